Source: an optimization exercise on an open RTL-to-GDS flow (aim: small area). Production flows keep margins and buffers that such runs may drop. Where RTL was checked, it was by simulation tests only, not by an equivalence proof against the original. Order is by start time. A run may have started before the one above it ended, and the first run may already hold edits. Not every run is shown, and edits may drop behaviour that the tests do not exercise. For runs 3 to 5, only the layout was checked, not whether the RTL still works. Power is estimated from default activity; no workload was simulated.

[flow/design.v]
module sdfe_fgroup (
    input  wire         clk,
    input  wire         rst,         
    input  wire [1:0]   decim,       
    input  wire [63:0]  oc_lim,      
    input  wire         sd_valid,    
    input  wire [15:0]  sd_bits,     
    output reg          smp_valid,
    output reg  [255:0] smp_data,    
    output reg  [3:0]   oc_fault,
    output reg  [3:0]   sd_lost
);
    localparam W = 25;               
    reg [7:0] last_phase;            
    reg [3:0] shift;                 
    always @(*) begin
        case (decim)
            2'd1:    begin last_phase = 8'd63;  shift = 4'd2; end
            2'd2:    begin last_phase = 8'd127; shift = 4'd5; end
            default: begin last_phase = 8'd255; shift = 4'd8; end
        endcase
    end
    reg  [7:0] phase;
    wire       dec_now = sd_valid && (phase == last_phase);
    always @(posedge clk) begin
        if (rst)
            phase <= 8'd0;
        else if (sd_valid)
            phase <= dec_now ? 8'd0 : phase + 8'd1;
    end
    reg [W-1:0] int1 [0:15];
    reg [W-1:0] int2 [0:15];
    reg [W-1:0] int3 [0:15];
    reg [W-1:0] dly1 [0:15];
    reg [W-1:0] dly2 [0:15];
    reg [W-1:0] dly3 [0:15];
    reg [W-1:0] i1n [0:15];
    reg [W-1:0] i2n [0:15];
    reg [W-1:0] i3n [0:15];
    reg [W-1:0] c1  [0:15];
    reg [W-1:0] c2  [0:15];
    reg [W-1:0] c3  [0:15];
    reg [W-1:0] scaled [0:15];
    reg [15:0]  sample [0:15];
    reg [16:0]  mag    [0:15];
    reg [15:0]  over;
    integer c;
    always @(*) begin
        for (c = 0; c < 16; c = c + 1) begin
            i1n[c] = int1[c] + {{(W-1){1'b0}}, sd_bits[c]};
            i2n[c] = int2[c] + i1n[c];
            i3n[c] = int3[c] + i2n[c];
            c1[c]  = i3n[c] - dly1[c];
            c2[c]  = c1[c]  - dly2[c];
            c3[c]  = c2[c]  - dly3[c];
            scaled[c] = c3[c] >> shift;
            if (scaled[c] > 25'd65535)
                sample[c] = 16'h7fff;
            else
                sample[c] = {~scaled[c][15], scaled[c][14:0]};
            mag[c]  = sample[c][15] ? (17'd0 - {1'b1, sample[c]}) : {1'b0, sample[c]};
            over[c] = (oc_lim[16*(c/4) +: 16] != 16'd0) &&
                      (mag[c] > {1'b0, oc_lim[16*(c/4) +: 16]});
        end
    end
    always @(posedge clk) begin
        for (c = 0; c < 16; c = c + 1) begin
            if (rst) begin
                int1[c] <= {W{1'b0}};
                int2[c] <= {W{1'b0}};
                int3[c] <= {W{1'b0}};
                dly1[c] <= {W{1'b0}};
                dly2[c] <= {W{1'b0}};
                dly3[c] <= {W{1'b0}};
            end else if (sd_valid) begin
                int1[c] <= i1n[c];
                int2[c] <= i2n[c];
                int3[c] <= i3n[c];
                if (dec_now) begin
                    dly1[c] <= i3n[c];
                    dly2[c] <= c1[c];
                    dly3[c] <= c2[c];
                end
            end
        end
    end
    integer l;
    always @(posedge clk) begin
        if (rst) begin
            smp_valid <= 1'b0;
            smp_data  <= 256'd0;
            oc_fault  <= 4'd0;
        end else begin
            smp_valid <= dec_now;
            if (dec_now) begin
                for (c = 0; c < 16; c = c + 1)
                    smp_data[16*c +: 16] <= sample[c];
                for (l = 0; l < 4; l = l + 1)
                    if (|over[4*l +: 4])
                        oc_fault[l] <= 1'b1;
            end
        end
    end
    reg [15:0] prev_bit;
    reg [7:0]  run [0:15];
    reg [15:0] lost_now;
    always @(*) begin
        for (c = 0; c < 16; c = c + 1)
            lost_now[c] = sd_valid && (sd_bits[c] == prev_bit[c]) && (run[c] == 8'd127);
    end
    always @(posedge clk) begin
        if (rst) begin
            prev_bit <= 16'd0;
            sd_lost  <= 4'd0;
            for (c = 0; c < 16; c = c + 1)
                run[c] <= 8'd0;
        end else if (sd_valid) begin
            prev_bit <= sd_bits;
            for (c = 0; c < 16; c = c + 1) begin
                if (sd_bits[c] != prev_bit[c])
                    run[c] <= 8'd0;
                else if (run[c] != 8'd128)
                    run[c] <= run[c] + 8'd1;
            end
            for (l = 0; l < 4; l = l + 1)
                if (|lost_now[4*l +: 4])
                    sd_lost[l] <= 1'b1;
        end
    end
endmodule
[flow/constraint.sdc]
create_clock -name core_clock -period 20.0 [get_ports {clk}]
set_input_delay 4.0000 -clock core_clock [delete_from_list [all_inputs] [get_ports {clk}]]
set_output_delay 4.0000 -clock core_clock [all_outputs]
set_load 0.01 [all_outputs]
[flow/config.mk]
export PLATFORM = sky130hd
export DESIGN_NAME = sdfe_fgroup
export DESIGN_NICKNAME = sdfe_fgroup
export VERILOG_FILES = /design/flow/design.v
export SDC_FILE = /design/flow/constraint.sdc
export NUM_CORES = 4
export LEC_CHECK = 0
export CAP_MARGIN = 20
export CORE_MARGIN = 2
export CORE_UTILIZATION = 40
export PLACE_DENSITY = 0.6
export SLEW_MARGIN = 20
[flow/run.sh]
#!/bin/bash
# synth_recipe.tcl (not shown) runs the flow's synth.tcl, then flattens the netlist and writes it again
# the make line also repeats each setting of config.mk as NAME=value (left out here)
make -C /OpenROAD-flow-scripts/flow DESIGN_CONFIG=/design/flow/config.mk WORK_HOME=/design/flow/orfs CLKGATE_MAP_FILE= SYNTH_SCRIPT=/design/flow/synth_recipe.tcl finish
==> reports/summary.txt, run 1 <==
worst slew slack as a fraction of its limit - 5.71%
post-synthesis net count - 30900
top cells by instance count after synthesis - sky130_fd_sc_hd__nand2_1, sky130_fd_sc_hd__nor2_1, sky130_fd_sc_hd__dfxtp_1
Crit Path Max Fanout - 27
Final Net Count - 30700
effective utilization at floorplan - 40.1%
Setup-failing EPs final - 0
number of search-and-repair iterations in the first detailed-routing pass - 6
worst hold path class - flop to flop
number of antenna violations at the first check in global routing - 48
YS warnings - 17
register bit count reported by yosys - 2817
Max Clk Rate - 54.1 MHz
cell type of the slowest stage on the worst timing path - sky130_fd_sc_hd__xor2_1
number of H-tree branching levels - 5
critical path required time - 20.85 ns
number of distinct library cells after synthesis - 112
buffers from clock root to sink, at most - 4
root buffer cell - sky130_fd_sc_hd__clkbuf_16
top_reg_cell synth - sky130_fd_sc_hd__dfxtp_1
worst path bufs/invs - 2
Filler cells - 54800
share of async-settable or async-resettable flops after synthesis - 0%
post-synthesis area per instance - 7.72 sq um
Post-Syn Area - 219000 sq um
Core Rows - 272
share of the clock period used by the worst path after layout - 92.4%
vias in the first global route - 178000
Detailed Route Iter0 Violations - 15100
Placeable Area - 548000 sq um
latest clock arrival within the worst-skew pair - 1.02 ns
detail-routed via count per cell - 5.42
DRC violation count after routing - 0
Max Slew Vio Count - 0
kind of start point of the critical path - input pin
unrepaired setup endpoints after global routing - no
global-route total usage across every layer - 22.3%
clock tree from TritonCTS - built
Final Cell Area - 242000 sq um
total count of hold-check failures in the final report - 0
wire length of the first global-routing pass - 1000000 microns
share of the synthesized area in the top cell type - 25.7%
cts repair resizes - 0
leading post-synthesis cells by cell area - sky130_fd_sc_hd__dfxtp_1, sky130_fd_sc_hd__ha_1, sky130_fd_sc_hd__nand2_1, sky130_fd_sc_hd__xnor2_1, sky130_fd_sc_hd__a21oi_1
total wirelength of the detailed-routed design - 648000 microns
total via count after detailed routing - 194000
CP peak stage delay - 0.86 ns
most frequent cell after synthesis - sky130_fd_sc_hd__nand2_1
remaining global-route overflow - 0
sequential share of the synthesized area - 25.7%
maximum number of pins on one net before global-route repair - 211
Setup Total Neg Slack - 0 ns
time the final worst path needs with I/O delays and setup - 18.48 ns
ratio of cells with drive above 1 in the final layout - 4.14%
clock sink count - 2817
cell taking the most area after synthesis - sky130_fd_sc_hd__dfxtp_1
residual antenna-violating net count after detailed routing - 0
Layout Area Growth over Synthesis - 10.5%
Final Skew - 0.0685 ns
final weighted congestion in routability-driven placement - 0.941
max-cap violation count - 0
slew of the pin with the lowest slew margin - 1.40 ns
total clock buffers created by CTS - 351
count of boundary I/O pins - 350
count of buffers added by post-CTS timing repair for setup - 0
floorplan die area - 554000 sq um
Top delay family on crit path - compound AO/OA/AOI/OAI gates
arrival time reported for the critical path endpoint - 19.33 ns
category of the worst setup path capture point - flop
dpl cell area - 230000 sq um
outcome - timing/DRC/antenna clean
gate count of the mapped netlist - 28400
average wire length per cell after detail routing - 18.1 microns
count of port buffers added during placement - 349
Worst Path Class, Setup - input pin to flop
EDFF count, synth - 0
floorplan die height - 745 microns
chip width - 745 microns
quantity of hold-fixing buffers added after cts - 0
clock transition at the registers of the reported paths - 0.06 ns
hpwl dp - 484000 microns
-- metrics by stage --
step | util, % | worst slack [ns] | hold WS [ns] | instances
after CTS | 44.3 | 1.87 | 0.450 | 35800
final | 44.3 | 1.52 | 0.447 | 35800
after floorplan | - | 3.81 | 0.432 | 28400
after detailed placement | 42.0 | 0.853 | 0.442 | 35100
after global routing | 44.3 | 0.511 | 0.466 | 35800
after global placement | 42.0 | 1.12 | 0.432 | 35100
-- metal layers --
metal | vias to the layer above | track usage [%] | wire length (microns)
met4 | 26 | 5.37 | 15500
met5 | - | 0 | 188
met2 | 4675 | 33.4 | 263000
met3 | 806 | 4.51 | 49600
met1 | 90300 | 32.4 | 320000
li1 | 98200 | - | -
-- cell usage in the layout (no fill, tap or decap), types with 77 or more instances in the layout --
master	instances
sky130_fd_sc_hd__nand2_1	3489
sky130_fd_sc_hd__nor2_1	3228
sky130_fd_sc_hd__dfxtp_1	2817
sky130_fd_sc_hd__a21oi_1	2539
sky130_fd_sc_hd__ha_1	2308
sky130_fd_sc_hd__inv_1	1993
sky130_fd_sc_hd__xnor2_1	1464
sky130_fd_sc_hd__xor2_1	1208
sky130_fd_sc_hd__o21ai_0	1095
sky130_fd_sc_hd__mux2i_1	911
sky130_fd_sc_hd__a21o_1	650
sky130_fd_sc_hd__a211oi_1	512
sky130_fd_sc_hd__nor3_1	495
sky130_fd_sc_hd__nand3_1	450
sky130_fd_sc_hd__o21a_1	412
sky130_fd_sc_hd__clkbuf_16	356
sky130_fd_sc_hd__clkdlybuf4s50_1	347
sky130_fd_sc_hd__and3_1	322
sky130_fd_sc_hd__nor2b_1	288
sky130_fd_sc_hd__nand2b_1	231
sky130_fd_sc_hd__nand4_1	221
sky130_fd_sc_hd__o21bai_1	210
sky130_fd_sc_hd__buf_4	193
sky130_fd_sc_hd__a31oi_1	168
sky130_fd_sc_hd__or3_1	156
sky130_fd_sc_hd__a21boi_0	137
sky130_fd_sc_hd__and2_1	137
sky130_fd_sc_hd__a311oi_1	127
sky130_fd_sc_hd__o211ai_1	101
sky130_fd_sc_hd__nor4_1	94
sky130_fd_sc_hd__clkbuf_8	91
sky130_fd_sc_hd__or2_2	86
sky130_fd_sc_hd__o31ai_1	85
sky130_fd_sc_hd__mux2_2	82
sky130_fd_sc_hd__fa_1	80
sky130_fd_sc_hd__o22ai_1	77
-- sequential cells by signal, indices dropped and copies added (netlist names) --
name	cells
run	128
dly2	400
prev_bit	16
sd_lost	4
int3	400
smp_valid	1
phase	8
dly1	400
dly3	400
int2	400
oc_fault	4
int1	400
smp_data	256
-- kinds of logic (layout without fill, tap and decap cells) --
group | count (synthesis) | after routing | share of synthesized area (%)
AO/OA/AOI/OAI | 6876 | 6876 | 19.8
XOR/XNOR | 2703 | 2703 | 11.0
adder cells (fa/ha/maj) | 2390 | 2390 | 13.9
buffers and inverters | 3105 | 3210 | 5.33
flip-flops | 2817 | 2817 | 25.7
multiplexers | 1054 | 1054 | 5.20
other | 0 | 22 | 0
AND/OR/NAND/NOR | 9468 | 9468 | 19.1
-- worst min-delay path, cell delays in order, from the launching register on --
cell and delay (ns):
sky130_fd_sc_hd__dfxtp_1 0.31, sky130_fd_sc_hd__nand2_1 0.05, sky130_fd_sc_hd__nand2_1 0.04
-- cell type report --
cell class,count,area [sq um],share of cell area [%]
Clock buffer,503,10400,4.27
Tap cell,7261,9080,3.75
Sequential cell,2817,56400,23.3
Antenna cell,22,55.1,0.0227
Inverter,2000,7540,3.11
Timing Repair Buffer,565,5420,2.23
Multi-Input combinational cell,22500,151000,62.5
Clock inverter,142,2110,0.872
-- path summary, 6_finish.rpt --
check                start             to  slack [ns]  cells after the start
min reg2reg  smp_data[147]  smp_data[147]        0.45                      2
max reg2reg     int1[5][0]    oc_fault[1]        4.76                     69
min          smp_data[147]  smp_data[147]        0.45                      2
max             sd_bits[5]    oc_fault[1]        1.52                     70
Power of run 1 is not shown: default switching activity piles up to over one toggle a cycle in this logic, so the estimate is an artifact.
==> run 2, diff against run 1 <==
==> flow/design.v (replaced) <==
module sdfe_fgroup (
    input  wire         clk,
    input  wire         rst,         
    input  wire [1:0]   decim,       
    input  wire [63:0]  oc_lim,      
    input  wire         sd_valid,    
    input  wire [15:0]  sd_bits,     
    output reg          smp_valid,
    output wire [255:0] smp_data,    
    output reg  [3:0]   oc_fault,
    output reg  [3:0]   sd_lost
);
    integer i, c;
    wire m64  = (decim == 2'd1);
    wire m128 = (decim == 2'd2);
    wire m256 = !m64 && !m128;
    wire acc = sd_valid && !rst;                 
    reg  [7:0]  P;           
    reg  [15:0] Q;           
    reg  [15:0] vh;          
    reg  [4:0]  K;           
    reg  [3:0]  h;           
    reg  [4:0]  rc;          
    reg         anybit;      
    wire last = m64  ? (&P[5:0]) :
                m128 ? (&P[6:0]) : (&P[7:0]);
    wire dec  = acc && last;                     
    wire [8:0]  V    = (m64 ? 9'd65 : m128 ? 9'd129 : 9'd257) - {1'b0, P};
    wire [15:0] Qrst = m64 ? 16'd2145 : m128 ? 16'd8385 : 16'd33153;
    always @(posedge clk) begin
        if (rst || dec) begin
            P <= 8'd0;
            Q <= Qrst;
        end else if (acc) begin
            P <= P + 8'd1;
            Q <= Q - {7'd0, V};
        end
        if (rst) begin
            vh <= 16'd0;
            K  <= 5'd0;
            h  <= 4'd0;
            rc <= 5'd0;
            anybit <= 1'b0;
        end else begin
            vh <= {vh[14:0], acc};
            K  <= K + {4'd0, acc} - {4'd0, vh[15]};
            h  <= h + 4'd1;
            if (!rc[4]) rc <= rc + 5'd1;
            if (acc) anybit <= 1'b1;
        end
    end
    reg [15:0] sbuf [0:15];      
    always @(posedge clk)
        for (c = 0; c < 16; c = c + 1)
            if (acc) sbuf[c] <= {sbuf[c][14:0], sd_bits[c]};
    wire [15:0] xw = sbuf[h];
    reg [15:0] nm, om;
    always @(*)
        for (i = 0; i < 16; i = i + 1) begin
            nm[i] = (K > i) && (P > i);
            om[i] = (K > i) && !(P > i);
        end
    wire [15:0] xn = xw & nm;                
    wire [15:0] xo = xw & om;                
    wire [15:0] yo = xo >> P[3:0];           
    reg [4:0]  T0N, T0O;
    reg [6:0]  m1N;
    reg [9:0]  mcN, T2O;
    reg [7:0]  T1O;
    always @(*) begin
        T0N = 5'd0; m1N = 7'd0; mcN = 10'd0;
        T0O = 5'd0; T1O = 8'd0; T2O = 10'd0;
        for (i = 0; i < 16; i = i + 1) begin
            T0N = T0N + {4'd0, xn[i]};
            m1N = m1N + (xn[i] ? i : 0);
            mcN = mcN + (xn[i] ? (i * (i + 1) / 2) : 0);
            T0O = T0O + {4'd0, yo[i]};
            T1O = T1O + (yo[i] ? (i + 1) : 0);
            T2O = T2O + (yo[i] ? ((i + 1) * (i + 2) / 2) : 0);
        end
    end
    wire [12:0] T1N = V * T0N + m1N;
    wire [19:0] T2N = Q * T0N + V * m1N + mcN;
    function [24:0] mulM;        
        input [24:0] x;
        begin
            mulM = m64 ? (x << 6) : m128 ? (x << 7) : (x << 8);
        end
    endfunction
    function [24:0] mulH;        
        input [24:0] x;
        begin
            mulH = m64 ? (x << 11) : m128 ? (x << 13) : (x << 15);
        end
    endfunction
    function [24:0] mulL;        
        input [24:0] x;
        begin
            mulL = m64 ? (x << 5) : m128 ? (x << 6) : (x << 7);
        end
    endfunction
    wire [24:0] MT1N = mulM({12'd0, T1N});
    wire [24:0] MT1O = mulM({17'd0, T1O});
    wire [24:0] HN   = mulH({20'd0, T0N});
    wire [24:0] LN   = mulL({20'd0, T0N});
    wire [24:0] HO   = mulH({20'd0, T0O});
    wire [24:0] LO   = mulL({20'd0, T0O});
    wire [24:0] F1N = MT1N + HN + LN - {4'd0, T2N, 1'b0};
    wire [24:0] F2N = {5'd0, T2N} - MT1N + HN - LN;
    wire [24:0] F1O = MT1O + HO + LO - {14'd0, T2O, 1'b0};
    wire [24:0] F2O = {15'd0, T2O} - MT1O + HO - LO;
    reg  [70:0] ring [0:15];
    wire        clr   = !rc[4];
    wire        split = (P[7:4] == 4'd0) && ({1'b0, P[3:0]} < K);
    wire [24:0] S0h = clr ? 25'd0 : ring[0][24:0];
    wire [23:0] S1h = clr ? 24'd0 : ring[0][48:25];
    wire [21:0] S2h = clr ? 22'd0 : ring[0][70:49];
    wire [24:0] A0 = split ? {1'b0, S1h} : S0h;
    wire [23:0] A1 = split ? {2'd0, S2h} : S1h;
    wire [21:0] A2 = split ? 22'd0 : S2h;
    wire [24:0] S0n = A0 + F1O + {5'd0, T2N};
    wire [23:0] S1n = A1 + F2O[23:0] + F1N[23:0];
    wire [21:0] S2n = A2 + F2N[21:0];
    always @(posedge clk) begin
        for (i = 0; i < 15; i = i + 1)
            ring[i] <= ring[i + 1];
        ring[15] <= {S2n, S1n, S0n};
    end
    wire [24:0] y  = S0h + {15'd0, T2O};
    wire [16:0] ys = m64 ? y[18:2] : m128 ? y[21:5] : y[24:8];
    wire [15:0] s  = ys[16] ? 16'hffff : ys[15:0];
    wire [15:0] smp = {~s[15], s[14:0]};
    wire [15:0] lim = oc_lim[16*h[3:2] +: 16];
    wire [16:0] mag = smp[15] ? (17'd0 - {1'b1, smp}) : {1'b0, smp};
    wire        over = (lim != 16'd0) && (mag > {1'b0, lim});
    reg [15:0] orng [0:15];
    always @(posedge clk) begin
        for (i = 0; i < 15; i = i + 1)
            orng[i] <= orng[i + 1];
        orng[15] <= split ? smp : orng[0];
    end
    genvar g;
    generate
        for (g = 0; g < 16; g = g + 1) begin : g_out
            assign smp_data[16*g +: 16] = orng[g];
        end
    endgenerate
    reg [4:0] cnt16;             
    reg       rdy;               
    reg [3:0] opend;             
    wire      all_in = rdy || (cnt16 == 5'd1);
    always @(posedge clk) begin
        if (rst) begin
            cnt16     <= 5'd0;
            rdy       <= 1'b0;
            smp_valid <= 1'b0;
            opend     <= 4'd0;
            oc_fault  <= 4'd0;
        end else begin
            if (dec)
                cnt16 <= 5'd16;
            else if (cnt16 != 5'd0)
                cnt16 <= cnt16 - 5'd1;
            rdy       <= all_in && (h != 4'd15);
            smp_valid <= all_in && (h == 4'd15);
            if (smp_valid) begin
                oc_fault <= oc_fault | opend;
                opend    <= 4'd0;
            end else if (split && over)
                opend[h[3:2]] <= 1'b1;
        end
    end
    reg [6:0] run [0:15];
    reg [15:0] lost_now;
    always @(*)
        for (c = 0; c < 16; c = c + 1)
            lost_now[c] = acc && (sd_bits[c] == (anybit && sbuf[c][0])) && (&run[c]);
    always @(posedge clk) begin
        for (c = 0; c < 16; c = c + 1)
            if (rst)
                run[c] <= 7'd0;
            else if (acc)
                run[c] <= (sd_bits[c] == (anybit && sbuf[c][0])) ? run[c] + 7'd1 : 7'd0;
        if (rst)
            sd_lost <= 4'd0;
        else
            for (c = 0; c < 4; c = c + 1)
                if (|lost_now[4*c +: 4]) sd_lost[c] <= 1'b1;
    end
endmodule
==> reports/summary.txt, run 2 <==
FF-to-FF Start - h[3]
number of antenna violations at the first check in global routing - 2
Worst Path Class, Setup - flop to flop
length in cells of the worst reg-to-reg path - 50
unrepaired setup endpoints after global routing - no
average wire length per cell after detail routing - 19.0 microns
time the final worst path needs with I/O delays and setup - 16.43 ns
worst hold path startpoint - ring[9][34]
total clock buffers created by CTS - 177
share of the synthesized area in the top cell type - 44.2%
number of search-and-repair iterations in the first detailed-routing pass - 6
register bit count reported by yosys - 1834
Core Rows - 154
flip-flop count of the largest register, all copies and words added - 1136
arrival time reported for the critical path endpoint - 17.19 ns
quantity of hold-fixing buffers added after cts - 0
total via count after detailed routing - 43600
combined flip-flop and latch cell area - 39400 sq um
YS warnings - 5
Critical Path Most Common Cell - sky130_fd_sc_hd__fa_1
Max Clk Rate - 60.9 MHz
kind of start point of the critical path - flop
Worst Hold Path Cells - 0
total count of hold-check failures in the final report - 0
clock sink count - 1834
commonest non-fill, non-tap cell in the layout - sky130_fd_sc_hd__dfxtp_1
remaining global-route overflow - 0
effective utilization at floorplan - 40.2%
global-route total usage across every layer - 18.8%
area used by multi-input combinational logic - 28400 sq um
count of buffers added by post-CTS timing repair for setup - 0
ratio of cells with drive above 1 in the final layout - 6.83%
floorplan die height - 425 microns
buffers from clock root to sink, at most - 3
cell taking the most area after synthesis - sky130_fd_sc_hd__dfxtp_1
R2R Setup Slk - 3.57 ns
number of H-tree branching levels - 4
post-synthesis net count - 6933
terminating pin of the worst hold path - ring[8][34]
Placeable Area - 176000 sq um
Detailed Route Iter0 Violations - 3393
hpwl dp - 127000 microns
count of port buffers added during placement - 349
critical path required time - 20.76 ns
gate count of the mapped netlist - 6016
share of the clock period used by the worst path after layout - 82.1%
Crit Path Max Fanout - 57
number of distinct library cells after synthesis - 91
Max Slew Vio Count - 0
Filler cells - 15800
sequential share of the synthesized area - 55.7%
EDFF count, synth - 272
Setup Total Neg Slack - 0 ns
count of boundary I/O pins - 350
worst slew slack as a fraction of its limit - 25.0%
residual antenna-violating net count after detailed routing - 0
top cells by instance count after synthesis - sky130_fd_sc_hd__dfxtp_1, sky130_fd_sc_hd__inv_1, sky130_fd_sc_hd__nand2_1
outcome - timing/DRC/antenna clean
clock transition at the registers of the reported paths - 0.06 ns
R2R Path End - ring[15][47]
largest registers ranked by flip-flop count - ring: 1136 flops, orng: 256 flops, sbuf: 256 flops
max-cap violation count - 0
Final Net Count - 7346
most frequent cell after synthesis - sky130_fd_sc_hd__dfxtp_1
total wirelength of the detailed-routed design - 169000 microns
logic depth of the worst setup path including buffers - 50
floorplan die area - 180000 sq um
DRC violation count after routing - 0
final weighted congestion in routability-driven placement - 0.924
maximum number of pins on one net before global-route repair - 131
chip width - 425 microns
worst hold path class - flop to flop
latest clock arrival within the worst-skew pair - 0.85 ns
largest register by flop count - ring
slew of the pin with the lowest slew margin - 1.12 ns
CP peak stage delay - 0.80 ns
cts repair resizes - 0
detail-routed via count per cell - 4.88
vias in the first global route - 43400
root buffer cell - sky130_fd_sc_hd__clkbuf_16
category of the worst setup path capture point - flop
worst path bufs/invs - 10
Final Skew - 0.0807 ns
top library cells by usage in the layout, fill and taps aside - sky130_fd_sc_hd__dfxtp_1, sky130_fd_sc_hd__inv_1, sky130_fd_sc_hd__nand2_1, sky130_fd_sc_hd__ha_1, sky130_fd_sc_hd__fa_1
top_reg_cell synth - sky130_fd_sc_hd__dfxtp_1
Setup-failing EPs final - 0
share of async-settable or async-resettable flops after synthesis - 0%
Post-Syn Area - 70800 sq um
cell type of the slowest stage on the worst timing path - sky130_fd_sc_hd__nor2b_1
leading post-synthesis cells by cell area - sky130_fd_sc_hd__dfxtp_1, sky130_fd_sc_hd__edfxtp_1, sky130_fd_sc_hd__fa_1, sky130_fd_sc_hd__ha_1, sky130_fd_sc_hd__inv_1
post-synthesis area per instance - 11.8 sq um
wire length of the first global-routing pass - 260000 microns
clock tree from TritonCTS - built
Layout Area Growth over Synthesis - 17.8%
Top delay family on crit path - adder cells
## run 2: kinds of logic after synthesis
logic type | synth area share [%]
adder cells (fa/ha/maj) | 19.0
AND/OR/NAND/NOR | 9.00
buffers and inverters | 4.32
multiplexers | 1.41
AO/OA/AOI/OAI | 7.79
flip-flops | 55.7
XOR/XNOR | 2.80
## run 2: how the worst max path moves through the flow
stage,start,end,slack (ns)
after floorplan,P[1],ring[15][47],5.38
after global placement,h[3],ring[15][47],3.98
after detailed placement,h[3],ring[15][47],3.72
after CTS,h[3],ring[15][47],3.68
after global routing,h[3],ring[15][47],2.77
final,h[3],ring[15][47],3.57
## run 2: through the flow
step	util [%]	cell area, sq um	hold slack, ns	setup WS, ns	cells
2_1_floorplan	-	70800	0.310	5.38	6016
3_3_place_gp	43.7	77000	0.310	3.98	8589
3_5_place_dp	43.7	77000	0.312	3.72	8589
4_1_cts	47.3	83400	0.275	3.68	8923
5_1_grt	47.4	83400	0.283	2.77	8924
6_report	47.4	83400	0.287	3.57	8925
## run 2: area by class of cell
cell class | instances | area share, %
Antenna cell | 1 | 0.00300
Clock buffer | 238 | 6.06
Clock inverter | 96 | 1.58
Inverter | 637 | 2.88
Multi-Input combinational cell | 3380 | 34.0
Sequential cell | 1834 | 47.3
Tap cell | 2340 | 3.51
Timing Repair Buffer | 399 | 4.66
## run 2: routing by layer
| metal | global-route usage (%) | up-vias | share of wire, % |
|---|---|---|---|
| met5 | 0 | - | 0 |
| met4 | 7.71 | 0 | 3.9 |
| met3 | 3.14 | 275 | 6.0 |
| met2 | 30.2 | 1302 | 46 |
| met1 | 25.3 | 21200 | 45 |
| li1 | - | 20800 | - |
Power of run 2 is left out for the same reason.
==> run 3, diff against run 2 <==
--- a/flow/design.v
+++ b/flow/design.v
@@ -55,59 +55,13 @@
             if (acc) sbuf[c] <= {sbuf[c][14:0], sd_bits[c]};
     wire [15:0] xw = sbuf[h];
-    reg [15:0] nm, om;
+    reg [15:0] km, om;
     always @(*)
         for (i = 0; i < 16; i = i + 1) begin
-            nm[i] = (K > i) && (P > i);
+            km[i] = (K > i);
             om[i] = (K > i) && !(P > i);
         end
-    wire [15:0] xn = xw & nm;                
+    wire [15:0] xa = xw & km;                
     wire [15:0] xo = xw & om;                
     wire [15:0] yo = xo >> P[3:0];           
-    reg [4:0]  T0N, T0O;
-    reg [6:0]  m1N;
-    reg [9:0]  mcN, T2O;
-    reg [7:0]  T1O;
-    always @(*) begin
-        T0N = 5'd0; m1N = 7'd0; mcN = 10'd0;
-        T0O = 5'd0; T1O = 8'd0; T2O = 10'd0;
-        for (i = 0; i < 16; i = i + 1) begin
-            T0N = T0N + {4'd0, xn[i]};
-            m1N = m1N + (xn[i] ? i : 0);
-            mcN = mcN + (xn[i] ? (i * (i + 1) / 2) : 0);
-            T0O = T0O + {4'd0, yo[i]};
-            T1O = T1O + (yo[i] ? (i + 1) : 0);
-            T2O = T2O + (yo[i] ? ((i + 1) * (i + 2) / 2) : 0);
-        end
-    end
-    wire [12:0] T1N = V * T0N + m1N;
-    wire [19:0] T2N = Q * T0N + V * m1N + mcN;
-    function [24:0] mulM;        
-        input [24:0] x;
-        begin
-            mulM = m64 ? (x << 6) : m128 ? (x << 7) : (x << 8);
-        end
-    endfunction
-    function [24:0] mulH;        
-        input [24:0] x;
-        begin
-            mulH = m64 ? (x << 11) : m128 ? (x << 13) : (x << 15);
-        end
-    endfunction
-    function [24:0] mulL;        
-        input [24:0] x;
-        begin
-            mulL = m64 ? (x << 5) : m128 ? (x << 6) : (x << 7);
-        end
-    endfunction
-    wire [24:0] MT1N = mulM({12'd0, T1N});
-    wire [24:0] MT1O = mulM({17'd0, T1O});
-    wire [24:0] HN   = mulH({20'd0, T0N});
-    wire [24:0] LN   = mulL({20'd0, T0N});
-    wire [24:0] HO   = mulH({20'd0, T0O});
-    wire [24:0] LO   = mulL({20'd0, T0O});
-    wire [24:0] F1N = MT1N + HN + LN - {4'd0, T2N, 1'b0};
-    wire [24:0] F2N = {5'd0, T2N} - MT1N + HN - LN;
-    wire [24:0] F1O = MT1O + HO + LO - {14'd0, T2O, 1'b0};
-    wire [24:0] F2O = {15'd0, T2O} - MT1O + HO - LO;
     reg  [70:0] ring [0:15];
     wire        clr   = !rc[4];
@@ -119,7 +73,1855 @@
     wire [23:0] A1 = split ? {2'd0, S2h} : S1h;
     wire [21:0] A2 = split ? 22'd0 : S2h;
-    wire [24:0] S0n = A0 + F1O + {5'd0, T2N};
-    wire [23:0] S1n = A1 + F2O[23:0] + F1N[23:0];
-    wire [21:0] S2n = A2 + F2N[21:0];
+    wire [24:0] S0r = ring[0][24:0];
+    wire [24:0] S0n;
+    wire [23:0] S1n;
+    wire [21:0] S2n;
+    wire [24:0] y;
+    wire u_1s, u_1c;
+    wire u_2s, u_2c;
+    wire u_3s, u_3c;
+    wire u_4s, u_4c;
+    wire u_5s, u_5c;
+    wire u_6s, u_6c;
+    wire u_7s, u_7c;
+    wire u_8s, u_8c;
+    wire u_9s, u_9c;
+    wire u_10s, u_10c;
+    wire u_11s, u_11c;
+    wire u_12s, u_12c;
+    wire u_13s, u_13c;
+    wire u_14s, u_14c;
+    wire u_15s, u_15c;
+    wire u_16s, u_16c;
+    wire u_17s, u_17c;
+    wire u_18s, u_18c;
+    wire u_19s, u_19c;
+    wire u_20s, u_20c;
+    wire u_21s, u_21c;
+    wire u_22s, u_22c;
+    wire u_23s, u_23c;
+    wire u_24s, u_24c;
+    wire u_25s, u_25c;
+    wire u_26s, u_26c;
+    wire u_27s, u_27c;
+    wire u_28s, u_28c;
+    wire u_29s, u_29c;
+    wire u_30s, u_30c;
+    wire u_31s, u_31c;
+    wire u_32s, u_32c;
+    wire u_33s, u_33c;
+    wire u_34s, u_34c;
+    wire u_35s, u_35c;
+    wire u_36s, u_36c;
+    wire u_37s, u_37c;
+    wire u_38s, u_38c;
+    wire u_39s, u_39c;
+    wire u_40s, u_40c;
+    wire u_41s, u_41c;
+    wire u_42s, u_42c;
+    wire u_43s, u_43c;
+    wire u_44s, u_44c;
+    wire u_45s, u_45c;
+    wire u_46s, u_46c;
+    wire u_47s, u_47c;
+    wire u_48s, u_48c;
+    wire u_49s, u_49c;
+    wire u_50s, u_50c;
+    wire u_51s, u_51c;
+    wire u_52s, u_52c;
+    wire u_53s, u_53c;
+    wire u_54s, u_54c;
+    wire u_55s, u_55c;
+    wire u_56s, u_56c;
+    wire u_57s, u_57c;
+    wire u_58s, u_58c;
+    wire u_59s, u_59c;
+    wire u_60s, u_60c;
+    wire u_61s, u_61c;
+    wire u_62s, u_62c;
+    wire u_63s, u_63c;
+    wire u_64s, u_64c;
+    wire u_65s, u_65c;
+    wire u_66s, u_66c;
+    wire u_67s, u_67c;
+    wire u_68s, u_68c;
+    wire u_69s, u_69c;
+    wire u_70s, u_70c;
+    wire u_71s, u_71c;
+    wire u_72s, u_72c;
+    wire u_73s, u_73c;
+    wire u_74s, u_74c;
+    wire u_75s, u_75c;
+    wire u_76s, u_76c;
+    wire u_77s, u_77c;
+    wire u_78s, u_78c;
+    wire u_79s, u_79c;
+    wire u_80s, u_80c;
+    wire u_81s, u_81c;
+    wire u_82s, u_82c;
+    wire u_83s, u_83c;
+    wire u_84s, u_84c;
+    wire u_85s, u_85c;
+    wire u_86s, u_86c;
+    wire u_87s, u_87c;
+    wire u_88s, u_88c;
+    wire u_89s, u_89c;
+    wire u_90s, u_90c;
+    wire u_91s, u_91c;
+    wire u_92s, u_92c;
+    wire u_93s, u_93c;
+    wire u_94s, u_94c;
+    wire u_95s, u_95c;
+    wire u_96s, u_96c;
+    wire u_97s, u_97c;
+    wire u_98s, u_98c;
+    wire u_99;
+    wire u_100;
+    wire u_101;
+    wire u_102;
+    wire u_103;
+    wire u_104;
+    wire u_105;
+    wire u_106;
+    wire u_107;
+    wire u_108;
+    wire u_109;
+    wire u_110;
+    wire u_111;
+    wire u_112;
+    wire u_113;
+    wire u_114;
+    wire u_115;
+    wire u_116;
+    wire u_117;
+    wire u_118;
+    wire u_119;
+    wire u_120;
+    wire u_121;
+    wire u_122;
+    wire u_123;
+    wire u_124;
+    wire u_125;
+    wire u_126;
+    wire u_127;
+    wire u_128;
+    wire u_129;
+    wire u_130;
+    wire u_131;
+    wire u_132;
+    wire u_133;
+    wire u_134;
+    wire u_135;
+    wire u_136;
+    wire u_137;
+    wire u_138;
+    wire u_139;
+    wire u_140;
+    wire u_141;
+    wire u_142;
+    wire u_143;
+    wire u_144s, u_144c;
+    wire u_145s, u_145c;
+    wire u_146s, u_146c;
+    wire u_147s, u_147c;
+    wire u_148s, u_148c;
+    wire u_149s, u_149c;
+    wire u_150s, u_150c;
+    wire u_151s, u_151c;
+    wire u_152s, u_152c;
+    wire u_153s, u_153c;
+    wire u_154s, u_154c;
+    wire u_155s, u_155c;
+    wire u_156s, u_156c;
+    wire u_157s, u_157c;
+    wire u_158s, u_158c;
+    wire u_159s, u_159c;
+    wire u_160s, u_160c;
+    wire u_161s, u_161c;
+    wire u_162s, u_162c;
+    wire u_163s, u_163c;
+    wire u_164s, u_164c;
+    wire u_165s, u_165c;
+    wire u_166s, u_166c;
+    wire u_167s, u_167c;
+    wire u_168s, u_168c;
+    wire u_169s, u_169c;
+    wire u_170s, u_170c;
+    wire u_171s, u_171c;
+    wire u_172s, u_172c;
+    wire u_173s, u_173c;
+    wire u_174s, u_174c;
+    wire u_175s, u_175c;
+    wire u_176s, u_176c;
+    wire u_177s, u_177c;
+    wire u_178s, u_178c;
+    wire u_179s, u_179c;
+    wire u_180s, u_180c;
+    wire u_181s, u_181c;
+    wire u_182s, u_182c;
+    wire u_183s, u_183c;
+    wire u_184s, u_184c;
+    wire u_185s, u_185c;
+    wire u_186s, u_186c;
+    wire u_187s, u_187c;
+    wire u_188s, u_188c;
+    wire u_189;
+    wire u_190;
+    wire u_191;
+    wire u_192;
+    wire u_193;
+    wire u_194;
+    wire u_195;
+    wire u_196;
+    wire u_197;
+    wire u_198;
+    wire u_199;
+    wire u_200;
+    wire u_201;
+    wire u_202;
+    wire u_203;
+    wire u_204;
+    wire u_205;
+    wire u_206;
+    wire u_207;
+    wire u_208;
+    wire u_209;
+    wire u_210;
+    wire u_211;
+    wire u_212;
+    wire u_213;
+    wire u_214;
+    wire u_215;
+    wire u_216;
+    wire u_217;
+    wire u_218;
+    wire u_219;
+    wire u_220;
+    wire u_221;
+    wire u_222;
+    wire u_223;
+    wire u_224;
+    wire u_225;
+    wire u_226;
+    wire u_227;
+    wire u_228;
+    wire u_229;
+    wire u_230;
+    wire u_231;
+    wire u_232;
+    wire u_233;
+    wire u_234;
+    wire u_235;
+    wire u_236;
+    wire u_237;
+    wire u_238;
+    wire u_239;
+    wire u_240;
+    wire u_241;
+    wire u_242;
+    wire u_243;
+    wire u_244;
+    wire u_245;
+    wire u_246;
+    wire u_247;
+    wire u_248;
+    wire u_249;
+    wire u_250;
+    wire u_251;
+    wire u_252;
+    wire u_253;
+    wire u_254;
+    wire u_255;
+    wire u_256;
+    wire u_257;
+    wire u_258;
+    wire u_259;
+    wire u_260;
+    wire u_261;
+    wire u_262;
+    wire u_263;
+    wire u_264;
+    wire u_265;
+    wire u_266;
+    wire u_267;
+    wire u_268;
+    wire u_269;
+    wire u_270;
+    wire u_271;
+    wire u_272;
+    wire u_273;
+    wire u_274;
+    wire u_275;
+    wire u_276;
+    wire u_277;
+    wire u_278;
+    wire u_279;
+    wire u_280;
+    wire u_281;
+    wire u_282;
+    wire u_283;
+    wire u_284;
+    wire u_285;
+    wire u_286;
+    wire u_287;
+    wire u_288;
+    wire u_289;
+    wire u_290;
+    wire u_291;
+    wire u_292;
+    wire u_293;
+    wire u_294;
+    wire u_295;
+    wire u_296;
+    wire u_297;
+    wire u_298;
+    wire u_299;
+    wire u_300;
+    wire u_301;
+    wire u_302;
+    wire u_303;
+    wire u_304;
+    wire u_305;
+    wire u_306;
+    wire u_307;
+    wire u_308;
+    wire u_309;
+    wire u_310;
+    wire u_311;
+    wire u_312;
+    wire u_313;
+    wire u_314;
+    wire u_315;
+    wire u_316;
+    wire u_317;
+    wire u_318;
+    wire u_319;
+    wire u_320;
+    wire u_321;
+    wire u_322;
+    wire u_323;
+    wire u_324;
+    wire u_325;
+    wire u_326;
+    wire u_327;
+    wire u_328;
+    wire u_329;
+    wire u_330;
+    wire u_331;
+    wire u_332s, u_332c;
+    wire u_333s, u_333c;
+    wire u_334s, u_334c;
+    wire u_335s, u_335c;
+    wire u_336s, u_336c;
+    wire u_337s, u_337c;
+    wire u_338s, u_338c;
+    wire u_339s, u_339c;
+    wire u_340s, u_340c;
+    wire u_341s, u_341c;
+    wire u_342s, u_342c;
+    wire u_343s, u_343c;
+    wire u_344s, u_344c;
+    wire u_345s, u_345c;
+    wire u_346s, u_346c;
+    wire u_347s, u_347c;
+    wire u_348s, u_348c;
+    wire u_349s, u_349c;
+    wire u_350s, u_350c;
+    wire u_351s, u_351c;
+    wire u_352s, u_352c;
+    wire u_353s, u_353c;
+    wire u_354s, u_354c;
+    wire u_355s, u_355c;
+    wire u_356s, u_356c;
+    wire u_357s, u_357c;
+    wire u_358s, u_358c;
+    wire u_359s, u_359c;
+    wire u_360s, u_360c;
+    wire u_361s, u_361c;
+    wire u_362s, u_362c;
+    wire u_363s, u_363c;
+    wire u_364s, u_364c;
+    wire u_365s, u_365c;
+    wire u_366s, u_366c;
+    wire u_367s, u_367c;
+    wire u_368s, u_368c;
+    wire u_369s, u_369c;
+    wire u_370s, u_370c;
+    wire u_371s, u_371c;
+    wire u_372s, u_372c;
+    wire u_373s, u_373c;
+    wire u_374s, u_374c;
+    wire u_375s, u_375c;
+    wire u_376s, u_376c;
+    wire u_377s, u_377c;
+    wire u_378s, u_378c;
+    wire u_379s, u_379c;
+    wire u_380s, u_380c;
+    wire u_381s, u_381c;
+    wire u_382s, u_382c;
+    wire u_383s, u_383c;
+    wire u_384s, u_384c;
+    wire u_385s, u_385c;
+    wire u_386s, u_386c;
+    wire u_387s, u_387c;
+    wire u_388s, u_388c;
+    wire u_389s, u_389c;
+    wire u_390s, u_390c;
+    wire u_391s, u_391c;
+    wire u_392s, u_392c;
+    wire u_393s, u_393c;
+    wire u_394s, u_394c;
+    wire u_395s, u_395c;
+    wire u_396s, u_396c;
+    wire u_397s, u_397c;
+    wire u_398s, u_398c;
+    wire u_399s, u_399c;
+    wire u_400s, u_400c;
+    wire u_401s, u_401c;
+    wire u_402s, u_402c;
+    wire u_403s, u_403c;
+    wire u_404s, u_404c;
+    wire u_405s, u_405c;
+    wire u_406s, u_406c;
+    wire u_407s, u_407c;
+    wire u_408s, u_408c;
+    wire u_409s, u_409c;
+    wire u_410s, u_410c;
+    wire u_411s, u_411c;
+    wire u_412s, u_412c;
+    wire u_413s, u_413c;
+    wire u_414s, u_414c;
+    wire u_415s, u_415c;
+    wire u_416s, u_416c;
+    wire u_417s, u_417c;
+    wire u_418s, u_418c;
+    wire u_419s, u_419c;
+    wire u_420s, u_420c;
+    wire u_421s, u_421c;
+    wire u_422s, u_422c;
+    wire u_423s, u_423c;
+    wire u_424s, u_424c;
+    wire u_425s, u_425c;
+    wire u_426s, u_426c;
+    wire u_427s, u_427c;
+    wire u_428s, u_428c;
+    wire u_429s, u_429c;
+    wire u_430s, u_430c;
+    wire u_431s, u_431c;
+    wire u_432s, u_432c;
+    wire u_433s, u_433c;
+    wire u_434s, u_434c;
+    wire u_435s, u_435c;
+    wire u_436s, u_436c;
+    wire u_437s, u_437c;
+    wire u_438s, u_438c;
+    wire u_439s, u_439c;
+    wire u_440s, u_440c;
+    wire u_441s, u_441c;
+    wire u_442s, u_442c;
+    wire u_443s, u_443c;
+    wire u_444s, u_444c;
+    wire u_445s, u_445c;
+    wire u_446s, u_446c;
+    wire u_447s, u_447c;
+    wire u_448s, u_448c;
+    wire u_449s, u_449c;
+    wire u_450s, u_450c;
+    wire u_451s, u_451c;
+    wire u_452s, u_452c;
+    wire u_453s, u_453c;
+    wire u_454s, u_454c;
+    wire u_455s, u_455c;
+    wire u_456s, u_456c;
+    wire u_457s, u_457c;
+    wire u_458s, u_458c;
+    wire u_459s, u_459c;
+    wire u_460s, u_460c;
+    wire u_461s, u_461c;
+    wire u_462s, u_462c;
+    wire u_463s, u_463c;
+    wire u_464s, u_464c;
+    wire u_465s, u_465c;
+    wire u_466s, u_466c;
+    wire u_467s, u_467c;
+    wire u_468s, u_468c;
+    wire u_469s, u_469c;
+    wire u_470s, u_470c;
+    wire u_471s, u_471c;
+    wire u_472s, u_472c;
+    wire u_473s, u_473c;
+    wire u_474s, u_474c;
+    wire u_475s, u_475c;
+    wire u_476s, u_476c;
+    wire u_477s, u_477c;
+    wire u_478s, u_478c;
+    wire u_479s, u_479c;
+    wire u_480s, u_480c;
+    wire u_481s, u_481c;
+    wire u_482s, u_482c;
+    wire u_483s, u_483c;
+    wire u_484s, u_484c;
+    wire u_485s, u_485c;
+    wire u_486s, u_486c;
+    wire u_487s, u_487c;
+    wire u_488s, u_488c;
+    wire u_489s, u_489c;
+    wire u_490s, u_490c;
+    wire u_491s, u_491c;
+    wire u_492s, u_492c;
+    wire u_493s, u_493c;
+    wire u_494s, u_494c;
+    wire u_495s, u_495c;
+    wire u_496s, u_496c;
+    wire u_497s, u_497c;
+    wire u_498s, u_498c;
+    wire u_499s, u_499c;
+    wire u_500s, u_500c;
+    wire u_501s, u_501c;
+    wire u_502s, u_502c;
+    wire u_503s, u_503c;
+    wire u_504s, u_504c;
+    wire u_505s, u_505c;
+    wire u_506s, u_506c;
+    wire u_507s, u_507c;
+    wire u_508s, u_508c;
+    wire u_509s, u_509c;
+    wire u_510s, u_510c;
+    wire u_511s, u_511c;
+    wire u_512s, u_512c;
+    wire u_513s, u_513c;
+    wire u_514s, u_514c;
+    wire u_515s, u_515c;
+    wire u_516s, u_516c;
+    wire u_517s, u_517c;
+    wire u_518;
+    wire u_519;
+    wire u_520;
+    wire u_521;
+    wire u_522;
+    wire u_523;
+    wire u_524;
+    wire u_525;
+    wire u_526;
+    wire u_527;
+    wire u_528;
+    wire u_529;
+    wire u_530;
+    wire u_531;
+    wire u_532;
+    wire u_533;
+    wire u_534;
+    wire u_535;
+    wire u_536;
+    wire u_537;
+    wire u_538;
+    wire u_539;
+    wire u_540;
+    wire u_541;
+    wire u_542;
+    wire u_543;
+    wire u_544;
+    wire u_545;
+    wire u_546;
+    wire u_547;
+    wire u_548;
+    wire u_549;
+    wire u_550;
+    wire u_551;
+    wire u_552;
+    wire u_553;
+    wire u_554;
+    wire u_555;
+    wire u_556;
+    wire u_557;
+    wire u_558;
+    wire u_559;
+    wire u_560;
+    wire u_561;
+    wire u_562;
+    wire u_563;
+    wire u_564;
+    wire u_565;
+    wire u_566;
+    wire u_567;
+    wire u_568;
+    wire u_569;
+    wire u_570;
+    wire u_571;
+    wire u_572;
+    wire u_573;
+    wire u_574;
+    wire u_575;
+    wire u_576s, u_576c;
+    wire u_577;
+    wire u_578s, u_578c;
+    wire u_579s, u_579c;
+    wire u_580s, u_580c;
+    wire u_581s, u_581c;
+    wire u_582s, u_582c;
+    wire u_583s, u_583c;
+    wire u_584s, u_584c;
+    wire u_585s, u_585c;
+    wire u_586s, u_586c;
+    wire u_587s, u_587c;
+    wire u_588s, u_588c;
+    wire u_589s, u_589c;
+    wire u_590s, u_590c;
+    wire u_591s, u_591c;
+    wire u_592s, u_592c;
+    wire u_593s, u_593c;
+    wire u_594s, u_594c;
+    wire u_595s, u_595c;
+    wire u_596s, u_596c;
+    wire u_597s, u_597c;
+    wire u_598s, u_598c;
+    wire u_599s, u_599c;
+    wire u_600s, u_600c;
+    wire u_601;
+    wire u_602;
+    wire u_603s, u_603c;
+    wire u_604;
+    wire u_605;
+    wire u_606s, u_606c;
+    wire u_607;
+    wire u_608;
+    wire u_609s, u_609c;
+    wire u_610;
+    wire u_611;
+    wire u_612s, u_612c;
+    wire u_613;
+    wire u_614;
+    wire u_615s, u_615c;
+    wire u_616;
+    wire u_617;
+    wire u_618s, u_618c;
+    wire u_619;
+    wire u_620;
+    wire u_621s, u_621c;
+    wire u_622;
+    wire u_623;
+    wire u_624s, u_624c;
+    wire u_625;
+    wire u_626s, u_626c;
+    wire u_627;
+    wire u_628s, u_628c;
+    wire u_629;
+    wire u_630s, u_630c;
+    wire u_631;
+    wire u_632s, u_632c;
+    wire u_633;
+    wire u_634;
+    wire u_635;
+    wire u_636;
+    wire u_637;
+    wire u_638;
+    wire u_639;
+    wire u_640;
+    wire u_641;
+    wire u_642;
+    wire u_643;
+    wire u_644;
+    wire u_645;
+    wire u_646;
+    wire u_647;
+    wire u_648;
+    wire u_649;
+    wire u_650;
+    wire u_651;
+    wire u_652;
+    wire u_653;
+    wire u_654s, u_654c;
+    wire u_655s, u_655c;
+    wire u_656;
+    wire u_657;
+    wire u_658s, u_658c;
+    wire u_659s, u_659c;
+    wire u_660s, u_660c;
+    wire u_661s, u_661c;
+    wire u_662s, u_662c;
+    wire u_663s, u_663c;
+    wire u_664s, u_664c;
+    wire u_665s, u_665c;
+    wire u_666s, u_666c;
+    wire u_667s, u_667c;
+    wire u_668s, u_668c;
+    wire u_669s, u_669c;
+    wire u_670s, u_670c;
+    wire u_671s, u_671c;
+    wire u_672s, u_672c;
+    wire u_673s, u_673c;
+    wire u_674s, u_674c;
+    wire u_675s, u_675c;
+    wire u_676s, u_676c;
+    wire u_677s, u_677c;
+    wire u_678s, u_678c;
+    wire u_679s, u_679c;
+    wire u_680s, u_680c;
+    wire u_681s, u_681c;
+    wire u_682s, u_682c;
+    wire u_683s, u_683c;
+    wire u_684s, u_684c;
+    wire u_685s, u_685c;
+    wire u_686s, u_686c;
+    wire u_687s, u_687c;
+    wire u_688s, u_688c;
+    wire u_689s, u_689c;
+    wire u_690s, u_690c;
+    wire u_691s, u_691c;
+    wire u_692s, u_692c;
+    wire u_693s, u_693c;
+    wire u_694s, u_694c;
+    wire u_695s, u_695c;
+    wire u_696s, u_696c;
+    wire u_697s, u_697c;
+    wire u_698s, u_698c;
+    wire u_699s, u_699c;
+    wire u_700s, u_700c;
+    wire u_701s, u_701c;
+    wire u_702s, u_702c;
+    wire u_703s, u_703c;
+    wire u_704s, u_704c;
+    wire u_705s, u_705c;
+    wire u_706s, u_706c;
+    wire u_707s, u_707c;
+    wire u_708s, u_708c;
+    wire u_709s, u_709c;
+    wire u_710s, u_710c;
+    wire u_711s, u_711c;
+    wire u_712s, u_712c;
+    wire u_713s, u_713c;
+    wire u_714s, u_714c;
+    wire u_715s, u_715c;
+    wire u_716s, u_716c;
+    wire u_717s, u_717c;
+    wire u_718s, u_718c;
+    wire u_719s, u_719c;
+    wire u_720s, u_720c;
+    wire u_721s, u_721c;
+    wire u_722s, u_722c;
+    wire u_723s, u_723c;
+    wire u_724s, u_724c;
+    wire u_725s, u_725c;
+    wire u_726s, u_726c;
+    wire u_727;
+    wire u_728;
+    wire u_729s, u_729c;
+    wire u_730;
+    wire u_731s, u_731c;
+    wire u_732;
+    wire u_733;
+    wire u_734;
+    wire u_735;
+    wire u_736;
+    wire u_737;
+    wire u_738;
+    wire u_739;
+    wire u_740;
+    wire u_741;
+    wire u_742;
+    wire u_743;
+    wire u_744;
+    wire u_745;
+    wire u_746;
+    wire u_747;
+    wire u_748;
+    wire u_749;
+    wire u_750;
+    wire u_751;
+    wire u_752;
+    wire u_753;
+    wire u_754;
+    wire u_755;
+    wire u_756;
+    wire u_757;
+    wire u_758;
+    wire u_759;
+    wire u_760;
+    wire u_761;
+    wire u_762;
+    wire u_763;
+    wire u_764;
+    wire u_765s, u_765c;
+    wire u_766;
+    wire u_767s, u_767c;
+    wire u_768s, u_768c;
+    wire u_769s, u_769c;
+    wire u_770s, u_770c;
+    wire u_771s, u_771c;
+    wire u_772s, u_772c;
+    wire u_773s, u_773c;
+    wire u_774s, u_774c;
+    wire u_775s, u_775c;
+    wire u_776s, u_776c;
+    wire u_777;
+    wire u_778;
+    wire u_779s, u_779c;
+    wire u_780s, u_780c;
+    wire u_781s, u_781c;
+    wire u_782;
+    wire u_783;
+    wire u_784s, u_784c;
+    wire u_785s, u_785c;
+    wire u_786s, u_786c;
+    wire u_787s, u_787c;
+    wire u_788s, u_788c;
+    wire u_789s, u_789c;
+    wire u_790s, u_790c;
+    wire u_791s, u_791c;
+    wire u_792s, u_792c;
+    wire u_793s, u_793c;
+    wire u_794s, u_794c;
+    wire u_795s, u_795c;
+    wire u_796s, u_796c;
+    wire u_797s, u_797c;
+    wire u_798s, u_798c;
+    wire u_799;
+    wire u_800;
+    wire u_801s, u_801c;
+    wire u_802s, u_802c;
+    wire u_803s, u_803c;
+    wire u_804s, u_804c;
+    wire u_805;
+    wire u_806s, u_806c;
+    wire u_807s, u_807c;
+    wire u_808s, u_808c;
+    wire u_809s, u_809c;
+    wire u_810s, u_810c;
+    wire u_811s, u_811c;
+    wire u_812s, u_812c;
+    wire u_813;
+    wire u_814;
+    wire u_815s, u_815c;
+    wire u_816s, u_816c;
+    wire u_817s, u_817c;
+    wire u_818;
+    wire u_819;
+    wire u_820s, u_820c;
+    wire u_821s, u_821c;
+    wire u_822s, u_822c;
+    wire u_823;
+    wire u_824;
+    wire u_825s, u_825c;
+    wire u_826s, u_826c;
+    wire u_827s, u_827c;
+    wire u_828;
+    wire u_829;
+    wire u_830s, u_830c;
+    wire u_831s, u_831c;
+    wire u_832s, u_832c;
+    wire u_833;
+    wire u_834;
+    wire u_835s, u_835c;
+    wire u_836s, u_836c;
+    wire u_837s, u_837c;
+    wire u_838;
+    wire u_839;
+    wire u_840s, u_840c;
+    wire u_841s, u_841c;
+    wire u_842s, u_842c;
+    wire u_843;
+    wire u_844;
+    wire u_845s, u_845c;
+    wire u_846s, u_846c;
+    wire u_847;
+    wire u_848;
+    wire u_849s, u_849c;
+    wire u_850s, u_850c;
+    wire u_851s, u_851c;
+    wire u_852s, u_852c;
+    wire u_853s, u_853c;
+    wire u_854s, u_854c;
+    wire u_855s, u_855c;
+    wire u_856s, u_856c;
+    wire u_857s, u_857c;
+    wire u_858s, u_858c;
+    wire u_859s, u_859c;
+    wire u_860s, u_860c;
+    wire u_861s, u_861c;
+    wire u_862s, u_862c;
+    wire u_863s, u_863c;
+    wire u_864s, u_864c;
+    wire u_865s, u_865c;
+    wire u_866s, u_866c;
+    wire u_867s, u_867c;
+    wire u_868s, u_868c;
+    wire u_869s, u_869c;
+    wire u_870s, u_870c;
+    wire u_871s, u_871c;
+    wire u_872s, u_872c;
+    wire u_873s, u_873c;
+    wire u_874s, u_874c;
+    wire u_875s, u_875c;
+    sdfe_fa u_1 (xa[0], xa[1], xa[2], u_1s, u_1c);
+    sdfe_fa u_2 (xa[3], xa[4], xa[5], u_2s, u_2c);
+    sdfe_fa u_3 (xa[6], xa[7], xa[8], u_3s, u_3c);
+    sdfe_fa u_4 (xa[9], xa[10], xa[11], u_4s, u_4c);
+    sdfe_fa u_5 (xa[12], xa[13], xa[14], u_5s, u_5c);
+    sdfe_fa u_6 (xa[15], u_1s, u_2s, u_6s, u_6c);
+    sdfe_fa u_7 (u_3s, u_4s, u_5s, u_7s, u_7c);
+    sdfe_ha u_8 (u_6s, u_7s, u_8s, u_8c);
+    sdfe_fa u_9 (u_1c, u_2c, u_3c, u_9s, u_9c);
+    sdfe_fa u_10 (u_4c, u_5c, u_6c, u_10s, u_10c);
+    sdfe_fa u_11 (u_7c, u_9s, u_8c, u_11s, u_11c);
+    sdfe_ha u_12 (u_10s, u_11s, u_12s, u_12c);
+    sdfe_fa u_13 (u_9c, u_10c, u_11c, u_13s, u_13c);
+    sdfe_ha u_14 (u_12c, u_13s, u_14s, u_14c);
+    sdfe_ha u_15 (u_13c, u_14c, u_15s, u_15c);
+    sdfe_fa u_16 (xa[1], xa[3], xa[5], u_16s, u_16c);
+    sdfe_fa u_17 (xa[7], xa[9], xa[11], u_17s, u_17c);
+    sdfe_fa u_18 (xa[13], xa[15], u_16s, u_18s, u_18c);
+    sdfe_ha u_19 (u_17s, u_18s, u_19s, u_19c);
+    sdfe_fa u_20 (xa[2], xa[3], xa[6], u_20s, u_20c);
+    sdfe_fa u_21 (xa[7], xa[10], xa[11], u_21s, u_21c);
+    sdfe_fa u_22 (xa[14], xa[15], u_16c, u_22s, u_22c);
+    sdfe_fa u_23 (u_17c, u_20s, u_21s, u_23s, u_23c);
+    sdfe_fa u_24 (u_18c, u_22s, u_23s, u_24s, u_24c);
+    sdfe_ha u_25 (u_19c, u_24s, u_25s, u_25c);
+    sdfe_fa u_26 (xa[4], xa[5], xa[6], u_26s, u_26c);
+    sdfe_fa u_27 (xa[7], xa[12], xa[13], u_27s, u_27c);
+    sdfe_fa u_28 (xa[14], xa[15], u_20c, u_28s, u_28c);
+    sdfe_fa u_29 (u_21c, u_26s, u_27s, u_29s, u_29c);
+    sdfe_fa u_30 (u_22c, u_23c, u_28s, u_30s, u_30c);
+    sdfe_fa u_31 (u_29s, u_24c, u_30s, u_31s, u_31c);
+    sdfe_ha u_32 (u_25c, u_31s, u_32s, u_32c);
+    sdfe_fa u_33 (xa[8], xa[9], xa[10], u_33s, u_33c);
+    sdfe_fa u_34 (xa[11], xa[12], xa[13], u_34s, u_34c);
+    sdfe_fa u_35 (xa[14], xa[15], u_26c, u_35s, u_35c);
+    sdfe_fa u_36 (u_27c, u_33s, u_34s, u_36s, u_36c);
+    sdfe_fa u_37 (u_28c, u_29c, u_35s, u_37s, u_37c);
+    sdfe_fa u_38 (u_36s, u_30c, u_37s, u_38s, u_38c);
+    sdfe_fa u_39 (u_31c, u_38s, u_32c, u_39s, u_39c);
+    sdfe_fa u_40 (u_33c, u_34c, u_35c, u_40s, u_40c);
+    sdfe_fa u_41 (u_36c, u_37c, u_40s, u_41s, u_41c);
+    sdfe_fa u_42 (u_38c, u_41s, u_39c, u_42s, u_42c);
+    sdfe_fa u_43 (u_40c, u_41c, u_42c, u_43s, u_43c);
+    sdfe_fa u_44 (yo[0], yo[1], yo[4], u_44s, u_44c);
+    sdfe_fa u_45 (yo[5], yo[8], yo[9], u_45s, u_45c);
+    sdfe_fa u_46 (yo[12], yo[13], u_44s, u_46s, u_46c);
+    sdfe_ha u_47 (u_45s, u_46s, u_47s, u_47c);
+    sdfe_fa u_48 (yo[1], yo[2], yo[3], u_48s, u_48c);
+    sdfe_fa u_49 (yo[4], yo[9], yo[10], u_49s, u_49c);
+    sdfe_fa u_50 (yo[11], yo[12], u_44c, u_50s, u_50c);
+    sdfe_fa u_51 (u_45c, u_48s, u_49s, u_51s, u_51c);
+    sdfe_fa u_52 (u_46c, u_50s, u_51s, u_52s, u_52c);
+    sdfe_ha u_53 (u_47c, u_52s, u_53s, u_53c);
+    sdfe_fa u_54 (yo[2], yo[4], yo[5], u_54s, u_54c);
+    sdfe_fa u_55 (yo[6], yo[7], yo[8], u_55s, u_55c);
+    sdfe_fa u_56 (yo[9], yo[11], u_48c, u_56s, u_56c);
+    sdfe_fa u_57 (u_49c, u_54s, u_55s, u_57s, u_57c);
+    sdfe_fa u_58 (u_50c, u_51c, u_56s, u_58s, u_58c);
+    sdfe_fa u_59 (u_57s, u_52c, u_58s, u_59s, u_59c);
+    sdfe_ha u_60 (u_53c, u_59s, u_60s, u_60c);
+    sdfe_fa u_61 (yo[3], yo[4], yo[6], u_61s, u_61c);
+    sdfe_fa u_62 (yo[8], yo[11], yo[12], u_62s, u_62c);
+    sdfe_fa u_63 (yo[13], yo[14], yo[15], u_63s, u_63c);
+    sdfe_fa u_64 (u_54c, u_55c, u_61s, u_64s, u_64c);
+    sdfe_fa u_65 (u_62s, u_63s, u_56c, u_65s, u_65c);
+    sdfe_fa u_66 (u_57c, u_64s, u_58c, u_66s, u_66c);
+    sdfe_fa u_67 (u_65s, u_59c, u_66s, u_67s, u_67c);
+    sdfe_ha u_68 (u_60c, u_67s, u_68s, u_68c);
+    sdfe_fa u_69 (yo[5], yo[6], yo[9], u_69s, u_69c);
+    sdfe_fa u_70 (yo[12], yo[14], u_61c, u_70s, u_70c);
+    sdfe_fa u_71 (u_62c, u_63c, u_69s, u_71s, u_71c);
+    sdfe_fa u_72 (u_64c, u_70s, u_71s, u_72s, u_72c);
+    sdfe_fa u_73 (u_65c, u_72s, u_66c, u_73s, u_73c);
+    sdfe_fa u_74 (u_67c, u_73s, u_68c, u_74s, u_74c);
+    sdfe_fa u_75 (yo[7], yo[8], yo[9], u_75s, u_75c);
+    sdfe_fa u_76 (yo[13], yo[14], u_69c, u_76s, u_76c);
+    sdfe_fa u_77 (u_75s, u_70c, u_71c, u_77s, u_77c);
+    sdfe_fa u_78 (u_76s, u_72c, u_77s, u_78s, u_78c);
+    sdfe_fa u_79 (u_78s, u_73c, u_74c, u_79s, u_79c);
+    sdfe_fa u_80 (yo[10], yo[11], yo[12], u_80s, u_80c);
+    sdfe_fa u_81 (yo[13], yo[14], u_75c, u_81s, u_81c);
+    sdfe_fa u_82 (u_80s, u_76c, u_81s, u_82s, u_82c);
+    sdfe_fa u_83 (u_77c, u_82s, u_78c, u_83s, u_83c);
+    sdfe_ha u_84 (u_83s, u_79c, u_84s, u_84c);
+    sdfe_fa u_85 (yo[15], u_80c, u_81c, u_85s, u_85c);
+    sdfe_fa u_86 (u_82c, u_85s, u_83c, u_86s, u_86c);
+    sdfe_ha u_87 (u_86s, u_84c, u_87s, u_87c);
+    sdfe_fa u_88 (u_85c, u_86c, u_87c, u_88s, u_88c);
+    sdfe_ha u_89 (u_47s, u_53s, u_89s, u_89c);
+    sdfe_fa u_90 (u_53s, u_89c, u_60s, u_90s, u_90c);
+    sdfe_fa u_91 (u_60s, u_68s, u_90c, u_91s, u_91c);
+    sdfe_fa u_92 (u_68s, u_91c, u_74s, u_92s, u_92c);
+    sdfe_fa u_93 (u_74s, u_79s, u_92c, u_93s, u_93c);
+    sdfe_fa u_94 (u_79s, u_84s, u_93c, u_94s, u_94c);
+    sdfe_fa u_95 (u_84s, u_87s, u_94c, u_95s, u_95c);
+    sdfe_fa u_96 (u_87s, u_88s, u_95c, u_96s, u_96c);
+    sdfe_fa u_97 (u_88c, u_88s, u_96c, u_97s, u_97c);
+    sdfe_ha u_98 (u_88c, u_97c, u_98s, u_98c);
+    assign u_99 = V[0] & u_8s;
+    assign u_100 = V[0] & u_12s;
+    assign u_101 = V[0] & u_14s;
+    assign u_102 = V[0] & u_15s;
+    assign u_103 = V[0] & u_15c;
+    assign u_104 = V[1] & u_8s;
+    assign u_105 = V[1] & u_12s;
+    assign u_106 = V[1] & u_14s;
+    assign u_107 = V[1] & u_15s;
+    assign u_108 = V[1] & u_15c;
+    assign u_109 = V[2] & u_8s;
+    assign u_110 = V[2] & u_12s;
+    assign u_111 = V[2] & u_14s;
+    assign u_112 = V[2] & u_15s;
+    assign u_113 = V[2] & u_15c;
+    assign u_114 = V[3] & u_8s;
+    assign u_115 = V[3] & u_12s;
+    assign u_116 = V[3] & u_14s;
+    assign u_117 = V[3] & u_15s;
+    assign u_118 = V[3] & u_15c;
+    assign u_119 = V[4] & u_8s;
+    assign u_120 = V[4] & u_12s;
+    assign u_121 = V[4] & u_14s;
+    assign u_122 = V[4] & u_15s;
+    assign u_123 = V[4] & u_15c;
+    assign u_124 = V[5] & u_8s;
+    assign u_125 = V[5] & u_12s;
+    assign u_126 = V[5] & u_14s;
+    assign u_127 = V[5] & u_15s;
+    assign u_128 = V[5] & u_15c;
+    assign u_129 = V[6] & u_8s;
+    assign u_130 = V[6] & u_12s;
+    assign u_131 = V[6] & u_14s;
+    assign u_132 = V[6] & u_15s;
+    assign u_133 = V[6] & u_15c;
+    assign u_134 = V[7] & u_8s;
+    assign u_135 = V[7] & u_12s;
+    assign u_136 = V[7] & u_14s;
+    assign u_137 = V[7] & u_15s;
+    assign u_138 = V[7] & u_15c;
+    assign u_139 = V[8] & u_8s;
+    assign u_140 = V[8] & u_12s;
+    assign u_141 = V[8] & u_14s;
+    assign u_142 = V[8] & u_15s;
+    assign u_143 = V[8] & u_15c;
+    sdfe_ha u_144 (u_19s, u_99, u_144s, u_144c);
+    sdfe_fa u_145 (u_104, u_144c, u_25s, u_145s, u_145c);
+    sdfe_ha u_146 (u_100, u_145s, u_146s, u_146c);
+    sdfe_fa u_147 (u_109, u_105, u_32s, u_147s, u_147c);
+    sdfe_fa u_148 (u_145c, u_101, u_146c, u_148s, u_148c);
+    sdfe_ha u_149 (u_147s, u_148s, u_149s, u_149c);
+    sdfe_fa u_150 (u_114, u_110, u_106, u_150s, u_150c);
+    sdfe_fa u_151 (u_147c, u_39s, u_102, u_151s, u_151c);
+    sdfe_fa u_152 (u_148c, u_150s, u_149c, u_152s, u_152c);
+    sdfe_ha u_153 (u_151s, u_152s, u_153s, u_153c);
+    sdfe_fa u_154 (u_119, u_115, u_111, u_154s, u_154c);
+    sdfe_fa u_155 (u_103, u_107, u_150c, u_155s, u_155c);
+    sdfe_fa u_156 (u_42s, u_154s, u_151c, u_156s, u_156c);
+    sdfe_fa u_157 (u_155s, u_152c, u_156s, u_157s, u_157c);
+    sdfe_ha u_158 (u_153c, u_157s, u_158s, u_158c);
+    sdfe_fa u_159 (u_124, u_120, u_116, u_159s, u_159c);
+    sdfe_fa u_160 (u_108, u_112, u_154c, u_160s, u_160c);
+    sdfe_fa u_161 (u_159s, u_155c, u_43s, u_161s, u_161c);
+    sdfe_fa u_162 (u_160s, u_156c, u_161s, u_162s, u_162c);
+    sdfe_fa u_163 (u_157c, u_158c, u_162s, u_163s, u_163c);
+    sdfe_fa u_164 (u_129, u_125, u_121, u_164s, u_164c);
+    sdfe_fa u_165 (u_113, u_117, u_159c, u_165s, u_165c);
+    sdfe_fa u_166 (u_164s, u_43c, u_160c, u_166s, u_166c);
+    sdfe_fa u_167 (u_165s, u_161c, u_166s, u_167s, u_167c);
+    sdfe_fa u_168 (u_162c, u_167s, u_163c, u_168s, u_168c);
+    sdfe_fa u_169 (u_134, u_130, u_126, u_169s, u_169c);
+    sdfe_fa u_170 (u_118, u_122, u_164c, u_170s, u_170c);
+    sdfe_fa u_171 (u_169s, u_165c, u_170s, u_171s, u_171c);
+    sdfe_fa u_172 (u_166c, u_171s, u_167c, u_172s, u_172c);
+    sdfe_ha u_173 (u_172s, u_168c, u_173s, u_173c);
+    sdfe_fa u_174 (u_139, u_135, u_131, u_174s, u_174c);
+    sdfe_fa u_175 (u_123, u_127, u_169c, u_175s, u_175c);
+    sdfe_fa u_176 (u_174s, u_170c, u_175s, u_176s, u_176c);
+    sdfe_fa u_177 (u_171c, u_176s, u_172c, u_177s, u_177c);
+    sdfe_ha u_178 (u_177s, u_173c, u_178s, u_178c);
+    sdfe_fa u_179 (u_140, u_136, u_128, u_179s, u_179c);
+    sdfe_fa u_180 (u_132, u_174c, u_179s, u_180s, u_180c);
+    sdfe_fa u_181 (u_175c, u_180s, u_176c, u_181s, u_181c);
+    sdfe_fa u_182 (u_181s, u_177c, u_178c, u_182s, u_182c);
+    sdfe_fa u_183 (u_141, u_133, u_137, u_183s, u_183c);
+    sdfe_fa u_184 (u_179c, u_183s, u_180c, u_184s, u_184c);
+    sdfe_fa u_185 (u_184s, u_181c, u_182c, u_185s, u_185c);
+    sdfe_fa u_186 (u_138, u_142, u_183c, u_186s, u_186c);
+    sdfe_fa u_187 (u_186s, u_184c, u_185c, u_187s, u_187c);
+    sdfe_fa u_188 (u_143, u_186c, u_187c, u_188s, u_188c);
+    assign u_189 = Q[0] & u_8s;
+    assign u_190 = Q[0] & u_12s;
+    assign u_191 = Q[0] & u_14s;
+    assign u_192 = Q[0] & u_15s;
+    assign u_193 = Q[0] & u_15c;
+    assign u_194 = Q[1] & u_8s;
+    assign u_195 = Q[1] & u_12s;
+    assign u_196 = Q[1] & u_14s;
+    assign u_197 = Q[1] & u_15s;
+    assign u_198 = Q[1] & u_15c;
+    assign u_199 = Q[2] & u_8s;
+    assign u_200 = Q[2] & u_12s;
+    assign u_201 = Q[2] & u_14s;
+    assign u_202 = Q[2] & u_15s;
+    assign u_203 = Q[2] & u_15c;
+    assign u_204 = Q[3] & u_8s;
+    assign u_205 = Q[3] & u_12s;
+    assign u_206 = Q[3] & u_14s;
+    assign u_207 = Q[3] & u_15s;
+    assign u_208 = Q[3] & u_15c;
+    assign u_209 = Q[4] & u_8s;
+    assign u_210 = Q[4] & u_12s;
+    assign u_211 = Q[4] & u_14s;
+    assign u_212 = Q[4] & u_15s;
+    assign u_213 = Q[4] & u_15c;
+    assign u_214 = Q[5] & u_8s;
+    assign u_215 = Q[5] & u_12s;
+    assign u_216 = Q[5] & u_14s;
+    assign u_217 = Q[5] & u_15s;
+    assign u_218 = Q[5] & u_15c;
+    assign u_219 = Q[6] & u_8s;
+    assign u_220 = Q[6] & u_12s;
+    assign u_221 = Q[6] & u_14s;
+    assign u_222 = Q[6] & u_15s;
+    assign u_223 = Q[6] & u_15c;
+    assign u_224 = Q[7] & u_8s;
+    assign u_225 = Q[7] & u_12s;
+    assign u_226 = Q[7] & u_14s;
+    assign u_227 = Q[7] & u_15s;
+    assign u_228 = Q[7] & u_15c;
+    assign u_229 = Q[8] & u_8s;
+    assign u_230 = Q[8] & u_12s;
+    assign u_231 = Q[8] & u_14s;
+    assign u_232 = Q[8] & u_15s;
+    assign u_233 = Q[8] & u_15c;
+    assign u_234 = Q[9] & u_8s;
+    assign u_235 = Q[9] & u_12s;
+    assign u_236 = Q[9] & u_14s;
+    assign u_237 = Q[9] & u_15s;
+    assign u_238 = Q[9] & u_15c;
+    assign u_239 = Q[10] & u_8s;
+    assign u_240 = Q[10] & u_12s;
+    assign u_241 = Q[10] & u_14s;
+    assign u_242 = Q[10] & u_15s;
+    assign u_243 = Q[10] & u_15c;
+    assign u_244 = Q[11] & u_8s;
+    assign u_245 = Q[11] & u_12s;
+    assign u_246 = Q[11] & u_14s;
+    assign u_247 = Q[11] & u_15s;
+    assign u_248 = Q[11] & u_15c;
+    assign u_249 = Q[12] & u_8s;
+    assign u_250 = Q[12] & u_12s;
+    assign u_251 = Q[12] & u_14s;
+    assign u_252 = Q[12] & u_15s;
+    assign u_253 = Q[12] & u_15c;
+    assign u_254 = Q[13] & u_8s;
+    assign u_255 = Q[13] & u_12s;
+    assign u_256 = Q[13] & u_14s;
+    assign u_257 = Q[13] & u_15s;
+    assign u_258 = Q[13] & u_15c;
+    assign u_259 = Q[14] & u_8s;
+    assign u_260 = Q[14] & u_12s;
+    assign u_261 = Q[14] & u_14s;
+    assign u_262 = Q[14] & u_15s;
+    assign u_263 = Q[14] & u_15c;
+    assign u_264 = Q[15] & u_8s;
+    assign u_265 = Q[15] & u_12s;
+    assign u_266 = Q[15] & u_14s;
+    assign u_267 = Q[15] & u_15s;
+    assign u_268 = Q[15] & u_15c;
+    assign u_269 = V[0] & u_19s;
+    assign u_270 = V[0] & u_25s;
+    assign u_271 = V[0] & u_32s;
+    assign u_272 = V[0] & u_39s;
+    assign u_273 = V[0] & u_42s;
+    assign u_274 = V[0] & u_43s;
+    assign u_275 = V[0] & u_43c;
+    assign u_276 = V[1] & u_19s;
+    assign u_277 = V[1] & u_25s;
+    assign u_278 = V[1] & u_32s;
+    assign u_279 = V[1] & u_39s;
+    assign u_280 = V[1] & u_42s;
+    assign u_281 = V[1] & u_43s;
+    assign u_282 = V[1] & u_43c;
+    assign u_283 = V[2] & u_19s;
+    assign u_284 = V[2] & u_25s;
+    assign u_285 = V[2] & u_32s;
+    assign u_286 = V[2] & u_39s;
+    assign u_287 = V[2] & u_42s;
+    assign u_288 = V[2] & u_43s;
+    assign u_289 = V[2] & u_43c;
+    assign u_290 = V[3] & u_19s;
+    assign u_291 = V[3] & u_25s;
+    assign u_292 = V[3] & u_32s;
+    assign u_293 = V[3] & u_39s;
+    assign u_294 = V[3] & u_42s;
+    assign u_295 = V[3] & u_43s;
+    assign u_296 = V[3] & u_43c;
+    assign u_297 = V[4] & u_19s;
+    assign u_298 = V[4] & u_25s;
+    assign u_299 = V[4] & u_32s;
+    assign u_300 = V[4] & u_39s;
+    assign u_301 = V[4] & u_42s;
+    assign u_302 = V[4] & u_43s;
+    assign u_303 = V[4] & u_43c;
+    assign u_304 = V[5] & u_19s;
+    assign u_305 = V[5] & u_25s;
+    assign u_306 = V[5] & u_32s;
+    assign u_307 = V[5] & u_39s;
+    assign u_308 = V[5] & u_42s;
+    assign u_309 = V[5] & u_43s;
+    assign u_310 = V[5] & u_43c;
+    assign u_311 = V[6] & u_19s;
+    assign u_312 = V[6] & u_25s;
+    assign u_313 = V[6] & u_32s;
+    assign u_314 = V[6] & u_39s;
+    assign u_315 = V[6] & u_42s;
+    assign u_316 = V[6] & u_43s;
+    assign u_317 = V[6] & u_43c;
+    assign u_318 = V[7] & u_19s;
+    assign u_319 = V[7] & u_25s;
+    assign u_320 = V[7] & u_32s;
+    assign u_321 = V[7] & u_39s;
+    assign u_322 = V[7] & u_42s;
+    assign u_323 = V[7] & u_43s;
+    assign u_324 = V[7] & u_43c;
+    assign u_325 = V[8] & u_19s;
+    assign u_326 = V[8] & u_25s;
+    assign u_327 = V[8] & u_32s;
+    assign u_328 = V[8] & u_39s;
+    assign u_329 = V[8] & u_42s;
+    assign u_330 = V[8] & u_43s;
+    assign u_331 = V[8] & u_43c;
+    sdfe_fa u_332 (xa[1], xa[2], xa[5], u_332s, u_332c);
+    sdfe_fa u_333 (xa[6], xa[9], xa[10], u_333s, u_333c);
+    sdfe_fa u_334 (xa[13], xa[14], u_332s, u_334s, u_334c);
+    sdfe_fa u_335 (u_333s, u_334s, u_189, u_335s, u_335c);
+    sdfe_ha u_336 (u_269, u_335s, u_336s, u_336c);
+    sdfe_fa u_337 (xa[2], xa[3], xa[4], u_337s, u_337c);
+    sdfe_fa u_338 (xa[5], xa[10], xa[11], u_338s, u_338c);
+    sdfe_fa u_339 (xa[12], xa[13], u_332c, u_339s, u_339c);
+    sdfe_fa u_340 (u_333c, u_337s, u_338s, u_340s, u_340c);
+    sdfe_fa u_341 (u_334c, u_339s, u_340s, u_341s, u_341c);
+    sdfe_fa u_342 (u_194, u_276, u_341s, u_342s, u_342c);
+    sdfe_fa u_343 (u_335c, u_270, u_342s, u_343s, u_343c);
+    sdfe_fa u_344 (u_190, u_336c, u_343s, u_344s, u_344c);
+    sdfe_fa u_345 (xa[3], xa[5], xa[6], u_345s, u_345c);
+    sdfe_fa u_346 (xa[7], xa[8], xa[9], u_346s, u_346c);
+    sdfe_fa u_347 (xa[10], xa[12], u_337c, u_347s, u_347c);
+    sdfe_fa u_348 (u_338c, u_345s, u_346s, u_348s, u_348c);
+    sdfe_fa u_349 (u_339c, u_340c, u_347s, u_349s, u_349c);
+    sdfe_fa u_350 (u_348s, u_341c, u_349s, u_350s, u_350c);
+    sdfe_fa u_351 (u_199, u_283, u_342c, u_351s, u_351c);
+    sdfe_fa u_352 (u_350s, u_277, u_195, u_352s, u_352c);
+    sdfe_fa u_353 (u_271, u_343c, u_351s, u_353s, u_353c);
+    sdfe_fa u_354 (u_191, u_352s, u_344c, u_354s, u_354c);
+    sdfe_ha u_355 (u_353s, u_354s, u_355s, u_355c);
+    sdfe_fa u_356 (xa[4], xa[5], xa[7], u_356s, u_356c);
+    sdfe_fa u_357 (xa[9], xa[12], xa[13], u_357s, u_357c);
+    sdfe_fa u_358 (xa[14], xa[15], u_345c, u_358s, u_358c);
+    sdfe_fa u_359 (u_346c, u_356s, u_357s, u_359s, u_359c);
+    sdfe_fa u_360 (u_347c, u_348c, u_358s, u_360s, u_360c);
+    sdfe_fa u_361 (u_359s, u_349c, u_360s, u_361s, u_361c);
+    sdfe_fa u_362 (u_204, u_290, u_350c, u_362s, u_362c);
+    sdfe_fa u_363 (u_361s, u_284, u_200, u_363s, u_363c);
+    sdfe_fa u_364 (u_351c, u_362s, u_278, u_364s, u_364c);
+    sdfe_fa u_365 (u_196, u_352c, u_363s, u_365s, u_365c);
+    sdfe_fa u_366 (u_192, u_272, u_353c, u_366s, u_366c);
+    sdfe_fa u_367 (u_364s, u_365s, u_354c, u_367s, u_367c);
+    sdfe_fa u_368 (u_366s, u_355c, u_367s, u_368s, u_368c);
+    sdfe_fa u_369 (xa[6], xa[7], xa[10], u_369s, u_369c);
+    sdfe_fa u_370 (xa[13], xa[15], u_356c, u_370s, u_370c);
+    sdfe_fa u_371 (u_357c, u_369s, u_358c, u_371s, u_371c);
+    sdfe_fa u_372 (u_359c, u_370s, u_360c, u_372s, u_372c);
+    sdfe_fa u_373 (u_371s, u_209, u_297, u_373s, u_373c);
+    sdfe_fa u_374 (u_361c, u_372s, u_291, u_374s, u_374c);
+    sdfe_fa u_375 (u_373s, u_205, u_362c, u_375s, u_375c);
+    sdfe_fa u_376 (u_285, u_374s, u_201, u_376s, u_376c);
+    sdfe_fa u_377 (u_363c, u_193, u_375s, u_377s, u_377c);
+    sdfe_fa u_378 (u_364c, u_197, u_279, u_378s, u_378c);
+    sdfe_fa u_379 (u_365c, u_376s, u_273, u_379s, u_379c);
+    sdfe_fa u_380 (u_366c, u_377s, u_378s, u_380s, u_380c);
+    sdfe_fa u_381 (u_379s, u_367c, u_380s, u_381s, u_381c);
+    sdfe_ha u_382 (u_368c, u_381s, u_382s, u_382c);
+    sdfe_fa u_383 (xa[8], xa[9], xa[10], u_383s, u_383c);
+    sdfe_fa u_384 (xa[14], xa[15], u_369c, u_384s, u_384c);
+    sdfe_fa u_385 (u_383s, u_370c, u_384s, u_385s, u_385c);
+    sdfe_fa u_386 (u_371c, u_385s, u_214, u_386s, u_386c);
+    sdfe_fa u_387 (u_304, u_372c, u_373c, u_387s, u_387c);
+    sdfe_fa u_388 (u_298, u_386s, u_210, u_388s, u_388c);
+    sdfe_fa u_389 (u_292, u_374c, u_387s, u_389s, u_389c);
+    sdfe_fa u_390 (u_206, u_375c, u_198, u_390s, u_390c);
+    sdfe_fa u_391 (u_388s, u_202, u_286, u_391s, u_391c);
+    sdfe_fa u_392 (u_389s, u_376c, u_377c, u_392s, u_392c);
+    sdfe_fa u_393 (u_280, u_378c, u_390s, u_393s, u_393c);
+    sdfe_fa u_394 (u_391s, u_274, u_379c, u_394s, u_394c);
+    sdfe_fa u_395 (u_392s, u_380c, u_393s, u_395s, u_395c);
+    sdfe_fa u_396 (u_394s, u_381c, u_395s, u_396s, u_396c);
+    sdfe_ha u_397 (u_382c, u_396s, u_397s, u_397c);
+    sdfe_fa u_398 (xa[11], xa[12], xa[13], u_398s, u_398c);
+    sdfe_fa u_399 (xa[14], xa[15], u_383c, u_399s, u_399c);
+    sdfe_fa u_400 (u_398s, u_384c, u_399s, u_400s, u_400c);
+    sdfe_fa u_401 (u_385c, u_400s, u_219, u_401s, u_401c);
+    sdfe_fa u_402 (u_311, u_386c, u_305, u_402s, u_402c);
+    sdfe_fa u_403 (u_401s, u_215, u_387c, u_403s, u_403c);
+    sdfe_fa u_404 (u_299, u_402s, u_211, u_404s, u_404c);
+    sdfe_fa u_405 (u_388c, u_203, u_389c, u_405s, u_405c);
+    sdfe_fa u_406 (u_403s, u_207, u_293, u_406s, u_406c);
+    sdfe_fa u_407 (u_390c, u_404s, u_287, u_407s, u_407c);
+    sdfe_fa u_408 (u_391c, u_405s, u_406s, u_408s, u_408c);
+    sdfe_fa u_409 (u_275, u_392c, u_281, u_409s, u_409c);
+    sdfe_fa u_410 (u_393c, u_407s, u_408s, u_410s, u_410c);
+    sdfe_fa u_411 (u_394c, u_409s, u_395c, u_411s, u_411c);
+    sdfe_fa u_412 (u_410s, u_396c, u_411s, u_412s, u_412c);
+    sdfe_ha u_413 (u_397c, u_412s, u_413s, u_413c);
+    sdfe_fa u_414 (u_398c, u_399c, u_400c, u_414s, u_414c);
+    sdfe_fa u_415 (u_224, u_318, u_414s, u_415s, u_415c);
+    sdfe_fa u_416 (u_401c, u_312, u_220, u_416s, u_416c);
+    sdfe_fa u_417 (u_415s, u_306, u_402c, u_417s, u_417c);
+    sdfe_fa u_418 (u_216, u_403c, u_208, u_418s, u_418c);
+    sdfe_fa u_419 (u_416s, u_212, u_300, u_419s, u_419c);
+    sdfe_fa u_420 (u_417s, u_404c, u_405c, u_420s, u_420c);
+    sdfe_fa u_421 (u_294, u_406c, u_418s, u_421s, u_421c);
+    sdfe_fa u_422 (u_419s, u_282, u_288, u_422s, u_422c);
+    sdfe_fa u_423 (u_407c, u_420s, u_408c, u_423s, u_423c);
+    sdfe_fa u_424 (u_421s, u_409c, u_422s, u_424s, u_424c);
+    sdfe_fa u_425 (u_410c, u_423s, u_411c, u_425s, u_425c);
+    sdfe_fa u_426 (u_424s, u_412c, u_425s, u_426s, u_426c);
+    sdfe_ha u_427 (u_413c, u_426s, u_427s, u_427c);
+    sdfe_fa u_428 (u_229, u_325, u_414c, u_428s, u_428c);
+    sdfe_fa u_429 (u_319, u_225, u_415c, u_429s, u_429c);
+    sdfe_fa u_430 (u_428s, u_313, u_221, u_430s, u_430c);
+    sdfe_fa u_431 (u_416c, u_213, u_429s, u_431s, u_431c);
+    sdfe_fa u_432 (u_417c, u_217, u_307, u_432s, u_432c);
+    sdfe_fa u_433 (u_418c, u_430s, u_301, u_433s, u_433c);
+    sdfe_fa u_434 (u_419c, u_431s, u_432s, u_434s, u_434c);
+    sdfe_fa u_435 (u_289, u_420c, u_295, u_435s, u_435c);
+    sdfe_fa u_436 (u_421c, u_433s, u_434s, u_436s, u_436c);
+    sdfe_fa u_437 (u_422c, u_423c, u_435s, u_437s, u_437c);
+    sdfe_fa u_438 (u_436s, u_424c, u_437s, u_438s, u_438c);
+    sdfe_fa u_439 (u_425c, u_438s, u_426c, u_439s, u_439c);
+    sdfe_ha u_440 (u_427c, u_439s, u_440s, u_440c);
+    sdfe_fa u_441 (u_234, u_326, u_428c, u_441s, u_441c);
+    sdfe_fa u_442 (u_230, u_320, u_226, u_442s, u_442c);
+    sdfe_fa u_443 (u_429c, u_441s, u_218, u_443s, u_443c);
+    sdfe_fa u_444 (u_222, u_314, u_430c, u_444s, u_444c);
+    sdfe_fa u_445 (u_431c, u_442s, u_308, u_445s, u_445c);
+    sdfe_fa u_446 (u_432c, u_443s, u_296, u_446s, u_446c);
+    sdfe_fa u_447 (u_444s, u_302, u_433c, u_447s, u_447c);
+    sdfe_fa u_448 (u_434c, u_445s, u_435c, u_448s, u_448c);
+    sdfe_fa u_449 (u_446s, u_447s, u_436c, u_449s, u_449c);
+    sdfe_fa u_450 (u_437c, u_448s, u_449s, u_450s, u_450c);
+    sdfe_fa u_451 (u_438c, u_450s, u_439c, u_451s, u_451c);
+    sdfe_ha u_452 (u_440c, u_451s, u_452s, u_452c);
+    sdfe_fa u_453 (u_239, u_235, u_327, u_453s, u_453c);
+    sdfe_fa u_454 (u_441c, u_231, u_223, u_454s, u_454c);
+    sdfe_fa u_455 (u_227, u_321, u_453s, u_455s, u_455c);
+    sdfe_fa u_456 (u_442c, u_443c, u_315, u_456s, u_456c);
+    sdfe_fa u_457 (u_454s, u_444c, u_455s, u_457s, u_457c);
+    sdfe_fa u_458 (u_303, u_309, u_445c, u_458s, u_458c);
+    sdfe_fa u_459 (u_456s, u_446c, u_457s, u_459s, u_459c);
+    sdfe_fa u_460 (u_447c, u_458s, u_448c, u_460s, u_460c);
+    sdfe_fa u_461 (u_459s, u_449c, u_460s, u_461s, u_461c);
+    sdfe_fa u_462 (u_450c, u_461s, u_451c, u_462s, u_462c);
+    sdfe_ha u_463 (u_452c, u_462s, u_463s, u_463c);
+    sdfe_fa u_464 (u_244, u_240, u_236, u_464s, u_464c);
+    sdfe_fa u_465 (u_228, u_453c, u_232, u_465s, u_465c);
+    sdfe_fa u_466 (u_328, u_454c, u_464s, u_466s, u_466c);
+    sdfe_fa u_467 (u_322, u_455c, u_465s, u_467s, u_467c);
+    sdfe_fa u_468 (u_310, u_316, u_456c, u_468s, u_468c);
+    sdfe_fa u_469 (u_466s, u_457c, u_467s, u_469s, u_469c);
+    sdfe_fa u_470 (u_458c, u_468s, u_459c, u_470s, u_470c);
+    sdfe_fa u_471 (u_469s, u_460c, u_470s, u_471s, u_471c);
+    sdfe_fa u_472 (u_461c, u_471s, u_462c, u_472s, u_472c);
+    sdfe_ha u_473 (u_463c, u_472s, u_473s, u_473c);
+    sdfe_fa u_474 (u_249, u_245, u_241, u_474s, u_474c);
+    sdfe_fa u_475 (u_233, u_237, u_464c, u_475s, u_475c);
+    sdfe_fa u_476 (u_474s, u_329, u_465c, u_476s, u_476c);
+    sdfe_fa u_477 (u_317, u_466c, u_475s, u_477s, u_477c);
+    sdfe_fa u_478 (u_323, u_467c, u_476s, u_478s, u_478c);
+    sdfe_fa u_479 (u_468c, u_477s, u_469c, u_479s, u_479c);
+    sdfe_fa u_480 (u_478s, u_470c, u_479s, u_480s, u_480c);
+    sdfe_fa u_481 (u_471c, u_480s, u_472c, u_481s, u_481c);
+    sdfe_ha u_482 (u_473c, u_481s, u_482s, u_482c);
+    sdfe_fa u_483 (u_254, u_250, u_246, u_483s, u_483c);
+    sdfe_fa u_484 (u_238, u_242, u_474c, u_484s, u_484c);
+    sdfe_fa u_485 (u_483s, u_475c, u_324, u_485s, u_485c);
+    sdfe_fa u_486 (u_484s, u_330, u_476c, u_486s, u_486c);
+    sdfe_fa u_487 (u_477c, u_485s, u_478c, u_487s, u_487c);
+    sdfe_fa u_488 (u_486s, u_479c, u_487s, u_488s, u_488c);
+    sdfe_fa u_489 (u_480c, u_488s, u_481c, u_489s, u_489c);
+    sdfe_ha u_490 (u_482c, u_489s, u_490s, u_490c);
+    sdfe_fa u_491 (u_259, u_255, u_251, u_491s, u_491c);
+    sdfe_fa u_492 (u_243, u_247, u_483c, u_492s, u_492c);
+    sdfe_fa u_493 (u_491s, u_484c, u_331, u_493s, u_493c);
+    sdfe_fa u_494 (u_492s, u_485c, u_486c, u_494s, u_494c);
+    sdfe_fa u_495 (u_493s, u_487c, u_494s, u_495s, u_495c);
+    sdfe_fa u_496 (u_488c, u_495s, u_489c, u_496s, u_496c);
+    sdfe_ha u_497 (u_490c, u_496s, u_497s, u_497c);
+    sdfe_fa u_498 (u_264, u_260, u_256, u_498s, u_498c);
+    sdfe_fa u_499 (u_248, u_252, u_491c, u_499s, u_499c);
+    sdfe_fa u_500 (u_498s, u_492c, u_499s, u_500s, u_500c);
+    sdfe_fa u_501 (u_493c, u_500s, u_494c, u_501s, u_501c);
+    sdfe_fa u_502 (u_495c, u_501s, u_496c, u_502s, u_502c);
+    sdfe_ha u_503 (u_497c, u_502s, u_503s, u_503c);
+    sdfe_fa u_504 (u_265, u_261, u_253, u_504s, u_504c);
+    sdfe_fa u_505 (u_257, u_498c, u_504s, u_505s, u_505c);
+    sdfe_fa u_506 (u_499c, u_505s, u_500c, u_506s, u_506c);
+    sdfe_fa u_507 (u_506s, u_501c, u_502c, u_507s, u_507c);
+    sdfe_ha u_508 (u_503c, u_507s, u_508s, u_508c);
+    sdfe_fa u_509 (u_266, u_258, u_262, u_509s, u_509c);
+    sdfe_fa u_510 (u_504c, u_509s, u_505c, u_510s, u_510c);
+    sdfe_fa u_511 (u_510s, u_506c, u_507c, u_511s, u_511c);
+    sdfe_ha u_512 (u_508c, u_511s, u_512s, u_512c);
+    sdfe_fa u_513 (u_263, u_267, u_509c, u_513s, u_513c);
+    sdfe_fa u_514 (u_513s, u_510c, u_511c, u_514s, u_514c);
+    sdfe_ha u_515 (u_512c, u_514s, u_515s, u_515c);
+    sdfe_fa u_516 (u_268, u_513c, u_514c, u_516s, u_516c);
+    sdfe_ha u_517 (u_515c, u_516s, u_517s, u_517c);
+    assign u_518 = (m64 & u_144s);
+    assign u_519 = (m64 & u_146s) | (m128 & u_144s);
+    assign u_520 = (m64 & u_149s) | (m128 & u_146s) | (m256 & u_144s);
+    assign u_521 = (m64 & u_153s) | (m128 & u_149s) | (m256 & u_146s);
+    assign u_522 = (m64 & u_158s) | (m128 & u_153s) | (m256 & u_149s);
+    assign u_523 = (m64 & u_163s) | (m128 & u_158s) | (m256 & u_153s);
+    assign u_524 = (m64 & u_168s) | (m128 & u_163s) | (m256 & u_158s);
+    assign u_525 = (m64 & u_173s) | (m128 & u_168s) | (m256 & u_163s);
+    assign u_526 = (m64 & u_178s) | (m128 & u_173s) | (m256 & u_168s);
+    assign u_527 = (m64 & u_182s) | (m128 & u_178s) | (m256 & u_173s);
+    assign u_528 = (m64 & u_185s) | (m128 & u_182s) | (m256 & u_178s);
+    assign u_529 = (m64 & u_187s) | (m128 & u_185s) | (m256 & u_182s);
+    assign u_530 = (m64 & u_188s) | (m128 & u_187s) | (m256 & u_185s);
+    assign u_531 = (m128 & u_188s) | (m256 & u_187s);
+    assign u_532 = (m256 & u_188s);
+    assign u_533 = (m64 & u_8s);
+    assign u_534 = (m64 & u_12s) | (m128 & u_8s);
+    assign u_535 = (m64 & u_14s) | (m128 & u_12s) | (m256 & u_8s);
+    assign u_536 = (m64 & u_15s) | (m128 & u_14s) | (m256 & u_12s);
+    assign u_537 = (m64 & u_15c) | (m128 & u_15s) | (m256 & u_14s);
+    assign u_538 = (m128 & u_15c) | (m256 & u_15s);
+    assign u_539 = (m64 & u_8s) | (m256 & u_15c);
+    assign u_540 = (m64 & u_12s);
+    assign u_541 = (m64 & u_14s) | (m128 & u_8s);
+    assign u_542 = (m64 & u_15s) | (m128 & u_12s);
+    assign u_543 = (m64 & u_15c) | (m128 & u_14s) | (m256 & u_8s);
+    assign u_544 = (m128 & u_15s) | (m256 & u_12s);
+    assign u_545 = (m128 & u_15c) | (m256 & u_14s);
+    assign u_546 = (m256 & u_15s);
+    assign u_547 = (m256 & u_15c);
+    assign u_548 = (m64 & u_8s);
+    assign u_549 = (m64 & u_12s);
+    assign u_550 = (m64 & u_14s) | (m128 & u_8s);
+    assign u_551 = (m64 & u_15s) | (m128 & u_12s);
+    assign u_552 = (m64 & u_15c) | (m128 & u_14s) | (m256 & u_8s);
+    assign u_553 = (m128 & u_15s) | (m256 & u_12s);
+    assign u_554 = (m128 & u_15c) | (m256 & u_14s);
+    assign u_555 = (m256 & u_15s);
+    assign u_556 = (m256 & u_15c);
+    assign u_557 = (m64 & u_8s);
+    assign u_558 = (m64 & u_12s) | (m128 & u_8s);
+    assign u_559 = (m64 & u_14s) | (m128 & u_12s) | (m256 & u_8s);
+    assign u_560 = (m64 & u_15s) | (m128 & u_14s) | (m256 & u_12s);
+    assign u_561 = (m64 & u_15c) | (m128 & u_15s) | (m256 & u_14s);
+    assign u_562 = (m128 & u_15c) | (m256 & u_15s);
+    assign u_563 = (m256 & u_15c);
+    assign u_564 = ~u_47s;
+    assign u_565 = ~u_89s;
+    assign u_566 = ~u_90s;
+    assign u_567 = ~u_91s;
+    assign u_568 = ~u_92s;
+    assign u_569 = ~u_93s;
+    assign u_570 = ~u_94s;
+    assign u_571 = ~u_95s;
+    assign u_572 = ~u_96s;
+    assign u_573 = ~u_97s;
+    assign u_574 = ~u_98s;
+    assign u_575 = ~u_98c;
+    sdfe_fa u_576 (A0[0], u_564, u_336s, u_576s, u_576c);
+    assign u_577 = ~u_576s;
+    sdfe_fa u_578 (A0[1], u_565, u_576c, u_578s, u_578c);
+    sdfe_fa u_579 (u_576s, u_344s, u_578s, u_579s, u_579c);
+    sdfe_fa u_580 (A0[2], u_578c, u_566, u_580s, u_580c);
+    sdfe_fa u_581 (u_579c, u_580s, u_355s, u_581s, u_581c);
+    sdfe_fa u_582 (A0[3], u_567, u_580c, u_582s, u_582c);
+    sdfe_fa u_583 (u_582s, u_581c, u_368s, u_583s, u_583c);
+    sdfe_fa u_584 (A0[4], u_582c, u_568, u_584s, u_584c);
+    sdfe_fa u_585 (u_584s, u_382s, u_583c, u_585s, u_585c);
+    sdfe_fa u_586 (A0[5], u_569, u_584c, u_586s, u_586c);
+    sdfe_fa u_587 (u_586s, u_397s, u_585c, u_587s, u_587c);
+    sdfe_fa u_588 (A0[6], u_570, u_586c, u_588s, u_588c);
+    sdfe_fa u_589 (u_588s, u_413s, u_587c, u_589s, u_589c);
+    sdfe_fa u_590 (A0[7], u_571, u_588c, u_590s, u_590c);
+    sdfe_fa u_591 (u_590s, u_427s, u_589c, u_591s, u_591c);
+    sdfe_fa u_592 (A0[8], u_572, u_590c, u_592s, u_592c);
+    sdfe_fa u_593 (u_592s, u_440s, u_591c, u_593s, u_593c);
+    sdfe_fa u_594 (A0[9], u_573, u_592c, u_594s, u_594c);
+    sdfe_fa u_595 (u_594s, u_452s, u_593c, u_595s, u_595c);
+    sdfe_fa u_596 (A0[10], u_574, u_594c, u_596s, u_596c);
+    sdfe_fa u_597 (u_596s, u_463s, u_595c, u_597s, u_597c);
+    sdfe_fa u_598 (A0[11], u_575, u_596c, u_598s, u_598c);
+    sdfe_fa u_599 (u_598s, u_473s, u_597c, u_599s, u_599c);
+    sdfe_fa u_600 (A0[12], u_598c, u_482s, u_600s, u_600c);
+    assign u_601 = ~(u_599c ^ u_600s);
+    assign u_602 = u_599c | u_600s;
+    sdfe_fa u_603 (A0[13], u_600c, u_490s, u_603s, u_603c);
+    assign u_604 = ~(u_602 ^ u_603s);
+    assign u_605 = u_602 | u_603s;
+    sdfe_fa u_606 (A0[14], u_497s, u_603c, u_606s, u_606c);
+    assign u_607 = ~(u_605 ^ u_606s);
+    assign u_608 = u_605 | u_606s;
+    sdfe_fa u_609 (A0[15], u_503s, u_606c, u_609s, u_609c);
+    assign u_610 = ~(u_608 ^ u_609s);
+    assign u_611 = u_608 | u_609s;
+    sdfe_fa u_612 (A0[16], u_508s, u_609c, u_612s, u_612c);
+    assign u_613 = ~(u_611 ^ u_612s);
+    assign u_614 = u_611 | u_612s;
+    sdfe_fa u_615 (A0[17], u_512s, u_612c, u_615s, u_615c);
+    assign u_616 = ~(u_614 ^ u_615s);
+    assign u_617 = u_614 | u_615s;
+    sdfe_fa u_618 (A0[18], u_515s, u_615c, u_618s, u_618c);
+    assign u_619 = ~(u_617 ^ u_618s);
+    assign u_620 = u_617 | u_618s;
+    sdfe_fa u_621 (A0[19], u_517s, u_618c, u_621s, u_621c);
+    assign u_622 = ~(u_620 ^ u_621s);
+    assign u_623 = u_620 | u_621s;
+    sdfe_fa u_624 (A0[20], u_621c, u_623, u_624s, u_624c);
+    assign u_625 = ~u_624s;
+    sdfe_fa u_626 (A0[21], u_624c, u_624s, u_626s, u_626c);
+    assign u_627 = ~u_626s;
+    sdfe_fa u_628 (A0[22], u_626c, u_626s, u_628s, u_628c);
+    assign u_629 = ~u_628s;
+    sdfe_fa u_630 (A0[23], u_628c, u_628s, u_630s, u_630c);
+    assign u_631 = ~u_630s;
+    sdfe_fa u_632 (A0[24], u_630c, u_630s, u_632s, u_632c);
+    assign u_633 = ~u_632s;
+    assign u_634 = ~u_336s;
+    assign u_635 = ~u_344s;
+    assign u_636 = ~u_355s;
+    assign u_637 = ~u_368s;
+    assign u_638 = ~u_382s;
+    assign u_639 = ~u_397s;
+    assign u_640 = ~u_413s;
+    assign u_641 = ~u_427s;
+    assign u_642 = ~u_440s;
+    assign u_643 = ~u_452s;
+    assign u_644 = ~u_463s;
+    assign u_645 = ~u_473s;
+    assign u_646 = ~u_482s;
+    assign u_647 = ~u_490s;
+    assign u_648 = ~u_497s;
+    assign u_649 = ~u_503s;
+    assign u_650 = ~u_508s;
+    assign u_651 = ~u_512s;
+    assign u_652 = ~u_515s;
+    assign u_653 = ~u_517s;
+    sdfe_ha u_654 (A1[0], u_47s, u_654s, u_654c);
+    sdfe_fa u_655 (A1[1], u_654c, u_634, u_655s, u_655c);
+    assign u_656 = ~(u_89s ^ u_655s);
+    assign u_657 = u_89s | u_655s;
+    sdfe_fa u_658 (A1[2], u_655c, u_90s, u_658s, u_658c);
+    sdfe_fa u_659 (u_657, u_635, u_658s, u_659s, u_659c);
+    sdfe_fa u_660 (A1[3], u_91s, u_658c, u_660s, u_660c);
+    sdfe_fa u_661 (u_636, u_659c, u_660s, u_661s, u_661c);
+    sdfe_fa u_662 (A1[4], u_660c, u_92s, u_662s, u_662c);
+    sdfe_fa u_663 (u_661c, u_662s, u_637, u_663s, u_663c);
+    sdfe_fa u_664 (A1[5], u_533, u_93s, u_664s, u_664c);
+    sdfe_fa u_665 (u_662c, u_638, u_664s, u_665s, u_665c);
+    sdfe_ha u_666 (u_663c, u_665s, u_666s, u_666c);
+    sdfe_fa u_667 (A1[6], u_518, u_534, u_667s, u_667c);
+    sdfe_fa u_668 (u_667s, u_94s, u_664c, u_668s, u_668c);
+    sdfe_fa u_669 (u_665c, u_668s, u_639, u_669s, u_669c);
+    sdfe_ha u_670 (u_666c, u_669s, u_670s, u_670c);
+    sdfe_fa u_671 (A1[7], u_535, u_667c, u_671s, u_671c);
+    sdfe_fa u_672 (u_519, u_671s, u_95s, u_672s, u_672c);
+    sdfe_fa u_673 (u_668c, u_672s, u_640, u_673s, u_673c);
+    sdfe_fa u_674 (u_669c, u_670c, u_673s, u_674s, u_674c);
+    sdfe_fa u_675 (A1[8], u_536, u_671c, u_675s, u_675c);
+    sdfe_fa u_676 (u_675s, u_520, u_96s, u_676s, u_676c);
+    sdfe_fa u_677 (u_672c, u_676s, u_641, u_677s, u_677c);
+    sdfe_fa u_678 (u_673c, u_674c, u_677s, u_678s, u_678c);
+    sdfe_fa u_679 (A1[9], u_537, u_675c, u_679s, u_679c);
+    sdfe_fa u_680 (u_679s, u_521, u_97s, u_680s, u_680c);
+    sdfe_fa u_681 (u_676c, u_680s, u_642, u_681s, u_681c);
+    sdfe_fa u_682 (u_677c, u_678c, u_681s, u_682s, u_682c);
+    sdfe_fa u_683 (A1[10], u_538, u_679c, u_683s, u_683c);
+    sdfe_fa u_684 (u_683s, u_522, u_98s, u_684s, u_684c);
+    sdfe_fa u_685 (u_680c, u_684s, u_643, u_685s, u_685c);
+    sdfe_fa u_686 (u_681c, u_682c, u_685s, u_686s, u_686c);
+    sdfe_fa u_687 (A1[11], u_539, u_683c, u_687s, u_687c);
+    sdfe_fa u_688 (u_687s, u_523, u_98c, u_688s, u_688c);
+    sdfe_fa u_689 (u_684c, u_688s, u_644, u_689s, u_689c);
+    sdfe_fa u_690 (u_685c, u_686c, u_689s, u_690s, u_690c);
+    sdfe_fa u_691 (A1[12], u_540, u_687c, u_691s, u_691c);
+    sdfe_fa u_692 (u_691s, u_524, u_688c, u_692s, u_692c);
+    sdfe_fa u_693 (u_692s, u_645, u_689c, u_693s, u_693c);
+    sdfe_ha u_694 (u_690c, u_693s, u_694s, u_694c);
+    sdfe_fa u_695 (A1[13], u_541, u_691c, u_695s, u_695c);
+    sdfe_fa u_696 (u_695s, u_525, u_692c, u_696s, u_696c);
+    sdfe_fa u_697 (u_696s, u_646, u_693c, u_697s, u_697c);
+    sdfe_ha u_698 (u_694c, u_697s, u_698s, u_698c);
+    sdfe_fa u_699 (A1[14], u_542, u_695c, u_699s, u_699c);
+    sdfe_fa u_700 (u_699s, u_526, u_696c, u_700s, u_700c);
+    sdfe_fa u_701 (u_700s, u_647, u_697c, u_701s, u_701c);
+    sdfe_ha u_702 (u_698c, u_701s, u_702s, u_702c);
+    sdfe_fa u_703 (A1[15], u_543, u_699c, u_703s, u_703c);
+    sdfe_fa u_704 (u_703s, u_527, u_700c, u_704s, u_704c);
+    sdfe_fa u_705 (u_704s, u_648, u_701c, u_705s, u_705c);
+    sdfe_ha u_706 (u_702c, u_705s, u_706s, u_706c);
+    sdfe_fa u_707 (A1[16], u_544, u_703c, u_707s, u_707c);
+    sdfe_fa u_708 (u_707s, u_528, u_704c, u_708s, u_708c);
+    sdfe_fa u_709 (u_708s, u_649, u_705c, u_709s, u_709c);
+    sdfe_ha u_710 (u_706c, u_709s, u_710s, u_710c);
+    sdfe_fa u_711 (A1[17], u_545, u_707c, u_711s, u_711c);
+    sdfe_fa u_712 (u_711s, u_529, u_708c, u_712s, u_712c);
+    sdfe_fa u_713 (u_712s, u_650, u_709c, u_713s, u_713c);
+    sdfe_ha u_714 (u_710c, u_713s, u_714s, u_714c);
+    sdfe_fa u_715 (A1[18], u_546, u_711c, u_715s, u_715c);
+    sdfe_fa u_716 (u_715s, u_530, u_712c, u_716s, u_716c);
+    sdfe_fa u_717 (u_716s, u_651, u_713c, u_717s, u_717c);
+    sdfe_ha u_718 (u_714c, u_717s, u_718s, u_718c);
+    sdfe_fa u_719 (A1[19], u_547, u_715c, u_719s, u_719c);
+    sdfe_fa u_720 (u_531, u_719s, u_716c, u_720s, u_720c);
+    sdfe_fa u_721 (u_720s, u_652, u_717c, u_721s, u_721c);
+    sdfe_ha u_722 (u_718c, u_721s, u_722s, u_722c);
+    sdfe_fa u_723 (A1[20], u_532, u_719c, u_723s, u_723c);
+    sdfe_fa u_724 (u_723s, u_720c, u_653, u_724s, u_724c);
+    sdfe_fa u_725 (u_721c, u_722c, u_724s, u_725s, u_725c);
+    sdfe_fa u_726 (A1[21], u_723c, u_724c, u_726s, u_726c);
+    assign u_727 = ~(u_725c ^ u_726s);
+    assign u_728 = u_725c | u_726s;
+    sdfe_fa u_729 (A1[22], u_726c, u_728, u_729s, u_729c);
+    assign u_730 = ~u_729s;
+    sdfe_fa u_731 (A1[23], u_729c, u_729s, u_731s, u_731c);
+    assign u_732 = ~u_731s;
+    assign u_733 = ~u_518;
+    assign u_734 = ~u_519;
+    assign u_735 = ~u_520;
+    assign u_736 = ~u_521;
+    assign u_737 = ~u_522;
+    assign u_738 = ~u_523;
+    assign u_739 = ~u_524;
+    assign u_740 = ~u_525;
+    assign u_741 = ~u_526;
+    assign u_742 = ~u_527;
+    assign u_743 = ~u_528;
+    assign u_744 = ~u_529;
+    assign u_745 = ~u_530;
+    assign u_746 = ~u_531;
+    assign u_747 = ~u_532;
+    assign u_748 = ~u_557;
+    assign u_749 = ~u_558;
+    assign u_750 = ~u_559;
+    assign u_751 = ~u_560;
+    assign u_752 = ~u_561;
+    assign u_753 = ~u_562;
+    assign u_754 = ~u_563;
+    assign u_755 = ~u_47s;
+    assign u_756 = ~u_53s;
+    assign u_757 = ~u_60s;
+    assign u_758 = ~u_68s;
+    assign u_759 = ~u_74s;
+    assign u_760 = ~u_79s;
+    assign u_761 = ~u_84s;
+    assign u_762 = ~u_87s;
+    assign u_763 = ~u_88s;
+    assign u_764 = ~u_88c;
+    sdfe_fa u_765 (A2[0], u_755, u_336s, u_765s, u_765c);
+    assign u_766 = ~u_765s;
+    sdfe_fa u_767 (A2[1], u_756, u_765c, u_767s, u_767c);
+    sdfe_fa u_768 (u_765s, u_344s, u_767s, u_768s, u_768c);
+    sdfe_fa u_769 (A2[2], u_757, u_767c, u_769s, u_769c);
+    sdfe_fa u_770 (u_768c, u_769s, u_355s, u_770s, u_770c);
+    sdfe_fa u_771 (A2[3], u_758, u_769c, u_771s, u_771c);
+    sdfe_fa u_772 (u_771s, u_770c, u_368s, u_772s, u_772c);
+    sdfe_fa u_773 (A2[4], u_759, u_771c, u_773s, u_773c);
+    sdfe_fa u_774 (u_773s, u_382s, u_772c, u_774s, u_774c);
+    sdfe_fa u_775 (A2[5], u_748, u_760, u_775s, u_775c);
+    sdfe_fa u_776 (u_773c, u_775s, u_397s, u_776s, u_776c);
+    assign u_777 = ~(u_774c ^ u_776s);
+    assign u_778 = u_774c | u_776s;
+    sdfe_fa u_779 (A2[6], u_733, u_749, u_779s, u_779c);
+    sdfe_fa u_780 (u_779s, u_761, u_775c, u_780s, u_780c);
+    sdfe_fa u_781 (u_780s, u_413s, u_776c, u_781s, u_781c);
+    assign u_782 = ~(u_778 ^ u_781s);
+    assign u_783 = u_778 | u_781s;
+    sdfe_fa u_784 (A2[7], u_750, u_779c, u_784s, u_784c);
+    sdfe_fa u_785 (u_734, u_784s, u_762, u_785s, u_785c);
+    sdfe_fa u_786 (u_780c, u_785s, u_427s, u_786s, u_786c);
+    sdfe_fa u_787 (u_781c, u_783, u_786s, u_787s, u_787c);
+    sdfe_fa u_788 (A2[8], u_751, u_784c, u_788s, u_788c);
+    sdfe_fa u_789 (u_788s, u_735, u_785c, u_789s, u_789c);
+    sdfe_fa u_790 (u_763, u_789s, u_440s, u_790s, u_790c);
+    sdfe_fa u_791 (u_786c, u_787c, u_790s, u_791s, u_791c);
+    sdfe_fa u_792 (A2[9], u_752, u_788c, u_792s, u_792c);
+    sdfe_fa u_793 (u_792s, u_764, u_736, u_793s, u_793c);
+    sdfe_fa u_794 (u_789c, u_793s, u_452s, u_794s, u_794c);
+    sdfe_fa u_795 (u_790c, u_791c, u_794s, u_795s, u_795c);
+    sdfe_fa u_796 (A2[10], u_753, u_792c, u_796s, u_796c);
+    sdfe_fa u_797 (u_796s, u_737, u_793c, u_797s, u_797c);
+    sdfe_fa u_798 (u_797s, u_463s, u_794c, u_798s, u_798c);
+    assign u_799 = ~(u_795c ^ u_798s);
+    assign u_800 = u_795c | u_798s;
+    sdfe_fa u_801 (A2[11], u_548, u_754, u_801s, u_801c);
+    sdfe_fa u_802 (u_801s, u_796c, u_797c, u_802s, u_802c);
+    sdfe_fa u_803 (u_738, u_802s, u_473s, u_803s, u_803c);
+    sdfe_fa u_804 (u_798c, u_800, u_803s, u_804s, u_804c);
+    assign u_805 = ~u_804s;
+    sdfe_fa u_806 (A2[12], u_549, u_801c, u_806s, u_806c);
+    sdfe_fa u_807 (u_806s, u_802c, u_739, u_807s, u_807c);
+    sdfe_fa u_808 (u_807s, u_482s, u_803c, u_808s, u_808c);
+    sdfe_fa u_809 (u_804c, u_808s, u_804s, u_809s, u_809c);
+    sdfe_fa u_810 (A2[13], u_550, u_806c, u_810s, u_810c);
+    sdfe_fa u_811 (u_810s, u_740, u_807c, u_811s, u_811c);
+    sdfe_fa u_812 (u_811s, u_808c, u_490s, u_812s, u_812c);
+    assign u_813 = ~(u_812s ^ u_809c);
+    assign u_814 = u_812s | u_809c;
+    sdfe_fa u_815 (A2[14], u_551, u_810c, u_815s, u_815c);
+    sdfe_fa u_816 (u_815s, u_741, u_811c, u_816s, u_816c);
+    sdfe_fa u_817 (u_816s, u_497s, u_812c, u_817s, u_817c);
+    assign u_818 = ~(u_814 ^ u_817s);
+    assign u_819 = u_814 | u_817s;
+    sdfe_fa u_820 (A2[15], u_552, u_815c, u_820s, u_820c);
+    sdfe_fa u_821 (u_820s, u_742, u_816c, u_821s, u_821c);
+    sdfe_fa u_822 (u_821s, u_503s, u_817c, u_822s, u_822c);
+    assign u_823 = ~(u_819 ^ u_822s);
+    assign u_824 = u_819 | u_822s;
+    sdfe_fa u_825 (A2[16], u_553, u_820c, u_825s, u_825c);
+    sdfe_fa u_826 (u_825s, u_743, u_821c, u_826s, u_826c);
+    sdfe_fa u_827 (u_826s, u_508s, u_822c, u_827s, u_827c);
+    assign u_828 = ~(u_824 ^ u_827s);
+    assign u_829 = u_824 | u_827s;
+    sdfe_fa u_830 (A2[17], u_554, u_825c, u_830s, u_830c);
+    sdfe_fa u_831 (u_830s, u_744, u_826c, u_831s, u_831c);
+    sdfe_fa u_832 (u_831s, u_512s, u_827c, u_832s, u_832c);
+    assign u_833 = ~(u_829 ^ u_832s);
+    assign u_834 = u_829 | u_832s;
+    sdfe_fa u_835 (A2[18], u_555, u_830c, u_835s, u_835c);
+    sdfe_fa u_836 (u_835s, u_745, u_831c, u_836s, u_836c);
+    sdfe_fa u_837 (u_836s, u_515s, u_832c, u_837s, u_837c);
+    assign u_838 = ~(u_834 ^ u_837s);
+    assign u_839 = u_834 | u_837s;
+    sdfe_fa u_840 (A2[19], u_556, u_835c, u_840s, u_840c);
+    sdfe_fa u_841 (u_840s, u_746, u_836c, u_841s, u_841c);
+    sdfe_fa u_842 (u_841s, u_517s, u_837c, u_842s, u_842c);
+    assign u_843 = ~(u_839 ^ u_842s);
+    assign u_844 = u_839 | u_842s;
+    sdfe_fa u_845 (A2[20], u_840c, u_747, u_845s, u_845c);
+    sdfe_fa u_846 (u_845s, u_841c, u_842c, u_846s, u_846c);
+    assign u_847 = ~(u_844 ^ u_846s);
+    assign u_848 = u_844 | u_846s;
+    sdfe_fa u_849 (A2[21], u_845c, u_846c, u_849s, u_849c);
+    sdfe_ha u_850 (u_848, u_849s, u_850s, u_850c);
+    sdfe_ha u_851 (S0r[0], u_47s, u_851s, u_851c);
+    sdfe_fa u_852 (S0r[1], u_851c, u_53s, u_852s, u_852c);
+    sdfe_fa u_853 (S0r[2], u_60s, u_852c, u_853s, u_853c);
+    sdfe_fa u_854 (S0r[3], u_68s, u_853c, u_854s, u_854c);
+    sdfe_fa u_855 (S0r[4], u_854c, u_74s, u_855s, u_855c);
+    sdfe_fa u_856 (S0r[5], u_79s, u_855c, u_856s, u_856c);
+    sdfe_fa u_857 (S0r[6], u_84s, u_856c, u_857s, u_857c);
+    sdfe_fa u_858 (S0r[7], u_87s, u_857c, u_858s, u_858c);
+    sdfe_fa u_859 (S0r[8], u_88s, u_858c, u_859s, u_859c);
+    sdfe_fa u_860 (S0r[9], u_88c, u_859c, u_860s, u_860c);
+    sdfe_ha u_861 (S0r[10], u_860c, u_861s, u_861c);
+    sdfe_ha u_862 (S0r[11], u_861c, u_862s, u_862c);
+    sdfe_ha u_863 (S0r[12], u_862c, u_863s, u_863c);
+    sdfe_ha u_864 (S0r[13], u_863c, u_864s, u_864c);
+    sdfe_ha u_865 (S0r[14], u_864c, u_865s, u_865c);
+    sdfe_ha u_866 (S0r[15], u_865c, u_866s, u_866c);
+    sdfe_ha u_867 (S0r[16], u_866c, u_867s, u_867c);
+    sdfe_ha u_868 (S0r[17], u_867c, u_868s, u_868c);
+    sdfe_ha u_869 (S0r[18], u_868c, u_869s, u_869c);
+    sdfe_ha u_870 (S0r[19], u_869c, u_870s, u_870c);
+    sdfe_ha u_871 (S0r[20], u_870c, u_871s, u_871c);
+    sdfe_ha u_872 (S0r[21], u_871c, u_872s, u_872c);
+    sdfe_ha u_873 (S0r[22], u_872c, u_873s, u_873c);
+    sdfe_ha u_874 (S0r[23], u_873c, u_874s, u_874c);
+    sdfe_ha u_875 (S0r[24], u_874c, u_875s, u_875c);
+    assign S0n[0] = u_577;
+    assign S0n[1] = u_579s;
+    assign S0n[2] = u_581s;
+    assign S0n[3] = u_583s;
+    assign S0n[4] = u_585s;
+    assign S0n[5] = u_587s;
+    assign S0n[6] = u_589s;
+    assign S0n[7] = u_591s;
+    assign S0n[8] = u_593s;
+    assign S0n[9] = u_595s;
+    assign S0n[10] = u_597s;
+    assign S0n[11] = u_599s;
+    assign S0n[12] = u_601;
+    assign S0n[13] = u_604;
+    assign S0n[14] = u_607;
+    assign S0n[15] = u_610;
+    assign S0n[16] = u_613;
+    assign S0n[17] = u_616;
+    assign S0n[18] = u_619;
+    assign S0n[19] = u_622;
+    assign S0n[20] = u_625;
+    assign S0n[21] = u_627;
+    assign S0n[22] = u_629;
+    assign S0n[23] = u_631;
+    assign S0n[24] = u_633;
+    assign S1n[0] = u_654s;
+    assign S1n[1] = u_656;
+    assign S1n[2] = u_659s;
+    assign S1n[3] = u_661s;
+    assign S1n[4] = u_663s;
+    assign S1n[5] = u_666s;
+    assign S1n[6] = u_670s;
+    assign S1n[7] = u_674s;
+    assign S1n[8] = u_678s;
+    assign S1n[9] = u_682s;
+    assign S1n[10] = u_686s;
+    assign S1n[11] = u_690s;
+    assign S1n[12] = u_694s;
+    assign S1n[13] = u_698s;
+    assign S1n[14] = u_702s;
+    assign S1n[15] = u_706s;
+    assign S1n[16] = u_710s;
+    assign S1n[17] = u_714s;
+    assign S1n[18] = u_718s;
+    assign S1n[19] = u_722s;
+    assign S1n[20] = u_725s;
+    assign S1n[21] = u_727;
+    assign S1n[22] = u_730;
+    assign S1n[23] = u_732;
+    assign S2n[0] = u_766;
+    assign S2n[1] = u_768s;
+    assign S2n[2] = u_770s;
+    assign S2n[3] = u_772s;
+    assign S2n[4] = u_774s;
+    assign S2n[5] = u_777;
+    assign S2n[6] = u_782;
+    assign S2n[7] = u_787s;
+    assign S2n[8] = u_791s;
+    assign S2n[9] = u_795s;
+    assign S2n[10] = u_799;
+    assign S2n[11] = u_805;
+    assign S2n[12] = u_809s;
+    assign S2n[13] = u_813;
+    assign S2n[14] = u_818;
+    assign S2n[15] = u_823;
+    assign S2n[16] = u_828;
+    assign S2n[17] = u_833;
+    assign S2n[18] = u_838;
+    assign S2n[19] = u_843;
+    assign S2n[20] = u_847;
+    assign S2n[21] = u_850s;
+    assign y[0] = u_851s;
+    assign y[1] = u_852s;
+    assign y[2] = u_853s;
+    assign y[3] = u_854s;
+    assign y[4] = u_855s;
+    assign y[5] = u_856s;
+    assign y[6] = u_857s;
+    assign y[7] = u_858s;
+    assign y[8] = u_859s;
+    assign y[9] = u_860s;
+    assign y[10] = u_861s;
+    assign y[11] = u_862s;
+    assign y[12] = u_863s;
+    assign y[13] = u_864s;
+    assign y[14] = u_865s;
+    assign y[15] = u_866s;
+    assign y[16] = u_867s;
+    assign y[17] = u_868s;
+    assign y[18] = u_869s;
+    assign y[19] = u_870s;
+    assign y[20] = u_871s;
+    assign y[21] = u_872s;
+    assign y[22] = u_873s;
+    assign y[23] = u_874s;
+    assign y[24] = u_875s;
     always @(posedge clk) begin
         for (i = 0; i < 15; i = i + 1)
@@ -127,5 +1929,4 @@
         ring[15] <= {S2n, S1n, S0n};
     end
-    wire [24:0] y  = S0h + {15'd0, T2O};
     wire [16:0] ys = m64 ? y[18:2] : m128 ? y[21:5] : y[24:8];
     wire [15:0] s  = ys[16] ? 16'hffff : ys[15:0];
@@ -189,2 +1990,8 @@
     end
 endmodule
+module sdfe_fa (input wire a, input wire b, input wire c, output wire s, output wire co);
+    assign {co, s} = a + b + c;
+endmodule
+module sdfe_ha (input wire a, input wire b, output wire s, output wire co);
+    assign {co, s} = a + b;
+endmodule
--- a/flow/config.mk
+++ b/flow/config.mk
@@ -9,4 +9,7 @@
 export CORE_MARGIN = 2
 export CORE_UTILIZATION = 40
+export CTS_BUF_LIST = sky130_fd_sc_hd__clkbuf_4
 export PLACE_DENSITY = 0.6
 export SLEW_MARGIN = 20
+export SYNTH_HIERARCHICAL = 1
+export SYNTH_MINIMUM_KEEP_SIZE = 0
==> reports/summary.txt, run 3 <==
count of boundary I/O pins - 350
Crit Path Max Fanout - 31
top library cells by usage in the layout, fill and taps aside - sky130_fd_sc_hd__dfxtp_1, sky130_fd_sc_hd__clkbuf_4, sky130_fd_sc_hd__fa_1, sky130_fd_sc_hd__clkdlybuf4s50_1, sky130_fd_sc_hd__nand2_1
Setup-failing EPs final - 0
detail-routed via count per cell - 4.72
register bit count reported by yosys - 1834
Final Net Count - 5921
Filler cells - 14000
worst hold path class - flop to flop
worst hold path startpoint - ring[6][52]
count of port buffers added during placement - 349
count of buffers added by post-CTS timing repair for setup - 0
DRC violation count after routing - 0
total count of hold-check failures in the final report - 0
ratio of cells with drive above 1 in the final layout - 14.8%
average wire length per cell after detail routing - 17.8 microns
worst slew slack as a fraction of its limit - 34.3%
unrepaired setup endpoints after global routing - no
most frequent cell after synthesis - sky130_fd_sc_hd__dfxtp_1
number of distinct library cells after synthesis - 89
category of the worst setup path capture point - flop
Placeable Area - 156000 sq um
Setup Total Neg Slack - 0 ns
arrival time reported for the critical path endpoint - 18.74 ns
flip-flop count of the largest register, all copies and words added - 1136
terminating pin of the worst hold path - ring[5][52]
latest clock arrival within the worst-skew pair - 1.33 ns
total via count after detailed routing - 35900
clock sink count - 1834
remaining global-route overflow - 0
vias in the first global route - 37500
post-synthesis area per instance - 13.9 sq um
max-cap violation count - 0
final weighted congestion in routability-driven placement - 0.867
Max Slew Vio Count - 0
cell type of the slowest stage on the worst timing path - sky130_fd_sc_hd__ha_2
quantity of hold-fixing buffers added after cts - 0
share of the synthesized area in the top cell type - 49.9%
critical path required time - 21.16 ns
root buffer cell - sky130_fd_sc_hd__clkbuf_4
hpwl dp - 94900 microns
Worst Hold Path Cells - 0
length in cells of the worst reg-to-reg path - 44
Detailed Route Iter0 Violations - 2089
commonest non-fill, non-tap cell in the layout - sky130_fd_sc_hd__dfxtp_1
R2R Path End - ring[15][24]
global-route total usage across every layer - 17.0%
Worst Path Class, Setup - flop to flop
Core Rows - 145
buffers from clock root to sink, at most - 4
maximum number of pins on one net before global-route repair - 105
post-synthesis net count - 5222
chip width - 400 microns
top cells by instance count after synthesis - sky130_fd_sc_hd__dfxtp_1, sky130_fd_sc_hd__fa_1, sky130_fd_sc_hd__nand2_1
total clock buffers created by CTS - 447
FF-to-FF Start - h[0]
Max Clk Rate - 56.9 MHz
clock transition at the registers of the reported paths - 0.07 ns
cell taking the most area after synthesis - sky130_fd_sc_hd__dfxtp_1
largest registers ranked by flip-flop count - ring: 1136 flops, orng: 256 flops, sbuf: 256 flops
number of search-and-repair iterations in the first detailed-routing pass - 6
CP peak stage delay - 0.67 ns
largest register by flop count - ring
share of async-settable or async-resettable flops after synthesis - 0%
gate count of the mapped netlist - 4509
Layout Area Growth over Synthesis - 17.9%
R2R Setup Slk - 2.42 ns
residual antenna-violating net count after detailed routing - 0
total wirelength of the detailed-routed design - 135000 microns
Critical Path Most Common Cell - sky130_fd_sc_hd__fa_1
kind of start point of the critical path - flop
top_reg_cell synth - sky130_fd_sc_hd__dfxtp_1
floorplan die height - 400 microns
sequential share of the synthesized area - 62.9%
time the final worst path needs with I/O delays and setup - 17.58 ns
outcome - timing/DRC/antenna clean
Final Skew - 0.163 ns
share of the clock period used by the worst path after layout - 87.9%
cts repair resizes - 0
YS warnings - 11
slew of the pin with the lowest slew margin - 0.975 ns
EDFF count, synth - 272
leading post-synthesis cells by cell area - sky130_fd_sc_hd__dfxtp_1, sky130_fd_sc_hd__fa_1, sky130_fd_sc_hd__edfxtp_1, sky130_fd_sc_hd__ha_1, sky130_fd_sc_hd__nand2_1
clock tree from TritonCTS - built
wire length of the first global-routing pass - 210000 microns
floorplan die area - 160000 sq um
number of H-tree branching levels - 5
Post-Syn Area - 62700 sq um
effective utilization at floorplan - 40.2%
number of antenna violations at the first check in global routing - 4
==> run 3: cell count changes after synthesis, sizes merged, moves of 37 or more <==
| cell | before | now |
|---|---|---|
| xor2 | 100 | 49 |
| xnor2 | 126 | 38 |
| a21o | 48 | 9 |
| nand2 | 562 | 318 |
| a21oi | 211 | 93 |
| and2 | 92 | 176 |
| fa | 405 | 459 |
| a21boi | 15 | 52 |
| ha | 427 | 169 |
| inv | 632 | 188 |
| nor2 | 334 | 173 |
| o21ai | 236 | 133 |
==> run 3: worst max path at each step <==
stage | startpoint | endpoint | slack [ns] | cells after the start
2_1_floorplan | decim[1] | ring[15][24] | 3.67 | 36
5_1_grt | h[0] | ring[15][24] | 1.79 | 45
3_3_place_gp | decim[0] | ring[15][24] | 2.18 | 36
6_report | h[0] | ring[15][24] | 2.42 | 44
4_1_cts | h[0] | ring[15][24] | 2.37 | 45
3_5_place_dp | decim[0] | ring[15][24] | 2.11 | 36
==> run 3: area by class of cell <==
class	instances	area, sq um	area share (%)
Antenna cell	10	25.0	0.0338
Clock buffer	659	4950	6.69
Clock inverter	109	473	0.639
Inverter	189	717	0.969
Multi-Input combinational cell	2334	21900	29.6
Sequential cell	1834	39400	53.3
Tap cell	2058	2570	3.48
Timing Repair Buffer	402	3900	5.27
==> run 3: cells by family (layout without fill, tap and decap cells) <==
| group | Yosys count | in the layout | share of synthesized area [%] |
|---|---|---|---|
| other | 0 | 10 | 0 |
| xor gates and xnor gates | 87 | 87 | 1.21 |
| DFF | 1834 | 1834 | 62.9 |
| AOI/OAI and AO/OA | 554 | 554 | 6.17 |
| buffers and inverters | 341 | 1359 | 2.29 |
| and+or+nand+nor | 991 | 991 | 7.80 |
| muxes | 74 | 74 | 1.62 |
| adders and majority gates | 628 | 628 | 18.0 |
==> run 3: per-module statistics from Yosys, one instance, submodules excluded <==
module	cell area, sq um	flip-flops and latches	times used	cells
sdfe_ha	12.5	0	68	1
sdfe_fa	20.0	0	457	1
sdfe_fgroup	52700	1834	1	3984
==> run 3: through the flow <==
stage                     hold WS, ns  std cells  util (%)  setup slack (ns)  area, sq um
after floorplan                 0.310       4509         -              3.67        62700
after global placement          0.310       6817      43.9              2.18        68500
after detailed placement        0.312       6817      43.9              2.11        68500
after CTS                       0.178       7585      47.4              2.37        73900
after global routing            0.170       7594      47.4              1.79        74000
final                           0.203       7595      47.4              2.42        74000
==> run 3: routing by layer <==
metal	up-vias	GRT usage, %	wire length [microns]
li1	16900	-	-
met1	17700	21.7	59500
met2	1011	27.7	64200
met3	243	4.21	7730
met4	4	6.94	3560
met5	-	0	23
==> run 3: worst max-delay path, delay by kind of cell, from the launching register on <==
kind | cells | cell delay (ns)
AND/OR/NAND/NOR | 3 | 0.97
buffers and inverters | 6 | 0.96
AO/OA/AOI/OAI | 1 | 0.15
flip-flops | 1 | 0.35
multiplexers | 1 | 0.50
adder cells (fa/ha/maj) | 33 | 14.51
Power of run 3 is left out for the same reason.
==> run 4, diff against run 3 <==
--- a/flow/config.mk
+++ b/flow/config.mk
@@ -9,5 +9,5 @@
 export CORE_MARGIN = 2
 export CORE_UTILIZATION = 40
-export CTS_BUF_LIST = sky130_fd_sc_hd__clkbuf_4
+export CTS_BUF_LIST = sky130_fd_sc_hd__clkbuf_8
 export PLACE_DENSITY = 0.6
 export SLEW_MARGIN = 20
==> reports/summary.txt, run 4 <==
slew of the pin with the lowest slew margin - 1.07 ns
residual antenna-violating net count after detailed routing - 0
cell type of the slowest stage on the worst timing path - sky130_fd_sc_hd__ha_2
Core Rows - 145
Setup-failing EPs final - 0
remaining global-route overflow - 0
Worst Path Class, Setup - flop to flop
total wirelength of the detailed-routed design - 134000 microns
maximum number of pins on one net before global-route repair - 105
critical path required time - 20.86 ns
worst hold path class - flop to flop
unrepaired setup endpoints after global routing - no
share of the clock period used by the worst path after layout - 87.7%
commonest non-fill, non-tap cell in the layout - sky130_fd_sc_hd__dfxtp_1
Max Slew Vio Count - 0
kind of start point of the critical path - flop
number of H-tree branching levels - 5
count of buffers added by post-CTS timing repair for setup - 0
most frequent cell after synthesis - sky130_fd_sc_hd__dfxtp_1
outcome - timing/DRC/antenna clean
register bit count reported by yosys - 1834
ratio of cells with drive above 1 in the final layout - 10.5%
top cells by instance count after synthesis - sky130_fd_sc_hd__dfxtp_1, sky130_fd_sc_hd__fa_1, sky130_fd_sc_hd__nand2_1
Placeable Area - 156000 sq um
Filler cells - 13800
wire length of the first global-routing pass - 207000 microns
arrival time reported for the critical path endpoint - 18.40 ns
total clock buffers created by CTS - 296
Critical Path Most Common Cell - sky130_fd_sc_hd__fa_1
post-synthesis net count - 5222
Final Skew - 0.106 ns
number of distinct library cells after synthesis - 89
vias in the first global route - 36100
Layout Area Growth over Synthesis - 18.4%
clock sink count - 1834
average wire length per cell after detail routing - 18.3 microns
largest registers ranked by flip-flop count - ring: 1136 flops, orng: 256 flops, sbuf: 256 flops
Setup Total Neg Slack - 0 ns
max-cap violation count - 0
effective utilization at floorplan - 40.2%
cell taking the most area after synthesis - sky130_fd_sc_hd__dfxtp_1
detail-routed via count per cell - 4.75
share of the synthesized area in the top cell type - 49.9%
post-synthesis area per instance - 13.9 sq um
number of search-and-repair iterations in the first detailed-routing pass - 5
R2R Setup Slk - 2.46 ns
root buffer cell - sky130_fd_sc_hd__clkbuf_8
total via count after detailed routing - 34800
quantity of hold-fixing buffers added after cts - 0
buffers from clock root to sink, at most - 4
latest clock arrival within the worst-skew pair - 1.00 ns
Crit Path Max Fanout - 31
cts repair resizes - 0
clock transition at the registers of the reported paths - 0.06 ns
total count of hold-check failures in the final report - 0
global-route total usage across every layer - 16.8%
Post-Syn Area - 62700 sq um
Max Clk Rate - 57.0 MHz
Layout Cells excl Fill - 7324
gate count of the mapped netlist - 4509
Final Net Count - 5770
Detailed Route Iter0 Violations - 2077
share of async-settable or async-resettable flops after synthesis - 0%
sequential share of the synthesized area - 62.9%
top library cells by usage in the layout, fill and taps aside - sky130_fd_sc_hd__dfxtp_1, sky130_fd_sc_hd__fa_1, sky130_fd_sc_hd__clkbuf_8, sky130_fd_sc_hd__clkdlybuf4s50_1, sky130_fd_sc_hd__nand2_1
number of antenna violations at the first check in global routing - 4
top_reg_cell synth - sky130_fd_sc_hd__dfxtp_1
Cells after DPL - 6817
DRC violation count after routing - 0
flip-flop count of the largest register, all copies and words added - 1136
final weighted congestion in routability-driven placement - 0.867
count of port buffers added during placement - 349
hpwl dp - 94900 microns
count of boundary I/O pins - 350
floorplan die area - 160000 sq um
clock tree from TritonCTS - built
leading post-synthesis cells by cell area - sky130_fd_sc_hd__dfxtp_1, sky130_fd_sc_hd__fa_1, sky130_fd_sc_hd__edfxtp_1, sky130_fd_sc_hd__ha_1, sky130_fd_sc_hd__nand2_1
chip width - 400 microns
largest register by flop count - ring
time the final worst path needs with I/O delays and setup - 17.54 ns
floorplan die height - 400 microns
worst slew slack as a fraction of its limit - 27.7%
YS warnings - 11
category of the worst setup path capture point - flop
CP peak stage delay - 0.68 ns
EDFF count, synth - 272
==> run 4: cell counts after synthesis <==
No cell type changed its count.
==> run 4: stage by stage <==
| stage | area [sq um] | hold slack [ns] | utilization (%) | setup WS [ns] |
|---|---|---|---|---|
| 3_5_place_dp | 68500 | 0.312 | 43.9 | 2.11 |
| 4_1_cts | 74200 | 0.261 | 47.6 | 2.42 |
| 6_report | 74300 | 0.260 | 47.6 | 2.46 |
| 2_1_floorplan | 62700 | 0.310 | - | 3.67 |
| 5_1_grt | 74200 | 0.263 | 47.6 | 1.82 |
| 3_3_place_gp | 68500 | 0.310 | 43.9 | 2.18 |
==> run 4: final cells by class <==
type | count | area, sq um | share of cell area, %
tap | 2058 | 2570 | 3.47
timing repair buffer | 402 | 3900 | 5.25
clock inverter | 134 | 703 | 0.947
sequential | 1834 | 39400 | 53.1
inverter | 189 | 717 | 0.966
multi-input combinational | 2334 | 21900 | 29.5
antenna | 9 | 22.5 | 0.0303
clock buffer | 364 | 5010 | 6.75
==> run 4: worst paths after layout <==
kind	startpoint	to	cells past startpoint
hold reg to reg	ring[10][39]	ring[9][39]	0
setup reg to reg	h[0]	ring[15][24]	43
hold / removal	ring[10][39]	ring[9][39]	0
setup / recovery	h[0]	ring[15][24]	43
==> run 4: modules after synthesis (local to each module, per instance) <==
module	cells inside	copies in the design	flops+latches	area, sq um
sdfe_fgroup	3984	1	1834	52700
sdfe_ha	1	68	0	12.5
sdfe_fa	1	457	0	20.0
==> run 4: per-layer routing <==
metal | share of wire [%] | track usage (%)
met1 | 44 | 21.9
met2 | 47 | 27.4
met3 | 5.3 | 3.62
met4 | 3.2 | 6.63
met5 | 0.017 | 0
==> run 4: logic make-up (layout without fill, tap and decap cells) <==
kind of cell / after synthesis / after routing / share of synthesized area, %
flops: 1834 / 1834 / 62.9
simple gates: 991 / 991 / 7.80
fa+ha+maj: 628 / 628 / 18.0
compound gates: 554 / 554 / 6.17
buf+inv: 341 / 1089 / 2.29
xor+xnor: 87 / 87 / 1.21
mux: 74 / 74 / 1.62
other cells: 0 / 9 / 0
==> run 4: critical path: cells and delay by family (launching register included) <==
family | cells | cell delay (ns)
muxes | 1 | 0.50
AOI/OAI and AO/OA | 1 | 0.15
DFF | 1 | 0.35
and+or+nand+nor | 3 | 1.04
adders and majority gates | 33 | 14.65
buffers and inverters | 5 | 0.72
Power of run 4 is left out for the same reason.
==> run 5, diff against run 4 <==
--- a/flow/design.v
+++ b/flow/design.v
@@ -18,9 +18,9 @@
     reg  [7:0]  P;           
     reg  [15:0] Q;           
+    reg         bpar;        
     reg  [15:0] vh;          
     reg  [4:0]  K;           
     reg  [3:0]  h;           
     reg  [4:0]  rc;          
-    reg         anybit;      
     wire last = m64  ? (&P[5:0]) :
                 m128 ? (&P[6:0]) : (&P[7:0]);
@@ -37,37 +37,72 @@
         end
         if (rst) begin
+            bpar <= 1'b0;
             vh <= 16'd0;
             K  <= 5'd0;
             h  <= 4'd0;
             rc <= 5'd0;
-            anybit <= 1'b0;
         end else begin
+            if (dec) bpar <= !bpar;
             vh <= {vh[14:0], acc};
             K  <= K + {4'd0, acc} - {4'd0, vh[15]};
             h  <= h + 4'd1;
             if (!rc[4]) rc <= rc + 5'd1;
-            if (acc) anybit <= 1'b1;
         end
     end
-    reg [15:0] sbuf [0:15];      
+    reg  [15:0] rb [0:15];
+    wire [31:0] sd2 = {sd_bits, sd_bits};
+    wire [15:0] nb  = sd2[h +: 16];              
     always @(posedge clk)
-        for (c = 0; c < 16; c = c + 1)
-            if (acc) sbuf[c] <= {sbuf[c][14:0], sd_bits[c]};
-    wire [15:0] xw = sbuf[h];
-    reg [15:0] km, om;
-    always @(*)
+        for (i = 0; i < 16; i = i + 1)
+            rb[i] <= {rb[(i + 1) % 16][14:0], nb[(i + 1) % 16]};
+    reg [15:0] cd, cv, nd, nv;
+    reg [3:0]  cz [0:15];
+    reg [3:0]  nz [0:15];
+    reg [4:0]  zc;
+    reg [15:0] cw;
+    integer st;
+    always @(*) begin
+        zc = 5'd0;
         for (i = 0; i < 16; i = i + 1) begin
-            km[i] = (K > i);
-            om[i] = (K > i) && !(P > i);
+            cz[i] = vh[i] ? zc[3:0] : 4'd0;      
+            zc = zc + {4'd0, !vh[i]};
+        end
+        cd = rb[0] & vh;
+        cv = vh;
+        for (st = 0; st < 4; st = st + 1) begin
+            for (i = 0; i < 16; i = i + 1) begin
+                nd[i] = cd[i] && !cz[i][st];
+                nv[i] = cv[i] && !cz[i][st];
+                nz[i] = (cv[i] && !cz[i][st]) ? cz[i] : 4'd0;
+                if (i + (1 << st) < 16 && cz[i + (1 << st)][st]) begin
+                    nd[i] = nd[i] || cd[i + (1 << st)];
+                    nv[i] = nv[i] || cv[i + (1 << st)];
+                    nz[i] = nz[i] | cz[i + (1 << st)];
+                end
+            end
+            cd = nd;
+            cv = nv;
+            for (i = 0; i < 16; i = i + 1) cz[i] = nz[i];
         end
-    wire [15:0] xa = xw & km;                
-    wire [15:0] xo = xw & om;                
+        cw = cd;
+    end
+    reg [15:0] om;
+    always @(*)
+        for (i = 0; i < 16; i = i + 1)
+            om[i] = !(P > i);
+    wire [15:0] xa = cw;                     
+    wire [15:0] xo = cw & om;                
     wire [15:0] yo = xo >> P[3:0];           
-    reg  [70:0] ring [0:15];
+    reg  [77:0] ring [0:15];
+    reg  [4:0]  cnt16;       
+    reg         rdy;         
+    reg  [3:0]  post;        
+    wire        hold  = rdy || (cnt16 != 5'd0);  
+    wire        shown = (hold && !split) || smp_valid || (post != 4'd0);
     wire        clr   = !rc[4];
     wire        split = (P[7:4] == 4'd0) && ({1'b0, P[3:0]} < K);
     wire [24:0] S0h = clr ? 25'd0 : ring[0][24:0];
     wire [23:0] S1h = clr ? 24'd0 : ring[0][48:25];
-    wire [21:0] S2h = clr ? 22'd0 : ring[0][70:49];
+    wire [21:0] S2h = clr ? 22'd0 : {ring[0][70:62] & {9{!shown}}, ring[0][61:49]};
     wire [24:0] A0 = split ? {1'b0, S1h} : S0h;
     wire [23:0] A1 = split ? {2'd0, S2h} : S1h;
@@ -1924,29 +1959,22 @@
     assign y[23] = u_874s;
     assign y[24] = u_875s;
-    always @(posedge clk) begin
-        for (i = 0; i < 15; i = i + 1)
-            ring[i] <= ring[i + 1];
-        ring[15] <= {S2n, S1n, S0n};
-    end
     wire [16:0] ys = m64 ? y[18:2] : m128 ? y[21:5] : y[24:8];
     wire [15:0] s  = ys[16] ? 16'hffff : ys[15:0];
     wire [15:0] smp = {~s[15], s[14:0]};
-    wire [15:0] lim = oc_lim[16*h[3:2] +: 16];
-    wire [16:0] mag = smp[15] ? (17'd0 - {1'b1, smp}) : {1'b0, smp};
-    wire        over = (lim != 16'd0) && (mag > {1'b0, lim});
-    reg [15:0] orng [0:15];
+    wire [15:0] hi = split ? smp : hold ? ring[0][77:62] : {ring[0][77:71], S2n[21:13]};
     always @(posedge clk) begin
         for (i = 0; i < 15; i = i + 1)
-            orng[i] <= orng[i + 1];
-        orng[15] <= split ? smp : orng[0];
+            ring[i] <= ring[i + 1];
+        ring[15] <= {hi, S2n[12:0], S1n, S0n};
     end
     genvar g;
     generate
         for (g = 0; g < 16; g = g + 1) begin : g_out
-            assign smp_data[16*g +: 16] = orng[g];
+            assign smp_data[16*g +: 16] = ring[g][77:62];
         end
     endgenerate
-    reg [4:0] cnt16;             
-    reg       rdy;               
+    wire [15:0] lim = oc_lim[16*h[3:2] +: 16];
+    wire [16:0] mag = smp[15] ? (17'd0 - {1'b1, smp}) : {1'b0, smp};
+    wire        over = (lim != 16'd0) && (mag > {1'b0, lim});
     reg [3:0] opend;             
     wire      all_in = rdy || (cnt16 == 5'd1);
@@ -1954,4 +1982,5 @@
         if (rst) begin
             cnt16     <= 5'd0;
+            post      <= 4'd0;
             rdy       <= 1'b0;
             smp_valid <= 1'b0;
@@ -1963,4 +1992,8 @@
             else if (cnt16 != 5'd0)
                 cnt16 <= cnt16 - 5'd1;
+            if (smp_valid)
+                post <= 4'd15;
+            else if (post != 4'd0)
+                post <= post - 4'd1;
             rdy       <= all_in && (h != 4'd15);
             smp_valid <= all_in && (h == 4'd15);
@@ -1972,15 +2005,25 @@
         end
     end
-    reg [6:0] run [0:15];
+    wire [6:0] G7  = m64 ? {bpar, P[5:0]} : P[6:0];
+    wire [6:0] G7n = G7 + 7'd1;
+    reg  [6:0] ts [0:15];
+    reg [15:0] pb;               
     reg [15:0] lost_now;
+    reg [15:0] same;
     always @(*)
-        for (c = 0; c < 16; c = c + 1)
-            lost_now[c] = acc && (sd_bits[c] == (anybit && sbuf[c][0])) && (&run[c]);
+        for (c = 0; c < 16; c = c + 1) begin
+            same[c]     = (sd_bits[c] == pb[c]);
+            lost_now[c] = acc && same[c] && (ts[c] == G7n);
+        end
     always @(posedge clk) begin
+        if (rst)
+            pb <= 16'd0;
+        else if (acc)
+            pb <= sd_bits;
         for (c = 0; c < 16; c = c + 1)
             if (rst)
-                run[c] <= 7'd0;
-            else if (acc)
-                run[c] <= (sd_bits[c] == (anybit && sbuf[c][0])) ? run[c] + 7'd1 : 7'd0;
+                ts[c] <= 7'd0;
+            else if (acc && !same[c])
+                ts[c] <= G7n;
         if (rst)
             sd_lost <= 4'd0;
--- a/flow/config.mk
+++ b/flow/config.mk
@@ -8,7 +8,9 @@
 export CAP_MARGIN = 20
 export CORE_MARGIN = 2
-export CORE_UTILIZATION = 40
-export CTS_BUF_LIST = sky130_fd_sc_hd__clkbuf_8
-export PLACE_DENSITY = 0.6
+export CORE_UTILIZATION = 50
+export CTS_BUF_LIST = sky130_fd_sc_hd__clkbuf_16
+export CTS_CLUSTER_DIAMETER = 100
+export CTS_CLUSTER_SIZE = 30
+export PLACE_DENSITY = 0.65
 export SLEW_MARGIN = 20
 export SYNTH_HIERARCHICAL = 1
==> reports/summary.txt, run 5 <==
number of antenna violations at the first check in global routing - 9
Cells after DPL - 6556
Layout Cells excl Fill - 6652
DRC violation count after routing - 0
commonest non-fill, non-tap cell in the layout - sky130_fd_sc_hd__dfxtp_1
terminating pin of the worst hold path - ring[9][20]
Max Slew Vio Count - 0
max-cap violation count - 0
worst path bufs/invs - 7
number of search-and-repair iterations in the first detailed-routing pass - 6
flip-flop count of the largest register, all copies and words added - 1248
largest register by flop count - ring
Final Skew - 0.0528 ns
Top delay family on crit path - adder cells
gate count of the mapped netlist - 4832
floorplan die height - 351 microns
Worst Path Class, Setup - flop to flop
share of the synthesized area in the top cell type - 52.4%
YS warnings - 12
average wire length per cell after detail routing - 18.3 microns
Peak supply drop - 0.110 mV
share of the clock period used by the worst path after layout - 97.4%
area used by multi-input combinational logic - 25500 sq um
residual antenna-violating net count after detailed routing - 0
sequential share of the synthesized area - 53.2%
internal power summed over all cells - 6830 uW
floorplan die area - 123000 sq um
length in cells of the worst reg-to-reg path - 58
relative contribution of the clock network to total power - 16.3%
Design Power - 9890 uW
vias in the first global route - 33300
category of the worst setup path capture point - flop
total via count after detailed routing - 33200
critical path required time - 20.58 ns
Final Net Count - 5775
power per unit of standard cell area - 147 nW/um^2
top library cells by usage in the layout, fill and taps aside - sky130_fd_sc_hd__dfxtp_1, sky130_fd_sc_hd__fa_1, sky130_fd_sc_hd__clkdlybuf4s50_1, sky130_fd_sc_hd__nand2_1, sky130_fd_sc_hd__nor2_1
Core Rows - 127
cell type of the slowest stage on the worst timing path - sky130_fd_sc_hd__fa_2
ratio of cells with drive above 1 in the final layout - 10.1%
chip width - 351 microns
combined flip-flop and latch cell area - 32000 sq um
FF-to-FF Start - vh[2]
R2R Setup Slk - 0.52 ns
slew of the pin with the lowest slew margin - 1.07 ns
latest clock arrival within the worst-skew pair - 0.69 ns
worst hold path startpoint - ring[10][20]
Post-Syn Area - 60100 sq um
Layout Area Growth over Synthesis - 12.2%
cell taking the most area after synthesis - sky130_fd_sc_hd__dfxtp_1
clock tree from TritonCTS - built
hpwl dp - 92500 microns
Filler cells - 10000
EDFF count, synth - 16
total clock buffers created by CTS - 66
unrepaired setup endpoints after global routing - yes
switching share of power - 30.9%
clock transition at the registers of the reported paths - 0.11 ns
worst hold path class - flop to flop
total count of hold-check failures in the final report - 0
wire length of the first global-routing pass - 189000 microns
time the final worst path needs with I/O delays and setup - 19.48 ns
Final Cell Area - 67400 sq um
post-synthesis area per instance - 12.4 sq um
Placeable Area - 119000 sq um
buffers from clock root to sink, at most - 3
global-route total usage across every layer - 19.9%
total wirelength of the detailed-routed design - 122000 microns
worst slew slack as a fraction of its limit - 28.9%
maximum number of pins on one net before global-route repair - 75
R2R Path End - ring[15][24]
top cells by instance count after synthesis - sky130_fd_sc_hd__dfxtp_1, sky130_fd_sc_hd__fa_1, sky130_fd_sc_hd__nand2_1
post-synthesis net count - 5585
detail-routed via count per cell - 4.99
count of port buffers added during placement - 349
CP peak stage delay - 0.62 ns
Detailed Route Iter0 Violations - 1931
Setup-failing EPs final - 0
Max Clk Rate - 51.3 MHz
register bit count reported by yosys - 1590
share of power burned in registers - 51.1%
outcome - timing/DRC/antenna clean
Critical Path Most Common Cell - sky130_fd_sc_hd__fa_1
LEAKAGE - 0.0286 uW
remaining global-route overflow - 0
part of the power in combinational logic - 32.6%
largest registers ranked by flip-flop count - ring: 1248 flops, rb: 136 flops, ts: 112 flops
effective utilization at floorplan - 50.3%
Worst Hold Path Cells - 0
leading post-synthesis cells by cell area - sky130_fd_sc_hd__dfxtp_1, sky130_fd_sc_hd__fa_1, sky130_fd_sc_hd__ha_1, sky130_fd_sc_hd__buf_4, sky130_fd_sc_hd__and2_1
arrival time reported for the critical path endpoint - 20.05 ns
net switching power figure - 3060 uW
share of async-settable or async-resettable flops after synthesis - 0%
number of distinct library cells after synthesis - 87
top_reg_cell synth - sky130_fd_sc_hd__dfxtp_1
final weighted congestion in routability-driven placement - 0.912
Crit Path Max Fanout - 4
kind of start point of the critical path - flop
root buffer cell - sky130_fd_sc_hd__clkbuf_16
dpl cell area - 64700 sq um
count of boundary I/O pins - 350
number of H-tree branching levels - 3
most frequent cell after synthesis - sky130_fd_sc_hd__dfxtp_1
clock sink count - 1590
==> run 5: cell types whose count changed after synthesis, moves of 32 or more <==
cell                       delta
sky130_fd_sc_hd__a211oi_1    +42
sky130_fd_sc_hd__nor4_1      +32
sky130_fd_sc_hd__nand2_1     -48
sky130_fd_sc_hd__nand3b_1    +51
sky130_fd_sc_hd__xnor2_1     +84
sky130_fd_sc_hd__buf_4      +248
sky130_fd_sc_hd__nand3_1     -41
sky130_fd_sc_hd__clkbuf_1    +58
sky130_fd_sc_hd__nor2_1      +61
sky130_fd_sc_hd__a22oi_1     -36
sky130_fd_sc_hd__edfxtp_1   -256
==> run 5: layout make-up <==
| cell class | instances | area share, % |
|---|---|---|
| Clock inverter | 16 | 0.466 |
| Tap cell | 1612 | 2.99 |
| Antenna cell | 2 | 0.00743 |
| Inverter | 216 | 1.21 |
| Sequential cell | 1590 | 47.5 |
| Timing Repair Buffer | 550 | 7.48 |
| Clock buffer | 68 | 2.52 |
| Multi-Input combinational cell | 2598 | 37.8 |
==> run 5: power groups by stage <==
stage / Sequential, uW / Clock, uW / Combinational (uW)
finish: 5050 / 1620 / 3230
detailed placement: 5140 / 0 / 3090
global placement: 5090 / 0 / 3070
CTS: 5080 / 1680 / 3150
floorplan: 4900 / 0 / 2060
global route: 5190 / 1790 / 3510
==> run 5: metal layers <==
layer,global-route usage (%),share of wire (%),vias up
met5,0,0,-
met4,6.39,2.6,0
met3,3.89,5.9,139
met2,30.8,44,799
met1,28.0,47,16300
li1,-,-,15900
==> run 5: worst max path at each step <==
stage,start,endpoint,slack [ns],depth (start not counted)
after detailed placement,vh[0],ring[15][24],-0.37,52
after CTS,vh[0],ring[15][24],0.001,64
after global routing,vh[0],ring[15][24],-0.06,61
after floorplan,vh[1],ring[15][24],0.07,62
final,vh[2],ring[15][24],0.52,58
after global placement,vh[0],ring[15][24],-0.10,58
==> run 5: repair_timing <==
| action | 4_1_cts | 5_1_grt |
|---|---|---|
| pin swaps | 9 | 33 |
| gates resized for setup | 34 | 104 |
| setup endpoints to repair | 2 | 6 |
| setup buffers | 4 | 6 |
| hold buffers | 0 | 0 |
==> run 5: cell families (layout without fill, tap and decap cells) <==
family | after synthesis | count (layout) | share of synthesized area (%)
and+or+nand+nor | 1071 | 1071 | 9.02
AOI/OAI and AO/OA | 532 | 532 | 5.99
muxes | 115 | 115 | 2.94
xor gates and xnor gates | 212 | 212 | 3.35
buffers and inverters | 644 | 850 | 5.63
other | 0 | 2 | 0
adders and majority gates | 668 | 668 | 19.8
DFF | 1590 | 1590 | 53.2
==> run 5: metrics by stage <==
stage / hold WS, ns / utilization [%] / setup WS, ns / TNS, ns
after floorplan: 0.310 / - / 0.0714 / 0
after global placement: 0.310 / 54.2 / -0.105 / -0.105
after detailed placement: 0.312 / 54.2 / -0.369 / -0.407
after CTS: 0.297 / 56.0 / 0.00123 / 0
after global routing: 0.309 / 56.4 / -0.0648 / -0.0648
final: 0.301 / 56.4 / 0.524 / 0
==> run 5: Yosys stat by module, one instance, submodules excluded <==
module       flip-flops and latches  times used  area (sq um)  cells inside
sdfe_ha                           0          68          12.5             1
sdfe_fa                           0         457          20.0             1
sdfe_fgroup                    1590           1         50100          4307
==> run 6, diff against run 5 <==
--- a/flow/design.v
+++ b/flow/design.v
@@ -44,5 +44,5 @@
         end else begin
             if (dec) bpar <= !bpar;
-            vh <= {vh[14:0], acc};
+            vh <= vhn;
             K  <= K + {4'd0, acc} - {4'd0, vh[15]};
             h  <= h + 4'd1;
@@ -56,18 +56,19 @@
         for (i = 0; i < 16; i = i + 1)
             rb[i] <= {rb[(i + 1) % 16][14:0], nb[(i + 1) % 16]};
+    wire [15:0] rb0n = {rb[1][14:0], nb[1]};
+    wire [15:0] vhn  = rst ? 16'd0 : {vh[14:0], acc};
     reg [15:0] cd, cv, nd, nv;
     reg [3:0]  cz [0:15];
     reg [3:0]  nz [0:15];
     reg [4:0]  zc;
-    reg [15:0] cw;
     integer st;
     always @(*) begin
         zc = 5'd0;
         for (i = 0; i < 16; i = i + 1) begin
-            cz[i] = vh[i] ? zc[3:0] : 4'd0;      
-            zc = zc + {4'd0, !vh[i]};
+            cz[i] = vhn[i] ? zc[3:0] : 4'd0;     
+            zc = zc + {4'd0, !vhn[i]};
         end
-        cd = rb[0] & vh;
-        cv = vh;
+        cd = rb0n & vhn;
+        cv = vhn;
         for (st = 0; st < 4; st = st + 1) begin
             for (i = 0; i < 16; i = i + 1) begin
@@ -85,6 +86,7 @@
             for (i = 0; i < 16; i = i + 1) cz[i] = nz[i];
         end
-        cw = cd;
     end
+    reg [15:0] cw;
+    always @(posedge clk) cw <= cd;
     reg [15:0] om;
     always @(*)
@@ -94,5 +96,5 @@
     wire [15:0] xo = cw & om;                
     wire [15:0] yo = xo >> P[3:0];           
-    reg  [77:0] ring [0:15];
+    reg  [76:0] ring [0:15];
     reg  [4:0]  cnt16;       
     reg         rdy;         
@@ -102,15 +104,15 @@
     wire        clr   = !rc[4];
     wire        split = (P[7:4] == 4'd0) && ({1'b0, P[3:0]} < K);
-    wire [24:0] S0h = clr ? 25'd0 : ring[0][24:0];
-    wire [23:0] S1h = clr ? 24'd0 : ring[0][48:25];
-    wire [21:0] S2h = clr ? 22'd0 : {ring[0][70:62] & {9{!shown}}, ring[0][61:49]};
-    wire [24:0] A0 = split ? {1'b0, S1h} : S0h;
+    wire [23:0] S0h = clr ? 24'd0 : ring[0][23:0];
+    wire [23:0] S1h = clr ? 24'd0 : ring[0][47:24];
+    wire [21:0] S2h = clr ? 22'd0 : {ring[0][69:61] & {9{!shown}}, ring[0][60:48]};
+    wire [23:0] A0 = split ? S1h : S0h;
     wire [23:0] A1 = split ? {2'd0, S2h} : S1h;
     wire [21:0] A2 = split ? 22'd0 : S2h;
-    wire [24:0] S0r = ring[0][24:0];
-    wire [24:0] S0n;
+    wire [23:0] S0r = ring[0][23:0];
+    wire [23:0] S0n;
     wire [23:0] S1n;
     wire [21:0] S2n;
-    wire [24:0] y;
+    wire [23:0] y;
     wire u_1s, u_1c;
     wire u_2s, u_2c;
@@ -744,5 +746,5 @@
     wire u_630s, u_630c;
     wire u_631;
-    wire u_632s, u_632c;
+    wire u_632;
     wire u_633;
     wire u_634;
@@ -764,10 +766,10 @@
     wire u_650;
     wire u_651;
-    wire u_652;
-    wire u_653;
-    wire u_654s, u_654c;
-    wire u_655s, u_655c;
-    wire u_656;
-    wire u_657;
+    wire u_652s, u_652c;
+    wire u_653s, u_653c;
+    wire u_654;
+    wire u_655;
+    wire u_656s, u_656c;
+    wire u_657s, u_657c;
     wire u_658s, u_658c;
     wire u_659s, u_659c;
@@ -837,11 +839,11 @@
     wire u_723s, u_723c;
     wire u_724s, u_724c;
-    wire u_725s, u_725c;
-    wire u_726s, u_726c;
-    wire u_727;
+    wire u_725;
+    wire u_726;
+    wire u_727s, u_727c;
     wire u_728;
     wire u_729s, u_729c;
     wire u_730;
-    wire u_731s, u_731c;
+    wire u_731;
     wire u_732;
     wire u_733;
@@ -875,8 +877,8 @@
     wire u_761;
     wire u_762;
-    wire u_763;
+    wire u_763s, u_763c;
     wire u_764;
     wire u_765s, u_765c;
-    wire u_766;
+    wire u_766s, u_766c;
     wire u_767s, u_767c;
     wire u_768s, u_768c;
@@ -887,13 +889,13 @@
     wire u_773s, u_773c;
     wire u_774s, u_774c;
-    wire u_775s, u_775c;
-    wire u_776s, u_776c;
-    wire u_777;
-    wire u_778;
+    wire u_775;
+    wire u_776;
+    wire u_777s, u_777c;
+    wire u_778s, u_778c;
     wire u_779s, u_779c;
-    wire u_780s, u_780c;
-    wire u_781s, u_781c;
-    wire u_782;
-    wire u_783;
+    wire u_780;
+    wire u_781;
+    wire u_782s, u_782c;
+    wire u_783s, u_783c;
     wire u_784s, u_784c;
     wire u_785s, u_785c;
@@ -909,13 +911,13 @@
     wire u_795s, u_795c;
     wire u_796s, u_796c;
-    wire u_797s, u_797c;
-    wire u_798s, u_798c;
-    wire u_799;
-    wire u_800;
+    wire u_797;
+    wire u_798;
+    wire u_799s, u_799c;
+    wire u_800s, u_800c;
     wire u_801s, u_801c;
     wire u_802s, u_802c;
-    wire u_803s, u_803c;
+    wire u_803;
     wire u_804s, u_804c;
-    wire u_805;
+    wire u_805s, u_805c;
     wire u_806s, u_806c;
     wire u_807s, u_807c;
@@ -923,42 +925,42 @@
     wire u_809s, u_809c;
     wire u_810s, u_810c;
-    wire u_811s, u_811c;
-    wire u_812s, u_812c;
-    wire u_813;
-    wire u_814;
+    wire u_811;
+    wire u_812;
+    wire u_813s, u_813c;
+    wire u_814s, u_814c;
     wire u_815s, u_815c;
-    wire u_816s, u_816c;
-    wire u_817s, u_817c;
-    wire u_818;
-    wire u_819;
+    wire u_816;
+    wire u_817;
+    wire u_818s, u_818c;
+    wire u_819s, u_819c;
     wire u_820s, u_820c;
-    wire u_821s, u_821c;
-    wire u_822s, u_822c;
-    wire u_823;
-    wire u_824;
+    wire u_821;
+    wire u_822;
+    wire u_823s, u_823c;
+    wire u_824s, u_824c;
     wire u_825s, u_825c;
-    wire u_826s, u_826c;
-    wire u_827s, u_827c;
-    wire u_828;
-    wire u_829;
+    wire u_826;
+    wire u_827;
+    wire u_828s, u_828c;
+    wire u_829s, u_829c;
     wire u_830s, u_830c;
-    wire u_831s, u_831c;
-    wire u_832s, u_832c;
-    wire u_833;
-    wire u_834;
+    wire u_831;
+    wire u_832;
+    wire u_833s, u_833c;
+    wire u_834s, u_834c;
     wire u_835s, u_835c;
-    wire u_836s, u_836c;
-    wire u_837s, u_837c;
-    wire u_838;
-    wire u_839;
+    wire u_836;
+    wire u_837;
+    wire u_838s, u_838c;
+    wire u_839s, u_839c;
     wire u_840s, u_840c;
-    wire u_841s, u_841c;
-    wire u_842s, u_842c;
-    wire u_843;
-    wire u_844;
-    wire u_845s, u_845c;
-    wire u_846s, u_846c;
-    wire u_847;
-    wire u_848;
+    wire u_841;
+    wire u_842;
+    wire u_843s, u_843c;
+    wire u_844s, u_844c;
+    wire u_845;
+    wire u_846;
+    wire u_847s, u_847c;
+    wire u_848s, u_848c;
     wire u_849s, u_849c;
     wire u_850s, u_850c;
@@ -985,7 +987,4 @@
     wire u_871s, u_871c;
     wire u_872s, u_872c;
-    wire u_873s, u_873c;
-    wire u_874s, u_874c;
-    wire u_875s, u_875c;
     sdfe_fa u_1 (xa[0], xa[1], xa[2], u_1s, u_1c);
     sdfe_fa u_2 (xa[3], xa[4], xa[5], u_2s, u_2c);
@@ -1619,248 +1618,245 @@
     sdfe_fa u_630 (A0[23], u_628c, u_628s, u_630s, u_630c);
     assign u_631 = ~u_630s;
-    sdfe_fa u_632 (A0[24], u_630c, u_630s, u_632s, u_632c);
-    assign u_633 = ~u_632s;
-    assign u_634 = ~u_336s;
-    assign u_635 = ~u_344s;
-    assign u_636 = ~u_355s;
-    assign u_637 = ~u_368s;
-    assign u_638 = ~u_382s;
-    assign u_639 = ~u_397s;
-    assign u_640 = ~u_413s;
-    assign u_641 = ~u_427s;
-    assign u_642 = ~u_440s;
-    assign u_643 = ~u_452s;
-    assign u_644 = ~u_463s;
-    assign u_645 = ~u_473s;
-    assign u_646 = ~u_482s;
-    assign u_647 = ~u_490s;
-    assign u_648 = ~u_497s;
-    assign u_649 = ~u_503s;
-    assign u_650 = ~u_508s;
-    assign u_651 = ~u_512s;
-    assign u_652 = ~u_515s;
-    assign u_653 = ~u_517s;
-    sdfe_ha u_654 (A1[0], u_47s, u_654s, u_654c);
-    sdfe_fa u_655 (A1[1], u_654c, u_634, u_655s, u_655c);
-    assign u_656 = ~(u_89s ^ u_655s);
-    assign u_657 = u_89s | u_655s;
-    sdfe_fa u_658 (A1[2], u_655c, u_90s, u_658s, u_658c);
-    sdfe_fa u_659 (u_657, u_635, u_658s, u_659s, u_659c);
-    sdfe_fa u_660 (A1[3], u_91s, u_658c, u_660s, u_660c);
-    sdfe_fa u_661 (u_636, u_659c, u_660s, u_661s, u_661c);
-    sdfe_fa u_662 (A1[4], u_660c, u_92s, u_662s, u_662c);
-    sdfe_fa u_663 (u_661c, u_662s, u_637, u_663s, u_663c);
-    sdfe_fa u_664 (A1[5], u_533, u_93s, u_664s, u_664c);
-    sdfe_fa u_665 (u_662c, u_638, u_664s, u_665s, u_665c);
-    sdfe_ha u_666 (u_663c, u_665s, u_666s, u_666c);
-    sdfe_fa u_667 (A1[6], u_518, u_534, u_667s, u_667c);
-    sdfe_fa u_668 (u_667s, u_94s, u_664c, u_668s, u_668c);
-    sdfe_fa u_669 (u_665c, u_668s, u_639, u_669s, u_669c);
-    sdfe_ha u_670 (u_666c, u_669s, u_670s, u_670c);
-    sdfe_fa u_671 (A1[7], u_535, u_667c, u_671s, u_671c);
-    sdfe_fa u_672 (u_519, u_671s, u_95s, u_672s, u_672c);
-    sdfe_fa u_673 (u_668c, u_672s, u_640, u_673s, u_673c);
-    sdfe_fa u_674 (u_669c, u_670c, u_673s, u_674s, u_674c);
-    sdfe_fa u_675 (A1[8], u_536, u_671c, u_675s, u_675c);
-    sdfe_fa u_676 (u_675s, u_520, u_96s, u_676s, u_676c);
-    sdfe_fa u_677 (u_672c, u_676s, u_641, u_677s, u_677c);
-    sdfe_fa u_678 (u_673c, u_674c, u_677s, u_678s, u_678c);
-    sdfe_fa u_679 (A1[9], u_537, u_675c, u_679s, u_679c);
-    sdfe_fa u_680 (u_679s, u_521, u_97s, u_680s, u_680c);
-    sdfe_fa u_681 (u_676c, u_680s, u_642, u_681s, u_681c);
-    sdfe_fa u_682 (u_677c, u_678c, u_681s, u_682s, u_682c);
-    sdfe_fa u_683 (A1[10], u_538, u_679c, u_683s, u_683c);
-    sdfe_fa u_684 (u_683s, u_522, u_98s, u_684s, u_684c);
-    sdfe_fa u_685 (u_680c, u_684s, u_643, u_685s, u_685c);
-    sdfe_fa u_686 (u_681c, u_682c, u_685s, u_686s, u_686c);
-    sdfe_fa u_687 (A1[11], u_539, u_683c, u_687s, u_687c);
-    sdfe_fa u_688 (u_687s, u_523, u_98c, u_688s, u_688c);
-    sdfe_fa u_689 (u_684c, u_688s, u_644, u_689s, u_689c);
-    sdfe_fa u_690 (u_685c, u_686c, u_689s, u_690s, u_690c);
-    sdfe_fa u_691 (A1[12], u_540, u_687c, u_691s, u_691c);
-    sdfe_fa u_692 (u_691s, u_524, u_688c, u_692s, u_692c);
-    sdfe_fa u_693 (u_692s, u_645, u_689c, u_693s, u_693c);
-    sdfe_ha u_694 (u_690c, u_693s, u_694s, u_694c);
-    sdfe_fa u_695 (A1[13], u_541, u_691c, u_695s, u_695c);
-    sdfe_fa u_696 (u_695s, u_525, u_692c, u_696s, u_696c);
-    sdfe_fa u_697 (u_696s, u_646, u_693c, u_697s, u_697c);
-    sdfe_ha u_698 (u_694c, u_697s, u_698s, u_698c);
-    sdfe_fa u_699 (A1[14], u_542, u_695c, u_699s, u_699c);
-    sdfe_fa u_700 (u_699s, u_526, u_696c, u_700s, u_700c);
-    sdfe_fa u_701 (u_700s, u_647, u_697c, u_701s, u_701c);
-    sdfe_ha u_702 (u_698c, u_701s, u_702s, u_702c);
-    sdfe_fa u_703 (A1[15], u_543, u_699c, u_703s, u_703c);
-    sdfe_fa u_704 (u_703s, u_527, u_700c, u_704s, u_704c);
-    sdfe_fa u_705 (u_704s, u_648, u_701c, u_705s, u_705c);
-    sdfe_ha u_706 (u_702c, u_705s, u_706s, u_706c);
-    sdfe_fa u_707 (A1[16], u_544, u_703c, u_707s, u_707c);
-    sdfe_fa u_708 (u_707s, u_528, u_704c, u_708s, u_708c);
-    sdfe_fa u_709 (u_708s, u_649, u_705c, u_709s, u_709c);
-    sdfe_ha u_710 (u_706c, u_709s, u_710s, u_710c);
-    sdfe_fa u_711 (A1[17], u_545, u_707c, u_711s, u_711c);
-    sdfe_fa u_712 (u_711s, u_529, u_708c, u_712s, u_712c);
-    sdfe_fa u_713 (u_712s, u_650, u_709c, u_713s, u_713c);
-    sdfe_ha u_714 (u_710c, u_713s, u_714s, u_714c);
-    sdfe_fa u_715 (A1[18], u_546, u_711c, u_715s, u_715c);
-    sdfe_fa u_716 (u_715s, u_530, u_712c, u_716s, u_716c);
-    sdfe_fa u_717 (u_716s, u_651, u_713c, u_717s, u_717c);
-    sdfe_ha u_718 (u_714c, u_717s, u_718s, u_718c);
-    sdfe_fa u_719 (A1[19], u_547, u_715c, u_719s, u_719c);
-    sdfe_fa u_720 (u_531, u_719s, u_716c, u_720s, u_720c);
-    sdfe_fa u_721 (u_720s, u_652, u_717c, u_721s, u_721c);
-    sdfe_ha u_722 (u_718c, u_721s, u_722s, u_722c);
-    sdfe_fa u_723 (A1[20], u_532, u_719c, u_723s, u_723c);
-    sdfe_fa u_724 (u_723s, u_720c, u_653, u_724s, u_724c);
-    sdfe_fa u_725 (u_721c, u_722c, u_724s, u_725s, u_725c);
-    sdfe_fa u_726 (A1[21], u_723c, u_724c, u_726s, u_726c);
-    assign u_727 = ~(u_725c ^ u_726s);
-    assign u_728 = u_725c | u_726s;
-    sdfe_fa u_729 (A1[22], u_726c, u_728, u_729s, u_729c);
+    assign u_632 = ~u_336s;
+    assign u_633 = ~u_344s;
+    assign u_634 = ~u_355s;
+    assign u_635 = ~u_368s;
+    assign u_636 = ~u_382s;
+    assign u_637 = ~u_397s;
+    assign u_638 = ~u_413s;
+    assign u_639 = ~u_427s;
+    assign u_640 = ~u_440s;
+    assign u_641 = ~u_452s;
+    assign u_642 = ~u_463s;
+    assign u_643 = ~u_473s;
+    assign u_644 = ~u_482s;
+    assign u_645 = ~u_490s;
+    assign u_646 = ~u_497s;
+    assign u_647 = ~u_503s;
+    assign u_648 = ~u_508s;
+    assign u_649 = ~u_512s;
+    assign u_650 = ~u_515s;
+    assign u_651 = ~u_517s;
+    sdfe_ha u_652 (A1[0], u_47s, u_652s, u_652c);
+    sdfe_fa u_653 (A1[1], u_652c, u_632, u_653s, u_653c);
+    assign u_654 = ~(u_89s ^ u_653s);
+    assign u_655 = u_89s | u_653s;
+    sdfe_fa u_656 (A1[2], u_653c, u_90s, u_656s, u_656c);
+    sdfe_fa u_657 (u_655, u_633, u_656s, u_657s, u_657c);
+    sdfe_fa u_658 (A1[3], u_91s, u_656c, u_658s, u_658c);
+    sdfe_fa u_659 (u_634, u_657c, u_658s, u_659s, u_659c);
+    sdfe_fa u_660 (A1[4], u_658c, u_92s, u_660s, u_660c);
+    sdfe_fa u_661 (u_659c, u_660s, u_635, u_661s, u_661c);
+    sdfe_fa u_662 (A1[5], u_533, u_93s, u_662s, u_662c);
+    sdfe_fa u_663 (u_660c, u_636, u_662s, u_663s, u_663c);
+    sdfe_ha u_664 (u_661c, u_663s, u_664s, u_664c);
+    sdfe_fa u_665 (A1[6], u_518, u_534, u_665s, u_665c);
+    sdfe_fa u_666 (u_665s, u_94s, u_662c, u_666s, u_666c);
+    sdfe_fa u_667 (u_663c, u_666s, u_637, u_667s, u_667c);
+    sdfe_ha u_668 (u_664c, u_667s, u_668s, u_668c);
+    sdfe_fa u_669 (A1[7], u_535, u_665c, u_669s, u_669c);
+    sdfe_fa u_670 (u_519, u_669s, u_95s, u_670s, u_670c);
+    sdfe_fa u_671 (u_666c, u_670s, u_638, u_671s, u_671c);
+    sdfe_fa u_672 (u_667c, u_668c, u_671s, u_672s, u_672c);
+    sdfe_fa u_673 (A1[8], u_536, u_669c, u_673s, u_673c);
+    sdfe_fa u_674 (u_673s, u_520, u_96s, u_674s, u_674c);
+    sdfe_fa u_675 (u_670c, u_674s, u_639, u_675s, u_675c);
+    sdfe_fa u_676 (u_671c, u_672c, u_675s, u_676s, u_676c);
+    sdfe_fa u_677 (A1[9], u_537, u_673c, u_677s, u_677c);
+    sdfe_fa u_678 (u_677s, u_521, u_97s, u_678s, u_678c);
+    sdfe_fa u_679 (u_674c, u_678s, u_640, u_679s, u_679c);
+    sdfe_fa u_680 (u_675c, u_676c, u_679s, u_680s, u_680c);
+    sdfe_fa u_681 (A1[10], u_538, u_677c, u_681s, u_681c);
+    sdfe_fa u_682 (u_681s, u_522, u_98s, u_682s, u_682c);
+    sdfe_fa u_683 (u_678c, u_682s, u_641, u_683s, u_683c);
+    sdfe_fa u_684 (u_679c, u_680c, u_683s, u_684s, u_684c);
+    sdfe_fa u_685 (A1[11], u_539, u_681c, u_685s, u_685c);
+    sdfe_fa u_686 (u_685s, u_523, u_98c, u_686s, u_686c);
+    sdfe_fa u_687 (u_682c, u_686s, u_642, u_687s, u_687c);
+    sdfe_fa u_688 (u_683c, u_684c, u_687s, u_688s, u_688c);
+    sdfe_fa u_689 (A1[12], u_540, u_685c, u_689s, u_689c);
+    sdfe_fa u_690 (u_689s, u_524, u_686c, u_690s, u_690c);
+    sdfe_fa u_691 (u_690s, u_643, u_687c, u_691s, u_691c);
+    sdfe_ha u_692 (u_688c, u_691s, u_692s, u_692c);
+    sdfe_fa u_693 (A1[13], u_541, u_689c, u_693s, u_693c);
+    sdfe_fa u_694 (u_693s, u_525, u_690c, u_694s, u_694c);
+    sdfe_fa u_695 (u_694s, u_644, u_691c, u_695s, u_695c);
+    sdfe_ha u_696 (u_692c, u_695s, u_696s, u_696c);
+    sdfe_fa u_697 (A1[14], u_542, u_693c, u_697s, u_697c);
+    sdfe_fa u_698 (u_697s, u_526, u_694c, u_698s, u_698c);
+    sdfe_fa u_699 (u_698s, u_645, u_695c, u_699s, u_699c);
+    sdfe_ha u_700 (u_696c, u_699s, u_700s, u_700c);
+    sdfe_fa u_701 (A1[15], u_543, u_697c, u_701s, u_701c);
+    sdfe_fa u_702 (u_701s, u_527, u_698c, u_702s, u_702c);
+    sdfe_fa u_703 (u_702s, u_646, u_699c, u_703s, u_703c);
+    sdfe_ha u_704 (u_700c, u_703s, u_704s, u_704c);
+    sdfe_fa u_705 (A1[16], u_544, u_701c, u_705s, u_705c);
+    sdfe_fa u_706 (u_705s, u_528, u_702c, u_706s, u_706c);
+    sdfe_fa u_707 (u_706s, u_647, u_703c, u_707s, u_707c);
+    sdfe_ha u_708 (u_704c, u_707s, u_708s, u_708c);
+    sdfe_fa u_709 (A1[17], u_545, u_705c, u_709s, u_709c);
+    sdfe_fa u_710 (u_709s, u_529, u_706c, u_710s, u_710c);
+    sdfe_fa u_711 (u_710s, u_648, u_707c, u_711s, u_711c);
+    sdfe_ha u_712 (u_708c, u_711s, u_712s, u_712c);
+    sdfe_fa u_713 (A1[18], u_546, u_709c, u_713s, u_713c);
+    sdfe_fa u_714 (u_713s, u_530, u_710c, u_714s, u_714c);
+    sdfe_fa u_715 (u_714s, u_649, u_711c, u_715s, u_715c);
+    sdfe_ha u_716 (u_712c, u_715s, u_716s, u_716c);
+    sdfe_fa u_717 (A1[19], u_547, u_713c, u_717s, u_717c);
+    sdfe_fa u_718 (u_531, u_717s, u_714c, u_718s, u_718c);
+    sdfe_fa u_719 (u_718s, u_650, u_715c, u_719s, u_719c);
+    sdfe_ha u_720 (u_716c, u_719s, u_720s, u_720c);
+    sdfe_fa u_721 (A1[20], u_532, u_717c, u_721s, u_721c);
+    sdfe_fa u_722 (u_721s, u_718c, u_651, u_722s, u_722c);
+    sdfe_fa u_723 (u_719c, u_720c, u_722s, u_723s, u_723c);
+    sdfe_fa u_724 (A1[21], u_721c, u_722c, u_724s, u_724c);
+    assign u_725 = ~(u_723c ^ u_724s);
+    assign u_726 = u_723c | u_724s;
+    sdfe_fa u_727 (A1[22], u_724c, u_726, u_727s, u_727c);
+    assign u_728 = ~u_727s;
+    sdfe_fa u_729 (A1[23], u_727c, u_727s, u_729s, u_729c);
     assign u_730 = ~u_729s;
-    sdfe_fa u_731 (A1[23], u_729c, u_729s, u_731s, u_731c);
-    assign u_732 = ~u_731s;
-    assign u_733 = ~u_518;
-    assign u_734 = ~u_519;
-    assign u_735 = ~u_520;
-    assign u_736 = ~u_521;
-    assign u_737 = ~u_522;
-    assign u_738 = ~u_523;
-    assign u_739 = ~u_524;
-    assign u_740 = ~u_525;
-    assign u_741 = ~u_526;
-    assign u_742 = ~u_527;
-    assign u_743 = ~u_528;
-    assign u_744 = ~u_529;
-    assign u_745 = ~u_530;
-    assign u_746 = ~u_531;
-    assign u_747 = ~u_532;
-    assign u_748 = ~u_557;
-    assign u_749 = ~u_558;
-    assign u_750 = ~u_559;
-    assign u_751 = ~u_560;
-    assign u_752 = ~u_561;
-    assign u_753 = ~u_562;
-    assign u_754 = ~u_563;
-    assign u_755 = ~u_47s;
-    assign u_756 = ~u_53s;
-    assign u_757 = ~u_60s;
-    assign u_758 = ~u_68s;
-    assign u_759 = ~u_74s;
-    assign u_760 = ~u_79s;
-    assign u_761 = ~u_84s;
-    assign u_762 = ~u_87s;
-    assign u_763 = ~u_88s;
-    assign u_764 = ~u_88c;
-    sdfe_fa u_765 (A2[0], u_755, u_336s, u_765s, u_765c);
-    assign u_766 = ~u_765s;
-    sdfe_fa u_767 (A2[1], u_756, u_765c, u_767s, u_767c);
-    sdfe_fa u_768 (u_765s, u_344s, u_767s, u_768s, u_768c);
-    sdfe_fa u_769 (A2[2], u_757, u_767c, u_769s, u_769c);
-    sdfe_fa u_770 (u_768c, u_769s, u_355s, u_770s, u_770c);
-    sdfe_fa u_771 (A2[3], u_758, u_769c, u_771s, u_771c);
-    sdfe_fa u_772 (u_771s, u_770c, u_368s, u_772s, u_772c);
-    sdfe_fa u_773 (A2[4], u_759, u_771c, u_773s, u_773c);
-    sdfe_fa u_774 (u_773s, u_382s, u_772c, u_774s, u_774c);
-    sdfe_fa u_775 (A2[5], u_748, u_760, u_775s, u_775c);
-    sdfe_fa u_776 (u_773c, u_775s, u_397s, u_776s, u_776c);
-    assign u_777 = ~(u_774c ^ u_776s);
-    assign u_778 = u_774c | u_776s;
-    sdfe_fa u_779 (A2[6], u_733, u_749, u_779s, u_779c);
-    sdfe_fa u_780 (u_779s, u_761, u_775c, u_780s, u_780c);
-    sdfe_fa u_781 (u_780s, u_413s, u_776c, u_781s, u_781c);
-    assign u_782 = ~(u_778 ^ u_781s);
-    assign u_783 = u_778 | u_781s;
-    sdfe_fa u_784 (A2[7], u_750, u_779c, u_784s, u_784c);
-    sdfe_fa u_785 (u_734, u_784s, u_762, u_785s, u_785c);
-    sdfe_fa u_786 (u_780c, u_785s, u_427s, u_786s, u_786c);
-    sdfe_fa u_787 (u_781c, u_783, u_786s, u_787s, u_787c);
-    sdfe_fa u_788 (A2[8], u_751, u_784c, u_788s, u_788c);
-    sdfe_fa u_789 (u_788s, u_735, u_785c, u_789s, u_789c);
-    sdfe_fa u_790 (u_763, u_789s, u_440s, u_790s, u_790c);
-    sdfe_fa u_791 (u_786c, u_787c, u_790s, u_791s, u_791c);
-    sdfe_fa u_792 (A2[9], u_752, u_788c, u_792s, u_792c);
-    sdfe_fa u_793 (u_792s, u_764, u_736, u_793s, u_793c);
-    sdfe_fa u_794 (u_789c, u_793s, u_452s, u_794s, u_794c);
-    sdfe_fa u_795 (u_790c, u_791c, u_794s, u_795s, u_795c);
-    sdfe_fa u_796 (A2[10], u_753, u_792c, u_796s, u_796c);
-    sdfe_fa u_797 (u_796s, u_737, u_793c, u_797s, u_797c);
-    sdfe_fa u_798 (u_797s, u_463s, u_794c, u_798s, u_798c);
-    assign u_799 = ~(u_795c ^ u_798s);
-    assign u_800 = u_795c | u_798s;
-    sdfe_fa u_801 (A2[11], u_548, u_754, u_801s, u_801c);
-    sdfe_fa u_802 (u_801s, u_796c, u_797c, u_802s, u_802c);
-    sdfe_fa u_803 (u_738, u_802s, u_473s, u_803s, u_803c);
-    sdfe_fa u_804 (u_798c, u_800, u_803s, u_804s, u_804c);
-    assign u_805 = ~u_804s;
-    sdfe_fa u_806 (A2[12], u_549, u_801c, u_806s, u_806c);
-    sdfe_fa u_807 (u_806s, u_802c, u_739, u_807s, u_807c);
-    sdfe_fa u_808 (u_807s, u_482s, u_803c, u_808s, u_808c);
-    sdfe_fa u_809 (u_804c, u_808s, u_804s, u_809s, u_809c);
-    sdfe_fa u_810 (A2[13], u_550, u_806c, u_810s, u_810c);
-    sdfe_fa u_811 (u_810s, u_740, u_807c, u_811s, u_811c);
-    sdfe_fa u_812 (u_811s, u_808c, u_490s, u_812s, u_812c);
-    assign u_813 = ~(u_812s ^ u_809c);
-    assign u_814 = u_812s | u_809c;
-    sdfe_fa u_815 (A2[14], u_551, u_810c, u_815s, u_815c);
-    sdfe_fa u_816 (u_815s, u_741, u_811c, u_816s, u_816c);
-    sdfe_fa u_817 (u_816s, u_497s, u_812c, u_817s, u_817c);
-    assign u_818 = ~(u_814 ^ u_817s);
-    assign u_819 = u_814 | u_817s;
-    sdfe_fa u_820 (A2[15], u_552, u_815c, u_820s, u_820c);
-    sdfe_fa u_821 (u_820s, u_742, u_816c, u_821s, u_821c);
-    sdfe_fa u_822 (u_821s, u_503s, u_817c, u_822s, u_822c);
-    assign u_823 = ~(u_819 ^ u_822s);
-    assign u_824 = u_819 | u_822s;
-    sdfe_fa u_825 (A2[16], u_553, u_820c, u_825s, u_825c);
-    sdfe_fa u_826 (u_825s, u_743, u_821c, u_826s, u_826c);
-    sdfe_fa u_827 (u_826s, u_508s, u_822c, u_827s, u_827c);
-    assign u_828 = ~(u_824 ^ u_827s);
-    assign u_829 = u_824 | u_827s;
-    sdfe_fa u_830 (A2[17], u_554, u_825c, u_830s, u_830c);
-    sdfe_fa u_831 (u_830s, u_744, u_826c, u_831s, u_831c);
-    sdfe_fa u_832 (u_831s, u_512s, u_827c, u_832s, u_832c);
-    assign u_833 = ~(u_829 ^ u_832s);
-    assign u_834 = u_829 | u_832s;
-    sdfe_fa u_835 (A2[18], u_555, u_830c, u_835s, u_835c);
-    sdfe_fa u_836 (u_835s, u_745, u_831c, u_836s, u_836c);
-    sdfe_fa u_837 (u_836s, u_515s, u_832c, u_837s, u_837c);
-    assign u_838 = ~(u_834 ^ u_837s);
-    assign u_839 = u_834 | u_837s;
-    sdfe_fa u_840 (A2[19], u_556, u_835c, u_840s, u_840c);
-    sdfe_fa u_841 (u_840s, u_746, u_836c, u_841s, u_841c);
-    sdfe_fa u_842 (u_841s, u_517s, u_837c, u_842s, u_842c);
-    assign u_843 = ~(u_839 ^ u_842s);
-    assign u_844 = u_839 | u_842s;
-    sdfe_fa u_845 (A2[20], u_840c, u_747, u_845s, u_845c);
-    sdfe_fa u_846 (u_845s, u_841c, u_842c, u_846s, u_846c);
-    assign u_847 = ~(u_844 ^ u_846s);
-    assign u_848 = u_844 | u_846s;
-    sdfe_fa u_849 (A2[21], u_845c, u_846c, u_849s, u_849c);
-    sdfe_ha u_850 (u_848, u_849s, u_850s, u_850c);
-    sdfe_ha u_851 (S0r[0], u_47s, u_851s, u_851c);
-    sdfe_fa u_852 (S0r[1], u_851c, u_53s, u_852s, u_852c);
-    sdfe_fa u_853 (S0r[2], u_60s, u_852c, u_853s, u_853c);
-    sdfe_fa u_854 (S0r[3], u_68s, u_853c, u_854s, u_854c);
-    sdfe_fa u_855 (S0r[4], u_854c, u_74s, u_855s, u_855c);
-    sdfe_fa u_856 (S0r[5], u_79s, u_855c, u_856s, u_856c);
-    sdfe_fa u_857 (S0r[6], u_84s, u_856c, u_857s, u_857c);
-    sdfe_fa u_858 (S0r[7], u_87s, u_857c, u_858s, u_858c);
-    sdfe_fa u_859 (S0r[8], u_88s, u_858c, u_859s, u_859c);
-    sdfe_fa u_860 (S0r[9], u_88c, u_859c, u_860s, u_860c);
-    sdfe_ha u_861 (S0r[10], u_860c, u_861s, u_861c);
-    sdfe_ha u_862 (S0r[11], u_861c, u_862s, u_862c);
-    sdfe_ha u_863 (S0r[12], u_862c, u_863s, u_863c);
-    sdfe_ha u_864 (S0r[13], u_863c, u_864s, u_864c);
-    sdfe_ha u_865 (S0r[14], u_864c, u_865s, u_865c);
-    sdfe_ha u_866 (S0r[15], u_865c, u_866s, u_866c);
-    sdfe_ha u_867 (S0r[16], u_866c, u_867s, u_867c);
-    sdfe_ha u_868 (S0r[17], u_867c, u_868s, u_868c);
-    sdfe_ha u_869 (S0r[18], u_868c, u_869s, u_869c);
-    sdfe_ha u_870 (S0r[19], u_869c, u_870s, u_870c);
-    sdfe_ha u_871 (S0r[20], u_870c, u_871s, u_871c);
-    sdfe_ha u_872 (S0r[21], u_871c, u_872s, u_872c);
-    sdfe_ha u_873 (S0r[22], u_872c, u_873s, u_873c);
-    sdfe_ha u_874 (S0r[23], u_873c, u_874s, u_874c);
-    sdfe_ha u_875 (S0r[24], u_874c, u_875s, u_875c);
+    assign u_731 = ~u_518;
+    assign u_732 = ~u_519;
+    assign u_733 = ~u_520;
+    assign u_734 = ~u_521;
+    assign u_735 = ~u_522;
+    assign u_736 = ~u_523;
+    assign u_737 = ~u_524;
+    assign u_738 = ~u_525;
+    assign u_739 = ~u_526;
+    assign u_740 = ~u_527;
+    assign u_741 = ~u_528;
+    assign u_742 = ~u_529;
+    assign u_743 = ~u_530;
+    assign u_744 = ~u_531;
+    assign u_745 = ~u_532;
+    assign u_746 = ~u_557;
+    assign u_747 = ~u_558;
+    assign u_748 = ~u_559;
+    assign u_749 = ~u_560;
+    assign u_750 = ~u_561;
+    assign u_751 = ~u_562;
+    assign u_752 = ~u_563;
+    assign u_753 = ~u_47s;
+    assign u_754 = ~u_53s;
+    assign u_755 = ~u_60s;
+    assign u_756 = ~u_68s;
+    assign u_757 = ~u_74s;
+    assign u_758 = ~u_79s;
+    assign u_759 = ~u_84s;
+    assign u_760 = ~u_87s;
+    assign u_761 = ~u_88s;
+    assign u_762 = ~u_88c;
+    sdfe_fa u_763 (A2[0], u_753, u_336s, u_763s, u_763c);
+    assign u_764 = ~u_763s;
+    sdfe_fa u_765 (A2[1], u_754, u_763c, u_765s, u_765c);
+    sdfe_fa u_766 (u_763s, u_344s, u_765s, u_766s, u_766c);
+    sdfe_fa u_767 (A2[2], u_755, u_765c, u_767s, u_767c);
+    sdfe_fa u_768 (u_766c, u_767s, u_355s, u_768s, u_768c);
+    sdfe_fa u_769 (A2[3], u_756, u_767c, u_769s, u_769c);
+    sdfe_fa u_770 (u_769s, u_768c, u_368s, u_770s, u_770c);
+    sdfe_fa u_771 (A2[4], u_757, u_769c, u_771s, u_771c);
+    sdfe_fa u_772 (u_771s, u_382s, u_770c, u_772s, u_772c);
+    sdfe_fa u_773 (A2[5], u_746, u_758, u_773s, u_773c);
+    sdfe_fa u_774 (u_771c, u_773s, u_397s, u_774s, u_774c);
+    assign u_775 = ~(u_772c ^ u_774s);
+    assign u_776 = u_772c | u_774s;
+    sdfe_fa u_777 (A2[6], u_731, u_747, u_777s, u_777c);
+    sdfe_fa u_778 (u_777s, u_759, u_773c, u_778s, u_778c);
+    sdfe_fa u_779 (u_778s, u_413s, u_774c, u_779s, u_779c);
+    assign u_780 = ~(u_776 ^ u_779s);
+    assign u_781 = u_776 | u_779s;
+    sdfe_fa u_782 (A2[7], u_748, u_777c, u_782s, u_782c);
+    sdfe_fa u_783 (u_732, u_782s, u_760, u_783s, u_783c);
+    sdfe_fa u_784 (u_778c, u_783s, u_427s, u_784s, u_784c);
+    sdfe_fa u_785 (u_779c, u_781, u_784s, u_785s, u_785c);
+    sdfe_fa u_786 (A2[8], u_749, u_782c, u_786s, u_786c);
+    sdfe_fa u_787 (u_786s, u_733, u_783c, u_787s, u_787c);
+    sdfe_fa u_788 (u_761, u_787s, u_440s, u_788s, u_788c);
+    sdfe_fa u_789 (u_784c, u_785c, u_788s, u_789s, u_789c);
+    sdfe_fa u_790 (A2[9], u_750, u_786c, u_790s, u_790c);
+    sdfe_fa u_791 (u_790s, u_762, u_734, u_791s, u_791c);
+    sdfe_fa u_792 (u_787c, u_791s, u_452s, u_792s, u_792c);
+    sdfe_fa u_793 (u_788c, u_789c, u_792s, u_793s, u_793c);
+    sdfe_fa u_794 (A2[10], u_751, u_790c, u_794s, u_794c);
+    sdfe_fa u_795 (u_794s, u_735, u_791c, u_795s, u_795c);
+    sdfe_fa u_796 (u_795s, u_463s, u_792c, u_796s, u_796c);
+    assign u_797 = ~(u_793c ^ u_796s);
+    assign u_798 = u_793c | u_796s;
+    sdfe_fa u_799 (A2[11], u_548, u_752, u_799s, u_799c);
+    sdfe_fa u_800 (u_799s, u_794c, u_795c, u_800s, u_800c);
+    sdfe_fa u_801 (u_736, u_800s, u_473s, u_801s, u_801c);
+    sdfe_fa u_802 (u_796c, u_798, u_801s, u_802s, u_802c);
+    assign u_803 = ~u_802s;
+    sdfe_fa u_804 (A2[12], u_549, u_799c, u_804s, u_804c);
+    sdfe_fa u_805 (u_804s, u_800c, u_737, u_805s, u_805c);
+    sdfe_fa u_806 (u_805s, u_482s, u_801c, u_806s, u_806c);
+    sdfe_fa u_807 (u_802c, u_806s, u_802s, u_807s, u_807c);
+    sdfe_fa u_808 (A2[13], u_550, u_804c, u_808s, u_808c);
+    sdfe_fa u_809 (u_808s, u_738, u_805c, u_809s, u_809c);
+    sdfe_fa u_810 (u_809s, u_806c, u_490s, u_810s, u_810c);
+    assign u_811 = ~(u_810s ^ u_807c);
+    assign u_812 = u_810s | u_807c;
+    sdfe_fa u_813 (A2[14], u_551, u_808c, u_813s, u_813c);
+    sdfe_fa u_814 (u_813s, u_739, u_809c, u_814s, u_814c);
+    sdfe_fa u_815 (u_814s, u_497s, u_810c, u_815s, u_815c);
+    assign u_816 = ~(u_812 ^ u_815s);
+    assign u_817 = u_812 | u_815s;
+    sdfe_fa u_818 (A2[15], u_552, u_813c, u_818s, u_818c);
+    sdfe_fa u_819 (u_818s, u_740, u_814c, u_819s, u_819c);
+    sdfe_fa u_820 (u_819s, u_503s, u_815c, u_820s, u_820c);
+    assign u_821 = ~(u_817 ^ u_820s);
+    assign u_822 = u_817 | u_820s;
+    sdfe_fa u_823 (A2[16], u_553, u_818c, u_823s, u_823c);
+    sdfe_fa u_824 (u_823s, u_741, u_819c, u_824s, u_824c);
+    sdfe_fa u_825 (u_824s, u_508s, u_820c, u_825s, u_825c);
+    assign u_826 = ~(u_822 ^ u_825s);
+    assign u_827 = u_822 | u_825s;
+    sdfe_fa u_828 (A2[17], u_554, u_823c, u_828s, u_828c);
+    sdfe_fa u_829 (u_828s, u_742, u_824c, u_829s, u_829c);
+    sdfe_fa u_830 (u_829s, u_512s, u_825c, u_830s, u_830c);
+    assign u_831 = ~(u_827 ^ u_830s);
+    assign u_832 = u_827 | u_830s;
+    sdfe_fa u_833 (A2[18], u_555, u_828c, u_833s, u_833c);
+    sdfe_fa u_834 (u_833s, u_743, u_829c, u_834s, u_834c);
+    sdfe_fa u_835 (u_834s, u_515s, u_830c, u_835s, u_835c);
+    assign u_836 = ~(u_832 ^ u_835s);
+    assign u_837 = u_832 | u_835s;
+    sdfe_fa u_838 (A2[19], u_556, u_833c, u_838s, u_838c);
+    sdfe_fa u_839 (u_838s, u_744, u_834c, u_839s, u_839c);
+    sdfe_fa u_840 (u_839s, u_517s, u_835c, u_840s, u_840c);
+    assign u_841 = ~(u_837 ^ u_840s);
+    assign u_842 = u_837 | u_840s;
+    sdfe_fa u_843 (A2[20], u_838c, u_745, u_843s, u_843c);
+    sdfe_fa u_844 (u_843s, u_839c, u_840c, u_844s, u_844c);
+    assign u_845 = ~(u_842 ^ u_844s);
+    assign u_846 = u_842 | u_844s;
+    sdfe_fa u_847 (A2[21], u_843c, u_844c, u_847s, u_847c);
+    sdfe_ha u_848 (u_846, u_847s, u_848s, u_848c);
+    sdfe_ha u_849 (S0r[0], u_47s, u_849s, u_849c);
+    sdfe_fa u_850 (S0r[1], u_849c, u_53s, u_850s, u_850c);
+    sdfe_fa u_851 (S0r[2], u_60s, u_850c, u_851s, u_851c);
+    sdfe_fa u_852 (S0r[3], u_68s, u_851c, u_852s, u_852c);
+    sdfe_fa u_853 (S0r[4], u_852c, u_74s, u_853s, u_853c);
+    sdfe_fa u_854 (S0r[5], u_79s, u_853c, u_854s, u_854c);
+    sdfe_fa u_855 (S0r[6], u_84s, u_854c, u_855s, u_855c);
+    sdfe_fa u_856 (S0r[7], u_87s, u_855c, u_856s, u_856c);
+    sdfe_fa u_857 (S0r[8], u_88s, u_856c, u_857s, u_857c);
+    sdfe_fa u_858 (S0r[9], u_88c, u_857c, u_858s, u_858c);
+    sdfe_ha u_859 (S0r[10], u_858c, u_859s, u_859c);
+    sdfe_ha u_860 (S0r[11], u_859c, u_860s, u_860c);
+    sdfe_ha u_861 (S0r[12], u_860c, u_861s, u_861c);
+    sdfe_ha u_862 (S0r[13], u_861c, u_862s, u_862c);
+    sdfe_ha u_863 (S0r[14], u_862c, u_863s, u_863c);
+    sdfe_ha u_864 (S0r[15], u_863c, u_864s, u_864c);
+    sdfe_ha u_865 (S0r[16], u_864c, u_865s, u_865c);
+    sdfe_ha u_866 (S0r[17], u_865c, u_866s, u_866c);
+    sdfe_ha u_867 (S0r[18], u_866c, u_867s, u_867c);
+    sdfe_ha u_868 (S0r[19], u_867c, u_868s, u_868c);
+    sdfe_ha u_869 (S0r[20], u_868c, u_869s, u_869c);
+    sdfe_ha u_870 (S0r[21], u_869c, u_870s, u_870c);
+    sdfe_ha u_871 (S0r[22], u_870c, u_871s, u_871c);
+    sdfe_ha u_872 (S0r[23], u_871c, u_872s, u_872c);
     assign S0n[0] = u_577;
     assign S0n[1] = u_579s;
@@ -1887,80 +1883,79 @@
     assign S0n[22] = u_629;
     assign S0n[23] = u_631;
-    assign S0n[24] = u_633;
-    assign S1n[0] = u_654s;
-    assign S1n[1] = u_656;
-    assign S1n[2] = u_659s;
-    assign S1n[3] = u_661s;
-    assign S1n[4] = u_663s;
-    assign S1n[5] = u_666s;
-    assign S1n[6] = u_670s;
-    assign S1n[7] = u_674s;
-    assign S1n[8] = u_678s;
-    assign S1n[9] = u_682s;
-    assign S1n[10] = u_686s;
-    assign S1n[11] = u_690s;
-    assign S1n[12] = u_694s;
-    assign S1n[13] = u_698s;
-    assign S1n[14] = u_702s;
-    assign S1n[15] = u_706s;
-    assign S1n[16] = u_710s;
-    assign S1n[17] = u_714s;
-    assign S1n[18] = u_718s;
-    assign S1n[19] = u_722s;
-    assign S1n[20] = u_725s;
-    assign S1n[21] = u_727;
-    assign S1n[22] = u_730;
-    assign S1n[23] = u_732;
-    assign S2n[0] = u_766;
-    assign S2n[1] = u_768s;
-    assign S2n[2] = u_770s;
-    assign S2n[3] = u_772s;
-    assign S2n[4] = u_774s;
-    assign S2n[5] = u_777;
-    assign S2n[6] = u_782;
-    assign S2n[7] = u_787s;
-    assign S2n[8] = u_791s;
-    assign S2n[9] = u_795s;
-    assign S2n[10] = u_799;
-    assign S2n[11] = u_805;
-    assign S2n[12] = u_809s;
-    assign S2n[13] = u_813;
-    assign S2n[14] = u_818;
-    assign S2n[15] = u_823;
-    assign S2n[16] = u_828;
-    assign S2n[17] = u_833;
-    assign S2n[18] = u_838;
-    assign S2n[19] = u_843;
-    assign S2n[20] = u_847;
-    assign S2n[21] = u_850s;
-    assign y[0] = u_851s;
-    assign y[1] = u_852s;
-    assign y[2] = u_853s;
-    assign y[3] = u_854s;
-    assign y[4] = u_855s;
-    assign y[5] = u_856s;
-    assign y[6] = u_857s;
-    assign y[7] = u_858s;
-    assign y[8] = u_859s;
-    assign y[9] = u_860s;
-    assign y[10] = u_861s;
-    assign y[11] = u_862s;
-    assign y[12] = u_863s;
-    assign y[13] = u_864s;
-    assign y[14] = u_865s;
-    assign y[15] = u_866s;
-    assign y[16] = u_867s;
-    assign y[17] = u_868s;
-    assign y[18] = u_869s;
-    assign y[19] = u_870s;
-    assign y[20] = u_871s;
-    assign y[21] = u_872s;
-    assign y[22] = u_873s;
-    assign y[23] = u_874s;
-    assign y[24] = u_875s;
-    wire [16:0] ys = m64 ? y[18:2] : m128 ? y[21:5] : y[24:8];
-    wire [15:0] s  = ys[16] ? 16'hffff : ys[15:0];
+    assign S1n[0] = u_652s;
+    assign S1n[1] = u_654;
+    assign S1n[2] = u_657s;
+    assign S1n[3] = u_659s;
+    assign S1n[4] = u_661s;
+    assign S1n[5] = u_664s;
+    assign S1n[6] = u_668s;
+    assign S1n[7] = u_672s;
+    assign S1n[8] = u_676s;
+    assign S1n[9] = u_680s;
+    assign S1n[10] = u_684s;
+    assign S1n[11] = u_688s;
+    assign S1n[12] = u_692s;
+    assign S1n[13] = u_696s;
+    assign S1n[14] = u_700s;
+    assign S1n[15] = u_704s;
+    assign S1n[16] = u_708s;
+    assign S1n[17] = u_712s;
+    assign S1n[18] = u_716s;
+    assign S1n[19] = u_720s;
+    assign S1n[20] = u_723s;
+    assign S1n[21] = u_725;
+    assign S1n[22] = u_728;
+    assign S1n[23] = u_730;
+    assign S2n[0] = u_764;
+    assign S2n[1] = u_766s;
+    assign S2n[2] = u_768s;
+    assign S2n[3] = u_770s;
+    assign S2n[4] = u_772s;
+    assign S2n[5] = u_775;
+    assign S2n[6] = u_780;
+    assign S2n[7] = u_785s;
+    assign S2n[8] = u_789s;
+    assign S2n[9] = u_793s;
+    assign S2n[10] = u_797;
+    assign S2n[11] = u_803;
+    assign S2n[12] = u_807s;
+    assign S2n[13] = u_811;
+    assign S2n[14] = u_816;
+    assign S2n[15] = u_821;
+    assign S2n[16] = u_826;
+    assign S2n[17] = u_831;
+    assign S2n[18] = u_836;
+    assign S2n[19] = u_841;
+    assign S2n[20] = u_845;
+    assign S2n[21] = u_848s;
+    assign y[0] = u_849s;
+    assign y[1] = u_850s;
+    assign y[2] = u_851s;
+    assign y[3] = u_852s;
+    assign y[4] = u_853s;
+    assign y[5] = u_854s;
+    assign y[6] = u_855s;
+    assign y[7] = u_856s;
+    assign y[8] = u_857s;
+    assign y[9] = u_858s;
+    assign y[10] = u_859s;
+    assign y[11] = u_860s;
+    assign y[12] = u_861s;
+    assign y[13] = u_862s;
+    assign y[14] = u_863s;
+    assign y[15] = u_864s;
+    assign y[16] = u_865s;
+    assign y[17] = u_866s;
+    assign y[18] = u_867s;
+    assign y[19] = u_868s;
+    assign y[20] = u_869s;
+    assign y[21] = u_870s;
+    assign y[22] = u_871s;
+    assign y[23] = u_872s;
+    wire [16:0] ys = m64 ? y[18:2] : m128 ? y[21:5] : {1'b0, y[23:8]};
+    wire        sat = ys[16] || ((y == 24'd0) && yo[0]);    
+    wire [15:0] s  = sat ? 16'hffff : ys[15:0];
     wire [15:0] smp = {~s[15], s[14:0]};
-    wire [15:0] hi = split ? smp : hold ? ring[0][77:62] : {ring[0][77:71], S2n[21:13]};
+    wire [15:0] hi = split ? smp : hold ? ring[0][76:61] : {ring[0][76:70], S2n[21:13]};
     always @(posedge clk) begin
         for (i = 0; i < 15; i = i + 1)
@@ -1971,5 +1966,5 @@
     generate
         for (g = 0; g < 16; g = g + 1) begin : g_out
-            assign smp_data[16*g +: 16] = ring[g][77:62];
+            assign smp_data[16*g +: 16] = ring[g][76:61];
         end
     endgenerate
@@ -2022,8 +2017,6 @@
             pb <= sd_bits;
         for (c = 0; c < 16; c = c + 1)
-            if (rst)
-                ts[c] <= 7'd0;
-            else if (acc && !same[c])
-                ts[c] <= G7n;
+            if (rst || (acc && !same[c]))
+                ts[c] <= G7n & {7{!rst}};
         if (rst)
             sd_lost <= 4'd0;
==> flow/flow/run.sh (new file) <==
#!/bin/bash
# Layout flow: the standard flow (standard.sh), with the port buffers
# that global placement inserts taken as the smallest buffer cell
# (sky130_fd_sc_hd__buf_1) instead of the resizer's default choice.
# Every input and output port still gets its own buffer.
set -o pipefail
cp standard.sh standard.sh.txt 2>/dev/null
export BUFFER_PORTS_ARGS="-buffer_cell sky130_fd_sc_hd__buf_1"
bash standard.sh > standard.log 2>&1
rc=$?
# keep each tool's own log next to the flow's log
mkdir -p tool_logs
cp -r orfs/logs/* tool_logs/ 2>/dev/null
exit $rc
==> flow/standard.sh (new file) <==
#!/bin/bash
# synth_recipe.tcl (not shown) runs the flow's synth.tcl, then flattens the netlist and writes it again
# the make line also repeats each setting of config.mk as NAME=value (left out here)
make -C /OpenROAD-flow-scripts/flow DESIGN_CONFIG=/design/flow/config.mk WORK_HOME=/design/flow/orfs CLKGATE_MAP_FILE= SYNTH_SCRIPT=/design/flow/synth_recipe.tcl "${@:-finish}"
--- a/flow/config.mk
+++ b/flow/config.mk
@@ -11,5 +11,5 @@
 export CTS_BUF_LIST = sky130_fd_sc_hd__clkbuf_16
 export CTS_CLUSTER_DIAMETER = 100
-export CTS_CLUSTER_SIZE = 30
+export CTS_CLUSTER_SIZE = 22
 export PLACE_DENSITY = 0.65
 export SLEW_MARGIN = 20
removed: flow/run.sh
==> reports/summary.txt, run 6 <==
latest clock arrival within the worst-skew pair - 0.72 ns
ratio of cells with drive above 1 in the final layout - 5.57%
number of distinct library cells after synthesis - 83
floorplan die area - 120000 sq um
internal power summed over all cells - 6130 uW
cts repair resizes - 0
share of async-settable or async-resettable flops after synthesis - 0%
leading post-synthesis cells by cell area - sky130_fd_sc_hd__dfxtp_1, sky130_fd_sc_hd__fa_1, sky130_fd_sc_hd__edfxtp_1, sky130_fd_sc_hd__ha_1, sky130_fd_sc_hd__buf_4
category of the worst setup path capture point - flop
worst hold path startpoint - rb[10][5]
Detailed Route Iter0 Violations - 2179
total wirelength of the detailed-routed design - 115000 microns
switching share of power - 31.5%
buffers from clock root to sink, at most - 3
Final Net Count - 5268
Max Clk Rate - 61.1 MHz
effective utilization at floorplan - 50.4%
clock transition at the registers of the reported paths - 0.09 ns
cell type of the slowest stage on the worst timing path - sky130_fd_sc_hd__xnor2_1
Final Skew - 0.0326 ns
outcome - timing/DRC/antenna clean
global-route total usage across every layer - 19.1%
Peak supply drop - 0.114 mV
remaining global-route overflow - 0
length in cells of the worst reg-to-reg path - 43
number of antenna violations at the first check in global routing - 7
LEAKAGE - 0.0267 uW
top cells by instance count after synthesis - sky130_fd_sc_hd__dfxtp_1, sky130_fd_sc_hd__fa_1, sky130_fd_sc_hd__buf_4
share of power burned in registers - 56.5%
power per unit of standard cell area - 143 nW/um^2
EDFF count, synth - 128
most frequent cell after synthesis - sky130_fd_sc_hd__dfxtp_1
worst slew slack as a fraction of its limit - 30.3%
Max Slew Vio Count - 0
share of the clock period used by the worst path after layout - 81.8%
largest register by flop count - ring
Worst Path Class, Setup - input pin to flop
critical path required time - 20.60 ns
Placeable Area - 116000 sq um
relative contribution of the clock network to total power - 20.1%
Post-Syn Area - 58600 sq um
clock sink count - 1574
top_reg_cell synth - sky130_fd_sc_hd__dfxtp_1
wire length of the first global-routing pass - 177000 microns
gate count of the mapped netlist - 4424
sequential share of the synthesized area - 56.0%
Crit Path Max Fanout - 52
number of search-and-repair iterations in the first detailed-routing pass - 8
FF-to-FF Start - P[0]
YS warnings - 12
share of the synthesized area in the top cell type - 49.4%
DRC violation count after routing - 0
clock tree from TritonCTS - built
top library cells by usage in the layout, fill and taps aside - sky130_fd_sc_hd__dfxtp_1, sky130_fd_sc_hd__fa_1, sky130_fd_sc_hd__buf_1, sky130_fd_sc_hd__nand2_1, sky130_fd_sc_hd__inv_1
slew of the pin with the lowest slew margin - 1.05 ns
detail-routed via count per cell - 5.03
Core Rows - 125
hpwl dp - 85800 microns
part of the power in combinational logic - 23.4%
total clock buffers created by CTS - 86
chip width - 346 microns
post-synthesis net count - 5173
Setup Total Neg Slack - 0 ns
arrival time reported for the critical path endpoint - 16.96 ns
average wire length per cell after detail routing - 18.9 microns
largest registers ranked by flip-flop count - ring: 1232 flops, rb: 120 flops, ts: 112 flops
commonest non-fill, non-tap cell in the layout - sky130_fd_sc_hd__dfxtp_1
Setup-failing EPs final - 0
time the final worst path needs with I/O delays and setup - 16.35 ns
total via count after detailed routing - 30600
total count of hold-check failures in the final report - 0
count of buffers added by post-CTS timing repair for setup - 0
register bit count reported by yosys - 1574
net switching power figure - 2820 uW
R2R Setup Slk - 3.86 ns
cell taking the most area after synthesis - sky130_fd_sc_hd__dfxtp_1
worst hold path class - flop to flop
root buffer cell - sky130_fd_sc_hd__clkbuf_16
post-synthesis area per instance - 13.2 sq um
floorplan die height - 346 microns
flip-flop count of the largest register, all copies and words added - 1232
kind of start point of the critical path - input pin
count of port buffers added during placement - 349
quantity of hold-fixing buffers added after cts - 0
CP peak stage delay - 0.70 ns
number of H-tree branching levels - 3
Critical Path Most Common Cell - sky130_fd_sc_hd__fa_1
count of boundary I/O pins - 350
max-cap violation count - 0
core occupancy in the finished layout - 53.6%
R2R Path End - ring[15][23]
maximum number of pins on one net before global-route repair - 62
Layout Area Growth over Synthesis - 6.39%
terminating pin of the worst hold path - rb[9][6]
residual antenna-violating net count after detailed routing - 0
final weighted congestion in routability-driven placement - 0.904
vias in the first global route - 30900
unrepaired setup endpoints after global routing - no
Worst Hold Path Cells - 0
-- run 6: power by group through the flow --
stage	clock network, uW	logic (uW)	registers (uW)
after floorplan	0	1690	4860
after global placement	0	2070	5090
after detailed placement	0	2080	5140
after CTS	1870	2090	5080
after global routing	1970	2280	5190
final	1800	2090	5050
-- run 6: per-stage QoR --
| stage | instance area, sq um | cells | hold WS, ns | setup slack, ns | power, uW |
|---|---|---|---|---|---|
| after floorplan | 58600 | 4424 | 0.310 | 4.14 | 6550 |
| after global placement | 59800 | 5955 | 0.310 | 3.08 | 7150 |
| after detailed placement | 59800 | 5955 | 0.312 | 2.88 | 7220 |
| after CTS | 62300 | 6068 | 0.302 | 3.65 | 9040 |
| after global routing | 62300 | 6068 | 0.311 | 3.21 | 9440 |
| final | 62300 | 6071 | 0.302 | 3.65 | 8940 |
-- run 6: worst max path at each step --
stage	endpoint	startpoint	cells past startpoint	slack, ns
floorplan	ring[15][23]	decim[1]	35	4.14
global placement	ring[15][23]	decim[1]	36	3.08
detailed placement	ring[15][23]	decim[1]	36	2.88
CTS	ring[15][23]	decim[1]	36	3.65
global route	ring[15][23]	decim[0]	35	3.21
finish	ring[15][23]	decim[1]	36	3.65
-- run 6: cell families (layout without fill, tap and decap cells) --
logic type,after synthesis,after routing,share of synthesized area [%]
buffers and inverters,612,732,5.59
muxes,101,101,2.75
adders and majority gates,664,664,20.2
AOI/OAI and AO/OA,399,399,4.74
xor gates and xnor gates,203,203,3.27
other,0,3,0
DFF,1574,1574,56.0
and+or+nand+nor,871,871,7.45
-- run 6: layer usage --
metal | track usage [%] | routed length (microns) | vias up
li1 | - | - | 14400
met3 | 3.90 | 6490 | 158
met5 | 0 | 20 | -
met1 | 26.1 | 51500 | 15300
met4 | 5.87 | 3180 | 4
met2 | 30.7 | 53700 | 773
-- run 6: worst max-delay path: cells and delay by family --
kind / cells / cell delay [ns]
AOI/OAI and AO/OA: 1 / 0.11
xor gates and xnor gates: 1 / 0.70
adders and majority gates: 27 / 11.28
buffers and inverters: 6 / 0.59
and+or+nand+nor: 1 / 0.25
-- run 6: final cells by class --
cell class / count / area [sq um]
antenna: 3 / 7.51
clock buffer: 86 / 2150
clock inverter: 27 / 343
fill: 9767 / 53900
inverter: 229 / 860
multi-input combinational: 2238 / 22600
sequential: 1574 / 32800
tap: 1524 / 1910
timing repair buffer: 390 / 1620
-- run 6: modules after synthesis, one instance, submodules excluded --
module | times used | cells | cell area, sq um
sdfe_fa | 456 | 1 | 20.0
sdfe_fgroup | 1 | 3901 | 48600
sdfe_ha | 67 | 1 | 12.5
==> run 7, diff against run 6 <==
==> flow/run.sh (new file) <==
#!/bin/bash
# synth_recipe.tcl (not shown) runs the flow's synth.tcl, then flattens the netlist and writes it again
# the make line also repeats each setting of config.mk as NAME=value (left out here)
make -C /OpenROAD-flow-scripts/flow DESIGN_CONFIG=/design/flow/config.mk WORK_HOME=/design/flow/orfs CLKGATE_MAP_FILE= SYNTH_SCRIPT=/design/flow/synth_recipe.tcl finish
removed: flow/flow/run.sh
removed: flow/standard.sh
==> reports/summary.txt, run 7 <==
latest clock arrival within the worst-skew pair - 0.70 ns
Setup-failing EPs final - 0
post-synthesis area per instance - 13.2 sq um
remaining global-route overflow - 0
YS warnings - 12
arrival time reported for the critical path endpoint - 17.35 ns
Final Skew - 0.0231 ns
category of the worst setup path capture point - flop
Cells after DPL - 5953
gate count of the mapped netlist - 4424
worst hold path class - flop to flop
Max Clk Rate - 59.7 MHz
count of boundary I/O pins - 350
met1 GRT Util - 27.3%
outcome - timing/DRC/antenna clean
floorplan die height - 346 microns
clock sink count - 1574
Max Slew Vio Count - 0
slew of the pin with the lowest slew margin - 1.09 ns
Crit Path Max Fanout - 52
Top delay family on crit path - adder cells
average wire length per cell after detail routing - 19.4 microns
cell type of the slowest stage on the worst timing path - sky130_fd_sc_hd__xnor2_1
share of the clock period used by the worst path after layout - 83.8%
Critical Path Start - decim[1]
total via count after detailed routing - 30300
Post-Syn Area - 58600 sq um
cell taking the most area after synthesis - sky130_fd_sc_hd__dfxtp_1
Worst Path Class, Setup - input pin to flop
Setup Total Neg Slack - 0 ns
FF-to-FF Start - P[0]
hpwl dp - 88300 microns
worst path bufs/invs - 6
final weighted congestion in routability-driven placement - 0.887
effective utilization at floorplan - 50.4%
share of async-settable or async-resettable flops after synthesis - 0%
Filler cells - 9515
power per unit of standard cell area - 144 nW/um^2
flip-flop count of the largest register, all copies and words added - 1232
top library cells by usage in the layout, fill and taps aside - sky130_fd_sc_hd__dfxtp_1, sky130_fd_sc_hd__fa_1, sky130_fd_sc_hd__clkdlybuf4s50_1, sky130_fd_sc_hd__nand2_1, sky130_fd_sc_hd__inv_1
root buffer cell - sky130_fd_sc_hd__clkbuf_16
met2 layer usage reported by global route - 31.6%
maximum number of pins on one net before global-route repair - 59
cts repair resizes - 0
Most Crowded Layer GR - met2
Layout Cells excl Fill - 6067
count of port buffers added during placement - 349
worst slew slack as a fraction of its limit - 25.5%
total clock buffers created by CTS - 85
top cells by instance count after synthesis - sky130_fd_sc_hd__dfxtp_1, sky130_fd_sc_hd__fa_1, sky130_fd_sc_hd__buf_4
post-synthesis net count - 5173
CP peak stage delay - 0.66 ns
detail-routed via count per cell - 5.00
combined flip-flop and latch cell area - 32800 sq um
quantity of hold-fixing buffers added after cts - 0
worst hold path startpoint - rb[10][5]
largest registers ranked by flip-flop count - ring: 1232 flops, rb: 120 flops, ts: 112 flops
wire length of the first global-routing pass - 181000 microns
unrepaired setup endpoints after global routing - no
critical path required time - 20.58 ns
clock transition at the registers of the reported paths - 0.09 ns
number of distinct library cells after synthesis - 83
global-route total usage across every layer - 19.7%
Critical Path Most Common Cell - sky130_fd_sc_hd__fa_1
Final Net Count - 5265
most frequent cell after synthesis - sky130_fd_sc_hd__dfxtp_1
sequential share of the synthesized area - 56.0%
LEAKAGE - 0.0277 uW
Final Cell Area - 64500 sq um
total count of hold-check failures in the final report - 0
number of search-and-repair iterations in the first detailed-routing pass - 6
Placeable Area - 116000 sq um
ratio of cells with drive above 1 in the final layout - 5.44%
Layout Area Growth over Synthesis - 10.0%
commonest non-fill, non-tap cell in the layout - sky130_fd_sc_hd__dfxtp_1
area used by multi-input combinational logic - 22600 sq um
floorplan die area - 120000 sq um
register bit count reported by yosys - 1574
met3 track demand over resource - 3.82%
number of H-tree branching levels - 3
chip width - 346 microns
top_reg_cell synth - sky130_fd_sc_hd__dfxtp_1
core occupancy in the finished layout - 55.5%
dpl cell area - 62000 sq um
number of antenna violations at the first check in global routing - 7
largest register by flop count - ring
total wirelength of the detailed-routed design - 118000 microns
clock tree from TritonCTS - built
residual antenna-violating net count after detailed routing - 0
max-cap violation count - 0
kind of start point of the critical path - input pin
time the final worst path needs with I/O delays and setup - 16.76 ns
count of buffers added by post-CTS timing repair for setup - 0
share of the synthesized area in the top cell type - 49.4%
Core Rows - 125
DRC violation count after routing - 0
Peak supply drop - 0.0993 mV
Detailed Route Iter0 Violations - 1944
vias in the first global route - 30700
buffers from clock root to sink, at most - 3
leading post-synthesis cells by cell area - sky130_fd_sc_hd__dfxtp_1, sky130_fd_sc_hd__fa_1, sky130_fd_sc_hd__edfxtp_1, sky130_fd_sc_hd__ha_1, sky130_fd_sc_hd__buf_4
EDFF count, synth - 128
-- run 7: cell counts after synthesis --
Identical to the previous run, type by type.
-- run 7: final timing paths --
path,to,cells after the start,slack (ns)
worst max-delay path,ring[15][23],36,3.24
worst min-delay path,rb[9][6],0,0.31
worst min register to register,rb[9][6],0,0.31
worst max register to register,ring[15][23],43,3.81
-- run 7: worst reg2reg max path: cells and delay by family (launching register included) --
family | cells | cell delay, ns
AO/OA/AOI/OAI | 4 | 1.15
AND/OR/NAND/NOR | 1 | 0.07
buffers and inverters | 7 | 1.41
flip-flops | 1 | 0.33
multiplexers | 1 | 0.22
adder cells (fa/ha/maj) | 30 | 12.90
-- run 7: cells by family (layout without fill, tap and decap cells) --
group | after synthesis | in the layout | synth area share [%]
and+or+nand+nor | 871 | 871 | 7.45
DFF | 1574 | 1574 | 56.0
AOI/OAI and AO/OA | 399 | 399 | 4.74
muxes | 101 | 101 | 2.75
adders and majority gates | 664 | 664 | 20.2
xor gates and xnor gates | 203 | 203 | 3.27
buffers and inverters | 612 | 730 | 5.59
other | 0 | 1 | 0
-- run 7: stage by stage --
step           setup slack [ns]  hold slack, ns  power (uW)
2_1_floorplan              4.14           0.310        6550
3_3_place_gp               2.63           0.309        7510
3_5_place_dp               2.50           0.312        7570
4_1_cts                    3.23           0.311        9390
5_1_grt                    2.73           0.316        9800
6_report                   3.24           0.310        9270
-- run 7: cell type report --
cell class                 instances  share of cell area (%)
inverter                         229                    1.33
clock buffer                      86                    3.34
sequential                      1574                    50.9
clock inverter                    27                   0.493
antenna                            1                 0.00388
multi-input combinational       2238                    35.1
timing repair buffer             388                    5.86
tap                             1524                    2.96
-- run 7: Yosys stat by module (local to each module, per instance) --
module       cells  copies in the design
sdfe_ha          1                    67
sdfe_fgroup   3901                     1
sdfe_fa          1                   456
-- run 7: metal layers --
metal  part of all wire (%)  up-vias
li1                       -    14400
met1                     45    15100
met2                     47      729
met3                    5.2      159
met4                    2.5        2
met5                  0.011        -
-- run 7: power breakdown --
group	switching [uW]	total (uW)	internal, uW
Clock	979	1790	808
Combinational	1320	2440	1120
Sequential	512	5050	4540
--- run 8: outline of the changes from run 7 ---
flow/design.v: 2033 -> 1959 lines; modules unchanged: 2
  sdfe_fgroup: edited, 2027 -> 1953 lines, shown in part
==> module sdfe_fgroup, changes in run 8, first 58 of 2377 lines <==
@@ -26,4 +26,5 @@
                 m128 ? (&P[6:0]) : (&P[7:0]);
     wire dec  = acc && last;                     
+    wire [15:0] vhn  = rst ? 16'd0 : {vh[14:0], acc};    
     wire [8:0]  V    = (m64 ? 9'd65 : m128 ? 9'd129 : 9'd257) - {1'b0, P};
     wire [15:0] Qrst = m64 ? 16'd2145 : m128 ? 16'd8385 : 16'd33153;
@@ -51,11 +52,12 @@
     end
     reg  [15:0] rb [0:15];
-    wire [31:0] sd2 = {sd_bits, sd_bits};
-    wire [15:0] nb  = sd2[h +: 16];              
+    wire [15:0] r1 = h[0] ? {sd_bits[0], sd_bits[15:1]} : sd_bits;
+    wire [15:0] r2 = h[1] ? {r1[1:0], r1[15:2]} : r1;
+    wire [15:0] r3 = h[2] ? {r2[3:0], r2[15:4]} : r2;
+    wire [15:0] nb = h[3] ? {r3[7:0], r3[15:8]} : r3;
     always @(posedge clk)
         for (i = 0; i < 16; i = i + 1)
             rb[i] <= {rb[(i + 1) % 16][14:0], nb[(i + 1) % 16]};
     wire [15:0] rb0n = {rb[1][14:0], nb[1]};
-    wire [15:0] vhn  = rst ? 16'd0 : {vh[14:0], acc};
     reg [15:0] cd, cv, nd, nv;
     reg [3:0]  cz [0:15];
@@ -253,9 +255,9 @@
     wire u_137;
     wire u_138;
-    wire u_139;
-    wire u_140;
-    wire u_141;
-    wire u_142;
-    wire u_143;
+    wire u_139s, u_139c;
+    wire u_140s, u_140c;
+    wire u_141s, u_141c;
+    wire u_142s, u_142c;
+    wire u_143s, u_143c;
     wire u_144s, u_144c;
     wire u_145s, u_145c;
@@ -293,14 +295,14 @@
     wire u_177s, u_177c;
     wire u_178s, u_178c;
-    wire u_179s, u_179c;
-    wire u_180s, u_180c;
-    wire u_181s, u_181c;
-    wire u_182s, u_182c;
-    wire u_183s, u_183c;
-    wire u_184s, u_184c;
-    wire u_185s, u_185c;
-    wire u_186s, u_186c;
-    wire u_187s, u_187c;
-    wire u_188s, u_188c;
+    wire u_179;
+    wire u_180;
+    wire u_181;
+    wire u_182;
+    wire u_183;
+    wire u_184;
+    wire u_185;
+    wire u_186;
removed: flow/run.sh
==> flow/flow/run.sh (new file) <==
#!/bin/bash
# Layout flow: the standard flow (standard.sh), with the port buffers
# that global placement inserts taken as the smallest buffer cell
# (sky130_fd_sc_hd__buf_1) instead of the resizer's default choice.
# Every input and output port still gets its own buffer.
set -o pipefail
cp standard.sh standard.sh.txt 2>/dev/null
export BUFFER_PORTS_ARGS="-buffer_cell sky130_fd_sc_hd__buf_1"
bash standard.sh > standard.log 2>&1
rc=$?
# keep each tool's own log next to the flow's log
mkdir -p tool_logs
cp -r orfs/logs/* tool_logs/ 2>/dev/null
exit $rc
==> flow/standard.sh (new file) <==
#!/bin/bash
# synth_recipe.tcl (not shown) runs the flow's synth.tcl, then flattens the netlist and writes it again
# the make line also repeats each setting of config.mk as NAME=value (left out here)
make -C /OpenROAD-flow-scripts/flow DESIGN_CONFIG=/design/flow/config.mk WORK_HOME=/design/flow/orfs CLKGATE_MAP_FILE= SYNTH_SCRIPT=/design/flow/synth_recipe.tcl "${@:-finish}"
==> reports/summary.txt, run 8 <==
outcome - timing/DRC/antenna clean
floorplan die area - 119000 sq um
Setup-failing EPs final - 0
detail-routed via count per cell - 5.05
count of buffers added by post-CTS timing repair for setup - 0
post-synthesis net count - 5112
LEAKAGE - 0.0265 uW
register bit count reported by yosys - 1574
number of search-and-repair iterations in the first detailed-routing pass - 5
Post-Syn Area - 58100 sq um
maximum number of pins on one net before global-route repair - 59
dpl cell area - 59300 sq um
cell taking the most area after synthesis - sky130_fd_sc_hd__dfxtp_1
count of boundary I/O pins - 350
chip width - 345 microns
global-route total usage across every layer - 20.5%
power per unit of standard cell area - 146 nW/um^2
quantity of hold-fixing buffers added after cts - 0
vias in the first global route - 30500
Final Skew - 0.0535 ns
post-synthesis area per instance - 13.3 sq um
switching share of power - 31.8%
root buffer cell - sky130_fd_sc_hd__clkbuf_16
combined flip-flop and latch cell area - 32800 sq um
Filler cells - 9713
number of H-tree branching levels - 3
buffers from clock root to sink, at most - 3
share of the clock period used by the worst path after layout - 81.9%
DRC violation count after routing - 0
Worst Path Class, Setup - input pin to flop
residual antenna-violating net count after detailed routing - 0
share of power burned in registers - 56.4%
net switching power figure - 2870 uW
total clock buffers created by CTS - 84
total wirelength of the detailed-routed design - 123000 microns
number of distinct library cells after synthesis - 74
Crit Path Max Fanout - 58
cell type of the slowest stage on the worst timing path - sky130_fd_sc_hd__fa_1
share of the synthesized area in the top cell type - 49.8%
sequential share of the synthesized area - 56.5%
Core Rows - 125
worst slew slack as a fraction of its limit - 24.3%
worst hold path class - flop to flop
Peak supply drop - 0.102 mV
Detailed Route Iter0 Violations - 1900
Max Clk Rate - 61.1 MHz
part of the power in combinational logic - 24.1%
Final Net Count - 5205
ratio of cells with drive above 1 in the final layout - 5.16%
top library cells by usage in the layout, fill and taps aside - sky130_fd_sc_hd__dfxtp_1, sky130_fd_sc_hd__fa_1, sky130_fd_sc_hd__buf_1, sky130_fd_sc_hd__inv_1, sky130_fd_sc_hd__nand2_1
internal power summed over all cells - 6140 uW
effective utilization at floorplan - 50.2%
latest clock arrival within the worst-skew pair - 0.71 ns
critical path required time - 20.60 ns
clock transition at the registers of the reported paths - 0.08 ns
kind of start point of the critical path - input pin
cts repair resizes - 0
top cells by instance count after synthesis - sky130_fd_sc_hd__dfxtp_1, sky130_fd_sc_hd__fa_1, sky130_fd_sc_hd__buf_4
remaining global-route overflow - 0
floorplan die height - 345 microns
EDFF count, synth - 128
arrival time reported for the critical path endpoint - 16.97 ns
unrepaired setup endpoints after global routing - no
final weighted congestion in routability-driven placement - 0.922
Placeable Area - 116000 sq um
total via count after detailed routing - 30400
flip-flop count of the largest register, all copies and words added - 1232
largest register by flop count - ring
clock tree from TritonCTS - built
slew of the pin with the lowest slew margin - 1.12 ns
Setup Total Neg Slack - 0 ns
top_reg_cell synth - sky130_fd_sc_hd__dfxtp_1
commonest non-fill, non-tap cell in the layout - sky130_fd_sc_hd__dfxtp_1
CP peak stage delay - 0.58 ns
leading post-synthesis cells by cell area - sky130_fd_sc_hd__dfxtp_1, sky130_fd_sc_hd__fa_1, sky130_fd_sc_hd__edfxtp_1, sky130_fd_sc_hd__ha_1, sky130_fd_sc_hd__buf_4
relative contribution of the clock network to total power - 19.5%
gate count of the mapped netlist - 4382
time the final worst path needs with I/O delays and setup - 16.37 ns
YS warnings - 12
Layout Area Growth over Synthesis - 6.32%
most frequent cell after synthesis - sky130_fd_sc_hd__dfxtp_1
share of async-settable or async-resettable flops after synthesis - 0%
total count of hold-check failures in the final report - 0
wire length of the first global-routing pass - 184000 microns
hpwl dp - 93100 microns
average wire length per cell after detail routing - 20.4 microns
Max Slew Vio Count - 0
area used by multi-input combinational logic - 22200 sq um
Final Cell Area - 61800 sq um
number of antenna violations at the first check in global routing - 11
count of port buffers added during placement - 349
category of the worst setup path capture point - flop
clock sink count - 1574
max-cap violation count - 0
Critical Path Most Common Cell - sky130_fd_sc_hd__fa_1
largest registers ranked by flip-flop count - ring: 1232 flops, rb: 120 flops, ts: 112 flops
==> run 8: cell count changes in the layout (fill, tap and decap cells not counted), moves of 10 or more <==
cell,delta
sky130_fd_sc_hd__a21o_1,+26
sky130_fd_sc_hd__a22o_1,+10
sky130_fd_sc_hd__and2_1,-42
sky130_fd_sc_hd__buf_1,+347
sky130_fd_sc_hd__clkdlybuf4s50_1,-347
sky130_fd_sc_hd__fa_1,-16
sky130_fd_sc_hd__nand2_1,-35
sky130_fd_sc_hd__nor2_1,+19
==> run 8: area by class of cell <==
cell class	count	share of cell area, %
clock inverter	24	0.484
inverter	225	1.37
multi-input combinational	2200	35.9
timing repair buffer	390	2.65
clock buffer	84	3.40
antenna	3	0.0122
tap	1524	3.09
sequential	1574	53.1
==> run 8: metal layers <==
layer / track usage, % / routed length (microns) / share of wire [%] / up-vias
met3: 3.56 / 6620 / 5.4 / 228
met5: 0 / 71 / 0.058 / -
met4: 8.62 / 5310 / 4.3 / 12
li1: - / - / - / 14300
met2: 32.3 / 56300 / 46 / 841
met1: 28.1 / 54600 / 44 / 15100
==> run 8: power by group through the flow <==
stage	Combinational, uW	Sequential, uW	Clock, uW
floorplan	1760	4870	0
global placement	2160	5110	0
detailed placement	2160	5150	0
CTS	2180	5100	1810
global route	2380	5210	1920
finish	2170	5080	1750
==> run 8: cell families (layout without fill, tap and decap cells) <==
family                     after synthesis  after routing  share of synthesized area (%)
muxes                                  105            105                           2.83
adders and majority gates              645            645                           19.8
buffers and inverters                  608            723                           5.58
AOI/OAI and AO/OA                      421            421                           4.95
and+or+nand+nor                        822            822                           7.07
xor gates and xnor gates               207            207                           3.33
other                                    0              3                              0
DFF                                   1574           1574                           56.5
==> run 8: stage by stage <==
step / cells / utilization (%) / hold slack (ns) / setup WS, ns / power, uW
2_1_floorplan: 4382 / - / 0.310 / 3.79 / 6630
3_3_place_gp: 5913 / 51.3 / 0.309 / 3.08 / 7270
3_5_place_dp: 5913 / 51.3 / 0.312 / 2.98 / 7310
4_1_cts: 6021 / 53.3 / 0.297 / 3.74 / 9090
5_1_grt: 6021 / 53.4 / 0.297 / 3.14 / 9510
6_report: 6024 / 53.4 / 0.299 / 3.63 / 9000
==> run 8: per-module statistics from Yosys (local to each module, per instance) <==
module / copies in the design / area, sq um
sdfe_fgroup: 1 / 48500
sdfe_fa: 440 / 20.0
sdfe_ha: 62 / 12.5
==> run 8: path summary, 6_finish.rpt <==
path                     start            to  slack (ns)  depth (start not counted)
setup reg to reg          P[1]  ring[15][23]        3.74                         45
hold / removal    ring[11][51]  ring[10][51]        0.30                          0
setup / recovery      decim[1]  ring[15][23]        3.63                         36
hold reg to reg   ring[11][51]  ring[10][51]        0.30                          0
==> run 8: critical path: cells and delay by family <==
kind / cells / cell delay, ns
XOR/XNOR: 1 / 0.20
adder cells (fa/ha/maj): 28 / 11.79
buffers and inverters: 6 / 0.77
AND/OR/NAND/NOR: 1 / 0.20
==> run 9, diff against run 8 <==
--- a/flow/design.v
+++ b/flow/design.v
@@ -12,11 +12,17 @@
 );
     integer i, c;
-    wire m64  = (decim == 2'd1);
-    wire m128 = (decim == 2'd2);
+    reg  m64, m128;
+    always @(posedge clk)
+        if (rst) begin
+            m64  <= (decim == 2'd1);
+            m128 <= (decim == 2'd2);
+        end
     wire m256 = !m64 && !m128;
+    wire r64  = rst ? (decim == 2'd1) : m64;
+    wire r128 = rst ? (decim == 2'd2) : m128;
     wire acc = sd_valid && !rst;                 
     reg  [7:0]  P;           
     reg  [15:0] Q;           
-    reg         bpar;        
+    reg         g6;          
     reg  [15:0] vh;          
     reg  [4:0]  K;           
@@ -28,5 +34,5 @@
     wire [15:0] vhn  = rst ? 16'd0 : {vh[14:0], acc};    
     wire [8:0]  V    = (m64 ? 9'd65 : m128 ? 9'd129 : 9'd257) - {1'b0, P};
-    wire [15:0] Qrst = m64 ? 16'd2145 : m128 ? 16'd8385 : 16'd33153;
+    wire [15:0] Qrst = r64 ? 16'd2145 : r128 ? 16'd8385 : 16'd33153;
     always @(posedge clk) begin
         if (rst || dec) begin
@@ -38,5 +44,5 @@
         end
         if (rst) begin
-            bpar <= 1'b0;
+            g6 <= 1'b0;
             vh <= 16'd0;
             K  <= 5'd0;
@@ -44,5 +50,5 @@
             rc <= 5'd0;
         end else begin
-            if (dec) bpar <= !bpar;
+            if (acc && (&P[5:0])) g6 <= !g6;
             vh <= vhn;
             K  <= K + {4'd0, acc} - {4'd0, vh[15]};
@@ -98,5 +104,5 @@
     wire [15:0] xo = cw & om;                
     wire [15:0] yo = xo >> P[3:0];           
-    reg  [76:0] ring [0:15];
+    reg  [74:0] ring [0:15];
     reg  [4:0]  cnt16;       
     reg         rdy;         
@@ -107,5 +113,5 @@
     wire        split = (P[7:4] == 4'd0) && ({1'b0, P[3:0]} < K);
     wire [23:0] S0h = clr ? 24'd0 : ring[0][23:0];
-    wire [23:0] S1h = clr ? 24'd0 : ring[0][47:24];
+    wire [23:0] S1h = clr ? 24'd0 : {ring[0][47:46] & {2{!shown}}, ring[0][45:24]};
     wire [21:0] S2h = clr ? 22'd0 : {ring[0][69:61] & {9{!shown}}, ring[0][60:48]};
     wire [23:0] A0 = split ? S1h : S0h;
@@ -1883,14 +1889,15 @@
     wire [15:0] s  = sat ? 16'hffff : ys[15:0];
     wire [15:0] smp = {~s[15], s[14:0]};
-    wire [15:0] hi = split ? smp : hold ? ring[0][76:61] : {ring[0][76:70], S2n[21:13]};
+    wire [15:0] hs = {ring[0][74:70], ring[0][69:61], ring[0][47:46]};
+    wire [15:0] hi = split ? smp : hold ? hs : {ring[0][74:70], S2n[21:13], S1n[23:22]};
     always @(posedge clk) begin
         for (i = 0; i < 15; i = i + 1)
             ring[i] <= ring[i + 1];
-        ring[15] <= {hi, S2n[12:0], S1n, S0n};
+        ring[15] <= {hi[15:2], S2n[12:0], hi[1:0], S1n[21:0], S0n};
     end
     genvar g;
     generate
         for (g = 0; g < 16; g = g + 1) begin : g_out
-            assign smp_data[16*g +: 16] = ring[g][76:61];
+            assign smp_data[16*g +: 16] = {ring[g][74:61], ring[g][47:46]};
         end
     endgenerate
@@ -1926,5 +1933,5 @@
         end
     end
-    wire [6:0] G7  = m64 ? {bpar, P[5:0]} : P[6:0];
+    wire [6:0] G7  = {g6, P[5:0]};
     wire [6:0] G7n = G7 + 7'd1;
     reg  [6:0] ts [0:15];
==> reports/summary.txt, run 9 <==
critical path required time - 20.60 ns
count of buffers added by post-CTS timing repair for setup - 0
arrival time reported for the critical path endpoint - 16.78 ns
count of boundary I/O pins - 350
Core Rows - 124
Final Net Count - 5190
hpwl dp - 96000 microns
Cells after DPL - 5891
Final Cell Area - 61100 sq um
effective utilization at floorplan - 50.4%
DRC violation count after routing - 0
largest register by flop count - ring
quantity of hold-fixing buffers added after cts - 0
clock transition at the registers of the reported paths - 0.10 ns
total wirelength of the detailed-routed design - 128000 microns
Critical Path Start - P[0]
residual antenna-violating net count after detailed routing - 0
Crit Path Max Fanout - 55
gate count of the mapped netlist - 4381
wire length of the first global-routing pass - 192000 microns
outcome - timing/DRC/antenna clean
sequential share of the synthesized area - 55.9%
remaining global-route overflow - 0
leading post-synthesis cells by cell area - sky130_fd_sc_hd__dfxtp_1, sky130_fd_sc_hd__fa_1, sky130_fd_sc_hd__edfxtp_1, sky130_fd_sc_hd__ha_1, sky130_fd_sc_hd__buf_4
chip width - 343 microns
maximum number of pins on one net before global-route repair - 67
root buffer cell - sky130_fd_sc_hd__clkbuf_16
dpl cell area - 58700 sq um
buffers from clock root to sink, at most - 3
worst slew slack as a fraction of its limit - 25.0%
CP peak stage delay - 0.64 ns
FF-to-FF Start - P[0]
post-synthesis net count - 5107
ratio of cells with drive above 1 in the final layout - 5.06%
global-route total usage across every layer - 21.7%
LEAKAGE - 0.0261 uW
time the final worst path needs with I/O delays and setup - 16.18 ns
top cells by instance count after synthesis - sky130_fd_sc_hd__dfxtp_1, sky130_fd_sc_hd__fa_1, sky130_fd_sc_hd__buf_4
unrepaired setup endpoints after global routing - no
Peak supply drop - 0.128 mV
count of port buffers added during placement - 349
number of search-and-repair iterations in the first detailed-routing pass - 6
share of async-settable or async-resettable flops after synthesis - 0%
core occupancy in the finished layout - 53.5%
cell type of the slowest stage on the worst timing path - sky130_fd_sc_hd__fa_1
clock tree from TritonCTS - built
endpoint of the most critical setup path - ring[15][23]
final weighted congestion in routability-driven placement - 0.946
Worst Path Class, Setup - flop to flop
Final Skew - 0.0478 ns
vias in the first global route - 31000
power per unit of standard cell area - 148 nW/um^2
floorplan die height - 343 microns
EDFF count, synth - 128
total count of hold-check failures in the final report - 0
Setup Total Neg Slack - 0 ns
commonest non-fill, non-tap cell in the layout - sky130_fd_sc_hd__dfxtp_1
total clock buffers created by CTS - 83
number of antenna violations at the first check in global routing - 7
share of the clock period used by the worst path after layout - 80.9%
post-synthesis area per instance - 13.1 sq um
kind of start point of the critical path - flop
detail-routed via count per cell - 5.14
Max Slew Vio Count - 0
worst hold path class - flop to flop
cts repair resizes - 0
register bit count reported by yosys - 1544
category of the worst setup path capture point - flop
average wire length per cell after detail routing - 21.4 microns
Design Power - 9040 uW
Max Clk Rate - 61.8 MHz
slew of the pin with the lowest slew margin - 1.13 ns
Post-Syn Area - 57500 sq um
most frequent cell after synthesis - sky130_fd_sc_hd__dfxtp_1
Detailed Route Iter0 Violations - 2081
length in cells of the worst reg-to-reg path - 43
top_reg_cell synth - sky130_fd_sc_hd__dfxtp_1
clock sink count - 1544
total via count after detailed routing - 30800
Critical Path Most Common Cell - sky130_fd_sc_hd__fa_1
Placeable Area - 114000 sq um
R2R Setup Slk - 3.82 ns
flip-flop count of the largest register, all copies and words added - 1200
Layout Cells excl Fill - 5997
Setup-failing EPs final - 0
share of the synthesized area in the top cell type - 49.3%
cell taking the most area after synthesis - sky130_fd_sc_hd__dfxtp_1
number of H-tree branching levels - 3
Layout Area Growth over Synthesis - 6.16%
largest registers ranked by flip-flop count - ring: 1200 flops, rb: 120 flops, ts: 112 flops
top library cells by usage in the layout, fill and taps aside - sky130_fd_sc_hd__dfxtp_1, sky130_fd_sc_hd__fa_1, sky130_fd_sc_hd__buf_1, sky130_fd_sc_hd__nand2_1, sky130_fd_sc_hd__inv_1
latest clock arrival within the worst-skew pair - 0.72 ns
floorplan die area - 118000 sq um
number of distinct library cells after synthesis - 78
R2R Path End - ring[15][23]
max-cap violation count - 0
YS warnings - 12
Filler cells - 9525
-- run 9: stage by stage --
step	hold WS (ns)	worst slack (ns)
after floorplan	0.310	5.03
after global placement	0.309	3.94
after detailed placement	0.312	3.85
after CTS	0.302	3.79
after global routing	0.302	3.03
final	0.303	3.82
-- run 9: area by class of cell --
class,instances,area [sq um],share of cell area [%]
multi-input cells,2231,22200,36.4
well taps,1512,1890,3.10
clock inverters,20,265,0.434
flip-flops and latches,1544,32200,52.7
repair buffers,385,1590,2.60
diodes,2,5.00,0.00819
clock buffers,84,2100,3.44
inverters,219,822,1.35
-- run 9: how the worst min path moves through the flow --
| stage | startpoint | to | cells after the start |
|---|---|---|---|
| floorplan | rb[11][0] | rb[10][1] | 0 |
| CTS | ring[6][56] | ring[5][56] | 0 |
| global placement | ring[6][53] | ring[5][53] | 0 |
| finish | ring[6][56] | ring[5][56] | 0 |
| detailed placement | ring[15][51] | ring[14][51] | 0 |
| global route | ring[6][56] | ring[5][56] | 0 |
-- run 9: cells by family after synthesis --
kind of cell	after synthesis	share of synthesized area [%]
mux	99	2.74
xor+xnor	200	3.24
buf+inv	606	5.62
flops	1544	55.9
compound gates	443	5.26
simple gates	848	7.30
fa+ha+maj	641	19.9
-- run 9: Yosys stat by module (local to each module, per instance) --
module	area, sq um	cells inside	times used
sdfe_fgroup	48000	3879	1
sdfe_ha	12.5	1	62
sdfe_fa	20.0	1	440
-- run 9: worst max-delay path: cells and delay by family, from the launching register on --
| family | cells | cell delay [ns] |
|---|---|---|
| AO/OA/AOI/OAI | 4 | 1.02 |
| adder cells (fa/ha/maj) | 30 | 13.00 |
| AND/OR/NAND/NOR | 2 | 0.14 |
| buffers and inverters | 6 | 1.32 |
| flip-flops | 1 | 0.32 |
| multiplexers | 1 | 0.22 |
-- run 9: layer usage --
| layer | GRT usage [%] | routed length [microns] | vias up |
|---|---|---|---|
| met4 | 7.51 | 4460 | 2 |
| met1 | 30.3 | 57300 | 15400 |
| met5 | 0 | 12 | - |
| met3 | 3.27 | 6800 | 206 |
| met2 | 34.6 | 59900 | 933 |
| li1 | - | - | 14200 |
-- run 9: where the power goes --
part	switching (uW)	internal, uW	leakage, uW	total (uW)
sequential	583	4450	0.0133	5030
clock	972	776	0.00118	1750
combinational	1420	840	0.0116	2260
total	2970	6070	0.0261	9040
==> run 10, diff against run 9 <==
==> flow/run.sh (new file) <==
#!/bin/bash
# synth_recipe.tcl (not shown) runs the flow's synth.tcl, then flattens the netlist and writes it again
# the make line also repeats each setting of config.mk as NAME=value (left out here)
make -C /OpenROAD-flow-scripts/flow DESIGN_CONFIG=/design/flow/config.mk WORK_HOME=/design/flow/orfs CLKGATE_MAP_FILE= SYNTH_SCRIPT=/design/flow/synth_recipe.tcl finish
removed: flow/flow/run.sh
removed: flow/standard.sh
==> reports/summary.txt, run 10 <==
Placeable Area - 114000 sq um
kind of start point of the critical path - flop
wire length of the first global-routing pass - 192000 microns
register bit count reported by yosys - 1544
worst hold path class - flop to flop
core occupancy in the finished layout - 55.3%
share of async-settable or async-resettable flops after synthesis - 0%
max-cap violation count - 0
Layout Area Growth over Synthesis - 9.78%
Setup Total Neg Slack - 0 ns
top library cells by usage in the layout, fill and taps aside - sky130_fd_sc_hd__dfxtp_1, sky130_fd_sc_hd__fa_1, sky130_fd_sc_hd__clkdlybuf4s50_1, sky130_fd_sc_hd__nand2_1, sky130_fd_sc_hd__inv_1
EDFF count, synth - 128
number of H-tree branching levels - 3
category of the worst setup path capture point - flop
cell type of the slowest stage on the worst timing path - sky130_fd_sc_hd__fa_1
worst hold path startpoint - ring[3][40]
Core Rows - 124
commonest non-fill, non-tap cell in the layout - sky130_fd_sc_hd__dfxtp_1
effective utilization at floorplan - 50.4%
flip-flop count of the largest register, all copies and words added - 1200
Final Skew - 0.0433 ns
Final Net Count - 5191
total wirelength of the detailed-routed design - 129000 microns
remaining global-route overflow - 0
Peak supply drop - 0.138 mV
latest clock arrival within the worst-skew pair - 0.69 ns
FF-to-FF Start - P[0]
Layout Cells excl Fill - 5997
largest registers ranked by flip-flop count - ring: 1200 flops, rb: 120 flops, ts: 112 flops
total clock buffers created by CTS - 82
count of buffers added by post-CTS timing repair for setup - 0
largest register by flop count - ring
chip width - 343 microns
buffers from clock root to sink, at most - 3
detail-routed via count per cell - 5.11
Worst Path Class, Setup - flop to flop
CP peak stage delay - 0.64 ns
DRC violation count after routing - 0
Post-Syn Area - 57500 sq um
sequential share of the synthesized area - 55.9%
number of distinct library cells after synthesis - 78
average wire length per cell after detail routing - 21.5 microns
Cells after DPL - 5893
Crit Path Max Fanout - 55
final weighted congestion in routability-driven placement - 0.921
worst hold margin - 0.316 ns
unrepaired setup endpoints after global routing - no
post-synthesis net count - 5107
critical path required time - 20.57 ns
share of the synthesized area in the top cell type - 49.3%
root buffer cell - sky130_fd_sc_hd__clkbuf_16
arrival time reported for the critical path endpoint - 16.79 ns
worst slew slack as a fraction of its limit - 26.1%
most frequent cell after synthesis - sky130_fd_sc_hd__dfxtp_1
share of the clock period used by the worst path after layout - 81.1%
worst path bufs/invs - 6
combined flip-flop and latch cell area - 32200 sq um
Critical Path Most Common Cell - sky130_fd_sc_hd__fa_1
Top delay family on crit path - adder cells
hpwl dp - 97700 microns
Max Clk Rate - 61.7 MHz
quantity of hold-fixing buffers added after cts - 0
maximum number of pins on one net before global-route repair - 67
dpl ws - 3.81 ns
count of port buffers added during placement - 349
clock tree from TritonCTS - built
cell taking the most area after synthesis - sky130_fd_sc_hd__dfxtp_1
length in cells of the worst reg-to-reg path - 43
leading post-synthesis cells by cell area - sky130_fd_sc_hd__dfxtp_1, sky130_fd_sc_hd__fa_1, sky130_fd_sc_hd__edfxtp_1, sky130_fd_sc_hd__ha_1, sky130_fd_sc_hd__buf_4
setup slack of the critical path after layout - 3.79 ns
ratio of cells with drive above 1 in the final layout - 5.04%
residual antenna-violating net count after detailed routing - 0
global-route total usage across every layer - 21.8%
slew of the pin with the lowest slew margin - 1.11 ns
post-synthesis area per instance - 13.1 sq um
Filler cells - 9528
top cells by instance count after synthesis - sky130_fd_sc_hd__dfxtp_1, sky130_fd_sc_hd__fa_1, sky130_fd_sc_hd__buf_4
clock transition at the registers of the reported paths - 0.09 ns
floorplan die height - 343 microns
Worst Hold Path Cells - 0
Critical Path Start - P[0]
top_reg_cell synth - sky130_fd_sc_hd__dfxtp_1
area used by multi-input combinational logic - 22200 sq um
Detailed Route Iter0 Violations - 2094
total count of hold-check failures in the final report - 0
clock sink count - 1544
count of boundary I/O pins - 350
gate count of the mapped netlist - 4381
number of search-and-repair iterations in the first detailed-routing pass - 6
vias in the first global route - 30800
outcome - timing/DRC/antenna clean
Setup-failing EPs final - 0
logic depth of the worst setup path including buffers - 43
cts repair resizes - 0
floorplan die area - 118000 sq um
time the final worst path needs with I/O delays and setup - 16.21 ns
YS warnings - 12
number of antenna violations at the first check in global routing - 5
Max Slew Vio Count - 0
LEAKAGE - 0.0270 uW
power per unit of standard cell area - 148 nW/um^2
total via count after detailed routing - 30700
==> run 10: cell counts after synthesis <==
Identical to the previous run, type by type.
==> run 10: per-stage QoR <==
step           total power [uW]  instance area, sq um
6_report                   9340                 63200
5_1_grt                    9830                 63200
4_1_cts                    9420                 63200
3_5_place_dp               7700                 60900
3_3_place_gp               7650                 60900
2_1_floorplan              6570                 57500
==> run 10: per-module statistics from Yosys (local to each module, per instance) <==
module	flip-flops and latches	cell area, sq um
sdfe_fa	0	20.0
sdfe_fgroup	1544	48000
sdfe_ha	0	12.5
==> run 10: cell families after synthesis <==
group                      after synthesis  share of synthesized area [%]
muxes                                   99                           2.74
DFF                                   1544                           55.9
adders and majority gates              641                           19.9
buffers and inverters                  606                           5.62
and+or+nand+nor                        848                           7.30
xor gates and xnor gates               200                           3.24
AOI/OAI and AO/OA                      443                           5.26
==> run 10: cell type report <==
cell class / count / area share (%)
multi-input combinational: 2231 / 35.2
antenna: 2 / 0.00792
sequential: 1544 / 51.0
clock inverter: 19 / 0.281
clock buffer: 83 / 3.29
inverter: 219 / 1.30
timing repair buffer: 387 / 5.97
tap: 1512 / 3.00
==> run 10: final timing paths <==
| kind | to | slack [ns] |
|---|---|---|
| hold / removal | ring[2][40] | 0.32 |
| hold reg to reg | ring[2][40] | 0.32 |
| setup / recovery | ring[15][23] | 3.79 |
| setup reg to reg | ring[15][23] | 3.79 |
==> run 10: power breakdown <==
part	switching [uW]	internal (uW)	leakage [uW]
sequential	580	4450	0.0133
clock	941	758	0.00114
combinational	1430	1180	0.0126
==> run 10: routing by layer <==
metal | wire length (microns) | GRT usage (%) | up-vias
met3 | 6800 | 3.61 | 203
met1 | 56800 | 29.8 | 15300
met2 | 61200 | 35.3 | 876
met4 | 4260 | 7.30 | 6
met5 | 35 | 0 | -
li1 | - | - | 14200
==> run 11, diff against run 10 <==
--- a/flow/design.v
+++ b/flow/design.v
@@ -66,33 +66,6 @@
             rb[i] <= {rb[(i + 1) % 16][14:0], nb[(i + 1) % 16]};
     wire [15:0] rb0n = {rb[1][14:0], nb[1]};
-    reg [15:0] cd, cv, nd, nv;
-    reg [3:0]  cz [0:15];
-    reg [3:0]  nz [0:15];
-    reg [4:0]  zc;
-    integer st;
-    always @(*) begin
-        zc = 5'd0;
-        for (i = 0; i < 16; i = i + 1) begin
-            cz[i] = vhn[i] ? zc[3:0] : 4'd0;     
-            zc = zc + {4'd0, !vhn[i]};
-        end
-        cd = rb0n & vhn;
-        cv = vhn;
-        for (st = 0; st < 4; st = st + 1) begin
-            for (i = 0; i < 16; i = i + 1) begin
-                nd[i] = cd[i] && !cz[i][st];
-                nv[i] = cv[i] && !cz[i][st];
-                nz[i] = (cv[i] && !cz[i][st]) ? cz[i] : 4'd0;
-                if (i + (1 << st) < 16 && cz[i + (1 << st)][st]) begin
-                    nd[i] = nd[i] || cd[i + (1 << st)];
-                    nv[i] = nv[i] || cv[i + (1 << st)];
-                    nz[i] = nz[i] | cz[i + (1 << st)];
-                end
-            end
-            cd = nd;
-            cv = nv;
-            for (i = 0; i < 16; i = i + 1) cz[i] = nz[i];
-        end
-    end
+    wire [15:0] cd;
+    sdfe_compact u_cmp (.d(rb0n), .v(vhn), .o(cd));
     reg [15:0] cw;
     always @(posedge clk) cw <= cd;
@@ -1959,4 +1932,28 @@
     end
 endmodule
+module sdfe_compact (input wire [15:0] d, input wire [15:0] v, output wire [15:0] o);
+    wire [15:0] dm = d & v;
+    wire [15:0] a, b, e;
+    wire [1:0]  c1 [0:7];
+    wire [2:0]  c2 [0:3];
+    wire [3:0]  c3 [0:1];
+    genvar i;
+    generate
+        for (i = 0; i < 8; i = i + 1) begin : g1
+            assign a[2*i]     = v[2*i] ? dm[2*i] : dm[2*i+1];
+            assign a[2*i+1]   = v[2*i] & dm[2*i+1];
+            assign c1[i]      = {1'b0, v[2*i]} + {1'b0, v[2*i+1]};
+        end
+        for (i = 0; i < 4; i = i + 1) begin : g2
+            assign b[4*i +: 4] = {2'b00, a[4*i +: 2]} | ({2'b00, a[4*i+2 +: 2]} << c1[2*i]);
+            assign c2[i]       = {1'b0, c1[2*i]} + {1'b0, c1[2*i+1]};
+        end
+        for (i = 0; i < 2; i = i + 1) begin : g3
+            assign e[8*i +: 8] = {4'b0000, b[8*i +: 4]} | ({4'b0000, b[8*i+4 +: 4]} << c2[2*i]);
+            assign c3[i]       = {1'b0, c2[2*i]} + {1'b0, c2[2*i+1]};
+        end
+    endgenerate
+    assign o = {8'd0, e[7:0]} | ({8'd0, e[15:8]} << c3[0]);
+endmodule
 module sdfe_fa (input wire a, input wire b, input wire c, output wire s, output wire co);
     assign {co, s} = a + b + c;
==> flow/flow/run.sh (new file) <==
#!/bin/bash
# Layout flow: the standard flow (standard.sh), with the port buffers
# that global placement inserts taken as the smallest buffer cell
# (sky130_fd_sc_hd__buf_1) instead of the resizer's default choice.
# Every input and output port still gets its own buffer.
set -o pipefail
cp standard.sh standard.sh.txt 2>/dev/null
export BUFFER_PORTS_ARGS="-buffer_cell sky130_fd_sc_hd__buf_1"
bash standard.sh > standard.log 2>&1
rc=$?
# keep each tool's own log next to the flow's log
mkdir -p tool_logs
cp -r orfs/logs/* tool_logs/ 2>/dev/null
exit $rc
==> flow/standard.sh (new file) <==
#!/bin/bash
# synth_recipe.tcl (not shown) runs the flow's synth.tcl, then flattens the netlist and writes it again
# the make line also repeats each setting of config.mk as NAME=value (left out here)
make -C /OpenROAD-flow-scripts/flow DESIGN_CONFIG=/design/flow/config.mk WORK_HOME=/design/flow/orfs CLKGATE_MAP_FILE= SYNTH_SCRIPT=/design/flow/synth_recipe.tcl "${@:-finish}"
removed: flow/run.sh
==> reports/summary.txt, run 11 <==
largest register by flop count - ring
chip width - 340 microns
Worst Path Class, Setup - flop to flop
kind of start point of the critical path - flop
most frequent cell after synthesis - sky130_fd_sc_hd__dfxtp_1
Core Rows - 123
time the final worst path needs with I/O delays and setup - 16.22 ns
Final Net Count - 4994
remaining global-route overflow - 0
share of the synthesized area in the top cell type - 50.1%
category of the worst setup path capture point - flop
flip-flop count of the largest register, all copies and words added - 1200
slew of the pin with the lowest slew margin - 1.08 ns
post-synthesis area per instance - 13.4 sq um
quantity of hold-fixing buffers added after cts - 0
clock tree from TritonCTS - built
EDFF count, synth - 128
clock sink count - 1544
vias in the first global route - 29800
Max Clk Rate - 61.7 MHz
floorplan die height - 340 microns
clock transition at the registers of the reported paths - 0.09 ns
Worst Hold Path Cells - 0
register bit count reported by yosys - 1544
hpwl dp - 91800 microns
top library cells by usage in the layout, fill and taps aside - sky130_fd_sc_hd__dfxtp_1, sky130_fd_sc_hd__fa_1, sky130_fd_sc_hd__buf_1, sky130_fd_sc_hd__nand2_1, sky130_fd_sc_hd__inv_1
top_reg_cell synth - sky130_fd_sc_hd__dfxtp_1
latest clock arrival within the worst-skew pair - 0.72 ns
length in cells of the worst reg-to-reg path - 43
ratio of cells with drive above 1 in the final layout - 5.76%
top cells by instance count after synthesis - sky130_fd_sc_hd__dfxtp_1, sky130_fd_sc_hd__fa_1, sky130_fd_sc_hd__buf_4
count of boundary I/O pins - 350
Critical Path Most Common Cell - sky130_fd_sc_hd__fa_1
wire length of the first global-routing pass - 184000 microns
total wirelength of the detailed-routed design - 122000 microns
Final Skew - 0.0569 ns
share of async-settable or async-resettable flops after synthesis - 0%
CP peak stage delay - 0.67 ns
outcome - timing/DRC/antenna clean
Detailed Route Iter0 Violations - 1725
number of distinct library cells after synthesis - 97
root buffer cell - sky130_fd_sc_hd__clkbuf_16
worst hold path class - flop to flop
sequential share of the synthesized area - 56.9%
leading post-synthesis cells by cell area - sky130_fd_sc_hd__dfxtp_1, sky130_fd_sc_hd__fa_1, sky130_fd_sc_hd__edfxtp_1, sky130_fd_sc_hd__buf_4, sky130_fd_sc_hd__ha_1
cell taking the most area after synthesis - sky130_fd_sc_hd__dfxtp_1
number of H-tree branching levels - 3
number of antenna violations at the first check in global routing - 9
total via count after detailed routing - 29800
worst slew slack as a fraction of its limit - 27.5%
final weighted congestion in routability-driven placement - 0.923
Setup Total Neg Slack - 0 ns
Layout Area Growth over Synthesis - 6.23%
number of search-and-repair iterations in the first detailed-routing pass - 6
count of buffers added by post-CTS timing repair for setup - 0
cts repair resizes - 0
total clock buffers created by CTS - 84
global-route total usage across every layer - 21.0%
Setup-failing EPs final - 0
average wire length per cell after detail routing - 20.9 microns
max-cap violation count - 0
post-synthesis net count - 4913
cell type of the slowest stage on the worst timing path - sky130_fd_sc_hd__fa_1
arrival time reported for the critical path endpoint - 16.81 ns
critical path required time - 20.59 ns
DRC violation count after routing - 0
floorplan die area - 116000 sq um
Crit Path Max Fanout - 50
largest registers ranked by flip-flop count - ring: 1200 flops, rb: 120 flops, ts: 112 flops
total count of hold-check failures in the final report - 0
count of port buffers added during placement - 349
buffers from clock root to sink, at most - 3
share of the clock period used by the worst path after layout - 81.1%
YS warnings - 11
maximum number of pins on one net before global-route repair - 83
unrepaired setup endpoints after global routing - no
commonest non-fill, non-tap cell in the layout - sky130_fd_sc_hd__dfxtp_1
Max Slew Vio Count - 0
gate count of the mapped netlist - 4239
Post-Syn Area - 56600 sq um
detail-routed via count per cell - 5.11
residual antenna-violating net count after detailed routing - 0
Placeable Area - 112000 sq um
effective utilization at floorplan - 50.4%
[run 11: cell count changes in the layout (fill, tap and decap cells not counted), moves of 22 or more]
cell                              previous run  this run
sky130_fd_sc_hd__clkdlybuf4s50_1           347         0
sky130_fd_sc_hd__xnor2_1                   101        76
sky130_fd_sc_hd__nor2_1                    168       145
sky130_fd_sc_hd__ha_1                      185       142
sky130_fd_sc_hd__a21boi_1                    1        36
sky130_fd_sc_hd__a21boi_0                   42         2
sky130_fd_sc_hd__buf_1                       0       347
sky130_fd_sc_hd__a32oi_1                    25         3
sky130_fd_sc_hd__inv_1                     224       195
[run 11: worst paths after layout]
| path | end | slack, ns | from |
|---|---|---|---|
| worst min register to register | ring[13][27] | 0.29 | ring[14][27] |
| worst max register to register | ring[15][23] | 3.78 | P[1] |
| worst max-delay path | ring[15][23] | 3.78 | P[1] |
| worst min-delay path | ring[13][27] | 0.29 | ring[14][27] |
[run 11: cells by family after synthesis]
kind of cell | after synthesis | share of synthesized area (%)
and+or+nand+nor | 821 | 7.36
AOI/OAI and AO/OA | 407 | 5.16
DFF | 1544 | 56.9
buffers and inverters | 594 | 5.76
xor gates and xnor gates | 170 | 2.74
muxes | 114 | 3.15
adders and majority gates | 589 | 18.9
[run 11: area by class of cell]
type | count | area (sq um)
tap | 1500 | 1880
multi-input combinational | 2101 | 21200
clock inverter | 23 | 372
timing repair buffer | 393 | 1650
inverter | 196 | 736
antenna | 4 | 10.0
fill | 9469 | 52200
clock buffer | 84 | 2100
sequential | 1544 | 32200
[run 11: stage by stage]
stage                     cell area, sq um  std cells  setup slack [ns]  hold slack [ns]  utilization [%]
after floorplan                      56600       4239              4.89            0.310                -
after global placement               57600       5734              3.99            0.310             51.3
after detailed placement             57600       5734              3.84            0.312             51.3
after CTS                            60100       5841              3.78            0.291             53.5
after global routing                 60100       5841              3.03            0.288             53.5
final                                60100       5845              3.78            0.292             53.5
[run 11: critical path: cells and delay by family, from the launching register on]
family                     cells  cell delay [ns]
adders and majority gates     30            13.12
buffers and inverters          6             1.19
DFF                            1             0.32
AOI/OAI and AO/OA              4             0.91
and+or+nand+nor                3             0.54
[run 11: layer usage]
metal	up-vias	part of all wire [%]	global-route usage, %	routed length [microns]
li1	13800	-	-	-
met5	-	0.026	0	32
met2	754	46	33.1	56500
met1	15100	46	29.8	55800
met4	6	3.4	7.40	4130
met3	195	4.8	3.23	5820
[run 11: modules after synthesis, one instance, submodules excluded]
module / area (sq um) / flops+latches
sdfe_compact: 1770 / 0
sdfe_fa: 20.0 / 0
sdfe_ha: 12.5 / 0
sdfe_fgroup: 45200 / 1544
Power of run 11 is left out: the tool's default activity adds up to more than one toggle a clock period on the data nets, which glitch-free logic cannot reach.
==> run 12, diff against run 11 <==
--- a/flow/config.mk
+++ b/flow/config.mk
@@ -8,9 +8,9 @@
 export CAP_MARGIN = 20
 export CORE_MARGIN = 2
-export CORE_UTILIZATION = 50
+export CORE_UTILIZATION = 60
 export CTS_BUF_LIST = sky130_fd_sc_hd__clkbuf_16
-export CTS_CLUSTER_DIAMETER = 100
-export CTS_CLUSTER_SIZE = 22
-export PLACE_DENSITY = 0.65
+export CTS_CLUSTER_DIAMETER = 80
+export CTS_CLUSTER_SIZE = 26
+export PLACE_DENSITY = 0.75
 export SLEW_MARGIN = 20
 export SYNTH_HIERARCHICAL = 1
==> reports/summary.txt, run 12 <==
count of boundary I/O pins - 350
total via count after detailed routing - 29900
count of buffers added by post-CTS timing repair for setup - 0
floorplan die area - 96800 sq um
worst path bufs/invs - 6
Cells after DPL - 5481
share of async-settable or async-resettable flops after synthesis - 0%
total wirelength of the detailed-routed design - 121000 microns
DRC violation count after routing - 0
Layout Area Growth over Synthesis - 5.32%
largest register by flop count - ring
Top delay family on crit path - adder cells
number of distinct library cells after synthesis - 97
floorplan die height - 311 microns
Max Slew Vio Count - 0
buffers from clock root to sink, at most - 3
routed length on met3 - 6230 microns
Setup Total Neg Slack - 0 ns
chip width - 311 microns
total count of hold-check failures in the final report - 0
max-cap violation count - 0
register bit count reported by yosys - 1544
outcome - timing/DRC/antenna clean
top cells by instance count after synthesis - sky130_fd_sc_hd__dfxtp_1, sky130_fd_sc_hd__fa_1, sky130_fd_sc_hd__buf_4
remaining global-route overflow - 0
Setup-failing EPs final - 0
number of search-and-repair iterations in the first detailed-routing pass - 5
slew of the pin with the lowest slew margin - 1.08 ns
Worst Path Class, Setup - flop to flop
vias in the first global route - 31000
worst slew slack as a fraction of its limit - 27.6%
top_reg_cell synth - sky130_fd_sc_hd__dfxtp_1
setup slack of the critical path after layout - 3.56 ns
flip-flop count of the largest register, all copies and words added - 1200
detail-routed via count per cell - 5.36
Final Skew - 0.0312 ns
post-synthesis net count - 4913
Detailed Route Iter0 Violations - 2191
routed metal-1 wirelength - 52900 microns
cell taking the most area after synthesis - sky130_fd_sc_hd__dfxtp_1
cell type of the slowest stage on the worst timing path - sky130_fd_sc_hd__buf_4
Placeable Area - 93500 sq um
Final Net Count - 4979
CP peak stage delay - 0.65 ns
YS warnings - 11
total clock buffers created by CTS - 76
maximum number of pins on one net before global-route repair - 62
final weighted congestion in routability-driven placement - 0.972
clock transition at the registers of the reported paths - 0.09 ns
top routing layer used - met5
Layout Cells excl Fill - 5584
dpl ws - 3.62 ns
largest registers ranked by flip-flop count - ring: 1200 flops, rb: 120 flops, ts: 112 flops
gate count of the mapped netlist - 4239
wire length of the first global-routing pass - 185000 microns
residual antenna-violating net count after detailed routing - 0
share of the clock period used by the worst path after layout - 82.2%
post-synthesis area per instance - 13.4 sq um
critical path required time - 20.60 ns
EDFF count, synth - 128
number of H-tree branching levels - 3
sequential share of the synthesized area - 56.9%
clock tree from TritonCTS - built
quantity of hold-fixing buffers added after cts - 0
leading post-synthesis cells by cell area - sky130_fd_sc_hd__dfxtp_1, sky130_fd_sc_hd__fa_1, sky130_fd_sc_hd__edfxtp_1, sky130_fd_sc_hd__buf_4, sky130_fd_sc_hd__ha_1
effective utilization at floorplan - 60.6%
share of the synthesized area in the top cell type - 50.1%
kind of start point of the critical path - flop
category of the worst setup path capture point - flop
global-route total usage across every layer - 25.3%
arrival time reported for the critical path endpoint - 17.04 ns
Max Clk Rate - 60.8 MHz
time the final worst path needs with I/O delays and setup - 16.44 ns
worst hold path class - flop to flop
Post-Syn Area - 56600 sq um
cts repair resizes - 0
top library cells by usage in the layout, fill and taps aside - sky130_fd_sc_hd__dfxtp_1, sky130_fd_sc_hd__fa_1, sky130_fd_sc_hd__buf_1, sky130_fd_sc_hd__nand2_1, sky130_fd_sc_hd__inv_1
Critical Path Most Common Cell - sky130_fd_sc_hd__fa_1
commonest non-fill, non-tap cell in the layout - sky130_fd_sc_hd__dfxtp_1
average wire length per cell after detail routing - 21.7 microns
hpwl dp - 90100 microns
met2 wire len - 57500 microns
ratio of cells with drive above 1 in the final layout - 5.52%
Crit Path Max Fanout - 61
count of port buffers added during placement - 349
unrepaired setup endpoints after global routing - no
clock sink count - 1544
Core Rows - 112
number of antenna violations at the first check in global routing - 5
root buffer cell - sky130_fd_sc_hd__clkbuf_16
latest clock arrival within the worst-skew pair - 0.70 ns
most frequent cell after synthesis - sky130_fd_sc_hd__dfxtp_1
[run 12: cell types whose count changed in the layout (fill, tap and decap cells not counted), moves of 2 or more]
cell / before / now
sky130_fd_sc_hd__inv_6: 0 / 3
sky130_fd_sc_hd__clkinv_8: 1 / 3
sky130_fd_sc_hd__clkbuf_16: 84 / 77
sky130_fd_sc_hd__diode_2: 4 / 1
sky130_fd_sc_hd__buf_4: 44 / 37
[run 12: routing by layer]
metal | vias up | GRT usage [%]
met4 | 2 | 8.92
met2 | 901 | 41.1
met3 | 220 | 4.44
li1 | 13800 | -
met5 | - | 0
met1 | 15000 | 34.3
[run 12: area by class of cell]
class | instances | area (sq um)
Antenna cell | 1 | 2.50
Clock buffer | 77 | 1930
Clock inverter | 25 | 418
Fill cell | 6931 | 33900
Inverter | 196 | 736
Multi-Input combinational cell | 2101 | 21200
Sequential cell | 1544 | 32200
Tap cell | 1254 | 1570
Timing Repair Buffer | 386 | 1590
[run 12: cells by family after synthesis]
group	count (synthesis)	share of synthesized area (%)
AOI/OAI and AO/OA	407	5.16
adders and majority gates	589	18.9
buffers and inverters	594	5.76
xor gates and xnor gates	170	2.74
DFF	1544	56.9
muxes	114	3.15
and+or+nand+nor	821	7.36
[run 12: worst register-to-register path, delay by kind of cell (launching register included)]
family / cells / cell delay [ns]
simple gates: 3 / 0.53
compound gates: 4 / 0.92
fa+ha+maj: 30 / 13.15
flops: 1 / 0.32
buf+inv: 6 / 1.40
[run 12: metrics by stage]
stage | utilization, % | hold slack (ns) | area [sq um]
floorplan | - | 0.310 | 56600
global placement | 61.3 | 0.310 | 57300
detailed placement | 61.3 | 0.312 | 57300
CTS | 63.8 | 0.317 | 59600
global route | 63.8 | 0.320 | 59600
finish | 63.8 | 0.315 | 59600
[run 12: path summary, 6_finish.rpt]
path	from	depth (start not counted)	to	slack, ns
max reg2reg	P[0]	43	ring[15][23]	3.56
min	ring[14][9]	0	ring[13][9]	0.32
min reg2reg	ring[14][9]	0	ring[13][9]	0.32
max	P[0]	43	ring[15][23]	3.56
[run 12: Yosys stat by module (local to each module, per instance)]
module	flip-flops and latches	cell area, sq um	copies in the design	cells
sdfe_compact	0	1770	1	250
sdfe_fa	0	20.0	440	1
sdfe_fgroup	1544	45200	1	3487
sdfe_ha	0	12.5	62	1
Power of run 12 is left out for the same reason.
==> run 13, diff against run 12 <==
--- a/flow/config.mk
+++ b/flow/config.mk
@@ -10,6 +10,6 @@
 export CORE_UTILIZATION = 60
 export CTS_BUF_LIST = sky130_fd_sc_hd__clkbuf_16
-export CTS_CLUSTER_DIAMETER = 80
-export CTS_CLUSTER_SIZE = 26
+export CTS_CLUSTER_DIAMETER = 60
+export CTS_CLUSTER_SIZE = 30
 export PLACE_DENSITY = 0.75
 export SLEW_MARGIN = 20
==> reports/summary.txt, run 13 <==
max-cap violation count - 0
total count of hold-check failures in the final report - 0
core occupancy in the finished layout - 64.5%
worst hold path class - flop to flop
Core Rows - 112
wire length of the first global-routing pass - 185000 microns
vias in the first global route - 30900
multiplexer fraction of the synthesized cell area - 3.15%
quantity of hold-fixing buffers added after cts - 0
Critical Path Most Common Cell - sky130_fd_sc_hd__fa_1
buffers from clock root to sink, at most - 3
Setup Total Neg Slack - 0 ns
effective utilization at floorplan - 60.6%
post-synthesis area per instance - 13.4 sq um
top cells by instance count after synthesis - sky130_fd_sc_hd__dfxtp_1, sky130_fd_sc_hd__fa_1, sky130_fd_sc_hd__buf_4
hpwl dp - 90100 microns
arrival time reported for the critical path endpoint - 17.03 ns
number of H-tree branching levels - 3
final weighted congestion in routability-driven placement - 0.972
maximum number of pins on one net before global-route repair - 62
dpl cell area - 57300 sq um
total via count after detailed routing - 30000
category of the worst setup path capture point - flop
count of buffers added by post-CTS timing repair for setup - 0
outcome - timing/DRC/antenna clean
Layout Area Growth over Synthesis - 6.50%
ratio of cells with drive above 1 in the final layout - 6.46%
Final Cell Area - 60300 sq um
unrepaired setup endpoints after global routing - no
root buffer cell - sky130_fd_sc_hd__clkbuf_16
DRC violation count after routing - 0
count of port buffers added during placement - 349
Setup-failing EPs final - 0
adder and majority gate portion of the synthesized area - 18.9%
cell taking the most area after synthesis - sky130_fd_sc_hd__dfxtp_1
YS warnings - 11
latest clock arrival within the worst-skew pair - 0.73 ns
floorplan die area - 96800 sq um
residual antenna-violating net count after detailed routing - 0
remaining global-route overflow - 0
parity-gate share of the synthesized area counting xor and xnor cells - 2.74%
global-route total usage across every layer - 25.3%
clock tree from TritonCTS - built
flip-flop count of the largest register, all copies and words added - 1200
number of search-and-repair iterations in the first detailed-routing pass - 5
most frequent cell after synthesis - sky130_fd_sc_hd__dfxtp_1
total clock buffers created by CTS - 85
post-synthesis net count - 4913
Detailed Route Iter0 Violations - 2491
clock sink count - 1544
detail-routed via count per cell - 5.32
Final Skew - 0.0628 ns
Crit Path Max Fanout - 50
critical path required time - 20.62 ns
cell type of the slowest stage on the worst timing path - sky130_fd_sc_hd__clkinv_1
Worst Path Class, Setup - flop to flop
area fraction in and, or, nand and nor cells after synthesis - 7.36%
number of distinct library cells after synthesis - 97
largest register by flop count - ring
Final Net Count - 4988
compound-cell area share of the yosys netlist - 5.16%
leading post-synthesis cells by cell area - sky130_fd_sc_hd__dfxtp_1, sky130_fd_sc_hd__fa_1, sky130_fd_sc_hd__edfxtp_1, sky130_fd_sc_hd__buf_4, sky130_fd_sc_hd__ha_1
dominant combinational cell family by area after synthesis - adder cells
Post-Syn Area - 56600 sq um
time the final worst path needs with I/O delays and setup - 16.41 ns
largest registers ranked by flip-flop count - ring: 1200 flops, rb: 120 flops, ts: 112 flops
number of antenna violations at the first check in global routing - 6
clock transition at the registers of the reported paths - 0.10 ns
CP peak stage delay - 0.64 ns
slew of the pin with the lowest slew margin - 1.08 ns
Max Slew Vio Count - 0
chip width - 311 microns
kind of start point of the critical path - flop
gate count of the mapped netlist - 4239
share of async-settable or async-resettable flops after synthesis - 0%
count of boundary I/O pins - 350
average wire length per cell after detail routing - 21.6 microns
Placeable Area - 93500 sq um
share of the synthesized area in the top cell type - 50.1%
EDFF count, synth - 128
total wirelength of the detailed-routed design - 122000 microns
floorplan die height - 311 microns
sequential share of the synthesized area - 56.9%
Max Clk Rate - 60.9 MHz
cts repair resizes - 0
top_reg_cell synth - sky130_fd_sc_hd__dfxtp_1
register bit count reported by yosys - 1544
commonest non-fill, non-tap cell in the layout - sky130_fd_sc_hd__dfxtp_1
share of the clock period used by the worst path after layout - 82.1%
worst slew slack as a fraction of its limit - 27.5%
top library cells by usage in the layout, fill and taps aside - sky130_fd_sc_hd__dfxtp_1, sky130_fd_sc_hd__fa_1, sky130_fd_sc_hd__buf_1, sky130_fd_sc_hd__nand2_1, sky130_fd_sc_hd__inv_1
-- run 13: cell families (layout without fill, tap and decap cells) --
kind of cell / Yosys count / after routing
XOR/XNOR: 170 / 170
adder cells (fa/ha/maj): 589 / 589
AND/OR/NAND/NOR: 821 / 821
AO/OA/AOI/OAI: 407 / 407
other: 0 / 1
multiplexers: 114 / 114
flip-flops: 1544 / 1544
buffers and inverters: 594 / 734
-- run 13: routing by layer --
| layer | vias to the layer above | GRT usage, % | share of wire (%) |
|---|---|---|---|
| li1 | 13900 | - | - |
| met1 | 15100 | 34.4 | 44 |
| met2 | 851 | 41.2 | 48 |
| met3 | 209 | 4.25 | 5.0 |
| met4 | 0 | 8.83 | 3.6 |
| met5 | - | 0 | 0 |
-- run 13: layout make-up --
| cell class | count | area, sq um |
|---|---|---|
| Clock buffer | 85 | 2130 |
| Antenna cell | 1 | 2.50 |
| Sequential cell | 1544 | 32200 |
| Fill cell | 6839 | 33200 |
| Multi-Input combinational cell | 2101 | 21200 |
| Inverter | 196 | 736 |
| Timing Repair Buffer | 386 | 1590 |
| Clock inverter | 67 | 885 |
| Tap cell | 1254 | 1570 |
-- run 13: per-module statistics from Yosys, one instance, submodules excluded --
| module | copies in the design | cell area, sq um |
|---|---|---|
| sdfe_fa | 440 | 20.0 |
| sdfe_compact | 1 | 1770 |
| sdfe_ha | 62 | 12.5 |
| sdfe_fgroup | 1 | 45200 |
-- run 13: final timing paths --
path | from | cells after the start | endpoint | slack (ns)
hold reg to reg | ring[4][7] | 0 | ring[3][7] | 0.30
hold / removal | ring[4][7] | 0 | ring[3][7] | 0.30
setup reg to reg | P[1] | 43 | ring[15][23] | 3.59
setup / recovery | P[1] | 43 | ring[15][23] | 3.59
-- run 13: critical path: cells and delay by family (launching register included) --
| kind | cells | cell delay [ns] |
|---|---|---|
| AOI/OAI and AO/OA | 4 | 0.92 |
| and+or+nand+nor | 3 | 0.53 |
| buffers and inverters | 6 | 1.31 |
| adders and majority gates | 30 | 13.22 |
| DFF | 1 | 0.32 |
-- run 13: per-stage QoR --
step           instances  setup WS [ns]  hold WS, ns
2_1_floorplan       4239           4.89        0.310
3_3_place_gp        5481           3.71        0.310
3_5_place_dp        5481           3.62        0.312
4_1_cts             5633           3.60        0.295
5_1_grt             5633           2.95        0.300
6_report            5634           3.59        0.300
Power of run 13 is left out for the same reason.
==> run 14, diff against run 13 <==
--- a/flow/config.mk
+++ b/flow/config.mk
@@ -8,9 +8,9 @@
 export CAP_MARGIN = 20
 export CORE_MARGIN = 2
-export CORE_UTILIZATION = 60
+export CORE_UTILIZATION = 70
 export CTS_BUF_LIST = sky130_fd_sc_hd__clkbuf_16
-export CTS_CLUSTER_DIAMETER = 60
-export CTS_CLUSTER_SIZE = 30
-export PLACE_DENSITY = 0.75
+export CTS_CLUSTER_DIAMETER = 80
+export CTS_CLUSTER_SIZE = 26
+export PLACE_DENSITY = 0.85
 export SLEW_MARGIN = 20
 export SYNTH_HIERARCHICAL = 1
==> reports/summary.txt, run 14 <==
largest register by flop count - ring
remaining global-route overflow - 0
cell taking the most area after synthesis - sky130_fd_sc_hd__dfxtp_1
largest registers ranked by flip-flop count - ring: 1200 flops, rb: 120 flops, ts: 112 flops
outcome - timing/DRC/antenna clean
count of port buffers added during placement - 349
arrival time reported for the critical path endpoint - 16.48 ns
share of the synthesized area in the top cell type - 50.1%
number of distinct library cells after synthesis - 97
DRC violation count after routing - 0
worst slew slack as a fraction of its limit - 28.9%
Critical Path Most Common Cell - sky130_fd_sc_hd__fa_1
quantity of hold-fixing buffers added after cts - 0
Final Net Count - 4976
commonest non-fill, non-tap cell in the layout - sky130_fd_sc_hd__dfxtp_1
latest clock arrival within the worst-skew pair - 0.69 ns
count of boundary I/O pins - 350
Final Skew - 0.0473 ns
effective utilization at floorplan - 70.5%
detail-routed via count per cell - 5.76
clock tree from TritonCTS - built
core occupancy in the finished layout - 73.8%
Detailed Route Iter0 Violations - 2831
max-cap violation count - 0
top cells by instance count after synthesis - sky130_fd_sc_hd__dfxtp_1, sky130_fd_sc_hd__fa_1, sky130_fd_sc_hd__buf_4
floorplan die height - 288 microns
CP peak stage delay - 0.91 ns
cell type of the slowest stage on the worst timing path - sky130_fd_sc_hd__o311ai_0
Filler cells - 4753
buffers from clock root to sink, at most - 3
register bit count reported by yosys - 1544
YS warnings - 11
floorplan die area - 83100 sq um
flip-flop count of the largest register, all copies and words added - 1200
residual antenna-violating net count after detailed routing - 0
area used by multi-input combinational logic - 21200 sq um
routed metal-1 wirelength - 49800 microns
worst hold path class - flop to flop
vias in the first global route - 31900
Max Clk Rate - 62.8 MHz
gate count of the mapped netlist - 4239
chip width - 288 microns
share of the clock period used by the worst path after layout - 79.6%
average wire length per cell after detail routing - 23.6 microns
unrepaired setup endpoints after global routing - no
post-synthesis area per instance - 13.4 sq um
sequential share of the synthesized area - 56.9%
total via count after detailed routing - 31000
final weighted congestion in routability-driven placement - 0.966
root buffer cell - sky130_fd_sc_hd__clkbuf_16
kind of start point of the critical path - flop
most frequent cell after synthesis - sky130_fd_sc_hd__dfxtp_1
wire length of the first global-routing pass - 190000 microns
total wirelength of the detailed-routed design - 127000 microns
Layout Cells excl Fill - 5384
time the final worst path needs with I/O delays and setup - 15.92 ns
Worst Path Class, Setup - flop to flop
Crit Path Max Fanout - 60
routed length on met3 - 8950 microns
Setup-failing EPs final - 0
met2 wire len - 61800 microns
Placeable Area - 80300 sq um
dpl ws - 4.26 ns
number of antenna violations at the first check in global routing - 5
EDFF count, synth - 128
category of the worst setup path capture point - flop
total count of hold-check failures in the final report - 0
post-synthesis net count - 4913
top library cells by usage in the layout, fill and taps aside - sky130_fd_sc_hd__dfxtp_1, sky130_fd_sc_hd__fa_1, sky130_fd_sc_hd__buf_1, sky130_fd_sc_hd__nand2_1, sky130_fd_sc_hd__inv_1
slew of the pin with the lowest slew margin - 1.05 ns
number of H-tree branching levels - 3
hpwl dp - 89400 microns
clock sink count - 1544
ratio of cells with drive above 1 in the final layout - 5.41%
global-route total usage across every layer - 30.5%
leading post-synthesis cells by cell area - sky130_fd_sc_hd__dfxtp_1, sky130_fd_sc_hd__fa_1, sky130_fd_sc_hd__edfxtp_1, sky130_fd_sc_hd__buf_4, sky130_fd_sc_hd__ha_1
count of buffers added by post-CTS timing repair for setup - 0
setup slack of the critical path after layout - 4.08 ns
maximum number of pins on one net before global-route repair - 64
Core Rows - 104
top routing layer used - met5
Setup Total Neg Slack - 0 ns
Cells after DPL - 5287
Post-Syn Area - 56600 sq um
number of search-and-repair iterations in the first detailed-routing pass - 7
top_reg_cell synth - sky130_fd_sc_hd__dfxtp_1
share of async-settable or async-resettable flops after synthesis - 0%
Max Slew Vio Count - 0
total clock buffers created by CTS - 73
combined flip-flop and latch cell area - 32200 sq um
critical path required time - 20.57 ns
clock transition at the registers of the reported paths - 0.10 ns
cts repair resizes - 0
Layout Area Growth over Synthesis - 4.68%
==> run 14: cell counts after synthesis <==
Identical to the previous run, type by type.
==> run 14: worst max-delay path, delay by kind of cell, from the launching register on <==
kind	cells	cell delay, ns
fa+ha+maj	30	13.05
buf+inv	5	0.86
simple gates	2	0.23
compound gates	3	1.26
flops	1	0.34
==> run 14: final cells by class <==
class | instances | share of cell area (%)
diodes | 2 | 0.00845
repair buffers | 386 | 2.69
well taps | 1060 | 2.24
inverters | 196 | 1.24
multi-input cells | 2101 | 35.7
flip-flops and latches | 1544 | 54.3
clock buffers | 74 | 3.13
clock inverters | 21 | 0.614
==> run 14: final timing paths <==
check	slack (ns)	depth (start not counted)	startpoint	to
worst max-delay path	4.08	40	P[0]	ring[15][23]
worst min register to register	0.31	0	ring[13][57]	ring[12][57]
worst max register to register	4.08	40	P[0]	ring[15][23]
worst min-delay path	0.31	0	ring[13][57]	ring[12][57]
==> run 14: metal layers <==
layer / global-route usage, % / vias up
met5: 0 / -
met4: 14.2 / 6
met3: 5.35 / 328
met2: 50.1 / 1379
met1: 39.7 / 15500
li1: - / 13800
==> run 14: Yosys stat by module, one instance, submodules excluded <==
| module | cells | flops+latches |
|---|---|---|
| sdfe_compact | 250 | 0 |
| sdfe_fa | 1 | 0 |
| sdfe_ha | 1 | 0 |
| sdfe_fgroup | 3487 | 1544 |
==> run 14: cell families after synthesis <==
| kind of cell | Yosys count | share of synthesized area [%] |
|---|---|---|
| xor gates and xnor gates | 170 | 2.74 |
| and+or+nand+nor | 821 | 7.36 |
| DFF | 1544 | 56.9 |
| buffers and inverters | 594 | 5.76 |
| adders and majority gates | 589 | 18.9 |
| AOI/OAI and AO/OA | 407 | 5.16 |
| muxes | 114 | 3.15 |
==> run 14: stage by stage <==
| step | area [sq um] | hold WS (ns) |
|---|---|---|
| 3_5_place_dp | 57000 | 0.312 |
| 6_report | 59300 | 0.310 |
| 4_1_cts | 59200 | 0.309 |
| 2_1_floorplan | 56600 | 0.310 |
| 3_3_place_gp | 57000 | 0.309 |
| 5_1_grt | 59200 | 0.314 |
Power of run 14 is left out for the same reason.
==> run 15, diff against run 14 <==
--- a/flow/design.v
+++ b/flow/design.v
@@ -622,38 +622,38 @@
     wire u_525;
     wire u_526;
-    wire u_527;
+    wire u_527s, u_527c;
     wire u_528;
-    wire u_529;
+    wire u_529s, u_529c;
     wire u_530;
-    wire u_531;
-    wire u_532;
+    wire u_531s, u_531c;
+    wire u_532s, u_532c;
     wire u_533;
-    wire u_534;
-    wire u_535;
+    wire u_534s, u_534c;
+    wire u_535s, u_535c;
     wire u_536;
-    wire u_537;
+    wire u_537s, u_537c;
     wire u_538s, u_538c;
     wire u_539;
     wire u_540s, u_540c;
     wire u_541s, u_541c;
-    wire u_542s, u_542c;
+    wire u_542;
     wire u_543s, u_543c;
     wire u_544s, u_544c;
-    wire u_545s, u_545c;
+    wire u_545;
     wire u_546s, u_546c;
     wire u_547s, u_547c;
-    wire u_548s, u_548c;
+    wire u_548;
     wire u_549s, u_549c;
     wire u_550s, u_550c;
-    wire u_551s, u_551c;
+    wire u_551;
     wire u_552s, u_552c;
     wire u_553s, u_553c;
-    wire u_554s, u_554c;
+    wire u_554;
     wire u_555s, u_555c;
     wire u_556s, u_556c;
-    wire u_557s, u_557c;
+    wire u_557;
     wire u_558s, u_558c;
     wire u_559s, u_559c;
-    wire u_560s, u_560c;
+    wire u_560;
     wire u_561s, u_561c;
     wire u_562s, u_562c;
@@ -689,95 +689,95 @@
     wire u_592s, u_592c;
     wire u_593;
-    wire u_594;
-    wire u_595;
+    wire u_594s, u_594c;
+    wire u_595s, u_595c;
     wire u_596;
     wire u_597;
     wire u_598;
-    wire u_599;
+    wire u_599s, u_599c;
     wire u_600;
-    wire u_601;
-    wire u_602;
+    wire u_601s, u_601c;
+    wire u_602s, u_602c;
     wire u_603;
-    wire u_604;
-    wire u_605;
+    wire u_604s, u_604c;
+    wire u_605s, u_605c;
     wire u_606;
-    wire u_607;
-    wire u_608;
-    wire u_609;
+    wire u_607s, u_607c;
+    wire u_608s, u_608c;
+    wire u_609s, u_609c;
     wire u_610;
-    wire u_611;
-    wire u_612;
-    wire u_613;
+    wire u_611s, u_611c;
+    wire u_612s, u_612c;
+    wire u_613s, u_613c;
     wire u_614s, u_614c;
-    wire u_615s, u_615c;
-    wire u_616;
-    wire u_617;
+    wire u_615;
+    wire u_616s, u_616c;
+    wire u_617s, u_617c;
     wire u_618s, u_618c;
     wire u_619s, u_619c;
-    wire u_620s, u_620c;
+    wire u_620;
     wire u_621s, u_621c;
     wire u_622s, u_622c;
     wire u_623s, u_623c;
     wire u_624s, u_624c;
-    wire u_625s, u_625c;
+    wire u_625;
     wire u_626s, u_626c;
     wire u_627s, u_627c;
     wire u_628s, u_628c;
     wire u_629s, u_629c;
-    wire u_630s, u_630c;
+    wire u_630;
     wire u_631s, u_631c;
     wire u_632s, u_632c;
     wire u_633s, u_633c;
     wire u_634s, u_634c;
-    wire u_635s, u_635c;
+    wire u_635;
     wire u_636s, u_636c;
     wire u_637s, u_637c;
     wire u_638s, u_638c;
     wire u_639s, u_639c;
-    wire u_640s, u_640c;
+    wire u_640;
     wire u_641s, u_641c;
     wire u_642s, u_642c;
     wire u_643s, u_643c;
     wire u_644s, u_644c;
-    wire u_645s, u_645c;
+    wire u_645;
     wire u_646s, u_646c;
     wire u_647s, u_647c;
     wire u_648s, u_648c;
     wire u_649s, u_649c;
-    wire u_650s, u_650c;
+    wire u_650;
     wire u_651s, u_651c;
     wire u_652s, u_652c;
     wire u_653s, u_653c;
     wire u_654s, u_654c;
-    wire u_655s, u_655c;
+    wire u_655;
     wire u_656s, u_656c;
     wire u_657s, u_657c;
     wire u_658s, u_658c;
     wire u_659s, u_659c;
-    wire u_660s, u_660c;
+    wire u_660;
     wire u_661s, u_661c;
     wire u_662s, u_662c;
     wire u_663s, u_663c;
     wire u_664s, u_664c;
-    wire u_665s, u_665c;
+    wire u_665;
     wire u_666s, u_666c;
     wire u_667s, u_667c;
     wire u_668s, u_668c;
     wire u_669s, u_669c;
-    wire u_670s, u_670c;
+    wire u_670;
     wire u_671s, u_671c;
     wire u_672s, u_672c;
     wire u_673s, u_673c;
     wire u_674s, u_674c;
-    wire u_675s, u_675c;
+    wire u_675;
     wire u_676s, u_676c;
     wire u_677s, u_677c;
     wire u_678s, u_678c;
     wire u_679s, u_679c;
-    wire u_680s, u_680c;
+    wire u_680;
     wire u_681s, u_681c;
     wire u_682s, u_682c;
     wire u_683s, u_683c;
-    wire u_684s, u_684c;
+    wire u_684;
     wire u_685s, u_685c;
     wire u_686s, u_686c;
@@ -789,120 +789,120 @@
     wire u_692;
     wire u_693;
-    wire u_694;
+    wire u_694s, u_694c;
     wire u_695;
-    wire u_696;
+    wire u_696s, u_696c;
     wire u_697;
-    wire u_698;
-    wire u_699;
+    wire u_698s, u_698c;
+    wire u_699s, u_699c;
     wire u_700;
-    wire u_701;
-    wire u_702;
+    wire u_701s, u_701c;
+    wire u_702s, u_702c;
     wire u_703;
-    wire u_704;
-    wire u_705;
+    wire u_704s, u_704c;
+    wire u_705s, u_705c;
     wire u_706;
-    wire u_707;
-    wire u_708;
+    wire u_707s, u_707c;
+    wire u_708s, u_708c;
     wire u_709;
-    wire u_710;
+    wire u_710s, u_710c;
     wire u_711;
     wire u_712;
     wire u_713;
-    wire u_714;
-    wire u_715;
+    wire u_714s, u_714c;
+    wire u_715s, u_715c;
     wire u_716;
-    wire u_717;
+    wire u_717s, u_717c;
     wire u_718;
     wire u_719;
     wire u_720;
-    wire u_721;
-    wire u_722;
-    wire u_723;
+    wire u_721s, u_721c;
+    wire u_722s, u_722c;
+    wire u_723s, u_723c;
     wire u_724;
     wire u_725s, u_725c;
-    wire u_726;
+    wire u_726s, u_726c;
     wire u_727s, u_727c;
     wire u_728s, u_728c;
-    wire u_729s, u_729c;
+    wire u_729;
     wire u_730s, u_730c;
     wire u_731s, u_731c;
     wire u_732s, u_732c;
     wire u_733s, u_733c;
-    wire u_734s, u_734c;
+    wire u_734;
     wire u_735s, u_735c;
     wire u_736s, u_736c;
-    wire u_737;
+    wire u_737s, u_737c;
     wire u_738;
     wire u_739s, u_739c;
-    wire u_740s, u_740c;
-    wire u_741s, u_741c;
+    wire u_740;
+    wire u_741;
     wire u_742;
-    wire u_743;
+    wire u_743s, u_743c;
     wire u_744s, u_744c;
     wire u_745s, u_745c;
-    wire u_746s, u_746c;
+    wire u_746;
     wire u_747s, u_747c;
     wire u_748s, u_748c;
     wire u_749s, u_749c;
     wire u_750s, u_750c;
-    wire u_751s, u_751c;
+    wire u_751;
     wire u_752s, u_752c;
-    wire u_753s, u_753c;
+    wire u_753;
     wire u_754s, u_754c;
     wire u_755s, u_755c;
     wire u_756s, u_756c;
-    wire u_757s, u_757c;
-    wire u_758s, u_758c;
+    wire u_757;
+    wire u_758;
     wire u_759;
-    wire u_760;
+    wire u_760s, u_760c;
     wire u_761s, u_761c;
-    wire u_762s, u_762c;
+    wire u_762;
     wire u_763s, u_763c;
-    wire u_764s, u_764c;
+    wire u_764;
     wire u_765;
-    wire u_766s, u_766c;
+    wire u_766;
     wire u_767s, u_767c;
     wire u_768s, u_768c;
-    wire u_769s, u_769c;
+    wire u_769;
     wire u_770s, u_770c;
-    wire u_771s, u_771c;
-    wire u_772s, u_772c;
+    wire u_771;
+    wire u_772;
     wire u_773;
-    wire u_774;
+    wire u_774s, u_774c;
     wire u_775s, u_775c;
-    wire u_776s, u_776c;
+    wire u_776;
     wire u_777s, u_777c;
     wire u_778;
     wire u_779;
-    wire u_780s, u_780c;
+    wire u_780;
     wire u_781s, u_781c;
     wire u_782s, u_782c;
     wire u_783;
-    wire u_784;
-    wire u_785s, u_785c;
-    wire u_786s, u_786c;
-    wire u_787s, u_787c;
-    wire u_788;
-    wire u_789;
-    wire u_790s, u_790c;
+    wire u_784s, u_784c;
+    wire u_785;
+    wire u_786;
+    wire u_787;
+    wire u_788s, u_788c;
+    wire u_789s, u_789c;
+    wire u_790;
     wire u_791s, u_791c;
-    wire u_792s, u_792c;
+    wire u_792;
     wire u_793;
     wire u_794;
     wire u_795s, u_795c;
     wire u_796s, u_796c;
-    wire u_797s, u_797c;
-    wire u_798;
+    wire u_797;
+    wire u_798s, u_798c;
     wire u_799;
-    wire u_800s, u_800c;
-    wire u_801s, u_801c;
+    wire u_800;
+    wire u_801;
     wire u_802s, u_802c;
     wire u_803;
-    wire u_804;
-    wire u_805s, u_805c;
-    wire u_806s, u_806c;
+    wire u_804s, u_804c;
+    wire u_805;
+    wire u_806;
     wire u_807;
-    wire u_808;
-    wire u_809s, u_809c;
+    wire u_808s, u_808c;
+    wire u_809;
     wire u_810s, u_810c;
     wire u_811s, u_811c;
@@ -1456,40 +1456,40 @@
     assign u_525 = (m256 & u_15c);
     assign u_526 = ~u_47s;
-    assign u_527 = ~u_89s;
-    assign u_528 = ~u_90s;
-    assign u_529 = ~u_91s;
-    assign u_530 = ~u_92s;
-    assign u_531 = ~u_93s;
-    assign u_532 = ~u_94s;
-    assign u_533 = ~u_95s;
-    assign u_534 = ~u_96s;
-    assign u_535 = ~u_97s;
-    assign u_536 = ~u_98s;
-    assign u_537 = ~u_98c;
-    sdfe_fa u_538 (A0[0], u_526, u_314s, u_538s, u_538c);
-    assign u_539 = ~u_538s;
-    sdfe_fa u_540 (A0[1], u_527, u_538c, u_540s, u_540c);
-    sdfe_fa u_541 (u_538s, u_322s, u_540s, u_541s, u_541c);
-    sdfe_fa u_542 (A0[2], u_540c, u_528, u_542s, u_542c);
-    sdfe_fa u_543 (u_541c, u_542s, u_333s, u_543s, u_543c);
-    sdfe_fa u_544 (A0[3], u_529, u_542c, u_544s, u_544c);
-    sdfe_fa u_545 (u_544s, u_543c, u_346s, u_545s, u_545c);
-    sdfe_fa u_546 (A0[4], u_544c, u_530, u_546s, u_546c);
-    sdfe_fa u_547 (u_546s, u_359s, u_545c, u_547s, u_547c);
-    sdfe_fa u_548 (A0[5], u_531, u_546c, u_548s, u_548c);
-    sdfe_fa u_549 (u_548s, u_373s, u_547c, u_549s, u_549c);
-    sdfe_fa u_550 (A0[6], u_532, u_548c, u_550s, u_550c);
-    sdfe_fa u_551 (u_550s, u_388s, u_549c, u_551s, u_551c);
-    sdfe_fa u_552 (A0[7], u_533, u_550c, u_552s, u_552c);
-    sdfe_fa u_553 (u_552s, u_401s, u_551c, u_553s, u_553c);
-    sdfe_fa u_554 (A0[8], u_534, u_552c, u_554s, u_554c);
-    sdfe_fa u_555 (u_554s, u_413s, u_553c, u_555s, u_555c);
-    sdfe_fa u_556 (A0[9], u_535, u_554c, u_556s, u_556c);
-    sdfe_fa u_557 (u_556s, u_424s, u_555c, u_557s, u_557c);
-    sdfe_fa u_558 (A0[10], u_536, u_556c, u_558s, u_558c);
-    sdfe_fa u_559 (u_558s, u_434s, u_557c, u_559s, u_559c);
-    sdfe_fa u_560 (A0[11], u_537, u_558c, u_560s, u_560c);
-    sdfe_fa u_561 (u_560s, u_443s, u_559c, u_561s, u_561c);
-    sdfe_fa u_562 (A0[12], u_560c, u_451s, u_562s, u_562c);
+    sdfe_fa u_527 (A0[0], u_526, u_314s, u_527s, u_527c);
+    assign u_528 = ~u_527s;
+    sdfe_fa u_529 (A0[1], u_527c, u_527s, u_529s, u_529c);
+    assign u_530 = ~u_89s;
+    sdfe_fa u_531 (u_530, u_322s, u_529s, u_531s, u_531c);
+    sdfe_fa u_532 (A0[2], u_529c, u_531c, u_532s, u_532c);
+    assign u_533 = ~u_90s;
+    sdfe_fa u_534 (u_533, u_333s, u_532s, u_534s, u_534c);
+    sdfe_fa u_535 (A0[3], u_532c, u_346s, u_535s, u_535c);
+    assign u_536 = ~u_91s;
+    sdfe_fa u_537 (u_536, u_534c, u_535s, u_537s, u_537c);
+    sdfe_fa u_538 (A0[4], u_359s, u_535c, u_538s, u_538c);
+    assign u_539 = ~u_92s;
+    sdfe_fa u_540 (u_539, u_537c, u_538s, u_540s, u_540c);
+    sdfe_fa u_541 (A0[5], u_373s, u_538c, u_541s, u_541c);
+    assign u_542 = ~u_93s;
+    sdfe_fa u_543 (u_542, u_540c, u_541s, u_543s, u_543c);
+    sdfe_fa u_544 (A0[6], u_388s, u_541c, u_544s, u_544c);
+    assign u_545 = ~u_94s;
+    sdfe_fa u_546 (u_545, u_543c, u_544s, u_546s, u_546c);
+    sdfe_fa u_547 (A0[7], u_401s, u_544c, u_547s, u_547c);
+    assign u_548 = ~u_95s;
+    sdfe_fa u_549 (u_548, u_546c, u_547s, u_549s, u_549c);
+    sdfe_fa u_550 (A0[8], u_413s, u_547c, u_550s, u_550c);
+    assign u_551 = ~u_96s;
+    sdfe_fa u_552 (u_551, u_549c, u_550s, u_552s, u_552c);
+    sdfe_fa u_553 (A0[9], u_424s, u_550c, u_553s, u_553c);
+    assign u_554 = ~u_97s;
+    sdfe_fa u_555 (u_554, u_552c, u_553s, u_555s, u_555c);
+    sdfe_fa u_556 (A0[10], u_434s, u_553c, u_556s, u_556c);
+    assign u_557 = ~u_98s;
+    sdfe_fa u_558 (u_557, u_555c, u_556s, u_558s, u_558c);
+    sdfe_fa u_559 (A0[11], u_443s, u_556c, u_559s, u_559c);
+    assign u_560 = ~u_98c;
+    sdfe_fa u_561 (u_560, u_558c, u_559s, u_561s, u_561c);
+    sdfe_fa u_562 (A0[12], u_451s, u_559c, u_562s, u_562c);
     assign u_563 = ~(u_561c ^ u_562s);
     assign u_564 = u_561c | u_562s;
@@ -1503,5 +1503,5 @@
     assign u_572 = ~(u_570 ^ u_571s);
     assign u_573 = u_570 | u_571s;
-    sdfe_fa u_574 (A0[16], u_571c, u_473s, u_574s, u_574c);
+    sdfe_fa u_574 (A0[16], u_473s, u_571c, u_574s, u_574c);
     assign u_575 = ~(u_573 ^ u_574s);
     assign u_576 = u_573 | u_574s;
@@ -1523,97 +1523,97 @@
     sdfe_fa u_592 (A0[23], u_590c, u_590s, u_592s, u_592c);
     assign u_593 = ~u_592s;
-    assign u_594 = ~u_314s;
-    assign u_595 = ~u_322s;
-    assign u_596 = ~u_333s;
-    assign u_597 = ~u_346s;
-    assign u_598 = ~u_359s;
-    assign u_599 = ~u_373s;
-    assign u_600 = ~u_388s;
-    assign u_601 = ~u_401s;
-    assign u_602 = ~u_413s;
-    assign u_603 = ~u_424s;
-    assign u_604 = ~u_434s;
-    assign u_605 = ~u_443s;
-    assign u_606 = ~u_451s;
-    assign u_607 = ~u_458s;
-    assign u_608 = ~u_464s;
-    assign u_609 = ~u_469s;
-    assign u_610 = ~u_473s;
-    assign u_611 = ~u_476s;
-    assign u_612 = ~u_478s;
-    assign u_613 = ~u_479s;
-    sdfe_ha u_614 (A1[0], u_47s, u_614s, u_614c);
-    sdfe_fa u_615 (A1[1], u_614c, u_594, u_615s, u_615c);
-    assign u_616 = ~(u_89s ^ u_615s);
-    assign u_617 = u_89s | u_615s;
-    sdfe_fa u_618 (A1[2], u_615c, u_90s, u_618s, u_618c);
-    sdfe_fa u_619 (u_617, u_595, u_618s, u_619s, u_619c);
-    sdfe_fa u_620 (A1[3], u_91s, u_618c, u_620s, u_620c);
-    sdfe_fa u_621 (u_596, u_619c, u_620s, u_621s, u_621c);
-    sdfe_fa u_622 (A1[4], u_620c, u_92s, u_622s, u_622c);
-    sdfe_fa u_623 (u_621c, u_622s, u_597, u_623s, u_623c);
-    sdfe_fa u_624 (A1[5], u_495, u_93s, u_624s, u_624c);
-    sdfe_fa u_625 (u_622c, u_624s, u_598, u_625s, u_625c);
-    sdfe_ha u_626 (u_623c, u_625s, u_626s, u_626c);
-    sdfe_fa u_627 (A1[6], u_480, u_496, u_627s, u_627c);
-    sdfe_fa u_628 (u_627s, u_94s, u_624c, u_628s, u_628c);
-    sdfe_fa u_629 (u_599, u_628s, u_625c, u_629s, u_629c);
-    sdfe_ha u_630 (u_626c, u_629s, u_630s, u_630c);
-    sdfe_fa u_631 (A1[7], u_497, u_627c, u_631s, u_631c);
-    sdfe_fa u_632 (u_481, u_631s, u_95s, u_632s, u_632c);
-    sdfe_fa u_633 (u_628c, u_600, u_632s, u_633s, u_633c);
-    sdfe_fa u_634 (u_629c, u_630c, u_633s, u_634s, u_634c);
-    sdfe_fa u_635 (A1[8], u_498, u_631c, u_635s, u_635c);
-    sdfe_fa u_636 (u_635s, u_482, u_96s, u_636s, u_636c);
-    sdfe_fa u_637 (u_632c, u_601, u_633c, u_637s, u_637c);
-    sdfe_fa u_638 (u_636s, u_634c, u_637s, u_638s, u_638c);
-    sdfe_fa u_639 (A1[9], u_499, u_635c, u_639s, u_639c);
-    sdfe_fa u_640 (u_639s, u_483, u_97s, u_640s, u_640c);
-    sdfe_fa u_641 (u_636c, u_602, u_637c, u_641s, u_641c);
-    sdfe_fa u_642 (u_640s, u_638c, u_641s, u_642s, u_642c);
-    sdfe_fa u_643 (A1[10], u_500, u_639c, u_643s, u_643c);
-    sdfe_fa u_644 (u_643s, u_484, u_98s, u_644s, u_644c);
-    sdfe_fa u_645 (u_640c, u_644s, u_603, u_645s, u_645c);
-    sdfe_fa u_646 (u_641c, u_642c, u_645s, u_646s, u_646c);
-    sdfe_fa u_647 (A1[11], u_501, u_643c, u_647s, u_647c);
-    sdfe_fa u_648 (u_647s, u_485, u_98c, u_648s, u_648c);
-    sdfe_fa u_649 (u_644c, u_648s, u_604, u_649s, u_649c);
-    sdfe_fa u_650 (u_645c, u_646c, u_649s, u_650s, u_650c);
-    sdfe_fa u_651 (A1[12], u_502, u_647c, u_651s, u_651c);
-    sdfe_fa u_652 (u_651s, u_486, u_648c, u_652s, u_652c);
-    sdfe_fa u_653 (u_652s, u_605, u_649c, u_653s, u_653c);
-    sdfe_ha u_654 (u_650c, u_653s, u_654s, u_654c);
-    sdfe_fa u_655 (A1[13], u_503, u_651c, u_655s, u_655c);
-    sdfe_fa u_656 (u_655s, u_487, u_652c, u_656s, u_656c);
-    sdfe_fa u_657 (u_656s, u_606, u_653c, u_657s, u_657c);
-    sdfe_ha u_658 (u_654c, u_657s, u_658s, u_658c);
-    sdfe_fa u_659 (A1[14], u_504, u_655c, u_659s, u_659c);
-    sdfe_fa u_660 (u_659s, u_488, u_656c, u_660s, u_660c);
-    sdfe_fa u_661 (u_660s, u_607, u_657c, u_661s, u_661c);
-    sdfe_ha u_662 (u_658c, u_661s, u_662s, u_662c);
-    sdfe_fa u_663 (A1[15], u_505, u_659c, u_663s, u_663c);
-    sdfe_fa u_664 (u_489, u_663s, u_660c, u_664s, u_664c);
-    sdfe_fa u_665 (u_664s, u_608, u_661c, u_665s, u_665c);
-    sdfe_ha u_666 (u_662c, u_665s, u_666s, u_666c);
-    sdfe_fa u_667 (A1[16], u_506, u_663c, u_667s, u_667c);
-    sdfe_fa u_668 (u_490, u_667s, u_664c, u_668s, u_668c);
-    sdfe_fa u_669 (u_668s, u_609, u_665c, u_669s, u_669c);
-    sdfe_ha u_670 (u_666c, u_669s, u_670s, u_670c);
-    sdfe_fa u_671 (A1[17], u_507, u_667c, u_671s, u_671c);
-    sdfe_fa u_672 (u_491, u_671s, u_668c, u_672s, u_672c);
-    sdfe_fa u_673 (u_672s, u_669c, u_610, u_673s, u_673c);
-    sdfe_ha u_674 (u_670c, u_673s, u_674s, u_674c);
-    sdfe_fa u_675 (A1[18], u_508, u_671c, u_675s, u_675c);
-    sdfe_fa u_676 (u_492, u_675s, u_672c, u_676s, u_676c);
-    sdfe_fa u_677 (u_676s, u_611, u_673c, u_677s, u_677c);
-    sdfe_ha u_678 (u_674c, u_677s, u_678s, u_678c);
-    sdfe_fa u_679 (A1[19], u_509, u_675c, u_679s, u_679c);
-    sdfe_fa u_680 (u_493, u_679s, u_676c, u_680s, u_680c);
-    sdfe_fa u_681 (u_680s, u_612, u_677c, u_681s, u_681c);
-    sdfe_ha u_682 (u_678c, u_681s, u_682s, u_682c);
-    sdfe_fa u_683 (A1[20], u_494, u_679c, u_683s, u_683c);
-    sdfe_fa u_684 (u_683s, u_680c, u_613, u_684s, u_684c);
-    sdfe_fa u_685 (u_681c, u_682c, u_684s, u_685s, u_685c);
-    sdfe_fa u_686 (A1[21], u_683c, u_684c, u_686s, u_686c);
+    sdfe_ha u_594 (A1[0], u_47s, u_594s, u_594c);
+    sdfe_fa u_595 (A1[1], u_594c, u_89s, u_595s, u_595c);
+    assign u_596 = ~u_314s;
+    assign u_597 = ~(u_596 ^ u_595s);
+    assign u_598 = u_596 | u_595s;
+    sdfe_fa u_599 (A1[2], u_595c, u_90s, u_599s, u_599c);
+    assign u_600 = ~u_322s;
+    sdfe_fa u_601 (u_600, u_598, u_599s, u_601s, u_601c);
+    sdfe_fa u_602 (A1[3], u_91s, u_599c, u_602s, u_602c);
+    assign u_603 = ~u_333s;
+    sdfe_fa u_604 (u_603, u_601c, u_602s, u_604s, u_604c);
+    sdfe_fa u_605 (A1[4], u_602c, u_92s, u_605s, u_605c);
+    assign u_606 = ~u_346s;
+    sdfe_fa u_607 (u_604c, u_605s, u_606, u_607s, u_607c);
+    sdfe_fa u_608 (A1[5], u_495, u_93s, u_608s, u_608c);
+    sdfe_fa u_609 (u_605c, u_608s, u_607c, u_609s, u_609c);
+    assign u_610 = ~u_359s;
+    sdfe_ha u_611 (u_610, u_609s, u_611s, u_611c);
+    sdfe_fa u_612 (A1[6], u_480, u_496, u_612s, u_612c);
+    sdfe_fa u_613 (u_612s, u_94s, u_608c, u_613s, u_613c);
+    sdfe_fa u_614 (u_613s, u_609c, u_611c, u_614s, u_614c);
+    assign u_615 = ~u_373s;
+    sdfe_ha u_616 (u_615, u_614s, u_616s, u_616c);
+    sdfe_fa u_617 (A1[7], u_497, u_612c, u_617s, u_617c);
+    sdfe_fa u_618 (u_481, u_617s, u_95s, u_618s, u_618c);
+    sdfe_fa u_619 (u_613c, u_618s, u_614c, u_619s, u_619c);
+    assign u_620 = ~u_388s;
+    sdfe_fa u_621 (u_620, u_616c, u_619s, u_621s, u_621c);
+    sdfe_fa u_622 (A1[8], u_498, u_617c, u_622s, u_622c);
+    sdfe_fa u_623 (u_622s, u_482, u_96s, u_623s, u_623c);
+    sdfe_fa u_624 (u_618c, u_623s, u_619c, u_624s, u_624c);
+    assign u_625 = ~u_401s;
+    sdfe_fa u_626 (u_625, u_621c, u_624s, u_626s, u_626c);
+    sdfe_fa u_627 (A1[9], u_499, u_622c, u_627s, u_627c);
+    sdfe_fa u_628 (u_627s, u_483, u_97s, u_628s, u_628c);
+    sdfe_fa u_629 (u_623c, u_628s, u_624c, u_629s, u_629c);
+    assign u_630 = ~u_413s;
+    sdfe_fa u_631 (u_630, u_626c, u_629s, u_631s, u_631c);
+    sdfe_fa u_632 (A1[10], u_500, u_627c, u_632s, u_632c);
+    sdfe_fa u_633 (u_632s, u_484, u_98s, u_633s, u_633c);
+    sdfe_fa u_634 (u_628c, u_633s, u_629c, u_634s, u_634c);
+    assign u_635 = ~u_424s;
+    sdfe_fa u_636 (u_635, u_631c, u_634s, u_636s, u_636c);
+    sdfe_fa u_637 (A1[11], u_501, u_632c, u_637s, u_637c);
+    sdfe_fa u_638 (u_637s, u_485, u_98c, u_638s, u_638c);
+    sdfe_fa u_639 (u_633c, u_638s, u_634c, u_639s, u_639c);
+    assign u_640 = ~u_434s;
+    sdfe_fa u_641 (u_640, u_636c, u_639s, u_641s, u_641c);
+    sdfe_fa u_642 (A1[12], u_502, u_637c, u_642s, u_642c);
+    sdfe_fa u_643 (u_642s, u_486, u_638c, u_643s, u_643c);
+    sdfe_fa u_644 (u_643s, u_639c, u_641c, u_644s, u_644c);
+    assign u_645 = ~u_443s;
+    sdfe_ha u_646 (u_645, u_644s, u_646s, u_646c);
+    sdfe_fa u_647 (A1[13], u_503, u_642c, u_647s, u_647c);
+    sdfe_fa u_648 (u_647s, u_487, u_643c, u_648s, u_648c);
+    sdfe_fa u_649 (u_648s, u_644c, u_646c, u_649s, u_649c);
+    assign u_650 = ~u_451s;
+    sdfe_ha u_651 (u_650, u_649s, u_651s, u_651c);
+    sdfe_fa u_652 (A1[14], u_504, u_647c, u_652s, u_652c);
+    sdfe_fa u_653 (u_652s, u_488, u_648c, u_653s, u_653c);
+    sdfe_fa u_654 (u_653s, u_649c, u_651c, u_654s, u_654c);
+    assign u_655 = ~u_458s;
+    sdfe_ha u_656 (u_655, u_654s, u_656s, u_656c);
+    sdfe_fa u_657 (A1[15], u_505, u_652c, u_657s, u_657c);
+    sdfe_fa u_658 (u_489, u_657s, u_653c, u_658s, u_658c);
+    sdfe_fa u_659 (u_658s, u_654c, u_656c, u_659s, u_659c);
+    assign u_660 = ~u_464s;
+    sdfe_ha u_661 (u_660, u_659s, u_661s, u_661c);
+    sdfe_fa u_662 (A1[16], u_506, u_657c, u_662s, u_662c);
+    sdfe_fa u_663 (u_490, u_662s, u_658c, u_663s, u_663c);
+    sdfe_fa u_664 (u_663s, u_659c, u_661c, u_664s, u_664c);
+    assign u_665 = ~u_469s;
+    sdfe_ha u_666 (u_665, u_664s, u_666s, u_666c);
+    sdfe_fa u_667 (A1[17], u_507, u_662c, u_667s, u_667c);
+    sdfe_fa u_668 (u_491, u_667s, u_663c, u_668s, u_668c);
+    sdfe_fa u_669 (u_668s, u_664c, u_666c, u_669s, u_669c);
+    assign u_670 = ~u_473s;
+    sdfe_ha u_671 (u_670, u_669s, u_671s, u_671c);
+    sdfe_fa u_672 (A1[18], u_508, u_667c, u_672s, u_672c);
+    sdfe_fa u_673 (u_492, u_672s, u_668c, u_673s, u_673c);
+    sdfe_fa u_674 (u_673s, u_669c, u_671c, u_674s, u_674c);
+    assign u_675 = ~u_476s;
+    sdfe_ha u_676 (u_675, u_674s, u_676s, u_676c);
+    sdfe_fa u_677 (A1[19], u_509, u_672c, u_677s, u_677c);
+    sdfe_fa u_678 (u_493, u_677s, u_673c, u_678s, u_678c);
+    sdfe_fa u_679 (u_678s, u_674c, u_676c, u_679s, u_679c);
+    assign u_680 = ~u_478s;
+    sdfe_ha u_681 (u_680, u_679s, u_681s, u_681c);
+    sdfe_fa u_682 (A1[20], u_494, u_677c, u_682s, u_682c);
+    sdfe_fa u_683 (u_682s, u_678c, u_679c, u_683s, u_683c);
+    assign u_684 = ~u_479s;
+    sdfe_fa u_685 (u_684, u_681c, u_683s, u_685s, u_685c);
+    sdfe_fa u_686 (A1[21], u_682c, u_683c, u_686s, u_686c);
     assign u_687 = ~(u_685c ^ u_686s);
     assign u_688 = u_685c | u_686s;
@@ -1622,122 +1622,122 @@
     sdfe_fa u_691 (A1[23], u_689c, u_689s, u_691s, u_691c);
     assign u_692 = ~u_691s;
-    assign u_693 = ~u_480;
-    assign u_694 = ~u_481;
-    assign u_695 = ~u_482;
-    assign u_696 = ~u_483;
-    assign u_697 = ~u_484;
-    assign u_698 = ~u_485;
-    assign u_699 = ~u_486;
-    assign u_700 = ~u_487;
-    assign u_701 = ~u_488;
-    assign u_702 = ~u_489;
-    assign u_703 = ~u_490;
-    assign u_704 = ~u_491;
-    assign u_705 = ~u_492;
-    assign u_706 = ~u_493;
-    assign u_707 = ~u_494;
-    assign u_708 = ~u_519;
-    assign u_709 = ~u_520;
-    assign u_710 = ~u_521;
-    assign u_711 = ~u_522;
-    assign u_712 = ~u_523;
-    assign u_713 = ~u_524;
-    assign u_714 = ~u_525;
-    assign u_715 = ~u_47s;
-    assign u_716 = ~u_53s;
-    assign u_717 = ~u_60s;
-    assign u_718 = ~u_68s;
-    assign u_719 = ~u_74s;
-    assign u_720 = ~u_79s;
-    assign u_721 = ~u_84s;
-    assign u_722 = ~u_87s;
-    assign u_723 = ~u_88s;
-    assign u_724 = ~u_88c;
-    sdfe_fa u_725 (A2[0], u_715, u_314s, u_725s, u_725c);
-    assign u_726 = ~u_725s;
-    sdfe_fa u_727 (A2[1], u_716, u_725c, u_727s, u_727c);
-    sdfe_fa u_728 (u_725s, u_322s, u_727s, u_728s, u_728c);
-    sdfe_fa u_729 (A2[2], u_717, u_727c, u_729s, u_729c);
-    sdfe_fa u_730 (u_728c, u_729s, u_333s, u_730s, u_730c);
-    sdfe_fa u_731 (A2[3], u_718, u_729c, u_731s, u_731c);
-    sdfe_fa u_732 (u_731s, u_730c, u_346s, u_732s, u_732c);
-    sdfe_fa u_733 (A2[4], u_719, u_731c, u_733s, u_733c);
-    sdfe_fa u_734 (u_733s, u_359s, u_732c, u_734s, u_734c);
-    sdfe_fa u_735 (A2[5], u_708, u_720, u_735s, u_735c);
-    sdfe_fa u_736 (u_733c, u_735s, u_373s, u_736s, u_736c);
-    assign u_737 = ~(u_734c ^ u_736s);
-    assign u_738 = u_734c | u_736s;
-    sdfe_fa u_739 (A2[6], u_693, u_709, u_739s, u_739c);
-    sdfe_fa u_740 (u_739s, u_721, u_735c, u_740s, u_740c);
-    sdfe_fa u_741 (u_740s, u_388s, u_736c, u_741s, u_741c);
-    assign u_742 = ~(u_738 ^ u_741s);
-    assign u_743 = u_738 | u_741s;
-    sdfe_fa u_744 (A2[7], u_710, u_739c, u_744s, u_744c);
-    sdfe_fa u_745 (u_694, u_744s, u_722, u_745s, u_745c);
-    sdfe_fa u_746 (u_740c, u_745s, u_401s, u_746s, u_746c);
-    sdfe_fa u_747 (u_741c, u_743, u_746s, u_747s, u_747c);
-    sdfe_fa u_748 (A2[8], u_711, u_744c, u_748s, u_748c);
-    sdfe_fa u_749 (u_748s, u_695, u_745c, u_749s, u_749c);
-    sdfe_fa u_750 (u_723, u_749s, u_413s, u_750s, u_750c);
-    sdfe_fa u_751 (u_746c, u_747c, u_750s, u_751s, u_751c);
-    sdfe_fa u_752 (A2[9], u_712, u_748c, u_752s, u_752c);
-    sdfe_fa u_753 (u_752s, u_724, u_696, u_753s, u_753c);
-    sdfe_fa u_754 (u_749c, u_753s, u_424s, u_754s, u_754c);
-    sdfe_fa u_755 (u_750c, u_751c, u_754s, u_755s, u_755c);
-    sdfe_fa u_756 (A2[10], u_713, u_752c, u_756s, u_756c);
-    sdfe_fa u_757 (u_756s, u_753c, u_697, u_757s, u_757c);
-    sdfe_fa u_758 (u_757s, u_434s, u_754c, u_758s, u_758c);
-    assign u_759 = ~(u_755c ^ u_758s);
-    assign u_760 = u_755c | u_758s;
-    sdfe_fa u_761 (A2[11], u_510, u_714, u_761s, u_761c);
-    sdfe_fa u_762 (u_761s, u_756c, u_698, u_762s, u_762c);
-    sdfe_fa u_763 (u_757c, u_762s, u_443s, u_763s, u_763c);
-    sdfe_fa u_764 (u_758c, u_760, u_763s, u_764s, u_764c);
-    assign u_765 = ~u_764s;
-    sdfe_fa u_766 (A2[12], u_511, u_761c, u_766s, u_766c);
-    sdfe_fa u_767 (u_766s, u_699, u_762c, u_767s, u_767c);
-    sdfe_fa u_768 (u_767s, u_451s, u_763c, u_768s, u_768c);
-    sdfe_fa u_769 (u_764c, u_768s, u_764s, u_769s, u_769c);
-    sdfe_fa u_770 (A2[13], u_512, u_766c, u_770s, u_770c);
-    sdfe_fa u_771 (u_770s, u_700, u_767c, u_771s, u_771c);
-    sdfe_fa u_772 (u_771s, u_458s, u_768c, u_772s, u_772c);
-    assign u_773 = ~(u_772s ^ u_769c);
-    assign u_774 = u_772s | u_769c;
-    sdfe_fa u_775 (A2[14], u_513, u_770c, u_775s, u_775c);
-    sdfe_fa u_776 (u_775s, u_701, u_771c, u_776s, u_776c);
-    sdfe_fa u_777 (u_776s, u_464s, u_772c, u_777s, u_777c);
-    assign u_778 = ~(u_774 ^ u_777s);
-    assign u_779 = u_774 | u_777s;
-    sdfe_fa u_780 (A2[15], u_514, u_775c, u_780s, u_780c);
-    sdfe_fa u_781 (u_780s, u_702, u_776c, u_781s, u_781c);
-    sdfe_fa u_782 (u_781s, u_469s, u_777c, u_782s, u_782c);
-    assign u_783 = ~(u_779 ^ u_782s);
-    assign u_784 = u_779 | u_782s;
-    sdfe_fa u_785 (A2[16], u_515, u_780c, u_785s, u_785c);
-    sdfe_fa u_786 (u_785s, u_703, u_781c, u_786s, u_786c);
-    sdfe_fa u_787 (u_786s, u_782c, u_473s, u_787s, u_787c);
-    assign u_788 = ~(u_784 ^ u_787s);
-    assign u_789 = u_784 | u_787s;
-    sdfe_fa u_790 (A2[17], u_516, u_785c, u_790s, u_790c);
-    sdfe_fa u_791 (u_790s, u_704, u_786c, u_791s, u_791c);
-    sdfe_fa u_792 (u_791s, u_476s, u_787c, u_792s, u_792c);
-    assign u_793 = ~(u_789 ^ u_792s);
-    assign u_794 = u_789 | u_792s;
-    sdfe_fa u_795 (A2[18], u_517, u_790c, u_795s, u_795c);
-    sdfe_fa u_796 (u_795s, u_705, u_791c, u_796s, u_796c);
-    sdfe_fa u_797 (u_796s, u_478s, u_792c, u_797s, u_797c);
-    assign u_798 = ~(u_794 ^ u_797s);
-    assign u_799 = u_794 | u_797s;
-    sdfe_fa u_800 (A2[19], u_518, u_795c, u_800s, u_800c);
-    sdfe_fa u_801 (u_800s, u_706, u_796c, u_801s, u_801c);
-    sdfe_fa u_802 (u_801s, u_479s, u_797c, u_802s, u_802c);
-    assign u_803 = ~(u_799 ^ u_802s);
-    assign u_804 = u_799 | u_802s;
-    sdfe_fa u_805 (A2[20], u_800c, u_707, u_805s, u_805c);
-    sdfe_fa u_806 (u_805s, u_801c, u_802c, u_806s, u_806c);
-    assign u_807 = ~(u_804 ^ u_806s);
-    assign u_808 = u_804 | u_806s;
-    sdfe_fa u_809 (A2[21], u_805c, u_806c, u_809s, u_809c);
-    sdfe_ha u_810 (u_808, u_809s, u_810s, u_810c);
+    assign u_693 = ~u_47s;
+    sdfe_fa u_694 (A2[0], u_693, u_314s, u_694s, u_694c);
+    assign u_695 = ~u_694s;
+    sdfe_fa u_696 (A2[1], u_694c, u_694s, u_696s, u_696c);
+    assign u_697 = ~u_53s;
+    sdfe_fa u_698 (u_697, u_322s, u_696s, u_698s, u_698c);
+    sdfe_fa u_699 (A2[2], u_696c, u_698c, u_699s, u_699c);
+    assign u_700 = ~u_60s;
+    sdfe_fa u_701 (u_700, u_333s, u_699s, u_701s, u_701c);
+    sdfe_fa u_702 (A2[3], u_699c, u_346s, u_702s, u_702c);
+    assign u_703 = ~u_68s;
+    sdfe_fa u_704 (u_703, u_701c, u_702s, u_704s, u_704c);
+    sdfe_fa u_705 (A2[4], u_359s, u_702c, u_705s, u_705c);
+    assign u_706 = ~u_74s;
+    sdfe_fa u_707 (u_706, u_704c, u_705s, u_707s, u_707c);
+    sdfe_fa u_708 (A2[5], u_373s, u_705c, u_708s, u_708c);
+    assign u_709 = ~u_707c;
+    sdfe_fa u_710 (u_519, u_79s, u_709, u_710s, u_710c);
+    assign u_711 = ~u_710s;
+    assign u_712 = ~(u_708s ^ u_711);
+    assign u_713 = u_708s | u_711;
+    sdfe_fa u_714 (u_480, u_520, u_84s, u_714s, u_714c);
+    sdfe_fa u_715 (A2[6], u_388s, u_708c, u_715s, u_715c);
+    assign u_716 = ~u_715s;
+    sdfe_fa u_717 (u_714s, u_710c, u_716, u_717s, u_717c);
+    assign u_718 = ~u_717s;
+    assign u_719 = ~(u_713 ^ u_718);
+    assign u_720 = u_713 | u_718;
+    sdfe_fa u_721 (u_521, u_481, u_87s, u_721s, u_721c);
+    sdfe_fa u_722 (A2[7], u_401s, u_715c, u_722s, u_722c);
+    sdfe_fa u_723 (u_714c, u_721s, u_717c, u_723s, u_723c);
+    assign u_724 = ~u_723s;
+    sdfe_fa u_725 (u_722s, u_720, u_724, u_725s, u_725c);
+    sdfe_fa u_726 (u_522, u_482, u_721c, u_726s, u_726c);
+    sdfe_fa u_727 (A2[8], u_413s, u_722c, u_727s, u_727c);
+    sdfe_fa u_728 (u_88s, u_726s, u_723c, u_728s, u_728c);
+    assign u_729 = ~u_728s;
+    sdfe_fa u_730 (u_727s, u_725c, u_729, u_730s, u_730c);
+    sdfe_fa u_731 (u_523, u_88c, u_483, u_731s, u_731c);
+    sdfe_fa u_732 (A2[9], u_424s, u_727c, u_732s, u_732c);
+    sdfe_fa u_733 (u_726c, u_731s, u_728c, u_733s, u_733c);
+    assign u_734 = ~u_733s;
+    sdfe_fa u_735 (u_732s, u_730c, u_734, u_735s, u_735c);
+    sdfe_fa u_736 (u_524, u_731c, u_484, u_736s, u_736c);
+    sdfe_fa u_737 (A2[10], u_434s, u_732c, u_737s, u_737c);
+    assign u_738 = ~u_737s;
+    sdfe_fa u_739 (u_736s, u_733c, u_738, u_739s, u_739c);
+    assign u_740 = ~u_739s;
+    assign u_741 = ~(u_735c ^ u_740);
+    assign u_742 = u_735c | u_740;
+    sdfe_fa u_743 (u_525, u_485, u_736c, u_743s, u_743c);
+    sdfe_fa u_744 (A2[11], u_510, u_443s, u_744s, u_744c);
+    sdfe_fa u_745 (u_737c, u_744s, u_742, u_745s, u_745c);
+    assign u_746 = ~u_745s;
+    sdfe_fa u_747 (u_743s, u_739c, u_746, u_747s, u_747c);
+    sdfe_fa u_748 (A2[12], u_511, u_451s, u_748s, u_748c);
+    sdfe_fa u_749 (u_744c, u_748s, u_745c, u_749s, u_749c);
+    sdfe_fa u_750 (u_486, u_743c, u_747c, u_750s, u_750c);
+    assign u_751 = ~u_749s;
+    sdfe_fa u_752 (u_751, u_747s, u_750s, u_752s, u_752c);
+    assign u_753 = ~u_752s;
+    sdfe_fa u_754 (A2[13], u_512, u_458s, u_754s, u_754c);
+    sdfe_fa u_755 (u_748c, u_754s, u_749c, u_755s, u_755c);
+    sdfe_fa u_756 (u_487, u_750c, u_752c, u_756s, u_756c);
+    assign u_757 = ~u_756s;
+    assign u_758 = ~(u_755s ^ u_757);
+    assign u_759 = u_755s | u_757;
+    sdfe_fa u_760 (A2[14], u_513, u_464s, u_760s, u_760c);
+    sdfe_fa u_761 (u_754c, u_760s, u_755c, u_761s, u_761c);
+    assign u_762 = ~u_761s;
+    sdfe_fa u_763 (u_488, u_762, u_756c, u_763s, u_763c);
+    assign u_764 = ~u_763s;
+    assign u_765 = ~(u_759 ^ u_764);
+    assign u_766 = u_759 | u_764;
+    sdfe_fa u_767 (A2[15], u_514, u_469s, u_767s, u_767c);
+    sdfe_fa u_768 (u_760c, u_767s, u_761c, u_768s, u_768c);
+    assign u_769 = ~u_768s;
+    sdfe_fa u_770 (u_489, u_769, u_763c, u_770s, u_770c);
+    assign u_771 = ~u_770s;
+    assign u_772 = ~(u_766 ^ u_771);
+    assign u_773 = u_766 | u_771;
+    sdfe_fa u_774 (A2[16], u_515, u_767c, u_774s, u_774c);
+    sdfe_fa u_775 (u_473s, u_774s, u_768c, u_775s, u_775c);
+    assign u_776 = ~u_775s;
+    sdfe_fa u_777 (u_490, u_776, u_770c, u_777s, u_777c);
+    assign u_778 = ~u_777s;
+    assign u_779 = ~(u_773 ^ u_778);
+    assign u_780 = u_773 | u_778;
+    sdfe_fa u_781 (A2[17], u_516, u_774c, u_781s, u_781c);
+    sdfe_fa u_782 (u_476s, u_781s, u_775c, u_782s, u_782c);
+    assign u_783 = ~u_782s;
+    sdfe_fa u_784 (u_491, u_783, u_777c, u_784s, u_784c);
+    assign u_785 = ~u_784s;
+    assign u_786 = ~(u_780 ^ u_785);
+    assign u_787 = u_780 | u_785;
+    sdfe_fa u_788 (A2[18], u_517, u_781c, u_788s, u_788c);
+    sdfe_fa u_789 (u_478s, u_788s, u_782c, u_789s, u_789c);
+    assign u_790 = ~u_789s;
+    sdfe_fa u_791 (u_492, u_790, u_784c, u_791s, u_791c);
+    assign u_792 = ~u_791s;
+    assign u_793 = ~(u_787 ^ u_792);
+    assign u_794 = u_787 | u_792;
+    sdfe_fa u_795 (A2[19], u_518, u_788c, u_795s, u_795c);
+    sdfe_fa u_796 (u_479s, u_795s, u_789c, u_796s, u_796c);
+    assign u_797 = ~u_796s;
+    sdfe_fa u_798 (u_493, u_797, u_791c, u_798s, u_798c);
+    assign u_799 = ~u_798s;
+    assign u_800 = ~(u_794 ^ u_799);
+    assign u_801 = u_794 | u_799;
+    sdfe_fa u_802 (A2[20], u_795c, u_796c, u_802s, u_802c);
+    assign u_803 = ~u_802s;
+    sdfe_fa u_804 (u_494, u_803, u_798c, u_804s, u_804c);
+    assign u_805 = ~u_804s;
+    assign u_806 = ~(u_801 ^ u_805);
+    assign u_807 = u_801 | u_805;
+    sdfe_fa u_808 (A2[21], u_802c, u_807, u_808s, u_808c);
+    assign u_809 = ~u_804c;
+    sdfe_ha u_810 (u_809, u_808s, u_810s, u_810c);
     sdfe_ha u_811 (S0r[0], u_47s, u_811s, u_811c);
     sdfe_fa u_812 (S0r[1], u_811c, u_53s, u_812s, u_812c);
@@ -1764,15 +1764,15 @@
     sdfe_ha u_833 (S0r[22], u_832c, u_833s, u_833c);
     sdfe_ha u_834 (S0r[23], u_833c, u_834s, u_834c);
-    assign S0n[0] = u_539;
-    assign S0n[1] = u_541s;
-    assign S0n[2] = u_543s;
-    assign S0n[3] = u_545s;
-    assign S0n[4] = u_547s;
-    assign S0n[5] = u_549s;
-    assign S0n[6] = u_551s;
-    assign S0n[7] = u_553s;
-    assign S0n[8] = u_555s;
-    assign S0n[9] = u_557s;
-    assign S0n[10] = u_559s;
+    assign S0n[0] = u_528;
+    assign S0n[1] = u_531s;
+    assign S0n[2] = u_534s;
+    assign S0n[3] = u_537s;
+    assign S0n[4] = u_540s;
+    assign S0n[5] = u_543s;
+    assign S0n[6] = u_546s;
+    assign S0n[7] = u_549s;
+    assign S0n[8] = u_552s;
+    assign S0n[9] = u_555s;
+    assign S0n[10] = u_558s;
     assign S0n[11] = u_561s;
     assign S0n[12] = u_563;
@@ -1788,49 +1788,49 @@
     assign S0n[22] = u_591;
     assign S0n[23] = u_593;
-    assign S1n[0] = u_614s;
-    assign S1n[1] = u_616;
-    assign S1n[2] = u_619s;
-    assign S1n[3] = u_621s;
-    assign S1n[4] = u_623s;
-    assign S1n[5] = u_626s;
-    assign S1n[6] = u_630s;
-    assign S1n[7] = u_634s;
-    assign S1n[8] = u_638s;
-    assign S1n[9] = u_642s;
-    assign S1n[10] = u_646s;
-    assign S1n[11] = u_650s;
-    assign S1n[12] = u_654s;
-    assign S1n[13] = u_658s;
-    assign S1n[14] = u_662s;
-    assign S1n[15] = u_666s;
-    assign S1n[16] = u_670s;
-    assign S1n[17] = u_674s;
-    assign S1n[18] = u_678s;
-    assign S1n[19] = u_682s;
+    assign S1n[0] = u_594s;
+    assign S1n[1] = u_597;
+    assign S1n[2] = u_601s;
+    assign S1n[3] = u_604s;
+    assign S1n[4] = u_607s;
+    assign S1n[5] = u_611s;
+    assign S1n[6] = u_616s;
+    assign S1n[7] = u_621s;
+    assign S1n[8] = u_626s;
+    assign S1n[9] = u_631s;
+    assign S1n[10] = u_636s;
+    assign S1n[11] = u_641s;
+    assign S1n[12] = u_646s;
+    assign S1n[13] = u_651s;
+    assign S1n[14] = u_656s;
+    assign S1n[15] = u_661s;
+    assign S1n[16] = u_666s;
+    assign S1n[17] = u_671s;
+    assign S1n[18] = u_676s;
+    assign S1n[19] = u_681s;
     assign S1n[20] = u_685s;
     assign S1n[21] = u_687;
     assign S1n[22] = u_690;
     assign S1n[23] = u_692;
-    assign S2n[0] = u_726;
-    assign S2n[1] = u_728s;
-    assign S2n[2] = u_730s;
-    assign S2n[3] = u_732s;
-    assign S2n[4] = u_734s;
-    assign S2n[5] = u_737;
-    assign S2n[6] = u_742;
-    assign S2n[7] = u_747s;
-    assign S2n[8] = u_751s;
-    assign S2n[9] = u_755s;
-    assign S2n[10] = u_759;
-    assign S2n[11] = u_765;
-    assign S2n[12] = u_769s;
-    assign S2n[13] = u_773;
-    assign S2n[14] = u_778;
-    assign S2n[15] = u_783;
-    assign S2n[16] = u_788;
-    assign S2n[17] = u_793;
-    assign S2n[18] = u_798;
-    assign S2n[19] = u_803;
-    assign S2n[20] = u_807;
+    assign S2n[0] = u_695;
+    assign S2n[1] = u_698s;
+    assign S2n[2] = u_701s;
+    assign S2n[3] = u_704s;
+    assign S2n[4] = u_707s;
+    assign S2n[5] = u_712;
+    assign S2n[6] = u_719;
+    assign S2n[7] = u_725s;
+    assign S2n[8] = u_730s;
+    assign S2n[9] = u_735s;
+    assign S2n[10] = u_741;
+    assign S2n[11] = u_747s;
+    assign S2n[12] = u_753;
+    assign S2n[13] = u_758;
+    assign S2n[14] = u_765;
+    assign S2n[15] = u_772;
+    assign S2n[16] = u_779;
+    assign S2n[17] = u_786;
+    assign S2n[18] = u_793;
+    assign S2n[19] = u_800;
+    assign S2n[20] = u_806;
     assign S2n[21] = u_810s;
     assign y[0] = u_811s;
==> reports/summary.txt, run 15 <==
outcome - timing/DRC/antenna clean
total clock buffers created by CTS - 74
Setup Total Neg Slack - 0 ns
largest register by flop count - ring
Post-Syn Area - 56500 sq um
Critical Path Most Common Cell - sky130_fd_sc_hd__fa_1
kind of start point of the critical path - flop
time the final worst path needs with I/O delays and setup - 18.67 ns
number of antenna violations at the first check in global routing - 4
EDFF count, synth - 128
vias in the first global route - 32300
count of port buffers added during placement - 349
quantity of hold-fixing buffers added after cts - 0
Max Clk Rate - 53.6 MHz
Final Skew - 0.0531 ns
number of search-and-repair iterations in the first detailed-routing pass - 8
average wire length per cell after detail routing - 22.3 microns
number of H-tree branching levels - 3
worst hold margin - 0.296 ns
flip-flop count of the largest register, all copies and words added - 1200
total via count after detailed routing - 30600
count of boundary I/O pins - 350
top_reg_cell synth - sky130_fd_sc_hd__dfxtp_1
max-cap violation count - 0
unrepaired setup endpoints after global routing - no
total count of hold-check failures in the final report - 0
Filler cells - 4915
clock tree from TritonCTS - built
share of the synthesized area in the top cell type - 50.2%
share of the clock period used by the worst path after layout - 93.3%
arrival time reported for the critical path endpoint - 19.21 ns
count of buffers added by post-CTS timing repair for setup - 0
Placeable Area - 80200 sq um
core occupancy in the finished layout - 73.8%
DRC violation count after routing - 0
Crit Path Max Fanout - 26
area used by multi-input combinational logic - 21100 sq um
worst slew slack as a fraction of its limit - 24.7%
slew of the pin with the lowest slew margin - 1.12 ns
root buffer cell - sky130_fd_sc_hd__clkbuf_16
clock transition at the registers of the reported paths - 0.09 ns
wire length of the first global-routing pass - 183000 microns
floorplan die height - 288 microns
dpl ws - 1.33 ns
maximum number of pins on one net before global-route repair - 76
remaining global-route overflow - 0
total wirelength of the detailed-routed design - 120000 microns
Layout Area Growth over Synthesis - 4.76%
commonest non-fill, non-tap cell in the layout - sky130_fd_sc_hd__dfxtp_1
sequential share of the synthesized area - 57.0%
Core Rows - 104
top cells by instance count after synthesis - sky130_fd_sc_hd__dfxtp_1, sky130_fd_sc_hd__fa_1, sky130_fd_sc_hd__buf_4
latest clock arrival within the worst-skew pair - 0.69 ns
post-synthesis area per instance - 13.5 sq um
Final Net Count - 4939
number of distinct library cells after synthesis - 106
hpwl dp - 83800 microns
largest registers ranked by flip-flop count - ring: 1200 flops, rb: 120 flops, ts: 112 flops
chip width - 288 microns
Setup-failing EPs final - 0
worst hold path class - flop to flop
combined flip-flop and latch cell area - 32200 sq um
category of the worst setup path capture point - flop
global-route total usage across every layer - 29.2%
cell taking the most area after synthesis - sky130_fd_sc_hd__dfxtp_1
CP peak stage delay - 0.64 ns
floorplan die area - 83000 sq um
Max Slew Vio Count - 0
setup slack of the critical path after layout - 1.33 ns
register bit count reported by yosys - 1544
effective utilization at floorplan - 70.4%
top library cells by usage in the layout, fill and taps aside - sky130_fd_sc_hd__dfxtp_1, sky130_fd_sc_hd__fa_1, sky130_fd_sc_hd__buf_1, sky130_fd_sc_hd__nand2_1, sky130_fd_sc_hd__inv_1
gate count of the mapped netlist - 4189
detail-routed via count per cell - 5.72
YS warnings - 11
final weighted congestion in routability-driven placement - 0.894
buffers from clock root to sink, at most - 3
post-synthesis net count - 4863
share of async-settable or async-resettable flops after synthesis - 0%
Worst Path Class, Setup - flop to flop
cts repair resizes - 0
Detailed Route Iter0 Violations - 2375
critical path required time - 20.55 ns
leading post-synthesis cells by cell area - sky130_fd_sc_hd__dfxtp_1, sky130_fd_sc_hd__fa_1, sky130_fd_sc_hd__edfxtp_1, sky130_fd_sc_hd__buf_4, sky130_fd_sc_hd__ha_1
most frequent cell after synthesis - sky130_fd_sc_hd__dfxtp_1
clock sink count - 1544
cell type of the slowest stage on the worst timing path - sky130_fd_sc_hd__dfxtp_1
ratio of cells with drive above 1 in the final layout - 5.78%
residual antenna-violating net count after detailed routing - 0
-- run 15: layer usage --
layer  GRT usage [%]  up-vias  wire length (microns)
met4            11.5        2                   4930
met2            49.5     1331                  59700
li1                -    13700                      -
met3            5.04      302                   8160
met5               0        -                     19
met1            37.7    15300                  46700
-- run 15: kinds of logic (layout without fill, tap and decap cells) --
family,count (synthesis),in the layout,share of synthesized area [%]
flip-flops,1544,1544,57.0
AND/OR/NAND/NOR,820,820,7.40
adder cells (fa/ha/maj),589,589,19.0
buffers and inverters,560,659,5.61
AO/OA/AOI/OAI,408,408,5.25
XOR/XNOR,169,169,2.83
multiplexers,99,99,2.90
other,0,1,0
-- run 15: metrics by stage --
step | cells | instance area (sq um)
floorplan | 4189 | 56500
global placement | 5249 | 56900
detailed placement | 5249 | 56900
CTS | 5348 | 59100
global route | 5348 | 59100
finish | 5349 | 59200
-- run 15: worst max-delay path: cells and delay by family (launching register included) --
family / cells / cell delay (ns)
DFF: 1 / 0.64
buffers and inverters: 3 / 0.50
and+or+nand+nor: 3 / 0.41
AOI/OAI and AO/OA: 7 / 1.62
adders and majority gates: 39 / 15.36
-- run 15: worst paths after layout --
path / start / to / slack, ns / depth (start not counted)
worst max-delay path: P[2] / ring[15][47] / 1.33 / 52
worst min-delay path: ring[15][5] / ring[14][5] / 0.30 / 0
worst max register to register: P[2] / ring[15][47] / 1.33 / 52
worst min register to register: ring[15][5] / ring[14][5] / 0.30 / 0
-- run 15: cell type report --
type | count | share of cell area [%]
antenna | 1 | 0.00423
sequential | 1544 | 54.4
inverter | 167 | 1.06
clock buffer | 74 | 3.13
tap | 1060 | 2.24
clock inverter | 25 | 0.635
timing repair buffer | 393 | 2.78
multi-input combinational | 2085 | 35.7
-- run 15: modules after synthesis, one instance, submodules excluded --
module        cells  area (sq um)  times used  flops+latches
sdfe_fa           1          20.0         440              0
sdfe_fgroup    3437         45100           1           1544
sdfe_ha           1          12.5          62              0
sdfe_compact    250          1770           1              0
Power of run 15 is left out for the same reason.
==> run 16, diff against run 15 <==
--- a/flow/config.mk
+++ b/flow/config.mk
@@ -8,9 +8,9 @@
 export CAP_MARGIN = 20
 export CORE_MARGIN = 2
-export CORE_UTILIZATION = 70
+export CORE_UTILIZATION = 80
 export CTS_BUF_LIST = sky130_fd_sc_hd__clkbuf_16
 export CTS_CLUSTER_DIAMETER = 80
 export CTS_CLUSTER_SIZE = 26
-export PLACE_DENSITY = 0.85
+export PLACE_DENSITY = 0.92
 export SLEW_MARGIN = 20
 export SYNTH_HIERARCHICAL = 1
==> reports/summary.txt, run 16 <==
Critical Path Most Common Cell - sky130_fd_sc_hd__fa_1
clock transition at the registers of the reported paths - 0.10 ns
Final Net Count - 4936
number of distinct library cells after synthesis - 106
commonest non-fill, non-tap cell in the layout - sky130_fd_sc_hd__dfxtp_1
Layout Area Growth over Synthesis - 4.27%
Crit Path Max Fanout - 51
setup slack of the critical path after layout - 0.684 ns
flip-flop count of the largest register, all copies and words added - 1200
number of H-tree branching levels - 3
count of buffers added by post-CTS timing repair for setup - 0
max-cap violation count - 0
share of the clock period used by the worst path after layout - 96.6%
ratio of cells with drive above 1 in the final layout - 5.65%
top cells by instance count after synthesis - sky130_fd_sc_hd__dfxtp_1, sky130_fd_sc_hd__fa_1, sky130_fd_sc_hd__buf_4
post-synthesis net count - 4863
total clock buffers created by CTS - 72
floorplan die area - 72700 sq um
Post-Syn Area - 56500 sq um
share of async-settable or async-resettable flops after synthesis - 0%
outcome - timing/DRC/antenna clean
total via count after detailed routing - 31800
maximum number of pins on one net before global-route repair - 55
top library cells by usage in the layout, fill and taps aside - sky130_fd_sc_hd__dfxtp_1, sky130_fd_sc_hd__fa_1, sky130_fd_sc_hd__buf_1, sky130_fd_sc_hd__nand2_1, sky130_fd_sc_hd__inv_1
Cells after DPL - 5128
final weighted congestion in routability-driven placement - 0.943
clock sink count - 1544
share of the synthesized area in the top cell type - 50.2%
count of port buffers added during placement - 349
detail-routed via count per cell - 6.09
vias in the first global route - 33700
Placeable Area - 69900 sq um
remaining global-route overflow - 0
cell type of the slowest stage on the worst timing path - sky130_fd_sc_hd__o32ai_1
largest registers ranked by flip-flop count - ring: 1200 flops, rb: 120 flops, ts: 112 flops
count of boundary I/O pins - 350
chip width - 270 microns
floorplan die height - 270 microns
CP peak stage delay - 0.87 ns
worst hold path class - flop to flop
number of search-and-repair iterations in the first detailed-routing pass - 7
hpwl dp - 88100 microns
total wirelength of the detailed-routed design - 131000 microns
Core Rows - 97
YS warnings - 11
Setup-failing EPs final - 0
root buffer cell - sky130_fd_sc_hd__clkbuf_16
length in cells of the worst reg-to-reg path - 51
arrival time reported for the critical path endpoint - 19.84 ns
cts repair resizes - 0
global-route total usage across every layer - 36.3%
kind of start point of the critical path - flop
Layout Cells excl Fill - 5223
leading post-synthesis cells by cell area - sky130_fd_sc_hd__dfxtp_1, sky130_fd_sc_hd__fa_1, sky130_fd_sc_hd__edfxtp_1, sky130_fd_sc_hd__buf_4, sky130_fd_sc_hd__ha_1
Max Slew Vio Count - 0
gate count of the mapped netlist - 4189
quantity of hold-fixing buffers added after cts - 0
effective utilization at floorplan - 80.8%
Final Skew - 0.0686 ns
cell taking the most area after synthesis - sky130_fd_sc_hd__dfxtp_1
most frequent cell after synthesis - sky130_fd_sc_hd__dfxtp_1
average wire length per cell after detail routing - 25.0 microns
post-synthesis area per instance - 13.5 sq um
Detailed Route Iter0 Violations - 3129
category of the worst setup path capture point - flop
critical path required time - 20.52 ns
EDFF count, synth - 128
register bit count reported by yosys - 1544
DRC violation count after routing - 0
largest register by flop count - ring
Max Clk Rate - 51.8 MHz
clock tree from TritonCTS - built
sequential share of the synthesized area - 57.0%
total count of hold-check failures in the final report - 0
dpl ws - 1.16 ns
Worst Path Class, Setup - flop to flop
top_reg_cell synth - sky130_fd_sc_hd__dfxtp_1
time the final worst path needs with I/O delays and setup - 19.32 ns
number of antenna violations at the first check in global routing - 5
worst slew slack as a fraction of its limit - 26.0%
buffers from clock root to sink, at most - 3
Setup Total Neg Slack - 0 ns
slew of the pin with the lowest slew margin - 1.10 ns
unrepaired setup endpoints after global routing - no
Worst Hold Path Cells - 0
worst hold margin - 0.299 ns
residual antenna-violating net count after detailed routing - 0
latest clock arrival within the worst-skew pair - 0.69 ns
wire length of the first global-routing pass - 199000 microns
==> run 16: cell count changes in the layout (fill, tap and decap cells not counted), sizes merged <==
cell / delta
bufinv: -1
inv: -6
clkinvlp: -1
clkbuf: -2
clkinv: +5
buf: -1
==> run 16: final cells by class <==
type                    instances  area, sq um
diodes                          1         2.50
clock buffers                  72         1800
clock inverters                22          318
fillers                      3233        11000
inverters                     167          627
multi-input cells            2085        21100
flip-flops and latches       1544        32200
well taps                     940         1180
repair buffers                392         1640
==> run 16: kinds of logic after synthesis <==
logic type / share of synthesized area, %
AO/OA/AOI/OAI: 5.25
XOR/XNOR: 2.83
adder cells (fa/ha/maj): 19.0
buffers and inverters: 5.61
flip-flops: 57.0
multiplexers: 2.90
AND/OR/NAND/NOR: 7.40
==> run 16: through the flow <==
stage | utilization (%) | area (sq um)
2_1_floorplan | - | 56500
3_3_place_gp | 81.2 | 56700
3_5_place_dp | 81.2 | 56700
4_1_cts | 84.2 | 58900
5_1_grt | 84.2 | 58900
6_report | 84.2 | 58900
==> run 16: metal layers <==
layer / GRT usage, % / vias to the layer above / wire length, microns
met1: 44.7 / 15800 / 46700
li1: - / 13700 / -
met3: 7.11 / 534 / 11000
met5: 0 / - / 7
met2: 61.3 / 1869 / 64900
met4: 19.0 / 2 / 7960
==> run 16: critical path: cells and delay by family, from the launching register on <==
kind | cells | cell delay, ns
DFF | 1 | 0.34
AOI/OAI and AO/OA | 6 | 1.65
adders and majority gates | 40 | 16.21
and+or+nand+nor | 2 | 0.25
buffers and inverters | 3 | 0.71
==> run 16: path summary, 6_finish.rpt <==
check / startpoint / endpoint / slack [ns]
worst max register to register: P[0] / ring[15][47] / 0.68
worst min register to register: rb[4][9] / rb[3][10] / 0.30
worst min-delay path: rb[4][9] / rb[3][10] / 0.30
worst max-delay path: P[0] / ring[15][47] / 0.68
==> run 16: Yosys stat by module, one instance, submodules excluded <==
| module | cells | area [sq um] |
|---|---|---|
| sdfe_fa | 1 | 20.0 |
| sdfe_fgroup | 3437 | 45100 |
| sdfe_ha | 1 | 12.5 |
| sdfe_compact | 250 | 1770 |
Power of run 16 is left out for the same reason.
==> run 17, diff against run 16 <==
--- a/flow/config.mk
+++ b/flow/config.mk
@@ -8,9 +8,9 @@
 export CAP_MARGIN = 20
 export CORE_MARGIN = 2
-export CORE_UTILIZATION = 80
+export CORE_UTILIZATION = 75
 export CTS_BUF_LIST = sky130_fd_sc_hd__clkbuf_16
-export CTS_CLUSTER_DIAMETER = 80
-export CTS_CLUSTER_SIZE = 26
-export PLACE_DENSITY = 0.92
+export CTS_CLUSTER_DIAMETER = 90
+export CTS_CLUSTER_SIZE = 28
+export PLACE_DENSITY = 0.88
 export SLEW_MARGIN = 20
 export SYNTH_HIERARCHICAL = 1
==> reports/summary.txt, run 17 <==
number of antenna violations at the first check in global routing - 6
arrival time reported for the critical path endpoint - 19.45 ns
slew of the pin with the lowest slew margin - 1.12 ns
Top delay family on crit path - adder cells
Core Rows - 100
worst slew slack as a fraction of its limit - 24.9%
Max Slew Vio Count - 0
number of H-tree branching levels - 3
average wire length per cell after detail routing - 22.7 microns
leading post-synthesis cells by cell area - sky130_fd_sc_hd__dfxtp_1, sky130_fd_sc_hd__fa_1, sky130_fd_sc_hd__edfxtp_1, sky130_fd_sc_hd__buf_4, sky130_fd_sc_hd__ha_1
most frequent cell after synthesis - sky130_fd_sc_hd__dfxtp_1
top_reg_cell synth - sky130_fd_sc_hd__dfxtp_1
residual antenna-violating net count after detailed routing - 0
register bit count reported by yosys - 1544
DRC violation count after routing - 0
global-route total usage across every layer - 31.0%
Final Net Count - 4933
parity-gate share of the synthesized area counting xor and xnor cells - 2.83%
length in cells of the worst reg-to-reg path - 51
cell type of the slowest stage on the worst timing path - sky130_fd_sc_hd__o32ai_2
Setup-failing EPs final - 0
top cells by instance count after synthesis - sky130_fd_sc_hd__dfxtp_1, sky130_fd_sc_hd__fa_1, sky130_fd_sc_hd__buf_4
final weighted congestion in routability-driven placement - 0.924
flip-flop count of the largest register, all copies and words added - 1200
critical path required time - 20.51 ns
EDFF count, synth - 128
count of port buffers added during placement - 349
sequential share of the synthesized area - 57.0%
count of buffers added by post-CTS timing repair for setup - 0
detail-routed via count per cell - 5.75
Layout Area Growth over Synthesis - 4.10%
vias in the first global route - 31900
latest clock arrival within the worst-skew pair - 0.67 ns
clock transition at the registers of the reported paths - 0.10 ns
total clock buffers created by CTS - 67
worst path bufs/invs - 3
clock tree from TritonCTS - built
kind of start point of the critical path - flop
number of distinct library cells after synthesis - 106
share of the clock period used by the worst path after layout - 94.7%
compound-cell area share of the yosys netlist - 5.25%
max-cap violation count - 0
outcome - timing/DRC/antenna clean
logic depth of the worst setup path including buffers - 51
hpwl dp - 84200 microns
clock sink count - 1544
root buffer cell - sky130_fd_sc_hd__clkbuf_16
Worst Hold Path Cells - 0
Post-Syn Area - 56500 sq um
CP peak stage delay - 0.57 ns
Setup Total Neg Slack - 0 ns
Critical Path Most Common Cell - sky130_fd_sc_hd__fa_1
effective utilization at floorplan - 75.8%
Filler cells - 4058
cts repair resizes - 0
unrepaired setup endpoints after global routing - no
remaining global-route overflow - 0
chip width - 278 microns
buffers from clock root to sink, at most - 3
Crit Path Max Fanout - 20
ratio of cells with drive above 1 in the final layout - 5.54%
floorplan die area - 77500 sq um
worst hold path class - flop to flop
total count of hold-check failures in the final report - 0
largest register by flop count - ring
time the final worst path needs with I/O delays and setup - 18.94 ns
YS warnings - 11
Worst Path Class, Setup - flop to flop
share of async-settable or async-resettable flops after synthesis - 0%
largest registers ranked by flip-flop count - ring: 1200 flops, rb: 120 flops, ts: 112 flops
total wirelength of the detailed-routed design - 119000 microns
maximum number of pins on one net before global-route repair - 88
Placeable Area - 74400 sq um
area fraction in and, or, nand and nor cells after synthesis - 7.40%
category of the worst setup path capture point - flop
top library cells by usage in the layout, fill and taps aside - sky130_fd_sc_hd__dfxtp_1, sky130_fd_sc_hd__fa_1, sky130_fd_sc_hd__buf_1, sky130_fd_sc_hd__nand2_1, sky130_fd_sc_hd__inv_1
Final Skew - 0.0399 ns
dominant combinational cell family by area after synthesis - adder cells
adder and majority gate portion of the synthesized area - 19.0%
commonest non-fill, non-tap cell in the layout - sky130_fd_sc_hd__dfxtp_1
post-synthesis area per instance - 13.5 sq um
Max Clk Rate - 52.8 MHz
share of the synthesized area in the top cell type - 50.2%
gate count of the mapped netlist - 4189
multiplexer fraction of the synthesized cell area - 2.90%
cell taking the most area after synthesis - sky130_fd_sc_hd__dfxtp_1
Detailed Route Iter0 Violations - 2660
count of boundary I/O pins - 350
post-synthesis net count - 4863
quantity of hold-fixing buffers added after cts - 0
wire length of the first global-routing pass - 182000 microns
total via count after detailed routing - 30200
number of search-and-repair iterations in the first detailed-routing pass - 5
floorplan die height - 278 microns
core occupancy in the finished layout - 79.0%
[run 17: layout make-up]
class                           instances  area (sq um)  share of cell area (%)
Tap cell                              969          1210                    2.06
Multi-Input combinational cell       2085         21100                    35.9
Antenna cell                            5          12.5                  0.0213
Clock buffer                           69          1730                    2.94
Inverter                              167           627                    1.07
Timing Repair Buffer                  394          1650                    2.81
Sequential cell                      1544         32200                    54.8
Clock inverter                         20           234                   0.398
[run 17: cells by family after synthesis]
logic type               Yosys count
AO/OA/AOI/OAI                    408
XOR/XNOR                         169
adder cells (fa/ha/maj)          589
buffers and inverters            560
flip-flops                      1544
multiplexers                      99
AND/OR/NAND/NOR                  820
[run 17: final timing paths]
kind | startpoint | end | slack [ns]
worst max-delay path | P[1] | ring[15][47] | 1.06
worst min-delay path | rb[5][8] | rb[4][9] | 0.32
worst max register to register | P[1] | ring[15][47] | 1.06
worst min register to register | rb[5][8] | rb[4][9] | 0.32
[run 17: per-layer routing]
layer | up-vias | GRT usage (%) | wire (microns)
met5 | - | 0 | 7
met4 | 2 | 12.2 | 4690
met3 | 269 | 5.31 | 7870
met2 | 1270 | 53.1 | 60000
met1 | 15100 | 39.6 | 46700
li1 | 13600 | - | -
[run 17: per-stage QoR]
stage               cell area, sq um  cells  setup slack, ns  hold WS, ns
detailed placement             56800   5159            0.943        0.312
CTS                            58800   5248            0.854        0.304
finish                         58800   5253             1.06        0.317
floorplan                      56500   4189             2.16        0.310
global route                   58800   5248            0.494        0.319
global placement               56800   5159             1.30        0.310
[run 17: worst reg2reg max path, delay by kind of cell, from the launching register on]
family          cells  cell delay, ns
fa+ha+maj          40           16.07
flops               1            0.32
compound gates      6            1.49
simple gates        2            0.26
buf+inv             3            0.70
[run 17: modules after synthesis (local to each module, per instance)]
module        area [sq um]  flip-flops and latches  times used  cells
sdfe_fgroup          45100                    1544           1   3437
sdfe_compact          1770                       0           1    250
sdfe_fa               20.0                       0         440      1
sdfe_ha               12.5                       0          62      1
Power of run 17 is left out for the same reason.

[what the ideal ports hide]
The results above use ideal ports. As a check the final layouts listed here were re-extracted and re-timed, cells and wires unchanged. Step 1 sets driving cells, clkbuf_16 on the clock port and buf_2 on the other inputs (assumed; they add their load-dependent delay and slew). Step 2, shift: input delay + t, output delay - t, t = (earliest + latest rising clock arrival at the registers) / 2. This alone moves slack from input paths to output paths. Slacks: ideal ports / drivers / drivers and shift; pairs: ideal ports / drivers.
run | t (ns) | slack for setup (ns) | worst setup path after step 2 | clock arrival spread, ns | worst slew at a driven data input, ns
run 1 | 1.117 | 1.516 / 1.607 / 0.490 | input to register | 0.074 / 0.074 | 0.17
run 2 | 0.894 | 3.575 / 3.575 / 3.575 | register to register | 0.082 / 0.082 | 0.09
run 3 | 1.334 | 2.422 / 2.422 / 1.957 | input to register | 0.190 / 0.190 | 0.14
run 4 | 1.026 | 2.460 / 2.460 / 1.993 | input to register | 0.113 / 0.113 | 0.14
run 5 | 0.734 | 0.524 / 0.524 / 0.524 | register to register | 0.057 / 0.057 | 0.17
run 6 | 0.772 | 3.646 / 3.651 / 2.878 | input to register | 0.035 / 0.035 | 0.07
run 7 | 0.756 | 3.237 / 3.286 / 2.530 | input to register | 0.027 / 0.027 | 0.06
run 8 | 0.754 | 3.628 / 3.603 / 2.848 | input to register | 0.053 / 0.053 | 0.18
run 9 | 0.764 | 3.821 / 3.821 / 3.821 | register to register | 0.049 / 0.049 | 0.20
run 10 | 0.738 | 3.786 / 3.786 / 3.786 | register to register | 0.046 / 0.046 | 0.21
run 11 | 0.770 | 3.783 / 3.783 / 3.783 | register to register | 0.058 / 0.058 | 0.08
run 12 | 0.750 | 3.558 / 3.558 / 3.558 | register to register | 0.040 / 0.039 | 0.10
run 13 | 0.772 | 3.588 / 3.588 / 3.588 | register to register | 0.065 / 0.066 | 0.11
run 14 | 0.732 | 4.082 / 4.082 / 4.082 | register to register | 0.051 / 0.051 | 0.06
run 15 | 0.728 | 1.333 / 1.333 / 1.333 | register to register | 0.054 / 0.054 | 0.07
run 16 | 0.720 | 0.684 / 0.684 / 0.684 | register to register | 0.072 / 0.072 | 0.07
run 17 | 0.724 | 1.062 / 1.062 / 1.062 | register to register | 0.040 / 0.040 | 0.06
After both steps every run listed still meets setup and hold. For run 1, which loses most, drivers alone change the setup slack by +0.091 ns; drivers and shift together by -1.026 ns.
